From an optimization exercise on the open Yosys and OpenROAD flow, aimed at small area; shortcuts taken in it are not production practice. Only simulation tests tie the RTL to the original design; equivalence was not proved. Order is by start time. A run may have started before the one above it ended, and the first run may already hold edits. Not every run is shown, and edits may drop behaviour that the tests do not exercise. Power and IR drop assume default switching activity.

`design/flow/design.v`:
```
module flt_chain (
    input  wire         clk,
    input  wire         rst,
    input  wire         in_valid,
    input  wire         in_restart,    
    input  wire         in_apply,      
    input  wire         in_g,
    input  wire [19:0]  in_value,
    input  wire [1:0]   cfg_rank,
    input  wire [2:0]   cfg_k,
    input  wire [1:0]   cfg_form,
    input  wire [4:0]   cfg_ntap,
    input  wire [4:0]   cfg_ref,
    input  wire [2:0]   cfg_dec,
    input  wire [287:0] cfg_coef,      
    input  wire [1:0]   cfg_dir,
    input  wire [19:0]  cfg_level,
    input  wire [18:0]  cfg_hyst,
    output reg          out_valid,
    output reg          out_g,
    output reg  [19:0]  out_value,
    output reg          out_blank,
    output reg          ev_valid,
    output reg          ev_falling,
    output reg  [31:0]  event_count,
    output reg  [31:0]  clip_count,
    output reg          sticky_clip,
    output reg          sticky_badset
);
    localparam [19:0] SAT = 20'h7FFFF;
    function [20:0] add21;
        input [20:0] a, b;
        input        ci;
        integer i;
        reg c;
        begin
            c = ci;
            for (i = 0; i < 21; i = i + 1) begin
                add21[i] = a[i] ^ b[i] ^ c;
                c = (a[i] & b[i]) | (a[i] & c) | (b[i] & c);
            end
        end
    endfunction
    function [24:0] add25;
        input [24:0] a, b;
        integer i;
        reg c;
        begin
            c = 1'b0;
            for (i = 0; i < 25; i = i + 1) begin
                add25[i] = a[i] ^ b[i] ^ c;
                c = (a[i] & b[i]) | (a[i] & c) | (b[i] & c);
            end
        end
    endfunction
    function [31:0] inc32;
        input [31:0] a;
        input        ci;
        integer i;
        reg c;
        begin
            c = ci & ~(&a);
            for (i = 0; i < 32; i = i + 1) begin
                inc32[i] = a[i] ^ c;
                c = a[i] & c;
            end
        end
    endfunction
    function lts20;
        input [19:0] a, b;
        input        le;
        integer i;
        reg c;
        reg [19:0] ua, ub;
        begin
            ua = {~a[19], a[18:0]};
            ub = {~b[19], b[18:0]};
            c = ~le;
            for (i = 0; i < 20; i = i + 1)
                c = (ua[i] & ~ub[i]) | (ua[i] & c) | (~ub[i] & c);
            lts20 = ~c;
        end
    endfunction
    function lts21;
        input [20:0] a, b;
        input        le;
        integer i;
        reg c;
        reg [20:0] ua, ub;
        begin
            ua = {~a[20], a[19:0]};
            ub = {~b[20], b[19:0]};
            c = ~le;
            for (i = 0; i < 21; i = i + 1)
                c = (ua[i] & ~ub[i]) | (ua[i] & c) | (~ub[i] & c);
            lts21 = ~c;
        end
    endfunction
    reg [1:0]   s_rank;
    reg [2:0]   s_k;
    reg [1:0]   s_form;
    reg [4:0]   s_ntap;
    reg [4:0]   s_ref;
    reg [2:0]   s_dec;
    reg [1:0]   s_dir;
    reg [19:0]  s_level;
    reg [20:0]  s_thr;       
    reg [287:0] ring;        
    reg [1:0]   rho;         
    wire cfg_bad = (cfg_form == 2'b11)
                || (cfg_form == 2'b01 && (!cfg_ntap[0] || cfg_ntap < 5'd3))
                || (cfg_form == 2'b10 && (cfg_ntap == 5'd0 || cfg_ntap > 5'd16 || cfg_ref >= cfg_ntap))
                || (cfg_dec > 3'd4)
                || (cfg_rank == 2'b11 && (cfg_k < 3'd1 || cfg_k > 3'd5));
    wire take     = in_valid && !rst;
    wire apply_ok = take && in_apply && !cfg_bad;
    wire rank_chg = (cfg_rank != s_rank) || (cfg_rank == 2'b11 && cfg_k != s_k);
    reg  first;
    wire resume  = in_restart || first || (apply_ok && rank_chg);
    wire new_blk = resume || apply_ok;
    wire        thr_up = (cfg_dir == 2'b10);
    wire [20:0] thr_nx = add21({cfg_level[19], cfg_level},
                               thr_up ? {2'b00, cfg_hyst} : ~{2'b00, cfg_hyst},
                               !thr_up);
    always @(posedge clk) begin
        if (rst) begin
            s_rank  <= 2'b00;
            s_k     <= 3'b011;
            s_form  <= 2'b00;
            s_ntap  <= 5'd0;
            s_ref   <= 5'd0;
            s_dec   <= 3'd0;
            s_dir   <= 2'b00;
            sticky_badset <= 1'b0;
        end else if (take && in_apply) begin
            if (cfg_bad) begin
                sticky_badset <= 1'b1;
            end else begin
                s_rank  <= cfg_rank;
                s_k     <= cfg_k;
                s_form  <= cfg_form;
                s_ntap  <= cfg_ntap;
                s_ref   <= cfg_ref;
                s_dec   <= cfg_dec;
                s_dir   <= cfg_dir;
            end
        end
    end
    always @(posedge clk) begin
        if (apply_ok) begin
            s_level <= cfg_level;
            s_thr   <= thr_nx;
        end
    end
    always @(posedge clk) begin
        if (apply_ok)
            ring <= cfg_coef;
        else
            ring <= {ring[71:0], ring[287:72]};
    end
    always @(posedge clk) begin
        if (rst || apply_ok)
            rho <= 2'd0;
        else
            rho <= rho + 2'd1;
    end
    reg [79:0] xl;            
    reg [3:0]  xg;
    reg [5:0]  cnt_res;       
    reg [6:0]  cnt_set;       
    reg        nb_r;          
    wire [5:0] cres_nx = resume  ? 6'd1 : (cnt_res == 6'd63 ? cnt_res : cnt_res + 6'd1);
    wire [6:0] cset_nx = new_blk ? 7'd1 : (cnt_set == 7'd64 ? cnt_set : cnt_set + 7'd1);
    wire [1:0] e_rank = apply_ok ? cfg_rank : s_rank;
    wire [2:0] e_k    = apply_ok ? cfg_k    : s_k;
    wire [1:0] e_w    = (e_rank == 2'b00) ? 2'd0 : (e_rank == 2'b01) ? 2'd1 : 2'd2;
    wire [2:0] e_pick = (e_rank == 2'b00) ? 3'd0 : (e_rank == 2'b01) ? 3'd1 :
                        (e_rank == 2'b10) ? 3'd2 : e_k - 3'd1;
    wire [19:0] w [0:4];
    wire [4:0]  wg;
    assign w[0]  = in_value;
    assign wg[0] = in_g;
    genvar gi, gj, gr;
    generate
        for (gi = 1; gi < 5; gi = gi + 1) begin : g_win
            wire ok = !resume && (cnt_res >= gi);
            assign w[gi]  = ok ? xl[20*(gi-1) +: 20] : 20'd0;
            assign wg[gi] = ok & xg[gi-1];
        end
    endgenerate
    wire pr [0:4][0:4];
    generate
        for (gi = 0; gi < 5; gi = gi + 1) begin : g_pa
            for (gj = 0; gj < 5; gj = gj + 1) begin : g_pb
                if (gj < gi) begin : g_lt
                    assign pr[gj][gi] = lts20(w[gj], w[gi], 1'b1);
                end else if (gj > gi) begin : g_gt
                    assign pr[gj][gi] = !pr[gi][gj];
                end else begin : g_eq
                    assign pr[gj][gi] = 1'b0;
                end
            end
        end
    endgenerate
    reg [2:0]  pos5, pos3;
    reg [19:0] r_sel;
    integer a, b;
    always @(*) begin
        r_sel = 20'd0;
        for (a = 0; a < 5; a = a + 1) begin
            pos5 = 3'd0;
            pos3 = 3'd0;
            for (b = 0; b < 5; b = b + 1) begin
                pos5 = pos5 + {2'd0, pr[b][a]};
                if (b < 3)
                    pos3 = pos3 + {2'd0, pr[b][a]};
            end
            if ((e_w == 2'd0 && a == 0) ||
                (e_w == 2'd1 && a < 3 && pos3 == 3'd1) ||
                (e_w == 2'd2 && pos5 == e_pick))
                r_sel = r_sel | w[a];
        end
    end
    wire r_g    = (e_w == 2'd0) ? wg[0] : (e_w == 2'd1) ? |wg[2:0] : |wg;
    wire r_zero = (cres_nx <= {4'd0, e_w});
    wire r_sat  = (r_sel == SAT) && !r_zero;
    wire r_gv   = r_g && !r_zero;
    reg [619:0] L;
    reg [4:0]   sat_age;      
    reg [4:0]   g_age;        
    always @(posedge clk) begin
        if (rst) begin
            first <= 1'b1;
        end else if (take) begin
            first   <= 1'b0;
            cnt_res <= cres_nx;
            cnt_set <= cset_nx;
            nb_r    <= new_blk;
            xl      <= {xl[59:0], in_value};
            xg      <= {xg[2:0], in_g};
            L       <= {L[599:0], r_sel};
            sat_age <= r_sat ? 5'd0 : (resume || sat_age == 5'd31) ? 5'd31 : sat_age + 5'd1;
            g_age   <= r_gv  ? 5'd0 : (resume || g_age == 5'd31)   ? 5'd31 : g_age + 5'd1;
        end
    end
    reg [4:0] ph;             
    always @(posedge clk) begin
        if (rst)
            ph <= 5'd0;
        else
            ph <= {ph[3:0], take};
    end
    wire       f_sym = (s_form == 2'b01);
    wire       f_arb = (s_form == 2'b10);
    wire       f_00  = (s_form == 2'b00);
    wire [1:0] w_rank = (s_rank == 2'b00) ? 2'd0 : (s_rank == 2'b01) ? 2'd1 : 2'd2;
    wire [3:0] cen   = s_ntap[4:1];             
    wire [4:0] d_fir = f_sym ? {1'b0, cen} : f_arb ? s_ref : 5'd0;
    wire [4:0] d_rf  = {3'd0, w_rank} + d_fir;
    wire [5:0]  vd = (cnt_res > {4'd0, w_rank}) ? cnt_res - {4'd0, w_rank} : 6'd0;
    wire [30:0] pv;
    generate
        for (gi = 0; gi < 31; gi = gi + 1) begin : g_pv
            assign pv[gi] = (vd > gi);
        end
    endgenerate
    wire [3:0] rho_is = 4'b0001 << rho;
    wire [15:0] cen_is = 16'd1 << cen;
    wire [20:0] xs [0:3];
    wire [17:0] hs [0:3];
    generate
        for (gi = 0; gi < 4; gi = gi + 1) begin : g_slot
            wire [3:0]  ta  = {rho, gi[1:0]};
            wire [19:0] fwd = (rho == 2'd0) ? L[20*gi      +: 20] :
                              (rho == 2'd1) ? L[20*(gi+4)  +: 20] :
                              (rho == 2'd2) ? L[20*(gi+8)  +: 20] :
                                              L[20*(gi+12) +: 20];
            wire [30:0] msel;
            for (gj = 0; gj < 31; gj = gj + 1) begin : g_m
                wire [3:0] t;
                for (gr = 0; gr < 4; gr = gr + 1) begin : g_r
                    if (((gj + 4*gr + gi) % 2 == 0) && (gj > 4*gr + gi) &&
                        ((gj + 4*gr + gi) / 2 <= 15)) begin : g_on
                        assign t[gr] = rho_is[gr] & cen_is[(gj + 4*gr + gi) / 2];
                    end else begin : g_off
                        assign t[gr] = 1'b0;
                    end
                end
                assign msel[gj] = f_sym & pv[gj] & (|t);
            end
            reg [19:0] mate;
            integer p;
            always @(*) begin
                mate = 20'd0;
                for (p = 0; p < 31; p = p + 1)
                    mate = mate | ({20{msel[p]}} & L[20*p +: 20]);
            end
            assign xs[gi] = add21({fwd[19], fwd}, {mate[19], mate}, 1'b0);
            wire act = pv[ta] & ((f_sym & (ta <= cen)) | (f_arb & (ta < s_ntap)));
            wire one = f_00 & (gi == 0) & (rho == 2'd0);
            assign hs[gi] = f_00 ? {1'b0, one, 16'd0} :
                            (act ? ring[18*gi +: 18] : 18'd0);
        end
    endgenerate
    reg  [42:0] acc;
    wire [42:0] mac_sum;
    flt_mac u_mac (
        .x0(xs[0]), .h0(hs[0]),
        .x1(xs[1]), .h1(hs[1]),
        .x2(xs[2]), .h2(hs[2]),
        .x3(xs[3]), .h3(hs[3]),
        .acc_in(ph[0] ? 43'h0000_0008000 : acc),    
        .sum(mac_sum)
    );
    always @(posedge clk)
        acc <= mac_sum;
    reg        q_made, q_enter, q_done, q_nb, q_sat, q_g;
    reg [2:0]  q_dec;
    reg [1:0]  q_dir;
    reg [19:0] q_level;
    reg [20:0] q_thr;
    always @(posedge clk) begin
        q_made  <= ({1'b0, cnt_res} > {2'd0, d_rf});
        q_enter <= (cnt_set > {2'd0, d_rf});
        q_done  <= cnt_set[6];
        q_nb    <= nb_r;
        q_sat   <= f_00 ? (sat_age == 5'd0) : (sat_age < s_ntap);
        q_g     <= f_00 ? (g_age == 5'd0)   : (g_age < s_ntap);
        q_dec   <= s_dec;
        q_dir   <= s_dir;
        q_level <= s_level;
        q_thr   <= s_thr;
    end
    wire        tie16 = (acc[15:0] == 16'd0);
    wire [26:0] yq    = {acc[42:17], acc[16] & !tie16};
    wire        clip_hi = !yq[26] && ((yq[25:19] != 7'd0) || (&yq[18:0]));
    wire        clip_lo =  yq[26] && (yq[25:19] != 7'h7F);
    wire        y_clip  = !q_sat && (clip_hi || clip_lo);
    wire [19:0] y_val   = q_sat ? SAT : clip_hi ? 20'h7FFFE : clip_lo ? 20'h80000 : yq[19:0];
    reg  [3:0]  blk_n;
    reg  [24:0] blk_sum;      
    reg         blk_sat, blk_g;
    reg         det_on, det_st;
    wire [3:0]  rm1    = (4'd1 << q_dec) - 4'd1;
    wire [24:0] bias_r = (q_dec == 3'd0) ? 25'd0 : (25'd1 << (q_dec - 3'd1));
    wire [3:0]  b_n   = q_nb ? 4'd0   : blk_n;
    wire [24:0] b_sum = q_nb ? bias_r : blk_sum;
    wire        b_sat = q_nb ? 1'b0   : blk_sat;
    wire        b_g   = q_nb ? 1'b0   : blk_g;
    wire        d_on  = q_nb ? 1'b0   : det_on;
    wire [24:0] sum_all = add25(b_sum, {{5{y_val[19]}}, y_val});
    wire        sat_all = b_sat || q_sat;
    wire        g_all   = b_g || q_g;
    wire        blk_end = q_enter && (b_n == rm1);
    reg  [19:0] q;
    reg         rtie;
    always @(*) begin
        case (q_dec)
            3'd1:    begin q = sum_all[20:1]; rtie = (sum_all[0:0] == 1'd0); end
            3'd2:    begin q = sum_all[21:2]; rtie = (sum_all[1:0] == 2'd0); end
            3'd3:    begin q = sum_all[22:3]; rtie = (sum_all[2:0] == 3'd0); end
            3'd4:    begin q = sum_all[23:4]; rtie = (sum_all[3:0] == 4'd0); end
            default: begin q = sum_all[19:0]; rtie = 1'b0; end
        endcase
    end
    wire [19:0] d_val = sat_all ? SAT : {q[19:1], q[0] & !rtie};
    wire lvl_le = (q_dir == 2'b10);
    wire cmp_l  = !sat_all && lts20(d_val, q_level, lvl_le);
    wire cmp_t  = !sat_all && lts21({d_val[19], d_val}, q_thr, !lvl_le);
    reg det_nx, ev, ev_fall;
    always @(*) begin
        det_nx  = det_st;
        ev      = 1'b0;
        ev_fall = 1'b0;
        case (q_dir)
            2'b01: begin
                if (!d_on)
                    det_nx = cmp_l;
                else if (det_st && !cmp_l) begin
                    det_nx = 1'b0;
                    ev     = 1'b1;
                end else if (!det_st && cmp_t)
                    det_nx = 1'b1;
            end
            2'b10: begin
                if (!d_on)
                    det_nx = !cmp_l;
                else if (det_st && cmp_l) begin
                    det_nx  = 1'b0;
                    ev      = 1'b1;
                    ev_fall = 1'b1;
                end else if (!det_st && !cmp_t)
                    det_nx = 1'b1;
            end
            2'b11: begin
                if (!d_on)
                    det_nx = !cmp_l;
                else if (!det_st && !cmp_l) begin
                    det_nx = 1'b1;
                    ev     = 1'b1;
                end else if (det_st && cmp_t) begin
                    det_nx  = 1'b0;
                    ev      = 1'b1;
                    ev_fall = 1'b1;
                end
            end
            default: begin
                if (!d_on)
                    det_nx = 1'b0;
            end
        endcase
    end
    wire judge   = d_on || q_done;
    wire ev_fire = blk_end && d_on && ev;
    wire fin     = ph[4];
    always @(posedge clk) begin
        if (fin) begin
            blk_n   <= b_n;
            blk_sum <= b_sum;
            blk_sat <= b_sat;
            blk_g   <= b_g;
            det_on  <= d_on;
            if (q_enter) begin
                if (blk_end) begin
                    blk_n   <= 4'd0;
                    blk_sum <= bias_r;
                    blk_sat <= 1'b0;
                    blk_g   <= 1'b0;
                    if (judge) begin
                        det_on <= 1'b1;
                        det_st <= det_nx;
                    end
                end else begin
                    blk_n   <= b_n + 4'd1;
                    blk_sum <= sum_all;
                    blk_sat <= sat_all;
                    blk_g   <= g_all;
                end
            end
        end
    end
    always @(posedge clk) begin
        if (fin && q_enter && blk_end) begin
            out_g      <= g_all;
            out_value  <= d_val;
            out_blank  <= !judge;
            ev_falling <= ev_fall;
        end
    end
    always @(posedge clk) begin
        if (rst) begin
            out_valid   <= 1'b0;
            ev_valid    <= 1'b0;
            event_count <= 32'd0;
            clip_count  <= 32'd0;
            sticky_clip <= 1'b0;
        end else begin
            out_valid   <= fin && q_enter && blk_end;
            ev_valid    <= fin && q_enter && ev_fire;
            event_count <= inc32(event_count, fin && q_enter && ev_fire);
            clip_count  <= inc32(clip_count, fin && q_made && y_clip);
            if (fin && q_made && y_clip)
                sticky_clip <= 1'b1;
        end
    end
endmodule
module flt_mac (
    input  wire [20:0] x0,
    input  wire [17:0] h0,
    input  wire [20:0] x1,
    input  wire [17:0] h1,
    input  wire [20:0] x2,
    input  wire [17:0] h2,
    input  wire [20:0] x3,
    input  wire [17:0] h3,
    input  wire [42:0] acc_in,
    output wire [42:0] sum
);
    wire [22:0] xe0 = {x0[20], x0, 1'b0};
    wire [18:0] hb0 = {h0, 1'b0};
    wire n0_0 = hb0[2];
    wire o0_0 = hb0[1] ^ hb0[0];
    wire t0_0 = (hb0[2] & ~hb0[1] & ~hb0[0]) | (~hb0[2] & hb0[1] & hb0[0]);
    wire p0_0_0 = ((o0_0 & xe0[1]) | (t0_0 & xe0[0])) ^ n0_0;
    wire p0_0_1 = ((o0_0 & xe0[2]) | (t0_0 & xe0[1])) ^ n0_0;
    wire p0_0_2 = ((o0_0 & xe0[3]) | (t0_0 & xe0[2])) ^ n0_0;
    wire p0_0_3 = ((o0_0 & xe0[4]) | (t0_0 & xe0[3])) ^ n0_0;
    wire p0_0_4 = ((o0_0 & xe0[5]) | (t0_0 & xe0[4])) ^ n0_0;
    wire p0_0_5 = ((o0_0 & xe0[6]) | (t0_0 & xe0[5])) ^ n0_0;
    wire p0_0_6 = ((o0_0 & xe0[7]) | (t0_0 & xe0[6])) ^ n0_0;
    wire p0_0_7 = ((o0_0 & xe0[8]) | (t0_0 & xe0[7])) ^ n0_0;
    wire p0_0_8 = ((o0_0 & xe0[9]) | (t0_0 & xe0[8])) ^ n0_0;
    wire p0_0_9 = ((o0_0 & xe0[10]) | (t0_0 & xe0[9])) ^ n0_0;
    wire p0_0_10 = ((o0_0 & xe0[11]) | (t0_0 & xe0[10])) ^ n0_0;
    wire p0_0_11 = ((o0_0 & xe0[12]) | (t0_0 & xe0[11])) ^ n0_0;
    wire p0_0_12 = ((o0_0 & xe0[13]) | (t0_0 & xe0[12])) ^ n0_0;
    wire p0_0_13 = ((o0_0 & xe0[14]) | (t0_0 & xe0[13])) ^ n0_0;
    wire p0_0_14 = ((o0_0 & xe0[15]) | (t0_0 & xe0[14])) ^ n0_0;
    wire p0_0_15 = ((o0_0 & xe0[16]) | (t0_0 & xe0[15])) ^ n0_0;
    wire p0_0_16 = ((o0_0 & xe0[17]) | (t0_0 & xe0[16])) ^ n0_0;
    wire p0_0_17 = ((o0_0 & xe0[18]) | (t0_0 & xe0[17])) ^ n0_0;
    wire p0_0_18 = ((o0_0 & xe0[19]) | (t0_0 & xe0[18])) ^ n0_0;
    wire p0_0_19 = ((o0_0 & xe0[20]) | (t0_0 & xe0[19])) ^ n0_0;
    wire p0_0_20 = ((o0_0 & xe0[21]) | (t0_0 & xe0[20])) ^ n0_0;
    wire p0_0_21 = ((o0_0 & xe0[22]) | (t0_0 & xe0[21])) ^ n0_0;
    wire n0_1 = hb0[4];
    wire o0_1 = hb0[3] ^ hb0[2];
    wire t0_1 = (hb0[4] & ~hb0[3] & ~hb0[2]) | (~hb0[4] & hb0[3] & hb0[2]);
    wire p0_1_0 = ((o0_1 & xe0[1]) | (t0_1 & xe0[0])) ^ n0_1;
    wire p0_1_1 = ((o0_1 & xe0[2]) | (t0_1 & xe0[1])) ^ n0_1;
    wire p0_1_2 = ((o0_1 & xe0[3]) | (t0_1 & xe0[2])) ^ n0_1;
    wire p0_1_3 = ((o0_1 & xe0[4]) | (t0_1 & xe0[3])) ^ n0_1;
    wire p0_1_4 = ((o0_1 & xe0[5]) | (t0_1 & xe0[4])) ^ n0_1;
    wire p0_1_5 = ((o0_1 & xe0[6]) | (t0_1 & xe0[5])) ^ n0_1;
    wire p0_1_6 = ((o0_1 & xe0[7]) | (t0_1 & xe0[6])) ^ n0_1;
    wire p0_1_7 = ((o0_1 & xe0[8]) | (t0_1 & xe0[7])) ^ n0_1;
    wire p0_1_8 = ((o0_1 & xe0[9]) | (t0_1 & xe0[8])) ^ n0_1;
    wire p0_1_9 = ((o0_1 & xe0[10]) | (t0_1 & xe0[9])) ^ n0_1;
    wire p0_1_10 = ((o0_1 & xe0[11]) | (t0_1 & xe0[10])) ^ n0_1;
    wire p0_1_11 = ((o0_1 & xe0[12]) | (t0_1 & xe0[11])) ^ n0_1;
    wire p0_1_12 = ((o0_1 & xe0[13]) | (t0_1 & xe0[12])) ^ n0_1;
    wire p0_1_13 = ((o0_1 & xe0[14]) | (t0_1 & xe0[13])) ^ n0_1;
    wire p0_1_14 = ((o0_1 & xe0[15]) | (t0_1 & xe0[14])) ^ n0_1;
    wire p0_1_15 = ((o0_1 & xe0[16]) | (t0_1 & xe0[15])) ^ n0_1;
    wire p0_1_16 = ((o0_1 & xe0[17]) | (t0_1 & xe0[16])) ^ n0_1;
    wire p0_1_17 = ((o0_1 & xe0[18]) | (t0_1 & xe0[17])) ^ n0_1;
    wire p0_1_18 = ((o0_1 & xe0[19]) | (t0_1 & xe0[18])) ^ n0_1;
    wire p0_1_19 = ((o0_1 & xe0[20]) | (t0_1 & xe0[19])) ^ n0_1;
    wire p0_1_20 = ((o0_1 & xe0[21]) | (t0_1 & xe0[20])) ^ n0_1;
    wire p0_1_21 = ((o0_1 & xe0[22]) | (t0_1 & xe0[21])) ^ n0_1;
    wire n0_2 = hb0[6];
    wire o0_2 = hb0[5] ^ hb0[4];
    wire t0_2 = (hb0[6] & ~hb0[5] & ~hb0[4]) | (~hb0[6] & hb0[5] & hb0[4]);
    wire p0_2_0 = ((o0_2 & xe0[1]) | (t0_2 & xe0[0])) ^ n0_2;
    wire p0_2_1 = ((o0_2 & xe0[2]) | (t0_2 & xe0[1])) ^ n0_2;
    wire p0_2_2 = ((o0_2 & xe0[3]) | (t0_2 & xe0[2])) ^ n0_2;
    wire p0_2_3 = ((o0_2 & xe0[4]) | (t0_2 & xe0[3])) ^ n0_2;
    wire p0_2_4 = ((o0_2 & xe0[5]) | (t0_2 & xe0[4])) ^ n0_2;
    wire p0_2_5 = ((o0_2 & xe0[6]) | (t0_2 & xe0[5])) ^ n0_2;
    wire p0_2_6 = ((o0_2 & xe0[7]) | (t0_2 & xe0[6])) ^ n0_2;
    wire p0_2_7 = ((o0_2 & xe0[8]) | (t0_2 & xe0[7])) ^ n0_2;
    wire p0_2_8 = ((o0_2 & xe0[9]) | (t0_2 & xe0[8])) ^ n0_2;
    wire p0_2_9 = ((o0_2 & xe0[10]) | (t0_2 & xe0[9])) ^ n0_2;
    wire p0_2_10 = ((o0_2 & xe0[11]) | (t0_2 & xe0[10])) ^ n0_2;
    wire p0_2_11 = ((o0_2 & xe0[12]) | (t0_2 & xe0[11])) ^ n0_2;
    wire p0_2_12 = ((o0_2 & xe0[13]) | (t0_2 & xe0[12])) ^ n0_2;
    wire p0_2_13 = ((o0_2 & xe0[14]) | (t0_2 & xe0[13])) ^ n0_2;
    wire p0_2_14 = ((o0_2 & xe0[15]) | (t0_2 & xe0[14])) ^ n0_2;
    wire p0_2_15 = ((o0_2 & xe0[16]) | (t0_2 & xe0[15])) ^ n0_2;
    wire p0_2_16 = ((o0_2 & xe0[17]) | (t0_2 & xe0[16])) ^ n0_2;
    wire p0_2_17 = ((o0_2 & xe0[18]) | (t0_2 & xe0[17])) ^ n0_2;
    wire p0_2_18 = ((o0_2 & xe0[19]) | (t0_2 & xe0[18])) ^ n0_2;
    wire p0_2_19 = ((o0_2 & xe0[20]) | (t0_2 & xe0[19])) ^ n0_2;
    wire p0_2_20 = ((o0_2 & xe0[21]) | (t0_2 & xe0[20])) ^ n0_2;
    wire p0_2_21 = ((o0_2 & xe0[22]) | (t0_2 & xe0[21])) ^ n0_2;
    wire n0_3 = hb0[8];
    wire o0_3 = hb0[7] ^ hb0[6];
    wire t0_3 = (hb0[8] & ~hb0[7] & ~hb0[6]) | (~hb0[8] & hb0[7] & hb0[6]);
    wire p0_3_0 = ((o0_3 & xe0[1]) | (t0_3 & xe0[0])) ^ n0_3;
    wire p0_3_1 = ((o0_3 & xe0[2]) | (t0_3 & xe0[1])) ^ n0_3;
    wire p0_3_2 = ((o0_3 & xe0[3]) | (t0_3 & xe0[2])) ^ n0_3;
    wire p0_3_3 = ((o0_3 & xe0[4]) | (t0_3 & xe0[3])) ^ n0_3;
    wire p0_3_4 = ((o0_3 & xe0[5]) | (t0_3 & xe0[4])) ^ n0_3;
    wire p0_3_5 = ((o0_3 & xe0[6]) | (t0_3 & xe0[5])) ^ n0_3;
    wire p0_3_6 = ((o0_3 & xe0[7]) | (t0_3 & xe0[6])) ^ n0_3;
    wire p0_3_7 = ((o0_3 & xe0[8]) | (t0_3 & xe0[7])) ^ n0_3;
    wire p0_3_8 = ((o0_3 & xe0[9]) | (t0_3 & xe0[8])) ^ n0_3;
    wire p0_3_9 = ((o0_3 & xe0[10]) | (t0_3 & xe0[9])) ^ n0_3;
    wire p0_3_10 = ((o0_3 & xe0[11]) | (t0_3 & xe0[10])) ^ n0_3;
    wire p0_3_11 = ((o0_3 & xe0[12]) | (t0_3 & xe0[11])) ^ n0_3;
    wire p0_3_12 = ((o0_3 & xe0[13]) | (t0_3 & xe0[12])) ^ n0_3;
    wire p0_3_13 = ((o0_3 & xe0[14]) | (t0_3 & xe0[13])) ^ n0_3;
    wire p0_3_14 = ((o0_3 & xe0[15]) | (t0_3 & xe0[14])) ^ n0_3;
    wire p0_3_15 = ((o0_3 & xe0[16]) | (t0_3 & xe0[15])) ^ n0_3;
    wire p0_3_16 = ((o0_3 & xe0[17]) | (t0_3 & xe0[16])) ^ n0_3;
    wire p0_3_17 = ((o0_3 & xe0[18]) | (t0_3 & xe0[17])) ^ n0_3;
    wire p0_3_18 = ((o0_3 & xe0[19]) | (t0_3 & xe0[18])) ^ n0_3;
    wire p0_3_19 = ((o0_3 & xe0[20]) | (t0_3 & xe0[19])) ^ n0_3;
    wire p0_3_20 = ((o0_3 & xe0[21]) | (t0_3 & xe0[20])) ^ n0_3;
    wire p0_3_21 = ((o0_3 & xe0[22]) | (t0_3 & xe0[21])) ^ n0_3;
    wire n0_4 = hb0[10];
    wire o0_4 = hb0[9] ^ hb0[8];
    wire t0_4 = (hb0[10] & ~hb0[9] & ~hb0[8]) | (~hb0[10] & hb0[9] & hb0[8]);
    wire p0_4_0 = ((o0_4 & xe0[1]) | (t0_4 & xe0[0])) ^ n0_4;
    wire p0_4_1 = ((o0_4 & xe0[2]) | (t0_4 & xe0[1])) ^ n0_4;
    wire p0_4_2 = ((o0_4 & xe0[3]) | (t0_4 & xe0[2])) ^ n0_4;
    wire p0_4_3 = ((o0_4 & xe0[4]) | (t0_4 & xe0[3])) ^ n0_4;
    wire p0_4_4 = ((o0_4 & xe0[5]) | (t0_4 & xe0[4])) ^ n0_4;
    wire p0_4_5 = ((o0_4 & xe0[6]) | (t0_4 & xe0[5])) ^ n0_4;
    wire p0_4_6 = ((o0_4 & xe0[7]) | (t0_4 & xe0[6])) ^ n0_4;
    wire p0_4_7 = ((o0_4 & xe0[8]) | (t0_4 & xe0[7])) ^ n0_4;
    wire p0_4_8 = ((o0_4 & xe0[9]) | (t0_4 & xe0[8])) ^ n0_4;
    wire p0_4_9 = ((o0_4 & xe0[10]) | (t0_4 & xe0[9])) ^ n0_4;
    wire p0_4_10 = ((o0_4 & xe0[11]) | (t0_4 & xe0[10])) ^ n0_4;
    wire p0_4_11 = ((o0_4 & xe0[12]) | (t0_4 & xe0[11])) ^ n0_4;
    wire p0_4_12 = ((o0_4 & xe0[13]) | (t0_4 & xe0[12])) ^ n0_4;
    wire p0_4_13 = ((o0_4 & xe0[14]) | (t0_4 & xe0[13])) ^ n0_4;
    wire p0_4_14 = ((o0_4 & xe0[15]) | (t0_4 & xe0[14])) ^ n0_4;
    wire p0_4_15 = ((o0_4 & xe0[16]) | (t0_4 & xe0[15])) ^ n0_4;
    wire p0_4_16 = ((o0_4 & xe0[17]) | (t0_4 & xe0[16])) ^ n0_4;
    wire p0_4_17 = ((o0_4 & xe0[18]) | (t0_4 & xe0[17])) ^ n0_4;
    wire p0_4_18 = ((o0_4 & xe0[19]) | (t0_4 & xe0[18])) ^ n0_4;
    wire p0_4_19 = ((o0_4 & xe0[20]) | (t0_4 & xe0[19])) ^ n0_4;
    wire p0_4_20 = ((o0_4 & xe0[21]) | (t0_4 & xe0[20])) ^ n0_4;
    wire p0_4_21 = ((o0_4 & xe0[22]) | (t0_4 & xe0[21])) ^ n0_4;
    wire n0_5 = hb0[12];
    wire o0_5 = hb0[11] ^ hb0[10];
    wire t0_5 = (hb0[12] & ~hb0[11] & ~hb0[10]) | (~hb0[12] & hb0[11] & hb0[10]);
    wire p0_5_0 = ((o0_5 & xe0[1]) | (t0_5 & xe0[0])) ^ n0_5;
    wire p0_5_1 = ((o0_5 & xe0[2]) | (t0_5 & xe0[1])) ^ n0_5;
    wire p0_5_2 = ((o0_5 & xe0[3]) | (t0_5 & xe0[2])) ^ n0_5;
    wire p0_5_3 = ((o0_5 & xe0[4]) | (t0_5 & xe0[3])) ^ n0_5;
    wire p0_5_4 = ((o0_5 & xe0[5]) | (t0_5 & xe0[4])) ^ n0_5;
    wire p0_5_5 = ((o0_5 & xe0[6]) | (t0_5 & xe0[5])) ^ n0_5;
    wire p0_5_6 = ((o0_5 & xe0[7]) | (t0_5 & xe0[6])) ^ n0_5;
    wire p0_5_7 = ((o0_5 & xe0[8]) | (t0_5 & xe0[7])) ^ n0_5;
    wire p0_5_8 = ((o0_5 & xe0[9]) | (t0_5 & xe0[8])) ^ n0_5;
    wire p0_5_9 = ((o0_5 & xe0[10]) | (t0_5 & xe0[9])) ^ n0_5;
    wire p0_5_10 = ((o0_5 & xe0[11]) | (t0_5 & xe0[10])) ^ n0_5;
    wire p0_5_11 = ((o0_5 & xe0[12]) | (t0_5 & xe0[11])) ^ n0_5;
    wire p0_5_12 = ((o0_5 & xe0[13]) | (t0_5 & xe0[12])) ^ n0_5;
    wire p0_5_13 = ((o0_5 & xe0[14]) | (t0_5 & xe0[13])) ^ n0_5;
    wire p0_5_14 = ((o0_5 & xe0[15]) | (t0_5 & xe0[14])) ^ n0_5;
    wire p0_5_15 = ((o0_5 & xe0[16]) | (t0_5 & xe0[15])) ^ n0_5;
    wire p0_5_16 = ((o0_5 & xe0[17]) | (t0_5 & xe0[16])) ^ n0_5;
    wire p0_5_17 = ((o0_5 & xe0[18]) | (t0_5 & xe0[17])) ^ n0_5;
    wire p0_5_18 = ((o0_5 & xe0[19]) | (t0_5 & xe0[18])) ^ n0_5;
    wire p0_5_19 = ((o0_5 & xe0[20]) | (t0_5 & xe0[19])) ^ n0_5;
    wire p0_5_20 = ((o0_5 & xe0[21]) | (t0_5 & xe0[20])) ^ n0_5;
    wire p0_5_21 = ((o0_5 & xe0[22]) | (t0_5 & xe0[21])) ^ n0_5;
    wire n0_6 = hb0[14];
    wire o0_6 = hb0[13] ^ hb0[12];
    wire t0_6 = (hb0[14] & ~hb0[13] & ~hb0[12]) | (~hb0[14] & hb0[13] & hb0[12]);
    wire p0_6_0 = ((o0_6 & xe0[1]) | (t0_6 & xe0[0])) ^ n0_6;
    wire p0_6_1 = ((o0_6 & xe0[2]) | (t0_6 & xe0[1])) ^ n0_6;
    wire p0_6_2 = ((o0_6 & xe0[3]) | (t0_6 & xe0[2])) ^ n0_6;
    wire p0_6_3 = ((o0_6 & xe0[4]) | (t0_6 & xe0[3])) ^ n0_6;
    wire p0_6_4 = ((o0_6 & xe0[5]) | (t0_6 & xe0[4])) ^ n0_6;
    wire p0_6_5 = ((o0_6 & xe0[6]) | (t0_6 & xe0[5])) ^ n0_6;
    wire p0_6_6 = ((o0_6 & xe0[7]) | (t0_6 & xe0[6])) ^ n0_6;
    wire p0_6_7 = ((o0_6 & xe0[8]) | (t0_6 & xe0[7])) ^ n0_6;
    wire p0_6_8 = ((o0_6 & xe0[9]) | (t0_6 & xe0[8])) ^ n0_6;
    wire p0_6_9 = ((o0_6 & xe0[10]) | (t0_6 & xe0[9])) ^ n0_6;
    wire p0_6_10 = ((o0_6 & xe0[11]) | (t0_6 & xe0[10])) ^ n0_6;
    wire p0_6_11 = ((o0_6 & xe0[12]) | (t0_6 & xe0[11])) ^ n0_6;
    wire p0_6_12 = ((o0_6 & xe0[13]) | (t0_6 & xe0[12])) ^ n0_6;
    wire p0_6_13 = ((o0_6 & xe0[14]) | (t0_6 & xe0[13])) ^ n0_6;
    wire p0_6_14 = ((o0_6 & xe0[15]) | (t0_6 & xe0[14])) ^ n0_6;
    wire p0_6_15 = ((o0_6 & xe0[16]) | (t0_6 & xe0[15])) ^ n0_6;
    wire p0_6_16 = ((o0_6 & xe0[17]) | (t0_6 & xe0[16])) ^ n0_6;
    wire p0_6_17 = ((o0_6 & xe0[18]) | (t0_6 & xe0[17])) ^ n0_6;
    wire p0_6_18 = ((o0_6 & xe0[19]) | (t0_6 & xe0[18])) ^ n0_6;
    wire p0_6_19 = ((o0_6 & xe0[20]) | (t0_6 & xe0[19])) ^ n0_6;
    wire p0_6_20 = ((o0_6 & xe0[21]) | (t0_6 & xe0[20])) ^ n0_6;
    wire p0_6_21 = ((o0_6 & xe0[22]) | (t0_6 & xe0[21])) ^ n0_6;
    wire n0_7 = hb0[16];
    wire o0_7 = hb0[15] ^ hb0[14];
    wire t0_7 = (hb0[16] & ~hb0[15] & ~hb0[14]) | (~hb0[16] & hb0[15] & hb0[14]);
    wire p0_7_0 = ((o0_7 & xe0[1]) | (t0_7 & xe0[0])) ^ n0_7;
    wire p0_7_1 = ((o0_7 & xe0[2]) | (t0_7 & xe0[1])) ^ n0_7;
    wire p0_7_2 = ((o0_7 & xe0[3]) | (t0_7 & xe0[2])) ^ n0_7;
    wire p0_7_3 = ((o0_7 & xe0[4]) | (t0_7 & xe0[3])) ^ n0_7;
    wire p0_7_4 = ((o0_7 & xe0[5]) | (t0_7 & xe0[4])) ^ n0_7;
    wire p0_7_5 = ((o0_7 & xe0[6]) | (t0_7 & xe0[5])) ^ n0_7;
    wire p0_7_6 = ((o0_7 & xe0[7]) | (t0_7 & xe0[6])) ^ n0_7;
    wire p0_7_7 = ((o0_7 & xe0[8]) | (t0_7 & xe0[7])) ^ n0_7;
    wire p0_7_8 = ((o0_7 & xe0[9]) | (t0_7 & xe0[8])) ^ n0_7;
    wire p0_7_9 = ((o0_7 & xe0[10]) | (t0_7 & xe0[9])) ^ n0_7;
    wire p0_7_10 = ((o0_7 & xe0[11]) | (t0_7 & xe0[10])) ^ n0_7;
    wire p0_7_11 = ((o0_7 & xe0[12]) | (t0_7 & xe0[11])) ^ n0_7;
    wire p0_7_12 = ((o0_7 & xe0[13]) | (t0_7 & xe0[12])) ^ n0_7;
    wire p0_7_13 = ((o0_7 & xe0[14]) | (t0_7 & xe0[13])) ^ n0_7;
    wire p0_7_14 = ((o0_7 & xe0[15]) | (t0_7 & xe0[14])) ^ n0_7;
    wire p0_7_15 = ((o0_7 & xe0[16]) | (t0_7 & xe0[15])) ^ n0_7;
    wire p0_7_16 = ((o0_7 & xe0[17]) | (t0_7 & xe0[16])) ^ n0_7;
    wire p0_7_17 = ((o0_7 & xe0[18]) | (t0_7 & xe0[17])) ^ n0_7;
    wire p0_7_18 = ((o0_7 & xe0[19]) | (t0_7 & xe0[18])) ^ n0_7;
    wire p0_7_19 = ((o0_7 & xe0[20]) | (t0_7 & xe0[19])) ^ n0_7;
    wire p0_7_20 = ((o0_7 & xe0[21]) | (t0_7 & xe0[20])) ^ n0_7;
    wire p0_7_21 = ((o0_7 & xe0[22]) | (t0_7 & xe0[21])) ^ n0_7;
    wire n0_8 = hb0[18];
    wire o0_8 = hb0[17] ^ hb0[16];
    wire t0_8 = (hb0[18] & ~hb0[17] & ~hb0[16]) | (~hb0[18] & hb0[17] & hb0[16]);
    wire p0_8_0 = ((o0_8 & xe0[1]) | (t0_8 & xe0[0])) ^ n0_8;
    wire p0_8_1 = ((o0_8 & xe0[2]) | (t0_8 & xe0[1])) ^ n0_8;
    wire p0_8_2 = ((o0_8 & xe0[3]) | (t0_8 & xe0[2])) ^ n0_8;
    wire p0_8_3 = ((o0_8 & xe0[4]) | (t0_8 & xe0[3])) ^ n0_8;
    wire p0_8_4 = ((o0_8 & xe0[5]) | (t0_8 & xe0[4])) ^ n0_8;
    wire p0_8_5 = ((o0_8 & xe0[6]) | (t0_8 & xe0[5])) ^ n0_8;
    wire p0_8_6 = ((o0_8 & xe0[7]) | (t0_8 & xe0[6])) ^ n0_8;
    wire p0_8_7 = ((o0_8 & xe0[8]) | (t0_8 & xe0[7])) ^ n0_8;
    wire p0_8_8 = ((o0_8 & xe0[9]) | (t0_8 & xe0[8])) ^ n0_8;
    wire p0_8_9 = ((o0_8 & xe0[10]) | (t0_8 & xe0[9])) ^ n0_8;
    wire p0_8_10 = ((o0_8 & xe0[11]) | (t0_8 & xe0[10])) ^ n0_8;
    wire p0_8_11 = ((o0_8 & xe0[12]) | (t0_8 & xe0[11])) ^ n0_8;
    wire p0_8_12 = ((o0_8 & xe0[13]) | (t0_8 & xe0[12])) ^ n0_8;
    wire p0_8_13 = ((o0_8 & xe0[14]) | (t0_8 & xe0[13])) ^ n0_8;
    wire p0_8_14 = ((o0_8 & xe0[15]) | (t0_8 & xe0[14])) ^ n0_8;
    wire p0_8_15 = ((o0_8 & xe0[16]) | (t0_8 & xe0[15])) ^ n0_8;
    wire p0_8_16 = ((o0_8 & xe0[17]) | (t0_8 & xe0[16])) ^ n0_8;
    wire p0_8_17 = ((o0_8 & xe0[18]) | (t0_8 & xe0[17])) ^ n0_8;
    wire p0_8_18 = ((o0_8 & xe0[19]) | (t0_8 & xe0[18])) ^ n0_8;
    wire p0_8_19 = ((o0_8 & xe0[20]) | (t0_8 & xe0[19])) ^ n0_8;
    wire p0_8_20 = ((o0_8 & xe0[21]) | (t0_8 & xe0[20])) ^ n0_8;
    wire p0_8_21 = ((o0_8 & xe0[22]) | (t0_8 & xe0[21])) ^ n0_8;
    wire [22:0] xe1 = {x1[20], x1, 1'b0};
    wire [18:0] hb1 = {h1, 1'b0};
    wire n1_0 = hb1[2];
    wire o1_0 = hb1[1] ^ hb1[0];
    wire t1_0 = (hb1[2] & ~hb1[1] & ~hb1[0]) | (~hb1[2] & hb1[1] & hb1[0]);
    wire p1_0_0 = ((o1_0 & xe1[1]) | (t1_0 & xe1[0])) ^ n1_0;
    wire p1_0_1 = ((o1_0 & xe1[2]) | (t1_0 & xe1[1])) ^ n1_0;
    wire p1_0_2 = ((o1_0 & xe1[3]) | (t1_0 & xe1[2])) ^ n1_0;
    wire p1_0_3 = ((o1_0 & xe1[4]) | (t1_0 & xe1[3])) ^ n1_0;
    wire p1_0_4 = ((o1_0 & xe1[5]) | (t1_0 & xe1[4])) ^ n1_0;
    wire p1_0_5 = ((o1_0 & xe1[6]) | (t1_0 & xe1[5])) ^ n1_0;
    wire p1_0_6 = ((o1_0 & xe1[7]) | (t1_0 & xe1[6])) ^ n1_0;
    wire p1_0_7 = ((o1_0 & xe1[8]) | (t1_0 & xe1[7])) ^ n1_0;
    wire p1_0_8 = ((o1_0 & xe1[9]) | (t1_0 & xe1[8])) ^ n1_0;
    wire p1_0_9 = ((o1_0 & xe1[10]) | (t1_0 & xe1[9])) ^ n1_0;
    wire p1_0_10 = ((o1_0 & xe1[11]) | (t1_0 & xe1[10])) ^ n1_0;
    wire p1_0_11 = ((o1_0 & xe1[12]) | (t1_0 & xe1[11])) ^ n1_0;
    wire p1_0_12 = ((o1_0 & xe1[13]) | (t1_0 & xe1[12])) ^ n1_0;
    wire p1_0_13 = ((o1_0 & xe1[14]) | (t1_0 & xe1[13])) ^ n1_0;
    wire p1_0_14 = ((o1_0 & xe1[15]) | (t1_0 & xe1[14])) ^ n1_0;
    wire p1_0_15 = ((o1_0 & xe1[16]) | (t1_0 & xe1[15])) ^ n1_0;
    wire p1_0_16 = ((o1_0 & xe1[17]) | (t1_0 & xe1[16])) ^ n1_0;
    wire p1_0_17 = ((o1_0 & xe1[18]) | (t1_0 & xe1[17])) ^ n1_0;
    wire p1_0_18 = ((o1_0 & xe1[19]) | (t1_0 & xe1[18])) ^ n1_0;
    wire p1_0_19 = ((o1_0 & xe1[20]) | (t1_0 & xe1[19])) ^ n1_0;
    wire p1_0_20 = ((o1_0 & xe1[21]) | (t1_0 & xe1[20])) ^ n1_0;
    wire p1_0_21 = ((o1_0 & xe1[22]) | (t1_0 & xe1[21])) ^ n1_0;
    wire n1_1 = hb1[4];
    wire o1_1 = hb1[3] ^ hb1[2];
    wire t1_1 = (hb1[4] & ~hb1[3] & ~hb1[2]) | (~hb1[4] & hb1[3] & hb1[2]);
    wire p1_1_0 = ((o1_1 & xe1[1]) | (t1_1 & xe1[0])) ^ n1_1;
    wire p1_1_1 = ((o1_1 & xe1[2]) | (t1_1 & xe1[1])) ^ n1_1;
    wire p1_1_2 = ((o1_1 & xe1[3]) | (t1_1 & xe1[2])) ^ n1_1;
    wire p1_1_3 = ((o1_1 & xe1[4]) | (t1_1 & xe1[3])) ^ n1_1;
    wire p1_1_4 = ((o1_1 & xe1[5]) | (t1_1 & xe1[4])) ^ n1_1;
    wire p1_1_5 = ((o1_1 & xe1[6]) | (t1_1 & xe1[5])) ^ n1_1;
    wire p1_1_6 = ((o1_1 & xe1[7]) | (t1_1 & xe1[6])) ^ n1_1;
    wire p1_1_7 = ((o1_1 & xe1[8]) | (t1_1 & xe1[7])) ^ n1_1;
    wire p1_1_8 = ((o1_1 & xe1[9]) | (t1_1 & xe1[8])) ^ n1_1;
    wire p1_1_9 = ((o1_1 & xe1[10]) | (t1_1 & xe1[9])) ^ n1_1;
    wire p1_1_10 = ((o1_1 & xe1[11]) | (t1_1 & xe1[10])) ^ n1_1;
    wire p1_1_11 = ((o1_1 & xe1[12]) | (t1_1 & xe1[11])) ^ n1_1;
    wire p1_1_12 = ((o1_1 & xe1[13]) | (t1_1 & xe1[12])) ^ n1_1;
    wire p1_1_13 = ((o1_1 & xe1[14]) | (t1_1 & xe1[13])) ^ n1_1;
    wire p1_1_14 = ((o1_1 & xe1[15]) | (t1_1 & xe1[14])) ^ n1_1;
    wire p1_1_15 = ((o1_1 & xe1[16]) | (t1_1 & xe1[15])) ^ n1_1;
    wire p1_1_16 = ((o1_1 & xe1[17]) | (t1_1 & xe1[16])) ^ n1_1;
    wire p1_1_17 = ((o1_1 & xe1[18]) | (t1_1 & xe1[17])) ^ n1_1;
    wire p1_1_18 = ((o1_1 & xe1[19]) | (t1_1 & xe1[18])) ^ n1_1;
    wire p1_1_19 = ((o1_1 & xe1[20]) | (t1_1 & xe1[19])) ^ n1_1;
    wire p1_1_20 = ((o1_1 & xe1[21]) | (t1_1 & xe1[20])) ^ n1_1;
    wire p1_1_21 = ((o1_1 & xe1[22]) | (t1_1 & xe1[21])) ^ n1_1;
    wire n1_2 = hb1[6];
    wire o1_2 = hb1[5] ^ hb1[4];
    wire t1_2 = (hb1[6] & ~hb1[5] & ~hb1[4]) | (~hb1[6] & hb1[5] & hb1[4]);
    wire p1_2_0 = ((o1_2 & xe1[1]) | (t1_2 & xe1[0])) ^ n1_2;
    wire p1_2_1 = ((o1_2 & xe1[2]) | (t1_2 & xe1[1])) ^ n1_2;
    wire p1_2_2 = ((o1_2 & xe1[3]) | (t1_2 & xe1[2])) ^ n1_2;
    wire p1_2_3 = ((o1_2 & xe1[4]) | (t1_2 & xe1[3])) ^ n1_2;
    wire p1_2_4 = ((o1_2 & xe1[5]) | (t1_2 & xe1[4])) ^ n1_2;
    wire p1_2_5 = ((o1_2 & xe1[6]) | (t1_2 & xe1[5])) ^ n1_2;
    wire p1_2_6 = ((o1_2 & xe1[7]) | (t1_2 & xe1[6])) ^ n1_2;
    wire p1_2_7 = ((o1_2 & xe1[8]) | (t1_2 & xe1[7])) ^ n1_2;
    wire p1_2_8 = ((o1_2 & xe1[9]) | (t1_2 & xe1[8])) ^ n1_2;
    wire p1_2_9 = ((o1_2 & xe1[10]) | (t1_2 & xe1[9])) ^ n1_2;
    wire p1_2_10 = ((o1_2 & xe1[11]) | (t1_2 & xe1[10])) ^ n1_2;
    wire p1_2_11 = ((o1_2 & xe1[12]) | (t1_2 & xe1[11])) ^ n1_2;
    wire p1_2_12 = ((o1_2 & xe1[13]) | (t1_2 & xe1[12])) ^ n1_2;
    wire p1_2_13 = ((o1_2 & xe1[14]) | (t1_2 & xe1[13])) ^ n1_2;
    wire p1_2_14 = ((o1_2 & xe1[15]) | (t1_2 & xe1[14])) ^ n1_2;
    wire p1_2_15 = ((o1_2 & xe1[16]) | (t1_2 & xe1[15])) ^ n1_2;
    wire p1_2_16 = ((o1_2 & xe1[17]) | (t1_2 & xe1[16])) ^ n1_2;
    wire p1_2_17 = ((o1_2 & xe1[18]) | (t1_2 & xe1[17])) ^ n1_2;
    wire p1_2_18 = ((o1_2 & xe1[19]) | (t1_2 & xe1[18])) ^ n1_2;
    wire p1_2_19 = ((o1_2 & xe1[20]) | (t1_2 & xe1[19])) ^ n1_2;
    wire p1_2_20 = ((o1_2 & xe1[21]) | (t1_2 & xe1[20])) ^ n1_2;
    wire p1_2_21 = ((o1_2 & xe1[22]) | (t1_2 & xe1[21])) ^ n1_2;
    wire n1_3 = hb1[8];
    wire o1_3 = hb1[7] ^ hb1[6];
    wire t1_3 = (hb1[8] & ~hb1[7] & ~hb1[6]) | (~hb1[8] & hb1[7] & hb1[6]);
    wire p1_3_0 = ((o1_3 & xe1[1]) | (t1_3 & xe1[0])) ^ n1_3;
    wire p1_3_1 = ((o1_3 & xe1[2]) | (t1_3 & xe1[1])) ^ n1_3;
    wire p1_3_2 = ((o1_3 & xe1[3]) | (t1_3 & xe1[2])) ^ n1_3;
    wire p1_3_3 = ((o1_3 & xe1[4]) | (t1_3 & xe1[3])) ^ n1_3;
    wire p1_3_4 = ((o1_3 & xe1[5]) | (t1_3 & xe1[4])) ^ n1_3;
    wire p1_3_5 = ((o1_3 & xe1[6]) | (t1_3 & xe1[5])) ^ n1_3;
    wire p1_3_6 = ((o1_3 & xe1[7]) | (t1_3 & xe1[6])) ^ n1_3;
    wire p1_3_7 = ((o1_3 & xe1[8]) | (t1_3 & xe1[7])) ^ n1_3;
    wire p1_3_8 = ((o1_3 & xe1[9]) | (t1_3 & xe1[8])) ^ n1_3;
    wire p1_3_9 = ((o1_3 & xe1[10]) | (t1_3 & xe1[9])) ^ n1_3;
    wire p1_3_10 = ((o1_3 & xe1[11]) | (t1_3 & xe1[10])) ^ n1_3;
    wire p1_3_11 = ((o1_3 & xe1[12]) | (t1_3 & xe1[11])) ^ n1_3;
    wire p1_3_12 = ((o1_3 & xe1[13]) | (t1_3 & xe1[12])) ^ n1_3;
    wire p1_3_13 = ((o1_3 & xe1[14]) | (t1_3 & xe1[13])) ^ n1_3;
    wire p1_3_14 = ((o1_3 & xe1[15]) | (t1_3 & xe1[14])) ^ n1_3;
    wire p1_3_15 = ((o1_3 & xe1[16]) | (t1_3 & xe1[15])) ^ n1_3;
    wire p1_3_16 = ((o1_3 & xe1[17]) | (t1_3 & xe1[16])) ^ n1_3;
    wire p1_3_17 = ((o1_3 & xe1[18]) | (t1_3 & xe1[17])) ^ n1_3;
    wire p1_3_18 = ((o1_3 & xe1[19]) | (t1_3 & xe1[18])) ^ n1_3;
    wire p1_3_19 = ((o1_3 & xe1[20]) | (t1_3 & xe1[19])) ^ n1_3;
    wire p1_3_20 = ((o1_3 & xe1[21]) | (t1_3 & xe1[20])) ^ n1_3;
    wire p1_3_21 = ((o1_3 & xe1[22]) | (t1_3 & xe1[21])) ^ n1_3;
    wire n1_4 = hb1[10];
    wire o1_4 = hb1[9] ^ hb1[8];
    wire t1_4 = (hb1[10] & ~hb1[9] & ~hb1[8]) | (~hb1[10] & hb1[9] & hb1[8]);
    wire p1_4_0 = ((o1_4 & xe1[1]) | (t1_4 & xe1[0])) ^ n1_4;
    wire p1_4_1 = ((o1_4 & xe1[2]) | (t1_4 & xe1[1])) ^ n1_4;
    wire p1_4_2 = ((o1_4 & xe1[3]) | (t1_4 & xe1[2])) ^ n1_4;
    wire p1_4_3 = ((o1_4 & xe1[4]) | (t1_4 & xe1[3])) ^ n1_4;
    wire p1_4_4 = ((o1_4 & xe1[5]) | (t1_4 & xe1[4])) ^ n1_4;
    wire p1_4_5 = ((o1_4 & xe1[6]) | (t1_4 & xe1[5])) ^ n1_4;
    wire p1_4_6 = ((o1_4 & xe1[7]) | (t1_4 & xe1[6])) ^ n1_4;
    wire p1_4_7 = ((o1_4 & xe1[8]) | (t1_4 & xe1[7])) ^ n1_4;
    wire p1_4_8 = ((o1_4 & xe1[9]) | (t1_4 & xe1[8])) ^ n1_4;
    wire p1_4_9 = ((o1_4 & xe1[10]) | (t1_4 & xe1[9])) ^ n1_4;
    wire p1_4_10 = ((o1_4 & xe1[11]) | (t1_4 & xe1[10])) ^ n1_4;
    wire p1_4_11 = ((o1_4 & xe1[12]) | (t1_4 & xe1[11])) ^ n1_4;
    wire p1_4_12 = ((o1_4 & xe1[13]) | (t1_4 & xe1[12])) ^ n1_4;
    wire p1_4_13 = ((o1_4 & xe1[14]) | (t1_4 & xe1[13])) ^ n1_4;
    wire p1_4_14 = ((o1_4 & xe1[15]) | (t1_4 & xe1[14])) ^ n1_4;
    wire p1_4_15 = ((o1_4 & xe1[16]) | (t1_4 & xe1[15])) ^ n1_4;
    wire p1_4_16 = ((o1_4 & xe1[17]) | (t1_4 & xe1[16])) ^ n1_4;
    wire p1_4_17 = ((o1_4 & xe1[18]) | (t1_4 & xe1[17])) ^ n1_4;
    wire p1_4_18 = ((o1_4 & xe1[19]) | (t1_4 & xe1[18])) ^ n1_4;
    wire p1_4_19 = ((o1_4 & xe1[20]) | (t1_4 & xe1[19])) ^ n1_4;
    wire p1_4_20 = ((o1_4 & xe1[21]) | (t1_4 & xe1[20])) ^ n1_4;
    wire p1_4_21 = ((o1_4 & xe1[22]) | (t1_4 & xe1[21])) ^ n1_4;
    wire n1_5 = hb1[12];
    wire o1_5 = hb1[11] ^ hb1[10];
    wire t1_5 = (hb1[12] & ~hb1[11] & ~hb1[10]) | (~hb1[12] & hb1[11] & hb1[10]);
    wire p1_5_0 = ((o1_5 & xe1[1]) | (t1_5 & xe1[0])) ^ n1_5;
    wire p1_5_1 = ((o1_5 & xe1[2]) | (t1_5 & xe1[1])) ^ n1_5;
    wire p1_5_2 = ((o1_5 & xe1[3]) | (t1_5 & xe1[2])) ^ n1_5;
    wire p1_5_3 = ((o1_5 & xe1[4]) | (t1_5 & xe1[3])) ^ n1_5;
    wire p1_5_4 = ((o1_5 & xe1[5]) | (t1_5 & xe1[4])) ^ n1_5;
    wire p1_5_5 = ((o1_5 & xe1[6]) | (t1_5 & xe1[5])) ^ n1_5;
    wire p1_5_6 = ((o1_5 & xe1[7]) | (t1_5 & xe1[6])) ^ n1_5;
    wire p1_5_7 = ((o1_5 & xe1[8]) | (t1_5 & xe1[7])) ^ n1_5;
    wire p1_5_8 = ((o1_5 & xe1[9]) | (t1_5 & xe1[8])) ^ n1_5;
    wire p1_5_9 = ((o1_5 & xe1[10]) | (t1_5 & xe1[9])) ^ n1_5;
    wire p1_5_10 = ((o1_5 & xe1[11]) | (t1_5 & xe1[10])) ^ n1_5;
    wire p1_5_11 = ((o1_5 & xe1[12]) | (t1_5 & xe1[11])) ^ n1_5;
    wire p1_5_12 = ((o1_5 & xe1[13]) | (t1_5 & xe1[12])) ^ n1_5;
    wire p1_5_13 = ((o1_5 & xe1[14]) | (t1_5 & xe1[13])) ^ n1_5;
    wire p1_5_14 = ((o1_5 & xe1[15]) | (t1_5 & xe1[14])) ^ n1_5;
    wire p1_5_15 = ((o1_5 & xe1[16]) | (t1_5 & xe1[15])) ^ n1_5;
    wire p1_5_16 = ((o1_5 & xe1[17]) | (t1_5 & xe1[16])) ^ n1_5;
    wire p1_5_17 = ((o1_5 & xe1[18]) | (t1_5 & xe1[17])) ^ n1_5;
    wire p1_5_18 = ((o1_5 & xe1[19]) | (t1_5 & xe1[18])) ^ n1_5;
    wire p1_5_19 = ((o1_5 & xe1[20]) | (t1_5 & xe1[19])) ^ n1_5;
    wire p1_5_20 = ((o1_5 & xe1[21]) | (t1_5 & xe1[20])) ^ n1_5;
    wire p1_5_21 = ((o1_5 & xe1[22]) | (t1_5 & xe1[21])) ^ n1_5;
    wire n1_6 = hb1[14];
    wire o1_6 = hb1[13] ^ hb1[12];
    wire t1_6 = (hb1[14] & ~hb1[13] & ~hb1[12]) | (~hb1[14] & hb1[13] & hb1[12]);
    wire p1_6_0 = ((o1_6 & xe1[1]) | (t1_6 & xe1[0])) ^ n1_6;
    wire p1_6_1 = ((o1_6 & xe1[2]) | (t1_6 & xe1[1])) ^ n1_6;
    wire p1_6_2 = ((o1_6 & xe1[3]) | (t1_6 & xe1[2])) ^ n1_6;
    wire p1_6_3 = ((o1_6 & xe1[4]) | (t1_6 & xe1[3])) ^ n1_6;
    wire p1_6_4 = ((o1_6 & xe1[5]) | (t1_6 & xe1[4])) ^ n1_6;
    wire p1_6_5 = ((o1_6 & xe1[6]) | (t1_6 & xe1[5])) ^ n1_6;
    wire p1_6_6 = ((o1_6 & xe1[7]) | (t1_6 & xe1[6])) ^ n1_6;
    wire p1_6_7 = ((o1_6 & xe1[8]) | (t1_6 & xe1[7])) ^ n1_6;
    wire p1_6_8 = ((o1_6 & xe1[9]) | (t1_6 & xe1[8])) ^ n1_6;
    wire p1_6_9 = ((o1_6 & xe1[10]) | (t1_6 & xe1[9])) ^ n1_6;
    wire p1_6_10 = ((o1_6 & xe1[11]) | (t1_6 & xe1[10])) ^ n1_6;
    wire p1_6_11 = ((o1_6 & xe1[12]) | (t1_6 & xe1[11])) ^ n1_6;
    wire p1_6_12 = ((o1_6 & xe1[13]) | (t1_6 & xe1[12])) ^ n1_6;
    wire p1_6_13 = ((o1_6 & xe1[14]) | (t1_6 & xe1[13])) ^ n1_6;
    wire p1_6_14 = ((o1_6 & xe1[15]) | (t1_6 & xe1[14])) ^ n1_6;
    wire p1_6_15 = ((o1_6 & xe1[16]) | (t1_6 & xe1[15])) ^ n1_6;
    wire p1_6_16 = ((o1_6 & xe1[17]) | (t1_6 & xe1[16])) ^ n1_6;
    wire p1_6_17 = ((o1_6 & xe1[18]) | (t1_6 & xe1[17])) ^ n1_6;
    wire p1_6_18 = ((o1_6 & xe1[19]) | (t1_6 & xe1[18])) ^ n1_6;
    wire p1_6_19 = ((o1_6 & xe1[20]) | (t1_6 & xe1[19])) ^ n1_6;
    wire p1_6_20 = ((o1_6 & xe1[21]) | (t1_6 & xe1[20])) ^ n1_6;
    wire p1_6_21 = ((o1_6 & xe1[22]) | (t1_6 & xe1[21])) ^ n1_6;
    wire n1_7 = hb1[16];
    wire o1_7 = hb1[15] ^ hb1[14];
    wire t1_7 = (hb1[16] & ~hb1[15] & ~hb1[14]) | (~hb1[16] & hb1[15] & hb1[14]);
    wire p1_7_0 = ((o1_7 & xe1[1]) | (t1_7 & xe1[0])) ^ n1_7;
    wire p1_7_1 = ((o1_7 & xe1[2]) | (t1_7 & xe1[1])) ^ n1_7;
    wire p1_7_2 = ((o1_7 & xe1[3]) | (t1_7 & xe1[2])) ^ n1_7;
    wire p1_7_3 = ((o1_7 & xe1[4]) | (t1_7 & xe1[3])) ^ n1_7;
    wire p1_7_4 = ((o1_7 & xe1[5]) | (t1_7 & xe1[4])) ^ n1_7;
    wire p1_7_5 = ((o1_7 & xe1[6]) | (t1_7 & xe1[5])) ^ n1_7;
    wire p1_7_6 = ((o1_7 & xe1[7]) | (t1_7 & xe1[6])) ^ n1_7;
    wire p1_7_7 = ((o1_7 & xe1[8]) | (t1_7 & xe1[7])) ^ n1_7;
    wire p1_7_8 = ((o1_7 & xe1[9]) | (t1_7 & xe1[8])) ^ n1_7;
    wire p1_7_9 = ((o1_7 & xe1[10]) | (t1_7 & xe1[9])) ^ n1_7;
    wire p1_7_10 = ((o1_7 & xe1[11]) | (t1_7 & xe1[10])) ^ n1_7;
    wire p1_7_11 = ((o1_7 & xe1[12]) | (t1_7 & xe1[11])) ^ n1_7;
    wire p1_7_12 = ((o1_7 & xe1[13]) | (t1_7 & xe1[12])) ^ n1_7;
    wire p1_7_13 = ((o1_7 & xe1[14]) | (t1_7 & xe1[13])) ^ n1_7;
    wire p1_7_14 = ((o1_7 & xe1[15]) | (t1_7 & xe1[14])) ^ n1_7;
    wire p1_7_15 = ((o1_7 & xe1[16]) | (t1_7 & xe1[15])) ^ n1_7;
    wire p1_7_16 = ((o1_7 & xe1[17]) | (t1_7 & xe1[16])) ^ n1_7;
    wire p1_7_17 = ((o1_7 & xe1[18]) | (t1_7 & xe1[17])) ^ n1_7;
    wire p1_7_18 = ((o1_7 & xe1[19]) | (t1_7 & xe1[18])) ^ n1_7;
    wire p1_7_19 = ((o1_7 & xe1[20]) | (t1_7 & xe1[19])) ^ n1_7;
    wire p1_7_20 = ((o1_7 & xe1[21]) | (t1_7 & xe1[20])) ^ n1_7;
    wire p1_7_21 = ((o1_7 & xe1[22]) | (t1_7 & xe1[21])) ^ n1_7;
    wire n1_8 = hb1[18];
    wire o1_8 = hb1[17] ^ hb1[16];
    wire t1_8 = (hb1[18] & ~hb1[17] & ~hb1[16]) | (~hb1[18] & hb1[17] & hb1[16]);
    wire p1_8_0 = ((o1_8 & xe1[1]) | (t1_8 & xe1[0])) ^ n1_8;
    wire p1_8_1 = ((o1_8 & xe1[2]) | (t1_8 & xe1[1])) ^ n1_8;
    wire p1_8_2 = ((o1_8 & xe1[3]) | (t1_8 & xe1[2])) ^ n1_8;
    wire p1_8_3 = ((o1_8 & xe1[4]) | (t1_8 & xe1[3])) ^ n1_8;
    wire p1_8_4 = ((o1_8 & xe1[5]) | (t1_8 & xe1[4])) ^ n1_8;
    wire p1_8_5 = ((o1_8 & xe1[6]) | (t1_8 & xe1[5])) ^ n1_8;
    wire p1_8_6 = ((o1_8 & xe1[7]) | (t1_8 & xe1[6])) ^ n1_8;
    wire p1_8_7 = ((o1_8 & xe1[8]) | (t1_8 & xe1[7])) ^ n1_8;
    wire p1_8_8 = ((o1_8 & xe1[9]) | (t1_8 & xe1[8])) ^ n1_8;
    wire p1_8_9 = ((o1_8 & xe1[10]) | (t1_8 & xe1[9])) ^ n1_8;
    wire p1_8_10 = ((o1_8 & xe1[11]) | (t1_8 & xe1[10])) ^ n1_8;
    wire p1_8_11 = ((o1_8 & xe1[12]) | (t1_8 & xe1[11])) ^ n1_8;
    wire p1_8_12 = ((o1_8 & xe1[13]) | (t1_8 & xe1[12])) ^ n1_8;
    wire p1_8_13 = ((o1_8 & xe1[14]) | (t1_8 & xe1[13])) ^ n1_8;
    wire p1_8_14 = ((o1_8 & xe1[15]) | (t1_8 & xe1[14])) ^ n1_8;
    wire p1_8_15 = ((o1_8 & xe1[16]) | (t1_8 & xe1[15])) ^ n1_8;
    wire p1_8_16 = ((o1_8 & xe1[17]) | (t1_8 & xe1[16])) ^ n1_8;
    wire p1_8_17 = ((o1_8 & xe1[18]) | (t1_8 & xe1[17])) ^ n1_8;
    wire p1_8_18 = ((o1_8 & xe1[19]) | (t1_8 & xe1[18])) ^ n1_8;
    wire p1_8_19 = ((o1_8 & xe1[20]) | (t1_8 & xe1[19])) ^ n1_8;
    wire p1_8_20 = ((o1_8 & xe1[21]) | (t1_8 & xe1[20])) ^ n1_8;
    wire p1_8_21 = ((o1_8 & xe1[22]) | (t1_8 & xe1[21])) ^ n1_8;
    wire [22:0] xe2 = {x2[20], x2, 1'b0};
    wire [18:0] hb2 = {h2, 1'b0};
    wire n2_0 = hb2[2];
    wire o2_0 = hb2[1] ^ hb2[0];
    wire t2_0 = (hb2[2] & ~hb2[1] & ~hb2[0]) | (~hb2[2] & hb2[1] & hb2[0]);
    wire p2_0_0 = ((o2_0 & xe2[1]) | (t2_0 & xe2[0])) ^ n2_0;
    wire p2_0_1 = ((o2_0 & xe2[2]) | (t2_0 & xe2[1])) ^ n2_0;
    wire p2_0_2 = ((o2_0 & xe2[3]) | (t2_0 & xe2[2])) ^ n2_0;
    wire p2_0_3 = ((o2_0 & xe2[4]) | (t2_0 & xe2[3])) ^ n2_0;
    wire p2_0_4 = ((o2_0 & xe2[5]) | (t2_0 & xe2[4])) ^ n2_0;
    wire p2_0_5 = ((o2_0 & xe2[6]) | (t2_0 & xe2[5])) ^ n2_0;
    wire p2_0_6 = ((o2_0 & xe2[7]) | (t2_0 & xe2[6])) ^ n2_0;
    wire p2_0_7 = ((o2_0 & xe2[8]) | (t2_0 & xe2[7])) ^ n2_0;
    wire p2_0_8 = ((o2_0 & xe2[9]) | (t2_0 & xe2[8])) ^ n2_0;
    wire p2_0_9 = ((o2_0 & xe2[10]) | (t2_0 & xe2[9])) ^ n2_0;
    wire p2_0_10 = ((o2_0 & xe2[11]) | (t2_0 & xe2[10])) ^ n2_0;
    wire p2_0_11 = ((o2_0 & xe2[12]) | (t2_0 & xe2[11])) ^ n2_0;
    wire p2_0_12 = ((o2_0 & xe2[13]) | (t2_0 & xe2[12])) ^ n2_0;
    wire p2_0_13 = ((o2_0 & xe2[14]) | (t2_0 & xe2[13])) ^ n2_0;
    wire p2_0_14 = ((o2_0 & xe2[15]) | (t2_0 & xe2[14])) ^ n2_0;
    wire p2_0_15 = ((o2_0 & xe2[16]) | (t2_0 & xe2[15])) ^ n2_0;
    wire p2_0_16 = ((o2_0 & xe2[17]) | (t2_0 & xe2[16])) ^ n2_0;
    wire p2_0_17 = ((o2_0 & xe2[18]) | (t2_0 & xe2[17])) ^ n2_0;
    wire p2_0_18 = ((o2_0 & xe2[19]) | (t2_0 & xe2[18])) ^ n2_0;
    wire p2_0_19 = ((o2_0 & xe2[20]) | (t2_0 & xe2[19])) ^ n2_0;
    wire p2_0_20 = ((o2_0 & xe2[21]) | (t2_0 & xe2[20])) ^ n2_0;
    wire p2_0_21 = ((o2_0 & xe2[22]) | (t2_0 & xe2[21])) ^ n2_0;
    wire n2_1 = hb2[4];
    wire o2_1 = hb2[3] ^ hb2[2];
    wire t2_1 = (hb2[4] & ~hb2[3] & ~hb2[2]) | (~hb2[4] & hb2[3] & hb2[2]);
    wire p2_1_0 = ((o2_1 & xe2[1]) | (t2_1 & xe2[0])) ^ n2_1;
    wire p2_1_1 = ((o2_1 & xe2[2]) | (t2_1 & xe2[1])) ^ n2_1;
    wire p2_1_2 = ((o2_1 & xe2[3]) | (t2_1 & xe2[2])) ^ n2_1;
    wire p2_1_3 = ((o2_1 & xe2[4]) | (t2_1 & xe2[3])) ^ n2_1;
    wire p2_1_4 = ((o2_1 & xe2[5]) | (t2_1 & xe2[4])) ^ n2_1;
    wire p2_1_5 = ((o2_1 & xe2[6]) | (t2_1 & xe2[5])) ^ n2_1;
    wire p2_1_6 = ((o2_1 & xe2[7]) | (t2_1 & xe2[6])) ^ n2_1;
    wire p2_1_7 = ((o2_1 & xe2[8]) | (t2_1 & xe2[7])) ^ n2_1;
    wire p2_1_8 = ((o2_1 & xe2[9]) | (t2_1 & xe2[8])) ^ n2_1;
    wire p2_1_9 = ((o2_1 & xe2[10]) | (t2_1 & xe2[9])) ^ n2_1;
    wire p2_1_10 = ((o2_1 & xe2[11]) | (t2_1 & xe2[10])) ^ n2_1;
    wire p2_1_11 = ((o2_1 & xe2[12]) | (t2_1 & xe2[11])) ^ n2_1;
    wire p2_1_12 = ((o2_1 & xe2[13]) | (t2_1 & xe2[12])) ^ n2_1;
    wire p2_1_13 = ((o2_1 & xe2[14]) | (t2_1 & xe2[13])) ^ n2_1;
    wire p2_1_14 = ((o2_1 & xe2[15]) | (t2_1 & xe2[14])) ^ n2_1;
    wire p2_1_15 = ((o2_1 & xe2[16]) | (t2_1 & xe2[15])) ^ n2_1;
    wire p2_1_16 = ((o2_1 & xe2[17]) | (t2_1 & xe2[16])) ^ n2_1;
    wire p2_1_17 = ((o2_1 & xe2[18]) | (t2_1 & xe2[17])) ^ n2_1;
    wire p2_1_18 = ((o2_1 & xe2[19]) | (t2_1 & xe2[18])) ^ n2_1;
    wire p2_1_19 = ((o2_1 & xe2[20]) | (t2_1 & xe2[19])) ^ n2_1;
    wire p2_1_20 = ((o2_1 & xe2[21]) | (t2_1 & xe2[20])) ^ n2_1;
    wire p2_1_21 = ((o2_1 & xe2[22]) | (t2_1 & xe2[21])) ^ n2_1;
    wire n2_2 = hb2[6];
    wire o2_2 = hb2[5] ^ hb2[4];
    wire t2_2 = (hb2[6] & ~hb2[5] & ~hb2[4]) | (~hb2[6] & hb2[5] & hb2[4]);
    wire p2_2_0 = ((o2_2 & xe2[1]) | (t2_2 & xe2[0])) ^ n2_2;
    wire p2_2_1 = ((o2_2 & xe2[2]) | (t2_2 & xe2[1])) ^ n2_2;
    wire p2_2_2 = ((o2_2 & xe2[3]) | (t2_2 & xe2[2])) ^ n2_2;
    wire p2_2_3 = ((o2_2 & xe2[4]) | (t2_2 & xe2[3])) ^ n2_2;
    wire p2_2_4 = ((o2_2 & xe2[5]) | (t2_2 & xe2[4])) ^ n2_2;
    wire p2_2_5 = ((o2_2 & xe2[6]) | (t2_2 & xe2[5])) ^ n2_2;
    wire p2_2_6 = ((o2_2 & xe2[7]) | (t2_2 & xe2[6])) ^ n2_2;
    wire p2_2_7 = ((o2_2 & xe2[8]) | (t2_2 & xe2[7])) ^ n2_2;
    wire p2_2_8 = ((o2_2 & xe2[9]) | (t2_2 & xe2[8])) ^ n2_2;
    wire p2_2_9 = ((o2_2 & xe2[10]) | (t2_2 & xe2[9])) ^ n2_2;
    wire p2_2_10 = ((o2_2 & xe2[11]) | (t2_2 & xe2[10])) ^ n2_2;
    wire p2_2_11 = ((o2_2 & xe2[12]) | (t2_2 & xe2[11])) ^ n2_2;
    wire p2_2_12 = ((o2_2 & xe2[13]) | (t2_2 & xe2[12])) ^ n2_2;
    wire p2_2_13 = ((o2_2 & xe2[14]) | (t2_2 & xe2[13])) ^ n2_2;
    wire p2_2_14 = ((o2_2 & xe2[15]) | (t2_2 & xe2[14])) ^ n2_2;
    wire p2_2_15 = ((o2_2 & xe2[16]) | (t2_2 & xe2[15])) ^ n2_2;
    wire p2_2_16 = ((o2_2 & xe2[17]) | (t2_2 & xe2[16])) ^ n2_2;
    wire p2_2_17 = ((o2_2 & xe2[18]) | (t2_2 & xe2[17])) ^ n2_2;
    wire p2_2_18 = ((o2_2 & xe2[19]) | (t2_2 & xe2[18])) ^ n2_2;
    wire p2_2_19 = ((o2_2 & xe2[20]) | (t2_2 & xe2[19])) ^ n2_2;
    wire p2_2_20 = ((o2_2 & xe2[21]) | (t2_2 & xe2[20])) ^ n2_2;
    wire p2_2_21 = ((o2_2 & xe2[22]) | (t2_2 & xe2[21])) ^ n2_2;
    wire n2_3 = hb2[8];
    wire o2_3 = hb2[7] ^ hb2[6];
    wire t2_3 = (hb2[8] & ~hb2[7] & ~hb2[6]) | (~hb2[8] & hb2[7] & hb2[6]);
    wire p2_3_0 = ((o2_3 & xe2[1]) | (t2_3 & xe2[0])) ^ n2_3;
    wire p2_3_1 = ((o2_3 & xe2[2]) | (t2_3 & xe2[1])) ^ n2_3;
    wire p2_3_2 = ((o2_3 & xe2[3]) | (t2_3 & xe2[2])) ^ n2_3;
    wire p2_3_3 = ((o2_3 & xe2[4]) | (t2_3 & xe2[3])) ^ n2_3;
    wire p2_3_4 = ((o2_3 & xe2[5]) | (t2_3 & xe2[4])) ^ n2_3;
    wire p2_3_5 = ((o2_3 & xe2[6]) | (t2_3 & xe2[5])) ^ n2_3;
    wire p2_3_6 = ((o2_3 & xe2[7]) | (t2_3 & xe2[6])) ^ n2_3;
    wire p2_3_7 = ((o2_3 & xe2[8]) | (t2_3 & xe2[7])) ^ n2_3;
    wire p2_3_8 = ((o2_3 & xe2[9]) | (t2_3 & xe2[8])) ^ n2_3;
    wire p2_3_9 = ((o2_3 & xe2[10]) | (t2_3 & xe2[9])) ^ n2_3;
    wire p2_3_10 = ((o2_3 & xe2[11]) | (t2_3 & xe2[10])) ^ n2_3;
    wire p2_3_11 = ((o2_3 & xe2[12]) | (t2_3 & xe2[11])) ^ n2_3;
    wire p2_3_12 = ((o2_3 & xe2[13]) | (t2_3 & xe2[12])) ^ n2_3;
    wire p2_3_13 = ((o2_3 & xe2[14]) | (t2_3 & xe2[13])) ^ n2_3;
    wire p2_3_14 = ((o2_3 & xe2[15]) | (t2_3 & xe2[14])) ^ n2_3;
    wire p2_3_15 = ((o2_3 & xe2[16]) | (t2_3 & xe2[15])) ^ n2_3;
    wire p2_3_16 = ((o2_3 & xe2[17]) | (t2_3 & xe2[16])) ^ n2_3;
    wire p2_3_17 = ((o2_3 & xe2[18]) | (t2_3 & xe2[17])) ^ n2_3;
    wire p2_3_18 = ((o2_3 & xe2[19]) | (t2_3 & xe2[18])) ^ n2_3;
    wire p2_3_19 = ((o2_3 & xe2[20]) | (t2_3 & xe2[19])) ^ n2_3;
    wire p2_3_20 = ((o2_3 & xe2[21]) | (t2_3 & xe2[20])) ^ n2_3;
    wire p2_3_21 = ((o2_3 & xe2[22]) | (t2_3 & xe2[21])) ^ n2_3;
    wire n2_4 = hb2[10];
    wire o2_4 = hb2[9] ^ hb2[8];
    wire t2_4 = (hb2[10] & ~hb2[9] & ~hb2[8]) | (~hb2[10] & hb2[9] & hb2[8]);
    wire p2_4_0 = ((o2_4 & xe2[1]) | (t2_4 & xe2[0])) ^ n2_4;
    wire p2_4_1 = ((o2_4 & xe2[2]) | (t2_4 & xe2[1])) ^ n2_4;
    wire p2_4_2 = ((o2_4 & xe2[3]) | (t2_4 & xe2[2])) ^ n2_4;
    wire p2_4_3 = ((o2_4 & xe2[4]) | (t2_4 & xe2[3])) ^ n2_4;
    wire p2_4_4 = ((o2_4 & xe2[5]) | (t2_4 & xe2[4])) ^ n2_4;
    wire p2_4_5 = ((o2_4 & xe2[6]) | (t2_4 & xe2[5])) ^ n2_4;
    wire p2_4_6 = ((o2_4 & xe2[7]) | (t2_4 & xe2[6])) ^ n2_4;
    wire p2_4_7 = ((o2_4 & xe2[8]) | (t2_4 & xe2[7])) ^ n2_4;
    wire p2_4_8 = ((o2_4 & xe2[9]) | (t2_4 & xe2[8])) ^ n2_4;
    wire p2_4_9 = ((o2_4 & xe2[10]) | (t2_4 & xe2[9])) ^ n2_4;
    wire p2_4_10 = ((o2_4 & xe2[11]) | (t2_4 & xe2[10])) ^ n2_4;
    wire p2_4_11 = ((o2_4 & xe2[12]) | (t2_4 & xe2[11])) ^ n2_4;
    wire p2_4_12 = ((o2_4 & xe2[13]) | (t2_4 & xe2[12])) ^ n2_4;
    wire p2_4_13 = ((o2_4 & xe2[14]) | (t2_4 & xe2[13])) ^ n2_4;
    wire p2_4_14 = ((o2_4 & xe2[15]) | (t2_4 & xe2[14])) ^ n2_4;
    wire p2_4_15 = ((o2_4 & xe2[16]) | (t2_4 & xe2[15])) ^ n2_4;
    wire p2_4_16 = ((o2_4 & xe2[17]) | (t2_4 & xe2[16])) ^ n2_4;
    wire p2_4_17 = ((o2_4 & xe2[18]) | (t2_4 & xe2[17])) ^ n2_4;
    wire p2_4_18 = ((o2_4 & xe2[19]) | (t2_4 & xe2[18])) ^ n2_4;
    wire p2_4_19 = ((o2_4 & xe2[20]) | (t2_4 & xe2[19])) ^ n2_4;
    wire p2_4_20 = ((o2_4 & xe2[21]) | (t2_4 & xe2[20])) ^ n2_4;
    wire p2_4_21 = ((o2_4 & xe2[22]) | (t2_4 & xe2[21])) ^ n2_4;
    wire n2_5 = hb2[12];
    wire o2_5 = hb2[11] ^ hb2[10];
    wire t2_5 = (hb2[12] & ~hb2[11] & ~hb2[10]) | (~hb2[12] & hb2[11] & hb2[10]);
    wire p2_5_0 = ((o2_5 & xe2[1]) | (t2_5 & xe2[0])) ^ n2_5;
    wire p2_5_1 = ((o2_5 & xe2[2]) | (t2_5 & xe2[1])) ^ n2_5;
    wire p2_5_2 = ((o2_5 & xe2[3]) | (t2_5 & xe2[2])) ^ n2_5;
    wire p2_5_3 = ((o2_5 & xe2[4]) | (t2_5 & xe2[3])) ^ n2_5;
    wire p2_5_4 = ((o2_5 & xe2[5]) | (t2_5 & xe2[4])) ^ n2_5;
    wire p2_5_5 = ((o2_5 & xe2[6]) | (t2_5 & xe2[5])) ^ n2_5;
    wire p2_5_6 = ((o2_5 & xe2[7]) | (t2_5 & xe2[6])) ^ n2_5;
    wire p2_5_7 = ((o2_5 & xe2[8]) | (t2_5 & xe2[7])) ^ n2_5;
    wire p2_5_8 = ((o2_5 & xe2[9]) | (t2_5 & xe2[8])) ^ n2_5;
    wire p2_5_9 = ((o2_5 & xe2[10]) | (t2_5 & xe2[9])) ^ n2_5;
    wire p2_5_10 = ((o2_5 & xe2[11]) | (t2_5 & xe2[10])) ^ n2_5;
    wire p2_5_11 = ((o2_5 & xe2[12]) | (t2_5 & xe2[11])) ^ n2_5;
    wire p2_5_12 = ((o2_5 & xe2[13]) | (t2_5 & xe2[12])) ^ n2_5;
    wire p2_5_13 = ((o2_5 & xe2[14]) | (t2_5 & xe2[13])) ^ n2_5;
    wire p2_5_14 = ((o2_5 & xe2[15]) | (t2_5 & xe2[14])) ^ n2_5;
    wire p2_5_15 = ((o2_5 & xe2[16]) | (t2_5 & xe2[15])) ^ n2_5;
    wire p2_5_16 = ((o2_5 & xe2[17]) | (t2_5 & xe2[16])) ^ n2_5;
    wire p2_5_17 = ((o2_5 & xe2[18]) | (t2_5 & xe2[17])) ^ n2_5;
    wire p2_5_18 = ((o2_5 & xe2[19]) | (t2_5 & xe2[18])) ^ n2_5;
    wire p2_5_19 = ((o2_5 & xe2[20]) | (t2_5 & xe2[19])) ^ n2_5;
    wire p2_5_20 = ((o2_5 & xe2[21]) | (t2_5 & xe2[20])) ^ n2_5;
    wire p2_5_21 = ((o2_5 & xe2[22]) | (t2_5 & xe2[21])) ^ n2_5;
    wire n2_6 = hb2[14];
    wire o2_6 = hb2[13] ^ hb2[12];
    wire t2_6 = (hb2[14] & ~hb2[13] & ~hb2[12]) | (~hb2[14] & hb2[13] & hb2[12]);
    wire p2_6_0 = ((o2_6 & xe2[1]) | (t2_6 & xe2[0])) ^ n2_6;
    wire p2_6_1 = ((o2_6 & xe2[2]) | (t2_6 & xe2[1])) ^ n2_6;
    wire p2_6_2 = ((o2_6 & xe2[3]) | (t2_6 & xe2[2])) ^ n2_6;
    wire p2_6_3 = ((o2_6 & xe2[4]) | (t2_6 & xe2[3])) ^ n2_6;
    wire p2_6_4 = ((o2_6 & xe2[5]) | (t2_6 & xe2[4])) ^ n2_6;
    wire p2_6_5 = ((o2_6 & xe2[6]) | (t2_6 & xe2[5])) ^ n2_6;
    wire p2_6_6 = ((o2_6 & xe2[7]) | (t2_6 & xe2[6])) ^ n2_6;
    wire p2_6_7 = ((o2_6 & xe2[8]) | (t2_6 & xe2[7])) ^ n2_6;
    wire p2_6_8 = ((o2_6 & xe2[9]) | (t2_6 & xe2[8])) ^ n2_6;
    wire p2_6_9 = ((o2_6 & xe2[10]) | (t2_6 & xe2[9])) ^ n2_6;
    wire p2_6_10 = ((o2_6 & xe2[11]) | (t2_6 & xe2[10])) ^ n2_6;
    wire p2_6_11 = ((o2_6 & xe2[12]) | (t2_6 & xe2[11])) ^ n2_6;
    wire p2_6_12 = ((o2_6 & xe2[13]) | (t2_6 & xe2[12])) ^ n2_6;
    wire p2_6_13 = ((o2_6 & xe2[14]) | (t2_6 & xe2[13])) ^ n2_6;
    wire p2_6_14 = ((o2_6 & xe2[15]) | (t2_6 & xe2[14])) ^ n2_6;
    wire p2_6_15 = ((o2_6 & xe2[16]) | (t2_6 & xe2[15])) ^ n2_6;
    wire p2_6_16 = ((o2_6 & xe2[17]) | (t2_6 & xe2[16])) ^ n2_6;
    wire p2_6_17 = ((o2_6 & xe2[18]) | (t2_6 & xe2[17])) ^ n2_6;
    wire p2_6_18 = ((o2_6 & xe2[19]) | (t2_6 & xe2[18])) ^ n2_6;
    wire p2_6_19 = ((o2_6 & xe2[20]) | (t2_6 & xe2[19])) ^ n2_6;
    wire p2_6_20 = ((o2_6 & xe2[21]) | (t2_6 & xe2[20])) ^ n2_6;
    wire p2_6_21 = ((o2_6 & xe2[22]) | (t2_6 & xe2[21])) ^ n2_6;
    wire n2_7 = hb2[16];
    wire o2_7 = hb2[15] ^ hb2[14];
    wire t2_7 = (hb2[16] & ~hb2[15] & ~hb2[14]) | (~hb2[16] & hb2[15] & hb2[14]);
    wire p2_7_0 = ((o2_7 & xe2[1]) | (t2_7 & xe2[0])) ^ n2_7;
    wire p2_7_1 = ((o2_7 & xe2[2]) | (t2_7 & xe2[1])) ^ n2_7;
    wire p2_7_2 = ((o2_7 & xe2[3]) | (t2_7 & xe2[2])) ^ n2_7;
    wire p2_7_3 = ((o2_7 & xe2[4]) | (t2_7 & xe2[3])) ^ n2_7;
    wire p2_7_4 = ((o2_7 & xe2[5]) | (t2_7 & xe2[4])) ^ n2_7;
    wire p2_7_5 = ((o2_7 & xe2[6]) | (t2_7 & xe2[5])) ^ n2_7;
    wire p2_7_6 = ((o2_7 & xe2[7]) | (t2_7 & xe2[6])) ^ n2_7;
    wire p2_7_7 = ((o2_7 & xe2[8]) | (t2_7 & xe2[7])) ^ n2_7;
    wire p2_7_8 = ((o2_7 & xe2[9]) | (t2_7 & xe2[8])) ^ n2_7;
    wire p2_7_9 = ((o2_7 & xe2[10]) | (t2_7 & xe2[9])) ^ n2_7;
    wire p2_7_10 = ((o2_7 & xe2[11]) | (t2_7 & xe2[10])) ^ n2_7;
    wire p2_7_11 = ((o2_7 & xe2[12]) | (t2_7 & xe2[11])) ^ n2_7;
    wire p2_7_12 = ((o2_7 & xe2[13]) | (t2_7 & xe2[12])) ^ n2_7;
    wire p2_7_13 = ((o2_7 & xe2[14]) | (t2_7 & xe2[13])) ^ n2_7;
    wire p2_7_14 = ((o2_7 & xe2[15]) | (t2_7 & xe2[14])) ^ n2_7;
    wire p2_7_15 = ((o2_7 & xe2[16]) | (t2_7 & xe2[15])) ^ n2_7;
    wire p2_7_16 = ((o2_7 & xe2[17]) | (t2_7 & xe2[16])) ^ n2_7;
    wire p2_7_17 = ((o2_7 & xe2[18]) | (t2_7 & xe2[17])) ^ n2_7;
    wire p2_7_18 = ((o2_7 & xe2[19]) | (t2_7 & xe2[18])) ^ n2_7;
    wire p2_7_19 = ((o2_7 & xe2[20]) | (t2_7 & xe2[19])) ^ n2_7;
    wire p2_7_20 = ((o2_7 & xe2[21]) | (t2_7 & xe2[20])) ^ n2_7;
    wire p2_7_21 = ((o2_7 & xe2[22]) | (t2_7 & xe2[21])) ^ n2_7;
    wire n2_8 = hb2[18];
    wire o2_8 = hb2[17] ^ hb2[16];
    wire t2_8 = (hb2[18] & ~hb2[17] & ~hb2[16]) | (~hb2[18] & hb2[17] & hb2[16]);
    wire p2_8_0 = ((o2_8 & xe2[1]) | (t2_8 & xe2[0])) ^ n2_8;
    wire p2_8_1 = ((o2_8 & xe2[2]) | (t2_8 & xe2[1])) ^ n2_8;
    wire p2_8_2 = ((o2_8 & xe2[3]) | (t2_8 & xe2[2])) ^ n2_8;
    wire p2_8_3 = ((o2_8 & xe2[4]) | (t2_8 & xe2[3])) ^ n2_8;
    wire p2_8_4 = ((o2_8 & xe2[5]) | (t2_8 & xe2[4])) ^ n2_8;
    wire p2_8_5 = ((o2_8 & xe2[6]) | (t2_8 & xe2[5])) ^ n2_8;
    wire p2_8_6 = ((o2_8 & xe2[7]) | (t2_8 & xe2[6])) ^ n2_8;
    wire p2_8_7 = ((o2_8 & xe2[8]) | (t2_8 & xe2[7])) ^ n2_8;
    wire p2_8_8 = ((o2_8 & xe2[9]) | (t2_8 & xe2[8])) ^ n2_8;
    wire p2_8_9 = ((o2_8 & xe2[10]) | (t2_8 & xe2[9])) ^ n2_8;
    wire p2_8_10 = ((o2_8 & xe2[11]) | (t2_8 & xe2[10])) ^ n2_8;
    wire p2_8_11 = ((o2_8 & xe2[12]) | (t2_8 & xe2[11])) ^ n2_8;
    wire p2_8_12 = ((o2_8 & xe2[13]) | (t2_8 & xe2[12])) ^ n2_8;
    wire p2_8_13 = ((o2_8 & xe2[14]) | (t2_8 & xe2[13])) ^ n2_8;
    wire p2_8_14 = ((o2_8 & xe2[15]) | (t2_8 & xe2[14])) ^ n2_8;
    wire p2_8_15 = ((o2_8 & xe2[16]) | (t2_8 & xe2[15])) ^ n2_8;
    wire p2_8_16 = ((o2_8 & xe2[17]) | (t2_8 & xe2[16])) ^ n2_8;
    wire p2_8_17 = ((o2_8 & xe2[18]) | (t2_8 & xe2[17])) ^ n2_8;
    wire p2_8_18 = ((o2_8 & xe2[19]) | (t2_8 & xe2[18])) ^ n2_8;
    wire p2_8_19 = ((o2_8 & xe2[20]) | (t2_8 & xe2[19])) ^ n2_8;
    wire p2_8_20 = ((o2_8 & xe2[21]) | (t2_8 & xe2[20])) ^ n2_8;
    wire p2_8_21 = ((o2_8 & xe2[22]) | (t2_8 & xe2[21])) ^ n2_8;
    wire [22:0] xe3 = {x3[20], x3, 1'b0};
    wire [18:0] hb3 = {h3, 1'b0};
    wire n3_0 = hb3[2];
    wire o3_0 = hb3[1] ^ hb3[0];
    wire t3_0 = (hb3[2] & ~hb3[1] & ~hb3[0]) | (~hb3[2] & hb3[1] & hb3[0]);
    wire p3_0_0 = ((o3_0 & xe3[1]) | (t3_0 & xe3[0])) ^ n3_0;
    wire p3_0_1 = ((o3_0 & xe3[2]) | (t3_0 & xe3[1])) ^ n3_0;
    wire p3_0_2 = ((o3_0 & xe3[3]) | (t3_0 & xe3[2])) ^ n3_0;
    wire p3_0_3 = ((o3_0 & xe3[4]) | (t3_0 & xe3[3])) ^ n3_0;
    wire p3_0_4 = ((o3_0 & xe3[5]) | (t3_0 & xe3[4])) ^ n3_0;
    wire p3_0_5 = ((o3_0 & xe3[6]) | (t3_0 & xe3[5])) ^ n3_0;
    wire p3_0_6 = ((o3_0 & xe3[7]) | (t3_0 & xe3[6])) ^ n3_0;
    wire p3_0_7 = ((o3_0 & xe3[8]) | (t3_0 & xe3[7])) ^ n3_0;
    wire p3_0_8 = ((o3_0 & xe3[9]) | (t3_0 & xe3[8])) ^ n3_0;
    wire p3_0_9 = ((o3_0 & xe3[10]) | (t3_0 & xe3[9])) ^ n3_0;
    wire p3_0_10 = ((o3_0 & xe3[11]) | (t3_0 & xe3[10])) ^ n3_0;
    wire p3_0_11 = ((o3_0 & xe3[12]) | (t3_0 & xe3[11])) ^ n3_0;
    wire p3_0_12 = ((o3_0 & xe3[13]) | (t3_0 & xe3[12])) ^ n3_0;
    wire p3_0_13 = ((o3_0 & xe3[14]) | (t3_0 & xe3[13])) ^ n3_0;
    wire p3_0_14 = ((o3_0 & xe3[15]) | (t3_0 & xe3[14])) ^ n3_0;
    wire p3_0_15 = ((o3_0 & xe3[16]) | (t3_0 & xe3[15])) ^ n3_0;
    wire p3_0_16 = ((o3_0 & xe3[17]) | (t3_0 & xe3[16])) ^ n3_0;
    wire p3_0_17 = ((o3_0 & xe3[18]) | (t3_0 & xe3[17])) ^ n3_0;
    wire p3_0_18 = ((o3_0 & xe3[19]) | (t3_0 & xe3[18])) ^ n3_0;
    wire p3_0_19 = ((o3_0 & xe3[20]) | (t3_0 & xe3[19])) ^ n3_0;
    wire p3_0_20 = ((o3_0 & xe3[21]) | (t3_0 & xe3[20])) ^ n3_0;
    wire p3_0_21 = ((o3_0 & xe3[22]) | (t3_0 & xe3[21])) ^ n3_0;
    wire n3_1 = hb3[4];
    wire o3_1 = hb3[3] ^ hb3[2];
    wire t3_1 = (hb3[4] & ~hb3[3] & ~hb3[2]) | (~hb3[4] & hb3[3] & hb3[2]);
    wire p3_1_0 = ((o3_1 & xe3[1]) | (t3_1 & xe3[0])) ^ n3_1;
    wire p3_1_1 = ((o3_1 & xe3[2]) | (t3_1 & xe3[1])) ^ n3_1;
    wire p3_1_2 = ((o3_1 & xe3[3]) | (t3_1 & xe3[2])) ^ n3_1;
    wire p3_1_3 = ((o3_1 & xe3[4]) | (t3_1 & xe3[3])) ^ n3_1;
    wire p3_1_4 = ((o3_1 & xe3[5]) | (t3_1 & xe3[4])) ^ n3_1;
    wire p3_1_5 = ((o3_1 & xe3[6]) | (t3_1 & xe3[5])) ^ n3_1;
    wire p3_1_6 = ((o3_1 & xe3[7]) | (t3_1 & xe3[6])) ^ n3_1;
    wire p3_1_7 = ((o3_1 & xe3[8]) | (t3_1 & xe3[7])) ^ n3_1;
    wire p3_1_8 = ((o3_1 & xe3[9]) | (t3_1 & xe3[8])) ^ n3_1;
    wire p3_1_9 = ((o3_1 & xe3[10]) | (t3_1 & xe3[9])) ^ n3_1;
    wire p3_1_10 = ((o3_1 & xe3[11]) | (t3_1 & xe3[10])) ^ n3_1;
    wire p3_1_11 = ((o3_1 & xe3[12]) | (t3_1 & xe3[11])) ^ n3_1;
    wire p3_1_12 = ((o3_1 & xe3[13]) | (t3_1 & xe3[12])) ^ n3_1;
    wire p3_1_13 = ((o3_1 & xe3[14]) | (t3_1 & xe3[13])) ^ n3_1;
    wire p3_1_14 = ((o3_1 & xe3[15]) | (t3_1 & xe3[14])) ^ n3_1;
    wire p3_1_15 = ((o3_1 & xe3[16]) | (t3_1 & xe3[15])) ^ n3_1;
    wire p3_1_16 = ((o3_1 & xe3[17]) | (t3_1 & xe3[16])) ^ n3_1;
    wire p3_1_17 = ((o3_1 & xe3[18]) | (t3_1 & xe3[17])) ^ n3_1;
    wire p3_1_18 = ((o3_1 & xe3[19]) | (t3_1 & xe3[18])) ^ n3_1;
    wire p3_1_19 = ((o3_1 & xe3[20]) | (t3_1 & xe3[19])) ^ n3_1;
    wire p3_1_20 = ((o3_1 & xe3[21]) | (t3_1 & xe3[20])) ^ n3_1;
    wire p3_1_21 = ((o3_1 & xe3[22]) | (t3_1 & xe3[21])) ^ n3_1;
    wire n3_2 = hb3[6];
    wire o3_2 = hb3[5] ^ hb3[4];
    wire t3_2 = (hb3[6] & ~hb3[5] & ~hb3[4]) | (~hb3[6] & hb3[5] & hb3[4]);
    wire p3_2_0 = ((o3_2 & xe3[1]) | (t3_2 & xe3[0])) ^ n3_2;
    wire p3_2_1 = ((o3_2 & xe3[2]) | (t3_2 & xe3[1])) ^ n3_2;
    wire p3_2_2 = ((o3_2 & xe3[3]) | (t3_2 & xe3[2])) ^ n3_2;
    wire p3_2_3 = ((o3_2 & xe3[4]) | (t3_2 & xe3[3])) ^ n3_2;
    wire p3_2_4 = ((o3_2 & xe3[5]) | (t3_2 & xe3[4])) ^ n3_2;
    wire p3_2_5 = ((o3_2 & xe3[6]) | (t3_2 & xe3[5])) ^ n3_2;
    wire p3_2_6 = ((o3_2 & xe3[7]) | (t3_2 & xe3[6])) ^ n3_2;
    wire p3_2_7 = ((o3_2 & xe3[8]) | (t3_2 & xe3[7])) ^ n3_2;
    wire p3_2_8 = ((o3_2 & xe3[9]) | (t3_2 & xe3[8])) ^ n3_2;
    wire p3_2_9 = ((o3_2 & xe3[10]) | (t3_2 & xe3[9])) ^ n3_2;
    wire p3_2_10 = ((o3_2 & xe3[11]) | (t3_2 & xe3[10])) ^ n3_2;
    wire p3_2_11 = ((o3_2 & xe3[12]) | (t3_2 & xe3[11])) ^ n3_2;
    wire p3_2_12 = ((o3_2 & xe3[13]) | (t3_2 & xe3[12])) ^ n3_2;
    wire p3_2_13 = ((o3_2 & xe3[14]) | (t3_2 & xe3[13])) ^ n3_2;
    wire p3_2_14 = ((o3_2 & xe3[15]) | (t3_2 & xe3[14])) ^ n3_2;
    wire p3_2_15 = ((o3_2 & xe3[16]) | (t3_2 & xe3[15])) ^ n3_2;
    wire p3_2_16 = ((o3_2 & xe3[17]) | (t3_2 & xe3[16])) ^ n3_2;
    wire p3_2_17 = ((o3_2 & xe3[18]) | (t3_2 & xe3[17])) ^ n3_2;
    wire p3_2_18 = ((o3_2 & xe3[19]) | (t3_2 & xe3[18])) ^ n3_2;
    wire p3_2_19 = ((o3_2 & xe3[20]) | (t3_2 & xe3[19])) ^ n3_2;
    wire p3_2_20 = ((o3_2 & xe3[21]) | (t3_2 & xe3[20])) ^ n3_2;
    wire p3_2_21 = ((o3_2 & xe3[22]) | (t3_2 & xe3[21])) ^ n3_2;
    wire n3_3 = hb3[8];
    wire o3_3 = hb3[7] ^ hb3[6];
    wire t3_3 = (hb3[8] & ~hb3[7] & ~hb3[6]) | (~hb3[8] & hb3[7] & hb3[6]);
    wire p3_3_0 = ((o3_3 & xe3[1]) | (t3_3 & xe3[0])) ^ n3_3;
    wire p3_3_1 = ((o3_3 & xe3[2]) | (t3_3 & xe3[1])) ^ n3_3;
    wire p3_3_2 = ((o3_3 & xe3[3]) | (t3_3 & xe3[2])) ^ n3_3;
    wire p3_3_3 = ((o3_3 & xe3[4]) | (t3_3 & xe3[3])) ^ n3_3;
    wire p3_3_4 = ((o3_3 & xe3[5]) | (t3_3 & xe3[4])) ^ n3_3;
    wire p3_3_5 = ((o3_3 & xe3[6]) | (t3_3 & xe3[5])) ^ n3_3;
    wire p3_3_6 = ((o3_3 & xe3[7]) | (t3_3 & xe3[6])) ^ n3_3;
    wire p3_3_7 = ((o3_3 & xe3[8]) | (t3_3 & xe3[7])) ^ n3_3;
    wire p3_3_8 = ((o3_3 & xe3[9]) | (t3_3 & xe3[8])) ^ n3_3;
    wire p3_3_9 = ((o3_3 & xe3[10]) | (t3_3 & xe3[9])) ^ n3_3;
    wire p3_3_10 = ((o3_3 & xe3[11]) | (t3_3 & xe3[10])) ^ n3_3;
    wire p3_3_11 = ((o3_3 & xe3[12]) | (t3_3 & xe3[11])) ^ n3_3;
    wire p3_3_12 = ((o3_3 & xe3[13]) | (t3_3 & xe3[12])) ^ n3_3;
    wire p3_3_13 = ((o3_3 & xe3[14]) | (t3_3 & xe3[13])) ^ n3_3;
    wire p3_3_14 = ((o3_3 & xe3[15]) | (t3_3 & xe3[14])) ^ n3_3;
    wire p3_3_15 = ((o3_3 & xe3[16]) | (t3_3 & xe3[15])) ^ n3_3;
    wire p3_3_16 = ((o3_3 & xe3[17]) | (t3_3 & xe3[16])) ^ n3_3;
    wire p3_3_17 = ((o3_3 & xe3[18]) | (t3_3 & xe3[17])) ^ n3_3;
    wire p3_3_18 = ((o3_3 & xe3[19]) | (t3_3 & xe3[18])) ^ n3_3;
    wire p3_3_19 = ((o3_3 & xe3[20]) | (t3_3 & xe3[19])) ^ n3_3;
    wire p3_3_20 = ((o3_3 & xe3[21]) | (t3_3 & xe3[20])) ^ n3_3;
    wire p3_3_21 = ((o3_3 & xe3[22]) | (t3_3 & xe3[21])) ^ n3_3;
    wire n3_4 = hb3[10];
    wire o3_4 = hb3[9] ^ hb3[8];
    wire t3_4 = (hb3[10] & ~hb3[9] & ~hb3[8]) | (~hb3[10] & hb3[9] & hb3[8]);
    wire p3_4_0 = ((o3_4 & xe3[1]) | (t3_4 & xe3[0])) ^ n3_4;
    wire p3_4_1 = ((o3_4 & xe3[2]) | (t3_4 & xe3[1])) ^ n3_4;
    wire p3_4_2 = ((o3_4 & xe3[3]) | (t3_4 & xe3[2])) ^ n3_4;
    wire p3_4_3 = ((o3_4 & xe3[4]) | (t3_4 & xe3[3])) ^ n3_4;
    wire p3_4_4 = ((o3_4 & xe3[5]) | (t3_4 & xe3[4])) ^ n3_4;
    wire p3_4_5 = ((o3_4 & xe3[6]) | (t3_4 & xe3[5])) ^ n3_4;
    wire p3_4_6 = ((o3_4 & xe3[7]) | (t3_4 & xe3[6])) ^ n3_4;
    wire p3_4_7 = ((o3_4 & xe3[8]) | (t3_4 & xe3[7])) ^ n3_4;
    wire p3_4_8 = ((o3_4 & xe3[9]) | (t3_4 & xe3[8])) ^ n3_4;
    wire p3_4_9 = ((o3_4 & xe3[10]) | (t3_4 & xe3[9])) ^ n3_4;
    wire p3_4_10 = ((o3_4 & xe3[11]) | (t3_4 & xe3[10])) ^ n3_4;
    wire p3_4_11 = ((o3_4 & xe3[12]) | (t3_4 & xe3[11])) ^ n3_4;
    wire p3_4_12 = ((o3_4 & xe3[13]) | (t3_4 & xe3[12])) ^ n3_4;
    wire p3_4_13 = ((o3_4 & xe3[14]) | (t3_4 & xe3[13])) ^ n3_4;
    wire p3_4_14 = ((o3_4 & xe3[15]) | (t3_4 & xe3[14])) ^ n3_4;
    wire p3_4_15 = ((o3_4 & xe3[16]) | (t3_4 & xe3[15])) ^ n3_4;
    wire p3_4_16 = ((o3_4 & xe3[17]) | (t3_4 & xe3[16])) ^ n3_4;
    wire p3_4_17 = ((o3_4 & xe3[18]) | (t3_4 & xe3[17])) ^ n3_4;
    wire p3_4_18 = ((o3_4 & xe3[19]) | (t3_4 & xe3[18])) ^ n3_4;
    wire p3_4_19 = ((o3_4 & xe3[20]) | (t3_4 & xe3[19])) ^ n3_4;
    wire p3_4_20 = ((o3_4 & xe3[21]) | (t3_4 & xe3[20])) ^ n3_4;
    wire p3_4_21 = ((o3_4 & xe3[22]) | (t3_4 & xe3[21])) ^ n3_4;
    wire n3_5 = hb3[12];
    wire o3_5 = hb3[11] ^ hb3[10];
    wire t3_5 = (hb3[12] & ~hb3[11] & ~hb3[10]) | (~hb3[12] & hb3[11] & hb3[10]);
    wire p3_5_0 = ((o3_5 & xe3[1]) | (t3_5 & xe3[0])) ^ n3_5;
    wire p3_5_1 = ((o3_5 & xe3[2]) | (t3_5 & xe3[1])) ^ n3_5;
    wire p3_5_2 = ((o3_5 & xe3[3]) | (t3_5 & xe3[2])) ^ n3_5;
    wire p3_5_3 = ((o3_5 & xe3[4]) | (t3_5 & xe3[3])) ^ n3_5;
    wire p3_5_4 = ((o3_5 & xe3[5]) | (t3_5 & xe3[4])) ^ n3_5;
    wire p3_5_5 = ((o3_5 & xe3[6]) | (t3_5 & xe3[5])) ^ n3_5;
    wire p3_5_6 = ((o3_5 & xe3[7]) | (t3_5 & xe3[6])) ^ n3_5;
    wire p3_5_7 = ((o3_5 & xe3[8]) | (t3_5 & xe3[7])) ^ n3_5;
    wire p3_5_8 = ((o3_5 & xe3[9]) | (t3_5 & xe3[8])) ^ n3_5;
    wire p3_5_9 = ((o3_5 & xe3[10]) | (t3_5 & xe3[9])) ^ n3_5;
    wire p3_5_10 = ((o3_5 & xe3[11]) | (t3_5 & xe3[10])) ^ n3_5;
    wire p3_5_11 = ((o3_5 & xe3[12]) | (t3_5 & xe3[11])) ^ n3_5;
    wire p3_5_12 = ((o3_5 & xe3[13]) | (t3_5 & xe3[12])) ^ n3_5;
    wire p3_5_13 = ((o3_5 & xe3[14]) | (t3_5 & xe3[13])) ^ n3_5;
    wire p3_5_14 = ((o3_5 & xe3[15]) | (t3_5 & xe3[14])) ^ n3_5;
    wire p3_5_15 = ((o3_5 & xe3[16]) | (t3_5 & xe3[15])) ^ n3_5;
    wire p3_5_16 = ((o3_5 & xe3[17]) | (t3_5 & xe3[16])) ^ n3_5;
    wire p3_5_17 = ((o3_5 & xe3[18]) | (t3_5 & xe3[17])) ^ n3_5;
    wire p3_5_18 = ((o3_5 & xe3[19]) | (t3_5 & xe3[18])) ^ n3_5;
    wire p3_5_19 = ((o3_5 & xe3[20]) | (t3_5 & xe3[19])) ^ n3_5;
    wire p3_5_20 = ((o3_5 & xe3[21]) | (t3_5 & xe3[20])) ^ n3_5;
    wire p3_5_21 = ((o3_5 & xe3[22]) | (t3_5 & xe3[21])) ^ n3_5;
    wire n3_6 = hb3[14];
    wire o3_6 = hb3[13] ^ hb3[12];
    wire t3_6 = (hb3[14] & ~hb3[13] & ~hb3[12]) | (~hb3[14] & hb3[13] & hb3[12]);
    wire p3_6_0 = ((o3_6 & xe3[1]) | (t3_6 & xe3[0])) ^ n3_6;
    wire p3_6_1 = ((o3_6 & xe3[2]) | (t3_6 & xe3[1])) ^ n3_6;
    wire p3_6_2 = ((o3_6 & xe3[3]) | (t3_6 & xe3[2])) ^ n3_6;
    wire p3_6_3 = ((o3_6 & xe3[4]) | (t3_6 & xe3[3])) ^ n3_6;
    wire p3_6_4 = ((o3_6 & xe3[5]) | (t3_6 & xe3[4])) ^ n3_6;
    wire p3_6_5 = ((o3_6 & xe3[6]) | (t3_6 & xe3[5])) ^ n3_6;
    wire p3_6_6 = ((o3_6 & xe3[7]) | (t3_6 & xe3[6])) ^ n3_6;
    wire p3_6_7 = ((o3_6 & xe3[8]) | (t3_6 & xe3[7])) ^ n3_6;
    wire p3_6_8 = ((o3_6 & xe3[9]) | (t3_6 & xe3[8])) ^ n3_6;
    wire p3_6_9 = ((o3_6 & xe3[10]) | (t3_6 & xe3[9])) ^ n3_6;
    wire p3_6_10 = ((o3_6 & xe3[11]) | (t3_6 & xe3[10])) ^ n3_6;
    wire p3_6_11 = ((o3_6 & xe3[12]) | (t3_6 & xe3[11])) ^ n3_6;
    wire p3_6_12 = ((o3_6 & xe3[13]) | (t3_6 & xe3[12])) ^ n3_6;
    wire p3_6_13 = ((o3_6 & xe3[14]) | (t3_6 & xe3[13])) ^ n3_6;
    wire p3_6_14 = ((o3_6 & xe3[15]) | (t3_6 & xe3[14])) ^ n3_6;
    wire p3_6_15 = ((o3_6 & xe3[16]) | (t3_6 & xe3[15])) ^ n3_6;
    wire p3_6_16 = ((o3_6 & xe3[17]) | (t3_6 & xe3[16])) ^ n3_6;
    wire p3_6_17 = ((o3_6 & xe3[18]) | (t3_6 & xe3[17])) ^ n3_6;
    wire p3_6_18 = ((o3_6 & xe3[19]) | (t3_6 & xe3[18])) ^ n3_6;
    wire p3_6_19 = ((o3_6 & xe3[20]) | (t3_6 & xe3[19])) ^ n3_6;
    wire p3_6_20 = ((o3_6 & xe3[21]) | (t3_6 & xe3[20])) ^ n3_6;
    wire p3_6_21 = ((o3_6 & xe3[22]) | (t3_6 & xe3[21])) ^ n3_6;
    wire n3_7 = hb3[16];
    wire o3_7 = hb3[15] ^ hb3[14];
    wire t3_7 = (hb3[16] & ~hb3[15] & ~hb3[14]) | (~hb3[16] & hb3[15] & hb3[14]);
    wire p3_7_0 = ((o3_7 & xe3[1]) | (t3_7 & xe3[0])) ^ n3_7;
    wire p3_7_1 = ((o3_7 & xe3[2]) | (t3_7 & xe3[1])) ^ n3_7;
    wire p3_7_2 = ((o3_7 & xe3[3]) | (t3_7 & xe3[2])) ^ n3_7;
    wire p3_7_3 = ((o3_7 & xe3[4]) | (t3_7 & xe3[3])) ^ n3_7;
    wire p3_7_4 = ((o3_7 & xe3[5]) | (t3_7 & xe3[4])) ^ n3_7;
    wire p3_7_5 = ((o3_7 & xe3[6]) | (t3_7 & xe3[5])) ^ n3_7;
    wire p3_7_6 = ((o3_7 & xe3[7]) | (t3_7 & xe3[6])) ^ n3_7;
    wire p3_7_7 = ((o3_7 & xe3[8]) | (t3_7 & xe3[7])) ^ n3_7;
    wire p3_7_8 = ((o3_7 & xe3[9]) | (t3_7 & xe3[8])) ^ n3_7;
    wire p3_7_9 = ((o3_7 & xe3[10]) | (t3_7 & xe3[9])) ^ n3_7;
    wire p3_7_10 = ((o3_7 & xe3[11]) | (t3_7 & xe3[10])) ^ n3_7;
    wire p3_7_11 = ((o3_7 & xe3[12]) | (t3_7 & xe3[11])) ^ n3_7;
    wire p3_7_12 = ((o3_7 & xe3[13]) | (t3_7 & xe3[12])) ^ n3_7;
    wire p3_7_13 = ((o3_7 & xe3[14]) | (t3_7 & xe3[13])) ^ n3_7;
    wire p3_7_14 = ((o3_7 & xe3[15]) | (t3_7 & xe3[14])) ^ n3_7;
    wire p3_7_15 = ((o3_7 & xe3[16]) | (t3_7 & xe3[15])) ^ n3_7;
    wire p3_7_16 = ((o3_7 & xe3[17]) | (t3_7 & xe3[16])) ^ n3_7;
    wire p3_7_17 = ((o3_7 & xe3[18]) | (t3_7 & xe3[17])) ^ n3_7;
    wire p3_7_18 = ((o3_7 & xe3[19]) | (t3_7 & xe3[18])) ^ n3_7;
    wire p3_7_19 = ((o3_7 & xe3[20]) | (t3_7 & xe3[19])) ^ n3_7;
    wire p3_7_20 = ((o3_7 & xe3[21]) | (t3_7 & xe3[20])) ^ n3_7;
    wire p3_7_21 = ((o3_7 & xe3[22]) | (t3_7 & xe3[21])) ^ n3_7;
    wire n3_8 = hb3[18];
    wire o3_8 = hb3[17] ^ hb3[16];
    wire t3_8 = (hb3[18] & ~hb3[17] & ~hb3[16]) | (~hb3[18] & hb3[17] & hb3[16]);
    wire p3_8_0 = ((o3_8 & xe3[1]) | (t3_8 & xe3[0])) ^ n3_8;
    wire p3_8_1 = ((o3_8 & xe3[2]) | (t3_8 & xe3[1])) ^ n3_8;
    wire p3_8_2 = ((o3_8 & xe3[3]) | (t3_8 & xe3[2])) ^ n3_8;
    wire p3_8_3 = ((o3_8 & xe3[4]) | (t3_8 & xe3[3])) ^ n3_8;
    wire p3_8_4 = ((o3_8 & xe3[5]) | (t3_8 & xe3[4])) ^ n3_8;
    wire p3_8_5 = ((o3_8 & xe3[6]) | (t3_8 & xe3[5])) ^ n3_8;
    wire p3_8_6 = ((o3_8 & xe3[7]) | (t3_8 & xe3[6])) ^ n3_8;
    wire p3_8_7 = ((o3_8 & xe3[8]) | (t3_8 & xe3[7])) ^ n3_8;
    wire p3_8_8 = ((o3_8 & xe3[9]) | (t3_8 & xe3[8])) ^ n3_8;
    wire p3_8_9 = ((o3_8 & xe3[10]) | (t3_8 & xe3[9])) ^ n3_8;
    wire p3_8_10 = ((o3_8 & xe3[11]) | (t3_8 & xe3[10])) ^ n3_8;
    wire p3_8_11 = ((o3_8 & xe3[12]) | (t3_8 & xe3[11])) ^ n3_8;
    wire p3_8_12 = ((o3_8 & xe3[13]) | (t3_8 & xe3[12])) ^ n3_8;
    wire p3_8_13 = ((o3_8 & xe3[14]) | (t3_8 & xe3[13])) ^ n3_8;
    wire p3_8_14 = ((o3_8 & xe3[15]) | (t3_8 & xe3[14])) ^ n3_8;
    wire p3_8_15 = ((o3_8 & xe3[16]) | (t3_8 & xe3[15])) ^ n3_8;
    wire p3_8_16 = ((o3_8 & xe3[17]) | (t3_8 & xe3[16])) ^ n3_8;
    wire p3_8_17 = ((o3_8 & xe3[18]) | (t3_8 & xe3[17])) ^ n3_8;
    wire p3_8_18 = ((o3_8 & xe3[19]) | (t3_8 & xe3[18])) ^ n3_8;
    wire p3_8_19 = ((o3_8 & xe3[20]) | (t3_8 & xe3[19])) ^ n3_8;
    wire p3_8_20 = ((o3_8 & xe3[21]) | (t3_8 & xe3[20])) ^ n3_8;
    wire p3_8_21 = ((o3_8 & xe3[22]) | (t3_8 & xe3[21])) ^ n3_8;
    wire hs1 = p0_0_10 ^ p0_1_8;
    wire hc2 = p0_0_10 & p0_1_8;
    wire fs3 = p0_0_12 ^ p0_1_10 ^ p0_2_8;
    wire fc4 = (p0_0_12 & p0_1_10) | (p0_0_12 & p0_2_8) | (p0_1_10 & p0_2_8);
    wire fs5 = p0_3_6 ^ p0_4_4 ^ p0_5_2;
    wire fc6 = (p0_3_6 & p0_4_4) | (p0_3_6 & p0_5_2) | (p0_4_4 & p0_5_2);
    wire hs7 = p0_6_0 ^ n0_6;
    wire hc8 = p0_6_0 & n0_6;
    wire fs9 = p0_0_13 ^ p0_1_11 ^ p0_2_9;
    wire fc10 = (p0_0_13 & p0_1_11) | (p0_0_13 & p0_2_9) | (p0_1_11 & p0_2_9);
    wire fs11 = p0_3_7 ^ p0_4_5 ^ p0_5_3;
    wire fc12 = (p0_3_7 & p0_4_5) | (p0_3_7 & p0_5_3) | (p0_4_5 & p0_5_3);
    wire fs13 = p0_0_14 ^ p0_1_12 ^ p0_2_10;
    wire fc14 = (p0_0_14 & p0_1_12) | (p0_0_14 & p0_2_10) | (p0_1_12 & p0_2_10);
    wire fs15 = p0_3_8 ^ p0_4_6 ^ p0_5_4;
    wire fc16 = (p0_3_8 & p0_4_6) | (p0_3_8 & p0_5_4) | (p0_4_6 & p0_5_4);
    wire fs17 = p0_6_2 ^ p0_7_0 ^ n0_7;
    wire fc18 = (p0_6_2 & p0_7_0) | (p0_6_2 & n0_7) | (p0_7_0 & n0_7);
    wire fs19 = p1_0_14 ^ p1_1_12 ^ p1_2_10;
    wire fc20 = (p1_0_14 & p1_1_12) | (p1_0_14 & p1_2_10) | (p1_1_12 & p1_2_10);
    wire fs21 = p1_3_8 ^ p1_4_6 ^ p1_5_4;
    wire fc22 = (p1_3_8 & p1_4_6) | (p1_3_8 & p1_5_4) | (p1_4_6 & p1_5_4);
    wire hs23 = p1_6_2 ^ p1_7_0;
    wire hc24 = p1_6_2 & p1_7_0;
    wire fs25 = p0_0_15 ^ p0_1_13 ^ p0_2_11;
    wire fc26 = (p0_0_15 & p0_1_13) | (p0_0_15 & p0_2_11) | (p0_1_13 & p0_2_11);
    wire fs27 = p0_3_9 ^ p0_4_7 ^ p0_5_5;
    wire fc28 = (p0_3_9 & p0_4_7) | (p0_3_9 & p0_5_5) | (p0_4_7 & p0_5_5);
    wire fs29 = p0_6_3 ^ p0_7_1 ^ p1_0_15;
    wire fc30 = (p0_6_3 & p0_7_1) | (p0_6_3 & p1_0_15) | (p0_7_1 & p1_0_15);
    wire fs31 = p1_1_13 ^ p1_2_11 ^ p1_3_9;
    wire fc32 = (p1_1_13 & p1_2_11) | (p1_1_13 & p1_3_9) | (p1_2_11 & p1_3_9);
    wire fs33 = p1_4_7 ^ p1_5_5 ^ p1_6_3;
    wire fc34 = (p1_4_7 & p1_5_5) | (p1_4_7 & p1_6_3) | (p1_5_5 & p1_6_3);
    wire hs35 = p1_7_1 ^ p2_0_15;
    wire hc36 = p1_7_1 & p2_0_15;
    wire fs37 = p0_0_16 ^ p0_1_14 ^ p0_2_12;
    wire fc38 = (p0_0_16 & p0_1_14) | (p0_0_16 & p0_2_12) | (p0_1_14 & p0_2_12);
    wire fs39 = p0_3_10 ^ p0_4_8 ^ p0_5_6;
    wire fc40 = (p0_3_10 & p0_4_8) | (p0_3_10 & p0_5_6) | (p0_4_8 & p0_5_6);
    wire fs41 = p0_6_4 ^ p0_7_2 ^ p0_8_0;
    wire fc42 = (p0_6_4 & p0_7_2) | (p0_6_4 & p0_8_0) | (p0_7_2 & p0_8_0);
    wire fs43 = n0_8 ^ p1_0_16 ^ p1_1_14;
    wire fc44 = (n0_8 & p1_0_16) | (n0_8 & p1_1_14) | (p1_0_16 & p1_1_14);
    wire fs45 = p1_2_12 ^ p1_3_10 ^ p1_4_8;
    wire fc46 = (p1_2_12 & p1_3_10) | (p1_2_12 & p1_4_8) | (p1_3_10 & p1_4_8);
    wire fs47 = p1_5_6 ^ p1_6_4 ^ p1_7_2;
    wire fc48 = (p1_5_6 & p1_6_4) | (p1_5_6 & p1_7_2) | (p1_6_4 & p1_7_2);
    wire fs49 = p1_8_0 ^ n1_8 ^ p2_0_16;
    wire fc50 = (p1_8_0 & n1_8) | (p1_8_0 & p2_0_16) | (n1_8 & p2_0_16);
    wire fs51 = p2_1_14 ^ p2_2_12 ^ p2_3_10;
    wire fc52 = (p2_1_14 & p2_2_12) | (p2_1_14 & p2_3_10) | (p2_2_12 & p2_3_10);
    wire fs53 = p2_4_8 ^ p2_5_6 ^ p2_6_4;
    wire fc54 = (p2_4_8 & p2_5_6) | (p2_4_8 & p2_6_4) | (p2_5_6 & p2_6_4);
    wire hs55 = p2_7_2 ^ p2_8_0;
    wire hc56 = p2_7_2 & p2_8_0;
    wire fs57 = p0_0_17 ^ p0_1_15 ^ p0_2_13;
    wire fc58 = (p0_0_17 & p0_1_15) | (p0_0_17 & p0_2_13) | (p0_1_15 & p0_2_13);
    wire fs59 = p0_3_11 ^ p0_4_9 ^ p0_5_7;
    wire fc60 = (p0_3_11 & p0_4_9) | (p0_3_11 & p0_5_7) | (p0_4_9 & p0_5_7);
    wire fs61 = p0_6_5 ^ p0_7_3 ^ p0_8_1;
    wire fc62 = (p0_6_5 & p0_7_3) | (p0_6_5 & p0_8_1) | (p0_7_3 & p0_8_1);
    wire fs63 = p1_0_17 ^ p1_1_15 ^ p1_2_13;
    wire fc64 = (p1_0_17 & p1_1_15) | (p1_0_17 & p1_2_13) | (p1_1_15 & p1_2_13);
    wire fs65 = p1_3_11 ^ p1_4_9 ^ p1_5_7;
    wire fc66 = (p1_3_11 & p1_4_9) | (p1_3_11 & p1_5_7) | (p1_4_9 & p1_5_7);
    wire fs67 = p1_6_5 ^ p1_7_3 ^ p1_8_1;
    wire fc68 = (p1_6_5 & p1_7_3) | (p1_6_5 & p1_8_1) | (p1_7_3 & p1_8_1);
    wire fs69 = p2_0_17 ^ p2_1_15 ^ p2_2_13;
    wire fc70 = (p2_0_17 & p2_1_15) | (p2_0_17 & p2_2_13) | (p2_1_15 & p2_2_13);
    wire fs71 = p2_3_11 ^ p2_4_9 ^ p2_5_7;
    wire fc72 = (p2_3_11 & p2_4_9) | (p2_3_11 & p2_5_7) | (p2_4_9 & p2_5_7);
    wire fs73 = p2_6_5 ^ p2_7_3 ^ p2_8_1;
    wire fc74 = (p2_6_5 & p2_7_3) | (p2_6_5 & p2_8_1) | (p2_7_3 & p2_8_1);
    wire hs75 = p3_0_17 ^ p3_1_15;
    wire hc76 = p3_0_17 & p3_1_15;
    wire fs77 = p0_0_18 ^ p0_1_16 ^ p0_2_14;
    wire fc78 = (p0_0_18 & p0_1_16) | (p0_0_18 & p0_2_14) | (p0_1_16 & p0_2_14);
    wire fs79 = p0_3_12 ^ p0_4_10 ^ p0_5_8;
    wire fc80 = (p0_3_12 & p0_4_10) | (p0_3_12 & p0_5_8) | (p0_4_10 & p0_5_8);
    wire fs81 = p0_6_6 ^ p0_7_4 ^ p0_8_2;
    wire fc82 = (p0_6_6 & p0_7_4) | (p0_6_6 & p0_8_2) | (p0_7_4 & p0_8_2);
    wire fs83 = p1_0_18 ^ p1_1_16 ^ p1_2_14;
    wire fc84 = (p1_0_18 & p1_1_16) | (p1_0_18 & p1_2_14) | (p1_1_16 & p1_2_14);
    wire fs85 = p1_3_12 ^ p1_4_10 ^ p1_5_8;
    wire fc86 = (p1_3_12 & p1_4_10) | (p1_3_12 & p1_5_8) | (p1_4_10 & p1_5_8);
    wire fs87 = p1_6_6 ^ p1_7_4 ^ p1_8_2;
    wire fc88 = (p1_6_6 & p1_7_4) | (p1_6_6 & p1_8_2) | (p1_7_4 & p1_8_2);
    wire fs89 = p2_0_18 ^ p2_1_16 ^ p2_2_14;
    wire fc90 = (p2_0_18 & p2_1_16) | (p2_0_18 & p2_2_14) | (p2_1_16 & p2_2_14);
    wire fs91 = p2_3_12 ^ p2_4_10 ^ p2_5_8;
    wire fc92 = (p2_3_12 & p2_4_10) | (p2_3_12 & p2_5_8) | (p2_4_10 & p2_5_8);
    wire fs93 = p2_6_6 ^ p2_7_4 ^ p2_8_2;
    wire fc94 = (p2_6_6 & p2_7_4) | (p2_6_6 & p2_8_2) | (p2_7_4 & p2_8_2);
    wire hs95 = p3_0_18 ^ p3_1_16;
    wire hc96 = p3_0_18 & p3_1_16;
    wire fs97 = p0_0_19 ^ p0_1_17 ^ p0_2_15;
    wire fc98 = (p0_0_19 & p0_1_17) | (p0_0_19 & p0_2_15) | (p0_1_17 & p0_2_15);
    wire fs99 = p0_3_13 ^ p0_4_11 ^ p0_5_9;
    wire fc100 = (p0_3_13 & p0_4_11) | (p0_3_13 & p0_5_9) | (p0_4_11 & p0_5_9);
    wire fs101 = p0_6_7 ^ p0_7_5 ^ p0_8_3;
    wire fc102 = (p0_6_7 & p0_7_5) | (p0_6_7 & p0_8_3) | (p0_7_5 & p0_8_3);
    wire fs103 = p1_0_19 ^ p1_1_17 ^ p1_2_15;
    wire fc104 = (p1_0_19 & p1_1_17) | (p1_0_19 & p1_2_15) | (p1_1_17 & p1_2_15);
    wire fs105 = p1_3_13 ^ p1_4_11 ^ p1_5_9;
    wire fc106 = (p1_3_13 & p1_4_11) | (p1_3_13 & p1_5_9) | (p1_4_11 & p1_5_9);
    wire fs107 = p1_6_7 ^ p1_7_5 ^ p1_8_3;
    wire fc108 = (p1_6_7 & p1_7_5) | (p1_6_7 & p1_8_3) | (p1_7_5 & p1_8_3);
    wire fs109 = p2_0_19 ^ p2_1_17 ^ p2_2_15;
    wire fc110 = (p2_0_19 & p2_1_17) | (p2_0_19 & p2_2_15) | (p2_1_17 & p2_2_15);
    wire fs111 = p2_3_13 ^ p2_4_11 ^ p2_5_9;
    wire fc112 = (p2_3_13 & p2_4_11) | (p2_3_13 & p2_5_9) | (p2_4_11 & p2_5_9);
    wire fs113 = p2_6_7 ^ p2_7_5 ^ p2_8_3;
    wire fc114 = (p2_6_7 & p2_7_5) | (p2_6_7 & p2_8_3) | (p2_7_5 & p2_8_3);
    wire hs115 = p3_0_19 ^ p3_1_17;
    wire hc116 = p3_0_19 & p3_1_17;
    wire fs117 = p0_0_20 ^ p0_1_18 ^ p0_2_16;
    wire fc118 = (p0_0_20 & p0_1_18) | (p0_0_20 & p0_2_16) | (p0_1_18 & p0_2_16);
    wire fs119 = p0_3_14 ^ p0_4_12 ^ p0_5_10;
    wire fc120 = (p0_3_14 & p0_4_12) | (p0_3_14 & p0_5_10) | (p0_4_12 & p0_5_10);
    wire fs121 = p0_6_8 ^ p0_7_6 ^ p0_8_4;
    wire fc122 = (p0_6_8 & p0_7_6) | (p0_6_8 & p0_8_4) | (p0_7_6 & p0_8_4);
    wire fs123 = p1_0_20 ^ p1_1_18 ^ p1_2_16;
    wire fc124 = (p1_0_20 & p1_1_18) | (p1_0_20 & p1_2_16) | (p1_1_18 & p1_2_16);
    wire fs125 = p1_3_14 ^ p1_4_12 ^ p1_5_10;
    wire fc126 = (p1_3_14 & p1_4_12) | (p1_3_14 & p1_5_10) | (p1_4_12 & p1_5_10);
    wire fs127 = p1_6_8 ^ p1_7_6 ^ p1_8_4;
    wire fc128 = (p1_6_8 & p1_7_6) | (p1_6_8 & p1_8_4) | (p1_7_6 & p1_8_4);
    wire fs129 = p2_0_20 ^ p2_1_18 ^ p2_2_16;
    wire fc130 = (p2_0_20 & p2_1_18) | (p2_0_20 & p2_2_16) | (p2_1_18 & p2_2_16);
    wire fs131 = p2_3_14 ^ p2_4_12 ^ p2_5_10;
    wire fc132 = (p2_3_14 & p2_4_12) | (p2_3_14 & p2_5_10) | (p2_4_12 & p2_5_10);
    wire fs133 = p2_6_8 ^ p2_7_6 ^ p2_8_4;
    wire fc134 = (p2_6_8 & p2_7_6) | (p2_6_8 & p2_8_4) | (p2_7_6 & p2_8_4);
    wire hs135 = p3_0_20 ^ p3_1_18;
    wire hc136 = p3_0_20 & p3_1_18;
    wire fs137 = ~p0_0_21 ^ p0_1_19 ^ p0_2_17;
    wire fc138 = (~p0_0_21 & p0_1_19) | (~p0_0_21 & p0_2_17) | (p0_1_19 & p0_2_17);
    wire fs139 = p0_3_15 ^ p0_4_13 ^ p0_5_11;
    wire fc140 = (p0_3_15 & p0_4_13) | (p0_3_15 & p0_5_11) | (p0_4_13 & p0_5_11);
    wire fs141 = p0_6_9 ^ p0_7_7 ^ p0_8_5;
    wire fc142 = (p0_6_9 & p0_7_7) | (p0_6_9 & p0_8_5) | (p0_7_7 & p0_8_5);
    wire fs143 = ~p1_0_21 ^ p1_1_19 ^ p1_2_17;
    wire fc144 = (~p1_0_21 & p1_1_19) | (~p1_0_21 & p1_2_17) | (p1_1_19 & p1_2_17);
    wire fs145 = p1_3_15 ^ p1_4_13 ^ p1_5_11;
    wire fc146 = (p1_3_15 & p1_4_13) | (p1_3_15 & p1_5_11) | (p1_4_13 & p1_5_11);
    wire fs147 = p1_6_9 ^ p1_7_7 ^ p1_8_5;
    wire fc148 = (p1_6_9 & p1_7_7) | (p1_6_9 & p1_8_5) | (p1_7_7 & p1_8_5);
    wire fs149 = ~p2_0_21 ^ p2_1_19 ^ p2_2_17;
    wire fc150 = (~p2_0_21 & p2_1_19) | (~p2_0_21 & p2_2_17) | (p2_1_19 & p2_2_17);
    wire fs151 = p2_3_15 ^ p2_4_13 ^ p2_5_11;
    wire fc152 = (p2_3_15 & p2_4_13) | (p2_3_15 & p2_5_11) | (p2_4_13 & p2_5_11);
    wire fs153 = p2_6_9 ^ p2_7_7 ^ p2_8_5;
    wire fc154 = (p2_6_9 & p2_7_7) | (p2_6_9 & p2_8_5) | (p2_7_7 & p2_8_5);
    wire hs155 = ~p3_0_21 ^ p3_1_19;
    wire hc156 = ~p3_0_21 & p3_1_19;
    wire fs157 = p0_1_20 ^ p0_2_18 ^ p0_3_16;
    wire fc158 = (p0_1_20 & p0_2_18) | (p0_1_20 & p0_3_16) | (p0_2_18 & p0_3_16);
    wire fs159 = p0_4_14 ^ p0_5_12 ^ p0_6_10;
    wire fc160 = (p0_4_14 & p0_5_12) | (p0_4_14 & p0_6_10) | (p0_5_12 & p0_6_10);
    wire fs161 = p0_7_8 ^ p0_8_6 ^ p1_1_20;
    wire fc162 = (p0_7_8 & p0_8_6) | (p0_7_8 & p1_1_20) | (p0_8_6 & p1_1_20);
    wire fs163 = p1_2_18 ^ p1_3_16 ^ p1_4_14;
    wire fc164 = (p1_2_18 & p1_3_16) | (p1_2_18 & p1_4_14) | (p1_3_16 & p1_4_14);
    wire fs165 = p1_5_12 ^ p1_6_10 ^ p1_7_8;
    wire fc166 = (p1_5_12 & p1_6_10) | (p1_5_12 & p1_7_8) | (p1_6_10 & p1_7_8);
    wire fs167 = p1_8_6 ^ p2_1_20 ^ p2_2_18;
    wire fc168 = (p1_8_6 & p2_1_20) | (p1_8_6 & p2_2_18) | (p2_1_20 & p2_2_18);
    wire fs169 = p2_3_16 ^ p2_4_14 ^ p2_5_12;
    wire fc170 = (p2_3_16 & p2_4_14) | (p2_3_16 & p2_5_12) | (p2_4_14 & p2_5_12);
    wire hs171 = p2_6_10 ^ p2_7_8;
    wire hc172 = p2_6_10 & p2_7_8;
    wire fs173 = 1'b1 ^ ~p0_1_21 ^ p0_2_19;
    wire fc174 = (1'b1 & ~p0_1_21) | (1'b1 & p0_2_19) | (~p0_1_21 & p0_2_19);
    wire fs175 = p0_3_17 ^ p0_4_15 ^ p0_5_13;
    wire fc176 = (p0_3_17 & p0_4_15) | (p0_3_17 & p0_5_13) | (p0_4_15 & p0_5_13);
    wire fs177 = p0_6_11 ^ p0_7_9 ^ p0_8_7;
    wire fc178 = (p0_6_11 & p0_7_9) | (p0_6_11 & p0_8_7) | (p0_7_9 & p0_8_7);
    wire fs179 = ~p1_1_21 ^ p1_2_19 ^ p1_3_17;
    wire fc180 = (~p1_1_21 & p1_2_19) | (~p1_1_21 & p1_3_17) | (p1_2_19 & p1_3_17);
    wire fs181 = p1_4_15 ^ p1_5_13 ^ p1_6_11;
    wire fc182 = (p1_4_15 & p1_5_13) | (p1_4_15 & p1_6_11) | (p1_5_13 & p1_6_11);
    wire fs183 = p1_7_9 ^ p1_8_7 ^ ~p2_1_21;
    wire fc184 = (p1_7_9 & p1_8_7) | (p1_7_9 & ~p2_1_21) | (p1_8_7 & ~p2_1_21);
    wire fs185 = p2_2_19 ^ p2_3_17 ^ p2_4_15;
    wire fc186 = (p2_2_19 & p2_3_17) | (p2_2_19 & p2_4_15) | (p2_3_17 & p2_4_15);
    wire fs187 = 1'b1 ^ p0_2_20 ^ p0_3_18;
    wire fc188 = (1'b1 & p0_2_20) | (1'b1 & p0_3_18) | (p0_2_20 & p0_3_18);
    wire fs189 = p0_4_16 ^ p0_5_14 ^ p0_6_12;
    wire fc190 = (p0_4_16 & p0_5_14) | (p0_4_16 & p0_6_12) | (p0_5_14 & p0_6_12);
    wire fs191 = p0_7_10 ^ p0_8_8 ^ p1_2_20;
    wire fc192 = (p0_7_10 & p0_8_8) | (p0_7_10 & p1_2_20) | (p0_8_8 & p1_2_20);
    wire fs193 = p1_3_18 ^ p1_4_16 ^ p1_5_14;
    wire fc194 = (p1_3_18 & p1_4_16) | (p1_3_18 & p1_5_14) | (p1_4_16 & p1_5_14);
    wire hs195 = p1_6_12 ^ p1_7_10;
    wire hc196 = p1_6_12 & p1_7_10;
    wire fs197 = ~p0_2_21 ^ p0_3_19 ^ p0_4_17;
    wire fc198 = (~p0_2_21 & p0_3_19) | (~p0_2_21 & p0_4_17) | (p0_3_19 & p0_4_17);
    wire fs199 = p0_5_15 ^ p0_6_13 ^ p0_7_11;
    wire fc200 = (p0_5_15 & p0_6_13) | (p0_5_15 & p0_7_11) | (p0_6_13 & p0_7_11);
    wire fs201 = p0_8_9 ^ ~p1_2_21 ^ p1_3_19;
    wire fc202 = (p0_8_9 & ~p1_2_21) | (p0_8_9 & p1_3_19) | (~p1_2_21 & p1_3_19);
    wire hs203 = 1'b1 ^ p0_3_20;
    wire hc204 = 1'b1 & p0_3_20;
    wire fs205 = p0_0_6 ^ p0_1_4 ^ p0_2_2;
    wire fc206 = (p0_0_6 & p0_1_4) | (p0_0_6 & p0_2_2) | (p0_1_4 & p0_2_2);
    wire fs207 = p0_0_8 ^ p0_1_6 ^ p0_2_4;
    wire fc208 = (p0_0_8 & p0_1_6) | (p0_0_8 & p0_2_4) | (p0_1_6 & p0_2_4);
    wire fs209 = p0_3_2 ^ p0_4_0 ^ n0_4;
    wire fc210 = (p0_3_2 & p0_4_0) | (p0_3_2 & n0_4) | (p0_4_0 & n0_4);
    wire fs211 = p1_0_8 ^ p1_1_6 ^ p1_2_4;
    wire fc212 = (p1_0_8 & p1_1_6) | (p1_0_8 & p1_2_4) | (p1_1_6 & p1_2_4);
    wire fs213 = p0_0_9 ^ p0_1_7 ^ p0_2_5;
    wire fc214 = (p0_0_9 & p0_1_7) | (p0_0_9 & p0_2_5) | (p0_1_7 & p0_2_5);
    wire fs215 = p0_3_3 ^ p0_4_1 ^ p1_0_9;
    wire fc216 = (p0_3_3 & p0_4_1) | (p0_3_3 & p1_0_9) | (p0_4_1 & p1_0_9);
    wire hs217 = p1_1_7 ^ p1_2_5;
    wire hc218 = p1_1_7 & p1_2_5;
    wire fs219 = p0_2_6 ^ p0_3_4 ^ p0_4_2;
    wire fc220 = (p0_2_6 & p0_3_4) | (p0_2_6 & p0_4_2) | (p0_3_4 & p0_4_2);
    wire fs221 = p0_5_0 ^ n0_5 ^ p1_0_10;
    wire fc222 = (p0_5_0 & n0_5) | (p0_5_0 & p1_0_10) | (n0_5 & p1_0_10);
    wire fs223 = p1_1_8 ^ p1_2_6 ^ p1_3_4;
    wire fc224 = (p1_1_8 & p1_2_6) | (p1_1_8 & p1_3_4) | (p1_2_6 & p1_3_4);
    wire fs225 = p1_4_2 ^ p1_5_0 ^ n1_5;
    wire fc226 = (p1_4_2 & p1_5_0) | (p1_4_2 & n1_5) | (p1_5_0 & n1_5);
    wire fs227 = p2_0_10 ^ p2_1_8 ^ p2_2_6;
    wire fc228 = (p2_0_10 & p2_1_8) | (p2_0_10 & p2_2_6) | (p2_1_8 & p2_2_6);
    wire fs229 = p2_3_4 ^ p2_4_2 ^ p2_5_0;
    wire fc230 = (p2_3_4 & p2_4_2) | (p2_3_4 & p2_5_0) | (p2_4_2 & p2_5_0);
    wire fs231 = p0_0_11 ^ p0_1_9 ^ p0_2_7;
    wire fc232 = (p0_0_11 & p0_1_9) | (p0_0_11 & p0_2_7) | (p0_1_9 & p0_2_7);
    wire fs233 = p0_3_5 ^ p0_4_3 ^ p0_5_1;
    wire fc234 = (p0_3_5 & p0_4_3) | (p0_3_5 & p0_5_1) | (p0_4_3 & p0_5_1);
    wire fs235 = p1_0_11 ^ p1_1_9 ^ p1_2_7;
    wire fc236 = (p1_0_11 & p1_1_9) | (p1_0_11 & p1_2_7) | (p1_1_9 & p1_2_7);
    wire fs237 = p1_3_5 ^ p1_4_3 ^ p1_5_1;
    wire fc238 = (p1_3_5 & p1_4_3) | (p1_3_5 & p1_5_1) | (p1_4_3 & p1_5_1);
    wire fs239 = p2_0_11 ^ p2_1_9 ^ p2_2_7;
    wire fc240 = (p2_0_11 & p2_1_9) | (p2_0_11 & p2_2_7) | (p2_1_9 & p2_2_7);
    wire fs241 = p2_3_5 ^ p2_4_3 ^ p2_5_1;
    wire fc242 = (p2_3_5 & p2_4_3) | (p2_3_5 & p2_5_1) | (p2_4_3 & p2_5_1);
    wire hs243 = p3_0_11 ^ p3_1_9;
    wire hc244 = p3_0_11 & p3_1_9;
    wire fs245 = p1_0_12 ^ p1_1_10 ^ p1_2_8;
    wire fc246 = (p1_0_12 & p1_1_10) | (p1_0_12 & p1_2_8) | (p1_1_10 & p1_2_8);
    wire fs247 = p1_3_6 ^ p1_4_4 ^ p1_5_2;
    wire fc248 = (p1_3_6 & p1_4_4) | (p1_3_6 & p1_5_2) | (p1_4_4 & p1_5_2);
    wire fs249 = p1_6_0 ^ n1_6 ^ p2_0_12;
    wire fc250 = (p1_6_0 & n1_6) | (p1_6_0 & p2_0_12) | (n1_6 & p2_0_12);
    wire fs251 = p2_1_10 ^ p2_2_8 ^ p2_3_6;
    wire fc252 = (p2_1_10 & p2_2_8) | (p2_1_10 & p2_3_6) | (p2_2_8 & p2_3_6);
    wire fs253 = p2_4_4 ^ p2_5_2 ^ p2_6_0;
    wire fc254 = (p2_4_4 & p2_5_2) | (p2_4_4 & p2_6_0) | (p2_5_2 & p2_6_0);
    wire fs255 = n2_6 ^ p3_0_12 ^ p3_1_10;
    wire fc256 = (n2_6 & p3_0_12) | (n2_6 & p3_1_10) | (p3_0_12 & p3_1_10);
    wire fs257 = p3_2_8 ^ p3_3_6 ^ p3_4_4;
    wire fc258 = (p3_2_8 & p3_3_6) | (p3_2_8 & p3_4_4) | (p3_3_6 & p3_4_4);
    wire fs259 = p3_5_2 ^ p3_6_0 ^ n3_6;
    wire fc260 = (p3_5_2 & p3_6_0) | (p3_5_2 & n3_6) | (p3_6_0 & n3_6);
    wire fs261 = p0_6_1 ^ p1_0_13 ^ p1_1_11;
    wire fc262 = (p0_6_1 & p1_0_13) | (p0_6_1 & p1_1_11) | (p1_0_13 & p1_1_11);
    wire fs263 = p1_2_9 ^ p1_3_7 ^ p1_4_5;
    wire fc264 = (p1_2_9 & p1_3_7) | (p1_2_9 & p1_4_5) | (p1_3_7 & p1_4_5);
    wire fs265 = p1_5_3 ^ p1_6_1 ^ p2_0_13;
    wire fc266 = (p1_5_3 & p1_6_1) | (p1_5_3 & p2_0_13) | (p1_6_1 & p2_0_13);
    wire fs267 = p2_1_11 ^ p2_2_9 ^ p2_3_7;
    wire fc268 = (p2_1_11 & p2_2_9) | (p2_1_11 & p2_3_7) | (p2_2_9 & p2_3_7);
    wire fs269 = p2_4_5 ^ p2_5_3 ^ p2_6_1;
    wire fc270 = (p2_4_5 & p2_5_3) | (p2_4_5 & p2_6_1) | (p2_5_3 & p2_6_1);
    wire fs271 = p3_0_13 ^ p3_1_11 ^ p3_2_9;
    wire fc272 = (p3_0_13 & p3_1_11) | (p3_0_13 & p3_2_9) | (p3_1_11 & p3_2_9);
    wire fs273 = p3_3_7 ^ p3_4_5 ^ p3_5_3;
    wire fc274 = (p3_3_7 & p3_4_5) | (p3_3_7 & p3_5_3) | (p3_4_5 & p3_5_3);
    wire fs275 = p3_6_1 ^ acc_in[13] ^ fs9;
    wire fc276 = (p3_6_1 & acc_in[13]) | (p3_6_1 & fs9) | (acc_in[13] & fs9);
    wire hs277 = fs11 ^ fc4;
    wire hc278 = fs11 & fc4;
    wire fs279 = n1_7 ^ p2_0_14 ^ p2_1_12;
    wire fc280 = (n1_7 & p2_0_14) | (n1_7 & p2_1_12) | (p2_0_14 & p2_1_12);
    wire fs281 = p2_2_10 ^ p2_3_8 ^ p2_4_6;
    wire fc282 = (p2_2_10 & p2_3_8) | (p2_2_10 & p2_4_6) | (p2_3_8 & p2_4_6);
    wire fs283 = p2_5_4 ^ p2_6_2 ^ p2_7_0;
    wire fc284 = (p2_5_4 & p2_6_2) | (p2_5_4 & p2_7_0) | (p2_6_2 & p2_7_0);
    wire fs285 = n2_7 ^ p3_0_14 ^ p3_1_12;
    wire fc286 = (n2_7 & p3_0_14) | (n2_7 & p3_1_12) | (p3_0_14 & p3_1_12);
    wire fs287 = p3_2_10 ^ p3_3_8 ^ p3_4_6;
    wire fc288 = (p3_2_10 & p3_3_8) | (p3_2_10 & p3_4_6) | (p3_3_8 & p3_4_6);
    wire fs289 = p3_5_4 ^ p3_6_2 ^ p3_7_0;
    wire fc290 = (p3_5_4 & p3_6_2) | (p3_5_4 & p3_7_0) | (p3_6_2 & p3_7_0);
    wire fs291 = n3_7 ^ acc_in[14] ^ fs13;
    wire fc292 = (n3_7 & acc_in[14]) | (n3_7 & fs13) | (acc_in[14] & fs13);
    wire fs293 = fs15 ^ fs17 ^ fs19;
    wire fc294 = (fs15 & fs17) | (fs15 & fs19) | (fs17 & fs19);
    wire fs295 = fs21 ^ hs23 ^ fc10;
    wire fc296 = (fs21 & hs23) | (fs21 & fc10) | (hs23 & fc10);
    wire fs297 = p2_1_13 ^ p2_2_11 ^ p2_3_9;
    wire fc298 = (p2_1_13 & p2_2_11) | (p2_1_13 & p2_3_9) | (p2_2_11 & p2_3_9);
    wire fs299 = p2_4_7 ^ p2_5_5 ^ p2_6_3;
    wire fc300 = (p2_4_7 & p2_5_5) | (p2_4_7 & p2_6_3) | (p2_5_5 & p2_6_3);
    wire fs301 = p2_7_1 ^ p3_0_15 ^ p3_1_13;
    wire fc302 = (p2_7_1 & p3_0_15) | (p2_7_1 & p3_1_13) | (p3_0_15 & p3_1_13);
    wire fs303 = p3_2_11 ^ p3_3_9 ^ p3_4_7;
    wire fc304 = (p3_2_11 & p3_3_9) | (p3_2_11 & p3_4_7) | (p3_3_9 & p3_4_7);
    wire fs305 = p3_5_5 ^ p3_6_3 ^ p3_7_1;
    wire fc306 = (p3_5_5 & p3_6_3) | (p3_5_5 & p3_7_1) | (p3_6_3 & p3_7_1);
    wire fs307 = acc_in[15] ^ fs25 ^ fs27;
    wire fc308 = (acc_in[15] & fs25) | (acc_in[15] & fs27) | (fs25 & fs27);
    wire fs309 = fs29 ^ fs31 ^ fs33;
    wire fc310 = (fs29 & fs31) | (fs29 & fs33) | (fs31 & fs33);
    wire fs311 = hs35 ^ fc14 ^ fc16;
    wire fc312 = (hs35 & fc14) | (hs35 & fc16) | (fc14 & fc16);
    wire fs313 = fc18 ^ fc20 ^ fc22;
    wire fc314 = (fc18 & fc20) | (fc18 & fc22) | (fc20 & fc22);
    wire fs315 = n2_8 ^ p3_0_16 ^ p3_1_14;
    wire fc316 = (n2_8 & p3_0_16) | (n2_8 & p3_1_14) | (p3_0_16 & p3_1_14);
    wire fs317 = p3_2_12 ^ p3_3_10 ^ p3_4_8;
    wire fc318 = (p3_2_12 & p3_3_10) | (p3_2_12 & p3_4_8) | (p3_3_10 & p3_4_8);
    wire fs319 = p3_5_6 ^ p3_6_4 ^ p3_7_2;
    wire fc320 = (p3_5_6 & p3_6_4) | (p3_5_6 & p3_7_2) | (p3_6_4 & p3_7_2);
    wire fs321 = p3_8_0 ^ n3_8 ^ acc_in[16];
    wire fc322 = (p3_8_0 & n3_8) | (p3_8_0 & acc_in[16]) | (n3_8 & acc_in[16]);
    wire fs323 = fs37 ^ fs39 ^ fs41;
    wire fc324 = (fs37 & fs39) | (fs37 & fs41) | (fs39 & fs41);
    wire fs325 = fs43 ^ fs45 ^ fs47;
    wire fc326 = (fs43 & fs45) | (fs43 & fs47) | (fs45 & fs47);
    wire fs327 = fs49 ^ fs51 ^ fs53;
    wire fc328 = (fs49 & fs51) | (fs49 & fs53) | (fs51 & fs53);
    wire fs329 = hs55 ^ fc26 ^ fc28;
    wire fc330 = (hs55 & fc26) | (hs55 & fc28) | (fc26 & fc28);
    wire fs331 = fc30 ^ fc32 ^ fc34;
    wire fc332 = (fc30 & fc32) | (fc30 & fc34) | (fc32 & fc34);
    wire fs333 = p3_2_13 ^ p3_3_11 ^ p3_4_9;
    wire fc334 = (p3_2_13 & p3_3_11) | (p3_2_13 & p3_4_9) | (p3_3_11 & p3_4_9);
    wire fs335 = p3_5_7 ^ p3_6_5 ^ p3_7_3;
    wire fc336 = (p3_5_7 & p3_6_5) | (p3_5_7 & p3_7_3) | (p3_6_5 & p3_7_3);
    wire fs337 = p3_8_1 ^ acc_in[17] ^ fs57;
    wire fc338 = (p3_8_1 & acc_in[17]) | (p3_8_1 & fs57) | (acc_in[17] & fs57);
    wire fs339 = fs59 ^ fs61 ^ fs63;
    wire fc340 = (fs59 & fs61) | (fs59 & fs63) | (fs61 & fs63);
    wire fs341 = fs65 ^ fs67 ^ fs69;
    wire fc342 = (fs65 & fs67) | (fs65 & fs69) | (fs67 & fs69);
    wire fs343 = fs71 ^ fs73 ^ hs75;
    wire fc344 = (fs71 & fs73) | (fs71 & hs75) | (fs73 & hs75);
    wire fs345 = fc38 ^ fc40 ^ fc42;
    wire fc346 = (fc38 & fc40) | (fc38 & fc42) | (fc40 & fc42);
    wire fs347 = fc44 ^ fc46 ^ fc48;
    wire fc348 = (fc44 & fc46) | (fc44 & fc48) | (fc46 & fc48);
    wire fs349 = fc50 ^ fc52 ^ fc54;
    wire fc350 = (fc50 & fc52) | (fc50 & fc54) | (fc52 & fc54);
    wire fs351 = p3_2_14 ^ p3_3_12 ^ p3_4_10;
    wire fc352 = (p3_2_14 & p3_3_12) | (p3_2_14 & p3_4_10) | (p3_3_12 & p3_4_10);
    wire fs353 = p3_5_8 ^ p3_6_6 ^ p3_7_4;
    wire fc354 = (p3_5_8 & p3_6_6) | (p3_5_8 & p3_7_4) | (p3_6_6 & p3_7_4);
    wire fs355 = p3_8_2 ^ acc_in[18] ^ fs77;
    wire fc356 = (p3_8_2 & acc_in[18]) | (p3_8_2 & fs77) | (acc_in[18] & fs77);
    wire fs357 = fs79 ^ fs81 ^ fs83;
    wire fc358 = (fs79 & fs81) | (fs79 & fs83) | (fs81 & fs83);
    wire fs359 = fs85 ^ fs87 ^ fs89;
    wire fc360 = (fs85 & fs87) | (fs85 & fs89) | (fs87 & fs89);
    wire fs361 = fs91 ^ fs93 ^ hs95;
    wire fc362 = (fs91 & fs93) | (fs91 & hs95) | (fs93 & hs95);
    wire fs363 = fc58 ^ fc60 ^ fc62;
    wire fc364 = (fc58 & fc60) | (fc58 & fc62) | (fc60 & fc62);
    wire fs365 = fc64 ^ fc66 ^ fc68;
    wire fc366 = (fc64 & fc66) | (fc64 & fc68) | (fc66 & fc68);
    wire fs367 = fc70 ^ fc72 ^ fc74;
    wire fc368 = (fc70 & fc72) | (fc70 & fc74) | (fc72 & fc74);
    wire fs369 = p3_2_15 ^ p3_3_13 ^ p3_4_11;
    wire fc370 = (p3_2_15 & p3_3_13) | (p3_2_15 & p3_4_11) | (p3_3_13 & p3_4_11);
    wire fs371 = p3_5_9 ^ p3_6_7 ^ p3_7_5;
    wire fc372 = (p3_5_9 & p3_6_7) | (p3_5_9 & p3_7_5) | (p3_6_7 & p3_7_5);
    wire fs373 = p3_8_3 ^ acc_in[19] ^ fs97;
    wire fc374 = (p3_8_3 & acc_in[19]) | (p3_8_3 & fs97) | (acc_in[19] & fs97);
    wire fs375 = fs99 ^ fs101 ^ fs103;
    wire fc376 = (fs99 & fs101) | (fs99 & fs103) | (fs101 & fs103);
    wire fs377 = fs105 ^ fs107 ^ fs109;
    wire fc378 = (fs105 & fs107) | (fs105 & fs109) | (fs107 & fs109);
    wire fs379 = fs111 ^ fs113 ^ hs115;
    wire fc380 = (fs111 & fs113) | (fs111 & hs115) | (fs113 & hs115);
    wire fs381 = fc78 ^ fc80 ^ fc82;
    wire fc382 = (fc78 & fc80) | (fc78 & fc82) | (fc80 & fc82);
    wire fs383 = fc84 ^ fc86 ^ fc88;
    wire fc384 = (fc84 & fc86) | (fc84 & fc88) | (fc86 & fc88);
    wire fs385 = fc90 ^ fc92 ^ fc94;
    wire fc386 = (fc90 & fc92) | (fc90 & fc94) | (fc92 & fc94);
    wire fs387 = p3_2_16 ^ p3_3_14 ^ p3_4_12;
    wire fc388 = (p3_2_16 & p3_3_14) | (p3_2_16 & p3_4_12) | (p3_3_14 & p3_4_12);
    wire fs389 = p3_5_10 ^ p3_6_8 ^ p3_7_6;
    wire fc390 = (p3_5_10 & p3_6_8) | (p3_5_10 & p3_7_6) | (p3_6_8 & p3_7_6);
    wire fs391 = p3_8_4 ^ acc_in[20] ^ fs117;
    wire fc392 = (p3_8_4 & acc_in[20]) | (p3_8_4 & fs117) | (acc_in[20] & fs117);
    wire fs393 = fs119 ^ fs121 ^ fs123;
    wire fc394 = (fs119 & fs121) | (fs119 & fs123) | (fs121 & fs123);
    wire fs395 = fs125 ^ fs127 ^ fs129;
    wire fc396 = (fs125 & fs127) | (fs125 & fs129) | (fs127 & fs129);
    wire fs397 = fs131 ^ fs133 ^ hs135;
    wire fc398 = (fs131 & fs133) | (fs131 & hs135) | (fs133 & hs135);
    wire fs399 = fc98 ^ fc100 ^ fc102;
    wire fc400 = (fc98 & fc100) | (fc98 & fc102) | (fc100 & fc102);
    wire fs401 = fc104 ^ fc106 ^ fc108;
    wire fc402 = (fc104 & fc106) | (fc104 & fc108) | (fc106 & fc108);
    wire fs403 = fc110 ^ fc112 ^ fc114;
    wire fc404 = (fc110 & fc112) | (fc110 & fc114) | (fc112 & fc114);
    wire fs405 = p3_2_17 ^ p3_3_15 ^ p3_4_13;
    wire fc406 = (p3_2_17 & p3_3_15) | (p3_2_17 & p3_4_13) | (p3_3_15 & p3_4_13);
    wire fs407 = p3_5_11 ^ p3_6_9 ^ p3_7_7;
    wire fc408 = (p3_5_11 & p3_6_9) | (p3_5_11 & p3_7_7) | (p3_6_9 & p3_7_7);
    wire fs409 = p3_8_5 ^ acc_in[21] ^ fs137;
    wire fc410 = (p3_8_5 & acc_in[21]) | (p3_8_5 & fs137) | (acc_in[21] & fs137);
    wire fs411 = fs139 ^ fs141 ^ fs143;
    wire fc412 = (fs139 & fs141) | (fs139 & fs143) | (fs141 & fs143);
    wire fs413 = fs145 ^ fs147 ^ fs149;
    wire fc414 = (fs145 & fs147) | (fs145 & fs149) | (fs147 & fs149);
    wire fs415 = fs151 ^ fs153 ^ hs155;
    wire fc416 = (fs151 & fs153) | (fs151 & hs155) | (fs153 & hs155);
    wire fs417 = fc118 ^ fc120 ^ fc122;
    wire fc418 = (fc118 & fc120) | (fc118 & fc122) | (fc120 & fc122);
    wire fs419 = fc124 ^ fc126 ^ fc128;
    wire fc420 = (fc124 & fc126) | (fc124 & fc128) | (fc126 & fc128);
    wire fs421 = fc130 ^ fc132 ^ fc134;
    wire fc422 = (fc130 & fc132) | (fc130 & fc134) | (fc132 & fc134);
    wire fs423 = p2_8_6 ^ p3_1_20 ^ p3_2_18;
    wire fc424 = (p2_8_6 & p3_1_20) | (p2_8_6 & p3_2_18) | (p3_1_20 & p3_2_18);
    wire fs425 = p3_3_16 ^ p3_4_14 ^ p3_5_12;
    wire fc426 = (p3_3_16 & p3_4_14) | (p3_3_16 & p3_5_12) | (p3_4_14 & p3_5_12);
    wire fs427 = p3_6_10 ^ p3_7_8 ^ p3_8_6;
    wire fc428 = (p3_6_10 & p3_7_8) | (p3_6_10 & p3_8_6) | (p3_7_8 & p3_8_6);
    wire fs429 = acc_in[22] ^ fs157 ^ fs159;
    wire fc430 = (acc_in[22] & fs157) | (acc_in[22] & fs159) | (fs157 & fs159);
    wire fs431 = fs161 ^ fs163 ^ fs165;
    wire fc432 = (fs161 & fs163) | (fs161 & fs165) | (fs163 & fs165);
    wire fs433 = fs167 ^ fs169 ^ hs171;
    wire fc434 = (fs167 & fs169) | (fs167 & hs171) | (fs169 & hs171);
    wire fs435 = fc138 ^ fc140 ^ fc142;
    wire fc436 = (fc138 & fc140) | (fc138 & fc142) | (fc140 & fc142);
    wire fs437 = fc144 ^ fc146 ^ fc148;
    wire fc438 = (fc144 & fc146) | (fc144 & fc148) | (fc146 & fc148);
    wire fs439 = fc150 ^ fc152 ^ fc154;
    wire fc440 = (fc150 & fc152) | (fc150 & fc154) | (fc152 & fc154);
    wire fs441 = p2_5_13 ^ p2_6_11 ^ p2_7_9;
    wire fc442 = (p2_5_13 & p2_6_11) | (p2_5_13 & p2_7_9) | (p2_6_11 & p2_7_9);
    wire fs443 = p2_8_7 ^ ~p3_1_21 ^ p3_2_19;
    wire fc444 = (p2_8_7 & ~p3_1_21) | (p2_8_7 & p3_2_19) | (~p3_1_21 & p3_2_19);
    wire fs445 = p3_3_17 ^ p3_4_15 ^ p3_5_13;
    wire fc446 = (p3_3_17 & p3_4_15) | (p3_3_17 & p3_5_13) | (p3_4_15 & p3_5_13);
    wire fs447 = p3_6_11 ^ p3_7_9 ^ p3_8_7;
    wire fc448 = (p3_6_11 & p3_7_9) | (p3_6_11 & p3_8_7) | (p3_7_9 & p3_8_7);
    wire fs449 = acc_in[23] ^ fs173 ^ fs175;
    wire fc450 = (acc_in[23] & fs173) | (acc_in[23] & fs175) | (fs173 & fs175);
    wire fs451 = fs177 ^ fs179 ^ fs181;
    wire fc452 = (fs177 & fs179) | (fs177 & fs181) | (fs179 & fs181);
    wire fs453 = fs183 ^ fs185 ^ fc158;
    wire fc454 = (fs183 & fs185) | (fs183 & fc158) | (fs185 & fc158);
    wire fs455 = fc160 ^ fc162 ^ fc164;
    wire fc456 = (fc160 & fc162) | (fc160 & fc164) | (fc162 & fc164);
    wire fs457 = fc166 ^ fc168 ^ fc170;
    wire fc458 = (fc166 & fc168) | (fc166 & fc170) | (fc168 & fc170);
    wire fs459 = p1_8_8 ^ p2_2_20 ^ p2_3_18;
    wire fc460 = (p1_8_8 & p2_2_20) | (p1_8_8 & p2_3_18) | (p2_2_20 & p2_3_18);
    wire fs461 = p2_4_16 ^ p2_5_14 ^ p2_6_12;
    wire fc462 = (p2_4_16 & p2_5_14) | (p2_4_16 & p2_6_12) | (p2_5_14 & p2_6_12);
    wire fs463 = p2_7_10 ^ p2_8_8 ^ p3_2_20;
    wire fc464 = (p2_7_10 & p2_8_8) | (p2_7_10 & p3_2_20) | (p2_8_8 & p3_2_20);
    wire fs465 = p3_3_18 ^ p3_4_16 ^ p3_5_14;
    wire fc466 = (p3_3_18 & p3_4_16) | (p3_3_18 & p3_5_14) | (p3_4_16 & p3_5_14);
    wire fs467 = p3_6_12 ^ p3_7_10 ^ p3_8_8;
    wire fc468 = (p3_6_12 & p3_7_10) | (p3_6_12 & p3_8_8) | (p3_7_10 & p3_8_8);
    wire fs469 = acc_in[24] ^ fs187 ^ fs189;
    wire fc470 = (acc_in[24] & fs187) | (acc_in[24] & fs189) | (fs187 & fs189);
    wire fs471 = fs191 ^ fs193 ^ hs195;
    wire fc472 = (fs191 & fs193) | (fs191 & hs195) | (fs193 & hs195);
    wire fs473 = fc174 ^ fc176 ^ fc178;
    wire fc474 = (fc174 & fc176) | (fc174 & fc178) | (fc176 & fc178);
    wire fs475 = fc180 ^ fc182 ^ fc184;
    wire fc476 = (fc180 & fc182) | (fc180 & fc184) | (fc182 & fc184);
    wire fs477 = p1_4_17 ^ p1_5_15 ^ p1_6_13;
    wire fc478 = (p1_4_17 & p1_5_15) | (p1_4_17 & p1_6_13) | (p1_5_15 & p1_6_13);
    wire fs479 = p1_7_11 ^ p1_8_9 ^ ~p2_2_21;
    wire fc480 = (p1_7_11 & p1_8_9) | (p1_7_11 & ~p2_2_21) | (p1_8_9 & ~p2_2_21);
    wire fs481 = p2_3_19 ^ p2_4_17 ^ p2_5_15;
    wire fc482 = (p2_3_19 & p2_4_17) | (p2_3_19 & p2_5_15) | (p2_4_17 & p2_5_15);
    wire fs483 = p2_6_13 ^ p2_7_11 ^ p2_8_9;
    wire fc484 = (p2_6_13 & p2_7_11) | (p2_6_13 & p2_8_9) | (p2_7_11 & p2_8_9);
    wire fs485 = ~p3_2_21 ^ p3_3_19 ^ p3_4_17;
    wire fc486 = (~p3_2_21 & p3_3_19) | (~p3_2_21 & p3_4_17) | (p3_3_19 & p3_4_17);
    wire fs487 = p3_5_15 ^ p3_6_13 ^ p3_7_11;
    wire fc488 = (p3_5_15 & p3_6_13) | (p3_5_15 & p3_7_11) | (p3_6_13 & p3_7_11);
    wire fs489 = p3_8_9 ^ acc_in[25] ^ fs197;
    wire fc490 = (p3_8_9 & acc_in[25]) | (p3_8_9 & fs197) | (acc_in[25] & fs197);
    wire fs491 = fs199 ^ fs201 ^ fc188;
    wire fc492 = (fs199 & fs201) | (fs199 & fc188) | (fs201 & fc188);
    wire fs493 = fc190 ^ fc192 ^ fc194;
    wire fc494 = (fc190 & fc192) | (fc190 & fc194) | (fc192 & fc194);
    wire fs495 = p0_4_18 ^ p0_5_16 ^ p0_6_14;
    wire fc496 = (p0_4_18 & p0_5_16) | (p0_4_18 & p0_6_14) | (p0_5_16 & p0_6_14);
    wire fs497 = p0_7_12 ^ p0_8_10 ^ p1_3_20;
    wire fc498 = (p0_7_12 & p0_8_10) | (p0_7_12 & p1_3_20) | (p0_8_10 & p1_3_20);
    wire fs499 = p1_4_18 ^ p1_5_16 ^ p1_6_14;
    wire fc500 = (p1_4_18 & p1_5_16) | (p1_4_18 & p1_6_14) | (p1_5_16 & p1_6_14);
    wire fs501 = p1_7_12 ^ p1_8_10 ^ p2_3_20;
    wire fc502 = (p1_7_12 & p1_8_10) | (p1_7_12 & p2_3_20) | (p1_8_10 & p2_3_20);
    wire fs503 = p2_4_18 ^ p2_5_16 ^ p2_6_14;
    wire fc504 = (p2_4_18 & p2_5_16) | (p2_4_18 & p2_6_14) | (p2_5_16 & p2_6_14);
    wire fs505 = p2_7_12 ^ p2_8_10 ^ p3_3_20;
    wire fc506 = (p2_7_12 & p2_8_10) | (p2_7_12 & p3_3_20) | (p2_8_10 & p3_3_20);
    wire fs507 = p3_4_18 ^ p3_5_16 ^ p3_6_14;
    wire fc508 = (p3_4_18 & p3_5_16) | (p3_4_18 & p3_6_14) | (p3_5_16 & p3_6_14);
    wire fs509 = p3_7_12 ^ p3_8_10 ^ acc_in[26];
    wire fc510 = (p3_7_12 & p3_8_10) | (p3_7_12 & acc_in[26]) | (p3_8_10 & acc_in[26]);
    wire fs511 = hs203 ^ fc198 ^ fc200;
    wire fc512 = (hs203 & fc198) | (hs203 & fc200) | (fc198 & fc200);
    wire fs513 = ~p0_3_21 ^ p0_4_19 ^ p0_5_17;
    wire fc514 = (~p0_3_21 & p0_4_19) | (~p0_3_21 & p0_5_17) | (p0_4_19 & p0_5_17);
    wire fs515 = p0_6_15 ^ p0_7_13 ^ p0_8_11;
    wire fc516 = (p0_6_15 & p0_7_13) | (p0_6_15 & p0_8_11) | (p0_7_13 & p0_8_11);
    wire fs517 = ~p1_3_21 ^ p1_4_19 ^ p1_5_17;
    wire fc518 = (~p1_3_21 & p1_4_19) | (~p1_3_21 & p1_5_17) | (p1_4_19 & p1_5_17);
    wire fs519 = p1_6_15 ^ p1_7_13 ^ p1_8_11;
    wire fc520 = (p1_6_15 & p1_7_13) | (p1_6_15 & p1_8_11) | (p1_7_13 & p1_8_11);
    wire fs521 = ~p2_3_21 ^ p2_4_19 ^ p2_5_17;
    wire fc522 = (~p2_3_21 & p2_4_19) | (~p2_3_21 & p2_5_17) | (p2_4_19 & p2_5_17);
    wire fs523 = p2_6_15 ^ p2_7_13 ^ p2_8_11;
    wire fc524 = (p2_6_15 & p2_7_13) | (p2_6_15 & p2_8_11) | (p2_7_13 & p2_8_11);
    wire fs525 = ~p3_3_21 ^ p3_4_19 ^ p3_5_17;
    wire fc526 = (~p3_3_21 & p3_4_19) | (~p3_3_21 & p3_5_17) | (p3_4_19 & p3_5_17);
    wire fs527 = p3_6_15 ^ p3_7_13 ^ p3_8_11;
    wire fc528 = (p3_6_15 & p3_7_13) | (p3_6_15 & p3_8_11) | (p3_7_13 & p3_8_11);
    wire fs529 = 1'b1 ^ p0_4_20 ^ p0_5_18;
    wire fc530 = (1'b1 & p0_4_20) | (1'b1 & p0_5_18) | (p0_4_20 & p0_5_18);
    wire fs531 = p0_6_16 ^ p0_7_14 ^ p0_8_12;
    wire fc532 = (p0_6_16 & p0_7_14) | (p0_6_16 & p0_8_12) | (p0_7_14 & p0_8_12);
    wire fs533 = p1_4_20 ^ p1_5_18 ^ p1_6_16;
    wire fc534 = (p1_4_20 & p1_5_18) | (p1_4_20 & p1_6_16) | (p1_5_18 & p1_6_16);
    wire fs535 = p1_7_14 ^ p1_8_12 ^ p2_4_20;
    wire fc536 = (p1_7_14 & p1_8_12) | (p1_7_14 & p2_4_20) | (p1_8_12 & p2_4_20);
    wire fs537 = p2_5_18 ^ p2_6_16 ^ p2_7_14;
    wire fc538 = (p2_5_18 & p2_6_16) | (p2_5_18 & p2_7_14) | (p2_6_16 & p2_7_14);
    wire hs539 = p2_8_12 ^ p3_4_20;
    wire hc540 = p2_8_12 & p3_4_20;
    wire fs541 = ~p0_4_21 ^ p0_5_19 ^ p0_6_17;
    wire fc542 = (~p0_4_21 & p0_5_19) | (~p0_4_21 & p0_6_17) | (p0_5_19 & p0_6_17);
    wire fs543 = p0_7_15 ^ p0_8_13 ^ ~p1_4_21;
    wire fc544 = (p0_7_15 & p0_8_13) | (p0_7_15 & ~p1_4_21) | (p0_8_13 & ~p1_4_21);
    wire fs545 = p1_5_19 ^ p1_6_17 ^ p1_7_15;
    wire fc546 = (p1_5_19 & p1_6_17) | (p1_5_19 & p1_7_15) | (p1_6_17 & p1_7_15);
    wire fs547 = p1_8_13 ^ ~p2_4_21 ^ p2_5_19;
    wire fc548 = (p1_8_13 & ~p2_4_21) | (p1_8_13 & p2_5_19) | (~p2_4_21 & p2_5_19);
    wire fs549 = 1'b1 ^ p0_5_20 ^ p0_6_18;
    wire fc550 = (1'b1 & p0_5_20) | (1'b1 & p0_6_18) | (p0_5_20 & p0_6_18);
    wire hs551 = p0_7_16 ^ p0_8_14;
    wire hc552 = p0_7_16 & p0_8_14;
    wire fs553 = p0_0_4 ^ p0_1_2 ^ p0_2_0;
    wire fc554 = (p0_0_4 & p0_1_2) | (p0_0_4 & p0_2_0) | (p0_1_2 & p0_2_0);
    wire fs555 = n0_2 ^ p1_0_4 ^ p1_1_2;
    wire fc556 = (n0_2 & p1_0_4) | (n0_2 & p1_1_2) | (p1_0_4 & p1_1_2);
    wire fs557 = p0_0_5 ^ p0_1_3 ^ p0_2_1;
    wire fc558 = (p0_0_5 & p0_1_3) | (p0_0_5 & p0_2_1) | (p0_1_3 & p0_2_1);
    wire fs559 = p0_3_0 ^ n0_3 ^ p1_0_6;
    wire fc560 = (p0_3_0 & n0_3) | (p0_3_0 & p1_0_6) | (n0_3 & p1_0_6);
    wire fs561 = p1_1_4 ^ p1_2_2 ^ p1_3_0;
    wire fc562 = (p1_1_4 & p1_2_2) | (p1_1_4 & p1_3_0) | (p1_2_2 & p1_3_0);
    wire fs563 = n1_3 ^ p2_0_6 ^ p2_1_4;
    wire fc564 = (n1_3 & p2_0_6) | (n1_3 & p2_1_4) | (p2_0_6 & p2_1_4);
    wire hs565 = p2_2_2 ^ p2_3_0;
    wire hc566 = p2_2_2 & p2_3_0;
    wire fs567 = p0_0_7 ^ p0_1_5 ^ p0_2_3;
    wire fc568 = (p0_0_7 & p0_1_5) | (p0_0_7 & p0_2_3) | (p0_1_5 & p0_2_3);
    wire fs569 = p0_3_1 ^ p1_0_7 ^ p1_1_5;
    wire fc570 = (p0_3_1 & p1_0_7) | (p0_3_1 & p1_1_5) | (p1_0_7 & p1_1_5);
    wire fs571 = p1_2_3 ^ p1_3_1 ^ p2_0_7;
    wire fc572 = (p1_2_3 & p1_3_1) | (p1_2_3 & p2_0_7) | (p1_3_1 & p2_0_7);
    wire fs573 = p2_1_5 ^ p2_2_3 ^ p2_3_1;
    wire fc574 = (p2_1_5 & p2_2_3) | (p2_1_5 & p2_3_1) | (p2_2_3 & p2_3_1);
    wire hs575 = p3_0_7 ^ p3_1_5;
    wire hc576 = p3_0_7 & p3_1_5;
    wire fs577 = p1_3_2 ^ p1_4_0 ^ n1_4;
    wire fc578 = (p1_3_2 & p1_4_0) | (p1_3_2 & n1_4) | (p1_4_0 & n1_4);
    wire fs579 = p2_0_8 ^ p2_1_6 ^ p2_2_4;
    wire fc580 = (p2_0_8 & p2_1_6) | (p2_0_8 & p2_2_4) | (p2_1_6 & p2_2_4);
    wire fs581 = p2_3_2 ^ p2_4_0 ^ n2_4;
    wire fc582 = (p2_3_2 & p2_4_0) | (p2_3_2 & n2_4) | (p2_4_0 & n2_4);
    wire fs583 = p3_0_8 ^ p3_1_6 ^ p3_2_4;
    wire fc584 = (p3_0_8 & p3_1_6) | (p3_0_8 & p3_2_4) | (p3_1_6 & p3_2_4);
    wire fs585 = p3_3_2 ^ p3_4_0 ^ n3_4;
    wire fc586 = (p3_3_2 & p3_4_0) | (p3_3_2 & n3_4) | (p3_4_0 & n3_4);
    wire hs587 = acc_in[8] ^ fs207;
    wire hc588 = acc_in[8] & fs207;
    wire fs589 = p1_3_3 ^ p1_4_1 ^ p2_0_9;
    wire fc590 = (p1_3_3 & p1_4_1) | (p1_3_3 & p2_0_9) | (p1_4_1 & p2_0_9);
    wire fs591 = p2_1_7 ^ p2_2_5 ^ p2_3_3;
    wire fc592 = (p2_1_7 & p2_2_5) | (p2_1_7 & p2_3_3) | (p2_2_5 & p2_3_3);
    wire fs593 = p2_4_1 ^ p3_0_9 ^ p3_1_7;
    wire fc594 = (p2_4_1 & p3_0_9) | (p2_4_1 & p3_1_7) | (p3_0_9 & p3_1_7);
    wire fs595 = p3_2_5 ^ p3_3_3 ^ p3_4_1;
    wire fc596 = (p3_2_5 & p3_3_3) | (p3_2_5 & p3_4_1) | (p3_3_3 & p3_4_1);
    wire fs597 = acc_in[9] ^ fs213 ^ fs215;
    wire fc598 = (acc_in[9] & fs213) | (acc_in[9] & fs215) | (fs213 & fs215);
    wire fs599 = hs217 ^ fc208 ^ fc210;
    wire fc600 = (hs217 & fc208) | (hs217 & fc210) | (fc208 & fc210);
    wire fs601 = n2_5 ^ p3_0_10 ^ p3_1_8;
    wire fc602 = (n2_5 & p3_0_10) | (n2_5 & p3_1_8) | (p3_0_10 & p3_1_8);
    wire fs603 = p3_2_6 ^ p3_3_4 ^ p3_4_2;
    wire fc604 = (p3_2_6 & p3_3_4) | (p3_2_6 & p3_4_2) | (p3_3_4 & p3_4_2);
    wire fs605 = p3_5_0 ^ n3_5 ^ acc_in[10];
    wire fc606 = (p3_5_0 & n3_5) | (p3_5_0 & acc_in[10]) | (n3_5 & acc_in[10]);
    wire fs607 = hs1 ^ fs219 ^ fs221;
    wire fc608 = (hs1 & fs219) | (hs1 & fs221) | (fs219 & fs221);
    wire fs609 = fs223 ^ fs225 ^ fs227;
    wire fc610 = (fs223 & fs225) | (fs223 & fs227) | (fs225 & fs227);
    wire fs611 = fs229 ^ fc214 ^ fc216;
    wire fc612 = (fs229 & fc214) | (fs229 & fc216) | (fc214 & fc216);
    wire fs613 = p3_2_7 ^ p3_3_5 ^ p3_4_3;
    wire fc614 = (p3_2_7 & p3_3_5) | (p3_2_7 & p3_4_3) | (p3_3_5 & p3_4_3);
    wire fs615 = p3_5_1 ^ acc_in[11] ^ hc2;
    wire fc616 = (p3_5_1 & acc_in[11]) | (p3_5_1 & hc2) | (acc_in[11] & hc2);
    wire fs617 = fs231 ^ fs233 ^ fs235;
    wire fc618 = (fs231 & fs233) | (fs231 & fs235) | (fs233 & fs235);
    wire fs619 = fs237 ^ fs239 ^ fs241;
    wire fc620 = (fs237 & fs239) | (fs237 & fs241) | (fs239 & fs241);
    wire fs621 = hs243 ^ fc220 ^ fc222;
    wire fc622 = (hs243 & fc220) | (hs243 & fc222) | (fc220 & fc222);
    wire fs623 = fc224 ^ fc226 ^ fc228;
    wire fc624 = (fc224 & fc226) | (fc224 & fc228) | (fc226 & fc228);
    wire fs625 = acc_in[12] ^ fs3 ^ fs5;
    wire fc626 = (acc_in[12] & fs3) | (acc_in[12] & fs5) | (fs3 & fs5);
    wire fs627 = hs7 ^ fs245 ^ fs247;
    wire fc628 = (hs7 & fs245) | (hs7 & fs247) | (fs245 & fs247);
    wire fs629 = fs249 ^ fs251 ^ fs253;
    wire fc630 = (fs249 & fs251) | (fs249 & fs253) | (fs251 & fs253);
    wire fs631 = fs255 ^ fs257 ^ fs259;
    wire fc632 = (fs255 & fs257) | (fs255 & fs259) | (fs257 & fs259);
    wire fs633 = fc232 ^ fc234 ^ fc236;
    wire fc634 = (fc232 & fc234) | (fc232 & fc236) | (fc234 & fc236);
    wire fs635 = fc238 ^ fc240 ^ fc242;
    wire fc636 = (fc238 & fc240) | (fc238 & fc242) | (fc240 & fc242);
    wire fs637 = fc6 ^ hc8 ^ fs261;
    wire fc638 = (fc6 & hc8) | (fc6 & fs261) | (hc8 & fs261);
    wire fs639 = fs263 ^ fs265 ^ fs267;
    wire fc640 = (fs263 & fs265) | (fs263 & fs267) | (fs265 & fs267);
    wire fs641 = fs269 ^ fs271 ^ fs273;
    wire fc642 = (fs269 & fs271) | (fs269 & fs273) | (fs271 & fs273);
    wire fs643 = fs275 ^ hs277 ^ fc246;
    wire fc644 = (fs275 & hs277) | (fs275 & fc246) | (hs277 & fc246);
    wire fs645 = fc248 ^ fc250 ^ fc252;
    wire fc646 = (fc248 & fc250) | (fc248 & fc252) | (fc250 & fc252);
    wire fs647 = fc254 ^ fc256 ^ fc258;
    wire fc648 = (fc254 & fc256) | (fc254 & fc258) | (fc256 & fc258);
    wire fs649 = fc12 ^ fs279 ^ fs281;
    wire fc650 = (fc12 & fs279) | (fc12 & fs281) | (fs279 & fs281);
    wire fs651 = fs283 ^ fs285 ^ fs287;
    wire fc652 = (fs283 & fs285) | (fs283 & fs287) | (fs285 & fs287);
    wire fs653 = fs289 ^ fs291 ^ fs293;
    wire fc654 = (fs289 & fs291) | (fs289 & fs293) | (fs291 & fs293);
    wire fs655 = fs295 ^ fc262 ^ fc264;
    wire fc656 = (fs295 & fc262) | (fs295 & fc264) | (fc262 & fc264);
    wire fs657 = fc266 ^ fc268 ^ fc270;
    wire fc658 = (fc266 & fc268) | (fc266 & fc270) | (fc268 & fc270);
    wire fs659 = fc272 ^ fc274 ^ fc276;
    wire fc660 = (fc272 & fc274) | (fc272 & fc276) | (fc274 & fc276);
    wire fs661 = hc24 ^ fs297 ^ fs299;
    wire fc662 = (hc24 & fs297) | (hc24 & fs299) | (fs297 & fs299);
    wire fs663 = fs301 ^ fs303 ^ fs305;
    wire fc664 = (fs301 & fs303) | (fs301 & fs305) | (fs303 & fs305);
    wire fs665 = fs307 ^ fs309 ^ fs311;
    wire fc666 = (fs307 & fs309) | (fs307 & fs311) | (fs309 & fs311);
    wire fs667 = fs313 ^ fc280 ^ fc282;
    wire fc668 = (fs313 & fc280) | (fs313 & fc282) | (fc280 & fc282);
    wire fs669 = fc284 ^ fc286 ^ fc288;
    wire fc670 = (fc284 & fc286) | (fc284 & fc288) | (fc286 & fc288);
    wire fs671 = fc290 ^ fc292 ^ fc294;
    wire fc672 = (fc290 & fc292) | (fc290 & fc294) | (fc292 & fc294);
    wire fs673 = hc36 ^ fs315 ^ fs317;
    wire fc674 = (hc36 & fs315) | (hc36 & fs317) | (fs315 & fs317);
    wire fs675 = fs319 ^ fs321 ^ fs323;
    wire fc676 = (fs319 & fs321) | (fs319 & fs323) | (fs321 & fs323);
    wire fs677 = fs325 ^ fs327 ^ fs329;
    wire fc678 = (fs325 & fs327) | (fs325 & fs329) | (fs327 & fs329);
    wire fs679 = fs331 ^ fc298 ^ fc300;
    wire fc680 = (fs331 & fc298) | (fs331 & fc300) | (fc298 & fc300);
    wire fs681 = fc302 ^ fc304 ^ fc306;
    wire fc682 = (fc302 & fc304) | (fc302 & fc306) | (fc304 & fc306);
    wire fs683 = fc308 ^ fc310 ^ fc312;
    wire fc684 = (fc308 & fc310) | (fc308 & fc312) | (fc310 & fc312);
    wire fs685 = hc56 ^ fs333 ^ fs335;
    wire fc686 = (hc56 & fs333) | (hc56 & fs335) | (fs333 & fs335);
    wire fs687 = fs337 ^ fs339 ^ fs341;
    wire fc688 = (fs337 & fs339) | (fs337 & fs341) | (fs339 & fs341);
    wire fs689 = fs343 ^ fs345 ^ fs347;
    wire fc690 = (fs343 & fs345) | (fs343 & fs347) | (fs345 & fs347);
    wire fs691 = fs349 ^ fc316 ^ fc318;
    wire fc692 = (fs349 & fc316) | (fs349 & fc318) | (fc316 & fc318);
    wire fs693 = fc320 ^ fc322 ^ fc324;
    wire fc694 = (fc320 & fc322) | (fc320 & fc324) | (fc322 & fc324);
    wire fs695 = fc326 ^ fc328 ^ fc330;
    wire fc696 = (fc326 & fc328) | (fc326 & fc330) | (fc328 & fc330);
    wire fs697 = hc76 ^ fs351 ^ fs353;
    wire fc698 = (hc76 & fs351) | (hc76 & fs353) | (fs351 & fs353);
    wire fs699 = fs355 ^ fs357 ^ fs359;
    wire fc700 = (fs355 & fs357) | (fs355 & fs359) | (fs357 & fs359);
    wire fs701 = fs361 ^ fs363 ^ fs365;
    wire fc702 = (fs361 & fs363) | (fs361 & fs365) | (fs363 & fs365);
    wire fs703 = fs367 ^ fc334 ^ fc336;
    wire fc704 = (fs367 & fc334) | (fs367 & fc336) | (fc334 & fc336);
    wire fs705 = fc338 ^ fc340 ^ fc342;
    wire fc706 = (fc338 & fc340) | (fc338 & fc342) | (fc340 & fc342);
    wire fs707 = fc344 ^ fc346 ^ fc348;
    wire fc708 = (fc344 & fc346) | (fc344 & fc348) | (fc346 & fc348);
    wire fs709 = hc96 ^ fs369 ^ fs371;
    wire fc710 = (hc96 & fs369) | (hc96 & fs371) | (fs369 & fs371);
    wire fs711 = fs373 ^ fs375 ^ fs377;
    wire fc712 = (fs373 & fs375) | (fs373 & fs377) | (fs375 & fs377);
    wire fs713 = fs379 ^ fs381 ^ fs383;
    wire fc714 = (fs379 & fs381) | (fs379 & fs383) | (fs381 & fs383);
    wire fs715 = fs385 ^ fc352 ^ fc354;
    wire fc716 = (fs385 & fc352) | (fs385 & fc354) | (fc352 & fc354);
    wire fs717 = fc356 ^ fc358 ^ fc360;
    wire fc718 = (fc356 & fc358) | (fc356 & fc360) | (fc358 & fc360);
    wire fs719 = fc362 ^ fc364 ^ fc366;
    wire fc720 = (fc362 & fc364) | (fc362 & fc366) | (fc364 & fc366);
    wire fs721 = hc116 ^ fs387 ^ fs389;
    wire fc722 = (hc116 & fs387) | (hc116 & fs389) | (fs387 & fs389);
    wire fs723 = fs391 ^ fs393 ^ fs395;
    wire fc724 = (fs391 & fs393) | (fs391 & fs395) | (fs393 & fs395);
    wire fs725 = fs397 ^ fs399 ^ fs401;
    wire fc726 = (fs397 & fs399) | (fs397 & fs401) | (fs399 & fs401);
    wire fs727 = fs403 ^ fc370 ^ fc372;
    wire fc728 = (fs403 & fc370) | (fs403 & fc372) | (fc370 & fc372);
    wire fs729 = fc374 ^ fc376 ^ fc378;
    wire fc730 = (fc374 & fc376) | (fc374 & fc378) | (fc376 & fc378);
    wire fs731 = fc380 ^ fc382 ^ fc384;
    wire fc732 = (fc380 & fc382) | (fc380 & fc384) | (fc382 & fc384);
    wire fs733 = hc136 ^ fs405 ^ fs407;
    wire fc734 = (hc136 & fs405) | (hc136 & fs407) | (fs405 & fs407);
    wire fs735 = fs409 ^ fs411 ^ fs413;
    wire fc736 = (fs409 & fs411) | (fs409 & fs413) | (fs411 & fs413);
    wire fs737 = fs415 ^ fs417 ^ fs419;
    wire fc738 = (fs415 & fs417) | (fs415 & fs419) | (fs417 & fs419);
    wire fs739 = fs421 ^ fc388 ^ fc390;
    wire fc740 = (fs421 & fc388) | (fs421 & fc390) | (fc388 & fc390);
    wire fs741 = fc392 ^ fc394 ^ fc396;
    wire fc742 = (fc392 & fc394) | (fc392 & fc396) | (fc394 & fc396);
    wire fs743 = fc398 ^ fc400 ^ fc402;
    wire fc744 = (fc398 & fc400) | (fc398 & fc402) | (fc400 & fc402);
    wire fs745 = hc156 ^ fs423 ^ fs425;
    wire fc746 = (hc156 & fs423) | (hc156 & fs425) | (fs423 & fs425);
    wire fs747 = fs427 ^ fs429 ^ fs431;
    wire fc748 = (fs427 & fs429) | (fs427 & fs431) | (fs429 & fs431);
    wire fs749 = fs433 ^ fs435 ^ fs437;
    wire fc750 = (fs433 & fs435) | (fs433 & fs437) | (fs435 & fs437);
    wire fs751 = fs439 ^ fc406 ^ fc408;
    wire fc752 = (fs439 & fc406) | (fs439 & fc408) | (fc406 & fc408);
    wire fs753 = fc410 ^ fc412 ^ fc414;
    wire fc754 = (fc410 & fc412) | (fc410 & fc414) | (fc412 & fc414);
    wire fs755 = fc416 ^ fc418 ^ fc420;
    wire fc756 = (fc416 & fc418) | (fc416 & fc420) | (fc418 & fc420);
    wire fs757 = hc172 ^ fs441 ^ fs443;
    wire fc758 = (hc172 & fs441) | (hc172 & fs443) | (fs441 & fs443);
    wire fs759 = fs445 ^ fs447 ^ fs449;
    wire fc760 = (fs445 & fs447) | (fs445 & fs449) | (fs447 & fs449);
    wire fs761 = fs451 ^ fs453 ^ fs455;
    wire fc762 = (fs451 & fs453) | (fs451 & fs455) | (fs453 & fs455);
    wire fs763 = fs457 ^ fc424 ^ fc426;
    wire fc764 = (fs457 & fc424) | (fs457 & fc426) | (fc424 & fc426);
    wire fs765 = fc428 ^ fc430 ^ fc432;
    wire fc766 = (fc428 & fc430) | (fc428 & fc432) | (fc430 & fc432);
    wire fs767 = fc434 ^ fc436 ^ fc438;
    wire fc768 = (fc434 & fc436) | (fc434 & fc438) | (fc436 & fc438);
    wire fs769 = fc186 ^ fs459 ^ fs461;
    wire fc770 = (fc186 & fs459) | (fc186 & fs461) | (fs459 & fs461);
    wire fs771 = fs463 ^ fs465 ^ fs467;
    wire fc772 = (fs463 & fs465) | (fs463 & fs467) | (fs465 & fs467);
    wire fs773 = fs469 ^ fs471 ^ fs473;
    wire fc774 = (fs469 & fs471) | (fs469 & fs473) | (fs471 & fs473);
    wire fs775 = fs475 ^ fc442 ^ fc444;
    wire fc776 = (fs475 & fc442) | (fs475 & fc444) | (fc442 & fc444);
    wire fs777 = fc446 ^ fc448 ^ fc450;
    wire fc778 = (fc446 & fc448) | (fc446 & fc450) | (fc448 & fc450);
    wire fs779 = fc452 ^ fc454 ^ fc456;
    wire fc780 = (fc452 & fc454) | (fc452 & fc456) | (fc454 & fc456);
    wire fs781 = hc196 ^ fs477 ^ fs479;
    wire fc782 = (hc196 & fs477) | (hc196 & fs479) | (fs477 & fs479);
    wire fs783 = fs481 ^ fs483 ^ fs485;
    wire fc784 = (fs481 & fs483) | (fs481 & fs485) | (fs483 & fs485);
    wire fs785 = fs487 ^ fs489 ^ fs491;
    wire fc786 = (fs487 & fs489) | (fs487 & fs491) | (fs489 & fs491);
    wire fs787 = fs493 ^ fc460 ^ fc462;
    wire fc788 = (fs493 & fc460) | (fs493 & fc462) | (fc460 & fc462);
    wire fs789 = fc464 ^ fc466 ^ fc468;
    wire fc790 = (fc464 & fc466) | (fc464 & fc468) | (fc466 & fc468);
    wire fs791 = fc470 ^ fc472 ^ fc474;
    wire fc792 = (fc470 & fc472) | (fc470 & fc474) | (fc472 & fc474);
    wire fs793 = fc202 ^ fs495 ^ fs497;
    wire fc794 = (fc202 & fs495) | (fc202 & fs497) | (fs495 & fs497);
    wire fs795 = fs499 ^ fs501 ^ fs503;
    wire fc796 = (fs499 & fs501) | (fs499 & fs503) | (fs501 & fs503);
    wire fs797 = fs505 ^ fs507 ^ fs509;
    wire fc798 = (fs505 & fs507) | (fs505 & fs509) | (fs507 & fs509);
    wire fs799 = fs511 ^ fc478 ^ fc480;
    wire fc800 = (fs511 & fc478) | (fs511 & fc480) | (fc478 & fc480);
    wire fs801 = fc482 ^ fc484 ^ fc486;
    wire fc802 = (fc482 & fc484) | (fc482 & fc486) | (fc484 & fc486);
    wire fs803 = fc488 ^ fc490 ^ fc492;
    wire fc804 = (fc488 & fc490) | (fc488 & fc492) | (fc490 & fc492);
    wire fs805 = acc_in[27] ^ hc204 ^ fs513;
    wire fc806 = (acc_in[27] & hc204) | (acc_in[27] & fs513) | (hc204 & fs513);
    wire fs807 = fs515 ^ fs517 ^ fs519;
    wire fc808 = (fs515 & fs517) | (fs515 & fs519) | (fs517 & fs519);
    wire fs809 = fs521 ^ fs523 ^ fs525;
    wire fc810 = (fs521 & fs523) | (fs521 & fs525) | (fs523 & fs525);
    wire fs811 = fs527 ^ fc496 ^ fc498;
    wire fc812 = (fs527 & fc496) | (fs527 & fc498) | (fc496 & fc498);
    wire fs813 = fc500 ^ fc502 ^ fc504;
    wire fc814 = (fc500 & fc502) | (fc500 & fc504) | (fc502 & fc504);
    wire fs815 = fc506 ^ fc508 ^ fc510;
    wire fc816 = (fc506 & fc508) | (fc506 & fc510) | (fc508 & fc510);
    wire fs817 = p3_5_18 ^ p3_6_16 ^ p3_7_14;
    wire fc818 = (p3_5_18 & p3_6_16) | (p3_5_18 & p3_7_14) | (p3_6_16 & p3_7_14);
    wire fs819 = p3_8_12 ^ acc_in[28] ^ fs529;
    wire fc820 = (p3_8_12 & acc_in[28]) | (p3_8_12 & fs529) | (acc_in[28] & fs529);
    wire fs821 = fs531 ^ fs533 ^ fs535;
    wire fc822 = (fs531 & fs533) | (fs531 & fs535) | (fs533 & fs535);
    wire fs823 = fs537 ^ hs539 ^ fc514;
    wire fc824 = (fs537 & hs539) | (fs537 & fc514) | (hs539 & fc514);
    wire fs825 = fc516 ^ fc518 ^ fc520;
    wire fc826 = (fc516 & fc518) | (fc516 & fc520) | (fc518 & fc520);
    wire fs827 = fc522 ^ fc524 ^ fc526;
    wire fc828 = (fc522 & fc524) | (fc522 & fc526) | (fc524 & fc526);
    wire fs829 = p2_6_17 ^ p2_7_15 ^ p2_8_13;
    wire fc830 = (p2_6_17 & p2_7_15) | (p2_6_17 & p2_8_13) | (p2_7_15 & p2_8_13);
    wire fs831 = ~p3_4_21 ^ p3_5_19 ^ p3_6_17;
    wire fc832 = (~p3_4_21 & p3_5_19) | (~p3_4_21 & p3_6_17) | (p3_5_19 & p3_6_17);
    wire fs833 = p3_7_15 ^ p3_8_13 ^ acc_in[29];
    wire fc834 = (p3_7_15 & p3_8_13) | (p3_7_15 & acc_in[29]) | (p3_8_13 & acc_in[29]);
    wire fs835 = fs541 ^ fs543 ^ fs545;
    wire fc836 = (fs541 & fs543) | (fs541 & fs545) | (fs543 & fs545);
    wire fs837 = fs547 ^ fc530 ^ fc532;
    wire fc838 = (fs547 & fc530) | (fs547 & fc532) | (fc530 & fc532);
    wire fs839 = fc534 ^ fc536 ^ fc538;
    wire fc840 = (fc534 & fc536) | (fc534 & fc538) | (fc536 & fc538);
    wire fs841 = p1_5_20 ^ p1_6_18 ^ p1_7_16;
    wire fc842 = (p1_5_20 & p1_6_18) | (p1_5_20 & p1_7_16) | (p1_6_18 & p1_7_16);
    wire fs843 = p1_8_14 ^ p2_5_20 ^ p2_6_18;
    wire fc844 = (p1_8_14 & p2_5_20) | (p1_8_14 & p2_6_18) | (p2_5_20 & p2_6_18);
    wire fs845 = p2_7_16 ^ p2_8_14 ^ p3_5_20;
    wire fc846 = (p2_7_16 & p2_8_14) | (p2_7_16 & p3_5_20) | (p2_8_14 & p3_5_20);
    wire fs847 = p3_6_18 ^ p3_7_16 ^ p3_8_14;
    wire fc848 = (p3_6_18 & p3_7_16) | (p3_6_18 & p3_8_14) | (p3_7_16 & p3_8_14);
    wire fs849 = acc_in[30] ^ fs549 ^ hs551;
    wire fc850 = (acc_in[30] & fs549) | (acc_in[30] & hs551) | (fs549 & hs551);
    wire fs851 = fc542 ^ fc544 ^ fc546;
    wire fc852 = (fc542 & fc544) | (fc542 & fc546) | (fc544 & fc546);
    wire fs853 = ~p0_5_21 ^ p0_6_19 ^ p0_7_17;
    wire fc854 = (~p0_5_21 & p0_6_19) | (~p0_5_21 & p0_7_17) | (p0_6_19 & p0_7_17);
    wire fs855 = p0_8_15 ^ ~p1_5_21 ^ p1_6_19;
    wire fc856 = (p0_8_15 & ~p1_5_21) | (p0_8_15 & p1_6_19) | (~p1_5_21 & p1_6_19);
    wire fs857 = p1_7_17 ^ p1_8_15 ^ ~p2_5_21;
    wire fc858 = (p1_7_17 & p1_8_15) | (p1_7_17 & ~p2_5_21) | (p1_8_15 & ~p2_5_21);
    wire fs859 = p2_6_19 ^ p2_7_17 ^ p2_8_15;
    wire fc860 = (p2_6_19 & p2_7_17) | (p2_6_19 & p2_8_15) | (p2_7_17 & p2_8_15);
    wire fs861 = ~p3_5_21 ^ p3_6_19 ^ p3_7_17;
    wire fc862 = (~p3_5_21 & p3_6_19) | (~p3_5_21 & p3_7_17) | (p3_6_19 & p3_7_17);
    wire fs863 = p3_8_15 ^ acc_in[31] ^ fc550;
    wire fc864 = (p3_8_15 & acc_in[31]) | (p3_8_15 & fc550) | (acc_in[31] & fc550);
    wire fs865 = 1'b1 ^ p0_6_20 ^ p0_7_18;
    wire fc866 = (1'b1 & p0_6_20) | (1'b1 & p0_7_18) | (p0_6_20 & p0_7_18);
    wire fs867 = p0_8_16 ^ p1_6_20 ^ p1_7_18;
    wire fc868 = (p0_8_16 & p1_6_20) | (p0_8_16 & p1_7_18) | (p1_6_20 & p1_7_18);
    wire fs869 = p1_8_16 ^ p2_6_20 ^ p2_7_18;
    wire fc870 = (p1_8_16 & p2_6_20) | (p1_8_16 & p2_7_18) | (p2_6_20 & p2_7_18);
    wire hs871 = p2_8_16 ^ p3_6_20;
    wire hc872 = p2_8_16 & p3_6_20;
    wire fs873 = ~p0_6_21 ^ p0_7_19 ^ p0_8_17;
    wire fc874 = (~p0_6_21 & p0_7_19) | (~p0_6_21 & p0_8_17) | (p0_7_19 & p0_8_17);
    wire fs875 = ~p1_6_21 ^ p1_7_19 ^ p1_8_17;
    wire fc876 = (~p1_6_21 & p1_7_19) | (~p1_6_21 & p1_8_17) | (p1_7_19 & p1_8_17);
    wire fs877 = p0_0_2 ^ p0_1_0 ^ n0_1;
    wire fc878 = (p0_0_2 & p0_1_0) | (p0_0_2 & n0_1) | (p0_1_0 & n0_1);
    wire fs879 = p1_0_2 ^ p1_1_0 ^ n1_1;
    wire fc880 = (p1_0_2 & p1_1_0) | (p1_0_2 & n1_1) | (p1_1_0 & n1_1);
    wire fs881 = p0_0_3 ^ p0_1_1 ^ p1_0_3;
    wire fc882 = (p0_0_3 & p0_1_1) | (p0_0_3 & p1_0_3) | (p0_1_1 & p1_0_3);
    wire fs883 = p1_2_0 ^ n1_2 ^ p2_0_4;
    wire fc884 = (p1_2_0 & n1_2) | (p1_2_0 & p2_0_4) | (n1_2 & p2_0_4);
    wire fs885 = p2_1_2 ^ p2_2_0 ^ n2_2;
    wire fc886 = (p2_1_2 & p2_2_0) | (p2_1_2 & n2_2) | (p2_2_0 & n2_2);
    wire hs887 = p3_0_4 ^ p3_1_2;
    wire hc888 = p3_0_4 & p3_1_2;
    wire fs889 = p1_0_5 ^ p1_1_3 ^ p1_2_1;
    wire fc890 = (p1_0_5 & p1_1_3) | (p1_0_5 & p1_2_1) | (p1_1_3 & p1_2_1);
    wire fs891 = p2_0_5 ^ p2_1_3 ^ p2_2_1;
    wire fc892 = (p2_0_5 & p2_1_3) | (p2_0_5 & p2_2_1) | (p2_1_3 & p2_2_1);
    wire fs893 = p3_0_5 ^ p3_1_3 ^ p3_2_1;
    wire fc894 = (p3_0_5 & p3_1_3) | (p3_0_5 & p3_2_1) | (p3_1_3 & p3_2_1);
    wire hs895 = acc_in[5] ^ fs557;
    wire hc896 = acc_in[5] & fs557;
    wire fs897 = n2_3 ^ p3_0_6 ^ p3_1_4;
    wire fc898 = (n2_3 & p3_0_6) | (n2_3 & p3_1_4) | (p3_0_6 & p3_1_4);
    wire fs899 = p3_2_2 ^ p3_3_0 ^ n3_3;
    wire fc900 = (p3_2_2 & p3_3_0) | (p3_2_2 & n3_3) | (p3_3_0 & n3_3);
    wire fs901 = acc_in[6] ^ fs205 ^ fs559;
    wire fc902 = (acc_in[6] & fs205) | (acc_in[6] & fs559) | (fs205 & fs559);
    wire fs903 = fs561 ^ fs563 ^ hs565;
    wire fc904 = (fs561 & fs563) | (fs561 & hs565) | (fs563 & hs565);
    wire fs905 = p3_2_3 ^ p3_3_1 ^ acc_in[7];
    wire fc906 = (p3_2_3 & p3_3_1) | (p3_2_3 & acc_in[7]) | (p3_3_1 & acc_in[7]);
    wire fs907 = fc206 ^ fs567 ^ fs569;
    wire fc908 = (fc206 & fs567) | (fc206 & fs569) | (fs567 & fs569);
    wire fs909 = fs571 ^ fs573 ^ hs575;
    wire fc910 = (fs571 & fs573) | (fs571 & hs575) | (fs573 & hs575);
    wire fs911 = fc560 ^ fc562 ^ fc564;
    wire fc912 = (fc560 & fc562) | (fc560 & fc564) | (fc562 & fc564);
    wire fs913 = fs209 ^ fs211 ^ fs577;
    wire fc914 = (fs209 & fs211) | (fs209 & fs577) | (fs211 & fs577);
    wire fs915 = fs579 ^ fs581 ^ fs583;
    wire fc916 = (fs579 & fs581) | (fs579 & fs583) | (fs581 & fs583);
    wire fs917 = fs585 ^ hs587 ^ fc568;
    wire fc918 = (fs585 & hs587) | (fs585 & fc568) | (hs587 & fc568);
    wire fs919 = fc570 ^ fc572 ^ fc574;
    wire fc920 = (fc570 & fc572) | (fc570 & fc574) | (fc572 & fc574);
    wire fs921 = fc212 ^ fs589 ^ fs591;
    wire fc922 = (fc212 & fs589) | (fc212 & fs591) | (fs589 & fs591);
    wire fs923 = fs593 ^ fs595 ^ fs597;
    wire fc924 = (fs593 & fs595) | (fs593 & fs597) | (fs595 & fs597);
    wire fs925 = fs599 ^ fc578 ^ fc580;
    wire fc926 = (fs599 & fc578) | (fs599 & fc580) | (fc578 & fc580);
    wire fs927 = fc582 ^ fc584 ^ fc586;
    wire fc928 = (fc582 & fc584) | (fc582 & fc586) | (fc584 & fc586);
    wire fs929 = hc218 ^ fs601 ^ fs603;
    wire fc930 = (hc218 & fs601) | (hc218 & fs603) | (fs601 & fs603);
    wire fs931 = fs605 ^ fs607 ^ fs609;
    wire fc932 = (fs605 & fs607) | (fs605 & fs609) | (fs607 & fs609);
    wire fs933 = fs611 ^ fc590 ^ fc592;
    wire fc934 = (fs611 & fc590) | (fs611 & fc592) | (fc590 & fc592);
    wire fs935 = fc594 ^ fc596 ^ fc598;
    wire fc936 = (fc594 & fc596) | (fc594 & fc598) | (fc596 & fc598);
    wire fs937 = fc230 ^ fs613 ^ fs615;
    wire fc938 = (fc230 & fs613) | (fc230 & fs615) | (fs613 & fs615);
    wire fs939 = fs617 ^ fs619 ^ fs621;
    wire fc940 = (fs617 & fs619) | (fs617 & fs621) | (fs619 & fs621);
    wire fs941 = fs623 ^ fc602 ^ fc604;
    wire fc942 = (fs623 & fc602) | (fs623 & fc604) | (fc602 & fc604);
    wire fs943 = fc606 ^ fc608 ^ fc610;
    wire fc944 = (fc606 & fc608) | (fc606 & fc610) | (fc608 & fc610);
    wire fs945 = hc244 ^ fs625 ^ fs627;
    wire fc946 = (hc244 & fs625) | (hc244 & fs627) | (fs625 & fs627);
    wire fs947 = fs629 ^ fs631 ^ fs633;
    wire fc948 = (fs629 & fs631) | (fs629 & fs633) | (fs631 & fs633);
    wire fs949 = fs635 ^ fc614 ^ fc616;
    wire fc950 = (fs635 & fc614) | (fs635 & fc616) | (fc614 & fc616);
    wire fs951 = fc618 ^ fc620 ^ fc622;
    wire fc952 = (fc618 & fc620) | (fc618 & fc622) | (fc620 & fc622);
    wire fs953 = fc260 ^ fs637 ^ fs639;
    wire fc954 = (fc260 & fs637) | (fc260 & fs639) | (fs637 & fs639);
    wire fs955 = fs641 ^ fs643 ^ fs645;
    wire fc956 = (fs641 & fs643) | (fs641 & fs645) | (fs643 & fs645);
    wire fs957 = fs647 ^ fc626 ^ fc628;
    wire fc958 = (fs647 & fc626) | (fs647 & fc628) | (fc626 & fc628);
    wire fs959 = fc630 ^ fc632 ^ fc634;
    wire fc960 = (fc630 & fc632) | (fc630 & fc634) | (fc632 & fc634);
    wire fs961 = hc278 ^ fs649 ^ fs651;
    wire fc962 = (hc278 & fs649) | (hc278 & fs651) | (fs649 & fs651);
    wire fs963 = fs653 ^ fs655 ^ fs657;
    wire fc964 = (fs653 & fs655) | (fs653 & fs657) | (fs655 & fs657);
    wire fs965 = fs659 ^ fc638 ^ fc640;
    wire fc966 = (fs659 & fc638) | (fs659 & fc640) | (fc638 & fc640);
    wire fs967 = fc642 ^ fc644 ^ fc646;
    wire fc968 = (fc642 & fc644) | (fc642 & fc646) | (fc644 & fc646);
    wire fs969 = fc296 ^ fs661 ^ fs663;
    wire fc970 = (fc296 & fs661) | (fc296 & fs663) | (fs661 & fs663);
    wire fs971 = fs665 ^ fs667 ^ fs669;
    wire fc972 = (fs665 & fs667) | (fs665 & fs669) | (fs667 & fs669);
    wire fs973 = fs671 ^ fc650 ^ fc652;
    wire fc974 = (fs671 & fc650) | (fs671 & fc652) | (fc650 & fc652);
    wire fs975 = fc654 ^ fc656 ^ fc658;
    wire fc976 = (fc654 & fc656) | (fc654 & fc658) | (fc656 & fc658);
    wire fs977 = fc314 ^ fs673 ^ fs675;
    wire fc978 = (fc314 & fs673) | (fc314 & fs675) | (fs673 & fs675);
    wire fs979 = fs677 ^ fs679 ^ fs681;
    wire fc980 = (fs677 & fs679) | (fs677 & fs681) | (fs679 & fs681);
    wire fs981 = fs683 ^ fc662 ^ fc664;
    wire fc982 = (fs683 & fc662) | (fs683 & fc664) | (fc662 & fc664);
    wire fs983 = fc666 ^ fc668 ^ fc670;
    wire fc984 = (fc666 & fc668) | (fc666 & fc670) | (fc668 & fc670);
    wire fs985 = fc332 ^ fs685 ^ fs687;
    wire fc986 = (fc332 & fs685) | (fc332 & fs687) | (fs685 & fs687);
    wire fs987 = fs689 ^ fs691 ^ fs693;
    wire fc988 = (fs689 & fs691) | (fs689 & fs693) | (fs691 & fs693);
    wire fs989 = fs695 ^ fc674 ^ fc676;
    wire fc990 = (fs695 & fc674) | (fs695 & fc676) | (fc674 & fc676);
    wire fs991 = fc678 ^ fc680 ^ fc682;
    wire fc992 = (fc678 & fc680) | (fc678 & fc682) | (fc680 & fc682);
    wire fs993 = fc350 ^ fs697 ^ fs699;
    wire fc994 = (fc350 & fs697) | (fc350 & fs699) | (fs697 & fs699);
    wire fs995 = fs701 ^ fs703 ^ fs705;
    wire fc996 = (fs701 & fs703) | (fs701 & fs705) | (fs703 & fs705);
    wire fs997 = fs707 ^ fc686 ^ fc688;
    wire fc998 = (fs707 & fc686) | (fs707 & fc688) | (fc686 & fc688);
    wire fs999 = fc690 ^ fc692 ^ fc694;
    wire fc1000 = (fc690 & fc692) | (fc690 & fc694) | (fc692 & fc694);
    wire fs1001 = fc368 ^ fs709 ^ fs711;
    wire fc1002 = (fc368 & fs709) | (fc368 & fs711) | (fs709 & fs711);
    wire fs1003 = fs713 ^ fs715 ^ fs717;
    wire fc1004 = (fs713 & fs715) | (fs713 & fs717) | (fs715 & fs717);
    wire fs1005 = fs719 ^ fc698 ^ fc700;
    wire fc1006 = (fs719 & fc698) | (fs719 & fc700) | (fc698 & fc700);
    wire fs1007 = fc702 ^ fc704 ^ fc706;
    wire fc1008 = (fc702 & fc704) | (fc702 & fc706) | (fc704 & fc706);
    wire fs1009 = fc386 ^ fs721 ^ fs723;
    wire fc1010 = (fc386 & fs721) | (fc386 & fs723) | (fs721 & fs723);
    wire fs1011 = fs725 ^ fs727 ^ fs729;
    wire fc1012 = (fs725 & fs727) | (fs725 & fs729) | (fs727 & fs729);
    wire fs1013 = fs731 ^ fc710 ^ fc712;
    wire fc1014 = (fs731 & fc710) | (fs731 & fc712) | (fc710 & fc712);
    wire fs1015 = fc714 ^ fc716 ^ fc718;
    wire fc1016 = (fc714 & fc716) | (fc714 & fc718) | (fc716 & fc718);
    wire fs1017 = fc404 ^ fs733 ^ fs735;
    wire fc1018 = (fc404 & fs733) | (fc404 & fs735) | (fs733 & fs735);
    wire fs1019 = fs737 ^ fs739 ^ fs741;
    wire fc1020 = (fs737 & fs739) | (fs737 & fs741) | (fs739 & fs741);
    wire fs1021 = fs743 ^ fc722 ^ fc724;
    wire fc1022 = (fs743 & fc722) | (fs743 & fc724) | (fc722 & fc724);
    wire fs1023 = fc726 ^ fc728 ^ fc730;
    wire fc1024 = (fc726 & fc728) | (fc726 & fc730) | (fc728 & fc730);
    wire fs1025 = fc422 ^ fs745 ^ fs747;
    wire fc1026 = (fc422 & fs745) | (fc422 & fs747) | (fs745 & fs747);
    wire fs1027 = fs749 ^ fs751 ^ fs753;
    wire fc1028 = (fs749 & fs751) | (fs749 & fs753) | (fs751 & fs753);
    wire fs1029 = fs755 ^ fc734 ^ fc736;
    wire fc1030 = (fs755 & fc734) | (fs755 & fc736) | (fc734 & fc736);
    wire fs1031 = fc738 ^ fc740 ^ fc742;
    wire fc1032 = (fc738 & fc740) | (fc738 & fc742) | (fc740 & fc742);
    wire fs1033 = fc440 ^ fs757 ^ fs759;
    wire fc1034 = (fc440 & fs757) | (fc440 & fs759) | (fs757 & fs759);
    wire fs1035 = fs761 ^ fs763 ^ fs765;
    wire fc1036 = (fs761 & fs763) | (fs761 & fs765) | (fs763 & fs765);
    wire fs1037 = fs767 ^ fc746 ^ fc748;
    wire fc1038 = (fs767 & fc746) | (fs767 & fc748) | (fc746 & fc748);
    wire fs1039 = fc750 ^ fc752 ^ fc754;
    wire fc1040 = (fc750 & fc752) | (fc750 & fc754) | (fc752 & fc754);
    wire fs1041 = fc458 ^ fs769 ^ fs771;
    wire fc1042 = (fc458 & fs769) | (fc458 & fs771) | (fs769 & fs771);
    wire fs1043 = fs773 ^ fs775 ^ fs777;
    wire fc1044 = (fs773 & fs775) | (fs773 & fs777) | (fs775 & fs777);
    wire fs1045 = fs779 ^ fc758 ^ fc760;
    wire fc1046 = (fs779 & fc758) | (fs779 & fc760) | (fc758 & fc760);
    wire fs1047 = fc762 ^ fc764 ^ fc766;
    wire fc1048 = (fc762 & fc764) | (fc762 & fc766) | (fc764 & fc766);
    wire fs1049 = fc476 ^ fs781 ^ fs783;
    wire fc1050 = (fc476 & fs781) | (fc476 & fs783) | (fs781 & fs783);
    wire fs1051 = fs785 ^ fs787 ^ fs789;
    wire fc1052 = (fs785 & fs787) | (fs785 & fs789) | (fs787 & fs789);
    wire fs1053 = fs791 ^ fc770 ^ fc772;
    wire fc1054 = (fs791 & fc770) | (fs791 & fc772) | (fc770 & fc772);
    wire fs1055 = fc774 ^ fc776 ^ fc778;
    wire fc1056 = (fc774 & fc776) | (fc774 & fc778) | (fc776 & fc778);
    wire fs1057 = fc494 ^ fs793 ^ fs795;
    wire fc1058 = (fc494 & fs793) | (fc494 & fs795) | (fs793 & fs795);
    wire fs1059 = fs797 ^ fs799 ^ fs801;
    wire fc1060 = (fs797 & fs799) | (fs797 & fs801) | (fs799 & fs801);
    wire fs1061 = fs803 ^ fc782 ^ fc784;
    wire fc1062 = (fs803 & fc782) | (fs803 & fc784) | (fc782 & fc784);
    wire fs1063 = fc786 ^ fc788 ^ fc790;
    wire fc1064 = (fc786 & fc788) | (fc786 & fc790) | (fc788 & fc790);
    wire fs1065 = fc512 ^ fs805 ^ fs807;
    wire fc1066 = (fc512 & fs805) | (fc512 & fs807) | (fs805 & fs807);
    wire fs1067 = fs809 ^ fs811 ^ fs813;
    wire fc1068 = (fs809 & fs811) | (fs809 & fs813) | (fs811 & fs813);
    wire fs1069 = fs815 ^ fc794 ^ fc796;
    wire fc1070 = (fs815 & fc794) | (fs815 & fc796) | (fc794 & fc796);
    wire fs1071 = fc798 ^ fc800 ^ fc802;
    wire fc1072 = (fc798 & fc800) | (fc798 & fc802) | (fc800 & fc802);
    wire fs1073 = fc528 ^ fs817 ^ fs819;
    wire fc1074 = (fc528 & fs817) | (fc528 & fs819) | (fs817 & fs819);
    wire fs1075 = fs821 ^ fs823 ^ fs825;
    wire fc1076 = (fs821 & fs823) | (fs821 & fs825) | (fs823 & fs825);
    wire fs1077 = fs827 ^ fc806 ^ fc808;
    wire fc1078 = (fs827 & fc806) | (fs827 & fc808) | (fc806 & fc808);
    wire fs1079 = fc810 ^ fc812 ^ fc814;
    wire fc1080 = (fc810 & fc812) | (fc810 & fc814) | (fc812 & fc814);
    wire fs1081 = hc540 ^ fs829 ^ fs831;
    wire fc1082 = (hc540 & fs829) | (hc540 & fs831) | (fs829 & fs831);
    wire fs1083 = fs833 ^ fs835 ^ fs837;
    wire fc1084 = (fs833 & fs835) | (fs833 & fs837) | (fs835 & fs837);
    wire fs1085 = fs839 ^ fc818 ^ fc820;
    wire fc1086 = (fs839 & fc818) | (fs839 & fc820) | (fc818 & fc820);
    wire fs1087 = fc822 ^ fc824 ^ fc826;
    wire fc1088 = (fc822 & fc824) | (fc822 & fc826) | (fc824 & fc826);
    wire fs1089 = fc548 ^ fs841 ^ fs843;
    wire fc1090 = (fc548 & fs841) | (fc548 & fs843) | (fs841 & fs843);
    wire fs1091 = fs845 ^ fs847 ^ fs849;
    wire fc1092 = (fs845 & fs847) | (fs845 & fs849) | (fs847 & fs849);
    wire fs1093 = fs851 ^ fc830 ^ fc832;
    wire fc1094 = (fs851 & fc830) | (fs851 & fc832) | (fc830 & fc832);
    wire fs1095 = fc834 ^ fc836 ^ fc838;
    wire fc1096 = (fc834 & fc836) | (fc834 & fc838) | (fc836 & fc838);
    wire fs1097 = hc552 ^ fs853 ^ fs855;
    wire fc1098 = (hc552 & fs853) | (hc552 & fs855) | (fs853 & fs855);
    wire fs1099 = fs857 ^ fs859 ^ fs861;
    wire fc1100 = (fs857 & fs859) | (fs857 & fs861) | (fs859 & fs861);
    wire fs1101 = fs863 ^ fc842 ^ fc844;
    wire fc1102 = (fs863 & fc842) | (fs863 & fc844) | (fc842 & fc844);
    wire fs1103 = fc846 ^ fc848 ^ fc850;
    wire fc1104 = (fc846 & fc848) | (fc846 & fc850) | (fc848 & fc850);
    wire fs1105 = p3_7_18 ^ p3_8_16 ^ acc_in[32];
    wire fc1106 = (p3_7_18 & p3_8_16) | (p3_7_18 & acc_in[32]) | (p3_8_16 & acc_in[32]);
    wire fs1107 = fs865 ^ fs867 ^ fs869;
    wire fc1108 = (fs865 & fs867) | (fs865 & fs869) | (fs867 & fs869);
    wire fs1109 = hs871 ^ fc854 ^ fc856;
    wire fc1110 = (hs871 & fc854) | (hs871 & fc856) | (fc854 & fc856);
    wire fs1111 = fc858 ^ fc860 ^ fc862;
    wire fc1112 = (fc858 & fc860) | (fc858 & fc862) | (fc860 & fc862);
    wire fs1113 = ~p2_6_21 ^ p2_7_19 ^ p2_8_17;
    wire fc1114 = (~p2_6_21 & p2_7_19) | (~p2_6_21 & p2_8_17) | (p2_7_19 & p2_8_17);
    wire fs1115 = ~p3_6_21 ^ p3_7_19 ^ p3_8_17;
    wire fc1116 = (~p3_6_21 & p3_7_19) | (~p3_6_21 & p3_8_17) | (p3_7_19 & p3_8_17);
    wire fs1117 = acc_in[33] ^ fs873 ^ fs875;
    wire fc1118 = (acc_in[33] & fs873) | (acc_in[33] & fs875) | (fs873 & fs875);
    wire fs1119 = fc866 ^ fc868 ^ fc870;
    wire fc1120 = (fc866 & fc868) | (fc866 & fc870) | (fc868 & fc870);
    wire fs1121 = 1'b1 ^ p0_7_20 ^ p0_8_18;
    wire fc1122 = (1'b1 & p0_7_20) | (1'b1 & p0_8_18) | (p0_7_20 & p0_8_18);
    wire fs1123 = p1_7_20 ^ p1_8_18 ^ p2_7_20;
    wire fc1124 = (p1_7_20 & p1_8_18) | (p1_7_20 & p2_7_20) | (p1_8_18 & p2_7_20);
    wire fs1125 = p2_8_18 ^ p3_7_20 ^ p3_8_18;
    wire fc1126 = (p2_8_18 & p3_7_20) | (p2_8_18 & p3_8_18) | (p3_7_20 & p3_8_18);
    wire hs1127 = acc_in[34] ^ fc874;
    wire hc1128 = acc_in[34] & fc874;
    wire fs1129 = ~p0_7_21 ^ p0_8_19 ^ ~p1_7_21;
    wire fc1130 = (~p0_7_21 & p0_8_19) | (~p0_7_21 & ~p1_7_21) | (p0_8_19 & ~p1_7_21);
    wire fs1131 = p1_8_19 ^ ~p2_7_21 ^ p2_8_19;
    wire fc1132 = (p1_8_19 & ~p2_7_21) | (p1_8_19 & p2_8_19) | (~p2_7_21 & p2_8_19);
    wire fs1133 = p0_0_0 ^ n0_0 ^ p1_0_0;
    wire fc1134 = (p0_0_0 & n0_0) | (p0_0_0 & p1_0_0) | (n0_0 & p1_0_0);
    wire hs1135 = n1_0 ^ p2_0_0;
    wire hc1136 = n1_0 & p2_0_0;
    wire hs1137 = p0_0_1 ^ p1_0_1;
    wire hc1138 = p0_0_1 & p1_0_1;
    wire fs1139 = p2_0_2 ^ p2_1_0 ^ n2_1;
    wire fc1140 = (p2_0_2 & p2_1_0) | (p2_0_2 & n2_1) | (p2_1_0 & n2_1);
    wire fs1141 = p3_0_2 ^ p3_1_0 ^ n3_1;
    wire fc1142 = (p3_0_2 & p3_1_0) | (p3_0_2 & n3_1) | (p3_1_0 & n3_1);
    wire fs1143 = p1_1_1 ^ p2_0_3 ^ p2_1_1;
    wire fc1144 = (p1_1_1 & p2_0_3) | (p1_1_1 & p2_1_1) | (p2_0_3 & p2_1_1);
    wire fs1145 = p3_0_3 ^ p3_1_1 ^ acc_in[3];
    wire fc1146 = (p3_0_3 & p3_1_1) | (p3_0_3 & acc_in[3]) | (p3_1_1 & acc_in[3]);
    wire hs1147 = fs881 ^ fc878;
    wire hc1148 = fs881 & fc878;
    wire fs1149 = p3_2_0 ^ n3_2 ^ acc_in[4];
    wire fc1150 = (p3_2_0 & n3_2) | (p3_2_0 & acc_in[4]) | (n3_2 & acc_in[4]);
    wire fs1151 = fs553 ^ fs555 ^ fs883;
    wire fc1152 = (fs553 & fs555) | (fs553 & fs883) | (fs555 & fs883);
    wire fs1153 = fs885 ^ hs887 ^ fc882;
    wire fc1154 = (fs885 & hs887) | (fs885 & fc882) | (hs887 & fc882);
    wire fs1155 = fc554 ^ fc556 ^ fs889;
    wire fc1156 = (fc554 & fc556) | (fc554 & fs889) | (fc556 & fs889);
    wire fs1157 = fs891 ^ fs893 ^ hs895;
    wire fc1158 = (fs891 & fs893) | (fs891 & hs895) | (fs893 & hs895);
    wire fs1159 = fc884 ^ fc886 ^ hc888;
    wire fc1160 = (fc884 & fc886) | (fc884 & hc888) | (fc886 & hc888);
    wire fs1161 = fc558 ^ fs897 ^ fs899;
    wire fc1162 = (fc558 & fs897) | (fc558 & fs899) | (fs897 & fs899);
    wire fs1163 = fs901 ^ fs903 ^ fc890;
    wire fc1164 = (fs901 & fs903) | (fs901 & fc890) | (fs903 & fc890);
    wire fs1165 = fc892 ^ fc894 ^ hc896;
    wire fc1166 = (fc892 & fc894) | (fc892 & hc896) | (fc894 & hc896);
    wire fs1167 = hc566 ^ fs905 ^ fs907;
    wire fc1168 = (hc566 & fs905) | (hc566 & fs907) | (fs905 & fs907);
    wire fs1169 = fs909 ^ fs911 ^ fc898;
    wire fc1170 = (fs909 & fs911) | (fs909 & fc898) | (fs911 & fc898);
    wire fs1171 = fc900 ^ fc902 ^ fc904;
    wire fc1172 = (fc900 & fc902) | (fc900 & fc904) | (fc902 & fc904);
    wire fs1173 = hc576 ^ fs913 ^ fs915;
    wire fc1174 = (hc576 & fs913) | (hc576 & fs915) | (fs913 & fs915);
    wire fs1175 = fs917 ^ fs919 ^ fc906;
    wire fc1176 = (fs917 & fs919) | (fs917 & fc906) | (fs919 & fc906);
    wire fs1177 = fc908 ^ fc910 ^ fc912;
    wire fc1178 = (fc908 & fc910) | (fc908 & fc912) | (fc910 & fc912);
    wire fs1179 = hc588 ^ fs921 ^ fs923;
    wire fc1180 = (hc588 & fs921) | (hc588 & fs923) | (fs921 & fs923);
    wire fs1181 = fs925 ^ fs927 ^ fc914;
    wire fc1182 = (fs925 & fs927) | (fs925 & fc914) | (fs927 & fc914);
    wire fs1183 = fc916 ^ fc918 ^ fc920;
    wire fc1184 = (fc916 & fc918) | (fc916 & fc920) | (fc918 & fc920);
    wire fs1185 = fc600 ^ fs929 ^ fs931;
    wire fc1186 = (fc600 & fs929) | (fc600 & fs931) | (fs929 & fs931);
    wire fs1187 = fs933 ^ fs935 ^ fc922;
    wire fc1188 = (fs933 & fs935) | (fs933 & fc922) | (fs935 & fc922);
    wire fs1189 = fc924 ^ fc926 ^ fc928;
    wire fc1190 = (fc924 & fc926) | (fc924 & fc928) | (fc926 & fc928);
    wire fs1191 = fc612 ^ fs937 ^ fs939;
    wire fc1192 = (fc612 & fs937) | (fc612 & fs939) | (fs937 & fs939);
    wire fs1193 = fs941 ^ fs943 ^ fc930;
    wire fc1194 = (fs941 & fs943) | (fs941 & fc930) | (fs943 & fc930);
    wire fs1195 = fc932 ^ fc934 ^ fc936;
    wire fc1196 = (fc932 & fc934) | (fc932 & fc936) | (fc934 & fc936);
    wire fs1197 = fc624 ^ fs945 ^ fs947;
    wire fc1198 = (fc624 & fs945) | (fc624 & fs947) | (fs945 & fs947);
    wire fs1199 = fs949 ^ fs951 ^ fc938;
    wire fc1200 = (fs949 & fs951) | (fs949 & fc938) | (fs951 & fc938);
    wire fs1201 = fc940 ^ fc942 ^ fc944;
    wire fc1202 = (fc940 & fc942) | (fc940 & fc944) | (fc942 & fc944);
    wire fs1203 = fc636 ^ fs953 ^ fs955;
    wire fc1204 = (fc636 & fs953) | (fc636 & fs955) | (fs953 & fs955);
    wire fs1205 = fs957 ^ fs959 ^ fc946;
    wire fc1206 = (fs957 & fs959) | (fs957 & fc946) | (fs959 & fc946);
    wire fs1207 = fc948 ^ fc950 ^ fc952;
    wire fc1208 = (fc948 & fc950) | (fc948 & fc952) | (fc950 & fc952);
    wire fs1209 = fc648 ^ fs961 ^ fs963;
    wire fc1210 = (fc648 & fs961) | (fc648 & fs963) | (fs961 & fs963);
    wire fs1211 = fs965 ^ fs967 ^ fc954;
    wire fc1212 = (fs965 & fs967) | (fs965 & fc954) | (fs967 & fc954);
    wire fs1213 = fc956 ^ fc958 ^ fc960;
    wire fc1214 = (fc956 & fc958) | (fc956 & fc960) | (fc958 & fc960);
    wire fs1215 = fc660 ^ fs969 ^ fs971;
    wire fc1216 = (fc660 & fs969) | (fc660 & fs971) | (fs969 & fs971);
    wire fs1217 = fs973 ^ fs975 ^ fc962;
    wire fc1218 = (fs973 & fs975) | (fs973 & fc962) | (fs975 & fc962);
    wire fs1219 = fc964 ^ fc966 ^ fc968;
    wire fc1220 = (fc964 & fc966) | (fc964 & fc968) | (fc966 & fc968);
    wire fs1221 = fc672 ^ fs977 ^ fs979;
    wire fc1222 = (fc672 & fs977) | (fc672 & fs979) | (fs977 & fs979);
    wire fs1223 = fs981 ^ fs983 ^ fc970;
    wire fc1224 = (fs981 & fs983) | (fs981 & fc970) | (fs983 & fc970);
    wire fs1225 = fc972 ^ fc974 ^ fc976;
    wire fc1226 = (fc972 & fc974) | (fc972 & fc976) | (fc974 & fc976);
    wire fs1227 = fc684 ^ fs985 ^ fs987;
    wire fc1228 = (fc684 & fs985) | (fc684 & fs987) | (fs985 & fs987);
    wire fs1229 = fs989 ^ fs991 ^ fc978;
    wire fc1230 = (fs989 & fs991) | (fs989 & fc978) | (fs991 & fc978);
    wire fs1231 = fc980 ^ fc982 ^ fc984;
    wire fc1232 = (fc980 & fc982) | (fc980 & fc984) | (fc982 & fc984);
    wire fs1233 = fc696 ^ fs993 ^ fs995;
    wire fc1234 = (fc696 & fs993) | (fc696 & fs995) | (fs993 & fs995);
    wire fs1235 = fs997 ^ fs999 ^ fc986;
    wire fc1236 = (fs997 & fs999) | (fs997 & fc986) | (fs999 & fc986);
    wire fs1237 = fc988 ^ fc990 ^ fc992;
    wire fc1238 = (fc988 & fc990) | (fc988 & fc992) | (fc990 & fc992);
    wire fs1239 = fc708 ^ fs1001 ^ fs1003;
    wire fc1240 = (fc708 & fs1001) | (fc708 & fs1003) | (fs1001 & fs1003);
    wire fs1241 = fs1005 ^ fs1007 ^ fc994;
    wire fc1242 = (fs1005 & fs1007) | (fs1005 & fc994) | (fs1007 & fc994);
    wire fs1243 = fc996 ^ fc998 ^ fc1000;
    wire fc1244 = (fc996 & fc998) | (fc996 & fc1000) | (fc998 & fc1000);
    wire fs1245 = fc720 ^ fs1009 ^ fs1011;
    wire fc1246 = (fc720 & fs1009) | (fc720 & fs1011) | (fs1009 & fs1011);
    wire fs1247 = fs1013 ^ fs1015 ^ fc1002;
    wire fc1248 = (fs1013 & fs1015) | (fs1013 & fc1002) | (fs1015 & fc1002);
    wire fs1249 = fc1004 ^ fc1006 ^ fc1008;
    wire fc1250 = (fc1004 & fc1006) | (fc1004 & fc1008) | (fc1006 & fc1008);
    wire fs1251 = fc732 ^ fs1017 ^ fs1019;
    wire fc1252 = (fc732 & fs1017) | (fc732 & fs1019) | (fs1017 & fs1019);
    wire fs1253 = fs1021 ^ fs1023 ^ fc1010;
    wire fc1254 = (fs1021 & fs1023) | (fs1021 & fc1010) | (fs1023 & fc1010);
    wire fs1255 = fc1012 ^ fc1014 ^ fc1016;
    wire fc1256 = (fc1012 & fc1014) | (fc1012 & fc1016) | (fc1014 & fc1016);
    wire fs1257 = fc744 ^ fs1025 ^ fs1027;
    wire fc1258 = (fc744 & fs1025) | (fc744 & fs1027) | (fs1025 & fs1027);
    wire fs1259 = fs1029 ^ fs1031 ^ fc1018;
    wire fc1260 = (fs1029 & fs1031) | (fs1029 & fc1018) | (fs1031 & fc1018);
    wire fs1261 = fc1020 ^ fc1022 ^ fc1024;
    wire fc1262 = (fc1020 & fc1022) | (fc1020 & fc1024) | (fc1022 & fc1024);
    wire fs1263 = fc756 ^ fs1033 ^ fs1035;
    wire fc1264 = (fc756 & fs1033) | (fc756 & fs1035) | (fs1033 & fs1035);
    wire fs1265 = fs1037 ^ fs1039 ^ fc1026;
    wire fc1266 = (fs1037 & fs1039) | (fs1037 & fc1026) | (fs1039 & fc1026);
    wire fs1267 = fc1028 ^ fc1030 ^ fc1032;
    wire fc1268 = (fc1028 & fc1030) | (fc1028 & fc1032) | (fc1030 & fc1032);
    wire fs1269 = fc768 ^ fs1041 ^ fs1043;
    wire fc1270 = (fc768 & fs1041) | (fc768 & fs1043) | (fs1041 & fs1043);
    wire fs1271 = fs1045 ^ fs1047 ^ fc1034;
    wire fc1272 = (fs1045 & fs1047) | (fs1045 & fc1034) | (fs1047 & fc1034);
    wire fs1273 = fc1036 ^ fc1038 ^ fc1040;
    wire fc1274 = (fc1036 & fc1038) | (fc1036 & fc1040) | (fc1038 & fc1040);
    wire fs1275 = fc780 ^ fs1049 ^ fs1051;
    wire fc1276 = (fc780 & fs1049) | (fc780 & fs1051) | (fs1049 & fs1051);
    wire fs1277 = fs1053 ^ fs1055 ^ fc1042;
    wire fc1278 = (fs1053 & fs1055) | (fs1053 & fc1042) | (fs1055 & fc1042);
    wire fs1279 = fc1044 ^ fc1046 ^ fc1048;
    wire fc1280 = (fc1044 & fc1046) | (fc1044 & fc1048) | (fc1046 & fc1048);
    wire fs1281 = fc792 ^ fs1057 ^ fs1059;
    wire fc1282 = (fc792 & fs1057) | (fc792 & fs1059) | (fs1057 & fs1059);
    wire fs1283 = fs1061 ^ fs1063 ^ fc1050;
    wire fc1284 = (fs1061 & fs1063) | (fs1061 & fc1050) | (fs1063 & fc1050);
    wire fs1285 = fc1052 ^ fc1054 ^ fc1056;
    wire fc1286 = (fc1052 & fc1054) | (fc1052 & fc1056) | (fc1054 & fc1056);
    wire fs1287 = fc804 ^ fs1065 ^ fs1067;
    wire fc1288 = (fc804 & fs1065) | (fc804 & fs1067) | (fs1065 & fs1067);
    wire fs1289 = fs1069 ^ fs1071 ^ fc1058;
    wire fc1290 = (fs1069 & fs1071) | (fs1069 & fc1058) | (fs1071 & fc1058);
    wire fs1291 = fc1060 ^ fc1062 ^ fc1064;
    wire fc1292 = (fc1060 & fc1062) | (fc1060 & fc1064) | (fc1062 & fc1064);
    wire fs1293 = fc816 ^ fs1073 ^ fs1075;
    wire fc1294 = (fc816 & fs1073) | (fc816 & fs1075) | (fs1073 & fs1075);
    wire fs1295 = fs1077 ^ fs1079 ^ fc1066;
    wire fc1296 = (fs1077 & fs1079) | (fs1077 & fc1066) | (fs1079 & fc1066);
    wire fs1297 = fc1068 ^ fc1070 ^ fc1072;
    wire fc1298 = (fc1068 & fc1070) | (fc1068 & fc1072) | (fc1070 & fc1072);
    wire fs1299 = fc828 ^ fs1081 ^ fs1083;
    wire fc1300 = (fc828 & fs1081) | (fc828 & fs1083) | (fs1081 & fs1083);
    wire fs1301 = fs1085 ^ fs1087 ^ fc1074;
    wire fc1302 = (fs1085 & fs1087) | (fs1085 & fc1074) | (fs1087 & fc1074);
    wire fs1303 = fc1076 ^ fc1078 ^ fc1080;
    wire fc1304 = (fc1076 & fc1078) | (fc1076 & fc1080) | (fc1078 & fc1080);
    wire fs1305 = fc840 ^ fs1089 ^ fs1091;
    wire fc1306 = (fc840 & fs1089) | (fc840 & fs1091) | (fs1089 & fs1091);
    wire fs1307 = fs1093 ^ fs1095 ^ fc1082;
    wire fc1308 = (fs1093 & fs1095) | (fs1093 & fc1082) | (fs1095 & fc1082);
    wire fs1309 = fc1084 ^ fc1086 ^ fc1088;
    wire fc1310 = (fc1084 & fc1086) | (fc1084 & fc1088) | (fc1086 & fc1088);
    wire fs1311 = fc852 ^ fs1097 ^ fs1099;
    wire fc1312 = (fc852 & fs1097) | (fc852 & fs1099) | (fs1097 & fs1099);
    wire fs1313 = fs1101 ^ fs1103 ^ fc1090;
    wire fc1314 = (fs1101 & fs1103) | (fs1101 & fc1090) | (fs1103 & fc1090);
    wire fs1315 = fc1092 ^ fc1094 ^ fc1096;
    wire fc1316 = (fc1092 & fc1094) | (fc1092 & fc1096) | (fc1094 & fc1096);
    wire fs1317 = fc864 ^ fs1105 ^ fs1107;
    wire fc1318 = (fc864 & fs1105) | (fc864 & fs1107) | (fs1105 & fs1107);
    wire fs1319 = fs1109 ^ fs1111 ^ fc1098;
    wire fc1320 = (fs1109 & fs1111) | (fs1109 & fc1098) | (fs1111 & fc1098);
    wire fs1321 = fc1100 ^ fc1102 ^ fc1104;
    wire fc1322 = (fc1100 & fc1102) | (fc1100 & fc1104) | (fc1102 & fc1104);
    wire fs1323 = hc872 ^ fs1113 ^ fs1115;
    wire fc1324 = (hc872 & fs1113) | (hc872 & fs1115) | (fs1113 & fs1115);
    wire fs1325 = fs1117 ^ fs1119 ^ fc1106;
    wire fc1326 = (fs1117 & fs1119) | (fs1117 & fc1106) | (fs1119 & fc1106);
    wire fs1327 = fc1108 ^ fc1110 ^ fc1112;
    wire fc1328 = (fc1108 & fc1110) | (fc1108 & fc1112) | (fc1110 & fc1112);
    wire fs1329 = fc876 ^ fs1121 ^ fs1123;
    wire fc1330 = (fc876 & fs1121) | (fc876 & fs1123) | (fs1121 & fs1123);
    wire fs1331 = fs1125 ^ hs1127 ^ fc1114;
    wire fc1332 = (fs1125 & hs1127) | (fs1125 & fc1114) | (hs1127 & fc1114);
    wire fs1333 = fc1116 ^ fc1118 ^ fc1120;
    wire fc1334 = (fc1116 & fc1118) | (fc1116 & fc1120) | (fc1118 & fc1120);
    wire fs1335 = ~p3_7_21 ^ p3_8_19 ^ acc_in[35];
    wire fc1336 = (~p3_7_21 & p3_8_19) | (~p3_7_21 & acc_in[35]) | (p3_8_19 & acc_in[35]);
    wire fs1337 = fs1129 ^ fs1131 ^ fc1122;
    wire fc1338 = (fs1129 & fs1131) | (fs1129 & fc1122) | (fs1131 & fc1122);
    wire fs1339 = fc1124 ^ fc1126 ^ hc1128;
    wire fc1340 = (fc1124 & fc1126) | (fc1124 & hc1128) | (fc1126 & hc1128);
    wire fs1341 = 1'b1 ^ p0_8_20 ^ p1_8_20;
    wire fc1342 = (1'b1 & p0_8_20) | (1'b1 & p1_8_20) | (p0_8_20 & p1_8_20);
    wire fs1343 = p2_8_20 ^ p3_8_20 ^ acc_in[36];
    wire fc1344 = (p2_8_20 & p3_8_20) | (p2_8_20 & acc_in[36]) | (p3_8_20 & acc_in[36]);
    wire hs1345 = fc1130 ^ fc1132;
    wire hc1346 = fc1130 & fc1132;
    wire fs1347 = ~p0_8_21 ^ ~p1_8_21 ^ ~p2_8_21;
    wire fc1348 = (~p0_8_21 & ~p1_8_21) | (~p0_8_21 & ~p2_8_21) | (~p1_8_21 & ~p2_8_21);
    wire fs1349 = n2_0 ^ p3_0_0 ^ n3_0;
    wire fc1350 = (n2_0 & p3_0_0) | (n2_0 & n3_0) | (p3_0_0 & n3_0);
    wire fs1351 = p2_0_1 ^ p3_0_1 ^ acc_in[1];
    wire fc1352 = (p2_0_1 & p3_0_1) | (p2_0_1 & acc_in[1]) | (p3_0_1 & acc_in[1]);
    wire hs1353 = hs1137 ^ fc1134;
    wire hc1354 = hs1137 & fc1134;
    wire fs1355 = acc_in[2] ^ fs877 ^ fs879;
    wire fc1356 = (acc_in[2] & fs877) | (acc_in[2] & fs879) | (fs877 & fs879);
    wire fs1357 = fs1139 ^ fs1141 ^ hc1138;
    wire fc1358 = (fs1139 & fs1141) | (fs1139 & hc1138) | (fs1141 & hc1138);
    wire fs1359 = fc880 ^ fs1143 ^ fs1145;
    wire fc1360 = (fc880 & fs1143) | (fc880 & fs1145) | (fs1143 & fs1145);
    wire fs1361 = hs1147 ^ fc1140 ^ fc1142;
    wire fc1362 = (hs1147 & fc1140) | (hs1147 & fc1142) | (fc1140 & fc1142);
    wire fs1363 = fs1149 ^ fs1151 ^ fs1153;
    wire fc1364 = (fs1149 & fs1151) | (fs1149 & fs1153) | (fs1151 & fs1153);
    wire fs1365 = fc1144 ^ fc1146 ^ hc1148;
    wire fc1366 = (fc1144 & fc1146) | (fc1144 & hc1148) | (fc1146 & hc1148);
    wire fs1367 = fs1155 ^ fs1157 ^ fs1159;
    wire fc1368 = (fs1155 & fs1157) | (fs1155 & fs1159) | (fs1157 & fs1159);
    wire fs1369 = fc1150 ^ fc1152 ^ fc1154;
    wire fc1370 = (fc1150 & fc1152) | (fc1150 & fc1154) | (fc1152 & fc1154);
    wire fs1371 = fs1161 ^ fs1163 ^ fs1165;
    wire fc1372 = (fs1161 & fs1163) | (fs1161 & fs1165) | (fs1163 & fs1165);
    wire fs1373 = fc1156 ^ fc1158 ^ fc1160;
    wire fc1374 = (fc1156 & fc1158) | (fc1156 & fc1160) | (fc1158 & fc1160);
    wire fs1375 = fs1167 ^ fs1169 ^ fs1171;
    wire fc1376 = (fs1167 & fs1169) | (fs1167 & fs1171) | (fs1169 & fs1171);
    wire fs1377 = fc1162 ^ fc1164 ^ fc1166;
    wire fc1378 = (fc1162 & fc1164) | (fc1162 & fc1166) | (fc1164 & fc1166);
    wire fs1379 = fs1173 ^ fs1175 ^ fs1177;
    wire fc1380 = (fs1173 & fs1175) | (fs1173 & fs1177) | (fs1175 & fs1177);
    wire fs1381 = fc1168 ^ fc1170 ^ fc1172;
    wire fc1382 = (fc1168 & fc1170) | (fc1168 & fc1172) | (fc1170 & fc1172);
    wire fs1383 = fs1179 ^ fs1181 ^ fs1183;
    wire fc1384 = (fs1179 & fs1181) | (fs1179 & fs1183) | (fs1181 & fs1183);
    wire fs1385 = fc1174 ^ fc1176 ^ fc1178;
    wire fc1386 = (fc1174 & fc1176) | (fc1174 & fc1178) | (fc1176 & fc1178);
    wire fs1387 = fs1185 ^ fs1187 ^ fs1189;
    wire fc1388 = (fs1185 & fs1187) | (fs1185 & fs1189) | (fs1187 & fs1189);
    wire fs1389 = fc1180 ^ fc1182 ^ fc1184;
    wire fc1390 = (fc1180 & fc1182) | (fc1180 & fc1184) | (fc1182 & fc1184);
    wire fs1391 = fs1191 ^ fs1193 ^ fs1195;
    wire fc1392 = (fs1191 & fs1193) | (fs1191 & fs1195) | (fs1193 & fs1195);
    wire fs1393 = fc1186 ^ fc1188 ^ fc1190;
    wire fc1394 = (fc1186 & fc1188) | (fc1186 & fc1190) | (fc1188 & fc1190);
    wire fs1395 = fs1197 ^ fs1199 ^ fs1201;
    wire fc1396 = (fs1197 & fs1199) | (fs1197 & fs1201) | (fs1199 & fs1201);
    wire fs1397 = fc1192 ^ fc1194 ^ fc1196;
    wire fc1398 = (fc1192 & fc1194) | (fc1192 & fc1196) | (fc1194 & fc1196);
    wire fs1399 = fs1203 ^ fs1205 ^ fs1207;
    wire fc1400 = (fs1203 & fs1205) | (fs1203 & fs1207) | (fs1205 & fs1207);
    wire fs1401 = fc1198 ^ fc1200 ^ fc1202;
    wire fc1402 = (fc1198 & fc1200) | (fc1198 & fc1202) | (fc1200 & fc1202);
    wire fs1403 = fs1209 ^ fs1211 ^ fs1213;
    wire fc1404 = (fs1209 & fs1211) | (fs1209 & fs1213) | (fs1211 & fs1213);
    wire fs1405 = fc1204 ^ fc1206 ^ fc1208;
    wire fc1406 = (fc1204 & fc1206) | (fc1204 & fc1208) | (fc1206 & fc1208);
    wire fs1407 = fs1215 ^ fs1217 ^ fs1219;
    wire fc1408 = (fs1215 & fs1217) | (fs1215 & fs1219) | (fs1217 & fs1219);
    wire fs1409 = fc1210 ^ fc1212 ^ fc1214;
    wire fc1410 = (fc1210 & fc1212) | (fc1210 & fc1214) | (fc1212 & fc1214);
    wire fs1411 = fs1221 ^ fs1223 ^ fs1225;
    wire fc1412 = (fs1221 & fs1223) | (fs1221 & fs1225) | (fs1223 & fs1225);
    wire fs1413 = fc1216 ^ fc1218 ^ fc1220;
    wire fc1414 = (fc1216 & fc1218) | (fc1216 & fc1220) | (fc1218 & fc1220);
    wire fs1415 = fs1227 ^ fs1229 ^ fs1231;
    wire fc1416 = (fs1227 & fs1229) | (fs1227 & fs1231) | (fs1229 & fs1231);
    wire fs1417 = fc1222 ^ fc1224 ^ fc1226;
    wire fc1418 = (fc1222 & fc1224) | (fc1222 & fc1226) | (fc1224 & fc1226);
    wire fs1419 = fs1233 ^ fs1235 ^ fs1237;
    wire fc1420 = (fs1233 & fs1235) | (fs1233 & fs1237) | (fs1235 & fs1237);
    wire fs1421 = fc1228 ^ fc1230 ^ fc1232;
    wire fc1422 = (fc1228 & fc1230) | (fc1228 & fc1232) | (fc1230 & fc1232);
    wire fs1423 = fs1239 ^ fs1241 ^ fs1243;
    wire fc1424 = (fs1239 & fs1241) | (fs1239 & fs1243) | (fs1241 & fs1243);
    wire fs1425 = fc1234 ^ fc1236 ^ fc1238;
    wire fc1426 = (fc1234 & fc1236) | (fc1234 & fc1238) | (fc1236 & fc1238);
    wire fs1427 = fs1245 ^ fs1247 ^ fs1249;
    wire fc1428 = (fs1245 & fs1247) | (fs1245 & fs1249) | (fs1247 & fs1249);
    wire fs1429 = fc1240 ^ fc1242 ^ fc1244;
    wire fc1430 = (fc1240 & fc1242) | (fc1240 & fc1244) | (fc1242 & fc1244);
    wire fs1431 = fs1251 ^ fs1253 ^ fs1255;
    wire fc1432 = (fs1251 & fs1253) | (fs1251 & fs1255) | (fs1253 & fs1255);
    wire fs1433 = fc1246 ^ fc1248 ^ fc1250;
    wire fc1434 = (fc1246 & fc1248) | (fc1246 & fc1250) | (fc1248 & fc1250);
    wire fs1435 = fs1257 ^ fs1259 ^ fs1261;
    wire fc1436 = (fs1257 & fs1259) | (fs1257 & fs1261) | (fs1259 & fs1261);
    wire fs1437 = fc1252 ^ fc1254 ^ fc1256;
    wire fc1438 = (fc1252 & fc1254) | (fc1252 & fc1256) | (fc1254 & fc1256);
    wire fs1439 = fs1263 ^ fs1265 ^ fs1267;
    wire fc1440 = (fs1263 & fs1265) | (fs1263 & fs1267) | (fs1265 & fs1267);
    wire fs1441 = fc1258 ^ fc1260 ^ fc1262;
    wire fc1442 = (fc1258 & fc1260) | (fc1258 & fc1262) | (fc1260 & fc1262);
    wire fs1443 = fs1269 ^ fs1271 ^ fs1273;
    wire fc1444 = (fs1269 & fs1271) | (fs1269 & fs1273) | (fs1271 & fs1273);
    wire fs1445 = fc1264 ^ fc1266 ^ fc1268;
    wire fc1446 = (fc1264 & fc1266) | (fc1264 & fc1268) | (fc1266 & fc1268);
    wire fs1447 = fs1275 ^ fs1277 ^ fs1279;
    wire fc1448 = (fs1275 & fs1277) | (fs1275 & fs1279) | (fs1277 & fs1279);
    wire fs1449 = fc1270 ^ fc1272 ^ fc1274;
    wire fc1450 = (fc1270 & fc1272) | (fc1270 & fc1274) | (fc1272 & fc1274);
    wire fs1451 = fs1281 ^ fs1283 ^ fs1285;
    wire fc1452 = (fs1281 & fs1283) | (fs1281 & fs1285) | (fs1283 & fs1285);
    wire fs1453 = fc1276 ^ fc1278 ^ fc1280;
    wire fc1454 = (fc1276 & fc1278) | (fc1276 & fc1280) | (fc1278 & fc1280);
    wire fs1455 = fs1287 ^ fs1289 ^ fs1291;
    wire fc1456 = (fs1287 & fs1289) | (fs1287 & fs1291) | (fs1289 & fs1291);
    wire fs1457 = fc1282 ^ fc1284 ^ fc1286;
    wire fc1458 = (fc1282 & fc1284) | (fc1282 & fc1286) | (fc1284 & fc1286);
    wire fs1459 = fs1293 ^ fs1295 ^ fs1297;
    wire fc1460 = (fs1293 & fs1295) | (fs1293 & fs1297) | (fs1295 & fs1297);
    wire fs1461 = fc1288 ^ fc1290 ^ fc1292;
    wire fc1462 = (fc1288 & fc1290) | (fc1288 & fc1292) | (fc1290 & fc1292);
    wire fs1463 = fs1299 ^ fs1301 ^ fs1303;
    wire fc1464 = (fs1299 & fs1301) | (fs1299 & fs1303) | (fs1301 & fs1303);
    wire fs1465 = fc1294 ^ fc1296 ^ fc1298;
    wire fc1466 = (fc1294 & fc1296) | (fc1294 & fc1298) | (fc1296 & fc1298);
    wire fs1467 = fs1305 ^ fs1307 ^ fs1309;
    wire fc1468 = (fs1305 & fs1307) | (fs1305 & fs1309) | (fs1307 & fs1309);
    wire fs1469 = fc1300 ^ fc1302 ^ fc1304;
    wire fc1470 = (fc1300 & fc1302) | (fc1300 & fc1304) | (fc1302 & fc1304);
    wire fs1471 = fs1311 ^ fs1313 ^ fs1315;
    wire fc1472 = (fs1311 & fs1313) | (fs1311 & fs1315) | (fs1313 & fs1315);
    wire fs1473 = fc1306 ^ fc1308 ^ fc1310;
    wire fc1474 = (fc1306 & fc1308) | (fc1306 & fc1310) | (fc1308 & fc1310);
    wire fs1475 = fs1317 ^ fs1319 ^ fs1321;
    wire fc1476 = (fs1317 & fs1319) | (fs1317 & fs1321) | (fs1319 & fs1321);
    wire fs1477 = fc1312 ^ fc1314 ^ fc1316;
    wire fc1478 = (fc1312 & fc1314) | (fc1312 & fc1316) | (fc1314 & fc1316);
    wire fs1479 = fs1323 ^ fs1325 ^ fs1327;
    wire fc1480 = (fs1323 & fs1325) | (fs1323 & fs1327) | (fs1325 & fs1327);
    wire fs1481 = fc1318 ^ fc1320 ^ fc1322;
    wire fc1482 = (fc1318 & fc1320) | (fc1318 & fc1322) | (fc1320 & fc1322);
    wire fs1483 = fs1329 ^ fs1331 ^ fs1333;
    wire fc1484 = (fs1329 & fs1331) | (fs1329 & fs1333) | (fs1331 & fs1333);
    wire fs1485 = fc1324 ^ fc1326 ^ fc1328;
    wire fc1486 = (fc1324 & fc1326) | (fc1324 & fc1328) | (fc1326 & fc1328);
    wire fs1487 = fs1335 ^ fs1337 ^ fs1339;
    wire fc1488 = (fs1335 & fs1337) | (fs1335 & fs1339) | (fs1337 & fs1339);
    wire fs1489 = fc1330 ^ fc1332 ^ fc1334;
    wire fc1490 = (fc1330 & fc1332) | (fc1330 & fc1334) | (fc1332 & fc1334);
    wire fs1491 = fs1341 ^ fs1343 ^ hs1345;
    wire fc1492 = (fs1341 & fs1343) | (fs1341 & hs1345) | (fs1343 & hs1345);
    wire fs1493 = fc1336 ^ fc1338 ^ fc1340;
    wire fc1494 = (fc1336 & fc1338) | (fc1336 & fc1340) | (fc1338 & fc1340);
    wire fs1495 = ~p3_8_21 ^ acc_in[37] ^ fs1347;
    wire fc1496 = (~p3_8_21 & acc_in[37]) | (~p3_8_21 & fs1347) | (acc_in[37] & fs1347);
    wire fs1497 = fc1342 ^ fc1344 ^ hc1346;
    wire fc1498 = (fc1342 & fc1344) | (fc1342 & hc1346) | (fc1344 & hc1346);
    wire hs1499 = 1'b1 ^ acc_in[38];
    wire hc1500 = 1'b1 & acc_in[38];
    wire hs1501 = acc_in[0] ^ fs1133;
    wire hc1502 = acc_in[0] & fs1133;
    wire fs1503 = hc1136 ^ fs1351 ^ hs1353;
    wire fc1504 = (hc1136 & fs1351) | (hc1136 & hs1353) | (fs1351 & hs1353);
    wire fs1505 = fs1355 ^ fs1357 ^ fc1352;
    wire fc1506 = (fs1355 & fs1357) | (fs1355 & fc1352) | (fs1357 & fc1352);
    wire fs1507 = fs1359 ^ fs1361 ^ fc1356;
    wire fc1508 = (fs1359 & fs1361) | (fs1359 & fc1356) | (fs1361 & fc1356);
    wire fs1509 = fs1363 ^ fs1365 ^ fc1360;
    wire fc1510 = (fs1363 & fs1365) | (fs1363 & fc1360) | (fs1365 & fc1360);
    wire fs1511 = fs1367 ^ fs1369 ^ fc1364;
    wire fc1512 = (fs1367 & fs1369) | (fs1367 & fc1364) | (fs1369 & fc1364);
    wire fs1513 = fs1371 ^ fs1373 ^ fc1368;
    wire fc1514 = (fs1371 & fs1373) | (fs1371 & fc1368) | (fs1373 & fc1368);
    wire fs1515 = fs1375 ^ fs1377 ^ fc1372;
    wire fc1516 = (fs1375 & fs1377) | (fs1375 & fc1372) | (fs1377 & fc1372);
    wire fs1517 = fs1379 ^ fs1381 ^ fc1376;
    wire fc1518 = (fs1379 & fs1381) | (fs1379 & fc1376) | (fs1381 & fc1376);
    wire fs1519 = fs1383 ^ fs1385 ^ fc1380;
    wire fc1520 = (fs1383 & fs1385) | (fs1383 & fc1380) | (fs1385 & fc1380);
    wire fs1521 = fs1387 ^ fs1389 ^ fc1384;
    wire fc1522 = (fs1387 & fs1389) | (fs1387 & fc1384) | (fs1389 & fc1384);
    wire fs1523 = fs1391 ^ fs1393 ^ fc1388;
    wire fc1524 = (fs1391 & fs1393) | (fs1391 & fc1388) | (fs1393 & fc1388);
    wire fs1525 = fs1395 ^ fs1397 ^ fc1392;
    wire fc1526 = (fs1395 & fs1397) | (fs1395 & fc1392) | (fs1397 & fc1392);
    wire fs1527 = fs1399 ^ fs1401 ^ fc1396;
    wire fc1528 = (fs1399 & fs1401) | (fs1399 & fc1396) | (fs1401 & fc1396);
    wire fs1529 = fs1403 ^ fs1405 ^ fc1400;
    wire fc1530 = (fs1403 & fs1405) | (fs1403 & fc1400) | (fs1405 & fc1400);
    wire fs1531 = fs1407 ^ fs1409 ^ fc1404;
    wire fc1532 = (fs1407 & fs1409) | (fs1407 & fc1404) | (fs1409 & fc1404);
    wire fs1533 = fs1411 ^ fs1413 ^ fc1408;
    wire fc1534 = (fs1411 & fs1413) | (fs1411 & fc1408) | (fs1413 & fc1408);
    wire fs1535 = fs1415 ^ fs1417 ^ fc1412;
    wire fc1536 = (fs1415 & fs1417) | (fs1415 & fc1412) | (fs1417 & fc1412);
    wire fs1537 = fs1419 ^ fs1421 ^ fc1416;
    wire fc1538 = (fs1419 & fs1421) | (fs1419 & fc1416) | (fs1421 & fc1416);
    wire fs1539 = fs1423 ^ fs1425 ^ fc1420;
    wire fc1540 = (fs1423 & fs1425) | (fs1423 & fc1420) | (fs1425 & fc1420);
    wire fs1541 = fs1427 ^ fs1429 ^ fc1424;
    wire fc1542 = (fs1427 & fs1429) | (fs1427 & fc1424) | (fs1429 & fc1424);
    wire fs1543 = fs1431 ^ fs1433 ^ fc1428;
    wire fc1544 = (fs1431 & fs1433) | (fs1431 & fc1428) | (fs1433 & fc1428);
    wire fs1545 = fs1435 ^ fs1437 ^ fc1432;
    wire fc1546 = (fs1435 & fs1437) | (fs1435 & fc1432) | (fs1437 & fc1432);
    wire fs1547 = fs1439 ^ fs1441 ^ fc1436;
    wire fc1548 = (fs1439 & fs1441) | (fs1439 & fc1436) | (fs1441 & fc1436);
    wire fs1549 = fs1443 ^ fs1445 ^ fc1440;
    wire fc1550 = (fs1443 & fs1445) | (fs1443 & fc1440) | (fs1445 & fc1440);
    wire fs1551 = fs1447 ^ fs1449 ^ fc1444;
    wire fc1552 = (fs1447 & fs1449) | (fs1447 & fc1444) | (fs1449 & fc1444);
    wire fs1553 = fs1451 ^ fs1453 ^ fc1448;
    wire fc1554 = (fs1451 & fs1453) | (fs1451 & fc1448) | (fs1453 & fc1448);
    wire fs1555 = fs1455 ^ fs1457 ^ fc1452;
    wire fc1556 = (fs1455 & fs1457) | (fs1455 & fc1452) | (fs1457 & fc1452);
    wire fs1557 = fs1459 ^ fs1461 ^ fc1456;
    wire fc1558 = (fs1459 & fs1461) | (fs1459 & fc1456) | (fs1461 & fc1456);
    wire fs1559 = fs1463 ^ fs1465 ^ fc1460;
    wire fc1560 = (fs1463 & fs1465) | (fs1463 & fc1460) | (fs1465 & fc1460);
    wire fs1561 = fs1467 ^ fs1469 ^ fc1464;
    wire fc1562 = (fs1467 & fs1469) | (fs1467 & fc1464) | (fs1469 & fc1464);
    wire fs1563 = fs1471 ^ fs1473 ^ fc1468;
    wire fc1564 = (fs1471 & fs1473) | (fs1471 & fc1468) | (fs1473 & fc1468);
    wire fs1565 = fs1475 ^ fs1477 ^ fc1472;
    wire fc1566 = (fs1475 & fs1477) | (fs1475 & fc1472) | (fs1477 & fc1472);
    wire fs1567 = fs1479 ^ fs1481 ^ fc1476;
    wire fc1568 = (fs1479 & fs1481) | (fs1479 & fc1476) | (fs1481 & fc1476);
    wire fs1569 = fs1483 ^ fs1485 ^ fc1480;
    wire fc1570 = (fs1483 & fs1485) | (fs1483 & fc1480) | (fs1485 & fc1480);
    wire fs1571 = fs1487 ^ fs1489 ^ fc1484;
    wire fc1572 = (fs1487 & fs1489) | (fs1487 & fc1484) | (fs1489 & fc1484);
    wire fs1573 = fs1491 ^ fs1493 ^ fc1488;
    wire fc1574 = (fs1491 & fs1493) | (fs1491 & fc1488) | (fs1493 & fc1488);
    wire fs1575 = fs1495 ^ fs1497 ^ fc1492;
    wire fc1576 = (fs1495 & fs1497) | (fs1495 & fc1492) | (fs1497 & fc1492);
    wire fs1577 = fc1348 ^ hs1499 ^ fc1496;
    wire fc1578 = (fc1348 & hs1499) | (fc1348 & fc1496) | (hs1499 & fc1496);
    wire hs1579 = hs1135 ^ fs1349;
    wire hc1580 = hs1135 & fs1349;
    wire fs1581 = fc1350 ^ fs1503 ^ hc1502;
    wire fc1582 = (fc1350 & fs1503) | (fc1350 & hc1502) | (fs1503 & hc1502);
    wire fs1583 = hc1354 ^ fs1505 ^ fc1504;
    wire fc1584 = (hc1354 & fs1505) | (hc1354 & fc1504) | (fs1505 & fc1504);
    wire fs1585 = fc1358 ^ fs1507 ^ fc1506;
    wire fc1586 = (fc1358 & fs1507) | (fc1358 & fc1506) | (fs1507 & fc1506);
    wire fs1587 = fc1362 ^ fs1509 ^ fc1508;
    wire fc1588 = (fc1362 & fs1509) | (fc1362 & fc1508) | (fs1509 & fc1508);
    wire fs1589 = fc1366 ^ fs1511 ^ fc1510;
    wire fc1590 = (fc1366 & fs1511) | (fc1366 & fc1510) | (fs1511 & fc1510);
    wire fs1591 = fc1370 ^ fs1513 ^ fc1512;
    wire fc1592 = (fc1370 & fs1513) | (fc1370 & fc1512) | (fs1513 & fc1512);
    wire fs1593 = fc1374 ^ fs1515 ^ fc1514;
    wire fc1594 = (fc1374 & fs1515) | (fc1374 & fc1514) | (fs1515 & fc1514);
    wire fs1595 = fc1378 ^ fs1517 ^ fc1516;
    wire fc1596 = (fc1378 & fs1517) | (fc1378 & fc1516) | (fs1517 & fc1516);
    wire fs1597 = fc1382 ^ fs1519 ^ fc1518;
    wire fc1598 = (fc1382 & fs1519) | (fc1382 & fc1518) | (fs1519 & fc1518);
    wire fs1599 = fc1386 ^ fs1521 ^ fc1520;
    wire fc1600 = (fc1386 & fs1521) | (fc1386 & fc1520) | (fs1521 & fc1520);
    wire fs1601 = fc1390 ^ fs1523 ^ fc1522;
    wire fc1602 = (fc1390 & fs1523) | (fc1390 & fc1522) | (fs1523 & fc1522);
    wire fs1603 = fc1394 ^ fs1525 ^ fc1524;
    wire fc1604 = (fc1394 & fs1525) | (fc1394 & fc1524) | (fs1525 & fc1524);
    wire fs1605 = fc1398 ^ fs1527 ^ fc1526;
    wire fc1606 = (fc1398 & fs1527) | (fc1398 & fc1526) | (fs1527 & fc1526);
    wire fs1607 = fc1402 ^ fs1529 ^ fc1528;
    wire fc1608 = (fc1402 & fs1529) | (fc1402 & fc1528) | (fs1529 & fc1528);
    wire fs1609 = fc1406 ^ fs1531 ^ fc1530;
    wire fc1610 = (fc1406 & fs1531) | (fc1406 & fc1530) | (fs1531 & fc1530);
    wire fs1611 = fc1410 ^ fs1533 ^ fc1532;
    wire fc1612 = (fc1410 & fs1533) | (fc1410 & fc1532) | (fs1533 & fc1532);
    wire fs1613 = fc1414 ^ fs1535 ^ fc1534;
    wire fc1614 = (fc1414 & fs1535) | (fc1414 & fc1534) | (fs1535 & fc1534);
    wire fs1615 = fc1418 ^ fs1537 ^ fc1536;
    wire fc1616 = (fc1418 & fs1537) | (fc1418 & fc1536) | (fs1537 & fc1536);
    wire fs1617 = fc1422 ^ fs1539 ^ fc1538;
    wire fc1618 = (fc1422 & fs1539) | (fc1422 & fc1538) | (fs1539 & fc1538);
    wire fs1619 = fc1426 ^ fs1541 ^ fc1540;
    wire fc1620 = (fc1426 & fs1541) | (fc1426 & fc1540) | (fs1541 & fc1540);
    wire fs1621 = fc1430 ^ fs1543 ^ fc1542;
    wire fc1622 = (fc1430 & fs1543) | (fc1430 & fc1542) | (fs1543 & fc1542);
    wire fs1623 = fc1434 ^ fs1545 ^ fc1544;
    wire fc1624 = (fc1434 & fs1545) | (fc1434 & fc1544) | (fs1545 & fc1544);
    wire fs1625 = fc1438 ^ fs1547 ^ fc1546;
    wire fc1626 = (fc1438 & fs1547) | (fc1438 & fc1546) | (fs1547 & fc1546);
    wire fs1627 = fc1442 ^ fs1549 ^ fc1548;
    wire fc1628 = (fc1442 & fs1549) | (fc1442 & fc1548) | (fs1549 & fc1548);
    wire fs1629 = fc1446 ^ fs1551 ^ fc1550;
    wire fc1630 = (fc1446 & fs1551) | (fc1446 & fc1550) | (fs1551 & fc1550);
    wire fs1631 = fc1450 ^ fs1553 ^ fc1552;
    wire fc1632 = (fc1450 & fs1553) | (fc1450 & fc1552) | (fs1553 & fc1552);
    wire fs1633 = fc1454 ^ fs1555 ^ fc1554;
    wire fc1634 = (fc1454 & fs1555) | (fc1454 & fc1554) | (fs1555 & fc1554);
    wire fs1635 = fc1458 ^ fs1557 ^ fc1556;
    wire fc1636 = (fc1458 & fs1557) | (fc1458 & fc1556) | (fs1557 & fc1556);
    wire fs1637 = fc1462 ^ fs1559 ^ fc1558;
    wire fc1638 = (fc1462 & fs1559) | (fc1462 & fc1558) | (fs1559 & fc1558);
    wire fs1639 = fc1466 ^ fs1561 ^ fc1560;
    wire fc1640 = (fc1466 & fs1561) | (fc1466 & fc1560) | (fs1561 & fc1560);
    wire fs1641 = fc1470 ^ fs1563 ^ fc1562;
    wire fc1642 = (fc1470 & fs1563) | (fc1470 & fc1562) | (fs1563 & fc1562);
    wire fs1643 = fc1474 ^ fs1565 ^ fc1564;
    wire fc1644 = (fc1474 & fs1565) | (fc1474 & fc1564) | (fs1565 & fc1564);
    wire fs1645 = fc1478 ^ fs1567 ^ fc1566;
    wire fc1646 = (fc1478 & fs1567) | (fc1478 & fc1566) | (fs1567 & fc1566);
    wire fs1647 = fc1482 ^ fs1569 ^ fc1568;
    wire fc1648 = (fc1482 & fs1569) | (fc1482 & fc1568) | (fs1569 & fc1568);
    wire fs1649 = fc1486 ^ fs1571 ^ fc1570;
    wire fc1650 = (fc1486 & fs1571) | (fc1486 & fc1570) | (fs1571 & fc1570);
    wire fs1651 = fc1490 ^ fs1573 ^ fc1572;
    wire fc1652 = (fc1490 & fs1573) | (fc1490 & fc1572) | (fs1573 & fc1572);
    wire fs1653 = fc1494 ^ fs1575 ^ fc1574;
    wire fc1654 = (fc1494 & fs1575) | (fc1494 & fc1574) | (fs1575 & fc1574);
    wire fs1655 = fc1498 ^ fs1577 ^ fc1576;
    wire fc1656 = (fc1498 & fs1577) | (fc1498 & fc1576) | (fs1577 & fc1576);
    wire fs1657 = acc_in[39] ^ hc1500 ^ fc1578;
    wire fc1658 = (acc_in[39] & hc1500) | (acc_in[39] & fc1578) | (hc1500 & fc1578);
    wire hs1659 = 1'b1 ^ acc_in[40];
    wire hc1660 = 1'b1 & acc_in[40];
    wire hs1661 = 1'b1 ^ acc_in[41];
    wire hc1662 = 1'b1 & acc_in[41];
    wire hs1663 = 1'b1 ^ acc_in[42];
    wire hc1664 = 1'b1 & acc_in[42];
    wire hs1665 = hs1501 ^ hs1579;
    wire hc1666 = hs1501 & hs1579;
    wire fs1667 = fs1581 ^ hc1580 ^ hc1666;
    wire fc1668 = (fs1581 & hc1580) | (fs1581 & hc1666) | (hc1580 & hc1666);
    wire fs1669 = fs1583 ^ fc1582 ^ fc1668;
    wire fc1670 = (fs1583 & fc1582) | (fs1583 & fc1668) | (fc1582 & fc1668);
    wire fs1671 = fs1585 ^ fc1584 ^ fc1670;
    wire fc1672 = (fs1585 & fc1584) | (fs1585 & fc1670) | (fc1584 & fc1670);
    wire fs1673 = fs1587 ^ fc1586 ^ fc1672;
    wire fc1674 = (fs1587 & fc1586) | (fs1587 & fc1672) | (fc1586 & fc1672);
    wire fs1675 = fs1589 ^ fc1588 ^ fc1674;
    wire fc1676 = (fs1589 & fc1588) | (fs1589 & fc1674) | (fc1588 & fc1674);
    wire fs1677 = fs1591 ^ fc1590 ^ fc1676;
    wire fc1678 = (fs1591 & fc1590) | (fs1591 & fc1676) | (fc1590 & fc1676);
    wire fs1679 = fs1593 ^ fc1592 ^ fc1678;
    wire fc1680 = (fs1593 & fc1592) | (fs1593 & fc1678) | (fc1592 & fc1678);
    wire fs1681 = fs1595 ^ fc1594 ^ fc1680;
    wire fc1682 = (fs1595 & fc1594) | (fs1595 & fc1680) | (fc1594 & fc1680);
    wire fs1683 = fs1597 ^ fc1596 ^ fc1682;
    wire fc1684 = (fs1597 & fc1596) | (fs1597 & fc1682) | (fc1596 & fc1682);
    wire fs1685 = fs1599 ^ fc1598 ^ fc1684;
    wire fc1686 = (fs1599 & fc1598) | (fs1599 & fc1684) | (fc1598 & fc1684);
    wire fs1687 = fs1601 ^ fc1600 ^ fc1686;
    wire fc1688 = (fs1601 & fc1600) | (fs1601 & fc1686) | (fc1600 & fc1686);
    wire fs1689 = fs1603 ^ fc1602 ^ fc1688;
    wire fc1690 = (fs1603 & fc1602) | (fs1603 & fc1688) | (fc1602 & fc1688);
    wire fs1691 = fs1605 ^ fc1604 ^ fc1690;
    wire fc1692 = (fs1605 & fc1604) | (fs1605 & fc1690) | (fc1604 & fc1690);
    wire fs1693 = fs1607 ^ fc1606 ^ fc1692;
    wire fc1694 = (fs1607 & fc1606) | (fs1607 & fc1692) | (fc1606 & fc1692);
    wire fs1695 = fs1609 ^ fc1608 ^ fc1694;
    wire fc1696 = (fs1609 & fc1608) | (fs1609 & fc1694) | (fc1608 & fc1694);
    wire fs1697 = fs1611 ^ fc1610 ^ fc1696;
    wire fc1698 = (fs1611 & fc1610) | (fs1611 & fc1696) | (fc1610 & fc1696);
    wire fs1699 = fs1613 ^ fc1612 ^ fc1698;
    wire fc1700 = (fs1613 & fc1612) | (fs1613 & fc1698) | (fc1612 & fc1698);
    wire fs1701 = fs1615 ^ fc1614 ^ fc1700;
    wire fc1702 = (fs1615 & fc1614) | (fs1615 & fc1700) | (fc1614 & fc1700);
    wire fs1703 = fs1617 ^ fc1616 ^ fc1702;
    wire fc1704 = (fs1617 & fc1616) | (fs1617 & fc1702) | (fc1616 & fc1702);
    wire fs1705 = fs1619 ^ fc1618 ^ fc1704;
    wire fc1706 = (fs1619 & fc1618) | (fs1619 & fc1704) | (fc1618 & fc1704);
    wire fs1707 = fs1621 ^ fc1620 ^ fc1706;
    wire fc1708 = (fs1621 & fc1620) | (fs1621 & fc1706) | (fc1620 & fc1706);
    wire fs1709 = fs1623 ^ fc1622 ^ fc1708;
    wire fc1710 = (fs1623 & fc1622) | (fs1623 & fc1708) | (fc1622 & fc1708);
    wire fs1711 = fs1625 ^ fc1624 ^ fc1710;
    wire fc1712 = (fs1625 & fc1624) | (fs1625 & fc1710) | (fc1624 & fc1710);
    wire fs1713 = fs1627 ^ fc1626 ^ fc1712;
    wire fc1714 = (fs1627 & fc1626) | (fs1627 & fc1712) | (fc1626 & fc1712);
    wire fs1715 = fs1629 ^ fc1628 ^ fc1714;
    wire fc1716 = (fs1629 & fc1628) | (fs1629 & fc1714) | (fc1628 & fc1714);
    wire fs1717 = fs1631 ^ fc1630 ^ fc1716;
    wire fc1718 = (fs1631 & fc1630) | (fs1631 & fc1716) | (fc1630 & fc1716);
    wire fs1719 = fs1633 ^ fc1632 ^ fc1718;
    wire fc1720 = (fs1633 & fc1632) | (fs1633 & fc1718) | (fc1632 & fc1718);
    wire fs1721 = fs1635 ^ fc1634 ^ fc1720;
    wire fc1722 = (fs1635 & fc1634) | (fs1635 & fc1720) | (fc1634 & fc1720);
    wire fs1723 = fs1637 ^ fc1636 ^ fc1722;
    wire fc1724 = (fs1637 & fc1636) | (fs1637 & fc1722) | (fc1636 & fc1722);
    wire fs1725 = fs1639 ^ fc1638 ^ fc1724;
    wire fc1726 = (fs1639 & fc1638) | (fs1639 & fc1724) | (fc1638 & fc1724);
    wire fs1727 = fs1641 ^ fc1640 ^ fc1726;
    wire fc1728 = (fs1641 & fc1640) | (fs1641 & fc1726) | (fc1640 & fc1726);
    wire fs1729 = fs1643 ^ fc1642 ^ fc1728;
    wire fc1730 = (fs1643 & fc1642) | (fs1643 & fc1728) | (fc1642 & fc1728);
    wire fs1731 = fs1645 ^ fc1644 ^ fc1730;
    wire fc1732 = (fs1645 & fc1644) | (fs1645 & fc1730) | (fc1644 & fc1730);
    wire fs1733 = fs1647 ^ fc1646 ^ fc1732;
    wire fc1734 = (fs1647 & fc1646) | (fs1647 & fc1732) | (fc1646 & fc1732);
    wire fs1735 = fs1649 ^ fc1648 ^ fc1734;
    wire fc1736 = (fs1649 & fc1648) | (fs1649 & fc1734) | (fc1648 & fc1734);
    wire fs1737 = fs1651 ^ fc1650 ^ fc1736;
    wire fc1738 = (fs1651 & fc1650) | (fs1651 & fc1736) | (fc1650 & fc1736);
    wire fs1739 = fs1653 ^ fc1652 ^ fc1738;
    wire fc1740 = (fs1653 & fc1652) | (fs1653 & fc1738) | (fc1652 & fc1738);
    wire fs1741 = fs1655 ^ fc1654 ^ fc1740;
    wire fc1742 = (fs1655 & fc1654) | (fs1655 & fc1740) | (fc1654 & fc1740);
    wire fs1743 = fs1657 ^ fc1656 ^ fc1742;
    wire fc1744 = (fs1657 & fc1656) | (fs1657 & fc1742) | (fc1656 & fc1742);
    wire fs1745 = hs1659 ^ fc1658 ^ fc1744;
    wire fc1746 = (hs1659 & fc1658) | (hs1659 & fc1744) | (fc1658 & fc1744);
    wire fs1747 = hs1661 ^ hc1660 ^ fc1746;
    wire fc1748 = (hs1661 & hc1660) | (hs1661 & fc1746) | (hc1660 & fc1746);
    wire fs1749 = hs1663 ^ hc1662 ^ fc1748;
    wire fc1750 = (hs1663 & hc1662) | (hs1663 & fc1748) | (hc1662 & fc1748);
    assign sum = {fs1749, fs1747, fs1745, fs1743, fs1741, fs1739, fs1737, fs1735, fs1733, fs1731, fs1729, fs1727, fs1725, fs1723, fs1721, fs1719, fs1717, fs1715, fs1713, fs1711, fs1709, fs1707, fs1705, fs1703, fs1701, fs1699, fs1697, fs1695, fs1693, fs1691, fs1689, fs1687, fs1685, fs1683, fs1681, fs1679, fs1677, fs1675, fs1673, fs1671, fs1669, fs1667, hs1665};
endmodule
```
`design/flow/run.sh`:
```
#!/bin/bash
# synth_recipe.tcl (not shown) runs the flow's synth.tcl, then flattens the netlist and writes it again
# the make line also repeats each setting of config.mk as NAME=value (left out here)
make -C /OpenROAD-flow-scripts/flow DESIGN_CONFIG=/design/flow/config.mk WORK_HOME=/design/flow/orfs CLKGATE_MAP_FILE= SYNTH_SCRIPT=/design/flow/synth_recipe.tcl finish
```
`design/flow/config.mk`:
```
export PLATFORM = sky130hd
export DESIGN_NAME = flt_chain
export DESIGN_NICKNAME = flt_chain
export VERILOG_FILES = /design/flow/design.v
export SDC_FILE = /design/flow/constraint.sdc
export NUM_CORES = 4
export LEC_CHECK = 0
export ABC_AREA = 1
export CAP_MARGIN = 15
export CORE_MARGIN = 2
export CORE_UTILIZATION = 50
export SLEW_MARGIN = 15
```
`design/flow/constraint.sdc`:
```
create_clock -name core_clock -period 25.0 [get_ports {clk}]
set_input_delay 5.0000 -clock core_clock [delete_from_list [all_inputs] [get_ports {clk}]]
set_output_delay 5.0000 -clock core_clock [all_outputs]
set_load 0.01 [all_outputs]
```
==> flow_summary.json, run 1 <==
{
  "status": "complete, no violations",
  "finalClockSkew_ns": 0.0477,
  "grt_pass1_wl_mm": 616,
  "start_util": 0.503,
  "layout-drive-gt1-share": 0.0875,
  "whs_path_depth": 0,
  "clockBufferDepth": 3,
  "first_pass_iters": 13,
  "relSlewSlack": 0.101,
  "fmax_mhz": 41.0,
  "port-buffer-count": 465,
  "synth-edff-count": 824,
  "wirelength_mm": 440,
  "final_common_cell": "nand2_1",
  "num_rows": 160,
  "grt_max_degree": 209,
  "crit_family": "adder cells",
  "dieArea_um2": 195000,
  "cts_tree": "built",
  "synth_seq_cells": 1305,
  "cp_max_fo": 5,
  "yosysTopAreaCell": "edfxtp_1",
  "netlist_area_um2": 95800,
  "syn_to_final_growth_pct": 15.7,
  "syn_inst": 10400,
  "die_h_um": 442,
  "power_leakage_nw": 45.0,
  "final-hold-violation-count": 0,
  "async_flop_share": 0,
  "track_usage": 0.442,
  "reg2reg_depth": 80,
  "synth_warnings": 1,
  "insertion_delay_ns": 0.84,
  "yosysUniqueCellTypes": 75,
  "min_period_ns": 24.39,
  "power_mw": 9.47,
  "io_pins": 466,
  "grt_pass1_vias": 82500,
  "ys_top_cells_by_area": "edfxtp_1 26%, fa_1 19%, dfxtp_1 10%",
  "crit_path_end_kind": "register",
  "final_cell_mix": "1,702 x nand2_1, 1,618 x inv_1, 1,119 x o22ai_1, 892 x fa_1, 824 x edfxtp_1",
  "final_antenna_net_count": 0,
  "crit_type": "register to register",
  "setup_viol": 0,
  "post-dp-hpwl_mm": 339,
  "htree_levels": 4,
  "maxSlewViolCount": 0,
  "path_clk_slew_ns": 0.06,
  "finalCritPeriodShare": 0.975,
  "synthFlopType": "edfxtp_1",
  "overflow": 0,
  "peakVddDrop_v": 0.000296,
  "clock-sinks": 1305,
  "fin_hold_ws_ns": 0.338,
  "timing.setup.tns_ns": 0,
  "drt_iter0_markers": 12200,
  "n_fill_cell": 16500,
  "die_w_um": 442,
  "slowest_stage": "fa_1",
  "drc": 0,
  "synth_top_area_share": 0.258,
  "gp_congestion": 1.06,
  "synthesis.nets": 11900,
  "power.density_nw_per_um2": 85.4,
  "placed_cell_area_um2": 106000,
  "critPathLaunchType": "register",
  "tightest_slew_ns": 1.33,
  "via_per_inst": 6.30,
  "cpMostUsedCell": "fa_1",
  "hold_class": "register to register",
  "final_nets": 12400,
  "ctsRootBufferMaster": "clkbuf_16",
  "cts_made_buffers": 142,
  "antenna_found_initial": 35,
  "syn_avg_cell_area_um2": 9.23,
  "max-cap-violations": 0,
  "crit_arrival_ns": 25.07,
  "seq_area_frac_synth": 0.359,
  "crit_cells": 80,
  "fin_area_um2": 111000,
  "num_vias": 85700,
  "max_stage_delay_ns": 0.62,
  "critPathBufInv": 15,
  "wl_per_cell_um": 32.4,
  "crit_required_ns": 25.69,
  "core_area_um2": 190000
}
==> worst reg2reg max path: cells and delay by family, from the launching register on <==
family / cells / cell delay (ns)
buf+inv: 15 / 1.50
compound gates: 3 / 0.53
simple gates: 8 / 1.07
xor+xnor: 2 / 0.34
fa+ha+maj: 52 / 20.46
flops: 1 / 0.33
==> synth_stat cells, types with 89 or more instances <==
| cell | instances |
|---|---|
| o21ai_0 | 358 |
| clkinv_1 | 89 |
| nand3_1 | 164 |
| xor2_1 | 740 |
| ha_1 | 172 |
| nor2_1 | 567 |
| fa_1 | 932 |
| edfxtp_1 | 824 |
| clkbuf_1 | 403 |
| o211ai_1 | 154 |
| a21oi_1 | 197 |
| o22ai_1 | 1126 |
| xnor2_1 | 101 |
| nand2_1 | 1705 |
| inv_1 | 1621 |
| buf_2 | 112 |
| dfxtp_1 | 481 |
==> layer usage <==
| metal | part of all wire | up-vias | wire (µm) | track usage |
|---|---|---|---|---|
| met2 | 0.41 | 6371 | 182000 | 0.635 |
| met5 | 0.0013 | - | 575 | 0.00659 |
| met3 | 0.14 | 1425 | 61000 | 0.166 |
| li1 | - | 35600 | - | - |
| met1 | 0.37 | 42200 | 163000 | 0.567 |
| met4 | 0.076 | 36 | 33300 | 0.260 |
==> final timing paths <==
check | startpoint | to | slack [ns]
worst min-delay path | s_thr[5] | q_thr[5] | 0.34
worst min register to register | s_thr[5] | q_thr[5] | 0.34
worst max-delay path | s_rank[0] | acc[42] | 0.61
worst max register to register | s_rank[0] | acc[42] | 0.61
==> registers in the layout, summed over array words and instances (netlist names), 20 cells and up <==
| register | flops |
|---|---|
| ring | 288 |
| s_level | 20 |
| out_value | 20 |
| xl | 80 |
| clip_count | 32 |
| L | 620 |
| q_thr | 21 |
| blk_sum | 24 |
| event_count | 32 |
| s_thr | 21 |
| acc | 43 |
| q_level | 20 |
==> cell families (layout without fill, tap and decap cells) <==
| logic type | after synthesis | after routing | share of synthesized area |
|---|---|---|---|
| AOI/OAI and AO/OA | 2174 | 2174 | 0.143 |
| buffers and inverters | 2329 | 3013 | 0.0932 |
| adders and majority gates | 1104 | 1104 | 0.217 |
| other | 0 | 16 | 0 |
| and+or+nand+nor | 2627 | 2627 | 0.111 |
| DFF | 1305 | 1305 | 0.359 |
| muxes | 3 | 3 | 0.000313 |
| xor gates and xnor gates | 841 | 841 | 0.0769 |
==> metrics by stage <==
stage	util	setup WS, ns	std cells
2_1_floorplan	-	1.02	10400
3_3_place_gp	0.555	-0.326	13300
3_5_place_dp	0.555	-0.573	13300
4_1_cts	0.581	0.0394	13600
5_1_grt	0.582	-0.00778	13600
6_report	0.582	0.613	13600
==> layout make-up <==
type | count | area, µm² | share of cell area
Sequential cell | 1305 | 34400 | 0.310
Tap cell | 2511 | 3140 | 0.0283
Antenna cell | 16 | 40.0 | 0.000361
Timing Repair Buffer | 993 | 8860 | 0.0799
Inverter | 1761 | 6640 | 0.0599
Clock inverter | 77 | 908 | 0.00819
Clock buffer | 182 | 3920 | 0.0354
Multi-Input combinational cell | 6749 | 53000 | 0.478
==> timing repair <==
item	4_1_cts	5_1_grt
setup endpoints to repair	4	4
resized for setup	36	53
pin swaps	18	33
setup buffers	2	5
cloned	0	0
hold buffers	0	0
==> report_power, final <==
| group | internal (mW) | switching (mW) | leakage, nW | total, mW |
|---|---|---|---|---|
| Sequential | 2.61 | 0.132 | 11.7 | 2.74 |
| Clock | 1.26 | 0.957 | 2.36 | 2.21 |
| Combinational | 1.75 | 2.76 | 30.9 | 4.52 |
==> run 2: too many edits to list; what changed since run 1 <==
design/flow/design.v: 3138 -> 3122 lines; modules unchanged: 0
  flt_chain: edited, 466 -> 470 lines
  flt_mac: edited, 2672 -> 2652 lines, shown in part
==> module flt_chain, changes in run 2 <==
@@ -37,7 +37,7 @@
             c = ci;
             for (i = 0; i < 21; i = i + 1) begin
                 add21[i] = a[i] ^ b[i] ^ c;
-                c = (a[i] & b[i]) | (a[i] & c) | (b[i] & c);
+                c = (a[i] & b[i]) | (c & (a[i] ^ b[i]));
             end
         end
     endfunction
@@ -49,7 +49,7 @@
             c = 1'b0;
             for (i = 0; i < 25; i = i + 1) begin
                 add25[i] = a[i] ^ b[i] ^ c;
-                c = (a[i] & b[i]) | (a[i] & c) | (b[i] & c);
+                c = (a[i] & b[i]) | (c & (a[i] ^ b[i]));
             end
         end
     endfunction
@@ -169,6 +169,7 @@
     reg [5:0]  cnt_res;       
     reg [6:0]  cnt_set;       
     reg        nb_r;          
+    reg  [5:0] vd;            
     wire [5:0] cres_nx = resume  ? 6'd1 : (cnt_res == 6'd63 ? cnt_res : cnt_res + 6'd1);
     wire [6:0] cset_nx = new_blk ? 7'd1 : (cnt_set == 7'd64 ? cnt_set : cnt_set + 7'd1);
     wire [1:0] e_rank = apply_ok ? cfg_rank : s_rank;
@@ -221,11 +222,13 @@
                 r_sel = r_sel | w[a];
         end
     end
+    wire [5:0] vd_nx = (cres_nx > {4'd0, e_w}) ? cres_nx - {4'd0, e_w} : 6'd0;
     wire r_g    = (e_w == 2'd0) ? wg[0] : (e_w == 2'd1) ? |wg[2:0] : |wg;
     wire r_zero = (cres_nx <= {4'd0, e_w});
     wire r_sat  = (r_sel == SAT) && !r_zero;
     wire r_gv   = r_g && !r_zero;
     reg [619:0] L;
+    wire [619:0] Lt = ~L;
     reg [4:0]   sat_age;      
     reg [4:0]   g_age;        
     always @(posedge clk) begin
@@ -236,9 +239,10 @@
             cnt_res <= cres_nx;
             cnt_set <= cset_nx;
             nb_r    <= new_blk;
+            vd      <= vd_nx;
             xl      <= {xl[59:0], in_value};
             xg      <= {xg[2:0], in_g};
-            L       <= {L[599:0], r_sel};
+            L       <= {L[599:0], ~r_sel};
             sat_age <= r_sat ? 5'd0 : (resume || sat_age == 5'd31) ? 5'd31 : sat_age + 5'd1;
             g_age   <= r_gv  ? 5'd0 : (resume || g_age == 5'd31)   ? 5'd31 : g_age + 5'd1;
         end
@@ -257,7 +261,6 @@
     wire [3:0] cen   = s_ntap[4:1];             
     wire [4:0] d_fir = f_sym ? {1'b0, cen} : f_arb ? s_ref : 5'd0;
     wire [4:0] d_rf  = {3'd0, w_rank} + d_fir;
-    wire [5:0]  vd = (cnt_res > {4'd0, w_rank}) ? cnt_res - {4'd0, w_rank} : 6'd0;
     wire [30:0] pv;
     generate
         for (gi = 0; gi < 31; gi = gi + 1) begin : g_pv
@@ -271,10 +274,10 @@
     generate
         for (gi = 0; gi < 4; gi = gi + 1) begin : g_slot
             wire [3:0]  ta  = {rho, gi[1:0]};
-            wire [19:0] fwd = (rho == 2'd0) ? L[20*gi      +: 20] :
-                              (rho == 2'd1) ? L[20*(gi+4)  +: 20] :
-                              (rho == 2'd2) ? L[20*(gi+8)  +: 20] :
-                                              L[20*(gi+12) +: 20];
+            wire [19:0] fwd = (rho == 2'd0) ? Lt[20*gi      +: 20] :
+                              (rho == 2'd1) ? Lt[20*(gi+4)  +: 20] :
+                              (rho == 2'd2) ? Lt[20*(gi+8)  +: 20] :
+                                              Lt[20*(gi+12) +: 20];
             wire [30:0] msel;
             for (gj = 0; gj < 31; gj = gj + 1) begin : g_m
                 wire [3:0] t;
@@ -293,7 +296,7 @@
             always @(*) begin
                 mate = 20'd0;
                 for (p = 0; p < 31; p = p + 1)
-                    mate = mate | ({20{msel[p]}} & L[20*p +: 20]);
+                    mate = mate | ({20{msel[p]}} & Lt[20*p +: 20]);
             end
             assign xs[gi] = add21({fwd[19], fwd}, {mate[19], mate}, 1'b0);
             wire act = pv[ta] & ((f_sym & (ta <= cen)) | (f_arb & (ta < s_ntap)));
@@ -309,7 +312,8 @@
         .x1(xs[1]), .h1(hs[1]),
         .x2(xs[2]), .h2(hs[2]),
         .x3(xs[3]), .h3(hs[3]),
-        .acc_in(ph[0] ? 43'h0000_0008000 : acc),    
+        .start(ph[0]),        
+        .acc_in(acc),
         .sum(mac_sum)
     );
     always @(posedge clk)
==> module flt_mac, changes in run 2, first 37 of 3719 lines <==
@@ -7,6 +7,7 @@
     input  wire [17:0] h2,
     input  wire [20:0] x3,
     input  wire [17:0] h3,
+    input  wire        start,         
     input  wire [42:0] acc_in,
     output wire [42:0] sum
 );
@@ -36,7 +37,7 @@
     wire p0_0_18 = ((o0_0 & xe0[19]) | (t0_0 & xe0[18])) ^ n0_0;
     wire p0_0_19 = ((o0_0 & xe0[20]) | (t0_0 & xe0[19])) ^ n0_0;
     wire p0_0_20 = ((o0_0 & xe0[21]) | (t0_0 & xe0[20])) ^ n0_0;
-    wire p0_0_21 = ((o0_0 & xe0[22]) | (t0_0 & xe0[21])) ^ n0_0;
+    wire p0_0_21 = ((o0_0 & xe0[22]) | (t0_0 & xe0[21])) ~^ n0_0;
     wire n0_1 = hb0[4];
     wire o0_1 = hb0[3] ^ hb0[2];
     wire t0_1 = (hb0[4] & ~hb0[3] & ~hb0[2]) | (~hb0[4] & hb0[3] & hb0[2]);
@@ -61,7 +62,7 @@
     wire p0_1_18 = ((o0_1 & xe0[19]) | (t0_1 & xe0[18])) ^ n0_1;
     wire p0_1_19 = ((o0_1 & xe0[20]) | (t0_1 & xe0[19])) ^ n0_1;
     wire p0_1_20 = ((o0_1 & xe0[21]) | (t0_1 & xe0[20])) ^ n0_1;
-    wire p0_1_21 = ((o0_1 & xe0[22]) | (t0_1 & xe0[21])) ^ n0_1;
+    wire p0_1_21 = ((o0_1 & xe0[22]) | (t0_1 & xe0[21])) ~^ n0_1;
     wire n0_2 = hb0[6];
     wire o0_2 = hb0[5] ^ hb0[4];
     wire t0_2 = (hb0[6] & ~hb0[5] & ~hb0[4]) | (~hb0[6] & hb0[5] & hb0[4]);
@@ -86,7 +87,7 @@
     wire p0_2_18 = ((o0_2 & xe0[19]) | (t0_2 & xe0[18])) ^ n0_2;
     wire p0_2_19 = ((o0_2 & xe0[20]) | (t0_2 & xe0[19])) ^ n0_2;
     wire p0_2_20 = ((o0_2 & xe0[21]) | (t0_2 & xe0[20])) ^ n0_2;
-    wire p0_2_21 = ((o0_2 & xe0[22]) | (t0_2 & xe0[21])) ^ n0_2;
+    wire p0_2_21 = ((o0_2 & xe0[22]) | (t0_2 & xe0[21])) ~^ n0_2;
     wire n0_3 = hb0[8];
     wire o0_3 = hb0[7] ^ hb0[6];
     wire t0_3 = (hb0[8] & ~hb0[7] & ~hb0[6]) | (~hb0[8] & hb0[7] & hb0[6]);
@@ -111,7 +112,7 @@
     wire p0_3_18 = ((o0_3 & xe0[19]) | (t0_3 & xe0[18])) ^ n0_3;
--- a/design/flow/config.mk
+++ b/design/flow/config.mk
@@ -9,4 +9,5 @@
 export CAP_MARGIN = 15
 export CORE_MARGIN = 2
 export CORE_UTILIZATION = 50
+export CTS_BUF_LIST = sky130_fd_sc_hd__clkbuf_4 sky130_fd_sc_hd__clkbuf_8
 export SLEW_MARGIN = 15
==> run 2 against run 1 <==
  * Clock-buffer cell count grew 123
  * Area after synthesis decreased by 2.6%
  * Largest power group unchanged
  * Utilization fell by 0.53 points
  * Combinational power is 6.2% lower
  * Clock power about the same
  * Sequential share of layout area grew 1.3 points
  * Synthesized cell count down 5.6%
  * Via count is 3.0% lower
  * Flip-flop and latch count increased by 6
  * Maximum frequency increased by 0.38%
  * Global-route usage rose by 0.82 points
==> flow_summary.json, run 2 <==
{
  "status": "complete, no violations",
  "htree_levels": 4,
  "power_leakage_nw": 39.3,
  "max-cap-violations": 0,
  "relSlewSlack": 0.0749,
  "synth_seq_cells": 1311,
  "finalCritPeriodShare": 0.972,
  "hold_class": "register to register",
  "fin_hold_ws_ns": 0.322,
  "overflow": 0,
  "dieArea_um2": 190000,
  "r2r_setup_slack_ns": 0.71,
  "synthesis.nets": 11300,
  "timing.setup.tns_ns": 0,
  "min_period_ns": 24.29,
  "ctsRootBufferMaster": "clkbuf_8",
  "postCtsHoldBufs": 0,
  "die_w_um": 436,
  "yosysMostFrequentCell": "nand2_1",
  "syn_inst": 9797,
  "clock-sinks": 1311,
  "synth_top_area_share": 0.267,
  "gp_congestion": 1.12,
  "cpMostUsedCell": "fa_1",
  "largest_register_ffs": 620,
  "cts_made_buffers": 221,
  "wirelength_mm": 438,
  "finalClockSkew_ns": 0.0883,
  "final_common_cell": "nand2_1",
  "via_per_inst": 6.42,
  "maxSlewViolCount": 0,
  "max_stage_delay_ns": 0.66,
  "final_antenna_net_count": 0,
  "p_seq_frac": 0.302,
  "setup_slack_ns": 0.706,
  "fin_area_um2": 107000,
  "slowest_stage": "fa_1",
  "crit_required_ns": 25.91,
  "whs_path_depth": 0,
  "antenna_found_initial": 54,
  "syn_to_final_growth_pct": 14.7,
  "power_mw": 9.22,
  "num_vias": 83100,
  "min_to": "q_level[16]",
  "start_util": 0.503,
  "yosysUniqueCellTypes": 66,
  "async_flop_share": 0,
  "wl_per_cell_um": 33.8,
  "clockBufferDepth": 3,
  "num_rows": 158,
  "ctsResizeCount": 0,
  "worstReg2RegEnd": "acc[42]",
  "layout-drive-gt1-share": 0.0855,
  "p_switching_mw": 3.84,
  "drc": 0,
  "grt_max_degree": 177,
  "reg2reg_depth": 66,
  "critPathBufInv": 5,
  "syn_avg_cell_area_um2": 9.52,
  "fmax_mhz": 41.2,
  "internal-power_mw": 5.38,
  "grt_pass1_vias": 81000,
  "synth_commonest_cells": "1,756 x nand2_1, 1,179 x o22ai_1, 1,064 x inv_1",
  "final-hold-violation-count": 0,
  "synth-edff-count": 830,
  "die_h_um": 436,
  "comb_power_share": 0.460,
  "p_clk_frac": 0.238,
  "final_cell_mix": "1,754 x nand2_1, 1,178 x o22ai_1, 1,059 x inv_1, 929 x fa_1, 830 x edfxtp_1",
  "hp-start": "s_level[16]",
  "first_pass_iters": 11,
  "seq_area_frac_synth": 0.370,
  "preCtsSetupSlack_ns": 0.928,
  "final_nets": 11700,
  "placed_cell_area_um2": 102000,
  "port-buffer-count": 465,
  "path_clk_slew_ns": 0.06,
  "core_area_um2": 185000,
  "critPathLaunchType": "register",
  "netlist_area_um2": 93300,
  "grt_pass1_wl_mm": 608,
  "setup_viol": 0,
  "registers.top_by_ff_count": "L",
  "power.density_nw_per_um2": 86.2,
  "post-dp-hpwl_mm": 329,
  "cp_max_fo": 8,
  "tightest_slew_ns": 1.37,
  "drt_iter0_markers": 12700,
  "peakVddDrop_v": 0.000499,
  "io_pins": 466,
  "yosysTopAreaCell": "edfxtp_1",
  "crit_type": "register to register",
  "cts_tree": "built",
  "track_usage": 0.450,
  "crit_arrival_ns": 25.20,
  "reg.largest.list": "L (620), ring (288), xl (80)",
  "ys_top_cells_by_area": "edfxtp_1 27%, fa_1 20%, dfxtp_1 10%",
  "crit_path_end_kind": "register",
  "synthFlopType": "edfxtp_1",
  "insertion_delay_ns": 1.08,
  "synth_warnings": 1,
  "switching_share": 0.416,
  "crit_family": "adder cells",
  "post_cts.repair.setup_buffers": 0,
  "worstReg2RegStart": "vd[1]"
}
-- run 2: cell count changes after synthesis, moves of 53 or more --
cell,delta
buf_2,-58
clkbuf_1,+88
clkinv_1,-61
inv_1,-557
nand3_1,-54
o211ai_1,-75
o22ai_1,+53
-- run 2: layout make-up --
| class | instances | area (µm²) |
|---|---|---|
| antenna | 35 | 87.6 |
| clock buffer | 305 | 3830 |
| clock inverter | 110 | 1140 |
| fill | 16400 | 78400 |
| inverter | 1105 | 4170 |
| multi-input combinational | 6752 | 52700 |
| sequential | 1311 | 34600 |
| tap | 2480 | 3100 |
| timing repair buffer | 837 | 7480 |
-- run 2: cell families after synthesis --
group                    Yosys count  synth area share
AO/OA/AOI/OAI                   2134             0.143
XOR/XNOR                         839            0.0788
adder cells (fa/ha/maj)         1096             0.222
buffers and inverters           1734            0.0707
flip-flops                      1311             0.370
multiplexers                       2          0.000215
AND/OR/NAND/NOR                 2681             0.115
-- run 2: how the worst max path moves through the flow --
| stage | from | endpoint | slack [ns] | cells past startpoint |
|---|---|---|---|---|
| floorplan | rho[0] | acc[42] | 1.61 | 75 |
| global placement | s_ntap[3] | acc[42] | 0.98 | 68 |
| detailed placement | s_ntap[3] | acc[42] | 0.93 | 68 |
| CTS | s_ntap[3] | acc[42] | 0.86 | 68 |
| global route | rho[1] | acc[42] | -0.004 | 72 |
| finish | vd[1] | acc[42] | 0.71 | 66 |
-- run 2: per-stage QoR --
stage / instances / utilization
floorplan: 9797 / -
global placement: 12500 / 0.549
detailed placement: 12500 / 0.550
CTS: 12900 / 0.576
global route: 12900 / 0.577
finish: 12900 / 0.577
-- run 2: power groups by stage --
stage	clock network, mW	logic [mW]	registers [mW]
after floorplan	0	2.54	2.77
after CTS	2.20	4.14	2.77
after global routing	2.30	4.65	2.79
after global placement	0	4.04	2.82
after detailed placement	0	4.12	2.82
final	2.20	4.24	2.78
-- run 2: worst reg2reg max path, delay by kind of cell (launching register included) --
kind            cells  cell delay (ns)
flops               1             0.51
simple gates        3             0.68
fa+ha+maj          51            21.00
compound gates      5             1.28
buf+inv             5             0.40
xor+xnor            2             0.34
-- run 2: routing by layer --
metal / wire length [µm] / vias up / GRT usage
met5: 186 / - / 0
met4: 37700 / 26 / 0.299
met3: 61200 / 1989 / 0.186
met2: 187000 / 6464 / 0.669
met1: 151000 / 40400 / 0.535
li1: - / 34200 / -
==> run 3, diff against run 2 <==
--- a/design/flow/design.v
+++ b/design/flow/design.v
@@ -444,12 +444,10 @@
         end
     end
     always @(posedge clk) begin
-        if (fin && q_enter && blk_end) begin
-            out_g      <= g_all;
-            out_value  <= d_val;
-            out_blank  <= !judge;
-            ev_falling <= ev_fall;
-        end
+        out_g      <= g_all;
+        out_value  <= d_val;
+        out_blank  <= !judge;
+        ev_falling <= ev_fall;
     end
     always @(posedge clk) begin
         if (rst) begin
==> design/flow/flow/run.sh (new file) <==
#!/bin/bash
# The standard layout (standard.sh: ORFS synthesis to final layout) with the
# port buffers that global placement adds made of the smallest buffer cell
# instead of the cell buffer_ports picks by itself.  make's full output goes
# to flow_make.log here; ORFS keeps each step's log under orfs/logs/.
set -euo pipefail
export BUFFER_PORTS_ARGS="-buffer_cell sky130_fd_sc_hd__buf_1"
bash standard.sh finish > flow_make.log 2>&1
==> design/flow/standard.sh (new file) <==
#!/bin/bash
# synth_recipe.tcl (not shown) runs the flow's synth.tcl, then flattens the netlist and writes it again
# the make line also repeats each setting of config.mk as NAME=value (left out here)
make -C /OpenROAD-flow-scripts/flow DESIGN_CONFIG=/design/flow/config.mk WORK_HOME=/design/flow/orfs CLKGATE_MAP_FILE= SYNTH_SCRIPT=/design/flow/synth_recipe.tcl "${@:-finish}"
--- a/design/flow/config.mk
+++ b/design/flow/config.mk
@@ -8,6 +8,6 @@
 export ABC_AREA = 1
 export CAP_MARGIN = 15
 export CORE_MARGIN = 2
-export CORE_UTILIZATION = 50
+export CORE_UTILIZATION = 45
 export CTS_BUF_LIST = sky130_fd_sc_hd__clkbuf_4 sky130_fd_sc_hd__clkbuf_8
 export SLEW_MARGIN = 15
removed: design/flow/run.sh
==> run 3 against run 2 <==
  * Cell count grew 1.3%
  * Utilization decreased by 7.0 points
  * Setup slack worse by 0.13 ns
  * Flip-flop and latch count unchanged
  * Design area decreased by 3.0%
  * Area after synthesis fell by 0.61%
  * Routed wire length down 7.1%
  * First-iteration DRC count fell by 17%
  * Total power is 3.5% lower
  * Register-to-register slack lost 0.13 ns
  * Critical path type unchanged
  * Hold slack worse by 0.0053 ns
  * Critical endpoint unchanged
  * Maximum frequency down 0.55%
==> flow_summary.json, run 3 <==
{
  "synth_commonest_cells": "1,752 x nand2_1, 1,152 x o22ai_1, 931 x inv_1",
  "synthesis.nets": 11200,
  "final-hold-violation-count": 0,
  "die_h_um": 458,
  "whs_path_depth": 0,
  "cp_max_fo": 9,
  "critPathBufInv": 8,
  "largest_register_ffs": 620,
  "async_flop_share": 0,
  "reg.largest.list": "L (620), ring (288), xl (80)",
  "power_leakage_nw": 37.8,
  "drt-met1-wl_mm": 156,
  "maxSlewViolCount": 0,
  "num_rows": 166,
  "clock-sinks": 1311,
  "tightest_slew_ns": 1.38,
  "cpMostUsedCell": "fa_1",
  "final_nets": 11700,
  "via_per_inst": 6.10,
  "synth_comb_area_leader": "adder cells",
  "power.density_nw_per_um2": 85.8,
  "fin_area_um2": 104000,
  "yosysUniqueCellTypes": 62,
  "crit_cells": 71,
  "setup_viol": 0,
  "timing.setup.tns_ns": 0,
  "post-dp-hpwl_mm": 312,
  "start_util": 0.453,
  "finalClockSkew_ns": 0.146,
  "first_pass_iters": 8,
  "final_common_cell": "nand2_1",
  "wl_per_cell_um": 31.0,
  "muxShareOfSynthArea": 0.000324,
  "critPathLaunchType": "register",
  "min_period_ns": 24.43,
  "status": "complete, no violations",
  "layout-drive-gt1-share": 0.0859,
  "ctsRootBufferMaster": "clkbuf_8",
  "route.met2.wl_mm": 178,
  "overflow": 0,
  "yosysMostFrequentCell": "nand2_1",
  "core_area_um2": 205000,
  "crit_arrival_ns": 25.39,
  "path_clk_slew_ns": 0.07,
  "synthSimpleGateAreaFrac": 0.121,
  "finalCritPeriodShare": 0.977,
  "grt_pass1_vias": 77800,
  "reg2reg_depth": 71,
  "crit_path_end_kind": "register",
  "relSlewSlack": 0.0735,
  "synth_warnings": 1,
  "max_stage_delay_ns": 0.57,
  "track_usage": 0.379,
  "io_pins": 466,
  "syn_inst": 9772,
  "crit_type": "register to register",
  "slowest_stage": "fa_1",
  "port-buffer-count": 465,
  "num_vias": 80000,
  "n_fill_cell": 19100,
  "r2r_setup_slack_ns": 0.57,
  "grt_pass1_wl_mm": 572,
  "drc": 0,
  "synth-edff-count": 807,
  "synth_seq_cells": 1311,
  "hold_class": "register to register",
  "cts_made_buffers": 226,
  "syn_avg_cell_area_um2": 9.49,
  "wirelength_mm": 407,
  "antenna_found_initial": 21,
  "synth-adder-area-share": 0.223,
  "synth-xor-area-share": 0.0791,
  "synth_top_area_share": 0.261,
  "peakVddDrop_v": 0.000137,
  "htree_levels": 4,
  "placed_cell_area_um2": 98600,
  "synthFlopType": "edfxtp_1",
  "die_w_um": 458,
  "drt_iter0_markers": 10500,
  "max-cap-violations": 0,
  "yosysTopAreaCell": "edfxtp_1",
  "insertion_delay_ns": 1.13,
  "dieArea_um2": 210000,
  "routed-wl-met3_mm": 47.9,
  "grt_max_degree": 184,
  "registers.top_by_ff_count": "L",
  "netlist_area_um2": 92700,
  "seq_area_frac_synth": 0.370,
  "fmax_mhz": 40.9,
  "crit_family": "adder cells",
  "ys_top_cells_by_area": "edfxtp_1 26%, fa_1 20%, dfxtp_1 11%",
  "rsz0062_at_grt": "no",
  "synth_compound_area_frac": 0.140,
  "gp_congestion": 1.06,
  "crit_required_ns": 25.96,
  "cts_tree": "built",
  "maxUsedRoutingLayer": "met5",
  "final_antenna_net_count": 0,
  "clockBufferDepth": 3,
  "final_cell_mix": "1,751 x nand2_1, 1,152 x o22ai_1, 929 x inv_1, 928 x fa_1, 807 x edfxtp_1",
  "syn_to_final_growth_pct": 11.9
}
## run 3: cell types whose count changed in the layout (fill, tap and decap cells not counted), sizes merged, moves of 18 or more
cell,change
buf,+477
inv,-128
clkdlybuf4s50,-464
o2111ai,-24
nand3,+24
o22ai,-27
dfxtp,+23
o21ai,+20
xnor2,+18
edfxtp,-23
xor2,-20
nor2,+105
## run 3: path summary, 6_finish.rpt
check / startpoint / to
setup / recovery: s_ntap[2] / acc[42]
hold / removal: s_thr[0] / q_thr[0]
setup reg to reg: s_ntap[2] / acc[42]
hold reg to reg: s_thr[0] / q_thr[0]
## run 3: per-layer routing
metal / track usage / up-vias
met3: 0.117 / 1057
met4: 0.199 / 6
met2: 0.571 / 5144
met1: 0.490 / 39700
met5: 0.00344 / -
li1: - / 34100
## run 3: cell type report
class / count / area [µm²] / share of cell area
antenna: 23 / 57.6 / 0.000555
clock buffer: 320 / 3950 / 0.0381
clock inverter: 96 / 1100 / 0.0106
inverter: 978 / 3700 / 0.0356
multi-input combinational: 6840 / 52600 / 0.507
sequential: 1311 / 34300 / 0.331
tap: 2688 / 3360 / 0.0324
timing repair buffer: 850 / 4680 / 0.0451
## run 3: kinds of logic after synthesis
group / after synthesis
and+or+nand+nor: 2813
AOI/OAI and AO/OA: 2089
buffers and inverters: 1621
DFF: 1311
adders and majority gates: 1098
xor gates and xnor gates: 837
muxes: 3
## run 3: power by group
part           leakage (nW)  internal [mW]  switching (mW)
Combinational          23.5           1.47            2.45
Sequential             11.7           2.62           0.162
Clock                  2.64           1.19            1.01
## run 3: metrics by stage
step                      hold WS, ns  worst slack [ns]  total power, mW  instances   util
final                           0.316             0.572             8.90      13100  0.507
after global routing            0.322            0.0387             9.46      13100  0.507
after CTS                       0.312             0.605             8.86      13100  0.506
after detailed placement        0.327             0.614             6.64      12700  0.481
after global placement          0.323             0.679             6.59      12700  0.481
after floorplan                 0.323              1.91             5.28       9772      -
## run 3: repair_timing
item,in CTS,in global routing
gates resized for setup,0,10
endpoints found under the setup margin,0,3
hold endpoints to repair,0,0
setup buffers,0,5
hold buffers,0,0
==> run 4, diff against run 3 <==
==> design/flow/flow/run.sh (replaced) <==
#!/bin/bash
# The standard layout (standard.sh), with two changes:
#  - synthesis is synth_recipe.tcl run through flow/synth_wrap.tcl, which only
#    swaps the ABC mapping script for flow/abc_area2.script;
#  - the port buffers that global placement adds use the smallest buffer
#    cell instead of the cell buffer_ports picks by itself.
# make's full output goes to flow_make.log here; ORFS keeps each step's log
# under orfs/logs/.
set -euo pipefail
export FLOW_WORK="$PWD"
export BUFFER_PORTS_ARGS="-buffer_cell sky130_fd_sc_hd__buf_1"
sed "s#SYNTH_SCRIPT=[^ ]*#SYNTH_SCRIPT=$PWD/flow/synth_wrap.tcl#" standard.sh > my_standard.sh
grep -q "SYNTH_SCRIPT=$PWD/flow/synth_wrap.tcl" my_standard.sh
bash my_standard.sh finish > flow_make.log 2>&1
==> design/flow/flow/abc_area2.script (new file) <==
strash
dc2
dch -f
amap
strash
dch -f
amap
topo
stime -c
buffer -c
upsize -c
dnsize -c
==> design/flow/flow/synth_wrap.tcl (new file) <==
# The standard synthesis (synth_recipe.tcl) with one change: the ABC
# technology mapping runs flow/abc_area2.script, an area-oriented script
# (two rounds of dc2/dch/amap, then buffering and sizing), in place of the
# script ORFS picks.  Registers are mapped before ABC runs and are the same.
proc abc {args} {
  set i [lsearch $args -script]
  if {$i >= 0} {
    set args [lreplace $args $i [expr {$i + 1}] -script $::env(FLOW_WORK)/flow/abc_area2.script]
  }
  yosys abc {*}$args
}
source $::env(FLOW_WORK)/synth_recipe.tcl
==> run 4 against run 3 <==
  * Cell count fell by 3.7%
  * Clock power is essentially flat
  * Synthesized cell count down 3.0%
  * Flip-flop and latch count stayed put
  * Still clean on timing, DRC and antenna
  * Routed wire length is 0.28% higher
  * Total power decreased by 1.8%
  * Via count is 3.3% higher
==> flow_summary.json, run 4 <==
{
  "synth-edff-count": 807,
  "cts_tree": "built",
  "timing.setup.tns_ns": 0,
  "syn_inst": 9477,
  "async_flop_share": 0,
  "clock-sinks": 1311,
  "post-dp-hpwl_mm": 304,
  "relSlewSlack": 0.0989,
  "cpMostUsedCell": "fa_1",
  "fmax_mhz": 40.9,
  "power.density_nw_per_um2": 85.4,
  "io_pins": 466,
  "ys_top_cells_by_area": "edfxtp_1 27%, fa_1 20%, dfxtp_1 11%",
  "crit_type": "register to register",
  "finalClockSkew_ns": 0.0834,
  "yosysUniqueCellTypes": 84,
  "status": "complete, no violations",
  "dieArea_um2": 207000,
  "placed_cell_area_um2": 97000,
  "start_util": 0.452,
  "tightest_slew_ns": 1.34,
  "final_cell_mix": "1,066 x o22ai_1, 1,025 x nor2_1, 919 x fa_1, 913 x nand2_1, 807 x edfxtp_1",
  "num_vias": 82600,
  "cts_made_buffers": 219,
  "hold_class": "register to register",
  "antenna_found_initial": 21,
  "final_nets": 11200,
  "synth-adder-area-share": 0.227,
  "final_antenna_net_count": 0,
  "track_usage": 0.388,
  "crit_arrival_ns": 25.35,
  "crit_path_end_kind": "register",
  "wirelength_mm": 408,
  "peakVddDrop_v": 0.0000937,
  "final-hold-violation-count": 0,
  "power_leakage_nw": 33.1,
  "grt_max_degree": 206,
  "postCtsHoldBufs": 0,
  "max-cap-violations": 0,
  "port-buffer-count": 465,
  "num_rows": 165,
  "final_common_cell": "o22ai_1",
  "fin_cells": 12600,
  "dp_cells": 12200,
  "synth_compound_area_frac": 0.220,
  "slowest_stage": "fa_1",
  "synth_seq_cells": 1311,
  "gp_congestion": 1.09,
  "finalCritPeriodShare": 0.978,
  "insertion_delay_ns": 1.03,
  "drc": 0,
  "die_w_um": 454,
  "largest_register_ffs": 620,
  "grt_pass1_wl_mm": 577,
  "wl_per_cell_um": 32.3,
  "path_clk_slew_ns": 0.07,
  "synth_comb_area_leader": "adder cells",
  "drt_iter0_markers": 12500,
  "synthFlopType": "edfxtp_1",
  "synth_warnings": 1,
  "max_stage_delay_ns": 0.60,
  "min_period_ns": 24.45,
  "muxShareOfSynthArea": 0,
  "core_area_um2": 202000,
  "yosysMostFrequentCell": "o22ai_1",
  "via_per_inst": 6.54,
  "setup_viol": 0,
  "syn_to_final_growth_pct": 12.0,
  "syn_avg_cell_area_um2": 9.64,
  "netlist_area_um2": 91300,
  "maxSlewViolCount": 0,
  "ctsRootBufferMaster": "clkbuf_8",
  "postLayoutCoreUtil": 0.507,
  "first_pass_iters": 12,
  "die_h_um": 454,
  "clockBufferDepth": 3,
  "htree_levels": 4,
  "layout-drive-gt1-share": 0.101,
  "fin_area_um2": 102000,
  "critPathLaunchType": "register",
  "synth-xor-area-share": 0.0000959,
  "synthSimpleGateAreaFrac": 0.121,
  "yosysTopAreaCell": "edfxtp_1",
  "synthesis.nets": 10900,
  "reg.largest.list": "L (620), ring (288), xl (80)",
  "overflow": 0,
  "cp_max_fo": 5,
  "crit_required_ns": 25.90,
  "seq_area_frac_synth": 0.376,
  "synth_commonest_cells": "1,067 x o22ai_1, 1,028 x nor2_1, 929 x fa_1",
  "registers.top_by_ff_count": "L",
  "synth_top_area_share": 0.265,
  "grt_pass1_vias": 78700
}
[run 4: cell types whose count changed after synthesis, sizes merged, moves of 339 or more]
cell	before	now
inv	949	558
nand2	1753	915
nor2	694	1034
o21ai	421	806
o22a	0	339
xor2	753	1
[run 4: cell families (layout without fill, tap and decap cells)]
family,Yosys count,count (layout)
and+or+nand+nor,2571,2571
DFF,1311,1311
buffers and inverters,1360,1826
xor gates and xnor gates,1,1
adders and majority gates,1096,1096
AOI/OAI and AO/OA,3138,3138
other,0,11
[run 4: what timing repair did]
action,in CTS,in global routing
setup buffers,0,1
resized for setup,0,31
endpoints found under the setup margin,0,3
endpoints found under the hold margin,0,0
[run 4: where the power goes]
group	total, mW	internal, mW	switching [mW]
Combinational	3.67	1.46	2.21
Clock	2.22	1.26	0.958
Sequential	2.85	2.63	0.217
[run 4: path summary, 6_finish.rpt]
path	startpoint	endpoint	slack, ns	cells past startpoint
setup / recovery	vd[4]	acc[42]	0.55	70
hold / removal	s_level[0]	q_level[0]	0.34	0
setup reg to reg	vd[4]	acc[42]	0.55	70
hold reg to reg	s_level[0]	q_level[0]	0.34	0
[run 4: metal layers]
metal	vias to the layer above	part of all wire	GRT usage
met3	1459	0.13	0.124
met4	16	0.080	0.241
met1	40000	0.38	0.511
met5	-	0.00041	0.00187
met2	6303	0.41	0.552
li1	34900	-	-
[run 4: critical path: cells and delay by family, from the launching register on]
| family | cells | cell delay (ns) |
|---|---|---|
| AOI/OAI and AO/OA | 5 | 0.83 |
| DFF | 1 | 0.36 |
| buffers and inverters | 7 | 0.44 |
| adders and majority gates | 51 | 21.03 |
| and+or+nand+nor | 7 | 1.68 |
[run 4: final cells by class]
| cell class | count | area [µm²] |
|---|---|---|
| diodes | 11 | 27.5 |
| fillers | 18500 | 99600 |
| multi-input cells | 6806 | 52700 |
| flip-flops and latches | 1311 | 34300 |
| inverters | 577 | 2190 |
| repair buffers | 841 | 4610 |
| clock inverters | 90 | 1140 |
| well taps | 2672 | 3340 |
| clock buffers | 318 | 3940 |
[run 4: stage by stage]
| stage | setup slack, ns | power, mW | hold slack [ns] |
|---|---|---|---|
| 4_1_cts | 0.235 | 8.73 | 0.340 |
| 5_1_grt | -0.00200 | 9.34 | 0.347 |
| 3_5_place_dp | 0.359 | 6.50 | 0.327 |
| 3_3_place_gp | 0.384 | 6.45 | 0.324 |
| 2_1_floorplan | 1.27 | 5.24 | 0.323 |
| 6_report | 0.551 | 8.74 | 0.337 |

[port drivers added, routing unchanged]
The flow's constraints put no driver on any port. The routed layouts listed below were extracted and timed again, unchanged, in two steps.
Step 1 sets driving cells, clkbuf_16 on the clock port and buf_2 on the other inputs (assumed; they add their load-dependent delay and slew).
Step 2 also shifts input and output timing later by t, the mid clock arrival at the registers, as if the neighbouring blocks saw the same clock.
a / b / c = ideal / step 1 / step 2; a / b = the first two.
| run | shift t [ns] | slack for setup (ns) | pins driven straight from the clock port |
|---|---|---|---|
| run 1 | 0.913 | 0.613 / 0.613 / 0.613 | 1 |
| run 2 | 1.131 | 0.706 / 0.706 / 0.706 | 1 |
| run 3 | 1.143 | 0.572 / 0.572 / 0.572 | 1 |
| run 4 | 1.069 | 0.551 / 0.551 / 0.551 | 1 |
After both steps every run listed still meets setup and hold.
